From an optimization exercise on the open Yosys and OpenROAD flow, aimed at small area, a short achievable clock period and few clock cycles per item; shortcuts taken in it are not production practice.
RTL that was checked went through simulation tests only; none was proved equivalent to the original.
Runs are listed by start time; runs that overlapped did not see each other's results, and the first one shown may already differ from the original design.
Some runs may be left out. An edit can pass the tests and still lose a function that they never use.
Function not checked in runs 5, 9, 11 to 16, 22 to 25, 29 and 30: the RTL went through the layout flow alone.
Power figures rest on the tool's default switching activity, not on a simulated workload.

[flow/config.mk]
export PLATFORM = sky130hd
export DESIGN_NAME = pq_engine
export DESIGN_NICKNAME = pq_engine
export VERILOG_FILES = /design/flow/design.v
export SDC_FILE = /design/flow/constraint.sdc
export NUM_CORES = 4
export LEC_CHECK = 0
export CAP_MARGIN = 20
export CORE_MARGIN = 2
export CORE_UTILIZATION = 30
export SLEW_MARGIN = 20
[flow/constraint.sdc]
create_clock -name core_clock -period 5.5 [get_ports {clk}]
set_input_delay 1.1000 -clock core_clock [delete_from_list [all_inputs] [get_ports {clk}]]
set_output_delay 1.1000 -clock core_clock [all_outputs]
set_load 0.01 [all_outputs]
[flow/design.v]
module gf_mul8 (
    input  wire [7:0] a,
    input  wire [7:0] b,
    output reg  [7:0] p
);
  integer i;
  reg [7:0] t;
  always @(*) begin
    t = 8'h00;
    for (i = 7; i >= 0; i = i - 1) begin
      t = {t[6:0], 1'b0} ^ (t[7] ? 8'h1D : 8'h00);
      if (b[i]) t = t ^ a;
    end
    p = t;
  end
endmodule
module gf_mul64 (
    input  wire [63:0] a,
    input  wire [7:0]  c,
    output wire [63:0] p
);
  genvar l;
  generate
    for (l = 0; l < 8; l = l + 1) begin : lane
      gf_mul8 u_mul (.a(a[8*l +: 8]), .b(c), .p(p[8*l +: 8]));
    end
  endgenerate
endmodule
module pq_consts (
    input  wire [3:0] x,
    input  wire [3:0] y,
    output reg  [7:0] gx,       
    output reg  [7:0] gnx,      
    output wire [7:0] kdd       
);
  reg [7:0] gy, inv;
  wire [7:0] gsum = gx ^ gy;
  always @(*) begin
    case (x)
      4'd0: gx = 8'h01;
      4'd1: gx = 8'h02;
      4'd2: gx = 8'h04;
      4'd3: gx = 8'h08;
      4'd4: gx = 8'h10;
      4'd5: gx = 8'h20;
      4'd6: gx = 8'h40;
      4'd7: gx = 8'h80;
      4'd8: gx = 8'h1D;
      4'd9: gx = 8'h3A;
      4'd10: gx = 8'h74;
      4'd11: gx = 8'hE8;
      4'd12: gx = 8'hCD;
      4'd13: gx = 8'h87;
      4'd14: gx = 8'h13;
      4'd15: gx = 8'h26;
      default: gx = 8'h00;
    endcase
  end
  always @(*) begin
    case (y)
      4'd0: gy = 8'h01;
      4'd1: gy = 8'h02;
      4'd2: gy = 8'h04;
      4'd3: gy = 8'h08;
      4'd4: gy = 8'h10;
      4'd5: gy = 8'h20;
      4'd6: gy = 8'h40;
      4'd7: gy = 8'h80;
      4'd8: gy = 8'h1D;
      4'd9: gy = 8'h3A;
      4'd10: gy = 8'h74;
      4'd11: gy = 8'hE8;
      4'd12: gy = 8'hCD;
      4'd13: gy = 8'h87;
      4'd14: gy = 8'h13;
      4'd15: gy = 8'h26;
      default: gy = 8'h00;
    endcase
  end
  always @(*) begin
    case (x)
      4'd0: gnx = 8'h01;
      4'd1: gnx = 8'h8E;
      4'd2: gnx = 8'h47;
      4'd3: gnx = 8'hAD;
      4'd4: gnx = 8'hD8;
      4'd5: gnx = 8'h6C;
      4'd6: gnx = 8'h36;
      4'd7: gnx = 8'h1B;
      4'd8: gnx = 8'h83;
      4'd9: gnx = 8'hCF;
      4'd10: gnx = 8'hE9;
      4'd11: gnx = 8'hFA;
      4'd12: gnx = 8'h7D;
      4'd13: gnx = 8'hB0;
      4'd14: gnx = 8'h58;
      4'd15: gnx = 8'h2C;
      default: gnx = 8'h00;
    endcase
  end
  always @(*) begin
    case (gsum)
      8'h00: inv = 8'h00;
      8'h01: inv = 8'h01;
      8'h02: inv = 8'h8E;
      8'h03: inv = 8'hF4;
      8'h04: inv = 8'h47;
      8'h05: inv = 8'hA7;
      8'h06: inv = 8'h7A;
      8'h07: inv = 8'hBA;
      8'h08: inv = 8'hAD;
      8'h09: inv = 8'h9D;
      8'h0A: inv = 8'hDD;
      8'h0B: inv = 8'h98;
      8'h0C: inv = 8'h3D;
      8'h0D: inv = 8'hAA;
      8'h0E: inv = 8'h5D;
      8'h0F: inv = 8'h96;
      8'h10: inv = 8'hD8;
      8'h11: inv = 8'h72;
      8'h12: inv = 8'hC0;
      8'h13: inv = 8'h58;
      8'h14: inv = 8'hE0;
      8'h15: inv = 8'h3E;
      8'h16: inv = 8'h4C;
      8'h17: inv = 8'h66;
      8'h18: inv = 8'h90;
      8'h19: inv = 8'hDE;
      8'h1A: inv = 8'h55;
      8'h1B: inv = 8'h80;
      8'h1C: inv = 8'hA0;
      8'h1D: inv = 8'h83;
      8'h1E: inv = 8'h4B;
      8'h1F: inv = 8'h2A;
      8'h20: inv = 8'h6C;
      8'h21: inv = 8'hED;
      8'h22: inv = 8'h39;
      8'h23: inv = 8'h51;
      8'h24: inv = 8'h60;
      8'h25: inv = 8'h56;
      8'h26: inv = 8'h2C;
      8'h27: inv = 8'h8A;
      8'h28: inv = 8'h70;
      8'h29: inv = 8'hD0;
      8'h2A: inv = 8'h1F;
      8'h2B: inv = 8'h4A;
      8'h2C: inv = 8'h26;
      8'h2D: inv = 8'h8B;
      8'h2E: inv = 8'h33;
      8'h2F: inv = 8'h6E;
      8'h30: inv = 8'h48;
      8'h31: inv = 8'h89;
      8'h32: inv = 8'h6F;
      8'h33: inv = 8'h2E;
      8'h34: inv = 8'hA4;
      8'h35: inv = 8'hC3;
      8'h36: inv = 8'h40;
      8'h37: inv = 8'h5E;
      8'h38: inv = 8'h50;
      8'h39: inv = 8'h22;
      8'h3A: inv = 8'hCF;
      8'h3B: inv = 8'hA9;
      8'h3C: inv = 8'hAB;
      8'h3D: inv = 8'h0C;
      8'h3E: inv = 8'h15;
      8'h3F: inv = 8'hE1;
      8'h40: inv = 8'h36;
      8'h41: inv = 8'h5F;
      8'h42: inv = 8'hF8;
      8'h43: inv = 8'hD5;
      8'h44: inv = 8'h92;
      8'h45: inv = 8'h4E;
      8'h46: inv = 8'hA6;
      8'h47: inv = 8'h04;
      8'h48: inv = 8'h30;
      8'h49: inv = 8'h88;
      8'h4A: inv = 8'h2B;
      8'h4B: inv = 8'h1E;
      8'h4C: inv = 8'h16;
      8'h4D: inv = 8'h67;
      8'h4E: inv = 8'h45;
      8'h4F: inv = 8'h93;
      8'h50: inv = 8'h38;
      8'h51: inv = 8'h23;
      8'h52: inv = 8'h68;
      8'h53: inv = 8'h8C;
      8'h54: inv = 8'h81;
      8'h55: inv = 8'h1A;
      8'h56: inv = 8'h25;
      8'h57: inv = 8'h61;
      8'h58: inv = 8'h13;
      8'h59: inv = 8'hC1;
      8'h5A: inv = 8'hCB;
      8'h5B: inv = 8'h63;
      8'h5C: inv = 8'h97;
      8'h5D: inv = 8'h0E;
      8'h5E: inv = 8'h37;
      8'h5F: inv = 8'h41;
      8'h60: inv = 8'h24;
      8'h61: inv = 8'h57;
      8'h62: inv = 8'hCA;
      8'h63: inv = 8'h5B;
      8'h64: inv = 8'hB9;
      8'h65: inv = 8'hC4;
      8'h66: inv = 8'h17;
      8'h67: inv = 8'h4D;
      8'h68: inv = 8'h52;
      8'h69: inv = 8'h8D;
      8'h6A: inv = 8'hEF;
      8'h6B: inv = 8'hB3;
      8'h6C: inv = 8'h20;
      8'h6D: inv = 8'hEC;
      8'h6E: inv = 8'h2F;
      8'h6F: inv = 8'h32;
      8'h70: inv = 8'h28;
      8'h71: inv = 8'hD1;
      8'h72: inv = 8'h11;
      8'h73: inv = 8'hD9;
      8'h74: inv = 8'hE9;
      8'h75: inv = 8'hFB;
      8'h76: inv = 8'hDA;
      8'h77: inv = 8'h79;
      8'h78: inv = 8'hDB;
      8'h79: inv = 8'h77;
      8'h7A: inv = 8'h06;
      8'h7B: inv = 8'hBB;
      8'h7C: inv = 8'h84;
      8'h7D: inv = 8'hCD;
      8'h7E: inv = 8'hFE;
      8'h7F: inv = 8'hFC;
      8'h80: inv = 8'h1B;
      8'h81: inv = 8'h54;
      8'h82: inv = 8'hA1;
      8'h83: inv = 8'h1D;
      8'h84: inv = 8'h7C;
      8'h85: inv = 8'hCC;
      8'h86: inv = 8'hE4;
      8'h87: inv = 8'hB0;
      8'h88: inv = 8'h49;
      8'h89: inv = 8'h31;
      8'h8A: inv = 8'h27;
      8'h8B: inv = 8'h2D;
      8'h8C: inv = 8'h53;
      8'h8D: inv = 8'h69;
      8'h8E: inv = 8'h02;
      8'h8F: inv = 8'hF5;
      8'h90: inv = 8'h18;
      8'h91: inv = 8'hDF;
      8'h92: inv = 8'h44;
      8'h93: inv = 8'h4F;
      8'h94: inv = 8'h9B;
      8'h95: inv = 8'hBC;
      8'h96: inv = 8'h0F;
      8'h97: inv = 8'h5C;
      8'h98: inv = 8'h0B;
      8'h99: inv = 8'hDC;
      8'h9A: inv = 8'hBD;
      8'h9B: inv = 8'h94;
      8'h9C: inv = 8'hAC;
      8'h9D: inv = 8'h09;
      8'h9E: inv = 8'hC7;
      8'h9F: inv = 8'hA2;
      8'hA0: inv = 8'h1C;
      8'hA1: inv = 8'h82;
      8'hA2: inv = 8'h9F;
      8'hA3: inv = 8'hC6;
      8'hA4: inv = 8'h34;
      8'hA5: inv = 8'hC2;
      8'hA6: inv = 8'h46;
      8'hA7: inv = 8'h05;
      8'hA8: inv = 8'hCE;
      8'hA9: inv = 8'h3B;
      8'hAA: inv = 8'h0D;
      8'hAB: inv = 8'h3C;
      8'hAC: inv = 8'h9C;
      8'hAD: inv = 8'h08;
      8'hAE: inv = 8'hBE;
      8'hAF: inv = 8'hB7;
      8'hB0: inv = 8'h87;
      8'hB1: inv = 8'hE5;
      8'hB2: inv = 8'hEE;
      8'hB3: inv = 8'h6B;
      8'hB4: inv = 8'hEB;
      8'hB5: inv = 8'hF2;
      8'hB6: inv = 8'hBF;
      8'hB7: inv = 8'hAF;
      8'hB8: inv = 8'hC5;
      8'hB9: inv = 8'h64;
      8'hBA: inv = 8'h07;
      8'hBB: inv = 8'h7B;
      8'hBC: inv = 8'h95;
      8'hBD: inv = 8'h9A;
      8'hBE: inv = 8'hAE;
      8'hBF: inv = 8'hB6;
      8'hC0: inv = 8'h12;
      8'hC1: inv = 8'h59;
      8'hC2: inv = 8'hA5;
      8'hC3: inv = 8'h35;
      8'hC4: inv = 8'h65;
      8'hC5: inv = 8'hB8;
      8'hC6: inv = 8'hA3;
      8'hC7: inv = 8'h9E;
      8'hC8: inv = 8'hD2;
      8'hC9: inv = 8'hF7;
      8'hCA: inv = 8'h62;
      8'hCB: inv = 8'h5A;
      8'hCC: inv = 8'h85;
      8'hCD: inv = 8'h7D;
      8'hCE: inv = 8'hA8;
      8'hCF: inv = 8'h3A;
      8'hD0: inv = 8'h29;
      8'hD1: inv = 8'h71;
      8'hD2: inv = 8'hC8;
      8'hD3: inv = 8'hF6;
      8'hD4: inv = 8'hF9;
      8'hD5: inv = 8'h43;
      8'hD6: inv = 8'hD7;
      8'hD7: inv = 8'hD6;
      8'hD8: inv = 8'h10;
      8'hD9: inv = 8'h73;
      8'hDA: inv = 8'h76;
      8'hDB: inv = 8'h78;
      8'hDC: inv = 8'h99;
      8'hDD: inv = 8'h0A;
      8'hDE: inv = 8'h19;
      8'hDF: inv = 8'h91;
      8'hE0: inv = 8'h14;
      8'hE1: inv = 8'h3F;
      8'hE2: inv = 8'hE6;
      8'hE3: inv = 8'hF0;
      8'hE4: inv = 8'h86;
      8'hE5: inv = 8'hB1;
      8'hE6: inv = 8'hE2;
      8'hE7: inv = 8'hF1;
      8'hE8: inv = 8'hFA;
      8'hE9: inv = 8'h74;
      8'hEA: inv = 8'hF3;
      8'hEB: inv = 8'hB4;
      8'hEC: inv = 8'h6D;
      8'hED: inv = 8'h21;
      8'hEE: inv = 8'hB2;
      8'hEF: inv = 8'h6A;
      8'hF0: inv = 8'hE3;
      8'hF1: inv = 8'hE7;
      8'hF2: inv = 8'hB5;
      8'hF3: inv = 8'hEA;
      8'hF4: inv = 8'h03;
      8'hF5: inv = 8'h8F;
      8'hF6: inv = 8'hD3;
      8'hF7: inv = 8'hC9;
      8'hF8: inv = 8'h42;
      8'hF9: inv = 8'hD4;
      8'hFA: inv = 8'hE8;
      8'hFB: inv = 8'h75;
      8'hFC: inv = 8'h7F;
      8'hFD: inv = 8'hFF;
      8'hFE: inv = 8'h7E;
      8'hFF: inv = 8'hFD;
      default: inv = 8'h00;
    endcase
  end
  assign kdd = inv;
endmodule
module pq_skip (
    input  wire [4:0] n,
    input  wire [2:0] o,
    input  wire [3:0] mx,
    input  wire [3:0] my,
    output wire [4:0] t
);
  wire       rec = (o == 3'd1) || (o == 3'd2) || (o == 3'd3);
  wire [4:0] t1  = (rec && n == {1'b0, mx}) ? n + 5'd1 : n;
  assign t = (o == 3'd3 && t1 == {1'b0, my}) ? t1 + 5'd1 : t1;
endmodule
module pq_engine (
    input  wire        clk,
    input  wire        rst,
    input  wire        cmd_valid,
    output wire        cmd_ready,
    input  wire [2:0]  cmd_op,
    input  wire [1:0]  cmd_width,    
    input  wire [3:0]  cmd_x,
    input  wire [3:0]  cmd_y,
    input  wire [7:0]  cmd_rows,     
    input  wire        in_valid,
    output wire        in_ready,
    input  wire [63:0] in_data,
    output reg         out_valid,
    input  wire        out_ready,
    output reg  [63:0] out_a,
    output reg  [63:0] out_b
);
  localparam OP_GEN = 3'd0;   
  localparam OP_RDP = 3'd1;   
  localparam OP_RDQ = 3'd2;   
  localparam OP_RDD = 3'd3;   
  localparam OP_RMW = 3'd4;   
  localparam OP_CHK = 3'd5;   
  localparam S_IDLE  = 3'd0;
  localparam S_SETUP = 3'd1;
  localparam S_RUN   = 3'd2;
  localparam S_FIN   = 3'd3;
  localparam S_OUT   = 3'd4;
  reg [2:0]  state;
  reg [2:0]  op;
  reg [4:0]  w;
  reg [3:0]  x, y;
  reg [7:0]  rows_left;    
  reg [7:0]  gx, gnx, kdd;
  reg [4:0]  k;            
  reg [4:0]  di;           
  reg [63:0] acc_p, acc_q;
  wire [7:0] c_gx, c_gnx, c_kdd;
  pq_consts u_consts (.x(x), .y(y), .gx(c_gx), .gnx(c_gnx), .kdd(c_kdd));
  wire [4:0] w_dec = (cmd_width == 2'd0) ? 5'd4 :
                     (cmd_width == 2'd1) ? 5'd8 : 5'd16;
  wire [4:0] row_len = (op == OP_RMW) ? 5'd4 :
                       (op == OP_CHK) ? w + 5'd2 : w;
  wire [4:0] di_skip0, di_skipn;
  pq_skip u_skip0 (.n(5'd0),        .o(op), .mx(x), .my(y), .t(di_skip0));
  pq_skip u_skipn (.n(di + 5'd1),   .o(op), .mx(x), .my(y), .t(di_skipn));
  wire [4:0] di_first = (op == OP_RMW) ? {1'b0, x} : di_skip0;
  reg is_data, is_p, is_q;
  always @(*) begin
    is_data = 1'b0;
    is_p    = 1'b0;
    is_q    = 1'b0;
    case (op)
      OP_GEN: is_data = 1'b1;
      OP_CHK: begin
        is_data = (k < w);
        is_p    = (k == w);
        is_q    = (k == w + 5'd1);
      end
      OP_RDP: begin
        is_data = (k < w - 5'd1);
        is_q    = (k == w - 5'd1);
      end
      OP_RDQ: begin
        is_data = (k < w - 5'd1);
        is_p    = (k == w - 5'd1);
      end
      OP_RDD: begin
        is_data = (k < w - 5'd2);
        is_p    = (k == w - 5'd2);
        is_q    = (k == w - 5'd1);
      end
      OP_RMW: begin
        is_data = (k >= 5'd2);
        is_p    = (k == 5'd0);
        is_q    = (k == 5'd1);
      end
      default: ;
    endcase
  end
  wire [7:0]  c_gdi;
  wire [63:0] beat_gq;
  pq_consts u_pow (.x(di[3:0]), .y(4'd0), .gx(c_gdi), .gnx(), .kdd());
  gf_mul64 u_mul_acc (.a(in_data), .c(c_gdi), .p(beat_gq));
  wire [63:0] gx_p, qxy_gnx, dd_y;
  wire [63:0] dd_t = acc_q ^ gx_p;             
  gf_mul64 u_mul_gx  (.a(acc_p), .c(gx),  .p(gx_p));
  gf_mul64 u_mul_gnx (.a(acc_q), .c(gnx), .p(qxy_gnx));
  gf_mul64 u_mul_kdd (.a(dd_t),  .c(kdd), .p(dd_y));
  reg [63:0] res_a, res_b;
  always @(*) begin
    res_a = acc_p;
    res_b = acc_q;
    case (op)
      OP_RDP: begin
        res_a = qxy_gnx;               
        res_b = acc_p ^ qxy_gnx;       
      end
      OP_RDQ: begin
        res_a = acc_p;                 
        res_b = dd_t;                  
      end
      OP_RDD: begin
        res_a = acc_p ^ dd_y;          
        res_b = dd_y;                  
      end
      default: ;                       
    endcase
  end
  assign cmd_ready = (state == S_IDLE);
  assign in_ready  = (state == S_RUN);
  wire beat = in_valid && in_ready;
  always @(posedge clk) begin
    if (rst) begin
      state     <= S_IDLE;
      out_valid <= 1'b0;
    end else begin
      case (state)
        S_IDLE: begin
          if (cmd_valid) begin
            op        <= cmd_op;
            w         <= w_dec;
            x         <= cmd_x;
            y         <= cmd_y;
            rows_left <= cmd_rows;
            state     <= S_SETUP;
          end
        end
        S_SETUP: begin
          gx    <= c_gx;
          gnx   <= c_gnx;
          kdd   <= c_kdd;
          k     <= 5'd0;
          di    <= di_first;
          acc_p <= 64'd0;
          acc_q <= 64'd0;
          state <= S_RUN;
        end
        S_RUN: begin
          if (beat) begin
            if (is_data) begin
              acc_p <= acc_p ^ in_data;
              acc_q <= acc_q ^ beat_gq;
              if (op != OP_RMW)
                di <= di_skipn;
            end
            if (is_p) acc_p <= acc_p ^ in_data;
            if (is_q) acc_q <= acc_q ^ in_data;
            k <= k + 5'd1;
            if (k == row_len - 5'd1)
              state <= S_FIN;
          end
        end
        S_FIN: begin
          out_a     <= res_a;
          out_b     <= res_b;
          out_valid <= 1'b1;
          state     <= S_OUT;
        end
        S_OUT: begin
          if (out_ready) begin
            out_valid <= 1'b0;
            if (rows_left == 8'd0) begin
              state <= S_IDLE;
            end else begin
              rows_left <= rows_left - 8'd1;
              k         <= 5'd0;
              di        <= di_first;
              acc_p     <= 64'd0;
              acc_q     <= 64'd0;
              state     <= S_RUN;
            end
          end
        end
        default: state <= S_IDLE;
      endcase
    end
  end
endmodule
[flow/run.sh]
#!/bin/bash
# synth_recipe.tcl (not shown) runs the flow's synth.tcl, then flattens the netlist and writes it again
# the make line also repeats each setting of config.mk as NAME=value (left out here)
make -C /OpenROAD-flow-scripts/flow DESIGN_CONFIG=/design/flow/config.mk WORK_HOME=/design/flow/orfs CLKGATE_MAP_FILE= SYNTH_SCRIPT=/design/flow/synth_recipe.tcl finish
==> flow_metrics.env, run 1 <==
export IMPL_synth_area_top_cells="xnor2_1, edfxtp_1, nand2_1"
export IMPL_setup_violations=0
export IMPL_die_h_um=433
export IMPL_dp_hpwl_um=159000
export IMPL_drt_pass1_iterations=6
export IMPL_crit_path_start_kind="flip-flop"
export IMPL_skew_ps=67.7
export IMPL_yosys_cell_types_count=94
export IMPL_wl_per_cell_um=22.1
export IMPL_overflow=0
export IMPL_port_buffers=220
export IMPL_tightest_slew_ps=1220
export IMPL_syn_area_per_cell_um2=7.53
export IMPL_start_util=0.301
export IMPL_status="complete, no violations"
export IMPL_wirelength_um=216000
export IMPL_layout_nets=7376
export IMPL_synthToLayoutAreaGrowth_pct=12.9
export IMPL_synth_top_cell_area_share=0.258
export IMPL_netlist_area_um2=55100
export IMPL_period_share=0.935
export IMPL_ff2ff_setup_slack_ps=360
export IMPL_ios=221
export IMPL_crit_type="flip-flop to flip-flop"
export IMPL_pre_cts_ws_ps=189
export IMPL_max_freq_mhz=194
export IMPL_cts_root_buf="clkbuf_16"
export IMPL_n_fill_cell=19000
export IMPL_hold_class="flip-flop to flip-flop"
export IMPL_drive_above_1_share=0.0752
export IMPL_grt_use_total=0.223
export IMPL_chipWidth_um=433
export IMPL_drv_cap=0
export IMPL_yosysWarnings=3
export IMPL_arrival_ps=5580
export IMPL_drc=0
export IMPL_synth_nets=7443
export IMPL_synth_cells=7316
export IMPL_synth_most_common_cell="nand2_1"
export IMPL_coreArea_um2=183000
export IMPL_htree_levels=2
export IMPL_synth_edf_count=312
export IMPL_avgViaCountPerCell=5.28
export IMPL_fin_ws_ps=358
export IMPL_grt_setup_unrepaired="false"
export IMPL_cts_inserted_buffers=45
export IMPL_grt_pass1_vias=47600
export IMPL_gp_congestion=0.969
export IMPL_postRouteAntennaNets=0
export IMPL_vias=51500
export IMPL_grt_max_degree=124
export IMPL_clk_latency_ps=660
export IMPL_yosys_area_top_type="xnor2_1"
export IMPL_dpl_cell_area_um2=60600
export IMPL_clock_sinks=340
export IMPL_register_area_um2=9940
export IMPL_fin_util=0.340
export IMPL_drt_iter0_drc=6614
export IMPL_ys_seq_area_frac=0.180
export IMPL_synth_seq_cells=340
export IMPL_grt_pass1_wl_um=318000
export IMPL_die_area_um2=187000
export IMPL_row_count=157
export IMPL_crit_fanout=21
export IMPL_synthTopCellsByCount="nand2_1, xnor2_1, xor2_1, clkbuf_1, nor2_1"
export IMPL_hold_viol_final=0
export IMPL_fin_area_um2=62300
export IMPL_period_minus_slack_ps=5140
export IMPL_worstPathRequired_ps=5940
export IMPL_setup_tns_ps=0
export IMPL_ys_async_sr_fraction=0
export IMPL_relSlewSlack=0.179
export IMPL_path_clk_slew_ps=60
export IMPL_report_final_slew_viol_count=0
export IMPL_end_kind="flip-flop"
export IMPL_antenna_found_initial=48
export IMPL_multi_input_area_um2=42400
export IMPL_synthFlopType="edfxtp_1"
export IMPL_cts_tree="done"
export IMPL_cts_buffer_depth=3
## worst paths after layout
kind / startpoint / to / depth (start not counted)
setup / recovery: gx[6]$_DFFE_PP_ / out_a[5]$_DFFE_PP_ / 16
hold / removal: out_valid$_SDFFE_PP0P_ / out_valid$_SDFFE_PP0P_ / 2
setup reg to reg: gx[6]$_DFFE_PP_ / out_a[5]$_DFFE_PP_ / 16
hold reg to reg: out_valid$_SDFFE_PP0P_ / out_valid$_SDFFE_PP0P_ / 2
## metrics by stage
step,cells,hold slack (ps)
after floorplan,7316,428
after global placement,9662,470
after detailed placement,9663,485
after CTS,9747,492
after global routing,9755,511
final,9758,488
## cell usage in the layout (no fill, tap or decap), types with 24 or more instances in the layout
master and count:
a221oi_1 44, clkdlybuf4s50_1 220, nor2_1 362, nand2b_1 45, ha_1 37, a22oi_1 79, xnor2_1 1620, nand3_1 61
nor3_1 67, mux2_2 26, a2bb2oi_1 24, xor2_1 558, nand2_1 2111, o22ai_1 47, a31oi_1 29, inv_1 51
nor2b_1 40, clkbuf_16 47, o211ai_1 28, buf_4 297, o311ai_0 24, mux2i_1 109, a211oi_1 43, xnor3_1 101
xnor2_2 46, o21ai_0 183, a21oi_1 248, buf_12 28, edfxtp_1 312, a21o_1 44
## cells by family (layout without fill, tap and decap cells)
logic type / Yosys count / in the layout / share of synthesized area
compound gates: 950 / 950 / 0.115
xor+xnor: 2366 / 2366 / 0.415
fa+ha+maj: 37 / 37 / 0.00840
buf+inv: 717 / 687 / 0.0542
flops: 340 / 340 / 0.180
mux: 140 / 140 / 0.0266
other cells: 0 / 8 / 0
simple gates: 2766 / 2766 / 0.200
## timing repair
item                                    4_1_cts  5_1_grt
setup buffers                                 0        3
resized for setup                             0        1
endpoints found under the setup margin        0        1
hold buffers                                  0        0
## area by class of cell
type | count | area share
multi-input cells | 6259 | 0.681
flip-flops and latches | 340 | 0.160
repair buffers | 546 | 0.0804
well taps | 2464 | 0.0495
clock buffers | 56 | 0.0194
clock inverters | 28 | 0.00573
inverters | 57 | 0.00344
diodes | 8 | 0.000322
## critical path, stage by stage, from the launching register on
cell and delay [ps]:
edfxtp_1 380, buf_12 210, buf_4 270, nand2_1 90, xor2_1 170, xnor2_1 490, xnor3_1 520, xor2_1 620
nand2_1 120, xnor3_1 410, xor2_1 190, xnor2_1 340, xnor2_1 220, xnor2_1 130, xnor2_1 330, mux2i_1 130
a221oi_1 320
## state kept, by name, indices dropped and copies added, names as in the netlist
| signal | flops |
|---|---|
| out_a | 64 |
| op | 3 |
| c_gx | 8 |
| k | 5 |
| gx | 8 |
| gnx | 8 |
| out_valid | 1 |
| w | 3 |
| c_gdi | 8 |
| u_consts.gy | 8 |
| state | 3 |
| out_b | 64 |
| rows_left | 8 |
| y | 4 |
| di | 5 |
| x | 4 |
| kdd | 8 |
| acc_q | 64 |
| acc_p | 64 |
## layer usage
| layer | vias to the layer above | GRT usage | part of all wire |
|---|---|---|---|
| met5 | - | 0 | 0.0017 |
| met4 | 62 | 0.0942 | 0.046 |
| met3 | 461 | 0.0501 | 0.11 |
| met2 | 2790 | 0.326 | 0.42 |
| met1 | 24500 | 0.313 | 0.43 |
| li1 | 23700 | - | - |
Testbench counts, summed over its fixed seeds: cycles 29,434, rows 2,762.
Power of run 1 is not shown: default switching activity piles up to over one toggle a cycle in this logic, so the estimate is an artifact.
==> run 2: changes to the inputs <==
==> flow/design.v (replaced) <==
module gf_mul64 (
    input  wire [63:0] a,
    input  wire [7:0]  c,
    output wire [63:0] p
);
  function [7:0] xt;             
    input [7:0] v;
    xt = {v[6:0], 1'b0} ^ (v[7] ? 8'h1D : 8'h00);
  endfunction
  wire [7:0] col [0:7];          
  assign col[0] = c;
  genvar j, l, k;
  generate
    for (j = 1; j < 8; j = j + 1) begin : cj
      assign col[j] = xt(col[j-1]);
    end
    for (l = 0; l < 8; l = l + 1) begin : lane
      for (k = 0; k < 8; k = k + 1) begin : bt
        assign p[8*l+k] = ^{a[8*l+7] & col[7][k], a[8*l+6] & col[6][k],
                            a[8*l+5] & col[5][k], a[8*l+4] & col[4][k],
                            a[8*l+3] & col[3][k], a[8*l+2] & col[2][k],
                            a[8*l+1] & col[1][k], a[8*l+0] & col[0][k]};
      end
    end
  endgenerate
endmodule
module pq_gpow (
    input  wire [3:0] x,
    output reg  [7:0] gx,
    output reg  [7:0] gnx
);
  always @(*) begin
    case (x)
      4'd0:  begin gx = 8'h01; gnx = 8'h01; end
      4'd1:  begin gx = 8'h02; gnx = 8'h8E; end
      4'd2:  begin gx = 8'h04; gnx = 8'h47; end
      4'd3:  begin gx = 8'h08; gnx = 8'hAD; end
      4'd4:  begin gx = 8'h10; gnx = 8'hD8; end
      4'd5:  begin gx = 8'h20; gnx = 8'h6C; end
      4'd6:  begin gx = 8'h40; gnx = 8'h36; end
      4'd7:  begin gx = 8'h80; gnx = 8'h1B; end
      4'd8:  begin gx = 8'h1D; gnx = 8'h83; end
      4'd9:  begin gx = 8'h3A; gnx = 8'hCF; end
      4'd10: begin gx = 8'h74; gnx = 8'hE9; end
      4'd11: begin gx = 8'hE8; gnx = 8'hFA; end
      4'd12: begin gx = 8'hCD; gnx = 8'h7D; end
      4'd13: begin gx = 8'h87; gnx = 8'hB0; end
      4'd14: begin gx = 8'h13; gnx = 8'h58; end
      default: begin gx = 8'h26; gnx = 8'h2C; end
    endcase
  end
endmodule
module pq_k1 (
    input  wire [3:0] d,
    output reg  [7:0] k
);
  always @(*) begin
    case (d)
      4'd0:  k = 8'h00;
      4'd1:  k = 8'hF4;
      4'd2:  k = 8'hA7;
      4'd3:  k = 8'h9D;
      4'd4:  k = 8'h72;
      4'd5:  k = 8'hED;
      4'd6:  k = 8'h5F;
      4'd7:  k = 8'h54;
      4'd8:  k = 8'hA0;
      4'd9:  k = 8'hA9;
      4'd10: k = 8'hFB;
      4'd11: k = 8'h74;
      4'd12: k = 8'h85;
      4'd13: k = 8'hE4;
      4'd14: k = 8'hC0;
      default: k = 8'h8A;
    endcase
  end
endmodule
module pq_engine (
    input  wire        clk,
    input  wire        rst,
    input  wire        cmd_valid,
    output wire        cmd_ready,
    input  wire [2:0]  cmd_op,
    input  wire [1:0]  cmd_width,    
    input  wire [3:0]  cmd_x,
    input  wire [3:0]  cmd_y,
    input  wire [7:0]  cmd_rows,     
    input  wire        in_valid,
    output wire        in_ready,
    input  wire [63:0] in_data,
    output reg         out_valid,
    input  wire        out_ready,
    output wire [63:0] out_a,
    output wire [63:0] out_b
);
  localparam OP_GEN = 3'd0;
  localparam OP_RDP = 3'd1;
  localparam OP_RDQ = 3'd2;
  localparam OP_RDD = 3'd3;
  localparam OP_RMW = 3'd4;
  localparam OP_CHK = 3'd5;
  function [7:0] xt;             
    input [7:0] v;
    xt = {v[6:0], 1'b0} ^ (v[7] ? 8'h1D : 8'h00);
  endfunction
  function [7:0] xi;             
    input [7:0] v;
    xi = {1'b0, v[7:1]} ^ (v[0] ? 8'h8E : 8'h00);
  endfunction
  reg        n_valid, n_init;
  reg [2:0]  n_op;
  reg [1:0]  n_wc;
  reg [3:0]  n_x, n_y, n_cnt;
  reg [7:0]  n_rows;
  reg [7:0]  n_t;                
  assign cmd_ready = !n_valid;
  wire [7:0] n_gx, n_gnx, n_k1;
  pq_gpow u_gpow (.x(n_x), .gx(n_gx), .gnx(n_gnx));
  pq_k1   u_k1   (.d(n_y - n_x), .k(n_k1));
  wire n_ready = n_valid && (n_op != OP_RDD || (!n_init && n_cnt == 4'd0));
  wire [4:0] n_w   = (n_wc == 2'd0) ? 5'd4 : (n_wc == 2'd1) ? 5'd8 : 5'd16;
  wire       n_x0  = (n_x == 4'd0);
  reg  [4:0] n_nd, n_rlm1;
  reg  [7:0] n_off, n_tq, n_r0;
  reg  [3:0] n_p0;
  always @(*) begin
    n_nd   = n_w;
    n_rlm1 = n_w - 5'd1;
    n_off  = 8'h00;
    n_tq   = 8'h01;
    n_r0   = 8'h01;
    n_p0   = 4'd0;
    case (n_op)
      OP_RDP: begin
        n_nd = n_w - 5'd1;
        n_tq = n_gnx;
        n_r0 = n_x0 ? 8'h02 : n_gnx;
        n_p0 = n_x0 ? 4'd1 : 4'd0;
      end
      OP_RDQ: begin
        n_nd  = n_w - 5'd1;
        n_off = n_gx;
        n_r0  = n_x0 ? 8'h02 : 8'h01;
        n_p0  = n_x0 ? 4'd1 : 4'd0;
      end
      OP_RDD: begin
        n_nd  = n_w - 5'd2;
        n_off = n_k1;
        n_tq  = n_t;
        n_r0  = !n_x0 ? n_t : (n_y == 4'd1) ? xt(xt(n_t)) : xt(n_t);
        n_p0  = !n_x0 ? 4'd0 : (n_y == 4'd1) ? 4'd2 : 4'd1;
      end
      OP_RMW: begin
        n_nd   = 5'd0;
        n_rlm1 = 5'd3;
        n_off  = n_gx;
      end
      OP_CHK: n_rlm1 = n_w + 5'd1;
      default: ;
    endcase
  end
  reg        c_act;
  reg [2:0]  c_op;
  reg [3:0]  c_x, c_y;
  reg [4:0]  c_nd, c_rlm1;
  reg [7:0]  c_rows;
  reg [7:0]  c_off, c_tq, c_r0;
  reg [3:0]  c_p0;
  reg        c_fa;
  reg        first;              
  reg [4:0]  k;                  
  reg [3:0]  pos;                
  reg [7:0]  r;                  
  reg [7:0]  coef;               
  reg        ea, eb;             
  assign in_ready = c_act && (!first || !out_valid || out_ready);
  wire beat = in_valid && in_ready;
  wire last = (k == c_rlm1);
  wire [63:0] prod;
  gf_mul64 u_mul (.a(in_data), .c(coef), .p(prod));
  reg [63:0] acc_a, acc_b;
  assign out_a = acc_a;
  assign out_b = acc_b;
  wire keep = !(beat && first);
  always @(posedge clk) begin
    acc_a <= (acc_a & {64{keep}}) ^ (in_data & {64{beat & ea}})
           ^ (prod & {64{beat & c_fa}});
    acc_b <= (acc_b & {64{keep}}) ^ (in_data & {64{beat & eb}})
           ^ (prod & {64{beat}});
  end
  wire       rec   = (c_op == OP_RDP) || (c_op == OP_RDQ) || (c_op == OP_RDD);
  wire [3:0] p1    = pos + 4'd1;
  wire [3:0] p2    = pos + 4'd2;
  wire       skip1 = (rec && p1 == c_x) || (c_op == OP_RDD && p1 == c_y);
  wire       skip2 = (c_op == OP_RDD && p2 == c_y);
  wire [7:0] r1    = xt(r);
  wire [7:0] r2    = xt(r1);
  wire [7:0] r3    = xt(r2);
  wire [3:0] pos_n = !skip1 ? p1 : skip2 ? pos + 4'd3 : p2;
  wire [7:0] r_n   = !skip1 ? r1 : skip2 ? r3 : r2;
  wire [4:0] k_n   = k + 5'd1;
  wire       d_n   = (k_n < c_nd);
  wire [1:0] t_n   = k_n[1:0] - c_nd[1:0];   
  reg [7:0] tr_coef;
  reg       tr_ea;
  always @(*) begin
    tr_coef = c_off;
    tr_ea   = 1'b1;
    case (c_op)
      OP_CHK: begin
        tr_coef = t_n[0] ? c_tq : 8'h00;
        tr_ea   = !t_n[0];
      end
      OP_RDP: begin
        tr_coef = c_tq;
        tr_ea   = 1'b0;
      end
      OP_RDD: begin
        tr_coef = t_n[0] ? c_tq : c_off;
        tr_ea   = !t_n[0];
      end
      OP_RMW: begin
        tr_coef = t_n[1] ? c_off : t_n[0] ? c_tq : 8'h00;
        tr_ea   = t_n[1] || !t_n[0];
      end
      default: ;
    endcase
  end
  wire       take_n = n_ready && (!c_act || (beat && last && c_rows == 8'd0));
  wire [2:0] s_op   = take_n ? n_op   : c_op;
  wire [7:0] s_r0   = take_n ? n_r0   : c_r0;
  wire [7:0] s_off  = take_n ? n_off  : c_off;
  wire [3:0] s_p0   = take_n ? n_p0   : c_p0;
  always @(posedge clk) begin
    if (rst) begin
      n_valid   <= 1'b0;
      c_act     <= 1'b0;
      out_valid <= 1'b0;
    end else begin
      if (cmd_valid && cmd_ready) begin
        n_valid <= 1'b1;
        n_init  <= 1'b1;
        n_op    <= cmd_op;
        n_wc    <= cmd_width;
        n_x     <= cmd_x;
        n_y     <= cmd_y;
        n_rows  <= cmd_rows;
      end else if (take_n) begin
        n_valid <= 1'b0;
      end else if (n_valid) begin
        if (n_init) begin
          n_init <= 1'b0;
          n_t    <= n_k1;
          n_cnt  <= n_x;
        end else if (n_cnt != 4'd0) begin
          n_t   <= xi(n_t);
          n_cnt <= n_cnt - 4'd1;
        end
      end
      if (out_valid && out_ready) out_valid <= 1'b0;
      if (beat && last) out_valid <= 1'b1;
      if (take_n) begin
        c_act  <= 1'b1;
        c_op   <= n_op;
        c_x    <= n_x;
        c_y    <= n_y;
        c_nd   <= n_nd;
        c_rlm1 <= n_rlm1;
        c_rows <= n_rows;
        c_off  <= n_off;
        c_tq   <= n_tq;
        c_r0   <= n_r0;
        c_p0   <= n_p0;
        c_fa   <= (n_op == OP_RDP) || (n_op == OP_RDD);
      end else if (beat && last) begin
        if (c_rows == 8'd0) c_act <= 1'b0;
        else c_rows <= c_rows - 8'd1;
      end
      if (take_n || (beat && last)) begin
        first <= 1'b1;
        k     <= 5'd0;
        pos   <= s_p0;
        r     <= s_r0;
        coef  <= (s_op == OP_RMW) ? 8'h00 : s_r0 ^ s_off;
        ea    <= (s_op != OP_RDP);
        eb    <= (s_op == OP_RDP);
      end else if (beat) begin
        first <= 1'b0;
        k     <= k_n;
        pos   <= pos_n;
        r     <= r_n;
        if (d_n) begin
          coef <= r_n ^ c_off;
          ea   <= (c_op != OP_RDP);
          eb   <= (c_op == OP_RDP);
        end else begin
          coef <= tr_coef;
          ea   <= tr_ea;
          eb   <= 1'b0;
        end
      end
    end
  end
endmodule
==> flow_metrics.env, run 2 <==
export IMPL_status="complete, no violations"
export IMPL_grt_setup_unrepaired="false"
export IMPL_report_final_slew_viol_count=0
export IMPL_port_buffers=220
export IMPL_internal_power_uw=6850
export IMPL_hold_slack_ps=475
export IMPL_r2r_start="n_x[1]$_DFFE_PP_"
export IMPL_chipWidth_um=281
export IMPL_antenna_found_initial=12
export IMPL_path_clk_slew_ps=60
export IMPL_fin_ws_ps=1490
export IMPL_crit_path_start_kind="flip-flop"
export IMPL_pwr_share_seq=0.273
export IMPL_pre_cts_ws_ps=1200
export IMPL_dp_hpwl_um=57200
export IMPL_clkPwrFrac=0.204
export IMPL_avgViaCountPerCell=5.08
export IMPL_period_share=0.729
export IMPL_hold_class="flip-flop to flip-flop"
export IMPL_ys_async_sr_fraction=0
export IMPL_ios=221
export IMPL_hold_viol_final=0
export IMPL_synth_most_common_cell="nand2_1"
export IMPL_postRouteAntennaNets=0
export IMPL_end_kind="flip-flop"
export IMPL_cts_inserted_buffers=34
export IMPL_drv_cap=0
export IMPL_die_h_um=281
export IMPL_gp_congestion=0.918
export IMPL_synthToLayoutAreaGrowth_pct=18.6
export IMPL_synth_seq_cells=266
export IMPL_power_density_nw_per_um2=404
export IMPL_drive_above_1_share=0.0567
export IMPL_setup_violations=0
export IMPL_crit_type="flip-flop to flip-flop"
export IMPL_post_cts_setup_buffer_count=0
export IMPL_layout_nets=3089
export IMPL_grt_use_total=0.199
export IMPL_vias=20500
export IMPL_synth_area_top_cells="edfxtp_1, xnor2_1, nand2_1"
export IMPL_cts_buffer_depth=3
export IMPL_wirelength_um=80000
export IMPL_ys_seq_area_frac=0.283
export IMPL_skew_ps=42.3
export IMPL_cp_num_buf_inv=1
export IMPL_synth_edf_count=119
export IMPL_htree_levels=2
export IMPL_wl_per_cell_um=19.9
export IMPL_synthFlopType="dfxtp_1"
export IMPL_leakagePower_uw=0.0107
export IMPL_period_minus_slack_ps=4010
export IMPL_drc=0
export IMPL_die_area_um2=79100
export IMPL_clock_sinks=266
export IMPL_setup_tns_ps=0
export IMPL_crit_family="compound AO/OA/AOI/OAI gates"
export IMPL_synth_cells=2869
export IMPL_hp_start="acc_b[56]$_DFF_P_"
export IMPL_final_common_cell="nand2_1"
export IMPL_start_util=0.303
export IMPL_netlist_area_um2=23100
export IMPL_crit_fanout=6
export IMPL_coreArea_um2=76100
export IMPL_ctsResizeCount=0
export IMPL_cp_slowest_stage_delay_ps=590
export IMPL_crit_start="n_x[1]$_DFFE_PP_"
export IMPL_drt_pass1_iterations=6
export IMPL_yosys_area_top_type="edfxtp_1"
export IMPL_clk_latency_ps=570
export IMPL_switchingPower_uw=4190
export IMPL_reg_top3="acc_a x64, acc_b x64"
export IMPL_grt_pass1_vias=19100
export IMPL_grt_max_degree=99
export IMPL_crit_path_cell_trace="inv_1 -> ha_1 -> nor2b_1 -> o21a_1 -> o21ai_0 -> nand3_1 -> a41oi_1 -> xnor2_1 -> a211oi_1 -> or4_1"
export IMPL_power_frac_comb=0.523
export IMPL_vdd_drop_max_v=0.000200
export IMPL_layout_common_cells="nand2_1, xnor2_1, clkdlybuf4s50_1, nor2_1, xor2_1"
export IMPL_critPathSlowestCell="a41oi_1"
export IMPL_synthTopCellsByCount="nand2_1, xnor2_1, nor2_1, xor2_1, clkbuf_1"
export IMPL_netSwitchingFraction=0.379
export IMPL_tightest_slew_ps=1060
export IMPL_overflow=0
export IMPL_ctsHoldBuffers=0
export IMPL_max_freq_mhz=249
export IMPL_synth_nets=2984
export IMPL_yosysWarnings=4
export IMPL_yosys_cell_types_count=76
export IMPL_power_uw=11000
export IMPL_row_count=101
export IMPL_relSlewSlack=0.287
export IMPL_grt_pass1_wl_um=120000
export IMPL_syn_area_per_cell_um2=8.04
export IMPL_worstPathRequired_ps=5800
export IMPL_cts_tree="done"
export IMPL_drt_iter0_drc=1971
export IMPL_synth_top_cell_area_share=0.155
export IMPL_cts_root_buf="clkbuf_16"
export IMPL_arrival_ps=4310
## run 2: cell count changes after synthesis, moves of 137 or more
cell      change
clkbuf_1    -239
xnor2_1    -1230
xor2_1      -397
nand2_1    -1289
nor2_1      -178
buf_1       -137
edfxtp_1    -193
## run 2: path summary, 6_finish.rpt
path                        to  cells after the start  slack, ps
max          coef[4]$_DFFE_PP_                     10       1490
max reg2reg  coef[4]$_DFFE_PP_                     10       1490
min          acc_b[56]$_DFF_P_                      2        470
min reg2reg  acc_b[56]$_DFF_P_                      2        470
## run 2: cell families after synthesis
group / after synthesis / synth area share
simple gates: 1191 / 0.213
xor+xnor: 657 / 0.305
compound gates: 427 / 0.118
flops: 266 / 0.283
buf+inv: 252 / 0.0435
mux: 51 / 0.0232
fa+ha+maj: 25 / 0.0139
## run 2: power groups by stage
stage	sequential [µW]	clock (µW)	combinational (µW)
2_1_floorplan	3130	0	3690
3_3_place_gp	3050	0	5720
3_5_place_dp	3060	0	5780
4_1_cts	3030	2300	5800
5_1_grt	3080	2380	6250
6_report	3010	2250	5780
## run 2: final cells by class
class	count	area, µm²
clock inverters	9	116
well taps	1030	1290
diodes	1	2.50
multi-input cells	2351	15600
inverters	34	128
flip-flops and latches	266	6520
repair buffers	287	2720
fillers	7891	48700
clock buffers	50	972
## run 2: tightest hold or removal path: stages (launching register included)
cell and delay [ps]:
dfxtp_1 310, nand2_1 60, xor2_1 60
## run 2: per-stage QoR
stage / instance area, µm² / instances / util
floorplan: 23100 / 2869 / -
global placement: 26300 / 3968 / 0.345
finish: 27300 / 4028 / 0.359
CTS: 27300 / 4027 / 0.359
global route: 27300 / 4027 / 0.359
detailed placement: 26300 / 3968 / 0.345
## run 2: per-layer routing
layer  GRT usage  part of all wire
met4      0.0675             0.036
met5           0            0.0017
met3      0.0429             0.086
met2       0.325              0.46
met1       0.258              0.42
Testbench counts for the RTL of run 2, summed over its fixed seeds: cycles 23,294, rows 2,762.
==> run 3: changes to the inputs <==
==> flow/design.v (replaced) <==
module gf_mul64 (
    input  wire [63:0] a,
    input  wire [7:0]  c,
    output wire [63:0] p
);
  wire [63:0] m;                 
  assign m[0] = c[0];
  assign m[1] = c[1];
  assign m[2] = c[2];
  assign m[3] = c[3];
  assign m[4] = c[4];
  assign m[5] = c[5];
  assign m[6] = c[6];
  assign m[7] = c[7];
  assign m[8] = c[7];
  assign m[9] = c[0];
  assign m[10] = c[1] ^ c[7];
  assign m[11] = c[2] ^ c[7];
  assign m[12] = c[3] ^ c[7];
  assign m[13] = c[4];
  assign m[14] = c[5];
  assign m[15] = c[6];
  assign m[16] = c[6];
  assign m[17] = c[7];
  assign m[18] = c[0] ^ c[6];
  assign m[19] = c[1] ^ c[6] ^ c[7];
  assign m[20] = c[2] ^ c[6] ^ c[7];
  assign m[21] = c[3] ^ c[7];
  assign m[22] = c[4];
  assign m[23] = c[5];
  assign m[24] = c[5];
  assign m[25] = c[6];
  assign m[26] = c[5] ^ c[7];
  assign m[27] = c[0] ^ c[5] ^ c[6];
  assign m[28] = c[1] ^ c[5] ^ c[6] ^ c[7];
  assign m[29] = c[2] ^ c[6] ^ c[7];
  assign m[30] = c[3] ^ c[7];
  assign m[31] = c[4];
  assign m[32] = c[4];
  assign m[33] = c[5];
  assign m[34] = c[4] ^ c[6];
  assign m[35] = c[4] ^ c[5] ^ c[7];
  assign m[36] = c[0] ^ c[4] ^ c[5] ^ c[6];
  assign m[37] = c[1] ^ c[5] ^ c[6] ^ c[7];
  assign m[38] = c[2] ^ c[6] ^ c[7];
  assign m[39] = c[3] ^ c[7];
  assign m[40] = c[3] ^ c[7];
  assign m[41] = c[4];
  assign m[42] = c[3] ^ c[5] ^ c[7];
  assign m[43] = c[3] ^ c[4] ^ c[6] ^ c[7];
  assign m[44] = c[3] ^ c[4] ^ c[5];
  assign m[45] = c[0] ^ c[4] ^ c[5] ^ c[6];
  assign m[46] = c[1] ^ c[5] ^ c[6] ^ c[7];
  assign m[47] = c[2] ^ c[6] ^ c[7];
  assign m[48] = c[2] ^ c[6] ^ c[7];
  assign m[49] = c[3] ^ c[7];
  assign m[50] = c[2] ^ c[4] ^ c[6] ^ c[7];
  assign m[51] = c[2] ^ c[3] ^ c[5] ^ c[6];
  assign m[52] = c[2] ^ c[3] ^ c[4];
  assign m[53] = c[3] ^ c[4] ^ c[5];
  assign m[54] = c[0] ^ c[4] ^ c[5] ^ c[6];
  assign m[55] = c[1] ^ c[5] ^ c[6] ^ c[7];
  assign m[56] = c[1] ^ c[5] ^ c[6] ^ c[7];
  assign m[57] = c[2] ^ c[6] ^ c[7];
  assign m[58] = c[1] ^ c[3] ^ c[5] ^ c[6];
  assign m[59] = c[1] ^ c[2] ^ c[4] ^ c[5];
  assign m[60] = c[1] ^ c[2] ^ c[3] ^ c[7];
  assign m[61] = c[2] ^ c[3] ^ c[4];
  assign m[62] = c[3] ^ c[4] ^ c[5];
  assign m[63] = c[0] ^ c[4] ^ c[5] ^ c[6];
  genvar l, k;
  generate
    for (l = 0; l < 8; l = l + 1) begin : lane
      for (k = 0; k < 8; k = k + 1) begin : bt
        assign p[8*l+k] = ^({m[56+k], m[48+k], m[40+k], m[32+k],
                             m[24+k], m[16+k], m[8+k], m[k]} & a[8*l +: 8]);
      end
    end
  endgenerate
endmodule
module pq_gpow (
    input  wire [3:0] x,
    output reg  [7:0] gx,
    output reg  [7:0] gnx
);
  always @(*) begin
    case (x)
      4'd0: begin gx = 8'h01; gnx = 8'h01; end
      4'd1: begin gx = 8'h02; gnx = 8'h8E; end
      4'd2: begin gx = 8'h04; gnx = 8'h47; end
      4'd3: begin gx = 8'h08; gnx = 8'hAD; end
      4'd4: begin gx = 8'h10; gnx = 8'hD8; end
      4'd5: begin gx = 8'h20; gnx = 8'h6C; end
      4'd6: begin gx = 8'h40; gnx = 8'h36; end
      4'd7: begin gx = 8'h80; gnx = 8'h1B; end
      4'd8: begin gx = 8'h1D; gnx = 8'h83; end
      4'd9: begin gx = 8'h3A; gnx = 8'hCF; end
      4'd10: begin gx = 8'h74; gnx = 8'hE9; end
      4'd11: begin gx = 8'hE8; gnx = 8'hFA; end
      4'd12: begin gx = 8'hCD; gnx = 8'h7D; end
      4'd13: begin gx = 8'h87; gnx = 8'hB0; end
      4'd14: begin gx = 8'h13; gnx = 8'h58; end
      default: begin gx = 8'h26; gnx = 8'h2C; end
    endcase
  end
endmodule
module pq_k1 (
    input  wire [3:0] x,
    input  wire [3:0] y,
    output reg  [7:0] k
);
  always @(*) begin
    case (y - x)
      4'd0: k = 8'h00;
      4'd1: k = 8'hF4;
      4'd2: k = 8'hA7;
      4'd3: k = 8'h9D;
      4'd4: k = 8'h72;
      4'd5: k = 8'hED;
      4'd6: k = 8'h5F;
      4'd7: k = 8'h54;
      4'd8: k = 8'hA0;
      4'd9: k = 8'hA9;
      4'd10: k = 8'hFB;
      4'd11: k = 8'h74;
      4'd12: k = 8'h85;
      4'd13: k = 8'hE4;
      4'd14: k = 8'hC0;
      default: k = 8'h8A;
    endcase
  end
endmodule
module pq_rdd0 (
    input  wire [3:0] y,
    output reg  [7:0] r0,
    output reg  [7:0] c0
);
  always @(*) begin
    case (y)
      4'd0: begin r0 = 8'h00; c0 = 8'h00; end
      4'd1: begin r0 = 8'hF7; c0 = 8'h03; end
      4'd2: begin r0 = 8'h53; c0 = 8'hF4; end
      4'd3: begin r0 = 8'h27; c0 = 8'hBA; end
      4'd4: begin r0 = 8'hE4; c0 = 8'h96; end
      4'd5: begin r0 = 8'hC7; c0 = 8'h2A; end
      4'd6: begin r0 = 8'hBE; c0 = 8'hE1; end
      4'd7: begin r0 = 8'hA8; c0 = 8'hFC; end
      4'd8: begin r0 = 8'h5D; c0 = 8'hFD; end
      4'd9: begin r0 = 8'h4F; c0 = 8'hE6; end
      4'd10: begin r0 = 8'hEB; c0 = 8'h10; end
      4'd11: begin r0 = 8'hE8; c0 = 8'h9C; end
      4'd12: begin r0 = 8'h17; c0 = 8'h92; end
      4'd13: begin r0 = 8'hD5; c0 = 8'h31; end
      4'd14: begin r0 = 8'h9D; c0 = 8'h5D; end
      default: begin r0 = 8'h09; c0 = 8'h83; end
    endcase
  end
endmodule
module pq_engine (
    input  wire        clk,
    input  wire        rst,
    input  wire        cmd_valid,
    output wire        cmd_ready,
    input  wire [2:0]  cmd_op,
    input  wire [1:0]  cmd_width,    
    input  wire [3:0]  cmd_x,
    input  wire [3:0]  cmd_y,
    input  wire [7:0]  cmd_rows,     
    input  wire        in_valid,
    output wire        in_ready,
    input  wire [63:0] in_data,
    output reg         out_valid,
    input  wire        out_ready,
    output wire [63:0] out_a,
    output wire [63:0] out_b
);
  localparam OP_GEN = 3'd0;
  localparam OP_RDP = 3'd1;
  localparam OP_RDQ = 3'd2;
  localparam OP_RDD = 3'd3;
  localparam OP_RMW = 3'd4;
  localparam OP_CHK = 3'd5;
  function [7:0] xt;             
    input [7:0] v;
    xt = {v[6:0], 1'b0} ^ (v[7] ? 8'h1D : 8'h00);
  endfunction
  function [7:0] xi;             
    input [7:0] v;
    xi = {1'b0, v[7:1]} ^ (v[0] ? 8'h8E : 8'h00);
  endfunction
  reg        c_act;              
  reg [2:0]  c_op;
  reg [3:0]  c_x, c_y, c_dl, c_cnt;
  reg [7:0]  c_rows;             
  reg [1:0]  c_tl, c_p0;
  reg [7:0]  c_off, c_tq;        
  reg        c_fa;
  reg        first;              
  reg        last;               
  reg        ll;                 
  reg        upd;                
  reg [3:0]  dl;                 
  reg [1:0]  tix;                
  reg [3:0]  pos;                
  reg [7:0]  r;                  
  reg [7:0]  coef;               
  reg        ea;                 
  reg        rdy_free, rdy_wait;
  assign in_ready  = rdy_free || (rdy_wait && out_ready);
  assign cmd_ready = !c_act || (ll && in_valid);
  wire beat = in_valid && in_ready;
  wire take = cmd_valid && cmd_ready;
  wire [63:0] prod;
  gf_mul64 u_mul (.a(in_data), .c(coef), .p(prod));
  reg [63:0] acc_a, acc_b;
  assign out_a = acc_a;
  assign out_b = acc_b;
  wire keep = !(beat && first);
  always @(posedge clk) begin
    acc_a <= (acc_a & {64{keep}}) ^ (in_data & {64{beat & ea}})
           ^ (prod & {64{beat & c_fa}});
    acc_b <= (acc_b & {64{keep}}) ^ (prod & {64{beat}});
  end
  wire [7:0] i_gx, i_gnx, i_k1, i_dr0, i_dc0;
  pq_gpow u_gpow (.x(cmd_x), .gx(i_gx), .gnx(i_gnx));
  pq_k1   u_k1   (.x(cmd_x), .y(cmd_y), .k(i_k1));
  pq_rdd0 u_rdd0 (.y(cmd_y), .r0(i_dr0), .c0(i_dc0));
  wire [3:0] i_w  = (cmd_width == 2'd0) ? 4'd3 : (cmd_width == 2'd1) ? 4'd7 : 4'd15;
  wire       i_x0 = (cmd_x == 4'd0);
  reg  [3:0] i_dl;               
  reg  [1:0] i_tl;               
  reg  [7:0] i_off, i_tq, i_r0, i_c0;
  reg  [1:0] i_p0;
  always @(*) begin
    i_dl  = i_w;
    i_tl  = 2'd0;
    i_off = 8'h00;
    i_tq  = 8'h01;
    i_r0  = 8'h01;
    i_c0  = 8'h01;
    i_p0  = 2'd0;
    case (cmd_op)
      OP_RDP: begin
        i_dl  = i_w - 4'd1;
        i_off = 8'h01;
        i_tq  = i_gnx;
        i_r0  = i_x0 ? 8'h02 : i_gnx;
        i_c0  = i_x0 ? 8'h03 : (i_gnx ^ 8'h01);
        i_p0 = i_x0 ? 2'd1 : 2'd0;
      end
      OP_RDQ: begin
        i_dl  = i_w - 4'd1;
        i_off = i_gx;
        i_r0  = i_x0 ? 8'h02 : 8'h01;
        i_c0  = i_x0 ? 8'h03 : (i_gx ^ 8'h01);
        i_p0  = i_x0 ? 2'd1 : 2'd0;
      end
      OP_RDD: begin              
        i_dl  = i_w - 4'd2;
        i_tl  = 2'd1;
        i_off = i_k1;
        i_tq  = i_k1;
        i_r0  = i_x0 ? i_dr0 : i_k1;
        i_c0  = i_dc0;
        i_p0  = !i_x0 ? 2'd0 : (cmd_y == 4'd1) ? 2'd2 : 2'd1;
      end
      OP_RMW: begin
        i_tl  = 2'd3;
        i_off = i_gx;
        i_c0  = 8'h00;
      end
      OP_CHK: i_tl = 2'd1;
      default: ;
    endcase
  end
  wire       rec   = (c_op == OP_RDP) || (c_op == OP_RDQ) || (c_op == OP_RDD);
  wire [3:0] p1    = pos + 4'd1;
  wire [3:0] p2    = pos + 4'd2;
  wire       skip1 = (rec && p1 == c_x) || (c_op == OP_RDD && p1 == c_y);
  wire       skip2 = (c_op == OP_RDD && p2 == c_y);
  wire [7:0] r1    = xt(r);
  wire [7:0] r2    = xt(r1);
  wire [7:0] r3    = xt(r2);
  wire [3:0] pos_n = !skip1 ? p1 : skip2 ? pos + 4'd3 : p2;
  wire [7:0] r_n   = !skip1 ? r1 : skip2 ? r3 : r2;
  wire       d_n   = upd && (dl != 4'd0);        
  wire [1:0] t_n   = upd ? 2'd0 : tix + 2'd1;    
  wire       l_n   = d_n ? (dl == 4'd1 && c_op == OP_GEN) : (t_n == c_tl);
  reg [7:0] tr_coef;
  reg       tr_ea;
  always @(*) begin
    tr_coef = c_off;
    tr_ea   = 1'b1;
    case (c_op)
      OP_CHK: begin
        tr_coef = t_n[0] ? c_tq : 8'h00;
        tr_ea   = !t_n[0];
      end
      OP_RDP: begin
        tr_coef = c_tq;
        tr_ea   = 1'b0;
      end
      OP_RDD: begin
        tr_coef = t_n[0] ? c_tq : c_off;
        tr_ea   = !t_n[0];
      end
      OP_RMW: begin
        tr_coef = t_n[1] ? c_off : t_n[0] ? c_tq : 8'h00;
        tr_ea   = t_n[1] || !t_n[0];
      end
      default: ;
    endcase
  end
  wire       c_x0 = (c_x == 4'd0);
  reg  [7:0] c_r0;
  always @(*) begin
    case (c_op)
      OP_RDP:  c_r0 = c_x0 ? 8'h02 : c_tq;
      OP_RDQ:  c_r0 = c_x0 ? 8'h02 : 8'h01;
      OP_RDD:  c_r0 = !c_x0 ? c_tq : (c_y == 4'd1) ? xt(xt(c_tq)) : xt(c_tq);
      default: c_r0 = 8'h01;
    endcase
  end
  wire rowend = beat && last;
  wire c_done = rowend && (c_rows == 8'd0);
  wire again  = rowend && (c_rows != 8'd0);      
  wire act_n  = take || (c_act && !c_done);
  wire [3:0] cnt_n = take ? ((cmd_op == OP_RDD) ? cmd_x : 4'd0)
                          : (c_cnt != 4'd0) ? c_cnt - 4'd1 : 4'd0;
  wire first_n = take || again || (first && !beat);
  wire ov_n    = rowend || (out_valid && !out_ready);
  always @(posedge clk) begin
    if (rst) begin
      c_act     <= 1'b0;
      out_valid <= 1'b0;
      rdy_free  <= 1'b0;
      rdy_wait  <= 1'b0;
      ll        <= 1'b0;
    end else begin
      c_act     <= act_n;
      out_valid <= ov_n;
      c_cnt     <= cnt_n;
      rdy_free  <= act_n && (cnt_n == 4'd0) && (!first_n || !ov_n);
      rdy_wait  <= act_n && (cnt_n == 4'd0) && first_n && ov_n;
      if (take) begin
        c_op   <= cmd_op;
        c_x    <= cmd_x;
        c_y    <= cmd_y;
        c_dl   <= i_dl;
        c_tl   <= i_tl;
        c_rows <= cmd_rows;
        c_off  <= i_off;
        c_tq   <= i_tq;
        c_p0   <= i_p0;
        c_fa   <= (cmd_op == OP_RDP) || (cmd_op == OP_RDD);
      end else begin
        if (rowend) c_rows <= c_rows - 8'd1;
        if (c_cnt != 4'd0) c_tq <= xi(c_tq);
      end
      if (take) begin
        first <= 1'b1;
        last  <= 1'b0;
        ll    <= 1'b0;
        upd   <= (cmd_op != OP_RMW);
        dl    <= i_dl;
        tix   <= 2'd0;
        pos   <= {2'b00, i_p0};
        r     <= i_r0;
        coef  <= i_c0;
        ea    <= 1'b1;
      end else if (c_cnt != 4'd0) begin
        r     <= xi(r);
        coef  <= xi(r) ^ c_off;
      end else if (again) begin
        first <= 1'b1;
        last  <= 1'b0;
        ll    <= 1'b0;
        upd   <= (c_op != OP_RMW);
        dl    <= c_dl;
        tix   <= 2'd0;
        pos   <= {2'b00, c_p0};
        r     <= c_r0;
        coef  <= (c_op == OP_RMW) ? 8'h00 : c_r0 ^ c_off;
        ea    <= 1'b1;
      end else if (beat) begin
        first <= 1'b0;
        last  <= l_n;
        ll    <= l_n && (c_rows == 8'd0);
        upd   <= d_n;
        dl    <= dl - 4'd1;
        tix   <= t_n;
        pos   <= pos_n;
        r     <= r_n;
        if (d_n) begin
          coef <= r_n ^ c_off;
          ea   <= 1'b1;
        end else begin
          coef <= tr_coef;
          ea   <= tr_ea;
        end
      end
    end
  end
endmodule
--- a/flow/config.mk
+++ b/flow/config.mk
@@ -10,2 +10,3 @@
 export CORE_UTILIZATION = 30
+export SETUP_SLACK_MARGIN = 2.5
 export SLEW_MARGIN = 20
==> flow_metrics.env, run 3 <==
export IMPL_n_fill_cell=6874
export IMPL_setup_violations=0
export IMPL_path_clk_slew_ps=60
export IMPL_crit_fanout=25
export IMPL_drt_pass1_iterations=5
export IMPL_drv_cap=0
export IMPL_skew_ps=21.8
export IMPL_grt_setup_unrepaired="true"
export IMPL_power_density_nw_per_um2=450
export IMPL_postRouteAntennaNets=0
export IMPL_hold_class="flip-flop to flip-flop"
export IMPL_overflow=0
export IMPL_wirelength_um=69500
export IMPL_antenna_found_initial=4
export IMPL_ctsHoldBuffers=0
export IMPL_htree_levels=1
export IMPL_synth_edf_count=78
export IMPL_synthFlopType="dfxtp_1"
export IMPL_grt_use_total=0.197
export IMPL_vias=18400
export IMPL_status="complete, no violations"
export IMPL_yosys_cell_types_count=76
export IMPL_end_kind="flip-flop"
export IMPL_drt_iter0_drc=1462
export IMPL_pwr_share_seq=0.227
export IMPL_ys_seq_area_frac=0.252
export IMPL_cts_inserted_buffers=27
export IMPL_power_frac_comb=0.612
export IMPL_crit_path_start_kind="input port"
export IMPL_synthToLayoutAreaGrowth_pct=23.5
export IMPL_tightest_slew_ps=1020
export IMPL_cts_tree="done"
export IMPL_clock_sinks=211
export IMPL_synth_area_top_cells="xnor2_1, nand2_1, dfxtp_1"
export IMPL_relSlewSlack=0.317
export IMPL_reg_top3="acc_a x64, acc_b x64"
export IMPL_dp_hpwl_um=50800
export IMPL_cts_root_buf="clkbuf_16"
export IMPL_period_share=0.546
export IMPL_synthTopCellsByCount="nand2_1, xnor2_1, xor2_1, nor2_1, clkbuf_1"
export IMPL_vdd_drop_max_v=0.000259
export IMPL_clkPwrFrac=0.160
export IMPL_coreArea_um2=65600
export IMPL_register_area_um2=5000
export IMPL_cts_buffer_depth=3
export IMPL_chipWidth_um=261
export IMPL_avgViaCountPerCell=4.97
export IMPL_hold_viol_final=0
export IMPL_grt_pass1_wl_um=105000
export IMPL_ios=221
export IMPL_switchingPower_uw=4720
export IMPL_setup_tns_ps=0
export IMPL_port_buffers=220
export IMPL_yosys_area_top_type="xnor2_1"
export IMPL_syn_area_per_cell_um2=7.36
export IMPL_synth_nets=2814
export IMPL_drive_above_1_share=0.0918
export IMPL_crit_type="input port to flip-flop"
export IMPL_internal_power_uw=6320
export IMPL_grt_pass1_vias=17100
export IMPL_synth_cells=2697
export IMPL_yosysWarnings=4
export IMPL_die_h_um=261
export IMPL_gp_congestion=0.910
export IMPL_wl_per_cell_um=18.7
export IMPL_drc=0
export IMPL_report_final_slew_viol_count=0
export IMPL_die_area_um2=68200
export IMPL_leakagePower_uw=0.00892
export IMPL_start_util=0.302
export IMPL_grt_max_degree=60
export IMPL_layout_nets=2938
export IMPL_row_count=94
export IMPL_synth_top_cell_area_share=0.228
export IMPL_synth_most_common_cell="nand2_1"
export IMPL_synth_seq_cells=211
export IMPL_netSwitchingFraction=0.428
export IMPL_ys_async_sr_fraction=0
export IMPL_netlist_area_um2=19900
export IMPL_max_freq_mhz=333
export IMPL_multi_input_area_um2=14500
export IMPL_power_uw=11000
export IMPL_layout_common_cells="nand2_1, xnor2_1, clkdlybuf4s50_1, xor2_1, nor2_1"
export IMPL_clk_latency_ps=590
export IMPL_worstPathRequired_ps=5820
export IMPL_arrival_ps=3320
export IMPL_final_common_cell="nand2_1"
export IMPL_period_minus_slack_ps=3000
## run 3: cell types whose count changed in the layout (fill, tap and decap cells not counted), moves of 16 or more
cell / delta
xnor2_1: +105
xnor3_1: -69
edfxtp_1: -41
nor2_1: -33
a21oi_1: -32
a311oi_1: -22
o21ai_0: -17
mux2i_1: -16
## run 3: stage by stage
stage | area [µm²] | cells | hold WS, ps | util | setup slack [ps]
final | 24500 | 3707 | 467 | 0.374 | 2500
after global routing | 24500 | 3706 | 487 | 0.374 | 2410
after CTS | 24300 | 3696 | 473 | 0.370 | 2500
after detailed placement | 22800 | 3612 | 464 | 0.348 | 1230
after global placement | 22800 | 3612 | 457 | 0.348 | 1250
after floorplan | 20000 | 2697 | 490 | - | 2250
## run 3: layout make-up
type                       instances  area share
sequential                       211       0.204
timing repair buffer             307       0.119
clock buffer                      42      0.0327
antenna                            1    0.000102
clock inverter                     8     0.00255
tap                              864      0.0441
inverter                          38     0.00653
multi-input combinational       2236       0.591
## run 3: cell families (layout without fill, tap and decap cells)
logic type	count (synthesis)	count (layout)	synth area share
compound gates	351	351	0.110
xor+xnor	709	710	0.320
fa+ha+maj	27	27	0.0174
buf+inv	251	395	0.0520
flops	211	211	0.252
mux	40	40	0.0226
other cells	0	1	0
simple gates	1108	1108	0.226
## run 3: power groups by stage
stage                     Combinational (µW)  Sequential [µW]  Clock [µW]
after floorplan                         4210             2660           0
after global placement                  6500             2560           0
after detailed placement                6560             2570           0
after CTS                               6770             2510        1810
after global routing                    7320             2580        1870
final                                   6760             2510        1770
## run 3: layer usage
layer | GRT usage | up-vias | routed length, µm
met5 | 0 | - | 36
met4 | 0.0600 | 6 | 2230
met3 | 0.0303 | 128 | 4470
met2 | 0.343 | 632 | 33600
met1 | 0.249 | 8729 | 29200
li1 | - | 8914 | -
## run 3: critical path: stages
cell and delay (ps):
clkdlybuf4s50_1 550, buf_6 230, nor2_2 100, a21o_1 170
a21oi_1 190, a211oi_1 110, o21a_1 250, a2111o_1 310
a2111oi_2 210, nor3_1 90
## run 3: what timing repair did
item,CTS,global route
gates cloned,2,0
endpoints found under the setup margin,206,92
setup buffers,32,10
pin swaps,16,12
resized for setup,83,39
## run 3: final timing paths
| check | startpoint | endpoint | slack, ps | depth (start not counted) |
|---|---|---|---|---|
| min | acc_b[63]$_DFF_P_ | acc_b[63]$_DFF_P_ | 470 | 2 |
| min reg2reg | acc_b[63]$_DFF_P_ | acc_b[63]$_DFF_P_ | 470 | 2 |
| max | cmd_y[2] | coef[5]$_DFFE_PP_ | 2500 | 10 |
| max reg2reg | pos[1]$_DFFE_PP_ | coef[2]$_DFFE_PP_ | 2510 | 10 |
Testbench counts for the RTL of run 3, summed over its fixed seeds: cycles 23,337, rows 2,762.
==> run 4: changes to the inputs <==
--- a/flow/config.mk
+++ b/flow/config.mk
@@ -10,3 +10,3 @@
 export CORE_UTILIZATION = 30
-export SETUP_SLACK_MARGIN = 2.5
+export SETUP_SLACK_MARGIN = 3.0
 export SLEW_MARGIN = 20
==> flow_metrics.env, run 4 <==
export IMPL_layout_common_cells="nand2_1, xnor2_1, dlygate4sd2_1, buf_4, xor2_1"
export IMPL_power_uw=14500
export IMPL_die_h_um=261
export IMPL_yosys_area_top_type="xnor2_1"
export IMPL_grt_busiest_layer="met2"
export IMPL_globalRouteMet2Util=0.403
export IMPL_synth_seq_cells=211
export IMPL_drc=0
export IMPL_arrival_ps=3680
export IMPL_final_common_cell="nand2_1"
export IMPL_vias=21000
export IMPL_avgViaCountPerCell=5.35
export IMPL_drive_above_1_share=0.280
export IMPL_report_final_slew_viol_count=0
export IMPL_postRouteAntennaNets=0
export IMPL_pre_cts_ws_ps=1140
export IMPL_port_buffers=220
export IMPL_hold_viol_final=0
export IMPL_crit_fanout=9
export IMPL_dp_hpwl_um=50600
export IMPL_end_kind="flip-flop"
export IMPL_drt_pass1_iterations=6
export IMPL_relSlewSlack=0.369
export IMPL_ys_seq_area_frac=0.252
export IMPL_status="complete, no violations"
export IMPL_synth_edf_count=78
export IMPL_vdd_drop_max_v=0.000236
export IMPL_hold_class="flip-flop to flip-flop"
export IMPL_die_area_um2=68200
export IMPL_path_clk_slew_ps=60
export IMPL_tightest_slew_ps=946
export IMPL_synth_top_cell_area_share=0.228
export IMPL_syn_area_per_cell_um2=7.36
export IMPL_crit_type="input port to flip-flop"
export IMPL_grt_max_degree=51
export IMPL_yosysWarnings=4
export IMPL_synthTopCellsByCount="nand2_1, xnor2_1, xor2_1, nor2_1, clkbuf_1"
export IMPL_power_density_nw_per_um2=484
export IMPL_antenna_found_initial=11
export IMPL_synthToLayoutAreaGrowth_pct=51.3
export IMPL_period_minus_slack_ps=3230
export IMPL_netlist_area_um2=19900
export IMPL_row_count=94
export IMPL_grt_setup_unrepaired="true"
export IMPL_clk_latency_ps=570
export IMPL_wirelength_um=87900
export IMPL_cts_tree="done"
export IMPL_layout_nets=3153
export IMPL_cts_buffer_depth=3
export IMPL_grt_pass1_wl_um=122000
export IMPL_drt_iter0_drc=2318
export IMPL_period_share=0.587
export IMPL_leakagePower_uw=0.0123
export IMPL_wl_per_cell_um=22.4
export IMPL_clock_sinks=211
export IMPL_synth_area_top_cells="xnor2_1, nand2_1, dfxtp_1"
export IMPL_chipWidth_um=261
export IMPL_grt_use_total=0.234
export IMPL_skew_ps=10.7
export IMPL_worstPathRequired_ps=5950
export IMPL_ys_async_sr_fraction=0
export IMPL_grt_met3_usage=0.0537
export IMPL_synth_nets=2814
export IMPL_grt_pass1_vias=19700
export IMPL_reg_top3="acc_a x64, acc_b x64"
export IMPL_overflow=0
export IMPL_start_util=0.302
export IMPL_setup_violations=0
export IMPL_cts_root_buf="clkbuf_16"
export IMPL_max_freq_mhz=310
export IMPL_synth_cells=2697
export IMPL_drv_cap=0
export IMPL_coreArea_um2=65600
export IMPL_synthFlopType="dfxtp_1"
export IMPL_htree_levels=1
export IMPL_synth_most_common_cell="nand2_1"
export IMPL_ctsHoldBuffers=0
export IMPL_grt_met1_usage=0.271
export IMPL_yosys_cell_types_count=76
export IMPL_ios=221
export IMPL_crit_path_start_kind="input port"
export IMPL_fin_ws_ps=2270
export IMPL_setup_tns_ps=0
export IMPL_cts_inserted_buffers=26
export IMPL_gp_congestion=0.932
run 4: cell counts after synthesis:
No cell type changed its count.
run 4: where the power goes:
group | total, µW | internal [µW] | switching, µW
Clock | 1860 | 1130 | 725
Sequential | 2480 | 2160 | 328
Combinational | 10200 | 4910 | 5260
Total | 14500 | 8200 | 6320
run 4: per-layer routing:
layer  share of wire  wire, µm
met5         0.00072        63
met4           0.073      6450
met1            0.35     31200
met2            0.47     41500
met3           0.099      8730
run 4: what timing repair did:
item | CTS | global route
gates cloned | 24 | 1
setup buffers | 194 | 46
setup endpoints to repair | 381 | 187
resized for setup | 673 | 363
pin swaps | 342 | 316
run 4: kinds of logic (layout without fill, tap and decap cells):
kind of cell	Yosys count	count (layout)	share of synthesized area
other cells	0	4	0
simple gates	1108	1112	0.226
fa+ha+maj	27	27	0.0174
compound gates	351	352	0.110
buf+inv	251	602	0.0520
xor+xnor	709	712	0.320
flops	211	211	0.252
mux	40	40	0.0226
run 4: worst max-delay path: stages:
cell and delay, ps:
dlygate4sd2_1 680, nand2_1 450, xnor2_2 570, xnor2_2 170, xnor2_2 190, xnor2_2 270
nor2_1 90, xnor2_1 150
run 4: area by class of cell:
cell class              count  area, µm²
diodes                      4       10.0
clock buffers              36        749
clock inverters            12        161
fillers                  6037      35600
inverters                  38        174
multi-input cells        2243      17500
flip-flops and latches    211       5000
well taps                 864       1080
repair buffers            516       5370
run 4: final timing paths:
check	start	end	depth (start not counted)	slack, ps
setup / recovery	in_data[51]	acc_a[50]$_DFF_P_	8	2270
hold / removal	acc_b[7]$_DFF_P_	acc_b[7]$_DFF_P_	2	460
setup reg to reg	coef[7]$_DFFE_PP_	acc_a[50]$_DFF_P_	13	2360
hold reg to reg	acc_b[7]$_DFF_P_	acc_b[7]$_DFF_P_	2	460
run 4: through the flow:
| step | util | cells | hold slack, ps | instance area (µm²) |
|---|---|---|---|---|
| after CTS | 0.425 | 3873 | 472 | 27900 |
| final | 0.458 | 3924 | 463 | 30000 |
| after global routing | 0.457 | 3922 | 484 | 30000 |
| after floorplan | - | 2697 | 492 | 20300 |
| after detailed placement | 0.349 | 3607 | 461 | 22900 |
| after global placement | 0.349 | 3607 | 458 | 22900 |
==> run 5: changes to the inputs <==
--- a/flow/design.v
+++ b/flow/design.v
@@ -1 +1,21 @@
+module gf_cext (
+    input  wire [7:0] c,
+    output wire [14:0] e
+);
+  assign e[0] = c[2] ^ c[3] ^ c[4];
+  assign e[1] = c[1] ^ c[2] ^ c[4] ^ c[5];
+  assign e[2] = c[3] ^ c[4] ^ c[5];
+  assign e[3] = c[0] ^ c[5] ^ c[6];
+  assign e[4] = c[1] ^ c[3] ^ c[5] ^ c[6];
+  assign e[5] = c[2] ^ c[3] ^ c[5] ^ c[6];
+  assign e[6] = c[0] ^ c[4] ^ c[5] ^ c[6];
+  assign e[7] = c[1] ^ c[2] ^ c[3] ^ c[7];
+  assign e[8] = c[3] ^ c[5] ^ c[7];
+  assign e[9] = c[4] ^ c[5] ^ c[7];
+  assign e[10] = c[1] ^ c[6] ^ c[7];
+  assign e[11] = c[2] ^ c[6] ^ c[7];
+  assign e[12] = c[2] ^ c[4] ^ c[6] ^ c[7];
+  assign e[13] = c[3] ^ c[4] ^ c[6] ^ c[7];
+  assign e[14] = c[1] ^ c[5] ^ c[6] ^ c[7];
+endmodule
 module gf_mul64 (
@@ -3,2 +23,3 @@
     input  wire [7:0]  c,
+    input  wire [14:0] e,
     output wire [63:0] p
@@ -25,4 +46,4 @@
   assign m[18] = c[0] ^ c[6];
-  assign m[19] = c[1] ^ c[6] ^ c[7];
-  assign m[20] = c[2] ^ c[6] ^ c[7];
+  assign m[19] = e[10];
+  assign m[20] = e[11];
   assign m[21] = c[3] ^ c[7];
@@ -33,5 +54,5 @@
   assign m[26] = c[5] ^ c[7];
-  assign m[27] = c[0] ^ c[5] ^ c[6];
-  assign m[28] = c[1] ^ c[5] ^ c[6] ^ c[7];
-  assign m[29] = c[2] ^ c[6] ^ c[7];
+  assign m[27] = e[3];
+  assign m[28] = e[14];
+  assign m[29] = e[11];
   assign m[30] = c[3] ^ c[7];
@@ -41,6 +62,6 @@
   assign m[34] = c[4] ^ c[6];
-  assign m[35] = c[4] ^ c[5] ^ c[7];
-  assign m[36] = c[0] ^ c[4] ^ c[5] ^ c[6];
-  assign m[37] = c[1] ^ c[5] ^ c[6] ^ c[7];
-  assign m[38] = c[2] ^ c[6] ^ c[7];
+  assign m[35] = e[9];
+  assign m[36] = e[6];
+  assign m[37] = e[14];
+  assign m[38] = e[11];
   assign m[39] = c[3] ^ c[7];
@@ -48,24 +69,24 @@
   assign m[41] = c[4];
-  assign m[42] = c[3] ^ c[5] ^ c[7];
-  assign m[43] = c[3] ^ c[4] ^ c[6] ^ c[7];
-  assign m[44] = c[3] ^ c[4] ^ c[5];
-  assign m[45] = c[0] ^ c[4] ^ c[5] ^ c[6];
-  assign m[46] = c[1] ^ c[5] ^ c[6] ^ c[7];
-  assign m[47] = c[2] ^ c[6] ^ c[7];
-  assign m[48] = c[2] ^ c[6] ^ c[7];
+  assign m[42] = e[8];
+  assign m[43] = e[13];
+  assign m[44] = e[2];
+  assign m[45] = e[6];
+  assign m[46] = e[14];
+  assign m[47] = e[11];
+  assign m[48] = e[11];
   assign m[49] = c[3] ^ c[7];
-  assign m[50] = c[2] ^ c[4] ^ c[6] ^ c[7];
-  assign m[51] = c[2] ^ c[3] ^ c[5] ^ c[6];
-  assign m[52] = c[2] ^ c[3] ^ c[4];
-  assign m[53] = c[3] ^ c[4] ^ c[5];
-  assign m[54] = c[0] ^ c[4] ^ c[5] ^ c[6];
-  assign m[55] = c[1] ^ c[5] ^ c[6] ^ c[7];
-  assign m[56] = c[1] ^ c[5] ^ c[6] ^ c[7];
-  assign m[57] = c[2] ^ c[6] ^ c[7];
-  assign m[58] = c[1] ^ c[3] ^ c[5] ^ c[6];
-  assign m[59] = c[1] ^ c[2] ^ c[4] ^ c[5];
-  assign m[60] = c[1] ^ c[2] ^ c[3] ^ c[7];
-  assign m[61] = c[2] ^ c[3] ^ c[4];
-  assign m[62] = c[3] ^ c[4] ^ c[5];
-  assign m[63] = c[0] ^ c[4] ^ c[5] ^ c[6];
+  assign m[50] = e[12];
+  assign m[51] = e[5];
+  assign m[52] = e[0];
+  assign m[53] = e[2];
+  assign m[54] = e[6];
+  assign m[55] = e[14];
+  assign m[56] = e[14];
+  assign m[57] = e[11];
+  assign m[58] = e[4];
+  assign m[59] = e[1];
+  assign m[60] = e[7];
+  assign m[61] = e[0];
+  assign m[62] = e[2];
+  assign m[63] = e[6];
   genvar l, k;
@@ -186,2 +207,13 @@
   endfunction
+  function [1:0] step;
+    input [3:0] p;
+    input       rec, dd;         
+    input [3:0] mx, my;
+    reg         sk1, sk2;
+    begin
+      sk1  = (rec && p + 4'd1 == mx) || (dd && p + 4'd1 == my);
+      sk2  = dd && p + 4'd2 == my;
+      step = !sk1 ? 2'd1 : sk2 ? 2'd3 : 2'd2;
+    end
+  endfunction
   function [7:0] xi;             
@@ -194,3 +226,3 @@
   reg [7:0]  c_rows;             
-  reg [1:0]  c_tl, c_p0;
+  reg [1:0]  c_tl, c_p0, c_s0;
   reg [7:0]  c_off, c_tq;        
@@ -204,4 +236,6 @@
   reg [3:0]  pos;                
+  reg [1:0]  s;                  
   reg [7:0]  r;                  
   reg [7:0]  coef;               
+  reg [14:0] cx;                 
   reg        ea;                 
@@ -213,3 +247,3 @@
   wire [63:0] prod;
-  gf_mul64 u_mul (.a(in_data), .c(coef), .p(prod));
+  gf_mul64 u_mul (.a(in_data), .c(coef), .e(cx), .p(prod));
   reg [63:0] acc_a, acc_b;
@@ -233,2 +267,4 @@
   reg  [1:0] i_p0;
+  wire       i_rec = (cmd_op == OP_RDP) || (cmd_op == OP_RDQ) || (cmd_op == OP_RDD);
+  wire [1:0] i_s0  = step({2'b00, i_p0}, i_rec, cmd_op == OP_RDD, cmd_x, cmd_y);
   always @(*) begin
@@ -276,6 +312,2 @@
   wire       rec   = (c_op == OP_RDP) || (c_op == OP_RDQ) || (c_op == OP_RDD);
-  wire [3:0] p1    = pos + 4'd1;
-  wire [3:0] p2    = pos + 4'd2;
-  wire       skip1 = (rec && p1 == c_x) || (c_op == OP_RDD && p1 == c_y);
-  wire       skip2 = (c_op == OP_RDD && p2 == c_y);
   wire [7:0] r1    = xt(r);
@@ -283,4 +315,5 @@
   wire [7:0] r3    = xt(r2);
-  wire [3:0] pos_n = !skip1 ? p1 : skip2 ? pos + 4'd3 : p2;
-  wire [7:0] r_n   = !skip1 ? r1 : skip2 ? r3 : r2;
+  wire [3:0] pos_n = pos + {2'b00, s};
+  wire [7:0] r_n   = (s == 2'd1) ? r1 : (s == 2'd2) ? r2 : r3;
+  wire [1:0] s_n   = step(pos_n, rec, c_op == OP_RDD, c_x, c_y);
   wire       d_n   = upd && (dl != 4'd0);        
@@ -331,2 +364,24 @@
   wire ov_n    = rowend || (out_valid && !out_ready);
+  reg  [7:0]  coef_n;
+  wire [14:0] cx_n;
+  gf_cext u_cext (.c(coef_n), .e(cx_n));
+  always @(*) begin
+    if (take)
+      coef_n = i_c0;
+    else if (c_cnt != 4'd0)
+      coef_n = xi(r) ^ c_off;
+    else if (again)
+      coef_n = (c_op == OP_RMW) ? 8'h00 : c_r0 ^ c_off;
+    else if (d_n)
+      coef_n = r_n ^ c_off;
+    else
+      coef_n = tr_coef;
+  end
+  wire coef_en = take || (c_cnt != 4'd0) || beat;
+  always @(posedge clk) begin
+    if (coef_en) begin
+      coef <= coef_n;
+      cx   <= cx_n;
+    end
+  end
   always @(posedge clk) begin
@@ -354,2 +409,3 @@
         c_p0   <= i_p0;
+        c_s0   <= i_s0;
         c_fa   <= (cmd_op == OP_RDP) || (cmd_op == OP_RDD);
@@ -367,4 +423,4 @@
         pos   <= {2'b00, i_p0};
+        s     <= i_s0;
         r     <= i_r0;
-        coef  <= i_c0;
         ea    <= 1'b1;
@@ -372,3 +428,2 @@
         r     <= xi(r);
-        coef  <= xi(r) ^ c_off;
       end else if (again) begin
@@ -381,4 +436,4 @@
         pos   <= {2'b00, c_p0};
+        s     <= c_s0;
         r     <= c_r0;
-        coef  <= (c_op == OP_RMW) ? 8'h00 : c_r0 ^ c_off;
         ea    <= 1'b1;
@@ -392,10 +447,5 @@
         pos   <= pos_n;
+        s     <= s_n;
         r     <= r_n;
-        if (d_n) begin
-          coef <= r_n ^ c_off;
-          ea   <= 1'b1;
-        end else begin
-          coef <= tr_coef;
-          ea   <= tr_ea;
-        end
+        ea    <= d_n || tr_ea;
       end
==> flow/flow/run.sh (new file) <==
#!/bin/bash
# Standard layout, with the port buffers made from buf_2 instead of the
# default delay buffers.
export BUFFER_PORTS_ARGS="-buffer_cell sky130_fd_sc_hd__buf_2"
bash standard.sh > standard.log 2>&1
==> flow/standard.sh (new file) <==
#!/bin/bash
# synth_recipe.tcl (not shown) runs the flow's synth.tcl, then flattens the netlist and writes it again
# the make line also repeats each setting of config.mk as NAME=value (left out here)
make -C /OpenROAD-flow-scripts/flow DESIGN_CONFIG=/design/flow/config.mk WORK_HOME=/design/flow/orfs CLKGATE_MAP_FILE= SYNTH_SCRIPT=/design/flow/synth_recipe.tcl "${@:-finish}"
--- a/flow/config.mk
+++ b/flow/config.mk
@@ -10,3 +10,3 @@
 export CORE_UTILIZATION = 30
-export SETUP_SLACK_MARGIN = 3.0
+export SETUP_SLACK_MARGIN = 2.7
 export SLEW_MARGIN = 20
removed: flow/run.sh
==> flow_metrics.env, run 5 <==
export IMPL_relSlewSlack=0.292
export IMPL_period_minus_slack_ps=3080
export IMPL_die_h_um=266
export IMPL_avgViaCountPerCell=5.10
export IMPL_postRouteAntennaNets=0
export IMPL_hold_viol_final=0
export IMPL_die_area_um2=70800
export IMPL_htree_levels=1
export IMPL_cts_tree="done"
export IMPL_cts_root_buf="clkbuf_16"
export IMPL_synth_top_cell_area_share=0.214
export IMPL_port_buffers=220
export IMPL_layout_nets=3066
export IMPL_switchingPower_uw=5450
export IMPL_placed_cells=3650
export IMPL_row_count=96
export IMPL_synth_cells=2746
export IMPL_vias=19600
export IMPL_arrival_ps=3400
export IMPL_power_density_nw_per_um2=474
export IMPL_synthFlopType="dfxtp_1"
export IMPL_grt_setup_unrepaired="true"
export IMPL_setup_violations=0
export IMPL_syn_area_per_cell_um2=7.51
export IMPL_synth_seq_cells=230
export IMPL_yosys_cell_types_count=78
export IMPL_grt_pass1_wl_um=111000
export IMPL_drv_cap=0
export IMPL_start_util=0.302
export IMPL_reg_top3="acc_a x64, acc_b x64, cx x15"
export IMPL_fin_util=0.377
export IMPL_worstPathRequired_ps=5820
export IMPL_tightest_slew_ps=1060
export IMPL_coreArea_um2=68300
export IMPL_final_cells=3851
export IMPL_pwr_share_seq=0.245
export IMPL_yosysWarnings=4
export IMPL_wl_per_cell_um=19.1
export IMPL_skew_ps=22.6
export IMPL_synth_edf_count=97
export IMPL_status="complete, no violations"
export IMPL_layout_common_cells="nand2_1, xnor2_1, buf_2, xor2_1, o21ai_0"
export IMPL_netlist_area_um2=20600
export IMPL_drt_iter0_drc=1647
export IMPL_power_frac_comb=0.594
export IMPL_vdd_drop_max_v=0.000256
export IMPL_synth_nets=2866
export IMPL_crit_type="input port to flip-flop"
export IMPL_antenna_found_initial=1
export IMPL_crit_fanout=4
export IMPL_ys_async_sr_fraction=0
export IMPL_final_common_cell="nand2_1"
export IMPL_grt_pass1_vias=18200
export IMPL_period_share=0.560
export IMPL_hold_class="flip-flop to flip-flop"
export IMPL_overflow=0
export IMPL_crit_path_start_kind="input port"
export IMPL_wirelength_um=73400
export IMPL_end_kind="flip-flop"
export IMPL_internal_power_uw=6770
export IMPL_leakagePower_uw=0.00966
export IMPL_chipWidth_um=266
export IMPL_max_freq_mhz=325
export IMPL_cts_inserted_buffers=29
export IMPL_clkPwrFrac=0.160
export IMPL_drc=0
export IMPL_drive_above_1_share=0.210
export IMPL_dp_hpwl_um=48500
export IMPL_clock_sinks=230
export IMPL_clk_latency_ps=590
export IMPL_setup_tns_ps=0
export IMPL_grt_max_degree=114
export IMPL_ctsHoldBuffers=0
export IMPL_ys_seq_area_frac=0.270
export IMPL_yosys_area_top_type="xnor2_1"
export IMPL_synth_area_top_cells="xnor2_1, nand2_1, edfxtp_1"
export IMPL_gp_congestion=0.940
export IMPL_synthToLayoutAreaGrowth_pct=25.1
export IMPL_hold_slack_ps=473
export IMPL_drt_pass1_iterations=6
export IMPL_ios=221
export IMPL_cts_buffer_depth=3
export IMPL_path_clk_slew_ps=60
export IMPL_netSwitchingFraction=0.446
export IMPL_antennaDiodeCount=0
export IMPL_synth_most_common_cell="nand2_1"
export IMPL_synthTopCellsByCount="nand2_1, xnor2_1, clkbuf_1, o21ai_0, xor2_1"
export IMPL_report_final_slew_viol_count=0
export IMPL_grt_use_total=0.199
==> run 5: metal layers <==
layer,wire (µm),share of wire,track usage
met5,8,0.00011,0
met4,2830,0.039,0.0670
met3,4820,0.066,0.0303
met2,33600,0.46,0.327
met1,32200,0.44,0.266
==> run 5: power by group through the flow <==
stage / Clock (µW) / Combinational (µW) / Sequential (µW)
after floorplan: 0 / 5190 / 2900
after global placement: 0 / 6750 / 3100
after detailed placement: 0 / 6800 / 3110
after CTS: 2000 / 7050 / 3060
after global routing: 2050 / 7920 / 3070
final: 1960 / 7260 / 3000
==> run 5: layout make-up <==
type                            count  area, µm²
Timing Repair Buffer              389       2700
Inverter                           31        160
Tap cell                          882       1100
Clock buffer                       40        848
Clock inverter                     14        121
Multi-Input combinational cell   2265      15300
Fill cell                        6941      42500
Sequential cell                   230       5580
==> run 5: what timing repair did <==
action,4_1_cts,5_1_grt
pin swaps,48,37
setup buffers,88,53
resized for setup,128,76
endpoints found under the hold margin,0,0
endpoints found under the setup margin,222,107
cloned,5,1
==> run 5: path summary, 6_finish.rpt <==
| path | from | end | slack, ps | cells after the start |
|---|---|---|---|---|
| worst max-delay path | cmd_op[2] | s[0]$_DFFE_PP_ | 2420 | 16 |
| worst min-delay path | acc_b[2]$_DFF_P_ | acc_b[2]$_DFF_P_ | 470 | 2 |
| worst max register to register | c_y[3]$_DFFE_PP_ | cx[0]$_DFFE_PP_ | 2600 | 10 |
| worst min register to register | acc_b[2]$_DFF_P_ | acc_b[2]$_DFF_P_ | 470 | 2 |
==> run 5: kinds of logic after synthesis <==
kind of cell,count (synthesis),synth area share
muxes,28,0.0155
buffers and inverters,255,0.0483
and+or+nand+nor,1066,0.211
adders and majority gates,30,0.0189
AOI/OAI and AO/OA,452,0.142
DFF,230,0.270
xor gates and xnor gates,685,0.294
==> run 5: worst max-delay path: stages <==
cell	delay [ps]
buf_12	90
nand2b_4	140
clkinv_4	50
and2_4	160
inv_8	80
a21oi_4	40
o31ai_4	220
inv_2	90
ha_4	250
xor2_1	150
nor4_2	290
a21oi_1	120
mux2_4	290
a21o_1	170
o21ai_1	120
a21oi_1	50
==> run 5: per-stage QoR <==
stage / setup slack (ps) / cell area [µm²] / total power [µW]
2_1_floorplan: 1930 / 21200 / 8090
3_3_place_gp: 1200 / 22600 / 9840
3_5_place_dp: 1220 / 22600 / 9910
4_1_cts: 2500 / 25000 / 12100
5_1_grt: 2310 / 25800 / 13000
6_report: 2420 / 25800 / 12200
==> run 6: changes to the inputs <==
==> flow/design.v: back to that of run 3 <==
--- a/flow/config.mk
+++ b/flow/config.mk
@@ -10,3 +10,3 @@
 export CORE_UTILIZATION = 30
-export SETUP_SLACK_MARGIN = 2.7
+export SETUP_SLACK_MARGIN = 2.5
 export SLEW_MARGIN = 20
==> flow_metrics.env, run 6 <==
export IMPL_layout_common_cells="nand2_1, xnor2_1, buf_2, xor2_1, nor2_1"
export IMPL_yosys_area_top_type="xnor2_1"
export IMPL_final_common_cell="nand2_1"
export IMPL_wl_per_cell_um=18.5
export IMPL_report_final_slew_viol_count=0
export IMPL_yosysWarnings=4
export IMPL_power_frac_comb=0.609
export IMPL_synth_edf_count=78
export IMPL_period_share=0.549
export IMPL_relSlewSlack=0.270
export IMPL_power_density_nw_per_um2=444
export IMPL_r2r_end="coef[2]$_DFFE_PP_"
export IMPL_port_buffers=220
export IMPL_grt_use_total=0.194
export IMPL_synthFlopType="dfxtp_1"
export IMPL_ff2ff_setup_slack_ps=2500
export IMPL_cts_root_buf="clkbuf_16"
export IMPL_synth_area_top_cells="xnor2_1, nand2_1, dfxtp_1"
export IMPL_skew_ps=10.2
export IMPL_end_kind="flip-flop"
export IMPL_crit_start="cmd_y[0]"
export IMPL_reg_top3="acc_a x64, acc_b x64"
export IMPL_row_count=94
export IMPL_crit_path_cell_trace="buf_6 -> clkinvlp_4 -> buf_4 -> ha_1 -> inv_1 -> mux4_2 -> nand2_1 -> o31a_1 -> nor2_1 -> o21ai_0 -> nand3_1"
export IMPL_coreArea_um2=65600
export IMPL_ios=221
export IMPL_drive_above_1_share=0.163
export IMPL_drt_pass1_iterations=6
export IMPL_setup_tns_ps=0
export IMPL_synthToLayoutAreaGrowth_pct=17.3
export IMPL_cts_buffer_depth=3
export IMPL_die_h_um=261
export IMPL_crit_path_start_kind="input port"
export IMPL_arrival_ps=3290
export IMPL_hold_class="flip-flop to flip-flop"
export IMPL_gp_congestion=0.911
export IMPL_avgViaCountPerCell=4.96
export IMPL_switchingPower_uw=4580
export IMPL_wirelength_um=68300
export IMPL_dp_hpwl_um=50000
export IMPL_cts_inserted_buffers=25
export IMPL_antenna_found_initial=7
export IMPL_path_clk_slew_ps=60
export IMPL_synth_seq_cells=211
export IMPL_overflow=0
export IMPL_clk_latency_ps=550
export IMPL_htree_levels=1
export IMPL_max_freq_mhz=331
export IMPL_fin_area_um2=23300
export IMPL_ctsHoldBuffers=0
export IMPL_grt_pass1_vias=17000
export IMPL_start_util=0.302
export IMPL_status="complete, no violations"
export IMPL_ys_seq_area_frac=0.252
export IMPL_netlist_area_um2=19900
export IMPL_register_area_um2=5000
export IMPL_reg2reg_depth=9
export IMPL_critPathSlowestCell="mux4_2"
export IMPL_endpoint="coef[3]$_DFFE_PP_"
export IMPL_r2r_start="pos[1]$_DFFE_PP_"
export IMPL_synth_top_cell_area_share=0.228
export IMPL_drv_cap=0
export IMPL_clkPwrFrac=0.150
export IMPL_synthTopCellsByCount="nand2_1, xnor2_1, xor2_1, nor2_1, clkbuf_1"
export IMPL_drt_iter0_drc=1568
export IMPL_chipWidth_um=261
export IMPL_netSwitchingFraction=0.443
export IMPL_vdd_drop_max_v=0.000251
export IMPL_multi_input_area_um2=14500
export IMPL_crit_fanout=8
export IMPL_internal_power_uw=5750
export IMPL_cp_slowest_stage_delay_ps=470
export IMPL_tightest_slew_ps=1090
export IMPL_n_fill_cell=6939
export IMPL_worstPathRequired_ps=5760
export IMPL_grt_max_degree=83
export IMPL_grt_pass1_wl_um=104000
export IMPL_setup_violations=0
export IMPL_grt_setup_unrepaired="true"
export IMPL_clock_sinks=211
export IMPL_vias=18300
export IMPL_cts_tree="done"
export IMPL_pwr_share_seq=0.241
export IMPL_die_area_um2=68200
export IMPL_syn_area_per_cell_um2=7.36
export IMPL_crit_type="input port to flip-flop"
export IMPL_synth_most_common_cell="nand2_1"
export IMPL_yosys_cell_types_count=76
export IMPL_layout_nets=2933
export IMPL_synth_nets=2814
export IMPL_drc=0
export IMPL_dpl_cell_area_um2=21600
export IMPL_period_minus_slack_ps=3020
export IMPL_ys_async_sr_fraction=0
export IMPL_postRouteAntennaNets=0
export IMPL_synth_cells=2697
export IMPL_hold_viol_final=0
export IMPL_leakagePower_uw=0.00889
==> run 6: what timing repair did <==
action                     4_1_cts  5_1_grt
setup endpoints to repair      133      108
gates cloned                     1        1
setup buffers                   30       20
gates resized for setup         31       55
pin swaps                        8       21
==> run 6: per-stage QoR <==
| stage | power, µW | util | hold WS (ps) | std cells | worst slack (ps) |
|---|---|---|---|---|---|
| 4_1_cts | 10300 | 0.348 | 469 | 3674 | 2450 |
| 3_5_place_dp | 8590 | 0.329 | 463 | 3601 | 1550 |
| 6_report | 10300 | 0.355 | 465 | 3698 | 2480 |
| 3_3_place_gp | 8530 | 0.329 | 456 | 3600 | 1580 |
| 5_1_grt | 11100 | 0.355 | 484 | 3695 | 2360 |
| 2_1_floorplan | 6880 | - | 490 | 2697 | 2250 |
==> run 6: cell type report <==
cell class	count	share of cell area
Antenna cell	3	0.000322
Multi-Input combinational cell	2237	0.621
Clock buffer	37	0.0301
Clock inverter	5	0.00118
Sequential cell	211	0.215
Inverter	38	0.00688
Tap cell	864	0.0464
Timing Repair Buffer	303	0.0790
==> run 6: per-layer routing <==
layer  wire length [µm]  up-vias  GRT usage
li1                   -     8909          -
met1              28300     8623      0.245
met2              33300      664      0.336
met3               4770      123     0.0357
met4               1900       10     0.0552
met5                 61        -          0
==> run 6: power groups by stage <==
stage / clock network [µW] / registers [µW] / logic, µW
final: 1550 / 2500 / 6290
after global routing: 1640 / 2560 / 6880
after CTS: 1590 / 2500 / 6210
after detailed placement: 0 / 2550 / 6040
after global placement: 0 / 2550 / 5990
after floorplan: 0 / 2660 / 4210
==> run 6: worst min-delay path by stage <==
stage                 startpoint           endpoint  slack, ps  cells past startpoint
2_1_floorplan   c_act$_SDFF_PP0_   c_act$_SDFF_PP0_        490                      2
3_3_place_gp    acc_b[6]$_DFF_P_   acc_b[6]$_DFF_P_        460                      2
6_report       acc_b[63]$_DFF_P_  acc_b[63]$_DFF_P_        460                      2
3_5_place_dp   acc_b[25]$_DFF_P_  acc_b[25]$_DFF_P_        460                      2
5_1_grt        acc_b[36]$_DFF_P_  acc_b[36]$_DFF_P_        480                      2
4_1_cts        acc_b[25]$_DFF_P_  acc_b[25]$_DFF_P_        470                      2
==> run 6: cells by family after synthesis <==
kind of cell               after synthesis  synth area share
and+or+nand+nor                       1108             0.226
xor gates and xnor gates               709             0.320
AOI/OAI and AO/OA                      351             0.110
buffers and inverters                  251            0.0520
DFF                                    211             0.252
muxes                                   40            0.0226
adders and majority gates               27            0.0174
==> run 6: worst max-delay path, delay by kind of cell <==
family	cells	cell delay [ps]
buffers and inverters	4	490
AO/OA/AOI/OAI	2	540
AND/OR/NAND/NOR	3	290
adder cells (fa/ha/maj)	1	400
multiplexers	1	470
Testbench counts for the RTL of run 6, summed over its fixed seeds: cycles 23,337, rows 2,762.
==> run 7: changes to the inputs <==
--- a/flow/config.mk
+++ b/flow/config.mk
@@ -9,3 +9,4 @@
 export CORE_MARGIN = 2
-export CORE_UTILIZATION = 30
+export CORE_UTILIZATION = 45
+export CTS_BUF_LIST = sky130_fd_sc_hd__clkbuf_8
 export SETUP_SLACK_MARGIN = 2.5
==> flow_metrics.env, run 7 <==
export IMPL_status="complete, no violations"
export IMPL_netlist_area_um2=19900
export IMPL_htree_levels=2
export IMPL_clock_sinks=211
export IMPL_period_minus_slack_ps=2960
export IMPL_yosys_cell_types_count=76
export IMPL_dp_hpwl_um=49500
export IMPL_layout_nets=2936
export IMPL_hold_class="flip-flop to flip-flop"
export IMPL_whs_endpoint="acc_b[5]$_DFF_P_"
export IMPL_arrival_ps=3330
export IMPL_ys_async_sr_fraction=0
export IMPL_cts_tree="done"
export IMPL_overflow=0
export IMPL_layout_common_cells="nand2_1, xnor2_1, buf_2, xor2_1, nor2_1"
export IMPL_relSlewSlack=0.200
export IMPL_synthMuxAreaShare=0.0226
export IMPL_path_clk_slew_ps=60
export IMPL_clk_latency_ps=620
export IMPL_gp_congestion=0.961
export IMPL_vias=18800
export IMPL_wirelength_um=68900
export IMPL_drc=0
export IMPL_grt_pass1_vias=18300
export IMPL_reg2reg_depth=10
export IMPL_synth_fa_ha_area_frac=0.0174
export IMPL_synth_compound_area_frac=0.110
export IMPL_die_h_um=214
export IMPL_chipWidth_um=214
export IMPL_synth_comb_area_leader="XOR/XNOR gates"
export IMPL_reg_top3="acc_a x64, acc_b x64"
export IMPL_antenna_found_initial=5
export IMPL_end_kind="flip-flop"
export IMPL_cts_root_buf="clkbuf_8"
export IMPL_power_density_nw_per_um2=450
export IMPL_synth_nets=2814
export IMPL_synthToLayoutAreaGrowth_pct=15.1
export IMPL_grt_max_degree=65
export IMPL_crit_type="flip-flop to flip-flop"
export IMPL_synthTopCellsByCount="nand2_1, xnor2_1, xor2_1, nor2_1, clkbuf_1"
export IMPL_synth_most_common_cell="nand2_1"
export IMPL_synth_seq_cells=211
export IMPL_avgViaCountPerCell=5.47
export IMPL_tightest_slew_ps=1200
export IMPL_period_share=0.539
export IMPL_worstPathRequired_ps=5860
export IMPL_setup_tns_ps=0
export IMPL_synthFlopType="dfxtp_1"
export IMPL_ff2ff_setup_slack_ps=2540
export IMPL_setup_violations=0
export IMPL_drt_iter0_drc=1391
export IMPL_ctsHoldBuffers=0
export IMPL_grt_pass1_wl_um=106000
export IMPL_synth_top_cell_area_share=0.228
export IMPL_start_util=0.459
export IMPL_leakagePower_uw=0.00894
export IMPL_yosysWarnings=4
export IMPL_crit_path_start_kind="flip-flop"
export IMPL_synth_area_top_cells="xnor2_1, nand2_1, dfxtp_1"
export IMPL_r2r_start="pos[1]$_DFFE_PP_"
export IMPL_wl_per_cell_um=20.0
export IMPL_grt_setup_unrepaired="true"
export IMPL_yosys_area_top_type="xnor2_1"
export IMPL_postRouteAntennaNets=0
export IMPL_max_freq_mhz=338
export IMPL_row_count=76
export IMPL_hold_depth=2
export IMPL_grt_use_total=0.293
export IMPL_report_final_slew_viol_count=0
export IMPL_port_buffers=220
export IMPL_die_area_um2=45800
export IMPL_coreArea_um2=43300
export IMPL_final_common_cell="nand2_1"
export IMPL_drv_cap=0
export IMPL_hold_viol_final=0
export IMPL_synth_cells=2697
export IMPL_vdd_drop_max_v=0.000209
export IMPL_drive_above_1_share=0.165
export IMPL_ys_seq_area_frac=0.252
export IMPL_hp_start="acc_b[5]$_DFF_P_"
export IMPL_ios=221
export IMPL_fin_util=0.528
export IMPL_skew_ps=25.9
export IMPL_r2r_end="coef[7]$_DFFE_PP_"
export IMPL_crit_fanout=5
export IMPL_drt_pass1_iterations=7
export IMPL_syn_area_per_cell_um2=7.36
export IMPL_synth_edf_count=78
export IMPL_cts_buffer_depth=3
export IMPL_yosys_area_share_xor_xnor=0.320
export IMPL_cts_inserted_buffers=41
export IMPL_synth_simple_area_share=0.226
run 7: cell families after synthesis:
| group | after synthesis |
|---|---|
| XOR/XNOR | 709 |
| adder cells (fa/ha/maj) | 27 |
| AO/OA/AOI/OAI | 351 |
| buffers and inverters | 251 |
| AND/OR/NAND/NOR | 1108 |
| flip-flops | 211 |
| multiplexers | 40 |
run 7: area by class of cell:
| class | count | area (µm²) |
|---|---|---|
| clock buffers | 46 | 633 |
| diodes | 2 | 5.00 |
| fillers | 4243 | 20400 |
| repair buffers | 289 | 1670 |
| well taps | 585 | 732 |
| inverters | 38 | 159 |
| clock inverters | 29 | 130 |
| multi-input cells | 2238 | 14500 |
| flip-flops and latches | 211 | 5000 |
run 7: routing by layer:
metal / wire [µm] / vias to the layer above / GRT usage
met2: 34500 / 680 / 0.523
met1: 26000 / 8989 / 0.329
met5: 42 / - / 0
li1: - / 8910 / -
met4: 4190 / 6 / 0.174
met3: 4170 / 225 / 0.0470
run 7: worst max-delay path: stages (launching register included):
cell and delay [ps]:
edfxtp_1 500, inv_2 150, ha_4 250, xor2_4 190, nor4_4 350, a22oi_2 230, buf_4 190, o21ai_4 140
o21bai_1 80, a221o_1 300, a221o_1 320
run 7: per-stage QoR:
stage	instance area [µm²]	instances	hold WS [ps]	setup slack, ps	total power (µW)
2_1_floorplan	20000	2697	490	2250	6880
3_3_place_gp	21300	3318	456	1580	8420
3_5_place_dp	21300	3318	460	1510	8520
4_1_cts	22400	3421	469	2490	10200
5_1_grt	22800	3437	485	2450	11000
6_report	22800	3438	464	2540	10300
run 7: how the worst max path moves through the flow:
| stage | from | to | slack, ps | cells past startpoint |
|---|---|---|---|---|
| detailed placement | coef[7]$_DFFE_PP_ | acc_b[21]$_DFF_P_ | 1510 | 9 |
| global placement | coef[7]$_DFFE_PP_ | acc_a[21]$_DFF_P_ | 1580 | 9 |
| floorplan | cmd_x[2] | c_off[0]$_DFFE_PP_ | 2250 | 10 |
| global route | pos[1]$_DFFE_PP_ | coef[7]$_DFFE_PP_ | 2450 | 10 |
| finish | pos[1]$_DFFE_PP_ | coef[7]$_DFFE_PP_ | 2540 | 10 |
| CTS | coef[5]$_DFFE_PP_ | acc_a[21]$_DFF_P_ | 2490 | 10 |
run 7: where the power goes:
| group | switching [µW] | leakage (µW) | internal (µW) |
|---|---|---|---|
| Sequential | 361 | 0.00185 | 2160 |
| Clock | 759 | 0.000464 | 771 |
| Combinational | 3530 | 0.00662 | 2700 |
| Total | 4650 | 0.00894 | 5630 |
run 7: what timing repair did:
action,CTS,global route
pin swaps,10,16
setup endpoints to repair,147,81
setup buffers,26,14
gates resized for setup,30,52
gates cloned,2,1
==> run 8: changes to the inputs <==
--- a/flow/config.mk
+++ b/flow/config.mk
@@ -9,3 +9,3 @@
 export CORE_MARGIN = 2
-export CORE_UTILIZATION = 45
+export CORE_UTILIZATION = 60
 export CTS_BUF_LIST = sky130_fd_sc_hd__clkbuf_8
==> flow_metrics.env, run 8 <==
export IMPL_status="complete, no violations"
export IMPL_vdd_drop_max_v=0.000222
export IMPL_grt_setup_unrepaired="true"
export IMPL_ys_seq_area_frac=0.252
export IMPL_arrival_ps=3330
export IMPL_max_freq_mhz=336
export IMPL_coreArea_um2=32500
export IMPL_synth_top_cell_area_share=0.228
export IMPL_drc=0
export IMPL_path_clk_slew_ps=60
export IMPL_die_h_um=186
export IMPL_port_buffers=220
export IMPL_vias=19400
export IMPL_synth_area_top_cells="xnor2_1, nand2_1, dfxtp_1"
export IMPL_setup_tns_ps=0
export IMPL_skew_ps=27.5
export IMPL_synthToLayoutAreaGrowth_pct=14.3
export IMPL_synthFlopType="dfxtp_1"
export IMPL_hold_slack_ps=463
export IMPL_grt_pass1_wl_um=101000
export IMPL_ff2ff_setup_slack_ps=2530
export IMPL_htree_levels=2
export IMPL_drt_iter0_drc=1738
export IMPL_relSlewSlack=0.345
export IMPL_worstPathRequired_ps=5860
export IMPL_layout_common_cells="nand2_1, xnor2_1, buf_2, xor2_1, nor2_1"
export IMPL_layout_nets=2946
export IMPL_antenna_found_initial=0
export IMPL_critPathSlowestCell="or4_4"
export IMPL_syn_area_per_cell_um2=7.36
export IMPL_crit_type="flip-flop to flip-flop"
export IMPL_synth_edf_count=78
export IMPL_whs_endpoint="acc_b[54]$_DFF_P_"
export IMPL_synth_most_common_cell="nand2_1"
export IMPL_chipWidth_um=186
export IMPL_grt_max_degree=100
export IMPL_overflow=0
export IMPL_grt_use_total=0.380
export IMPL_wirelength_um=66500
export IMPL_dp_hpwl_um=47700
export IMPL_drv_cap=0
export IMPL_synth_seq_cells=211
export IMPL_row_count=66
export IMPL_grt_pass1_vias=18700
export IMPL_avgViaCountPerCell=5.86
export IMPL_synth_cells=2697
export IMPL_cts_root_buf="clkbuf_8"
export IMPL_postRouteAntennaNets=0
export IMPL_ctsHoldBuffers=0
export IMPL_yosys_cell_types_count=76
export IMPL_crit_path_start_kind="flip-flop"
export IMPL_clock_sinks=211
export IMPL_wl_per_cell_um=20.1
export IMPL_reg_top3="acc_a x64, acc_b x64"
export IMPL_cts_tree="done"
export IMPL_r2r_end="coef[2]$_DFFE_PP_"
export IMPL_report_final_slew_viol_count=0
export IMPL_drt_pass1_iterations=6
export IMPL_fin_util=0.697
export IMPL_setup_violations=0
export IMPL_leakagePower_uw=0.00894
export IMPL_r2r_start="pos[1]$_DFFE_PP_"
export IMPL_clk_latency_ps=610
export IMPL_crit_fanout=6
export IMPL_start_util=0.610
export IMPL_drive_above_1_share=0.166
export IMPL_power_density_nw_per_um2=452
export IMPL_cts_inserted_buffers=39
export IMPL_hold_depth=2
export IMPL_synthTopCellsByCount="nand2_1, xnor2_1, xor2_1, nor2_1, clkbuf_1"
export IMPL_hp_start="acc_b[54]$_DFF_P_"
export IMPL_cp_slowest_stage_delay_ps=540
export IMPL_ys_async_sr_fraction=0
export IMPL_cts_buffer_depth=3
export IMPL_crit_path_cell_trace="buf_6 -> inv_4 -> ha_4 -> xor2_2 -> nor4_4 -> a22o_4 -> nor3b_2 -> or4_4 -> mux2i_1 -> o211ai_1 -> nand2_1"
export IMPL_synth_nets=2814
export IMPL_tightest_slew_ps=980
export IMPL_period_share=0.541
export IMPL_gp_congestion=1.00
export IMPL_ios=221
export IMPL_die_area_um2=34600
export IMPL_period_minus_slack_ps=2970
export IMPL_reg2reg_depth=11
export IMPL_yosys_area_top_type="xnor2_1"
export IMPL_netlist_area_um2=19900
export IMPL_yosysWarnings=4
export IMPL_end_kind="flip-flop"
export IMPL_hold_viol_final=0
export IMPL_final_common_cell="nand2_1"
export IMPL_hold_class="flip-flop to flip-flop"
## run 8: cell counts after synthesis
Identical to the previous run, type by type.
## run 8: critical path, delay by kind of cell (launching register included)
family                     cells  cell delay, ps
AOI/OAI and AO/OA              2             440
DFF                            1             430
and+or+nand+nor                4            1090
xor gates and xnor gates       1             190
adders and majority gates      1             220
muxes                          1             140
buffers and inverters          2             220
## run 8: what timing repair did
item,CTS,global route
setup buffers,29,22
resized for setup,21,44
gates cloned,1,0
pin swaps,10,17
endpoints found under the setup margin,147,59
## run 8: worst max-delay path by stage
stage                     slack [ps]              start                  to  cells past startpoint
final                           2530   pos[1]$_DFFE_PP_   coef[2]$_DFFE_PP_                     11
after global routing            2370   pos[1]$_DFFE_PP_   coef[2]$_DFFE_PP_                     11
after CTS                       2510   pos[1]$_DFFE_PP_   coef[1]$_DFFE_PP_                     10
after detailed placement        1760  coef[7]$_DFFE_PP_   acc_a[31]$_DFF_P_                      9
after global placement          1820  coef[7]$_DFFE_PP_   acc_a[31]$_DFF_P_                      9
after floorplan                 2250           cmd_x[2]  c_off[0]$_DFFE_PP_                     10
## run 8: cells by family after synthesis
| logic type | Yosys count | synth area share |
|---|---|---|
| AOI/OAI and AO/OA | 351 | 0.110 |
| muxes | 40 | 0.0226 |
| xor gates and xnor gates | 709 | 0.320 |
| and+or+nand+nor | 1108 | 0.226 |
| buffers and inverters | 251 | 0.0520 |
| DFF | 211 | 0.252 |
| adders and majority gates | 27 | 0.0174 |
## run 8: final cells by class
class,instances,area [µm²]
fill,2848,9860
multi-input combinational,2236,14400
clock buffer,50,688
clock inverter,19,109
timing repair buffer,303,1790
sequential,211,5000
inverter,38,161
antenna,1,2.50
tap,442,553
## run 8: layer usage
layer	track usage	up-vias	share of wire
met4	0.269	0	0.083
met3	0.0652	337	0.072
li1	-	8925	-
met1	0.410	9091	0.36
met5	0	-	0
met2	0.672	997	0.49
## run 8: per-stage QoR
step	cells	setup WS [ps]	instance area, µm²	power, µW
after global routing	3299	2370	22700	10900
after global placement	3178	1820	21100	8340
final	3300	2530	22700	10300
after CTS	3277	2510	22300	10200
after detailed placement	3178	1760	21100	8480
after floorplan	2697	2250	20000	6880
## run 8: where the power goes
group / leakage (µW) / switching, µW / internal [µW]
combinational: 0.00663 / 3500 / 2670
clock: 0.000461 / 720 / 861
sequential: 0.00185 / 356 / 2160
==> run 9: changes to the inputs <==
--- a/flow/design.v
+++ b/flow/design.v
@@ -186,2 +186,13 @@
   endfunction
+  function [1:0] step;
+    input [3:0] p;
+    input       rec, dd;         
+    input [3:0] mx, my;
+    reg         sk1, sk2;
+    begin
+      sk1  = (rec && p + 4'd1 == mx) || (dd && p + 4'd1 == my);
+      sk2  = dd && p + 4'd2 == my;
+      step = !sk1 ? 2'd1 : sk2 ? 2'd3 : 2'd2;
+    end
+  endfunction
   function [7:0] xi;             
@@ -194,3 +205,3 @@
   reg [7:0]  c_rows;             
-  reg [1:0]  c_tl, c_p0;
+  reg [1:0]  c_tl, c_p0, c_s0;
   reg [7:0]  c_off, c_tq;        
@@ -204,2 +215,3 @@
   reg [3:0]  pos;                
+  reg [1:0]  s;                  
   reg [7:0]  r;                  
@@ -232,3 +244,7 @@
   reg  [7:0] i_off, i_tq, i_r0, i_c0;
-  reg  [1:0] i_p0;
+  wire       i_rec = (cmd_op == OP_RDP) || (cmd_op == OP_RDQ) || (cmd_op == OP_RDD);
+  wire       i_dd  = (cmd_op == OP_RDD);
+  wire [1:0] i_p0  = (i_rec && i_x0) ? ((i_dd && cmd_y == 4'd1) ? 2'd2 : 2'd1) : 2'd0;
+  wire [1:0] i_s0  = (i_rec && cmd_x == 4'd1) ? ((i_dd && cmd_y == 4'd2) ? 2'd3 : 2'd2) :
+                     (i_dd && i_x0 && cmd_y == 4'd2) ? 2'd2 : 2'd1;
   always @(*) begin
@@ -240,3 +256,2 @@
     i_c0  = 8'h01;
-    i_p0  = 2'd0;
     case (cmd_op)
@@ -248,3 +263,2 @@
         i_c0  = i_x0 ? 8'h03 : (i_gnx ^ 8'h01);
-        i_p0 = i_x0 ? 2'd1 : 2'd0;
       end
@@ -255,3 +269,2 @@
         i_c0  = i_x0 ? 8'h03 : (i_gx ^ 8'h01);
-        i_p0  = i_x0 ? 2'd1 : 2'd0;
       end
@@ -264,3 +277,2 @@
         i_c0  = i_dc0;
-        i_p0  = !i_x0 ? 2'd0 : (cmd_y == 4'd1) ? 2'd2 : 2'd1;
       end
@@ -276,6 +288,2 @@
   wire       rec   = (c_op == OP_RDP) || (c_op == OP_RDQ) || (c_op == OP_RDD);
-  wire [3:0] p1    = pos + 4'd1;
-  wire [3:0] p2    = pos + 4'd2;
-  wire       skip1 = (rec && p1 == c_x) || (c_op == OP_RDD && p1 == c_y);
-  wire       skip2 = (c_op == OP_RDD && p2 == c_y);
   wire [7:0] r1    = xt(r);
@@ -283,4 +291,5 @@
   wire [7:0] r3    = xt(r2);
-  wire [3:0] pos_n = !skip1 ? p1 : skip2 ? pos + 4'd3 : p2;
-  wire [7:0] r_n   = !skip1 ? r1 : skip2 ? r3 : r2;
+  wire [3:0] pos_n = pos + {2'b00, s};
+  wire [7:0] r_n   = (s == 2'd1) ? r1 : (s == 2'd2) ? r2 : r3;
+  wire [1:0] s_n   = step(pos_n, rec, c_op == OP_RDD, c_x, c_y);
   wire       d_n   = upd && (dl != 4'd0);        
@@ -354,2 +363,3 @@
         c_p0   <= i_p0;
+        c_s0   <= i_s0;
         c_fa   <= (cmd_op == OP_RDP) || (cmd_op == OP_RDD);
@@ -367,2 +377,3 @@
         pos   <= {2'b00, i_p0};
+        s     <= i_s0;
         r     <= i_r0;
@@ -381,2 +392,3 @@
         pos   <= {2'b00, c_p0};
+        s     <= c_s0;
         r     <= c_r0;
@@ -392,2 +404,3 @@
         pos   <= pos_n;
+        s     <= s_n;
         r     <= r_n;
--- a/flow/config.mk
+++ b/flow/config.mk
@@ -9,3 +9,3 @@
 export CORE_MARGIN = 2
-export CORE_UTILIZATION = 60
+export CORE_UTILIZATION = 45
 export CTS_BUF_LIST = sky130_fd_sc_hd__clkbuf_8
==> flow_metrics.env, run 9 <==
export IMPL_grt_use_total=0.300
export IMPL_ff2ff_setup_slack_ps=2570
export IMPL_gp_congestion=0.961
export IMPL_pre_cts_ws_ps=1640
export IMPL_crit_family="adder cells"
export IMPL_relSlewSlack=0.284
export IMPL_fin_ws_ps=2570
export IMPL_path_clk_slew_ps=60
export IMPL_setup_tns_ps=0
export IMPL_crit_type="flip-flop to flip-flop"
export IMPL_synth_area_top_cells="xnor2_1, nand2_1, dfxtp_1"
export IMPL_clock_sinks=215
export IMPL_wl_met2_um=34100
export IMPL_route_layer_met1_wl_um=29600
export IMPL_wl_per_cell_um=21.0
export IMPL_fin_area_um2=23400
export IMPL_layout_common_cells="nand2_1, xnor2_1, buf_2, xor2_1, nor2_1"
export IMPL_drv_cap=0
export IMPL_ios=221
export IMPL_hold_viol_final=0
export IMPL_critPathSlowestCell="fa_2"
export IMPL_arrival_ps=3310
export IMPL_synth_top_cell_area_share=0.153
export IMPL_cts_buffer_depth=3
export IMPL_endpoint="s[0]$_DFFE_PP_"
export IMPL_power_density_nw_per_um2=456
export IMPL_grt_pass1_wl_um=110000
export IMPL_period_share=0.533
export IMPL_synth_nets=2789
export IMPL_power_uw=10700
export IMPL_cts_inserted_buffers=42
export IMPL_met3_length_um=5270
export IMPL_crit_cells=11
export IMPL_postRouteAntennaNets=0
export IMPL_grt_max_degree=85
export IMPL_drt_iter0_drc=1596
export IMPL_cts_tree="done"
export IMPL_synthFlopType="dfxtp_1"
export IMPL_grt_setup_unrepaired="true"
export IMPL_ys_async_sr_fraction=0
export IMPL_dp_hpwl_um=50300
export IMPL_layout_nets=2893
export IMPL_status="complete, no violations"
export IMPL_coreArea_um2=45200
export IMPL_n_fill_cell=4402
export IMPL_ctsHoldBuffers=0
export IMPL_r2r_start="s[0]$_DFFE_PP_"
export IMPL_cp_slowest_stage_delay_ps=610
export IMPL_skew_ps=23.0
export IMPL_worstPathRequired_ps=5880
export IMPL_ys_seq_area_frac=0.250
export IMPL_crit_path_frequent_cell="inv_2"
export IMPL_crit_path_cell_trace="ha_2 -> inv_2 -> fa_2 -> inv_2 -> ha_4 -> xnor2_4 -> xor2_1 -> or4_1 -> o22ai_2 -> and3_1 -> o21ai_1"
export IMPL_synthTopCellsByCount="nand2_1, xnor2_1, xor2_1, nor2_1, clkbuf_1"
export IMPL_start_util=0.453
export IMPL_synth_edf_count=82
export IMPL_wirelength_um=71600
export IMPL_top_layer="met5"
export IMPL_synth_seq_cells=215
export IMPL_syn_area_per_cell_um2=7.66
export IMPL_die_area_um2=47200
export IMPL_synth_cells=2673
export IMPL_yosys_cell_types_count=74
export IMPL_htree_levels=2
export IMPL_die_h_um=217
export IMPL_chipWidth_um=217
export IMPL_port_buffers=220
export IMPL_vias=19000
export IMPL_crit_path_start_kind="flip-flop"
export IMPL_clk_latency_ps=630
export IMPL_drt_pass1_iterations=6
export IMPL_leakagePower_uw=0.00989
export IMPL_cts_root_buf="clkbuf_8"
export IMPL_crit_start="s[0]$_DFFE_PP_"
export IMPL_drc=0
export IMPL_vdd_drop_max_v=0.000260
export IMPL_fin_util=0.517
export IMPL_yosysWarnings=4
export IMPL_reg2reg_depth=11
export IMPL_reg_top3="acc_a x64, acc_b x64"
export IMPL_avgViaCountPerCell=5.58
export IMPL_cp_num_buf_inv=2
export IMPL_report_final_slew_viol_count=0
export IMPL_synth_most_common_cell="nand2_1"
export IMPL_netlist_area_um2=20500
export IMPL_yosys_area_top_type="xnor2_1"
export IMPL_tightest_slew_ps=1070
export IMPL_grt_pass1_vias=18200
export IMPL_synthToLayoutAreaGrowth_pct=14.0
export IMPL_setup_violations=0
export IMPL_max_freq_mhz=341
export IMPL_drive_above_1_share=0.152
export IMPL_row_count=78
export IMPL_end_kind="flip-flop"
export IMPL_overflow=0
export IMPL_dpl_cell_area_um2=21900
export IMPL_hold_class="flip-flop to flip-flop"
export IMPL_period_minus_slack_ps=2930
export IMPL_r2r_end="s[0]$_DFFE_PP_"
export IMPL_crit_fanout=3
export IMPL_final_common_cell="nand2_1"
export IMPL_antenna_found_initial=3
run 9: report_power, final:
group          total, µW  internal (µW)  switching, µW  leakage [µW]
clock network       1780           1000            780      0.000519
logic               6350           2960           3390       0.00749
registers           2520           2150            369       0.00188
total              10700           6120           4540       0.00989
run 9: tightest hold or removal path, stage by stage, from the launching register on:
cell and delay, ps:
dfxtp_1 300, nand2_1 60, xor2_1 60
run 9: cell families (layout without fill, tap and decap cells):
family,after synthesis,after routing,share of synthesized area
AO/OA/AOI/OAI,413,413,0.127
XOR/XNOR,614,614,0.317
adder cells (fa/ha/maj),26,26,0.0166
buffers and inverters,256,392,0.0492
flip-flops,215,215,0.250
multiplexers,45,45,0.0236
other,0,1,0
AND/OR/NAND/NOR,1104,1104,0.217
run 9: final cells by class:
type	instances	area (µm²)	share of cell area
clock buffers	49	674	0.0289
inverters	40	161	0.00691
well taps	600	751	0.0321
flip-flops and latches	215	5120	0.219
multi-input cells	2202	14800	0.635
clock inverters	27	224	0.00959
diodes	1	2.50	0.000107
repair buffers	276	1590	0.0680
run 9: routing by layer:
metal / track usage / vias up
met2: 0.502 / 704
met3: 0.0521 / 152
met1: 0.383 / 9148
met5: 0 / -
met4: 0.119 / 4
li1: - / 9007
run 9: worst min path at each step:
stage | start | endpoint | slack (ps) | cells past startpoint
after global placement | acc_b[15]$_DFF_P_ | acc_b[15]$_DFF_P_ | 460 | 2
after CTS | acc_b[31]$_DFF_P_ | acc_b[31]$_DFF_P_ | 470 | 2
final | acc_b[15]$_DFF_P_ | acc_b[15]$_DFF_P_ | 470 | 2
after global routing | acc_b[63]$_DFF_P_ | acc_b[63]$_DFF_P_ | 500 | 2
after floorplan | acc_b[11]$_DFF_P_ | acc_b[11]$_DFF_P_ | 490 | 2
after detailed placement | acc_b[31]$_DFF_P_ | acc_b[31]$_DFF_P_ | 460 | 2
run 9: stage by stage:
step / cells / hold slack [ps]
5_1_grt: 3410 / 497
6_report: 3410 / 470
4_1_cts: 3403 / 471
3_5_place_dp: 3307 / 463
3_3_place_gp: 3307 / 457
2_1_floorplan: 2673 / 495
run 9: repair_timing:
action | CTS | global route
hold endpoints to repair | 0 | 0
resized for setup | 22 | 42
endpoints found under the setup margin | 138 | 96
setup buffers | 20 | 6
pin swaps | 0 | 8
==> run 10: changes to the inputs <==
==> flow/design.v: back to that of run 3 <==
--- a/flow/config.mk
+++ b/flow/config.mk
@@ -11,3 +11,3 @@
 export CTS_BUF_LIST = sky130_fd_sc_hd__clkbuf_8
-export SETUP_SLACK_MARGIN = 2.5
+export SETUP_SLACK_MARGIN = 2.75
 export SLEW_MARGIN = 20
==> flow_metrics.env, run 10 <==
export IMPL_reg2reg_depth=10
export IMPL_dp_hpwl_um=50000
export IMPL_hold_viol_final=0
export IMPL_yosys_cell_types_count=76
export IMPL_clk_latency_ps=620
export IMPL_coreArea_um2=43300
export IMPL_reg_top3="acc_a x64, acc_b x64"
export IMPL_wirelength_um=71400
export IMPL_status="complete, no violations"
export IMPL_path_clk_slew_ps=80
export IMPL_synth_edf_count=78
export IMPL_critPathSlowestCell="or4_4"
export IMPL_postRouteAntennaNets=0
export IMPL_cts_tree="done"
export IMPL_wl_met2_um=35400
export IMPL_gp_congestion=0.924
export IMPL_synth_area_top_cells="xnor2_1, nand2_1, dfxtp_1"
export IMPL_drive_above_1_share=0.189
export IMPL_layout_nets=2980
export IMPL_vdd_drop_max_v=0.000218
export IMPL_vias=19200
export IMPL_max_freq_mhz=344
export IMPL_report_final_slew_viol_count=0
export IMPL_layout_common_cells="nand2_1, xnor2_1, buf_2, xor2_1, nor2_1"
export IMPL_grt_use_total=0.297
export IMPL_yosys_area_top_type="xnor2_1"
export IMPL_port_buffers=220
export IMPL_ys_async_sr_fraction=0
export IMPL_ios=221
export IMPL_clock_sinks=211
export IMPL_antenna_found_initial=6
export IMPL_drv_cap=0
export IMPL_crit_type="flip-flop to flip-flop"
export IMPL_crit_fanout=6
export IMPL_cp_num_buf_inv=1
export IMPL_cts_inserted_buffers=40
export IMPL_skew_ps=28.0
export IMPL_synth_most_common_cell="nand2_1"
export IMPL_crit_path_start_kind="flip-flop"
export IMPL_grt_setup_unrepaired="true"
export IMPL_drc=0
export IMPL_fin_util=0.551
export IMPL_cp_slowest_stage_delay_ps=520
export IMPL_synthTopCellsByCount="nand2_1, xnor2_1, xor2_1, nor2_1, clkbuf_1"
export IMPL_setup_tns_ps=0
export IMPL_power_density_nw_per_um2=453
export IMPL_hp_start="acc_b[6]$_DFF_P_"
export IMPL_cts_root_buf="clkbuf_8"
export IMPL_route_layer_met1_wl_um=26900
export IMPL_synthToLayoutAreaGrowth_pct=20.0
export IMPL_syn_area_per_cell_um2=7.36
export IMPL_die_area_um2=45800
export IMPL_crit_path_cell_trace="buf_6 -> ha_4 -> xor3_1 -> nor4_4 -> a22o_4 -> nor3b_2 -> or4_4 -> mux2i_1 -> o211ai_1 -> nand2_1"
export IMPL_power_uw=10800
export IMPL_leakagePower_uw=0.00930
export IMPL_start_util=0.459
export IMPL_hold_class="flip-flop to flip-flop"
export IMPL_grt_pass1_vias=18500
export IMPL_final_common_cell="nand2_1"
export IMPL_chipWidth_um=214
export IMPL_top_layer="met5"
export IMPL_yosysWarnings=4
export IMPL_arrival_ps=3280
export IMPL_netlist_area_um2=19900
export IMPL_crit_family="simple AND/OR/NAND/NOR gates"
export IMPL_end_kind="flip-flop"
export IMPL_tightest_slew_ps=945
export IMPL_grt_pass1_wl_um=107000
export IMPL_r2r_end="coef[2]$_DFFE_PP_"
export IMPL_synthFlopType="dfxtp_1"
export IMPL_synth_top_cell_area_share=0.228
export IMPL_period_share=0.529
export IMPL_grt_max_degree=79
export IMPL_die_h_um=214
export IMPL_worstPathRequired_ps=5870
export IMPL_synth_cells=2697
export IMPL_r2r_start="pos[1]$_DFFE_PP_"
export IMPL_synth_nets=2814
export IMPL_drt_pass1_iterations=5
export IMPL_htree_levels=2
export IMPL_ff2ff_setup_slack_ps=2590
export IMPL_hold_depth=2
export IMPL_fin_ws_ps=2590
export IMPL_setup_violations=0
export IMPL_fin_area_um2=23800
export IMPL_avgViaCountPerCell=5.52
export IMPL_row_count=76
export IMPL_ys_seq_area_frac=0.252
export IMPL_relSlewSlack=0.369
export IMPL_wl_per_cell_um=20.5
export IMPL_period_minus_slack_ps=2910
export IMPL_cts_buffer_depth=3
export IMPL_met3_length_um=4340
export IMPL_synth_seq_cells=211
export IMPL_whs_endpoint="acc_b[6]$_DFF_P_"
export IMPL_dpl_cell_area_um2=21400
export IMPL_pre_cts_ws_ps=1780
export IMPL_overflow=0
export IMPL_drt_iter0_drc=1413
## run 10: changes by cell type in the layout (fill, tap and decap cells not counted), sizes merged, moves of 8 or more
cell | previous run | this run
nand3 | 38 | 22
xnor2 | 360 | 519
nor2b | 22 | 12
a21oi | 122 | 92
o211ai | 35 | 15
mux2i | 27 | 19
nand2 | 806 | 825
xnor3 | 75 | 1
o21ai | 98 | 109
buf | 272 | 328
xor2 | 176 | 189
## run 10: kinds of logic after synthesis
| group | synth area share |
|---|---|
| adders and majority gates | 0.0174 |
| and+or+nand+nor | 0.226 |
| buffers and inverters | 0.0520 |
| DFF | 0.252 |
| muxes | 0.0226 |
| AOI/OAI and AO/OA | 0.110 |
| xor gates and xnor gates | 0.320 |
## run 10: power by group
group          switching [µW]  leakage, µW  internal [µW]
Combinational            3700      0.00700           2960
Clock                     757     0.000455            874
Sequential                355      0.00185           2160
Total                    4810      0.00930           5990
## run 10: stage by stage
stage / hold slack, ps / instances
finish: 467 / 3479
global route: 485 / 3479
global placement: 456 / 3317
floorplan: 490 / 2697
detailed placement: 462 / 3317
CTS: 469 / 3442
## run 10: layout make-up
| type | instances | area [µm²] |
|---|---|---|
| fillers | 4083 | 19400 |
| multi-input cells | 2239 | 14900 |
| flip-flops and latches | 211 | 5000 |
| repair buffers | 333 | 2240 |
| well taps | 585 | 732 |
| clock buffers | 47 | 647 |
| clock inverters | 25 | 165 |
| inverters | 38 | 160 |
| diodes | 1 | 2.50 |
## run 10: per-layer routing
layer  track usage  vias to the layer above
met5             0                        -
met4         0.177                       10
met3        0.0513                      284
met2         0.529                      783
met1         0.332                     9109
li1              -                     9005
## run 10: repair_timing
action / CTS / global route
endpoints found under the setup margin: 163 / 154
resized for setup: 82 / 70
pin swaps: 24 / 51
hold buffers: 0 / 0
cloned: 3 / 3
setup buffers: 50 / 33
hold endpoints to repair: 0 / 0
## run 10: worst min-delay path: cells and delay by family, from the launching register on
kind	cells	cell delay [ps]
AND/OR/NAND/NOR	1	60
flip-flops	1	300
XOR/XNOR	1	50
## run 10: worst max path at each step
stage / from / endpoint / cells past startpoint
finish: pos[1]$_DFFE_PP_ / coef[2]$_DFFE_PP_ / 10
global route: pos[2]$_SDFFCE_PP0P_ / coef[2]$_DFFE_PP_ / 8
CTS: pos[0]$_DFFE_PP_ / coef[2]$_DFFE_PP_ / 10
detailed placement: cmd_x[0] / coef[5]$_DFFE_PP_ / 10
global placement: coef[2]$_DFFE_PP_ / acc_a[21]$_DFF_P_ / 9
floorplan: cmd_x[1] / r[4]$_DFFE_PP_ / 11
Testbench counts for the RTL of run 10, summed over its fixed seeds: cycles 23,337, rows 2,762.
==> run 11: changes to the inputs <==
==> flow/design.v: back to that of run 9 <==
==> flow_metrics.env, run 11 <==
export IMPL_worstPathRequired_ps=5980
export IMPL_htree_levels=2
export IMPL_cts_inserted_buffers=42
export IMPL_critPathSlowestCell="edfxtp_1"
export IMPL_clock_sinks=215
export IMPL_drt_iter0_drc=1791
export IMPL_r2r_end="acc_b[44]$_DFF_P_"
export IMPL_tightest_slew_ps=1070
export IMPL_syn_area_per_cell_um2=7.66
export IMPL_die_h_um=217
export IMPL_netlist_area_um2=20500
export IMPL_ctsHoldBuffers=0
export IMPL_layout_common_cells="nand2_1, xnor2_1, buf_2, xor2_1, nor2_1"
export IMPL_grt_pass1_wl_um=107000
export IMPL_drive_above_1_share=0.177
export IMPL_port_buffers=220
export IMPL_yosys_cell_types_count=74
export IMPL_internal_power_uw=6180
export IMPL_synth_seq_cells=215
export IMPL_switchingPower_uw=4660
export IMPL_synth_most_common_cell="nand2_1"
export IMPL_ios=221
export IMPL_vias=19500
export IMPL_synth_cells=2673
export IMPL_path_clk_slew_ps=60
export IMPL_overflow=0
export IMPL_synth_top_cell_area_share=0.153
export IMPL_grt_pass1_vias=18300
export IMPL_crit_fanout=13
export IMPL_clkPwrFrac=0.143
export IMPL_placed_cells=3303
export IMPL_final_cells=3451
export IMPL_skew_ps=47.2
export IMPL_n_fill_cell=4272
export IMPL_vdd_drop_max_v=0.000216
export IMPL_leakagePower_uw=0.0102
export IMPL_drt_pass1_iterations=6
export IMPL_register_area_um2=5120
export IMPL_hp_start="acc_b[31]$_DFF_P_"
export IMPL_setup_tns_ps=0
export IMPL_coreArea_um2=45200
export IMPL_gp_congestion=0.945
export IMPL_end_kind="flip-flop"
export IMPL_netSwitchingFraction=0.430
export IMPL_hold_class="flip-flop to flip-flop"
export IMPL_drv_cap=0
export IMPL_ff2ff_setup_slack_ps=2710
export IMPL_grt_setup_unrepaired="true"
export IMPL_arrival_ps=3270
export IMPL_crit_path_start_kind="flip-flop"
export IMPL_relSlewSlack=0.282
export IMPL_yosys_area_top_type="xnor2_1"
export IMPL_row_count=78
export IMPL_power_frac_comb=0.626
export IMPL_period_share=0.507
export IMPL_postRouteAntennaNets=0
export IMPL_period_minus_slack_ps=2790
export IMPL_final_common_cell="nand2_1"
export IMPL_cp_slowest_stage_delay_ps=520
export IMPL_dp_hpwl_um=49300
export IMPL_whs_endpoint="acc_b[31]$_DFF_P_"
export IMPL_pwr_share_seq=0.231
export IMPL_synth_edf_count=82
export IMPL_start_util=0.453
export IMPL_hold_viol_final=0
export IMPL_max_freq_mhz=359
export IMPL_layout_nets=2932
export IMPL_setup_violations=0
export IMPL_grt_use_total=0.293
export IMPL_cts_tree="done"
export IMPL_synth_area_top_cells="xnor2_1, nand2_1, dfxtp_1"
export IMPL_cts_buffer_depth=3
export IMPL_clk_latency_ps=630
export IMPL_crit_path_cell_trace="buf_6 -> xnor2_4 -> xnor2_4 -> buf_6 -> nand2_1 -> xnor3_1 -> xnor3_1 -> mux2i_1 -> a21oi_1"
export IMPL_ys_async_sr_fraction=0
export IMPL_grt_max_degree=85
export IMPL_multi_input_area_um2=15300
export IMPL_drc=0
export IMPL_crit_type="flip-flop to flip-flop"
export IMPL_cts_root_buf="clkbuf_8"
export IMPL_synthToLayoutAreaGrowth_pct=18.2
export IMPL_wl_per_cell_um=21.0
export IMPL_synthFlopType="dfxtp_1"
export IMPL_report_final_slew_viol_count=0
export IMPL_synth_nets=2789
export IMPL_power_density_nw_per_um2=448
export IMPL_antenna_found_initial=6
export IMPL_reg_top3="acc_a x64, acc_b x64"
export IMPL_reg2reg_depth=9
export IMPL_r2r_start="coef[5]$_DFFE_PP_"
export IMPL_die_area_um2=47200
export IMPL_ys_seq_area_frac=0.250
export IMPL_chipWidth_um=217
export IMPL_status="complete, no violations"
export IMPL_yosysWarnings=4
export IMPL_avgViaCountPerCell=5.64
export IMPL_wirelength_um=72500
export IMPL_synthTopCellsByCount="nand2_1, xnor2_1, xor2_1, nor2_1, clkbuf_1"
export IMPL_hold_depth=2
run 11: area by class of cell:
| type | instances | area share |
|---|---|---|
| multi-input cells | 2205 | 0.632 |
| flip-flops and latches | 215 | 0.212 |
| repair buffers | 312 | 0.0858 |
| well taps | 600 | 0.0310 |
| clock buffers | 47 | 0.0267 |
| inverters | 40 | 0.00698 |
| clock inverters | 28 | 0.00517 |
| diodes | 4 | 0.000413 |
run 11: kinds of logic (layout without fill, tap and decap cells):
group / Yosys count / in the layout / synth area share
buf+inv: 256 / 427 / 0.0492
other cells: 0 / 4 / 0
xor+xnor: 614 / 614 / 0.317
compound gates: 413 / 414 / 0.127
fa+ha+maj: 26 / 26 / 0.0166
flops: 215 / 215 / 0.250
simple gates: 1104 / 1106 / 0.217
mux: 45 / 45 / 0.0236
run 11: worst max-delay path by stage:
| stage | start | end | slack, ps |
|---|---|---|---|
| 6_report | coef[5]$_DFFE_PP_ | acc_b[44]$_DFF_P_ | 2710 |
| 5_1_grt | s[0]$_DFFE_PP_ | s[0]$_DFFE_PP_ | 2620 |
| 4_1_cts | s[0]$_DFFE_PP_ | s[0]$_DFFE_PP_ | 2710 |
| 3_5_place_dp | coef[7]$_DFFE_PP_ | acc_b[44]$_DFF_P_ | 1480 |
| 3_3_place_gp | coef[7]$_DFFE_PP_ | acc_b[44]$_DFF_P_ | 1650 |
| 2_1_floorplan | cmd_x[1] | r[6]$_DFFE_PP_ | 2260 |
run 11: through the flow:
stage          power (µW)  worst slack [ps]  hold WS [ps]  instance area [µm²]   util
2_1_floorplan        7040              2260           495                20700      -
3_3_place_gp         8580              1650           457                21900  0.485
3_5_place_dp         8690              1480           462                21900  0.485
4_1_cts             10600              2710           469                23600  0.521
5_1_grt             11500              2620           481                24200  0.536
6_report            10800              2710           468                24200  0.536
run 11: timing repair:
action / in CTS / in global routing
setup buffers: 44 / 18
pin swaps: 15 / 24
gates cloned: 0 / 7
endpoints found under the setup margin: 162 / 124
gates resized for setup: 83 / 71
run 11: routing by layer:
| layer | track usage | vias up | wire [µm] |
|---|---|---|---|
| met5 | 0 | - | 28 |
| met4 | 0.116 | 4 | 2900 |
| met3 | 0.0622 | 182 | 5870 |
| met2 | 0.479 | 837 | 33800 |
| met1 | 0.379 | 9344 | 29900 |
| li1 | - | 9093 | - |
run 11: critical path: cells and delay by family (launching register included):
kind / cells / cell delay [ps]
XOR/XNOR: 4 / 1320
AND/OR/NAND/NOR: 1 / 70
flip-flops: 1 / 520
multiplexers: 1 / 220
buffers and inverters: 2 / 430
AO/OA/AOI/OAI: 1 / 100
run 11: power groups by stage:
stage                     registers, µW  clock network [µW]  logic [µW]
final                              2510                1550        6780
after CTS                          2500                1590        6500
after global placement             2550                   0        6030
after floorplan                    2640                   0        4400
after global routing               2570                1650        7290
after detailed placement           2570                   0        6110
==> run 12: changes to the inputs <==
--- a/flow/config.mk
+++ b/flow/config.mk
@@ -10,3 +10,5 @@
 export CORE_UTILIZATION = 45
-export CTS_BUF_LIST = sky130_fd_sc_hd__clkbuf_8
+export CTS_BUF_LIST = sky130_fd_sc_hd__clkbuf_16
+export CTS_CLUSTER_DIAMETER = 80
+export CTS_CLUSTER_SIZE = 40
 export SETUP_SLACK_MARGIN = 2.75
==> flow_metrics.env, run 12 <==
export IMPL_cts_root_buf="clkbuf_16"
export IMPL_syn_area_per_cell_um2=7.66
export IMPL_grt_max_degree=85
export IMPL_setup_violations=0
export IMPL_drt_iter0_drc=1788
export IMPL_wirelength_um=72900
export IMPL_synth_most_common_cell="nand2_1"
export IMPL_netSwitchingFraction=0.432
export IMPL_yosysWarnings=4
export IMPL_clock_sinks=215
export IMPL_relSlewSlack=0.271
export IMPL_setup_tns_ps=0
export IMPL_htree_levels=1
export IMPL_hold_class="flip-flop to flip-flop"
export IMPL_avgViaCountPerCell=5.62
export IMPL_vdd_drop_max_v=0.000294
export IMPL_drc=0
export IMPL_arrival_ps=3220
export IMPL_skew_ps=29.8
export IMPL_ys_async_sr_fraction=0
export IMPL_coreArea_um2=45200
export IMPL_ys_seq_area_frac=0.250
export IMPL_synth_area_top_cells="xnor2_1, nand2_1, dfxtp_1"
export IMPL_status="complete, no violations"
export IMPL_synth_nets=2789
export IMPL_synthToLayoutAreaGrowth_pct=19.8
export IMPL_period_minus_slack_ps=2840
export IMPL_power_density_nw_per_um2=452
export IMPL_synth_cells=2673
export IMPL_synth_top_cell_area_share=0.153
export IMPL_die_h_um=217
export IMPL_cts_buffer_depth=3
export IMPL_leakagePower_uw=0.0103
export IMPL_vias=19400
export IMPL_grt_pass1_wl_um=107000
export IMPL_placed_cells=3303
export IMPL_cts_inserted_buffers=20
export IMPL_die_area_um2=47200
export IMPL_power_uw=11100
export IMPL_antenna_found_initial=4
export IMPL_overflow=0
export IMPL_netlist_area_um2=20500
export IMPL_port_buffers=220
export IMPL_report_final_slew_viol_count=0
export IMPL_fin_area_um2=24500
export IMPL_power_frac_comb=0.625
export IMPL_wl_per_cell_um=21.2
export IMPL_tightest_slew_ps=1090
export IMPL_ctsHoldBuffers=0
export IMPL_crit_path_start_kind="input port"
export IMPL_postRouteAntennaNets=0
export IMPL_period_share=0.517
export IMPL_layout_nets=2949
export IMPL_row_count=78
export IMPL_clk_latency_ps=560
export IMPL_synth_seq_cells=215
export IMPL_max_freq_mhz=352
export IMPL_final_cells=3448
export IMPL_crit_type="input port to flip-flop"
export IMPL_path_clk_slew_ps=90
export IMPL_dpl_cell_area_um2=21900
export IMPL_dp_hpwl_um=49300
export IMPL_synth_edf_count=82
export IMPL_ios=221
export IMPL_crit_fanout=6
export IMPL_grt_setup_unrepaired="true"
export IMPL_synthFlopType="dfxtp_1"
export IMPL_drt_pass1_iterations=6
export IMPL_end_kind="flip-flop"
export IMPL_hold_viol_final=0
export IMPL_fin_util=0.543
export IMPL_chipWidth_um=217
export IMPL_pwr_share_seq=0.226
export IMPL_clkPwrFrac=0.150
export IMPL_worstPathRequired_ps=5880
export IMPL_grt_use_total=0.290
export IMPL_synthTopCellsByCount="nand2_1, xnor2_1, xor2_1, nor2_1, clkbuf_1"
export IMPL_layout_common_cells="nand2_1, xnor2_1, buf_2, xor2_1, nor2_1"
export IMPL_drv_cap=0
export IMPL_yosys_cell_types_count=74
export IMPL_reg_top3="acc_a x64, acc_b x64"
export IMPL_yosys_area_top_type="xnor2_1"
export IMPL_gp_congestion=0.945
export IMPL_drive_above_1_share=0.185
export IMPL_switchingPower_uw=4790
export IMPL_internal_power_uw=6300
export IMPL_grt_pass1_vias=18100
export IMPL_cts_tree="done"
export IMPL_final_common_cell="nand2_1"
export IMPL_start_util=0.453
run 12: layout make-up:
class | count | area (µm²)
clock buffer | 21 | 526
tap | 600 | 751
timing repair buffer | 352 | 2440
clock inverter | 15 | 255
sequential | 215 | 5120
multi-input combinational | 2204 | 15300
fill | 4210 | 20600
antenna | 1 | 2.50
inverter | 40 | 173
run 12: power by group through the flow:
stage | logic [µW] | clock network (µW) | registers (µW)
after floorplan | 4400 | 0 | 2640
after global placement | 6030 | 0 | 2550
after detailed placement | 6110 | 0 | 2570
after CTS | 6500 | 1690 | 2510
after global routing | 7430 | 1740 | 2560
final | 6930 | 1660 | 2510
run 12: cells by family after synthesis:
logic type	count (synthesis)	synth area share
AND/OR/NAND/NOR	1104	0.217
flip-flops	215	0.250
AO/OA/AOI/OAI	413	0.127
adder cells (fa/ha/maj)	26	0.0166
XOR/XNOR	614	0.317
multiplexers	45	0.0236
buffers and inverters	256	0.0492
run 12: final timing paths:
path / startpoint / endpoint / slack (ps) / cells after the start
setup / recovery: cmd_y[0] / c_tq[0]$_DFFE_PP_ / 2660 / 12
hold / removal: acc_b[63]$_DFF_P_ / acc_b[63]$_DFF_P_ / 470 / 2
setup reg to reg: s[0]$_DFFE_PP_ / s[0]$_DFFE_PP_ / 2700 / 11
hold reg to reg: acc_b[63]$_DFF_P_ / acc_b[63]$_DFF_P_ / 470 / 2
run 12: routing by layer:
layer,routed length (µm),share of wire,global-route usage
met5,33,0.00045,0
met4,3340,0.046,0.109
met2,33800,0.46,0.476
met1,29800,0.41,0.382
met3,5960,0.082,0.0477
run 12: critical path, cell delays in order:
cell	delay (ps)
buf_12	110
clkinvlp_4	90
ha_4	140
inv_2	30
fa_2	390
buf_4	180
xor2_4	180
buf_4	150
nand3_2	160
o22ai_2	320
o21ai_0	110
a41oi_1	250
run 12: repair_timing:
action	4_1_cts	5_1_grt
setup endpoints to repair	163	157
pin swaps	23	33
gates cloned	0	9
setup buffers	50	49
resized for setup	95	67
run 12: stage by stage:
step	hold slack, ps	worst slack [ps]
2_1_floorplan	495	2260
5_1_grt	488	2620
6_report	472	2660
3_3_place_gp	457	1650
4_1_cts	475	2710
3_5_place_dp	462	1480
==> run 13: changes to the inputs <==
--- a/flow/config.mk
+++ b/flow/config.mk
@@ -10,6 +10,4 @@
 export CORE_UTILIZATION = 45
-export CTS_BUF_LIST = sky130_fd_sc_hd__clkbuf_16
-export CTS_CLUSTER_DIAMETER = 80
-export CTS_CLUSTER_SIZE = 40
-export SETUP_SLACK_MARGIN = 2.75
+export CTS_BUF_LIST = sky130_fd_sc_hd__clkbuf_8
+export SETUP_SLACK_MARGIN = 3.0
 export SLEW_MARGIN = 20
==> flow_metrics.env, run 13 <==
export IMPL_ys_seq_area_frac=0.250
export IMPL_layout_common_cells="nand2_1, xnor2_1, buf_2, xor2_1, buf_4"
export IMPL_cts_inserted_buffers=44
export IMPL_avgViaCountPerCell=5.85
export IMPL_period_share=0.538
export IMPL_hold_viol_final=0
export IMPL_yosys_area_top_type="xnor2_1"
export IMPL_arrival_ps=3530
export IMPL_setup_violations=0
export IMPL_power_density_nw_per_um2=471
export IMPL_grt_setup_unrepaired="true"
export IMPL_synth_seq_cells=215
export IMPL_start_util=0.453
export IMPL_drc=0
export IMPL_status="complete, no violations"
export IMPL_wl_per_cell_um=22.9
export IMPL_synth_edf_count=82
export IMPL_cp_slowest_stage_delay_ps=600
export IMPL_row_count=78
export IMPL_ys_async_sr_fraction=0
export IMPL_cts_buffer_depth=3
export IMPL_synthTopCellsByCount="nand2_1, xnor2_1, xor2_1, nor2_1, clkbuf_1"
export IMPL_leakagePower_uw=0.0120
export IMPL_ios=221
export IMPL_cts_root_buf="clkbuf_8"
export IMPL_final_common_cell="nand2_1"
export IMPL_synth_most_common_cell="nand2_1"
export IMPL_layout_nets=3098
export IMPL_vdd_drop_max_v=0.000368
export IMPL_grt_pass1_wl_um=114000
export IMPL_end_kind="flip-flop"
export IMPL_grt_max_degree=85
export IMPL_crit_path_start_kind="flip-flop"
export IMPL_synthFlopType="dfxtp_1"
export IMPL_crit_fanout=5
export IMPL_crit_type="flip-flop to flip-flop"
export IMPL_clk_latency_ps=680
export IMPL_grt_use_total=0.313
export IMPL_coreArea_um2=45200
export IMPL_grt_pass1_vias=19200
export IMPL_crit_family="XOR/XNOR gates"
export IMPL_postRouteAntennaNets=0
export IMPL_synth_top_cell_area_share=0.153
export IMPL_synth_cells=2673
export IMPL_tightest_slew_ps=1150
export IMPL_max_freq_mhz=338
export IMPL_drv_cap=0
export IMPL_drt_iter0_drc=2238
export IMPL_synth_area_top_cells="xnor2_1, nand2_1, dfxtp_1"
export IMPL_htree_levels=2
export IMPL_cp_num_buf_inv=4
export IMPL_die_h_um=217
export IMPL_fin_util=0.614
export IMPL_cts_tree="done"
export IMPL_dp_hpwl_um=47400
export IMPL_port_buffers=220
export IMPL_gp_congestion=0.910
export IMPL_clock_sinks=215
export IMPL_die_area_um2=47200
export IMPL_reg_top3="acc_a x64, acc_b x64"
export IMPL_relSlewSlack=0.231
export IMPL_chipWidth_um=217
export IMPL_overflow=0
export IMPL_syn_area_per_cell_um2=7.66
export IMPL_yosysWarnings=4
export IMPL_netlist_area_um2=20500
export IMPL_synth_nets=2789
export IMPL_yosys_cell_types_count=74
export IMPL_synthToLayoutAreaGrowth_pct=35.4
export IMPL_wirelength_um=82700
export IMPL_skew_ps=38.5
export IMPL_period_minus_slack_ps=2960
export IMPL_hold_class="flip-flop to flip-flop"
export IMPL_antenna_found_initial=4
export IMPL_drt_pass1_iterations=6
export IMPL_path_clk_slew_ps=60
export IMPL_setup_tns_ps=0
export IMPL_critPathSlowestCell="xnor3_2"
export IMPL_crit_path_cell_trace="buf_12 -> buf_6 -> xor2_4 -> xnor2_4 -> buf_4 -> clkbuf_16 -> nand2_1 -> xnor2_2 -> xnor3_2 -> nor2_2 -> xnor2_1"
export IMPL_drive_above_1_share=0.295
export IMPL_worstPathRequired_ps=6070
export IMPL_vias=21200
export IMPL_report_final_slew_viol_count=0
[run 13: cell count changes in the layout (fill, tap and decap cells not counted), sizes merged, moves of 2 or more]
| cell | previous run | this run |
|---|---|---|
| buf | 344 | 458 |
| diode | 1 | 3 |
| clkinv | 6 | 12 |
| clkbuf | 29 | 56 |
| and2 | 5 | 7 |
| bufbuf | 0 | 8 |
| clkinvlp | 3 | 5 |
| inv | 45 | 49 |
| bufinv | 1 | 5 |
[run 13: final timing paths]
kind | from | slack, ps | endpoint | depth (start not counted)
max | coef[7]$_DFFE_PP_ | 2540 | acc_a[37]$_DFF_P_ | 11
max reg2reg | coef[7]$_DFFE_PP_ | 2540 | acc_a[37]$_DFF_P_ | 11
min reg2reg | acc_b[22]$_DFF_P_ | 470 | acc_b[22]$_DFF_P_ | 2
min | acc_b[22]$_DFF_P_ | 470 | acc_b[22]$_DFF_P_ | 2
[run 13: timing repair]
item,in CTS,in global routing
gates resized for setup,253,287
pin swaps,107,216
endpoints found under the hold margin,0,0
hold buffers,0,0
cloned,14,10
endpoints found under the setup margin,197,151
setup buffers,114,94
[run 13: stage by stage]
stage	cells	setup WS (ps)	instance area [µm²]	power, µW	hold WS [ps]
global route	3616	2530	27700	13600	497
CTS	3510	2790	25500	11600	477
detailed placement	3304	1640	21900	8620	466
global placement	3304	1680	21900	8510	457
floorplan	2673	2260	20900	7050	495
finish	3617	2540	27700	13100	472
[run 13: layer usage]
layer  up-vias  global-route usage  wire length [µm]
met2      1272               0.529             38600
met5         -                   0                 8
met3       408              0.0594              7880
li1       9430                   -                 -
met1     10000               0.384             30300
met4         2               0.152              5820
[run 13: cell families (layout without fill, tap and decap cells)]
| kind of cell | after synthesis | in the layout | synth area share |
|---|---|---|---|
| muxes | 45 | 45 | 0.0236 |
| buffers and inverters | 256 | 593 | 0.0492 |
| other | 0 | 3 | 0 |
| xor gates and xnor gates | 614 | 615 | 0.317 |
| AOI/OAI and AO/OA | 413 | 413 | 0.127 |
| adders and majority gates | 26 | 26 | 0.0166 |
| and+or+nand+nor | 1104 | 1107 | 0.217 |
| DFF | 215 | 215 | 0.250 |
[run 13: layout make-up]
type / count / area [µm²]
Fill cell: 3794 / 17500
Timing Repair Buffer: 475 / 4160
Antenna cell: 3 / 7.51
Clock inverter: 31 / 302
Clock buffer: 47 / 647
Tap cell: 600 / 751
Multi-Input combinational cell: 2206 / 16600
Inverter: 40 / 185
Sequential cell: 215 / 5120
[run 13: where the power goes]
part | total [µW] | switching [µW] | internal, µW
sequential | 2520 | 371 | 2150
combinational | 8660 | 4320 | 4340
clock | 1880 | 838 | 1040
total | 13100 | 5530 | 7530
[run 13: tightest hold or removal path: stages (launching register included)]
cell and delay, ps:
dfxtp_1 310, nand2_1 60, xor2_1 60
==> run 14: changes to the inputs <==
--- a/flow/design.v
+++ b/flow/design.v
@@ -207,3 +207,4 @@
   reg [7:0]  c_off, c_tq;        
-  reg        c_fa;
+  reg        c_fa;               
+  reg        o_fa;               
   reg        first;              
@@ -227,3 +228,3 @@
   reg [63:0] acc_a, acc_b;
-  assign out_a = acc_a;
+  assign out_a = acc_a ^ (acc_b & {64{o_fa}});
   assign out_b = acc_b;
@@ -231,4 +232,3 @@
   always @(posedge clk) begin
-    acc_a <= (acc_a & {64{keep}}) ^ (in_data & {64{beat & ea}})
-           ^ (prod & {64{beat & c_fa}});
+    acc_a <= (acc_a & {64{keep}}) ^ (in_data & {64{beat & ea}});
     acc_b <= (acc_b & {64{keep}}) ^ (prod & {64{beat}});
@@ -350,2 +350,3 @@
       out_valid <= ov_n;
+      if (rowend) o_fa <= c_fa;
       c_cnt     <= cnt_n;
--- a/flow/config.mk
+++ b/flow/config.mk
@@ -11,3 +11,3 @@
 export CTS_BUF_LIST = sky130_fd_sc_hd__clkbuf_8
-export SETUP_SLACK_MARGIN = 3.0
+export SETUP_SLACK_MARGIN = 2.75
 export SLEW_MARGIN = 20
==> flow_metrics.env, run 14 <==
export IMPL_critPathSlowestCell="fa_2"
export IMPL_cp_slowest_stage_delay_ps=560
export IMPL_skew_ps=44.4
export IMPL_power_density_nw_per_um2=433
export IMPL_synth_most_common_cell="nand2_1"
export IMPL_start_util=0.453
export IMPL_die_h_um=220
export IMPL_cts_tree="done"
export IMPL_dp_hpwl_um=47000
export IMPL_cts_inserted_buffers=44
export IMPL_antennaDiodeCount=0
export IMPL_synth_edf_count=83
export IMPL_path_clk_slew_ps=60
export IMPL_hp_start="acc_a[29]$_DFF_P_"
export IMPL_avgViaCountPerCell=5.70
export IMPL_chipWidth_um=220
export IMPL_setup_violations=0
export IMPL_setup_tns_ps=0
export IMPL_grt_setup_unrepaired="true"
export IMPL_grt_max_degree=82
export IMPL_report_final_slew_viol_count=0
export IMPL_crit_family="adder cells"
export IMPL_netlist_area_um2=21000
export IMPL_pwr_share_seq=0.241
export IMPL_layout_nets=2980
export IMPL_htree_levels=2
export IMPL_final_common_cell="nand2_1"
export IMPL_synthFlopType="dfxtp_1"
export IMPL_reg2reg_depth=11
export IMPL_relSlewSlack=0.341
export IMPL_synthTopCellsByCount="nand2_1, xnor2_1, xor2_1, clkbuf_1, a21oi_1"
export IMPL_layout_common_cells="nand2_1, xnor2_1, buf_2, xor2_1, a21oi_1"
export IMPL_crit_cells=11
export IMPL_synth_cells=2713
export IMPL_vdd_drop_max_v=0.000250
export IMPL_drt_iter0_drc=1655
export IMPL_drive_above_1_share=0.207
export IMPL_synth_top_cell_area_share=0.141
export IMPL_gp_congestion=0.950
export IMPL_internal_power_uw=6360
export IMPL_synth_area_top_cells="nand2_1, xnor2_1, dfxtp_1"
export IMPL_netSwitchingFraction=0.417
export IMPL_ys_seq_area_frac=0.246
export IMPL_crit_path_frequent_cell="inv_2"
export IMPL_hold_viol_final=0
export IMPL_cp_num_buf_inv=2
export IMPL_syn_area_per_cell_um2=7.72
export IMPL_crit_path_cell_trace="ha_2 -> inv_2 -> fa_2 -> inv_2 -> ha_4 -> xnor2_4 -> xor2_1 -> or4_1 -> o22ai_2 -> a31oi_1 -> mux2_4"
export IMPL_coreArea_um2=46300
export IMPL_yosysWarnings=4
export IMPL_cts_root_buf="clkbuf_8"
export IMPL_n_fill_cell=4254
export IMPL_clock_sinks=216
export IMPL_register_area_um2=5150
export IMPL_power_uw=10900
export IMPL_row_count=79
export IMPL_wirelength_um=73000
export IMPL_period_share=0.537
export IMPL_status="complete, no violations"
export IMPL_clk_latency_ps=650
export IMPL_end_kind="flip-flop"
export IMPL_yosys_area_top_type="nand2_1"
export IMPL_hold_class="flip-flop to flip-flop"
export IMPL_tightest_slew_ps=989
export IMPL_grt_pass1_wl_um=108000
export IMPL_fin_util=0.545
export IMPL_die_area_um2=48300
export IMPL_drt_pass1_iterations=6
export IMPL_vias=20000
export IMPL_postRouteAntennaNets=0
export IMPL_crit_path_start_kind="flip-flop"
export IMPL_dpl_cell_area_um2=22400
export IMPL_ctsHoldBuffers=0
export IMPL_max_freq_mhz=338
export IMPL_antenna_found_initial=0
export IMPL_worstPathRequired_ps=5900
export IMPL_leakagePower_uw=0.0107
export IMPL_yosys_cell_types_count=76
export IMPL_ys_async_sr_fraction=0
export IMPL_fin_area_um2=25200
export IMPL_ios=221
export IMPL_crit_start="s[0]$_DFFE_PP_"
export IMPL_port_buffers=220
export IMPL_synth_nets=2829
export IMPL_cts_buffer_depth=3
export IMPL_r2r_start="s[0]$_DFFE_PP_"
export IMPL_power_frac_comb=0.594
export IMPL_ff2ff_setup_slack_ps=2540
export IMPL_arrival_ps=3350
export IMPL_synth_seq_cells=216
export IMPL_drc=0
export IMPL_period_minus_slack_ps=2960
export IMPL_synthToLayoutAreaGrowth_pct=20.2
export IMPL_wl_per_cell_um=20.9
export IMPL_endpoint="s[0]$_DFFE_PP_"
export IMPL_multi_input_area_um2=15900
export IMPL_crit_type="flip-flop to flip-flop"
export IMPL_overflow=0
export IMPL_switchingPower_uw=4550
export IMPL_grt_use_total=0.289
export IMPL_grt_pass1_vias=18600
export IMPL_r2r_end="s[0]$_DFFE_PP_"
export IMPL_crit_fanout=2
export IMPL_reg_top3="acc_a x64, acc_b x64"
export IMPL_clkPwrFrac=0.165
export IMPL_drv_cap=0
run 14: changes by cell type after synthesis, sizes merged, moves of 10 or more:
cell / previous run / this run
nor2: 162 / 125
nand2: 806 / 788
mux2: 17 / 32
a22oi: 15 / 33
inv: 38 / 48
mux2i: 27 / 38
xnor2: 360 / 318
a21oi: 122 / 146
nand3: 38 / 64
o21ai: 98 / 117
run 14: kinds of logic after synthesis:
| group | after synthesis | synth area share |
|---|---|---|
| AOI/OAI and AO/OA | 482 | 0.144 |
| muxes | 71 | 0.0364 |
| and+or+nand+nor | 1074 | 0.208 |
| buffers and inverters | 274 | 0.0533 |
| DFF | 216 | 0.246 |
| xor gates and xnor gates | 570 | 0.296 |
| adders and majority gates | 26 | 0.0162 |
run 14: power groups by stage:
| stage | clock [µW] | sequential (µW) | combinational, µW |
|---|---|---|---|
| 6_report | 1800 | 2630 | 6480 |
| 3_3_place_gp | 0 | 2590 | 5760 |
| 5_1_grt | 1890 | 2680 | 7000 |
| 2_1_floorplan | 0 | 2520 | 4480 |
| 4_1_cts | 1830 | 2560 | 6160 |
| 3_5_place_dp | 0 | 2620 | 5890 |
run 14: cell type report:
class / count / area share
repair buffers: 328 / 0.0901
clock buffers: 48 / 0.0262
clock inverters: 28 / 0.00914
flip-flops and latches: 216 / 0.205
multi-input cells: 2224 / 0.632
inverters: 50 / 0.00805
well taps: 607 / 0.0301
run 14: what timing repair did:
item / CTS / global route
setup buffers: 35 / 36
gates resized for setup: 67 / 162
setup endpoints to repair: 180 / 158
gates cloned: 4 / 5
pin swaps: 15 / 75
run 14: metrics by stage:
step / hold slack (ps) / worst slack [ps] / std cells
floorplan: 400 / 2330 / 2713
global placement: 454 / 1720 / 3344
detailed placement: 474 / 1650 / 3345
CTS: 491 / 2540 / 3460
global route: 507 / 2490 / 3501
finish: 487 / 2540 / 3501
run 14: layer usage:
| layer | track usage | vias up | routed length, µm | share of wire |
|---|---|---|---|---|
| met5 | 0 | - | 0 | 0 |
| met4 | 0.132 | 0 | 3470 | 0.047 |
| met3 | 0.0467 | 183 | 5290 | 0.072 |
| met2 | 0.484 | 834 | 34800 | 0.48 |
| met1 | 0.364 | 9565 | 29500 | 0.40 |
| li1 | - | 9390 | - | - |
run 14: worst min path at each step:
stage	endpoint	slack (ps)	depth (start not counted)
after global routing	acc_a[36]$_DFF_P_	510	2
after detailed placement	ll$_SDFFE_PP0P_	470	2
after global placement	ll$_SDFFE_PP0P_	450	2
after CTS	acc_a[29]$_DFF_P_	490	2
final	acc_a[29]$_DFF_P_	490	2
after floorplan	o_fa$_DFFE_PP_	400	0
run 14: worst register-to-register path: stages (launching register included):
cell      delay [ps]
edfxtp_1         360
ha_2             200
inv_2             40
fa_2             560
inv_2             60
ha_4             170
xnor2_4          120
xor2_1           150
or4_1            500
o22ai_2          180
a31oi_1          110
mux2_4           260
==> run 15: changes to the inputs <==
--- a/flow/design.v
+++ b/flow/design.v
@@ -207,4 +207,3 @@
   reg [7:0]  c_off, c_tq;        
-  reg        c_fa;               
-  reg        o_fa;               
+  reg        c_fa;
   reg        first;              
@@ -228,3 +227,3 @@
   reg [63:0] acc_a, acc_b;
-  assign out_a = acc_a ^ (acc_b & {64{o_fa}});
+  assign out_a = acc_a;
   assign out_b = acc_b;
@@ -232,3 +231,4 @@
   always @(posedge clk) begin
-    acc_a <= (acc_a & {64{keep}}) ^ (in_data & {64{beat & ea}});
+    acc_a <= (acc_a & {64{keep}}) ^ (in_data & {64{beat & ea}})
+           ^ (prod & {64{beat & c_fa}});
     acc_b <= (acc_b & {64{keep}}) ^ (prod & {64{beat}});
@@ -350,3 +350,2 @@
       out_valid <= ov_n;
-      if (rowend) o_fa <= c_fa;
       c_cnt     <= cnt_n;
--- a/flow/config.mk
+++ b/flow/config.mk
@@ -11,2 +11,4 @@
 export CTS_BUF_LIST = sky130_fd_sc_hd__clkbuf_8
+export CTS_CLUSTER_DIAMETER = 60
+export CTS_CLUSTER_SIZE = 16
 export SETUP_SLACK_MARGIN = 2.75
==> flow_metrics.env, run 15 <==
export IMPL_dp_hpwl_um=49300
export IMPL_arrival_ps=3170
export IMPL_ys_async_sr_fraction=0
export IMPL_clock_sinks=215
export IMPL_clk_latency_ps=660
export IMPL_setup_violations=0
export IMPL_grt_pass1_vias=18000
export IMPL_synth_compound_area_frac=0.127
export IMPL_drt_pass1_iterations=5
export IMPL_drv_cap=0
export IMPL_path_clk_slew_ps=90
export IMPL_reg_top3="acc_a x64, acc_b x64"
export IMPL_skew_ps=28.7
export IMPL_netSwitchingFraction=0.439
export IMPL_hold_class="flip-flop to flip-flop"
export IMPL_tightest_slew_ps=1060
export IMPL_crit_path_start_kind="input port"
export IMPL_critPathSlowestCell="o31ai_1"
export IMPL_htree_levels=1
export IMPL_grt_use_total=0.289
export IMPL_chipWidth_um=217
export IMPL_cts_buffer_depth=3
export IMPL_grt_max_degree=85
export IMPL_crit_path_cell_trace="buf_6 -> inv_8 -> ha_4 -> nor2b_4 -> o21ai_0 -> a21boi_2 -> o31ai_1 -> a21oi_2 -> o31ai_1 -> o21ai_0"
export IMPL_layout_common_cells="nand2_1, xnor2_1, buf_2, xor2_1, nor2_1"
export IMPL_grt_pass1_wl_um=106000
export IMPL_internal_power_uw=6060
export IMPL_drive_above_1_share=0.182
export IMPL_register_area_um2=5120
export IMPL_synth_nets=2789
export IMPL_hold_viol_final=0
export IMPL_coreArea_um2=45200
export IMPL_final_common_cell="nand2_1"
export IMPL_drc=0
export IMPL_vias=19500
export IMPL_synth_cells=2673
export IMPL_netlist_area_um2=20500
export IMPL_switchingPower_uw=4740
export IMPL_yosysWarnings=4
export IMPL_power_density_nw_per_um2=446
export IMPL_synth_comb_area_leader="XOR/XNOR gates"
export IMPL_period_minus_slack_ps=2780
export IMPL_n_fill_cell=4269
export IMPL_yosys_area_top_type="xnor2_1"
export IMPL_end_kind="flip-flop"
export IMPL_cp_slowest_stage_delay_ps=370
export IMPL_cts_inserted_buffers=29
export IMPL_worstPathRequired_ps=5890
export IMPL_synth_seq_cells=215
export IMPL_wl_per_cell_um=21.1
export IMPL_power_frac_comb=0.635
export IMPL_clkPwrFrac=0.133
export IMPL_overflow=0
export IMPL_avgViaCountPerCell=5.64
export IMPL_yosys_area_share_xor_xnor=0.317
export IMPL_max_freq_mhz=360
export IMPL_setup_tns_ps=0
export IMPL_cts_root_buf="clkbuf_8"
export IMPL_die_area_um2=47200
export IMPL_antenna_found_initial=4
export IMPL_pwr_share_seq=0.232
export IMPL_fin_util=0.536
export IMPL_vdd_drop_max_v=0.000221
export IMPL_crit_type="input port to flip-flop"
export IMPL_status="complete, no violations"
export IMPL_yosys_cell_types_count=74
export IMPL_synth_top_cell_area_share=0.153
export IMPL_period_share=0.505
export IMPL_wirelength_um=73000
export IMPL_cp_num_buf_inv=2
export IMPL_row_count=78
export IMPL_grt_setup_unrepaired="true"
export IMPL_relSlewSlack=0.295
export IMPL_report_final_slew_viol_count=0
export IMPL_start_util=0.453
export IMPL_synth_edf_count=82
export IMPL_synthToLayoutAreaGrowth_pct=18.2
export IMPL_synth_fa_ha_area_frac=0.0166
export IMPL_die_h_um=217
export IMPL_synth_simple_area_share=0.217
export IMPL_multi_input_area_um2=15200
export IMPL_synthFlopType="dfxtp_1"
export IMPL_synth_most_common_cell="nand2_1"
export IMPL_synth_area_top_cells="xnor2_1, nand2_1, dfxtp_1"
export IMPL_synthMuxAreaShare=0.0236
export IMPL_ys_seq_area_frac=0.250
export IMPL_layout_nets=2943
export IMPL_crit_fanout=15
export IMPL_leakagePower_uw=0.0102
export IMPL_synthTopCellsByCount="nand2_1, xnor2_1, xor2_1, nor2_1, clkbuf_1"
export IMPL_drt_iter0_drc=1710
export IMPL_postRouteAntennaNets=0
export IMPL_crit_family="compound AO/OA/AOI/OAI gates"
export IMPL_ios=221
export IMPL_syn_area_per_cell_um2=7.66
export IMPL_port_buffers=220
export IMPL_gp_congestion=0.945
export IMPL_cts_tree="done"
run 15: path summary, 6_finish.rpt:
kind              slack (ps)                 end  depth (start not counted)               from
setup / recovery        2720  c_off[0]$_DFFE_PP_                         10           cmd_x[1]
hold / removal           470   acc_b[22]$_DFF_P_                          2  acc_b[22]$_DFF_P_
setup reg to reg        2740      s[0]$_DFFE_PP_                         11     s[0]$_DFFE_PP_
hold reg to reg          470   acc_b[22]$_DFF_P_                          2  acc_b[22]$_DFF_P_
run 15: cells by family (layout without fill, tap and decap cells):
kind of cell | Yosys count | in the layout
buf+inv | 256 | 430
simple gates | 1104 | 1105
mux | 45 | 45
fa+ha+maj | 26 | 26
flops | 215 | 215
xor+xnor | 614 | 615
other cells | 0 | 1
compound gates | 413 | 414
run 15: repair_timing:
| action | in CTS | in global routing |
|---|---|---|
| setup buffers | 41 | 43 |
| gates cloned | 0 | 9 |
| gates resized for setup | 74 | 69 |
| setup endpoints to repair | 162 | 105 |
| hold buffers | 0 | 0 |
| pin swaps | 12 | 22 |
run 15: area by class of cell:
| cell class | count | area share |
|---|---|---|
| Inverter | 40 | 0.00698 |
| Clock inverter | 24 | 0.0106 |
| Tap cell | 600 | 0.0310 |
| Antenna cell | 1 | 0.000103 |
| Multi-Input combinational cell | 2205 | 0.629 |
| Timing Repair Buffer | 336 | 0.0938 |
| Clock buffer | 30 | 0.0171 |
| Sequential cell | 215 | 0.212 |
run 15: metrics by stage:
stage          hold slack, ps  setup WS (ps)  instance area (µm²)  power [µW]  cells
2_1_floorplan             495           2260                20700        7040   2673
5_1_grt                   490           2660                24200       11400   3451
4_1_cts                   477           2710                23400       10400   3398
3_3_place_gp              457           1650                21900        8580   3303
3_5_place_dp              462           1480                21900        8690   3303
6_report                  473           2720                24200       10800   3451
run 15: metal layers:
metal  track usage  share of wire  vias up
met5             0        0.00040        -
met4         0.112          0.044        4
met3        0.0546          0.081      191
met2         0.475           0.46      822
met1         0.377           0.41     9352
li1              -              -     9088
run 15: worst reg2reg max path, delay by kind of cell, from the launching register on:
family,cells,cell delay [ps]
and+or+nand+nor,2,660
DFF,1,370
adders and majority gates,3,920
xor gates and xnor gates,2,290
AOI/OAI and AO/OA,2,180
buffers and inverters,2,110
run 15: power by group through the flow:
stage               clock, µW  combinational, µW  sequential, µW
CTS                      1470               6460            2500
floorplan                   0               4400            2640
detailed placement          0               6110            2570
global route             1530               7360            2560
global placement            0               6030            2550
finish                   1440               6860            2500
==> run 16: changes to the inputs <==
--- a/flow/design.v
+++ b/flow/design.v
@@ -132,28 +132,2 @@
 endmodule
-module pq_rdd0 (
-    input  wire [3:0] y,
-    output reg  [7:0] r0,
-    output reg  [7:0] c0
-);
-  always @(*) begin
-    case (y)
-      4'd0: begin r0 = 8'h00; c0 = 8'h00; end
-      4'd1: begin r0 = 8'hF7; c0 = 8'h03; end
-      4'd2: begin r0 = 8'h53; c0 = 8'hF4; end
-      4'd3: begin r0 = 8'h27; c0 = 8'hBA; end
-      4'd4: begin r0 = 8'hE4; c0 = 8'h96; end
-      4'd5: begin r0 = 8'hC7; c0 = 8'h2A; end
-      4'd6: begin r0 = 8'hBE; c0 = 8'hE1; end
-      4'd7: begin r0 = 8'hA8; c0 = 8'hFC; end
-      4'd8: begin r0 = 8'h5D; c0 = 8'hFD; end
-      4'd9: begin r0 = 8'h4F; c0 = 8'hE6; end
-      4'd10: begin r0 = 8'hEB; c0 = 8'h10; end
-      4'd11: begin r0 = 8'hE8; c0 = 8'h9C; end
-      4'd12: begin r0 = 8'h17; c0 = 8'h92; end
-      4'd13: begin r0 = 8'hD5; c0 = 8'h31; end
-      4'd14: begin r0 = 8'h9D; c0 = 8'h5D; end
-      default: begin r0 = 8'h09; c0 = 8'h83; end
-    endcase
-  end
-endmodule
 module pq_engine (
@@ -186,13 +160,2 @@
   endfunction
-  function [1:0] step;
-    input [3:0] p;
-    input       rec, dd;         
-    input [3:0] mx, my;
-    reg         sk1, sk2;
-    begin
-      sk1  = (rec && p + 4'd1 == mx) || (dd && p + 4'd1 == my);
-      sk2  = dd && p + 4'd2 == my;
-      step = !sk1 ? 2'd1 : sk2 ? 2'd3 : 2'd2;
-    end
-  endfunction
   function [7:0] xi;             
@@ -235,6 +198,5 @@
   end
-  wire [7:0] i_gx, i_gnx, i_k1, i_dr0, i_dc0;
+  wire [7:0] i_gx, i_gnx, i_k1;
   pq_gpow u_gpow (.x(cmd_x), .gx(i_gx), .gnx(i_gnx));
   pq_k1   u_k1   (.x(cmd_x), .y(cmd_y), .k(i_k1));
-  pq_rdd0 u_rdd0 (.y(cmd_y), .r0(i_dr0), .c0(i_dc0));
   wire [3:0] i_w  = (cmd_width == 2'd0) ? 4'd3 : (cmd_width == 2'd1) ? 4'd7 : 4'd15;
@@ -275,4 +237,4 @@
         i_tq  = i_k1;
-        i_r0  = i_x0 ? i_dr0 : i_k1;
-        i_c0  = i_dc0;
+        i_r0  = i_k1;
+        i_c0  = 8'h00;
       end
@@ -293,3 +255,9 @@
   wire [7:0] r_n   = (s == 2'd1) ? r1 : (s == 2'd2) ? r2 : r3;
-  wire [1:0] s_n   = step(pos_n, rec, c_op == OP_RDD, c_x, c_y);
+  wire       dd    = (c_op == OP_RDD);
+  wire [3:0] xm2 = c_x - 4'd2, xm3 = c_x - 4'd3, xm4 = c_x - 4'd4;
+  wire [3:0] ym2 = c_y - 4'd2, ym3 = c_y - 4'd3, ym4 = c_y - 4'd4, ym5 = c_y - 4'd5;
+  wire [1:0] s_1   = (rec && pos == xm2 || dd && pos == ym2) ? ((dd && pos == ym3) ? 2'd3 : 2'd2) : 2'd1;
+  wire [1:0] s_2   = (rec && pos == xm3 || dd && pos == ym3) ? ((dd && pos == ym4) ? 2'd3 : 2'd2) : 2'd1;
+  wire [1:0] s_3   = (rec && pos == xm4 || dd && pos == ym4) ? ((dd && pos == ym5) ? 2'd3 : 2'd2) : 2'd1;
+  wire [1:0] s_n   = (s == 2'd1) ? s_1 : (s == 2'd2) ? s_2 : s_3;
   wire       d_n   = upd && (dl != 4'd0);        
@@ -332,2 +300,3 @@
   end
+  wire [7:0] r_lp = c_x0 ? xt(r) : xi(r);
   wire rowend = beat && last;
@@ -336,3 +305,3 @@
   wire act_n  = take || (c_act && !c_done);
-  wire [3:0] cnt_n = take ? ((cmd_op == OP_RDD) ? cmd_x : 4'd0)
+  wire [3:0] cnt_n = take ? ((cmd_op == OP_RDD) ? (i_x0 ? {2'b00, i_p0} : cmd_x) : 4'd0)
                           : (c_cnt != 4'd0) ? c_cnt - 4'd1 : 4'd0;
@@ -367,3 +336,3 @@
         if (rowend) c_rows <= c_rows - 8'd1;
-        if (c_cnt != 4'd0) c_tq <= xi(c_tq);
+        if (c_cnt != 4'd0 && !c_x0) c_tq <= xi(c_tq);
       end
@@ -382,4 +351,4 @@
       end else if (c_cnt != 4'd0) begin
-        r     <= xi(r);
-        coef  <= xi(r) ^ c_off;
+        r     <= r_lp;
+        coef  <= r_lp ^ c_off;
       end else if (again) begin
--- a/flow/config.mk
+++ b/flow/config.mk
@@ -11,4 +11,2 @@
 export CTS_BUF_LIST = sky130_fd_sc_hd__clkbuf_8
-export CTS_CLUSTER_DIAMETER = 60
-export CTS_CLUSTER_SIZE = 16
 export SETUP_SLACK_MARGIN = 2.75
==> flow_metrics.env, run 16 <==
export IMPL_grt_pass1_wl_um=119000
export IMPL_crit_start="cmd_y[0]"
export IMPL_ys_seq_area_frac=0.242
export IMPL_hold_slack_ps=482
export IMPL_yosysWarnings=3
export IMPL_die_area_um2=48800
export IMPL_synth_edf_count=82
export IMPL_report_final_slew_viol_count=0
export IMPL_cts_root_buf="clkbuf_8"
export IMPL_final_common_cell="nand2_1"
export IMPL_leakagePower_uw=0.0110
export IMPL_wl_per_cell_um=22.5
export IMPL_ff2ff_setup_slack_ps=2730
export IMPL_crit_family="XOR/XNOR gates"
export IMPL_setup_tns_ps=0
export IMPL_skew_ps=54.2
export IMPL_vias=20900
export IMPL_ios=221
export IMPL_synth_cells=2735
export IMPL_synth_area_top_cells="nand2_1, xnor2_1, dfxtp_1"
export IMPL_crit_fanout=3
export IMPL_status="complete, no violations"
export IMPL_drc=0
export IMPL_cp_slowest_stage_delay_ps=510
export IMPL_synthTopCellsByCount="nand2_1, xnor2_1, nor2_1, a21oi_1, clkbuf_1"
export IMPL_layout_nets=3045
export IMPL_n_fill_cell=4304
export IMPL_overflow=0
export IMPL_port_buffers=220
export IMPL_grt_setup_unrepaired="true"
export IMPL_antenna_found_initial=4
export IMPL_drt_iter0_drc=2232
export IMPL_cp_num_buf_inv=3
export IMPL_crit_path_cell_trace="buf_6 -> inv_4 -> ha_4 -> inv_2 -> fa_2 -> xnor2_4 -> xnor3_2 -> xnor2_2 -> a32oi_2 -> o221ai_1"
export IMPL_grt_max_degree=92
export IMPL_yosys_area_top_type="nand2_1"
export IMPL_synth_seq_cells=215
export IMPL_critPathSlowestCell="xnor3_2"
export IMPL_power_density_nw_per_um2=453
export IMPL_arrival_ps=3150
export IMPL_end_kind="flip-flop"
export IMPL_drive_above_1_share=0.194
export IMPL_vdd_drop_max_v=0.000317
export IMPL_reg_top3="acc_a x64, acc_b x64"
export IMPL_path_clk_slew_ps=60
export IMPL_clock_sinks=215
export IMPL_grt_use_total=0.311
export IMPL_start_util=0.455
export IMPL_synth_most_common_cell="nand2_1"
export IMPL_row_count=79
export IMPL_avgViaCountPerCell=5.86
export IMPL_hold_class="flip-flop to flip-flop"
export IMPL_cts_buffer_depth=3
export IMPL_max_freq_mhz=361
export IMPL_gp_congestion=0.948
export IMPL_ctsHoldBuffers=0
export IMPL_wirelength_um=80200
export IMPL_hold_viol_final=0
export IMPL_cts_tree="done"
export IMPL_fin_area_um2=25300
export IMPL_layout_common_cells="nand2_1, xnor2_1, buf_2, nor2_1, a21oi_1"
export IMPL_setup_violations=0
export IMPL_relSlewSlack=0.314
export IMPL_syn_area_per_cell_um2=7.75
export IMPL_cts_inserted_buffers=43
export IMPL_clk_latency_ps=650
export IMPL_dp_hpwl_um=52200
export IMPL_htree_levels=2
export IMPL_grt_pass1_vias=19500
export IMPL_ys_async_sr_fraction=0
export IMPL_synthToLayoutAreaGrowth_pct=19.5
export IMPL_dpl_cell_area_um2=22500
export IMPL_coreArea_um2=46600
export IMPL_synth_nets=2856
export IMPL_period_share=0.504
export IMPL_synthFlopType="dfxtp_1"
export IMPL_die_h_um=221
export IMPL_crit_type="input port to flip-flop"
export IMPL_synth_top_cell_area_share=0.138
export IMPL_hp_start="ll$_SDFFE_PP0P_"
export IMPL_period_minus_slack_ps=2770
export IMPL_tightest_slew_ps=1030
export IMPL_r2r_start="coef[7]$_DFFE_PP_"
export IMPL_drt_pass1_iterations=9
export IMPL_crit_path_start_kind="input port"
export IMPL_chipWidth_um=221
export IMPL_worstPathRequired_ps=5880
export IMPL_yosys_cell_types_count=83
export IMPL_netlist_area_um2=21200
export IMPL_postRouteAntennaNets=0
export IMPL_drv_cap=0
run 16: layer usage:
metal	part of all wire	track usage
met1	0.42	0.430
met3	0.11	0.0673
met4	0.029	0.103
met2	0.44	0.480
met5	0.00026	0
run 16: final cells by class:
| cell class | instances | area (µm²) | area share |
|---|---|---|---|
| Multi-Input combinational cell | 2257 | 15800 | 0.622 |
| Sequential cell | 215 | 5120 | 0.202 |
| Timing Repair Buffer | 356 | 2550 | 0.101 |
| Tap cell | 607 | 759 | 0.0300 |
| Clock buffer | 50 | 688 | 0.0272 |
| Clock inverter | 30 | 244 | 0.00963 |
| Inverter | 51 | 205 | 0.00810 |
| Antenna cell | 2 | 5.00 | 0.000198 |
run 16: where the power goes:
part / switching [µW] / total [µW] / internal, µW
Clock: 821 / 1850 / 1030
Combinational: 3670 / 7030 / 3360
Sequential: 437 / 2600 / 2160
Total: 4930 / 11500 / 6540
run 16: final timing paths:
kind / end / cells past startpoint
min: ll$_SDFFE_PP0P_ / 2
max: r[3]$_DFFE_PP_ / 10
max reg2reg: acc_a[27]$_DFF_P_ / 9
min reg2reg: ll$_SDFFE_PP0P_ / 2
run 16: through the flow:
step	instances	util	setup slack [ps]	power [µW]
4_1_cts	3495	0.522	2670	11000
2_1_floorplan	2735	-	2290	7080
5_1_grt	3567	0.544	2650	12100
6_report	3568	0.544	2730	11500
3_5_place_dp	3377	0.483	1590	8790
3_3_place_gp	3377	0.483	1610	8670
run 16: repair_timing:
item | CTS | global route
endpoints found under the setup margin | 183 | 109
gates resized for setup | 85 | 65
pin swaps | 15 | 34
cloned | 4 | 7
setup buffers | 34 | 64
run 16: cell families after synthesis:
logic type                 after synthesis  synth area share
and+or+nand+nor                       1127             0.219
AOI/OAI and AO/OA                      482             0.144
xor gates and xnor gates               574             0.302
muxes                                   40            0.0204
buffers and inverters                  266            0.0534
adders and majority gates               31            0.0190
DFF                                    215             0.242
run 16: worst min-delay path, stage by stage, from the launching register on:
cell and delay [ps]:
dfxtp_1 310, nand2_1 60, a211oi_1 60
==> run 17: changes to the inputs <==
--- a/flow/design.v
+++ b/flow/design.v
@@ -160,2 +160,13 @@
   endfunction
+  function [1:0] step;
+    input [3:0] p;
+    input       rec, dd;         
+    input [3:0] mx, my;
+    reg         sk1, sk2;
+    begin
+      sk1  = (rec && p + 4'd1 == mx) || (dd && p + 4'd1 == my);
+      sk2  = dd && p + 4'd2 == my;
+      step = !sk1 ? 2'd1 : sk2 ? 2'd3 : 2'd2;
+    end
+  endfunction
   function [7:0] xi;             
@@ -255,9 +266,3 @@
   wire [7:0] r_n   = (s == 2'd1) ? r1 : (s == 2'd2) ? r2 : r3;
-  wire       dd    = (c_op == OP_RDD);
-  wire [3:0] xm2 = c_x - 4'd2, xm3 = c_x - 4'd3, xm4 = c_x - 4'd4;
-  wire [3:0] ym2 = c_y - 4'd2, ym3 = c_y - 4'd3, ym4 = c_y - 4'd4, ym5 = c_y - 4'd5;
-  wire [1:0] s_1   = (rec && pos == xm2 || dd && pos == ym2) ? ((dd && pos == ym3) ? 2'd3 : 2'd2) : 2'd1;
-  wire [1:0] s_2   = (rec && pos == xm3 || dd && pos == ym3) ? ((dd && pos == ym4) ? 2'd3 : 2'd2) : 2'd1;
-  wire [1:0] s_3   = (rec && pos == xm4 || dd && pos == ym4) ? ((dd && pos == ym5) ? 2'd3 : 2'd2) : 2'd1;
-  wire [1:0] s_n   = (s == 2'd1) ? s_1 : (s == 2'd2) ? s_2 : s_3;
+  wire [1:0] s_n   = step(pos_n, rec, c_op == OP_RDD, c_x, c_y);
   wire       d_n   = upd && (dl != 4'd0);        
--- a/flow/config.mk
+++ b/flow/config.mk
@@ -13 +13,2 @@
 export SLEW_MARGIN = 20
+export TNS_END_PERCENT = 5
==> flow_metrics.env, run 17 <==
export IMPL_drt_iter0_drc=1525
export IMPL_synthToLayoutAreaGrowth_pct=16.0
export IMPL_tightest_slew_ps=928
export IMPL_ys_seq_area_frac=0.249
export IMPL_cts_root_buf="clkbuf_8"
export IMPL_relSlewSlack=0.382
export IMPL_wl_met2_um=33700
export IMPL_die_h_um=218
export IMPL_clock_sinks=215
export IMPL_layout_nets=2923
export IMPL_vdd_drop_max_v=0.000233
export IMPL_hp_start="acc_b[23]$_DFF_P_"
export IMPL_top_layer="met5"
export IMPL_hold_depth=2
export IMPL_ys_async_sr_fraction=0
export IMPL_crit_family="simple AND/OR/NAND/NOR gates"
export IMPL_synth_nets=2767
export IMPL_period_share=0.522
export IMPL_synth_cells=2657
export IMPL_cts_inserted_buffers=43
export IMPL_cts_tree="done"
export IMPL_crit_path_frequent_cell="nor2_1"
export IMPL_end_kind="flip-flop"
export IMPL_arrival_ps=3220
export IMPL_avgViaCountPerCell=5.63
export IMPL_reg2reg_depth=12
export IMPL_die_area_um2=47400
export IMPL_route_layer_met1_wl_um=28700
export IMPL_power_density_nw_per_um2=458
export IMPL_wl_per_cell_um=20.8
export IMPL_grt_use_total=0.299
export IMPL_ios=221
export IMPL_grt_max_degree=64
export IMPL_whs_endpoint="acc_b[23]$_DFF_P_"
export IMPL_synth_seq_cells=215
export IMPL_yosys_cell_types_count=77
export IMPL_crit_path_cell_trace="buf_2 -> a21o_1 -> nand3_1 -> nor2_1 -> buf_4 -> nor2_1 -> o311ai_0 -> o211ai_1"
export IMPL_max_freq_mhz=348
export IMPL_final_common_cell="nand2_1"
export IMPL_synthTopCellsByCount="nand2_1, xnor2_1, nor2_1, a21oi_1, xor2_1"
export IMPL_syn_area_per_cell_um2=7.73
export IMPL_port_buffers=220
export IMPL_synth_edf_count=82
export IMPL_drv_cap=0
export IMPL_drive_above_1_share=0.175
export IMPL_coreArea_um2=45200
export IMPL_start_util=0.455
export IMPL_cp_num_buf_inv=2
export IMPL_postRouteAntennaNets=0
export IMPL_netlist_area_um2=20500
export IMPL_drt_pass1_iterations=5
export IMPL_synth_most_common_cell="nand2_1"
export IMPL_setup_violations=0
export IMPL_grt_pass1_vias=18800
export IMPL_hold_slack_ps=468
export IMPL_grt_setup_unrepaired="true"
export IMPL_crit_path_start_kind="input port"
export IMPL_crit_type="input port to flip-flop"
export IMPL_report_final_slew_viol_count=0
export IMPL_yosysWarnings=3
export IMPL_gp_congestion=0.902
export IMPL_cp_slowest_stage_delay_ps=530
export IMPL_r2r_end="s[1]$_DFFE_PP_"
export IMPL_crit_cells=8
export IMPL_yosys_area_top_type="xnor2_1"
export IMPL_clk_latency_ps=630
export IMPL_overflow=0
export IMPL_antenna_found_initial=5
export IMPL_synth_top_cell_area_share=0.153
export IMPL_status="complete, no violations"
export IMPL_row_count=78
export IMPL_reg_top3="acc_a x64, acc_b x64"
export IMPL_ctsHoldBuffers=0
export IMPL_r2r_start="s[0]$_DFFE_PP_"
export IMPL_dp_hpwl_um=48800
export IMPL_synthFlopType="dfxtp_1"
export IMPL_met3_length_um=5850
export IMPL_n_fill_cell=4276
export IMPL_synth_area_top_cells="xnor2_1, nand2_1, dfxtp_1"
export IMPL_wirelength_um=71700
export IMPL_ff2ff_setup_slack_ps=2640
export IMPL_vias=19400
export IMPL_drc=0
export IMPL_grt_pass1_wl_um=110000
export IMPL_layout_common_cells="nand2_1, xnor2_1, buf_2, nor2_1, a21oi_1"
export IMPL_skew_ps=31.8
export IMPL_hold_class="flip-flop to flip-flop"
export IMPL_period_minus_slack_ps=2870
export IMPL_crit_fanout=11
export IMPL_worstPathRequired_ps=5850
export IMPL_cts_buffer_depth=3
export IMPL_htree_levels=2
export IMPL_path_clk_slew_ps=50
export IMPL_leakagePower_uw=0.0102
export IMPL_setup_tns_ps=0
export IMPL_hold_viol_final=0
export IMPL_critPathSlowestCell="nor2_1"
export IMPL_chipWidth_um=218
==> run 17: through the flow <==
stage	std cells	setup slack [ps]	total power [µW]	utilization	area, µm²
floorplan	2657	2390	7060	-	20700
global placement	3302	1590	8640	0.485	21900
detailed placement	3302	1470	8760	0.485	21900
CTS	3430	2600	10800	0.521	23500
global route	3444	2550	11600	0.527	23800
finish	3445	2630	10900	0.527	23800
==> run 17: cells by family (layout without fill, tap and decap cells) <==
| kind of cell | count (synthesis) | count (layout) | share of synthesized area |
|---|---|---|---|
| and+or+nand+nor | 1100 | 1100 | 0.217 |
| xor gates and xnor gates | 597 | 600 | 0.315 |
| AOI/OAI and AO/OA | 421 | 421 | 0.130 |
| buffers and inverters | 259 | 443 | 0.0521 |
| DFF | 215 | 215 | 0.249 |
| muxes | 44 | 44 | 0.0233 |
| adders and majority gates | 21 | 21 | 0.0134 |
| other | 0 | 1 | 0 |
==> run 17: worst register-to-register path: cells and delay by family, from the launching register on <==
kind / cells / cell delay, ps
AOI/OAI and AO/OA: 2 / 470
adders and majority gates: 3 / 800
DFF: 1 / 370
buffers and inverters: 2 / 110
and+or+nand+nor: 2 / 150
xor gates and xnor gates: 3 / 710
==> run 17: layer usage <==
metal  vias up  global-route usage
li1       9086                   -
met1      9258               0.371
met2       830               0.491
met3       202              0.0625
met4         8               0.148
met5         -                   0
==> run 17: timing repair <==
item / 4_1_cts / 5_1_grt
cloned: 3 / 1
gates resized for setup: 42 / 38
pin swaps: 15 / 12
endpoints found under the setup margin: 167 / 188
setup buffers: 49 / 13
==> run 17: power by group <==
group,switching [µW],internal (µW)
Sequential,418,2160
Combinational,3520,3110
Clock,798,894
Total,4740,6170
==> run 17: how the worst max path moves through the flow <==
stage               slack (ps)  startpoint                end
floorplan                 2390    cmd_x[1]     r[7]$_DFFE_PP_
global placement          1590    cmd_x[0]     r[0]$_DFFE_PP_
detailed placement        1470    cmd_x[0]     r[3]$_DFFE_PP_
CTS                       2600    cmd_x[3]     r[4]$_DFFE_PP_
global route              2550   out_ready  acc_a[54]$_DFF_P_
finish                    2630   out_ready     r[1]$_DFFE_PP_
==> run 17: final cells by class <==
cell class / count / area (µm²) / area share
flip-flops and latches: 215 / 5120 / 0.215
multi-input cells: 2186 / 14900 / 0.626
diodes: 1 / 2.50 / 0.000105
well taps: 600 / 751 / 0.0315
repair buffers: 320 / 2000 / 0.0840
clock buffers: 48 / 661 / 0.0277
clock inverters: 28 / 176 / 0.00740
inverters: 47 / 184 / 0.00772
Testbench counts for the RTL of run 17, summed over its fixed seeds: cycles 23,351, rows 2,762.
==> run 18: changes to the inputs <==
--- a/flow/config.mk
+++ b/flow/config.mk
@@ -11,4 +11,3 @@
 export CTS_BUF_LIST = sky130_fd_sc_hd__clkbuf_8
-export SETUP_SLACK_MARGIN = 2.75
+export SETUP_SLACK_MARGIN = 2.6
 export SLEW_MARGIN = 20
-export TNS_END_PERCENT = 5
==> flow_metrics.env, run 18 <==
export IMPL_dpl_cell_area_um2=22000
export IMPL_route_layer_met1_wl_um=29400
export IMPL_htree_levels=2
export IMPL_yosys_area_top_type="xnor2_1"
export IMPL_chipWidth_um=218
export IMPL_setup_tns_ps=0
export IMPL_layout_common_cells="nand2_1, xnor2_1, buf_2, nor2_1"
export IMPL_synth_top_cell_area_share=0.153
export IMPL_tightest_slew_ps=985
export IMPL_grt_max_degree=72
export IMPL_netlist_area_um2=20500
export IMPL_start_util=0.455
export IMPL_drv_cap=0
export IMPL_synth_cells=2657
export IMPL_grt_pass1_vias=18600
export IMPL_wirelength_um=72200
export IMPL_met3_length_um=5530
export IMPL_drive_above_1_share=0.164
export IMPL_synth_nets=2767
export IMPL_power_density_nw_per_um2=455
export IMPL_cts_buffer_depth=3
export IMPL_synthToLayoutAreaGrowth_pct=14.8
export IMPL_wl_met2_um=34800
export IMPL_cts_inserted_buffers=43
export IMPL_arrival_ps=3440
export IMPL_n_fill_cell=4413
export IMPL_cts_tree="done"
export IMPL_synthTopCellsByCount="nand2_1, xnor2_1, nor2_1, a21oi_1, xor2_1"
export IMPL_ios=221
export IMPL_period_minus_slack_ps=2870
export IMPL_drt_iter0_drc=1603
export IMPL_crit_path_start_kind="input port"
export IMPL_crit_fanout=41
export IMPL_cts_root_buf="clkbuf_8"
export IMPL_report_final_slew_viol_count=0
export IMPL_dp_hpwl_um=49300
export IMPL_grt_use_total=0.298
export IMPL_clk_latency_ps=640
export IMPL_period_share=0.522
export IMPL_vias=19300
export IMPL_final_common_cell="nand2_1"
export IMPL_grt_pass1_wl_um=109000
export IMPL_skew_ps=29.7
export IMPL_die_area_um2=47400
export IMPL_syn_area_per_cell_um2=7.73
export IMPL_ys_seq_area_frac=0.249
export IMPL_path_clk_slew_ps=60
export IMPL_avgViaCountPerCell=5.63
export IMPL_top_layer="met5"
export IMPL_synthFlopType="dfxtp_1"
export IMPL_ctsHoldBuffers=0
export IMPL_yosysWarnings=3
export IMPL_ys_async_sr_fraction=0
export IMPL_synth_area_top_cells="xnor2_1, nand2_1, dfxtp_1"
export IMPL_synth_most_common_cell="nand2_1"
export IMPL_hold_slack_ps=471
export IMPL_hold_class="flip-flop to flip-flop"
export IMPL_synth_seq_cells=215
export IMPL_ff2ff_setup_slack_ps=2710
export IMPL_layout_nets=2899
export IMPL_power_uw=10700
export IMPL_coreArea_um2=45200
export IMPL_setup_violations=0
export IMPL_antenna_found_initial=6
export IMPL_die_h_um=218
export IMPL_row_count=78
export IMPL_drt_pass1_iterations=5
export IMPL_grt_setup_unrepaired="true"
export IMPL_overflow=0
export IMPL_worstPathRequired_ps=6070
export IMPL_gp_congestion=0.937
export IMPL_postRouteAntennaNets=0
export IMPL_clock_sinks=215
export IMPL_vdd_drop_max_v=0.000210
export IMPL_leakagePower_uw=0.0101
export IMPL_crit_type="input port to flip-flop"
export IMPL_end_kind="flip-flop"
export IMPL_fin_area_um2=23600
export IMPL_status="complete, no violations"
export IMPL_drc=0
export IMPL_port_buffers=220
export IMPL_reg_top3="acc_a x64, acc_b x64"
export IMPL_yosys_cell_types_count=77
export IMPL_max_freq_mhz=348
export IMPL_synth_edf_count=82
export IMPL_wl_per_cell_um=21.1
export IMPL_relSlewSlack=0.344
export IMPL_hold_viol_final=0
==> run 18: layer usage <==
layer | vias to the layer above | GRT usage
met5 | - | 0
met4 | 8 | 0.123
met3 | 158 | 0.0515
met2 | 758 | 0.497
met1 | 9294 | 0.382
li1 | 9059 | -
==> run 18: logic make-up (layout without fill, tap and decap cells) <==
group	count (synthesis)	after routing	share of synthesized area
mux	44	44	0.0233
compound gates	421	421	0.130
simple gates	1100	1100	0.217
xor+xnor	597	599	0.315
buf+inv	259	421	0.0521
flops	215	215	0.249
fa+ha+maj	21	21	0.0134
other cells	0	4	0
==> run 18: worst max-delay path: stages <==
cell	delay, ps
buf_2	170
nand2_1	80
nand2_1	120
nand2_2	550
nand2_1	630
o22ai_1	170
or3_1	420
nor3b_1	180
==> run 18: per-stage QoR <==
stage	cells	utilization	setup WS, ps
6_report	3425	0.522	2630
5_1_grt	3421	0.522	2530
4_1_cts	3401	0.514	2600
3_5_place_dp	3300	0.486	1430
3_3_place_gp	3300	0.486	1490
2_1_floorplan	2657	-	2390
==> run 18: layout make-up <==
class / instances / area, µm² / area share
well taps: 600 / 751 / 0.0318
clock buffers: 53 / 729 / 0.0309
inverters: 47 / 184 / 0.00780
diodes: 4 / 10.0 / 0.000425
multi-input cells: 2185 / 14800 / 0.629
flip-flops and latches: 215 / 5120 / 0.217
repair buffers: 297 / 1830 / 0.0777
clock inverters: 24 / 114 / 0.00483
==> run 18: path summary, 6_finish.rpt <==
check | startpoint | to | cells after the start
worst min-delay path | acc_b[47]$_DFF_P_ | acc_b[47]$_DFF_P_ | 2
worst min register to register | acc_b[47]$_DFF_P_ | acc_b[47]$_DFF_P_ | 2
worst max register to register | coef[7]$_DFFE_PP_ | acc_a[22]$_DFF_P_ | 9
worst max-delay path | in_valid | rdy_wait$_SDFF_PP0_ | 8
==> run 18: power breakdown <==
group          internal (µW)  total, µW  switching [µW]
clock                    873       1670             796
combinational           3040       6480            3440
sequential              2160       2590             433
total                   6070      10700            4660
==> run 18: timing repair <==
| action | CTS | global route |
|---|---|---|
| gates cloned | 2 | 2 |
| setup endpoints to repair | 153 | 111 |
| gates resized for setup | 30 | 25 |
| pin swaps | 8 | 7 |
| setup buffers | 22 | 18 |
==> run 19: changes to the inputs <==
--- a/flow/config.mk
+++ b/flow/config.mk
@@ -11,3 +11,3 @@
 export CTS_BUF_LIST = sky130_fd_sc_hd__clkbuf_8
-export SETUP_SLACK_MARGIN = 2.6
+export SETUP_SLACK_MARGIN = 2.75
 export SLEW_MARGIN = 20
==> flow_metrics.env, run 19 <==
export IMPL_avgViaCountPerCell=5.58
export IMPL_chipWidth_um=218
export IMPL_htree_levels=2
export IMPL_dp_hpwl_um=48200
export IMPL_die_h_um=218
export IMPL_tightest_slew_ps=943
export IMPL_ys_seq_area_frac=0.249
export IMPL_yosys_area_top_type="xnor2_1"
export IMPL_grt_max_degree=72
export IMPL_end_kind="output pin"
export IMPL_grt_pass1_vias=18400
export IMPL_cp_slowest_stage_delay_ps=170
export IMPL_path_clk_slew_ps=50
export IMPL_power_density_nw_per_um2=456
export IMPL_switchingPower_uw=4730
export IMPL_hold_viol_final=0
export IMPL_start_util=0.455
export IMPL_wirelength_um=72600
export IMPL_grt_use_total=0.296
export IMPL_final_common_cell="nand2_1"
export IMPL_skew_ps=44.3
export IMPL_status="complete, no violations"
export IMPL_postRouteAntennaNets=0
export IMPL_synthFlopType="dfxtp_1"
export IMPL_hold_class="flip-flop to flip-flop"
export IMPL_crit_path_start_kind="input port"
export IMPL_drv_cap=0
export IMPL_drt_pass1_iterations=6
export IMPL_layout_common_cells="nand2_1, xnor2_1, buf_2, nor2_1, a21oi_1"
export IMPL_vdd_drop_max_v=0.000226
export IMPL_relSlewSlack=0.370
export IMPL_row_count=78
export IMPL_wl_per_cell_um=21.0
export IMPL_power_uw=11000
export IMPL_report_final_slew_viol_count=0
export IMPL_crit_path_cell_trace="buf_2 -> nand2_1 -> nand2_1 -> buf_2"
export IMPL_clk_latency_ps=650
export IMPL_period_minus_slack_ps=2740
export IMPL_synth_area_top_cells="xnor2_1, nand2_1, dfxtp_1"
export IMPL_internal_power_uw=6270
export IMPL_synth_seq_cells=215
export IMPL_cts_buffer_depth=3
export IMPL_setup_tns_ps=0
export IMPL_overflow=0
export IMPL_period_share=0.499
export IMPL_ys_async_sr_fraction=0
export IMPL_arrival_ps=1640
export IMPL_die_area_um2=47400
export IMPL_syn_area_per_cell_um2=7.73
export IMPL_ios=221
export IMPL_drt_iter0_drc=1575
export IMPL_critPathSlowestCell="buf_2"
export IMPL_synth_edf_count=82
export IMPL_synth_nets=2767
export IMPL_cts_inserted_buffers=43
export IMPL_vias=19300
export IMPL_port_buffers=220
export IMPL_drive_above_1_share=0.181
export IMPL_n_fill_cell=4322
export IMPL_netSwitchingFraction=0.430
export IMPL_setup_violations=0
export IMPL_synth_top_cell_area_share=0.153
export IMPL_cts_tree="done"
export IMPL_layout_nets=2929
export IMPL_synthTopCellsByCount="nand2_1, xnor2_1, nor2_1, a21oi_1, xor2_1"
export IMPL_synth_most_common_cell="nand2_1"
export IMPL_cp_num_buf_inv=2
export IMPL_cts_root_buf="clkbuf_8"
export IMPL_clock_sinks=215
export IMPL_synthToLayoutAreaGrowth_pct=17.4
export IMPL_coreArea_um2=45200
export IMPL_synth_cells=2657
export IMPL_grt_pass1_wl_um=109000
export IMPL_power_frac_comb=0.609
export IMPL_gp_congestion=0.929
export IMPL_fin_util=0.534
export IMPL_yosys_cell_types_count=77
export IMPL_antenna_found_initial=5
export IMPL_reg_top3="acc_a x64, acc_b x64"
export IMPL_crit_fanout=6
export IMPL_crit_family="buffers and inverters"
export IMPL_drc=0
export IMPL_leakagePower_uw=0.0103
export IMPL_pwr_share_seq=0.236
export IMPL_ctsHoldBuffers=0
export IMPL_netlist_area_um2=20500
export IMPL_worstPathRequired_ps=4400
export IMPL_grt_setup_unrepaired="true"
export IMPL_crit_type="input port to output pin"
export IMPL_clkPwrFrac=0.156
export IMPL_max_freq_mhz=364
export IMPL_yosysWarnings=3
==> run 19: changes by cell type in the layout (fill, tap and decap cells not counted), moves of 3 or more <==
cell        change
xnor2_2         -3
xnor3_1         -4
xnor3_2         +4
buf_12          +9
clkinvlp_4      +3
buf_4          +13
clkinv_1        -3
buf_8           +3
==> run 19: final cells by class <==
type,count,area [µm²],share of cell area
inverter,47,184,0.00762
multi-input combinational,2188,15000,0.622
clock inverter,24,133,0.00550
timing repair buffer,324,2180,0.0903
tap,600,751,0.0311
clock buffer,54,743,0.0308
sequential,215,5120,0.212
antenna,3,7.51,0.000311
==> run 19: metal layers <==
metal / GRT usage / routed length, µm
met1: 0.375 / 29200
met2: 0.500 / 34600
met3: 0.0517 / 5800
met4: 0.114 / 2930
met5: 0 / 50
==> run 19: kinds of logic after synthesis <==
kind of cell	share of synthesized area
AOI/OAI and AO/OA	0.130
xor gates and xnor gates	0.315
adders and majority gates	0.0134
buffers and inverters	0.0521
DFF	0.249
muxes	0.0233
and+or+nand+nor	0.217
==> run 19: timing repair <==
item	CTS	global route
endpoints found under the setup margin	165	184
setup buffers	42	24
endpoints found under the hold margin	0	0
pin swaps	20	16
cloned	4	4
gates resized for setup	43	60
==> run 19: worst reg2reg max path: stages, from the launching register on <==
cell and delay (ps):
edfxtp_1 350, ha_1 170, inv_1 60, fa_2 580, inv_1 70, ha_1 200
nand2_1 80, xor3_1 270, xor2_1 160, a32oi_1 180, nor2_1 70, a211o_1 270
==> run 19: worst paths after layout <==
check	from	end	slack (ps)	cells after the start
worst max register to register	s[0]$_DFFE_PP_	s[1]$_DFFE_PP_	2780	11
worst min register to register	acc_b[39]$_DFF_P_	acc_b[39]$_DFF_P_	470	2
worst max-delay path	in_valid	cmd_ready	2760	4
worst min-delay path	acc_b[39]$_DFF_P_	acc_b[39]$_DFF_P_	470	2
==> run 19: through the flow <==
stage                     worst slack [ps]  instance area [µm²]  cells  hold WS [ps]
after global placement                1520                21900   3300           457
after floorplan                       2390                20700   2657           441
after CTS                             2660                23600   3424           470
after detailed placement              1420                21900   3300           459
final                                 2760                24100   3455           466
after global routing                  2660                24100   3452           481
==> run 19: power groups by stage <==
stage	Combinational, µW	Sequential [µW]	Clock [µW]
after CTS	6510	2580	1760
after global routing	7200	2650	1820
after floorplan	4360	2700	0
after global placement	6010	2610	0
after detailed placement	6100	2640	0
final	6700	2590	1710
==> run 20: changes to the inputs <==
--- a/flow/config.mk
+++ b/flow/config.mk
@@ -10,3 +10,3 @@
 export CORE_UTILIZATION = 45
-export CTS_BUF_LIST = sky130_fd_sc_hd__clkbuf_8
+export CTS_BUF_LIST = sky130_fd_sc_hd__clkbuf_4
 export SETUP_SLACK_MARGIN = 2.75
==> flow_metrics.env, run 20 <==
export IMPL_die_h_um=218
export IMPL_yosysWarnings=3
export IMPL_placed_cells=3300
export IMPL_antenna_found_initial=6
export IMPL_start_util=0.455
export IMPL_dp_hpwl_um=48200
export IMPL_grt_use_total=0.297
export IMPL_period_minus_slack_ps=2740
export IMPL_reg_top3="acc_a x64, acc_b x64"
export IMPL_netlist_area_um2=20500
export IMPL_synthFlopType="dfxtp_1"
export IMPL_setup_violations=0
export IMPL_layout_common_cells="nand2_1, xnor2_1, buf_2, nor2_1, a21oi_1"
export IMPL_ys_seq_area_frac=0.249
export IMPL_yosys_cell_types_count=77
export IMPL_vdd_drop_max_v=0.000263
export IMPL_synth_most_common_cell="nand2_1"
export IMPL_synth_nets=2767
export IMPL_ios=221
export IMPL_hold_viol_final=0
export IMPL_cts_tree="done"
export IMPL_drv_cap=0
export IMPL_synth_seq_cells=215
export IMPL_grt_max_degree=72
export IMPL_final_cells=3498
export IMPL_row_count=78
export IMPL_overflow=0
export IMPL_period_share=0.499
export IMPL_coreArea_um2=45200
export IMPL_grt_pass1_wl_um=109000
export IMPL_power_uw=11100
export IMPL_avgViaCountPerCell=5.55
export IMPL_synthToLayoutAreaGrowth_pct=17.2
export IMPL_drc=0
export IMPL_path_clk_slew_ps=60
export IMPL_drive_above_1_share=0.188
export IMPL_crit_path_start_kind="flip-flop"
export IMPL_cts_inserted_buffers=67
export IMPL_gp_congestion=0.929
export IMPL_max_freq_mhz=364
export IMPL_synth_area_top_cells="xnor2_1, nand2_1, dfxtp_1"
export IMPL_port_buffers=220
export IMPL_crit_type="flip-flop to flip-flop"
export IMPL_grt_setup_unrepaired="true"
export IMPL_htree_levels=3
export IMPL_drt_pass1_iterations=5
export IMPL_wl_per_cell_um=20.7
export IMPL_worstPathRequired_ps=6030
export IMPL_tightest_slew_ps=1110
export IMPL_synth_top_cell_area_share=0.153
export IMPL_postRouteAntennaNets=0
export IMPL_crit_fanout=3
export IMPL_clock_sinks=215
export IMPL_syn_area_per_cell_um2=7.73
export IMPL_report_final_slew_viol_count=0
export IMPL_grt_pass1_vias=18600
export IMPL_synth_edf_count=82
export IMPL_skew_ps=54.7
export IMPL_drt_iter0_drc=1591
export IMPL_hold_class="flip-flop to flip-flop"
export IMPL_final_common_cell="nand2_1"
export IMPL_end_kind="flip-flop"
export IMPL_crit_start="s[0]$_DFFE_PP_"
export IMPL_clk_latency_ps=810
export IMPL_ys_async_sr_fraction=0
export IMPL_layout_nets=2951
export IMPL_synthTopCellsByCount="nand2_1, xnor2_1, nor2_1, a21oi_1, xor2_1"
export IMPL_r2r_start="s[0]$_DFFE_PP_"
export IMPL_setup_tns_ps=0
export IMPL_die_area_um2=47400
export IMPL_cts_buffer_depth=3
export IMPL_chipWidth_um=218
export IMPL_relSlewSlack=0.259
export IMPL_power_density_nw_per_um2=459
export IMPL_cts_root_buf="clkbuf_4"
export IMPL_leakagePower_uw=0.0103
export IMPL_status="complete, no violations"
export IMPL_synth_cells=2657
export IMPL_arrival_ps=3270
export IMPL_hp_start="acc_b[39]$_DFF_P_"
export IMPL_vias=19400
export IMPL_yosys_area_top_type="xnor2_1"
export IMPL_wirelength_um=72600
run 20: cell counts after synthesis:
Identical to the previous run, type by type.
run 20: worst max-delay path, stage by stage, from the launching register on:
cell and delay [ps]:
edfxtp_1 350, ha_1 170, inv_1 60, fa_2 580
inv_2 70, ha_1 200, nand2_1 80, xor3_1 270
xor2_1 160, a32oi_1 190, nor2_1 90, a211o_1 280
run 20: worst paths after layout:
kind                       endpoint  slack, ps  depth (start not counted)
setup / recovery     s[1]$_DFFE_PP_       2760                         11
hold reg to reg   acc_b[39]$_DFF_P_        470                          2
setup reg to reg     s[1]$_DFFE_PP_       2760                         11
hold / removal    acc_b[39]$_DFF_P_        470                          2
run 20: timing repair:
item                                    CTS  global route
endpoints found under the setup margin  154           150
setup buffers                            42            22
resized for setup                        33            48
gates cloned                              3             5
pin swaps                                14            16
hold buffers                              0             0
run 20: report_power, final:
part | leakage, µW | internal [µW] | switching [µW]
Combinational | 0.00790 | 3200 | 3530
Clock | 0.000507 | 910 | 833
Sequential | 0.00188 | 2160 | 429
Total | 0.0103 | 6270 | 4790
run 20: logic make-up (layout without fill, tap and decap cells):
kind of cell	count (synthesis)	in the layout	synth area share
compound gates	421	421	0.130
xor+xnor	597	601	0.315
fa+ha+maj	21	21	0.0134
buf+inv	259	489	0.0521
flops	215	215	0.249
mux	44	44	0.0233
other cells	0	7	0
simple gates	1100	1100	0.217
run 20: final cells by class:
| type | count | area, µm² |
|---|---|---|
| tap | 600 | 751 |
| clock inverter | 36 | 262 |
| fill | 4348 | 21100 |
| sequential | 215 | 5120 |
| antenna | 7 | 17.5 |
| inverter | 47 | 184 |
| timing repair buffer | 323 | 2140 |
| clock buffer | 83 | 623 |
| multi-input combinational | 2187 | 15000 |
run 20: per-layer routing:
metal | up-vias | global-route usage | wire length (µm)
li1 | 9205 | - | -
met1 | 9267 | 0.375 | 29300
met2 | 771 | 0.495 | 34500
met3 | 150 | 0.0630 | 6040
met4 | 8 | 0.116 | 2660
met5 | - | 0 | 45
run 20: metrics by stage:
step	hold slack (ps)	area [µm²]	setup WS [ps]	utilization
floorplan	441	20700	2390	-
global placement	457	21900	1520	0.486
detailed placement	459	21900	1420	0.486
CTS	442	23500	2650	0.521
global route	435	24100	2660	0.533
finish	469	24100	2760	0.533
==> run 21: changes to the inputs <==
==> flow/flow/run.sh (replaced) <==
#!/bin/bash
# Standard layout, with the port buffers made from buf_1 instead of the
# default delay buffers.
export BUFFER_PORTS_ARGS="-buffer_cell sky130_fd_sc_hd__buf_1"
bash standard.sh > standard.log 2>&1
--- a/flow/config.mk
+++ b/flow/config.mk
@@ -10,3 +10,3 @@
 export CORE_UTILIZATION = 45
-export CTS_BUF_LIST = sky130_fd_sc_hd__clkbuf_4
+export CTS_BUF_LIST = sky130_fd_sc_hd__clkbuf_8
 export SETUP_SLACK_MARGIN = 2.75
==> flow_metrics.env, run 21 <==
export IMPL_status="complete, no violations"
export IMPL_synth_seq_cells=215
export IMPL_setup_tns_ps=0
export IMPL_htree_levels=2
export IMPL_ctsHoldBuffers=0
export IMPL_drv_cap=0
export IMPL_vias=19600
export IMPL_yosys_cell_types_count=77
export IMPL_yosysWarnings=3
export IMPL_skew_ps=42.2
export IMPL_drt_iter0_drc=1848
export IMPL_synth_top_cell_area_share=0.153
export IMPL_synth_cells=2657
export IMPL_grt_setup_unrepaired="true"
export IMPL_syn_area_per_cell_um2=7.73
export IMPL_die_area_um2=47400
export IMPL_hold_viol_final=0
export IMPL_power_density_nw_per_um2=459
export IMPL_synth_area_top_cells="xnor2_1, nand2_1, dfxtp_1"
export IMPL_die_h_um=218
export IMPL_end_kind="flip-flop"
export IMPL_ys_seq_area_frac=0.249
export IMPL_reg_top3="acc_a x64, acc_b x64"
export IMPL_crit_type="flip-flop to flip-flop"
export IMPL_port_buffers=220
export IMPL_cts_root_buf="clkbuf_8"
export IMPL_cts_inserted_buffers=43
export IMPL_chipWidth_um=218
export IMPL_clk_latency_ps=640
export IMPL_relSlewSlack=0.340
export IMPL_vdd_drop_max_v=0.000231
export IMPL_clock_sinks=215
export IMPL_avgViaCountPerCell=5.64
export IMPL_grt_use_total=0.301
export IMPL_crit_fanout=2
export IMPL_row_count=78
export IMPL_r2r_end="s[1]$_DFFE_PP_"
export IMPL_worstPathRequired_ps=5860
export IMPL_cts_buffer_depth=3
export IMPL_postRouteAntennaNets=0
export IMPL_coreArea_um2=45200
export IMPL_r2r_start="s[0]$_DFFE_PP_"
export IMPL_overflow=0
export IMPL_max_freq_mhz=360
export IMPL_ff2ff_setup_slack_ps=2720
export IMPL_drc=0
export IMPL_synth_most_common_cell="nand2_1"
export IMPL_layout_common_cells="nand2_1, xnor2_1, buf_1, nor2_1"
export IMPL_antenna_found_initial=4
export IMPL_crit_path_start_kind="flip-flop"
export IMPL_grt_pass1_wl_um=110000
export IMPL_start_util=0.455
export IMPL_tightest_slew_ps=990
export IMPL_wirelength_um=73500
export IMPL_gp_congestion=0.976
export IMPL_final_common_cell="nand2_1"
export IMPL_grt_max_degree=72
export IMPL_reg2reg_depth=11
export IMPL_hold_class="flip-flop to flip-flop"
export IMPL_ys_async_sr_fraction=0
export IMPL_period_share=0.506
export IMPL_arrival_ps=3140
export IMPL_netlist_area_um2=20500
export IMPL_setup_violations=0
export IMPL_drive_above_1_share=0.124
export IMPL_leakagePower_uw=0.00987
export IMPL_hp_start="acc_b[15]$_DFF_P_"
export IMPL_ios=221
export IMPL_synthTopCellsByCount="nand2_1, xnor2_1, nor2_1, a21oi_1, xor2_1"
export IMPL_period_minus_slack_ps=2780
export IMPL_power_uw=11100
export IMPL_synthFlopType="dfxtp_1"
export IMPL_synth_edf_count=82
export IMPL_hold_depth=2
export IMPL_layout_nets=2954
export IMPL_drt_pass1_iterations=8
export IMPL_path_clk_slew_ps=60
export IMPL_report_final_slew_viol_count=0
export IMPL_fin_util=0.534
export IMPL_grt_pass1_vias=18700
export IMPL_synthToLayoutAreaGrowth_pct=17.5
export IMPL_whs_endpoint="acc_b[15]$_DFF_P_"
export IMPL_yosys_area_top_type="xnor2_1"
export IMPL_synth_nets=2767
export IMPL_wl_per_cell_um=21.2
export IMPL_dp_hpwl_um=50000
export IMPL_cts_tree="done"
[run 21: layer usage]
layer | vias to the layer above | share of wire | GRT usage | wire length, µm
li1 | 9146 | - | - | -
met1 | 9400 | 0.40 | 0.372 | 29700
met2 | 847 | 0.47 | 0.501 | 34800
met3 | 177 | 0.081 | 0.0625 | 5950
met4 | 6 | 0.042 | 0.140 | 3050
met5 | - | 0.00058 | 0 | 43
[run 21: worst max path at each step]
stage | from | end | slack [ps] | cells after the start
floorplan | cmd_x[1] | r[7]$_DFFE_PP_ | 2390 | 10
global placement | cmd_x[0] | r[0]$_DFFE_PP_ | 1650 | 10
detailed placement | cmd_x[0] | r[0]$_DFFE_PP_ | 1630 | 10
CTS | coef[5]$_DFFE_PP_ | acc_a[50]$_DFF_P_ | 2700 | 8
global route | upd$_DFFE_PP_ | coef[2]$_DFFE_PP_ | 2570 | 7
finish | s[0]$_DFFE_PP_ | s[1]$_DFFE_PP_ | 2720 | 11
[run 21: cells by family (layout without fill, tap and decap cells)]
kind of cell,Yosys count,count (layout),share of synthesized area
other,0,1,0
AOI/OAI and AO/OA,421,421,0.130
DFF,215,215,0.249
adders and majority gates,21,21,0.0134
xor gates and xnor gates,597,599,0.315
and+or+nand+nor,1100,1100,0.217
buffers and inverters,259,473,0.0521
muxes,44,44,0.0233
[run 21: critical path, stage by stage (launching register included)]
cell      delay [ps]
edfxtp_1         360
ha_2             200
inv_2             50
fa_2             590
inv_2             70
ha_4             160
nand2_2           60
xor3_2           280
xor2_1           160
a32oi_1          200
nor2_1            90
a211o_1          300
[run 21: timing repair]
item                       4_1_cts  5_1_grt
setup endpoints to repair      180      125
resized for setup               55       93
setup buffers                   64       26
pin swaps                       16       38
gates cloned                     2        2
[run 21: power breakdown]
| group | total (µW) | internal [µW] | switching, µW |
|---|---|---|---|
| clock | 1730 | 936 | 789 |
| combinational | 6750 | 3160 | 3590 |
| sequential | 2600 | 2160 | 438 |
[run 21: area by class of cell]
class | count | area (µm²)
Tap cell | 600 | 751
Sequential cell | 215 | 5120
Timing Repair Buffer | 352 | 2120
Antenna cell | 1 | 2.50
Clock inverter | 26 | 194
Clock buffer | 48 | 661
Fill cell | 4263 | 21000
Multi-Input combinational cell | 2185 | 15100
Inverter | 47 | 189
[run 21: metrics by stage]
step                      area (µm²)  hold slack [ps]  setup slack [ps]  cells
after floorplan                20700              441              2390   2657
after global placement         21700              457              1650   3305
after detailed placement       21700              464              1630   3305
after CTS                      23500              470              2700   3445
after global routing           24100              482              2570   3473
final                          24100              470              2720   3474
==> run 22: changes to the inputs <==
--- a/flow/design.v
+++ b/flow/design.v
@@ -179,3 +179,2 @@
   reg [7:0]  c_rows;             
-  reg [1:0]  c_tl, c_p0, c_s0;
   reg [7:0]  c_off, c_tq;        
@@ -215,3 +214,2 @@
   reg  [3:0] i_dl;               
-  reg  [1:0] i_tl;               
   reg  [7:0] i_off, i_tq, i_r0, i_c0;
@@ -224,3 +222,2 @@
     i_dl  = i_w;
-    i_tl  = 2'd0;
     i_off = 8'h00;
@@ -245,3 +242,2 @@
         i_dl  = i_w - 4'd2;
-        i_tl  = 2'd1;
         i_off = i_k1;
@@ -252,3 +248,2 @@
       OP_RMW: begin
-        i_tl  = 2'd3;
         i_off = i_gx;
@@ -256,3 +251,2 @@
       end
-      OP_CHK: i_tl = 2'd1;
       default: ;
@@ -269,2 +263,4 @@
   wire [1:0] t_n   = upd ? 2'd0 : tix + 2'd1;    
+  wire [1:0] c_tl  = (c_op == OP_CHK || c_op == OP_RDD) ? 2'd1 :    
+                     (c_op == OP_RMW) ? 2'd3 : 2'd0;                 
   wire       l_n   = d_n ? (dl == 4'd1 && c_op == OP_GEN) : (t_n == c_tl);
@@ -296,2 +292,6 @@
   wire       c_x0 = (c_x == 4'd0);
+  wire       c_dd = (c_op == OP_RDD);
+  wire [1:0] c_p0 = (rec && c_x0) ? ((c_dd && c_y == 4'd1) ? 2'd2 : 2'd1) : 2'd0;
+  wire [1:0] c_s0 = (rec && c_x == 4'd1) ? ((c_dd && c_y == 4'd2) ? 2'd3 : 2'd2) :
+                    (c_dd && c_x0 && c_y == 4'd2) ? 2'd2 : 2'd1;
   reg  [7:0] c_r0;
@@ -332,3 +332,2 @@
         c_dl   <= i_dl;
-        c_tl   <= i_tl;
         c_rows <= cmd_rows;
@@ -336,4 +335,2 @@
         c_tq   <= i_tq;
-        c_p0   <= i_p0;
-        c_s0   <= i_s0;
         c_fa   <= (cmd_op == OP_RDP) || (cmd_op == OP_RDD);
==> flow/flow/run.sh (replaced) <==
#!/bin/bash
# Standard layout, with the port buffers made from buf_2 instead of the
# default delay buffers.
export BUFFER_PORTS_ARGS="-buffer_cell sky130_fd_sc_hd__buf_2"
bash standard.sh > standard.log 2>&1
--- a/flow/config.mk
+++ b/flow/config.mk
@@ -10,3 +10,3 @@
 export CORE_UTILIZATION = 45
-export CTS_BUF_LIST = sky130_fd_sc_hd__clkbuf_8
+export CTS_BUF_LIST = sky130_fd_sc_hd__clkbuf_4
 export SETUP_SLACK_MARGIN = 2.75
==> flow_metrics.env, run 22 <==
export IMPL_yosys_area_top_type="xnor2_1"
export IMPL_crit_family="XOR/XNOR gates"
export IMPL_worstPathRequired_ps=6200
export IMPL_reg_top3="acc_a x64, acc_b x64"
export IMPL_port_buffers=220
export IMPL_layout_common_cells="nand2_1, xnor2_1, buf_2, nor2_1, a21oi_1"
export IMPL_start_util=0.456
export IMPL_pwr_share_seq=0.222
export IMPL_internal_power_uw=6160
export IMPL_drive_above_1_share=0.195
export IMPL_max_freq_mhz=361
export IMPL_hp_start="acc_b[28]$_DFF_P_"
export IMPL_dp_hpwl_um=49500
export IMPL_clkPwrFrac=0.151
export IMPL_crit_start="coef[6]$_DFFE_PP_"
export IMPL_gp_congestion=0.912
export IMPL_coreArea_um2=44200
export IMPL_ctsHoldBuffers=0
export IMPL_grt_pass1_wl_um=112000
export IMPL_tightest_slew_ps=1110
export IMPL_layout_nets=2975
export IMPL_hold_depth=1
export IMPL_grt_pass1_vias=18600
export IMPL_hold_viol_final=0
export IMPL_yosys_cell_types_count=80
export IMPL_synth_most_common_cell="nand2_1"
export IMPL_dpl_cell_area_um2=21700
export IMPL_avgViaCountPerCell=5.65
export IMPL_hold_class="flip-flop to flip-flop"
export IMPL_die_h_um=216
export IMPL_crit_path_cell_trace="buf_4 -> xor3_2 -> xor2_4 -> buf_4 -> nand2_1 -> xnor3_1 -> xnor3_1 -> nor2_1 -> xnor2_1"
export IMPL_synth_area_top_cells="xnor2_1, nand2_1, dfxtp_1"
export IMPL_synthFlopType="dfxtp_1"
export IMPL_crit_fanout=12
export IMPL_netlist_area_um2=20200
export IMPL_synthTopCellsByCount="nand2_1, xnor2_1, nor2_1, clkbuf_1, a21oi_1"
export IMPL_critPathSlowestCell="xor3_2"
export IMPL_drc=0
export IMPL_final_common_cell="nand2_1"
export IMPL_status="complete, no violations"
export IMPL_power_uw=11100
export IMPL_wl_per_cell_um=21.2
export IMPL_cp_slowest_stage_delay_ps=480
export IMPL_grt_setup_unrepaired="true"
export IMPL_period_share=0.503
export IMPL_drt_pass1_iterations=8
export IMPL_syn_area_per_cell_um2=7.54
export IMPL_reg2reg_depth=9
export IMPL_vias=19800
export IMPL_synth_nets=2786
export IMPL_antenna_found_initial=4
export IMPL_setup_violations=0
export IMPL_leakagePower_uw=0.0100
export IMPL_grt_max_degree=84
export IMPL_r2r_start="coef[6]$_DFFE_PP_"
export IMPL_netSwitchingFraction=0.447
export IMPL_synth_cells=2676
export IMPL_ys_seq_area_frac=0.245
export IMPL_crit_cells=9
export IMPL_vdd_drop_max_v=0.000194
export IMPL_die_area_um2=46500
export IMPL_period_minus_slack_ps=2770
export IMPL_arrival_ps=3470
export IMPL_synth_seq_cells=209
export IMPL_cts_tree="done"
export IMPL_cp_num_buf_inv=2
export IMPL_hold_slack_ps=491
export IMPL_end_kind="flip-flop"
export IMPL_yosysWarnings=3
export IMPL_chipWidth_um=216
export IMPL_wirelength_um=74500
export IMPL_setup_tns_ps=0
export IMPL_cts_buffer_depth=3
export IMPL_cts_root_buf="clkbuf_4"
export IMPL_clk_latency_ps=840
export IMPL_power_density_nw_per_um2=469
export IMPL_grt_use_total=0.310
export IMPL_ios=221
export IMPL_placed_cells=3306
export IMPL_drt_iter0_drc=1858
export IMPL_synth_top_cell_area_share=0.176
export IMPL_crit_type="flip-flop to flip-flop"
export IMPL_drv_cap=0
export IMPL_htree_levels=3
export IMPL_ys_async_sr_fraction=0
export IMPL_clock_sinks=209
export IMPL_crit_path_start_kind="flip-flop"
export IMPL_synth_edf_count=76
export IMPL_path_clk_slew_ps=60
export IMPL_fin_area_um2=23800
export IMPL_switchingPower_uw=4980
export IMPL_final_cells=3507
export IMPL_relSlewSlack=0.260
export IMPL_postRouteAntennaNets=0
export IMPL_row_count=77
export IMPL_cts_inserted_buffers=67
export IMPL_skew_ps=64.4
export IMPL_power_frac_comb=0.627
export IMPL_report_final_slew_viol_count=0
export IMPL_synthToLayoutAreaGrowth_pct=17.9
export IMPL_overflow=0
run 22: path summary, 6_finish.rpt:
path                        to  slack, ps
max reg2reg  acc_a[12]$_DFF_P_       2730
max          acc_a[12]$_DFF_P_       2730
min reg2reg  acc_b[28]$_DFF_P_        490
min          acc_b[28]$_DFF_P_        490
run 22: worst register-to-register path, stage by stage, from the launching register on:
cell      delay (ps)
edfxtp_1         390
buf_4            180
xor3_2           480
xor2_4           270
buf_4            260
nand2_1           80
xnor3_1          380
xnor3_1          380
nor2_1           100
xnor2_1          160
run 22: repair_timing:
item / in CTS / in global routing
setup buffers: 49 / 27
setup endpoints to repair: 181 / 90
endpoints found under the hold margin: 0 / 0
resized for setup: 49 / 51
pin swaps: 8 / 16
gates cloned: 2 / 4
run 22: cell type report:
class                   instances  area (µm²)
inverters                      35         170
multi-input cells            2221       14900
clock inverters                20         153
clock buffers                  92         691
repair buffers                331        2160
fillers                      4230       20400
diodes                          7        17.5
flip-flops and latches        209        4940
well taps                     592         741
run 22: stage by stage:
step           utilization  setup slack (ps)
3_3_place_gp         0.490              1450
3_5_place_dp         0.490              1390
4_1_cts              0.525              2750
2_1_floorplan            -              2300
5_1_grt              0.537              2640
6_report             0.538              2730
run 22: logic make-up (layout without fill, tap and decap cells):
group                    count (synthesis)  in the layout  synth area share
other                                    0              7                 0
adder cells (fa/ha/maj)                 21             21            0.0136
flip-flops                             209            209             0.245
multiplexers                            42             42            0.0227
AND/OR/NAND/NOR                       1128           1128             0.229
AO/OA/AOI/OAI                          429            429             0.134
XOR/XNOR                               599            601             0.306
buffers and inverters                  248            478            0.0489
run 22: power groups by stage:
stage	Sequential (µW)	Combinational (µW)	Clock, µW
after global routing	2530	7470	1810
after global placement	2510	6190	0
after floorplan	2580	4420	0
final	2470	6990	1690
after detailed placement	2530	6290	0
after CTS	2470	6680	1730
run 22: per-layer routing:
metal  share of wire  wire length (µm)  track usage  vias up
met3           0.091              6800       0.0771      167
met1            0.43             31800        0.416     9467
met5               0                 0            0        -
met4           0.030              2260        0.107        0
li1                -                 -            -     9289
met2            0.45             33600        0.484      908
==> run 23: changes to the inputs <==
--- a/flow/config.mk
+++ b/flow/config.mk
@@ -10,3 +10,3 @@
 export CORE_UTILIZATION = 45
-export CTS_BUF_LIST = sky130_fd_sc_hd__clkbuf_4
+export CTS_BUF_LIST = sky130_fd_sc_hd__clkbuf_8
 export SETUP_SLACK_MARGIN = 2.75
==> flow_metrics.env, run 23 <==
export IMPL_cts_root_buf="clkbuf_8"
export IMPL_row_count=77
export IMPL_synthMuxAreaShare=0.0227
export IMPL_ys_async_sr_fraction=0
export IMPL_grt_pass1_wl_um=113000
export IMPL_arrival_ps=3330
export IMPL_netlist_area_um2=20200
export IMPL_hold_viol_final=0
export IMPL_port_buffers=220
export IMPL_grt_use_total=0.311
export IMPL_setup_violations=0
export IMPL_ff2ff_setup_slack_ps=2690
export IMPL_synth_top_cell_area_share=0.176
export IMPL_internal_power_uw=6620
export IMPL_cts_inserted_buffers=42
export IMPL_pre_cts_ws_ps=1390
export IMPL_wl_met2_um=34500
export IMPL_endpoint="acc_a[36]$_DFF_P_"
export IMPL_netSwitchingFraction=0.437
export IMPL_coreArea_um2=44200
export IMPL_max_freq_mhz=355
export IMPL_met3_length_um=7100
export IMPL_grt_setup_unrepaired="true"
export IMPL_synthToLayoutAreaGrowth_pct=21.8
export IMPL_multi_input_area_um2=15200
export IMPL_overflow=0
export IMPL_power_uw=11800
export IMPL_crit_path_cell_trace="buf_6 -> buf_6 -> xor2_4 -> xor2_4 -> buf_12 -> buf_12 -> nand2_4 -> xor2_1 -> xnor3_2 -> nor2_1 -> xnor2_1"
export IMPL_die_h_um=216
export IMPL_antenna_found_initial=4
export IMPL_drt_iter0_drc=2091
export IMPL_yosys_cell_types_count=80
export IMPL_ctsHoldBuffers=0
export IMPL_wl_per_cell_um=21.7
export IMPL_r2r_start="coef[5]$_DFFE_PP_"
export IMPL_fin_ws_ps=2690
export IMPL_power_density_nw_per_um2=479
export IMPL_r2r_end="acc_a[36]$_DFF_P_"
export IMPL_critPathSlowestCell="xnor3_2"
export IMPL_htree_levels=2
export IMPL_gp_congestion=0.912
export IMPL_vias=20000
export IMPL_crit_start="coef[5]$_DFFE_PP_"
export IMPL_drt_pass1_iterations=6
export IMPL_synth_cells=2676
export IMPL_period_share=0.512
export IMPL_yosysWarnings=3
export IMPL_tightest_slew_ps=1070
export IMPL_n_fill_cell=4132
export IMPL_synthTopCellsByCount="nand2_1, xnor2_1, nor2_1, clkbuf_1, a21oi_1"
export IMPL_crit_fanout=8
export IMPL_synth_fa_ha_area_frac=0.0136
export IMPL_ios=221
export IMPL_worstPathRequired_ps=6020
export IMPL_pwr_share_seq=0.210
export IMPL_cp_slowest_stage_delay_ps=540
export IMPL_grt_max_degree=84
export IMPL_cts_buffer_depth=3
export IMPL_synth_seq_cells=209
export IMPL_ys_seq_area_frac=0.245
export IMPL_yosys_area_top_type="xnor2_1"
export IMPL_dp_hpwl_um=49500
export IMPL_synth_most_common_cell="nand2_1"
export IMPL_clkPwrFrac=0.157
export IMPL_setup_tns_ps=0
export IMPL_route_layer_met1_wl_um=32000
export IMPL_final_common_cell="nand2_1"
export IMPL_power_frac_comb=0.633
export IMPL_reg_top3="acc_a x64, acc_b x64"
export IMPL_synthFlopType="dfxtp_1"
export IMPL_status="complete, no violations"
export IMPL_avgViaCountPerCell=5.72
export IMPL_synth_compound_area_frac=0.134
export IMPL_grt_pass1_vias=18500
export IMPL_period_minus_slack_ps=2810
export IMPL_die_area_um2=46500
export IMPL_vdd_drop_max_v=0.000214
export IMPL_final_cells=3499
export IMPL_clk_latency_ps=660
export IMPL_switchingPower_uw=5140
export IMPL_start_util=0.456
export IMPL_placed_cells=3306
export IMPL_relSlewSlack=0.285
export IMPL_layout_nets=2984
export IMPL_drv_cap=0
export IMPL_layout_common_cells="nand2_1, xnor2_1, buf_2, nor2_1, a21oi_1"
export IMPL_end_kind="flip-flop"
export IMPL_chipWidth_um=216
export IMPL_top_layer="met5"
export IMPL_skew_ps=49.2
export IMPL_cts_tree="done"
export IMPL_hold_class="flip-flop to flip-flop"
export IMPL_path_clk_slew_ps=60
export IMPL_crit_path_start_kind="flip-flop"
export IMPL_drive_above_1_share=0.212
export IMPL_report_final_slew_viol_count=0
export IMPL_syn_area_per_cell_um2=7.54
export IMPL_postRouteAntennaNets=0
export IMPL_synth_simple_area_share=0.229
export IMPL_synth_edf_count=76
export IMPL_register_area_um2=4940
export IMPL_leakagePower_uw=0.0104
export IMPL_synth_nets=2786
export IMPL_yosys_area_share_xor_xnor=0.306
export IMPL_wirelength_um=75900
export IMPL_reg2reg_depth=11
export IMPL_drc=0
export IMPL_synth_comb_area_leader="XOR/XNOR gates"
export IMPL_synth_area_top_cells="xnor2_1, nand2_1, dfxtp_1"
export IMPL_crit_type="flip-flop to flip-flop"
export IMPL_clock_sinks=209
[run 23: cell counts after synthesis]
No cell type changed its count.
[run 23: critical path: cells and delay by family, from the launching register on]
kind                      cells  cell delay [ps]
xor gates and xnor gates      5             1370
buffers and inverters         4              570
DFF                           1              510
and+or+nand+nor               2              210
[run 23: through the flow]
step,area [µm²],hold WS (ps),utilization
after global placement,21700,462,0.490
after global routing,24600,521,0.556
after CTS,23600,491,0.533
final,24600,493,0.556
after detailed placement,21700,479,0.490
after floorplan,20400,441,-
[run 23: area by class of cell]
class,instances,area share
Timing Repair Buffer,364,0.103
Multi-Input combinational cell,2222,0.620
Sequential cell,209,0.201
Inverter,35,0.00713
Antenna cell,2,0.000204
Clock inverter,27,0.0106
Tap cell,592,0.0301
Clock buffer,48,0.0269
[run 23: worst min path at each step]
stage                            startpoint                end  slack [ps]  cells after the start
after floorplan             ll$_SDFFE_PP0P_    ll$_SDFFE_PP0P_         440                      2
after global placement    acc_b[28]$_DFF_P_  acc_b[28]$_DFF_P_         460                      1
after detailed placement    ll$_SDFFE_PP0P_    ll$_SDFFE_PP0P_         480                      2
after CTS                   ll$_SDFFE_PP0P_    ll$_SDFFE_PP0P_         490                      2
after global routing        ll$_SDFFE_PP0P_    ll$_SDFFE_PP0P_         520                      2
final                     acc_b[28]$_DFF_P_  acc_b[28]$_DFF_P_         490                      1
[run 23: cells by family after synthesis]
logic type      Yosys count
flops                   209
buf+inv                 248
simple gates           1128
xor+xnor                599
mux                      42
compound gates          429
fa+ha+maj                21
[run 23: repair_timing]
action                                  4_1_cts  5_1_grt
setup buffers                                61       48
pin swaps                                    16       54
cloned                                        4        3
endpoints found under the setup margin      198      156
resized for setup                            77      121
[run 23: power by group through the flow]
| stage | Combinational [µW] | Clock (µW) | Sequential, µW |
|---|---|---|---|
| after floorplan | 4420 | 0 | 2580 |
| after CTS | 6830 | 1870 | 2470 |
| after global placement | 6190 | 0 | 2510 |
| final | 7440 | 1850 | 2470 |
| after detailed placement | 6290 | 0 | 2530 |
| after global routing | 7920 | 1940 | 2530 |
[run 23: layer usage]
metal / global-route usage / vias to the layer above
met5: 0 / -
met4: 0.0979 / 4
met3: 0.0592 / 172
met2: 0.493 / 1000
met1: 0.429 / 9571
li1: - / 9259
==> run 24: changes to the inputs <==
--- a/flow/design.v
+++ b/flow/design.v
@@ -209,2 +209,4 @@
   wire [7:0] i_gx, i_gnx, i_k1;
+  wire [7:0] i_g4 = (cmd_x[3:2] == 2'd0) ? 8'h01 : (cmd_x[3:2] == 2'd1) ? 8'hD8 :
+                    (cmd_x[3:2] == 2'd2) ? 8'h83 : 8'h7D;
   pq_gpow u_gpow (.x(cmd_x), .gx(i_gx), .gnx(i_gnx));
@@ -230,5 +232,5 @@
         i_off = 8'h01;
-        i_tq  = i_gnx;
-        i_r0  = i_x0 ? 8'h02 : i_gnx;
-        i_c0  = i_x0 ? 8'h03 : (i_gnx ^ 8'h01);
+        i_tq  = i_g4;                
+        i_r0  = i_x0 ? 8'h02 : i_g4;
+        i_c0  = i_x0 ? 8'h03 : (i_g4 ^ 8'h01);
       end
@@ -310,3 +312,4 @@
   wire act_n  = take || (c_act && !c_done);
-  wire [3:0] cnt_n = take ? ((cmd_op == OP_RDD) ? (i_x0 ? {2'b00, i_p0} : cmd_x) : 4'd0)
+  wire [3:0] cnt_n = take ? ((cmd_op == OP_RDD) ? (i_x0 ? {2'b00, i_p0} : cmd_x) :
+                             (cmd_op == OP_RDP) ? {2'b00, cmd_x[1:0]} : 4'd0)
                           : (c_cnt != 4'd0) ? c_cnt - 4'd1 : 4'd0;
--- a/flow/config.mk
+++ b/flow/config.mk
@@ -10,3 +10,3 @@
 export CORE_UTILIZATION = 45
-export CTS_BUF_LIST = sky130_fd_sc_hd__clkbuf_8
+export CTS_BUF_LIST = sky130_fd_sc_hd__clkbuf_4
 export SETUP_SLACK_MARGIN = 2.75
==> flow_metrics.env, run 24 <==
export IMPL_status="complete, no violations"
export IMPL_path_clk_slew_ps=70
export IMPL_postRouteAntennaNets=0
export IMPL_reg_top3="acc_a x64, acc_b x64"
export IMPL_grt_setup_unrepaired="true"
export IMPL_gp_congestion=0.947
export IMPL_leakagePower_uw=0.0102
export IMPL_hold_viol_final=0
export IMPL_syn_area_per_cell_um2=7.61
export IMPL_grt_met3_usage=0.0589
export IMPL_synth_cells=2663
export IMPL_synth_edf_count=76
export IMPL_chipWidth_um=216
export IMPL_drt_pass1_iterations=7
export IMPL_power_density_nw_per_um2=457
export IMPL_antenna_found_initial=7
export IMPL_drv_cap=0
export IMPL_globalRouteMet2Util=0.559
export IMPL_final_cells=3506
export IMPL_arrival_ps=3490
export IMPL_hold_class="flip-flop to flip-flop"
export IMPL_tightest_slew_ps=887
export IMPL_avgViaCountPerCell=5.71
export IMPL_synthTopCellsByCount="nand2_1, xnor2_1, nor2_1, clkbuf_1, dfxtp_1"
export IMPL_row_count=77
export IMPL_overflow=0
export IMPL_period_share=0.507
export IMPL_synth_top_cell_area_share=0.168
export IMPL_vdd_drop_max_v=0.000183
export IMPL_yosysWarnings=3
export IMPL_grt_met1_usage=0.348
export IMPL_synth_seq_cells=209
export IMPL_drive_above_1_share=0.196
export IMPL_layout_nets=2968
export IMPL_skew_ps=77.4
export IMPL_grt_busiest_layer="met2"
export IMPL_crit_type="flip-flop to flip-flop"
export IMPL_setup_violations=0
export IMPL_start_util=0.457
export IMPL_critPathSlowestCell="edfxtp_1"
export IMPL_clock_sinks=209
export IMPL_cts_inserted_buffers=66
export IMPL_clk_latency_ps=840
export IMPL_ios=221
export IMPL_yosys_area_top_type="xnor2_1"
export IMPL_ys_async_sr_fraction=0
export IMPL_layout_common_cells="nand2_1, xnor2_1, buf_2, nor2_1, dfxtp_1"
export IMPL_crit_path_cell_trace="buf_6 -> buf_12 -> xor2_4 -> buf_4 -> buf_6 -> nand2_1 -> xnor3_1 -> xnor3_1 -> xnor2_2 -> mux2i_1 -> nand2_1"
export IMPL_worstPathRequired_ps=6200
export IMPL_multi_input_area_um2=15000
export IMPL_setup_tns_ps=0
export IMPL_crit_fanout=30
export IMPL_ys_seq_area_frac=0.244
export IMPL_period_minus_slack_ps=2790
export IMPL_final_common_cell="nand2_1"
export IMPL_drc=0
export IMPL_dp_hpwl_um=51400
export IMPL_max_freq_mhz=359
export IMPL_report_final_slew_viol_count=0
export IMPL_coreArea_um2=44300
export IMPL_synth_area_top_cells="xnor2_1, nand2_1, dfxtp_1"
export IMPL_wl_per_cell_um=21.4
export IMPL_synthFlopType="dfxtp_1"
export IMPL_cts_root_buf="clkbuf_4"
export IMPL_synthToLayoutAreaGrowth_pct=18.3
export IMPL_grt_max_degree=76
export IMPL_ff2ff_setup_slack_ps=2710
export IMPL_cts_buffer_depth=3
export IMPL_port_buffers=220
export IMPL_drt_iter0_drc=1611
export IMPL_grt_pass1_vias=19200
export IMPL_n_fill_cell=4276
export IMPL_cts_tree="done"
export IMPL_wirelength_um=74900
export IMPL_yosys_cell_types_count=78
export IMPL_synth_nets=2777
export IMPL_htree_levels=3
export IMPL_grt_pass1_wl_um=113000
export IMPL_netlist_area_um2=20300
export IMPL_register_area_um2=4940
export IMPL_fin_area_um2=24000
export IMPL_relSlewSlack=0.408
export IMPL_grt_use_total=0.312
export IMPL_die_area_um2=46700
export IMPL_cp_slowest_stage_delay_ps=450
export IMPL_end_kind="flip-flop"
export IMPL_dpl_cell_area_um2=21600
export IMPL_crit_path_start_kind="flip-flop"
export IMPL_synth_most_common_cell="nand2_1"
export IMPL_vias=20000
export IMPL_die_h_um=216
export IMPL_placed_cells=3292
-- run 24: cell count changes after synthesis, moves of 10 or more --
cell      delta
clkbuf_1    -13
xnor2_1     -16
inv_1       +20
nor3_1      +22
a21oi_1     -15
mux2i_1     +12
buf_2       +12
nand3_1     -26
nor2_1      -10
-- run 24: cells by family after synthesis --
group	synth area share
buf+inv	0.0530
xor+xnor	0.304
compound gates	0.130
flops	0.244
simple gates	0.225
mux	0.0280
fa+ha+maj	0.0161
-- run 24: area by class of cell --
cell class / count / area share
flip-flops and latches: 209 / 0.206
diodes: 10 / 0.00104
inverters: 50 / 0.00835
clock buffers: 100 / 0.0313
multi-input cells: 2197 / 0.626
repair buffers: 330 / 0.0889
well taps: 592 / 0.0309
clock inverters: 18 / 0.00679
-- run 24: through the flow --
| step | hold WS, ps | worst slack (ps) | power (µW) | utilization |
|---|---|---|---|---|
| finish | 489 | 2710 | 11000 | 0.541 |
| global route | 420 | 2610 | 11600 | 0.540 |
| CTS | 451 | 2730 | 10700 | 0.522 |
| detailed placement | 472 | 1720 | 8700 | 0.488 |
| global placement | 457 | 1760 | 8570 | 0.488 |
| floorplan | 440 | 2180 | 7080 | - |
-- run 24: per-layer routing --
metal  routed length [µm]  share of wire
met1                27900           0.37
met2                37600           0.50
met3                 5060          0.068
met4                 4390          0.059
met5                   13        0.00017
-- run 24: worst max-delay path, delay by kind of cell, from the launching register on --
family	cells	cell delay, ps
flip-flops	1	450
AND/OR/NAND/NOR	2	110
multiplexers	1	220
XOR/XNOR	4	1240
buffers and inverters	4	620
-- run 24: final timing paths --
| kind | from | endpoint | depth (start not counted) |
|---|---|---|---|
| max | coef[5]$_DFFE_PP_ | acc_b[26]$_DFF_P_ | 11 |
| min reg2reg | acc_b[56]$_DFF_P_ | acc_b[56]$_DFF_P_ | 2 |
| min | acc_b[56]$_DFF_P_ | acc_b[56]$_DFF_P_ | 2 |
| max reg2reg | coef[5]$_DFFE_PP_ | acc_b[26]$_DFF_P_ | 11 |
-- run 24: where the power goes --
part | internal [µW] | switching (µW) | leakage, µW
sequential | 2090 | 386 | 0.00182
clock | 972 | 791 | 0.000533
combinational | 3170 | 3550 | 0.00784
-- run 24: timing repair --
action / in CTS / in global routing
pin swaps: 8 / 34
setup buffers: 33 / 46
gates cloned: 4 / 3
resized for setup: 52 / 64
hold buffers: 0 / 0
hold endpoints to repair: 0 / 0
endpoints found under the setup margin: 147 / 101
==> run 25: changes to the inputs <==
--- a/flow/config.mk
+++ b/flow/config.mk
@@ -10,3 +10,3 @@
 export CORE_UTILIZATION = 45
-export CTS_BUF_LIST = sky130_fd_sc_hd__clkbuf_4
+export CTS_BUF_LIST = sky130_fd_sc_hd__clkbuf_8
 export SETUP_SLACK_MARGIN = 2.75
==> flow_metrics.env, run 25 <==
export IMPL_hold_viol_final=0
export IMPL_fin_util=0.537
export IMPL_htree_levels=2
export IMPL_synthMuxAreaShare=0.0280
export IMPL_synth_comb_area_leader="XOR/XNOR gates"
export IMPL_drc=0
export IMPL_wirelength_um=74900
export IMPL_crit_start="cmd_y[0]"
export IMPL_overflow=0
export IMPL_postRouteAntennaNets=0
export IMPL_final_common_cell="nand2_1"
export IMPL_skew_ps=43.7
export IMPL_cts_inserted_buffers=42
export IMPL_report_final_slew_viol_count=0
export IMPL_synth_seq_cells=209
export IMPL_layout_nets=2936
export IMPL_synth_edf_count=76
export IMPL_arrival_ps=3210
export IMPL_clk_latency_ps=620
export IMPL_yosys_area_top_type="xnor2_1"
export IMPL_netlist_area_um2=20300
export IMPL_wl_per_cell_um=21.8
export IMPL_row_count=77
export IMPL_die_h_um=216
export IMPL_setup_violations=0
export IMPL_synth_top_cell_area_share=0.168
export IMPL_synth_simple_area_share=0.225
export IMPL_cts_buffer_depth=3
export IMPL_cts_tree="done"
export IMPL_drv_cap=0
export IMPL_period_share=0.517
export IMPL_layout_common_cells="nand2_1, xnor2_1, buf_2, nor2_1, dfxtp_1"
export IMPL_dp_hpwl_um=51400
export IMPL_ys_async_sr_fraction=0
export IMPL_hp_start="acc_b[56]$_DFF_P_"
export IMPL_grt_pass1_vias=19200
export IMPL_avgViaCountPerCell=5.74
export IMPL_antenna_found_initial=5
export IMPL_period_minus_slack_ps=2840
export IMPL_power_density_nw_per_um2=449
export IMPL_synthToLayoutAreaGrowth_pct=17.5
export IMPL_grt_max_degree=76
export IMPL_synthFlopType="dfxtp_1"
export IMPL_n_fill_cell=4280
export IMPL_grt_pass1_wl_um=113000
export IMPL_leakagePower_uw=0.0101
export IMPL_setup_tns_ps=0
export IMPL_drive_above_1_share=0.181
export IMPL_synthTopCellsByCount="nand2_1, xnor2_1, nor2_1, clkbuf_1, dfxtp_1"
export IMPL_yosys_cell_types_count=78
export IMPL_end_kind="flip-flop"
export IMPL_yosys_area_share_xor_xnor=0.304
export IMPL_relSlewSlack=0.396
export IMPL_power_uw=10700
export IMPL_path_clk_slew_ps=60
export IMPL_start_util=0.457
export IMPL_r2r_start="r[5]$_DFFE_PP_"
export IMPL_coreArea_um2=44300
export IMPL_cts_root_buf="clkbuf_8"
export IMPL_synth_cells=2663
export IMPL_ios=221
export IMPL_yosysWarnings=3
export IMPL_final_cells=3442
export IMPL_status="complete, no violations"
export IMPL_synth_area_top_cells="xnor2_1, nand2_1, dfxtp_1"
export IMPL_crit_type="input port to flip-flop"
export IMPL_drt_pass1_iterations=5
export IMPL_syn_area_per_cell_um2=7.61
export IMPL_placed_cells=3292
export IMPL_crit_fanout=3
export IMPL_port_buffers=220
export IMPL_tightest_slew_ps=906
export IMPL_synth_fa_ha_area_frac=0.0161
export IMPL_synth_most_common_cell="nand2_1"
export IMPL_grt_setup_unrepaired="true"
export IMPL_max_freq_mhz=352
export IMPL_synth_compound_area_frac=0.130
export IMPL_drt_iter0_drc=1785
export IMPL_die_area_um2=46700
export IMPL_gp_congestion=0.947
export IMPL_reg_top3="acc_a x64, acc_b x64"
export IMPL_vias=19700
export IMPL_grt_use_total=0.312
export IMPL_chipWidth_um=216
export IMPL_synth_nets=2777
export IMPL_crit_path_start_kind="input port"
export IMPL_worstPathRequired_ps=5870
export IMPL_ys_seq_area_frac=0.244
export IMPL_clock_sinks=209
export IMPL_vdd_drop_max_v=0.000245
export IMPL_hold_class="flip-flop to flip-flop"
export IMPL_hold_slack_ps=487
run 25: cell counts after synthesis:
No cell type changed its count.
run 25: timing repair:
action | CTS | global route
setup buffers | 44 | 27
pin swaps | 19 | 34
hold buffers | 0 | 0
resized for setup | 69 | 63
gates cloned | 6 | 1
endpoints found under the setup margin | 177 | 96
run 25: layout make-up:
cell class	count	area, µm²	share of cell area
Multi-Input combinational cell	2197	15000	0.632
Sequential cell	209	4940	0.208
Timing Repair Buffer	322	2090	0.0878
Tap cell	592	741	0.0311
Clock buffer	45	619	0.0260
Inverter	50	211	0.00889
Clock inverter	24	135	0.00568
Antenna cell	3	7.51	0.000316
run 25: report_power, final:
part	leakage [µW]	switching [µW]	internal (µW)	total, µW
Sequential	0.00182	381	2090	2470
Clock	0.000429	744	796	1540
Combinational	0.00782	3540	3140	6680
Total	0.0101	4670	6030	10700
run 25: kinds of logic (layout without fill, tap and decap cells):
logic type               Yosys count  in the layout
AND/OR/NAND/NOR                 1113           1113
XOR/XNOR                         588            593
AO/OA/AOI/OAI                    411            412
buffers and inverters            263            441
flip-flops                       209            209
multiplexers                      54             54
adder cells (fa/ha/maj)           25             25
other                              0              3
run 25: worst max-delay path, cell delays in order:
cell and delay (ps):
buf_8 100, inv_6 50, ha_4 120, inv_2 30, fa_2 400, xor2_4 180, xnor3_1 440, a221o_1 340
and2_4 150, o32a_1 280
run 25: metal layers:
layer / wire [µm] / track usage / up-vias
li1: - / - / 9115
met1: 27800 / 0.351 / 9479
met2: 38100 / 0.568 / 871
met3: 4520 / 0.0439 / 276
met4: 4520 / 0.166 / 4
met5: 26 / 0 / -
run 25: stage by stage:
step	cell area, µm²	setup slack (ps)
floorplan	20400	2180
global placement	21600	1760
global route	23800	2610
CTS	23200	2700
finish	23800	2660
detailed placement	21600	1720
run 25: final timing paths:
kind / endpoint / slack, ps / cells past startpoint
setup / recovery: c_tq[0]$_DFFE_PP_ / 2660 / 10
hold reg to reg: acc_b[56]$_DFF_P_ / 490 / 2
setup reg to reg: coef[4]$_DFFE_PP_ / 2710 / 7
hold / removal: acc_b[56]$_DFF_P_ / 490 / 2
==> run 26: changes to the inputs <==
--- a/flow/design.v
+++ b/flow/design.v
@@ -209,4 +209,2 @@
   wire [7:0] i_gx, i_gnx, i_k1;
-  wire [7:0] i_g4 = (cmd_x[3:2] == 2'd0) ? 8'h01 : (cmd_x[3:2] == 2'd1) ? 8'hD8 :
-                    (cmd_x[3:2] == 2'd2) ? 8'h83 : 8'h7D;
   pq_gpow u_gpow (.x(cmd_x), .gx(i_gx), .gnx(i_gnx));
@@ -232,5 +230,4 @@
         i_off = 8'h01;
-        i_tq  = i_g4;                
-        i_r0  = i_x0 ? 8'h02 : i_g4;
-        i_c0  = i_x0 ? 8'h03 : (i_g4 ^ 8'h01);
+        i_r0  = i_x0 ? 8'h02 : 8'h01;   
+        i_c0  = 8'h03;
       end
@@ -313,3 +310,3 @@
   wire [3:0] cnt_n = take ? ((cmd_op == OP_RDD) ? (i_x0 ? {2'b00, i_p0} : cmd_x) :
-                             (cmd_op == OP_RDP) ? {2'b00, cmd_x[1:0]} : 4'd0)
+                             (cmd_op == OP_RDP) ? cmd_x : 4'd0)
                           : (c_cnt != 4'd0) ? c_cnt - 4'd1 : 4'd0;
--- a/flow/config.mk
+++ b/flow/config.mk
@@ -10,3 +10,3 @@
 export CORE_UTILIZATION = 45
-export CTS_BUF_LIST = sky130_fd_sc_hd__clkbuf_8
+export CTS_BUF_LIST = sky130_fd_sc_hd__clkbuf_4
 export SETUP_SLACK_MARGIN = 2.75
==> flow_metrics.env, run 26 <==
export IMPL_ctsHoldBuffers=0
export IMPL_synthMuxAreaShare=0.0315
export IMPL_switchingPower_uw=4660
export IMPL_antenna_found_initial=2
export IMPL_syn_area_per_cell_um2=7.69
export IMPL_crit_path_start_kind="flip-flop"
export IMPL_grt_busiest_layer="met2"
export IMPL_grt_setup_unrepaired="true"
export IMPL_dpl_cell_area_um2=21600
export IMPL_skew_ps=82.2
export IMPL_synth_simple_area_share=0.222
export IMPL_synth_edf_count=76
export IMPL_globalRouteMet2Util=0.511
export IMPL_synth_cells=2619
export IMPL_ys_seq_area_frac=0.245
export IMPL_cts_tree="done"
export IMPL_synth_comb_area_leader="XOR/XNOR gates"
export IMPL_coreArea_um2=44200
export IMPL_yosys_area_share_xor_xnor=0.311
export IMPL_layout_common_cells="nand2_1, xnor2_1, buf_2, nor2_1, dfxtp_1"
export IMPL_hold_class="flip-flop to flip-flop"
export IMPL_final_common_cell="nand2_1"
export IMPL_cts_root_buf="clkbuf_4"
export IMPL_synth_top_cell_area_share=0.169
export IMPL_grt_pass1_vias=18400
export IMPL_synth_area_top_cells="xnor2_1, nand2_1, dfxtp_1"
export IMPL_htree_levels=3
export IMPL_synth_seq_cells=209
export IMPL_vias=19400
export IMPL_postRouteAntennaNets=0
export IMPL_relSlewSlack=0.296
export IMPL_dp_hpwl_um=49500
export IMPL_start_util=0.455
export IMPL_grt_max_degree=73
export IMPL_drt_pass1_iterations=6
export IMPL_clk_latency_ps=850
export IMPL_grt_met3_usage=0.0544
export IMPL_leakagePower_uw=0.0101
export IMPL_clkPwrFrac=0.163
export IMPL_synthFlopType="dfxtp_1"
export IMPL_die_h_um=216
export IMPL_synth_compound_area_frac=0.127
export IMPL_gp_congestion=0.956
export IMPL_wl_per_cell_um=21.0
export IMPL_grt_use_total=0.306
export IMPL_report_final_slew_viol_count=0
export IMPL_setup_tns_ps=0
export IMPL_pwr_share_seq=0.225
export IMPL_row_count=77
export IMPL_tightest_slew_ps=1060
export IMPL_netlist_area_um2=20100
export IMPL_drv_cap=0
export IMPL_drc=0
export IMPL_setup_violations=0
export IMPL_worstPathRequired_ps=6130
export IMPL_chipWidth_um=216
export IMPL_die_area_um2=46500
export IMPL_arrival_ps=3380
export IMPL_yosys_cell_types_count=83
export IMPL_avgViaCountPerCell=5.61
export IMPL_ys_async_sr_fraction=0
export IMPL_max_freq_mhz=364
export IMPL_cts_buffer_depth=3
export IMPL_fin_area_um2=23800
export IMPL_layout_nets=2916
export IMPL_wirelength_um=72500
export IMPL_period_share=0.499
export IMPL_synth_fa_ha_area_frac=0.0130
export IMPL_drive_above_1_share=0.199
export IMPL_status="complete, no violations"
export IMPL_crit_fanout=2
export IMPL_overflow=0
export IMPL_cts_inserted_buffers=67
export IMPL_end_kind="flip-flop"
export IMPL_ios=221
export IMPL_power_frac_comb=0.612
export IMPL_grt_met1_usage=0.397
export IMPL_internal_power_uw=6160
export IMPL_hold_viol_final=0
export IMPL_power_density_nw_per_um2=454
export IMPL_reg_top3="acc_a x64, acc_b x64"
export IMPL_grt_pass1_wl_um=110000
export IMPL_period_minus_slack_ps=2740
export IMPL_synth_most_common_cell="nand2_1"
export IMPL_yosysWarnings=3
export IMPL_path_clk_slew_ps=60
export IMPL_synthToLayoutAreaGrowth_pct=18.2
export IMPL_synth_nets=2728
export IMPL_port_buffers=220
export IMPL_synthTopCellsByCount="nand2_1, xnor2_1, nor2_1, clkbuf_1"
export IMPL_yosys_area_top_type="xnor2_1"
export IMPL_drt_iter0_drc=2072
export IMPL_netSwitchingFraction=0.431
export IMPL_crit_type="flip-flop to flip-flop"
export IMPL_clock_sinks=209
export IMPL_vdd_drop_max_v=0.000177
[run 26: cell types whose count changed in the layout (fill, tap and decap cells not counted), sizes merged, moves of 8 or more]
| cell | previous run | this run |
|---|---|---|
| mux2i | 33 | 42 |
| o21ai | 77 | 96 |
| a211oi | 19 | 8 |
| clkinv | 8 | 19 |
| inv | 62 | 37 |
| clkbuf | 46 | 92 |
| nor3 | 37 | 26 |
| buf | 321 | 329 |
| nand2b | 17 | 30 |
| nand2 | 766 | 733 |
| o211ai | 44 | 27 |
[run 26: what timing repair did]
| item | 4_1_cts | 5_1_grt |
|---|---|---|
| pin swaps | 22 | 24 |
| setup buffers | 53 | 25 |
| cloned | 3 | 0 |
| resized for setup | 54 | 49 |
| endpoints found under the setup margin | 139 | 111 |
[run 26: power groups by stage]
stage / Clock [µW] / Combinational, µW / Sequential (µW)
finish: 1760 / 6620 / 2440
global route: 1890 / 7100 / 2490
CTS: 1800 / 6400 / 2430
detailed placement: 0 / 5990 / 2490
global placement: 0 / 5910 / 2480
floorplan: 0 / 4290 / 2570
[run 26: layout make-up]
cell class | instances | area (µm²)
inverter | 37 | 163
fill | 4158 | 20400
sequential | 209 | 4940
tap | 592 | 741
clock buffer | 92 | 691
timing repair buffer | 329 | 2090
clock inverter | 25 | 211
antenna | 4 | 10.0
multi-input combinational | 2163 | 15000
[run 26: metal layers]
metal / wire (µm) / vias to the layer above
met5: 0 / -
met4: 2810 / 0
met3: 5680 / 192
met2: 34000 / 892
met1: 30000 / 9220
li1: - / 9062
[run 26: logic make-up (layout without fill, tap and decap cells)]
group	after synthesis	count (layout)
adder cells (fa/ha/maj)	20	20
multiplexers	61	61
flip-flops	209	209
AO/OA/AOI/OAI	407	407
other	0	4
buffers and inverters	250	483
AND/OR/NAND/NOR	1078	1078
XOR/XNOR	594	597
[run 26: final timing paths]
kind	cells past startpoint	endpoint	slack [ps]	start
min	2	acc_b[14]$_DFF_P_	470	acc_b[14]$_DFF_P_
min reg2reg	2	acc_b[14]$_DFF_P_	470	acc_b[14]$_DFF_P_
max reg2reg	10	s[0]$_DFFE_PP_	2760	s[1]$_DFFE_PP_
max	10	s[0]$_DFFE_PP_	2760	s[1]$_DFFE_PP_
[run 26: worst max-delay path, cell delays in order (launching register included)]
cell,delay (ps)
edfxtp_1,510
inv_4,80
fa_2,580
inv_2,60
ha_4,160
nand2_2,60
xor3_1,260
xor2_1,170
a32oi_1,210
nor2_1,100
a311oi_1,370
[run 26: per-stage QoR]
step	hold slack (ps)	cells	util	power, µW	setup slack, ps
final	465	3451	0.539	10800	2760
after floorplan	441	2619	-	6860	2400
after CTS	442	3422	0.527	10600	2590
after detailed placement	460	3249	0.488	8480	1620
after global placement	456	3249	0.488	8390	1700
after global routing	450	3451	0.539	11500	2690
Testbench counts for the RTL of run 26, summed over its fixed seeds: cycles 23,550, rows 2,762.
==> run 27: changes to the inputs <==
--- a/flow/config.mk
+++ b/flow/config.mk
@@ -7,3 +7,3 @@
 export LEC_CHECK = 0
-export CAP_MARGIN = 20
+export CAP_MARGIN = 0
 export CORE_MARGIN = 2
@@ -12,2 +12,2 @@
 export SETUP_SLACK_MARGIN = 2.75
-export SLEW_MARGIN = 20
+export SLEW_MARGIN = 0
==> flow_metrics.env, run 27 <==
export IMPL_overflow=0
export IMPL_cts_root_buf="clkbuf_4"
export IMPL_reg_top3="acc_a x64, acc_b x64"
export IMPL_cts_inserted_buffers=68
export IMPL_crit_start="coef[2]$_DFFE_PP_"
export IMPL_grt_pass1_wl_um=111000
export IMPL_synth_most_common_cell="nand2_1"
export IMPL_crit_type="flip-flop to flip-flop"
export IMPL_port_buffers=220
export IMPL_ff2ff_setup_slack_ps=2720
export IMPL_hold_class="flip-flop to flip-flop"
export IMPL_hold_viol_final=0
export IMPL_cts_buffer_depth=3
export IMPL_ctsHoldBuffers=0
export IMPL_drc=0
export IMPL_dpl_cell_area_um2=21600
export IMPL_endpoint="acc_b[52]$_DFF_P_"
export IMPL_die_h_um=216
export IMPL_setup_violations=0
export IMPL_layout_common_cells="nand2_1, xnor2_1, buf_2, nor2_1, dfxtp_1"
export IMPL_die_area_um2=46500
export IMPL_start_util=0.455
export IMPL_netlist_area_um2=20100
export IMPL_coreArea_um2=44200
export IMPL_synth_nets=2728
export IMPL_vias=19500
export IMPL_multi_input_area_um2=15100
export IMPL_synthTopCellsByCount="nand2_1, xnor2_1, nor2_1, clkbuf_1"
export IMPL_avgViaCountPerCell=5.66
export IMPL_drt_pass1_iterations=5
export IMPL_reg2reg_depth=8
export IMPL_row_count=77
export IMPL_r2r_end="acc_b[52]$_DFF_P_"
export IMPL_antenna_found_initial=2
export IMPL_synth_fa_ha_area_frac=0.0130
export IMPL_power_uw=10900
export IMPL_synthToLayoutAreaGrowth_pct=18.9
export IMPL_status="complete, no violations"
export IMPL_power_density_nw_per_um2=456
export IMPL_ios=221
export IMPL_wl_per_cell_um=21.4
export IMPL_clock_sinks=209
export IMPL_grt_setup_unrepaired="true"
export IMPL_worstPathRequired_ps=6170
export IMPL_cts_tree="done"
export IMPL_drive_above_1_share=0.202
export IMPL_r2r_start="coef[2]$_DFFE_PP_"
export IMPL_relSlewSlack=0.214
export IMPL_grt_max_degree=73
export IMPL_synth_simple_area_share=0.222
export IMPL_vdd_drop_max_v=0.000177
export IMPL_postRouteAntennaNets=0
export IMPL_end_kind="flip-flop"
export IMPL_yosys_area_share_xor_xnor=0.311
export IMPL_chipWidth_um=216
export IMPL_synth_compound_area_frac=0.127
export IMPL_dp_hpwl_um=49700
export IMPL_period_share=0.505
export IMPL_htree_levels=3
export IMPL_yosys_area_top_type="xnor2_1"
export IMPL_max_freq_mhz=360
export IMPL_path_clk_slew_ps=60
export IMPL_crit_fanout=21
export IMPL_clk_latency_ps=850
export IMPL_yosysWarnings=3
export IMPL_synth_top_cell_area_share=0.169
export IMPL_period_minus_slack_ps=2780
export IMPL_synthFlopType="dfxtp_1"
export IMPL_register_area_um2=4940
export IMPL_synth_cells=2619
export IMPL_tightest_slew_ps=1180
export IMPL_synthMuxAreaShare=0.0315
export IMPL_fin_area_um2=23900
export IMPL_synth_seq_cells=209
export IMPL_n_fill_cell=4130
export IMPL_grt_pass1_vias=18600
export IMPL_ys_seq_area_frac=0.245
export IMPL_drt_iter0_drc=1733
export IMPL_final_common_cell="nand2_1"
export IMPL_ys_async_sr_fraction=0
export IMPL_crit_path_start_kind="flip-flop"
export IMPL_setup_tns_ps=0
export IMPL_synth_comb_area_leader="XOR/XNOR gates"
export IMPL_report_final_slew_viol_count=0
export IMPL_arrival_ps=3450
export IMPL_wirelength_um=73600
export IMPL_grt_use_total=0.309
export IMPL_gp_congestion=0.956
export IMPL_synth_area_top_cells="xnor2_1, nand2_1, dfxtp_1"
export IMPL_synth_edf_count=76
export IMPL_skew_ps=83.3
export IMPL_yosys_cell_types_count=83
export IMPL_drv_cap=0
export IMPL_leakagePower_uw=0.0102
export IMPL_syn_area_per_cell_um2=7.69
export IMPL_fin_util=0.541
export IMPL_layout_nets=2917
## run 27: cell counts after synthesis
No cell type changed its count.
## run 27: critical path, cell delays in order, from the launching register on
cell	delay [ps]
edfxtp_1	500
buf_12	220
xor3_4	510
buf_4	230
nand2_1	100
xor2_1	180
xnor3_2	500
mux2i_1	140
o22a_1	220
## run 27: what timing repair did
| action | 4_1_cts | 5_1_grt |
|---|---|---|
| setup endpoints to repair | 143 | 104 |
| pin swaps | 27 | 28 |
| setup buffers | 52 | 22 |
| gates resized for setup | 65 | 53 |
| gates cloned | 4 | 3 |
## run 27: final cells by class
| type | count | share of cell area |
|---|---|---|
| multi-input cells | 2165 | 0.629 |
| flip-flops and latches | 209 | 0.207 |
| repair buffers | 327 | 0.0902 |
| well taps | 592 | 0.0309 |
| clock buffers | 93 | 0.0292 |
| clock inverters | 21 | 0.00679 |
| inverters | 37 | 0.00669 |
| diodes | 3 | 0.000314 |
## run 27: logic make-up (layout without fill, tap and decap cells)
kind of cell,count (synthesis),count (layout)
xor gates and xnor gates,594,598
AOI/OAI and AO/OA,407,407
buffers and inverters,250,478
muxes,61,61
other,0,3
DFF,209,209
and+or+nand+nor,1078,1079
adders and majority gates,20,20
## run 27: how the worst min path moves through the flow
stage,startpoint,to,slack (ps),depth (start not counted)
detailed placement,ll$_SDFFE_PP0P_,ll$_SDFFE_PP0P_,460,2
floorplan,ll$_SDFFE_PP0P_,ll$_SDFFE_PP0P_,440,2
global route,cmd_width[1],c_dl[3]$_DFFE_PP_,470,1
CTS,cmd_width[1],c_dl[3]$_DFFE_PP_,460,1
finish,acc_b[6]$_DFF_P_,acc_b[6]$_DFF_P_,470,2
global placement,acc_b[14]$_DFF_P_,acc_b[14]$_DFF_P_,460,2
## run 27: through the flow
stage               hold slack [ps]  std cells  setup WS, ps
floorplan                       441       2619          2400
global placement                456       3249          1700
finish                          466       3447          2720
detailed placement              457       3249          1640
CTS                             457       3419          2630
global route                    473       3447          2640
## run 27: report_power, final
part	total, µW	switching, µW	internal, µW
clock network	1700	784	919
registers	2440	357	2080
logic	6780	3560	3220
total	10900	4700	6220
## run 27: metal layers
metal,vias to the layer above,share of wire,GRT usage
met5,-,0,0
met4,0,0.043,0.128
met3,213,0.083,0.0613
met2,912,0.46,0.509
met1,9315,0.41,0.397
li1,9082,-,-
==> run 28: changes to the inputs <==
--- a/flow/config.mk
+++ b/flow/config.mk
@@ -7,3 +7,3 @@
 export LEC_CHECK = 0
-export CAP_MARGIN = 0
+export CAP_MARGIN = 20
 export CORE_MARGIN = 2
@@ -11,3 +11,3 @@
 export CTS_BUF_LIST = sky130_fd_sc_hd__clkbuf_4
-export SETUP_SLACK_MARGIN = 2.75
-export SLEW_MARGIN = 0
+export SETUP_SLACK_MARGIN = 2.85
+export SLEW_MARGIN = 20
==> flow_metrics.env, run 28 <==
export IMPL_clk_latency_ps=860
export IMPL_synth_top_cell_area_share=0.169
export IMPL_overflow=0
export IMPL_arrival_ps=3480
export IMPL_reg_top3="acc_a x64, acc_b x64"
export IMPL_crit_type="flip-flop to flip-flop"
export IMPL_synth_most_common_cell="nand2_1"
export IMPL_drive_above_1_share=0.236
export IMPL_port_buffers=220
export IMPL_grt_use_total=0.320
export IMPL_netlist_area_um2=20100
export IMPL_yosysWarnings=3
export IMPL_ys_async_sr_fraction=0
export IMPL_critPathSlowestCell="xor3_4"
export IMPL_synth_seq_cells=209
export IMPL_drt_pass1_iterations=6
export IMPL_synth_edf_count=76
export IMPL_fin_area_um2=24900
export IMPL_crit_path_cell_trace="buf_12 -> xor3_4 -> xor2_4 -> buf_6 -> buf_16 -> nand2_2 -> xnor3_1 -> xnor3_2 -> buf_4 -> nor2_4 -> xnor2_1"
export IMPL_vias=20200
export IMPL_wl_per_cell_um=22.1
export IMPL_cts_inserted_buffers=67
export IMPL_avgViaCountPerCell=5.75
export IMPL_grt_setup_unrepaired="true"
export IMPL_setup_violations=0
export IMPL_clkPwrFrac=0.153
export IMPL_synthToLayoutAreaGrowth_pct=23.6
export IMPL_yosys_cell_types_count=83
export IMPL_grt_pass1_wl_um=114000
export IMPL_tightest_slew_ps=1060
export IMPL_switchingPower_uw=4850
export IMPL_relSlewSlack=0.292
export IMPL_die_area_um2=46500
export IMPL_drv_cap=0
export IMPL_ys_seq_area_frac=0.245
export IMPL_max_freq_mhz=363
export IMPL_dp_hpwl_um=50000
export IMPL_crit_path_start_kind="flip-flop"
export IMPL_grt_pass1_vias=19100
export IMPL_layout_nets=2978
export IMPL_cp_slowest_stage_delay_ps=520
export IMPL_final_common_cell="nand2_1"
export IMPL_antenna_found_initial=5
export IMPL_path_clk_slew_ps=60
export IMPL_synthFlopType="dfxtp_1"
export IMPL_start_util=0.455
export IMPL_report_final_slew_viol_count=0
export IMPL_ctsHoldBuffers=0
export IMPL_row_count=77
export IMPL_ios=221
export IMPL_synthTopCellsByCount="nand2_1, xnor2_1, nor2_1, clkbuf_1"
export IMPL_hold_slack_ps=468
export IMPL_chipWidth_um=216
export IMPL_vdd_drop_max_v=0.000213
export IMPL_skew_ps=63.8
export IMPL_synth_area_top_cells="xnor2_1, nand2_1, dfxtp_1"
export IMPL_power_frac_comb=0.632
export IMPL_yosys_area_top_type="xnor2_1"
export IMPL_cts_root_buf="clkbuf_4"
export IMPL_syn_area_per_cell_um2=7.69
export IMPL_dpl_cell_area_um2=21600
export IMPL_setup_tns_ps=0
export IMPL_status="complete, no violations"
export IMPL_drt_iter0_drc=1920
export IMPL_cts_buffer_depth=3
export IMPL_hold_class="flip-flop to flip-flop"
export IMPL_drc=0
export IMPL_clock_sinks=209
export IMPL_leakagePower_uw=0.0106
export IMPL_period_share=0.500
export IMPL_end_kind="flip-flop"
export IMPL_netSwitchingFraction=0.426
export IMPL_coreArea_um2=44200
export IMPL_internal_power_uw=6530
export IMPL_synth_nets=2728
export IMPL_grt_max_degree=73
export IMPL_layout_common_cells="nand2_1, xnor2_1, buf_2, nor2_1, dfxtp_1"
export IMPL_synth_cells=2619
export IMPL_crit_fanout=5
export IMPL_period_minus_slack_ps=2750
export IMPL_worstPathRequired_ps=6230
export IMPL_postRouteAntennaNets=0
export IMPL_power_density_nw_per_um2=457
export IMPL_hold_viol_final=0
export IMPL_wirelength_um=77500
export IMPL_gp_congestion=0.929
export IMPL_cts_tree="done"
export IMPL_die_h_um=216
export IMPL_pwr_share_seq=0.215
export IMPL_htree_levels=3
-- run 28: power by group through the flow --
stage | sequential (µW) | combinational (µW) | clock (µW)
after global routing | 2510 | 7650 | 1880
after global placement | 2490 | 5890 | 0
after detailed placement | 2510 | 5990 | 0
after CTS | 2450 | 6590 | 1780
final | 2450 | 7190 | 1740
after floorplan | 2570 | 4320 | 0
-- run 28: final timing paths --
check / from / to / slack, ps / depth (start not counted)
max reg2reg: coef[0]$_DFFE_PP_ / acc_a[52]$_DFF_P_ / 2750 / 11
max: coef[0]$_DFFE_PP_ / acc_a[52]$_DFF_P_ / 2750 / 11
min reg2reg: acc_b[6]$_DFF_P_ / acc_b[6]$_DFF_P_ / 470 / 2
min: acc_b[6]$_DFF_P_ / acc_b[6]$_DFF_P_ / 470 / 2
-- run 28: kinds of logic after synthesis --
group,Yosys count,synth area share
and+or+nand+nor,1078,0.222
muxes,61,0.0315
buffers and inverters,250,0.0494
AOI/OAI and AO/OA,407,0.127
adders and majority gates,20,0.0130
xor gates and xnor gates,594,0.311
DFF,209,0.245
-- run 28: what timing repair did --
| action | CTS | global route |
|---|---|---|
| setup endpoints to repair | 151 | 151 |
| pin swaps | 56 | 78 |
| setup buffers | 61 | 67 |
| gates cloned | 7 | 6 |
| resized for setup | 78 | 120 |
-- run 28: worst max-delay path, delay by kind of cell (launching register included) --
kind	cells	cell delay, ps
buffers and inverters	4	580
flip-flops	1	420
AND/OR/NAND/NOR	2	140
XOR/XNOR	5	1520
-- run 28: layout make-up --
| class | instances | area (µm²) |
|---|---|---|
| inverters | 37 | 160 |
| well taps | 592 | 741 |
| clock buffers | 92 | 691 |
| diodes | 7 | 17.5 |
| multi-input cells | 2167 | 15300 |
| repair buffers | 387 | 2810 |
| fillers | 4051 | 19300 |
| flip-flops and latches | 209 | 4950 |
| clock inverters | 21 | 186 |
-- run 28: per-stage QoR --
step / worst slack, ps / total power (µW) / std cells / utilization
final: 2750 / 11400 / 3512 / 0.563
after global routing: 2690 / 12000 / 3512 / 0.563
after CTS: 2780 / 10800 / 3432 / 0.535
after detailed placement: 1570 / 8500 / 3251 / 0.489
after global placement: 1660 / 8380 / 3250 / 0.489
after floorplan: 2400 / 6890 / 2619 / -
-- run 28: routing by layer --
metal	vias up	routed length [µm]	track usage
li1	9209	-	-
met1	9720	31300	0.404
met2	1031	35200	0.515
met3	225	7500	0.0823
met4	2	3490	0.146
met5	-	16	0
==> run 29: changes to the inputs <==
--- a/flow/design.v
+++ b/flow/design.v
@@ -209,2 +209,4 @@
   wire [7:0] i_gx, i_gnx, i_k1;
+  wire [7:0] i_g4 = (cmd_x[3:2] == 2'd0) ? 8'h01 : (cmd_x[3:2] == 2'd1) ? 8'hD8 :
+                    (cmd_x[3:2] == 2'd2) ? 8'h83 : 8'h7D;
   pq_gpow u_gpow (.x(cmd_x), .gx(i_gx), .gnx(i_gnx));
@@ -230,4 +232,5 @@
         i_off = 8'h01;
-        i_r0  = i_x0 ? 8'h02 : 8'h01;   
-        i_c0  = 8'h03;
+        i_tq  = i_g4;                
+        i_r0  = i_x0 ? 8'h02 : i_g4;
+        i_c0  = i_x0 ? 8'h03 : (i_g4 ^ 8'h01);
       end
@@ -310,3 +313,3 @@
   wire [3:0] cnt_n = take ? ((cmd_op == OP_RDD) ? (i_x0 ? {2'b00, i_p0} : cmd_x) :
-                             (cmd_op == OP_RDP) ? cmd_x : 4'd0)
+                             (cmd_op == OP_RDP) ? {2'b00, cmd_x[1:0]} : 4'd0)
                           : (c_cnt != 4'd0) ? c_cnt - 4'd1 : 4'd0;
--- a/flow/config.mk
+++ b/flow/config.mk
@@ -9,5 +9,5 @@
 export CORE_MARGIN = 2
-export CORE_UTILIZATION = 45
+export CORE_UTILIZATION = 55
 export CTS_BUF_LIST = sky130_fd_sc_hd__clkbuf_4
-export SETUP_SLACK_MARGIN = 2.85
+export SETUP_SLACK_MARGIN = 2.75
 export SLEW_MARGIN = 20
==> flow_metrics.env, run 29 <==
export IMPL_status="complete, no violations"
export IMPL_grt_setup_unrepaired="true"
export IMPL_wl_met2_um=36500
export IMPL_synth_simple_area_share=0.225
export IMPL_grt_pass1_wl_um=109000
export IMPL_crit_path_start_kind="input port"
export IMPL_synthTopCellsByCount="nand2_1, xnor2_1, nor2_1, clkbuf_1, dfxtp_1"
export IMPL_r2r_end="acc_b[10]$_DFF_P_"
export IMPL_crit_family="compound AO/OA/AOI/OAI gates"
export IMPL_tightest_slew_ps=946
export IMPL_hold_class="input port to flip-flop"
export IMPL_top_layer="met5"
export IMPL_synth_fa_ha_area_frac=0.0161
export IMPL_coreArea_um2=36400
export IMPL_wl_per_cell_um=21.6
export IMPL_dp_hpwl_um=50600
export IMPL_layout_nets=2943
export IMPL_end_kind="flip-flop"
export IMPL_synth_area_top_cells="xnor2_1, nand2_1, dfxtp_1"
export IMPL_path_clk_slew_ps=70
export IMPL_crit_type="input port to flip-flop"
export IMPL_leakagePower_uw=0.0100
export IMPL_wirelength_um=72500
export IMPL_ctsHoldBuffers=0
export IMPL_hold_viol_final=0
export IMPL_overflow=0
export IMPL_endpoint="c_tq[0]$_DFFE_PP_"
export IMPL_met3_length_um=4800
export IMPL_grt_pass1_vias=19600
export IMPL_ios=221
export IMPL_htree_levels=2
export IMPL_yosys_cell_types_count=78
export IMPL_crit_start="cmd_y[0]"
export IMPL_setup_tns_ps=0
export IMPL_die_h_um=196
export IMPL_fin_util=0.644
export IMPL_report_final_slew_viol_count=0
export IMPL_synth_edf_count=76
export IMPL_synth_compound_area_frac=0.130
export IMPL_vdd_drop_max_v=0.000190
export IMPL_synth_nets=2777
export IMPL_synth_comb_area_leader="XOR/XNOR gates"
export IMPL_cp_num_buf_inv=3
export IMPL_ff2ff_setup_slack_ps=2770
export IMPL_synth_top_cell_area_share=0.168
export IMPL_synth_most_common_cell="nand2_1"
export IMPL_crit_fanout=4
export IMPL_period_share=0.508
export IMPL_crit_path_cell_trace="buf_4 -> inv_4 -> ha_4 -> inv_1 -> fa_2 -> xor2_4 -> xnor3_1 -> a221o_1 -> and2_4 -> o32a_1"
export IMPL_synth_cells=2663
export IMPL_yosys_area_share_xor_xnor=0.304
export IMPL_final_common_cell="nand2_1"
export IMPL_layout_common_cells="nand2_1, xnor2_1, buf_2, nor2_1, dfxtp_1"
export IMPL_netlist_area_um2=20300
export IMPL_syn_area_per_cell_um2=7.61
export IMPL_clk_latency_ps=860
export IMPL_route_layer_met1_wl_um=25900
export IMPL_cp_slowest_stage_delay_ps=460
export IMPL_arrival_ps=3410
export IMPL_synthMuxAreaShare=0.0280
export IMPL_clock_sinks=209
export IMPL_gp_congestion=0.982
export IMPL_chipWidth_um=196
export IMPL_reg2reg_depth=9
export IMPL_antenna_found_initial=7
export IMPL_final_cells=3358
export IMPL_crit_cells=10
export IMPL_skew_ps=82.8
export IMPL_placed_cells=3169
export IMPL_cts_root_buf="clkbuf_4"
export IMPL_max_freq_mhz=358
export IMPL_relSlewSlack=0.369
export IMPL_grt_max_degree=76
export IMPL_r2r_start="coef[5]$_DFFE_PP_"
export IMPL_synth_seq_cells=209
export IMPL_period_minus_slack_ps=2800
export IMPL_ys_seq_area_frac=0.244
export IMPL_drv_cap=0
export IMPL_port_buffers=220
export IMPL_start_util=0.556
export IMPL_die_area_um2=38400
export IMPL_yosysWarnings=3
export IMPL_grt_use_total=0.367
export IMPL_avgViaCountPerCell=5.91
export IMPL_drt_iter0_drc=1606
export IMPL_critPathSlowestCell="xnor3_1"
export IMPL_worstPathRequired_ps=6110
export IMPL_drt_pass1_iterations=6
export IMPL_cts_tree="done"
export IMPL_drc=0
export IMPL_reg_top3="acc_a x64, acc_b x64"
export IMPL_cts_buffer_depth=3
export IMPL_vias=19800
export IMPL_cts_inserted_buffers=60
export IMPL_row_count=70
export IMPL_postRouteAntennaNets=0
export IMPL_synthFlopType="dfxtp_1"
export IMPL_power_density_nw_per_um2=458
export IMPL_ys_async_sr_fraction=0
export IMPL_synthToLayoutAreaGrowth_pct=15.9
export IMPL_setup_violations=0
export IMPL_yosys_area_top_type="xnor2_1"
export IMPL_drive_above_1_share=0.187
[run 29: cell count changes in the layout (fill, tap and decap cells not counted), moves of 14 or more]
| cell | before | now |
|---|---|---|
| buf_4 | 128 | 77 |
| nand2_1 | 711 | 761 |
| o211ai_1 | 27 | 44 |
| xnor2_1 | 351 | 368 |
| o21ai_0 | 88 | 72 |
| xnor2_2 | 33 | 17 |
| inv_1 | 29 | 43 |
| nand2_2 | 18 | 4 |
| nor2_1 | 155 | 169 |
[run 29: final cells by class]
type,instances,area [µm²]
inverters,50,204
clock buffers,92,691
multi-input cells,2195,15000
flip-flops and latches,209,4940
repair buffers,313,1970
fillers,3260,13000
well taps,468,586
diodes,9,22.5
clock inverters,22,96.3
[run 29: stage by stage]
step	hold slack, ps	area [µm²]	setup slack, ps	total power [µW]
floorplan	440	20400	2180	7080
global placement	462	21500	1690	8570
detailed placement	460	21500	1720	8710
CTS	395	23000	2750	10500
global route	424	23500	2680	11400
finish	445	23500	2700	10700
[run 29: logic make-up (layout without fill, tap and decap cells)]
kind of cell | Yosys count | count (layout)
AO/OA/AOI/OAI | 411 | 411
XOR/XNOR | 588 | 592
adder cells (fa/ha/maj) | 25 | 25
buffers and inverters | 263 | 477
flip-flops | 209 | 209
multiplexers | 54 | 54
other | 0 | 9
AND/OR/NAND/NOR | 1113 | 1113
[run 29: what timing repair did]
| action | CTS | global route |
|---|---|---|
| endpoints found under the setup margin | 152 | 127 |
| setup buffers | 37 | 23 |
| pin swaps | 11 | 33 |
| gates resized for setup | 54 | 53 |
| gates cloned | 3 | 3 |
[run 29: layer usage]
metal | vias up | GRT usage
met5 | - | 0
met2 | 918 | 0.662
li1 | 9203 | -
met4 | 2 | 0.258
met3 | 308 | 0.0583
met1 | 9398 | 0.392
[run 29: how the worst min path moves through the flow]
stage | startpoint | endpoint | cells past startpoint
finish | cmd_width[1] | c_dl[3]$_DFFE_PP_ | 1
global route | cmd_width[1] | c_dl[3]$_DFFE_PP_ | 1
CTS | cmd_width[1] | c_dl[3]$_DFFE_PP_ | 1
detailed placement | ll$_SDFFE_PP0P_ | ll$_SDFFE_PP0P_ | 2
global placement | ll$_SDFFE_PP0P_ | ll$_SDFFE_PP0P_ | 2
floorplan | ll$_SDFFE_PP0P_ | ll$_SDFFE_PP0P_ | 2
[run 29: where the power goes]
| group | switching [µW] | leakage, µW | internal, µW |
|---|---|---|---|
| logic | 3590 | 0.00772 | 3170 |
| registers | 382 | 0.00182 | 2090 |
| clock network | 751 | 0.000473 | 767 |
| total | 4720 | 0.0100 | 6020 |
==> run 30: changes to the inputs <==
--- a/flow/config.mk
+++ b/flow/config.mk
@@ -9,4 +9,4 @@
 export CORE_MARGIN = 2
-export CORE_UTILIZATION = 55
-export CTS_BUF_LIST = sky130_fd_sc_hd__clkbuf_4
+export CORE_UTILIZATION = 45
+export CTS_BUF_LIST = sky130_fd_sc_hd__clkbuf_4 sky130_fd_sc_hd__clkbuf_8
 export SETUP_SLACK_MARGIN = 2.75
==> flow_metrics.env, run 30 <==
export IMPL_synthFlopType="dfxtp_1"
export IMPL_hold_class="flip-flop to flip-flop"
export IMPL_htree_levels=2
export IMPL_report_final_slew_viol_count=0
export IMPL_yosys_area_top_type="xnor2_1"
export IMPL_max_freq_mhz=352
export IMPL_coreArea_um2=44300
export IMPL_arrival_ps=3300
export IMPL_dpl_cell_area_um2=21600
export IMPL_avgViaCountPerCell=5.73
export IMPL_wl_per_cell_um=21.8
export IMPL_end_kind="flip-flop"
export IMPL_setup_violations=0
export IMPL_power_density_nw_per_um2=451
export IMPL_drc=0
export IMPL_cts_inserted_buffers=42
export IMPL_crit_type="input port to flip-flop"
export IMPL_gp_congestion=0.947
export IMPL_die_h_um=216
export IMPL_port_buffers=220
export IMPL_fin_ws_ps=2660
export IMPL_layout_nets=2951
export IMPL_multi_input_area_um2=15100
export IMPL_synth_seq_cells=209
export IMPL_status="complete, no violations"
export IMPL_final_common_cell="nand2_1"
export IMPL_clk_latency_ps=630
export IMPL_drv_cap=0
export IMPL_cts_root_buf="clkbuf_8"
export IMPL_grt_pass1_vias=19200
export IMPL_yosysWarnings=3
export IMPL_layout_common_cells="nand2_1, xnor2_1, buf_2, nor2_1, dfxtp_1"
export IMPL_grt_pass1_wl_um=114000
export IMPL_drive_above_1_share=0.189
export IMPL_synth_edf_count=76
export IMPL_drt_iter0_drc=1722
export IMPL_synth_cells=2663
export IMPL_overflow=0
export IMPL_antenna_found_initial=5
export IMPL_n_fill_cell=4253
export IMPL_grt_setup_unrepaired="true"
export IMPL_ys_seq_area_frac=0.244
export IMPL_ys_async_sr_fraction=0
export IMPL_syn_area_per_cell_um2=7.61
export IMPL_die_area_um2=46700
export IMPL_period_minus_slack_ps=2840
export IMPL_clock_sinks=209
export IMPL_leakagePower_uw=0.0102
export IMPL_reg_top3="acc_a x64, acc_b x64"
export IMPL_register_area_um2=4940
export IMPL_grt_max_degree=76
export IMPL_vias=19800
export IMPL_crit_fanout=7
export IMPL_drt_pass1_iterations=5
export IMPL_synth_most_common_cell="nand2_1"
export IMPL_dp_hpwl_um=51400
export IMPL_vdd_drop_max_v=0.000245
export IMPL_cts_buffer_depth=3
export IMPL_period_share=0.516
export IMPL_path_clk_slew_ps=60
export IMPL_relSlewSlack=0.408
export IMPL_worstPathRequired_ps=5960
export IMPL_ios=221
export IMPL_netlist_area_um2=20300
export IMPL_skew_ps=50.5
export IMPL_ff2ff_setup_slack_ps=2790
export IMPL_synth_top_cell_area_share=0.168
export IMPL_yosys_cell_types_count=78
export IMPL_synth_area_top_cells="xnor2_1, nand2_1, dfxtp_1"
export IMPL_pre_cts_ws_ps=1720
export IMPL_synth_nets=2777
export IMPL_synthTopCellsByCount="nand2_1, xnor2_1, nor2_1, clkbuf_1, dfxtp_1"
export IMPL_postRouteAntennaNets=0
export IMPL_fin_area_um2=24000
export IMPL_synthToLayoutAreaGrowth_pct=18.4
export IMPL_wirelength_um=75400
export IMPL_row_count=77
export IMPL_start_util=0.457
export IMPL_setup_tns_ps=0
export IMPL_tightest_slew_ps=887
export IMPL_cts_tree="done"
export IMPL_ctsHoldBuffers=0
export IMPL_chipWidth_um=216
export IMPL_grt_use_total=0.313
export IMPL_hold_viol_final=0
export IMPL_crit_path_start_kind="input port"
## run 30: cell counts after synthesis
No cell type changed its count.
## run 30: layout make-up
cell class,count,area share
multi-input cells,2197,0.628
flip-flops and latches,209,0.206
repair buffers,337,0.0924
well taps,592,0.0309
clock buffers,57,0.0296
inverters,50,0.00882
clock inverters,12,0.00376
diodes,2,0.000209
## run 30: kinds of logic after synthesis
family,Yosys count,share of synthesized area
simple gates,1113,0.225
mux,54,0.0280
flops,209,0.244
fa+ha+maj,25,0.0161
buf+inv,263,0.0530
xor+xnor,588,0.304
compound gates,411,0.130
## run 30: metrics by stage
step	hold WS, ps	total power [µW]	instances	utilization
2_1_floorplan	440	7080	2663	-
3_3_place_gp	457	8570	3292	0.488
3_5_place_dp	472	8700	3292	0.488
4_1_cts	492	10600	3415	0.526
5_1_grt	524	11400	3454	0.541
6_report	489	10800	3456	0.541
## run 30: repair_timing
action                                  in CTS  in global routing
endpoints found under the hold margin        0                  0
resized for setup                           76                 61
cloned                                       6                  2
setup buffers                               48                 37
endpoints found under the setup margin     177                 95
pin swaps                                   20                 31
## run 30: critical path, stage by stage
cell and delay [ps]:
buf_12 90, clkinv_8 60, ha_4 200, nor2b_1 120
o21a_1 210, buf_4 150, nor3_1 400, o21ai_0 180
a311o_1 420, o21ai_1 140, a22o_1 230
## run 30: worst paths after layout
path | start | to | cells after the start
worst min register to register | acc_b[56]$_DFF_P_ | acc_b[56]$_DFF_P_ | 2
worst max register to register | coef[6]$_DFFE_PP_ | acc_a[11]$_DFF_P_ | 10
worst min-delay path | acc_b[56]$_DFF_P_ | acc_b[56]$_DFF_P_ | 2
worst max-delay path | cmd_x[1] | r[1]$_DFFE_PP_ | 11
## run 30: per-layer routing
metal	share of wire	GRT usage	wire length [µm]	vias up
li1	-	-	-	9158
met1	0.37	0.352	28100	9552
met5	0.00049	0	37	-
met4	0.056	0.165	4220	6
met3	0.061	0.0453	4620	267
met2	0.51	0.570	38500	822
## run 30: power breakdown
part / internal [µW] / total (µW) / leakage [µW] / switching, µW
registers: 2090 / 2470 / 0.00182 / 379
logic: 3170 / 6730 / 0.00791 / 3560
clock network: 877 / 1620 / 0.000420 / 745
total: 6130 / 10800 / 0.0102 / 4690
==> run 31: changes to the inputs <==
--- a/flow/design.v
+++ b/flow/design.v
@@ -209,4 +209,2 @@
   wire [7:0] i_gx, i_gnx, i_k1;
-  wire [7:0] i_g4 = (cmd_x[3:2] == 2'd0) ? 8'h01 : (cmd_x[3:2] == 2'd1) ? 8'hD8 :
-                    (cmd_x[3:2] == 2'd2) ? 8'h83 : 8'h7D;
   pq_gpow u_gpow (.x(cmd_x), .gx(i_gx), .gnx(i_gnx));
@@ -232,5 +230,4 @@
         i_off = 8'h01;
-        i_tq  = i_g4;                
-        i_r0  = i_x0 ? 8'h02 : i_g4;
-        i_c0  = i_x0 ? 8'h03 : (i_g4 ^ 8'h01);
+        i_r0  = i_x0 ? 8'h02 : 8'h01;   
+        i_c0  = 8'h03;
       end
@@ -313,3 +310,3 @@
   wire [3:0] cnt_n = take ? ((cmd_op == OP_RDD) ? (i_x0 ? {2'b00, i_p0} : cmd_x) :
-                             (cmd_op == OP_RDP) ? {2'b00, cmd_x[1:0]} : 4'd0)
+                             (cmd_op == OP_RDP) ? cmd_x : 4'd0)
                           : (c_cnt != 4'd0) ? c_cnt - 4'd1 : 4'd0;
==> flow_metrics.env, run 31 <==
export IMPL_status="complete, no violations"
export IMPL_yosys_cell_types_count=83
export IMPL_final_common_cell="nand2_1"
export IMPL_clock_sinks=209
export IMPL_end_kind="flip-flop"
export IMPL_netlist_area_um2=20100
export IMPL_ys_async_sr_fraction=0
export IMPL_dpl_cell_area_um2=21600
export IMPL_hold_viol_final=0
export IMPL_r2r_end="s[0]$_DFFE_PP_"
export IMPL_arrival_ps=3190
export IMPL_period_minus_slack_ps=2770
export IMPL_layout_common_cells="nand2_1, xnor2_1, buf_2, nor2_1, dfxtp_1"
export IMPL_synth_seq_cells=209
export IMPL_synth_area_top_cells="xnor2_1, nand2_1, dfxtp_1"
export IMPL_syn_area_per_cell_um2=7.69
export IMPL_port_buffers=220
export IMPL_drive_above_1_share=0.204
export IMPL_postRouteAntennaNets=0
export IMPL_drv_cap=0
export IMPL_power_uw=11100
export IMPL_leakagePower_uw=0.0103
export IMPL_row_count=77
export IMPL_yosysWarnings=3
export IMPL_synth_cells=2619
export IMPL_hp_start="acc_b[14]$_DFF_P_"
export IMPL_synth_edf_count=76
export IMPL_synthToLayoutAreaGrowth_pct=20.4
export IMPL_setup_tns_ps=0
export IMPL_final_cells=3428
export IMPL_tightest_slew_ps=1070
export IMPL_setup_violations=0
export IMPL_grt_setup_unrepaired="true"
export IMPL_wl_per_cell_um=21.4
export IMPL_drt_pass1_iterations=7
export IMPL_antennaDiodeCount=0
export IMPL_drc=0
export IMPL_synthTopCellsByCount="nand2_1, xnor2_1, nor2_1, clkbuf_1"
export IMPL_path_clk_slew_ps=60
export IMPL_grt_pass1_vias=18300
export IMPL_synthFlopType="dfxtp_1"
export IMPL_chipWidth_um=216
export IMPL_cts_tree="done"
export IMPL_grt_pass1_wl_um=110000
export IMPL_cts_root_buf="clkbuf_8"
export IMPL_ios=221
export IMPL_crit_fanout=2
export IMPL_cts_buffer_depth=3
export IMPL_hold_class="flip-flop to flip-flop"
export IMPL_whs_endpoint="acc_b[14]$_DFF_P_"
export IMPL_reg_top3="acc_a x64, acc_b x64"
export IMPL_antenna_found_initial=0
export IMPL_worstPathRequired_ps=5920
export IMPL_ys_seq_area_frac=0.245
export IMPL_die_h_um=216
export IMPL_dp_hpwl_um=49500
export IMPL_htree_levels=2
export IMPL_drt_iter0_drc=1968
export IMPL_crit_type="flip-flop to flip-flop"
export IMPL_yosys_area_top_type="xnor2_1"
export IMPL_grt_max_degree=73
export IMPL_gp_congestion=0.956
export IMPL_hold_depth=2
export IMPL_fin_area_um2=24300
export IMPL_start_util=0.455
export IMPL_crit_path_start_kind="flip-flop"
export IMPL_skew_ps=35.3
export IMPL_vdd_drop_max_v=0.000213
export IMPL_die_area_um2=46500
export IMPL_period_share=0.504
export IMPL_power_density_nw_per_um2=459
export IMPL_synth_nets=2728
export IMPL_report_final_slew_viol_count=0
export IMPL_reg2reg_depth=10
export IMPL_wirelength_um=73200
export IMPL_grt_use_total=0.306
export IMPL_synth_top_cell_area_share=0.169
export IMPL_coreArea_um2=44200
export IMPL_clk_latency_ps=640
export IMPL_cts_inserted_buffers=43
export IMPL_layout_nets=2914
export IMPL_placed_cells=3249
export IMPL_avgViaCountPerCell=5.68
export IMPL_overflow=0
export IMPL_ff2ff_setup_slack_ps=2730
export IMPL_ctsHoldBuffers=0
export IMPL_relSlewSlack=0.285
export IMPL_synth_most_common_cell="nand2_1"
export IMPL_vias=19500
export IMPL_max_freq_mhz=361
export IMPL_crit_start="s[1]$_DFFE_PP_"
export IMPL_r2r_start="s[1]$_DFFE_PP_"
## run 31: cell count changes after synthesis, moves of 11 or more
cell      delta
o211ai_1    -17
clkbuf_1    +12
a211oi_1    -11
nand2b_1    +13
buf_2       -11
o21ai_0     +19
inv_1       -15
nand2_1     -33
## run 31: how the worst max path moves through the flow
stage               cells past startpoint  slack [ps]           endpoint
floorplan                              10        2400     r[0]$_DFFE_PP_
global placement                        7        1700  acc_a[52]$_DFF_P_
detailed placement                      8        1620  acc_b[60]$_DFF_P_
CTS                                     7        2590  coef[7]$_DFFE_PP_
global route                           10        2690  acc_a[26]$_DFF_P_
finish                                 10        2730     s[0]$_DFFE_PP_
## run 31: metrics by stage
step	hold WS [ps]	util	setup slack [ps]
2_1_floorplan	441	-	2400
3_3_place_gp	456	0.488	1700
3_5_place_dp	460	0.488	1620
4_1_cts	470	0.531	2590
5_1_grt	499	0.549	2690
6_report	464	0.549	2730
## run 31: cell type report
class                   instances  area, µm²
fillers                      4100      20000
multi-input cells            2165      15100
flip-flops and latches        209       4940
repair buffers                349       2310
well taps                     592        741
clock buffers                  55        713
clock inverters                21        251
inverters                      37        163
## run 31: report_power, final
part	internal [µW]	leakage, µW	switching (µW)
registers	2080	0.00183	357
logic	3230	0.00795	3570
clock network	1100	0.000503	800
total	6410	0.0103	4730
## run 31: cell families after synthesis
| logic type | Yosys count | share of synthesized area |
|---|---|---|
| flip-flops | 209 | 0.245 |
| buffers and inverters | 250 | 0.0494 |
| multiplexers | 61 | 0.0315 |
| AO/OA/AOI/OAI | 407 | 0.127 |
| AND/OR/NAND/NOR | 1078 | 0.222 |
| XOR/XNOR | 594 | 0.311 |
| adder cells (fa/ha/maj) | 20 | 0.0130 |
## run 31: critical path, cell delays in order (launching register included)
cell      delay, ps
edfxtp_1        510
inv_4            80
fa_2            580
inv_2            60
ha_1            250
xnor2_2         190
xnor2_1         150
nor4_1           60
a32oi_1         190
nor2_1          100
a311oi_1        390
## run 31: routing by layer
metal | vias up | global-route usage | wire length, µm
li1 | 9032 | - | -
met1 | 9274 | 0.403 | 30400
met2 | 938 | 0.506 | 34000
met3 | 210 | 0.0417 | 5920
met4 | 0 | 0.127 | 2980
met5 | - | 0 | 0
## run 31: what timing repair did
item	4_1_cts	5_1_grt
resized for setup	59	74
cloned	5	3
setup buffers	60	35
setup endpoints to repair	168	109
pin swaps	29	18
Testbench counts for the RTL of run 31, summed over its fixed seeds: cycles 23,550, rows 2,762.

==> static timing again, ports no longer ideal <==
In the flow no input, the clock included, has a driving cell. The finished layouts below were timed again as built, in two steps.
Step 1, drivers: a clkbuf_16 drives clk and a buf_2 each remaining input, both assumed.
Step 2 also shifts input and output timing later by t, the mid clock arrival at the registers, as if the neighbouring blocks saw the same clock.
a / b / c = ideal / step 1 / step 2; a / b = the first two.
| run | t (ns) | slack for setup (ns) | worst setup path after step 2 | slew at the worst register clock pin (ns) | cell pins on the clock port's net |
|---|---|---|---|---|---|
| run 1 | 0.705 | 0.358 / 0.358 / 0.358 | register to register | 0.07 / 0.07 | 1 |
| run 2 | 0.611 | 1.490 / 1.490 / 1.221 | input to register | 0.06 / 0.06 | 1 |
| run 3 | 0.639 | 2.497 / 2.513 / 1.894 | input to register | 0.06 / 0.06 | 1 |
| run 4 | 0.621 | 2.270 / 2.298 / 1.677 | input to register | 0.07 / 0.07 | 1 |
| run 5 | 0.643 | 2.420 / 2.426 / 1.783 | input to register | 0.07 / 0.07 | 1 |
| run 6 | 0.600 | 2.478 / 2.495 / 1.900 | input to register | 0.06 / 0.06 | 1 |
| run 7 | 0.667 | 2.538 / 2.538 / 1.945 | input to register | 0.07 / 0.07 | 1 |
| run 8 | 0.647 | 2.526 / 2.526 / 1.922 | input to register | 0.07 / 0.07 | 1 |
| run 9 | 0.678 | 2.567 / 2.567 / 1.941 | input to register | 0.07 / 0.07 | 1 |
| run 10 | 0.664 | 2.593 / 2.593 / 2.055 | input to register | 0.08 / 0.08 | 1 |
| run 11 | 0.656 | 2.714 / 2.714 / 2.083 | input to register | 0.07 / 0.07 | 1 |
| run 12 | 0.601 | 2.656 / 2.665 / 2.063 | input to register | 0.11 / 0.11 | 1 |
| run 13 | 0.722 | 2.543 / 2.543 / 2.124 | input to register | 0.08 / 0.08 | 1 |
| run 14 | 0.679 | 2.544 / 2.500 / 2.029 | input to register | 0.07 / 0.07 | 1 |
| run 15 | 0.703 | 2.723 / 2.717 / 2.031 | input to register | 0.11 / 0.11 | 1 |
| run 16 | 0.679 | 2.728 / 2.734 / 2.072 | input to register | 0.07 / 0.07 | 1 |
| run 17 | 0.670 | 2.627 / 2.638 / 1.989 | input to register | 0.07 / 0.07 | 1 |
| run 18 | 0.688 | 2.627 / 2.648 / 1.960 | input to register | 0.07 / 0.07 | 1 |
| run 19 | 0.676 | 2.755 / 2.732 / 2.116 | input to register | 0.07 / 0.07 | 1 |
| run 20 | 0.836 | 2.755 / 2.755 / 2.018 | input to register | 0.08 / 0.08 | 1 |
| run 21 | 0.677 | 2.719 / 2.719 / 2.061 | input to register | 0.07 / 0.07 | 1 |
| run 22 | 0.859 | 2.733 / 2.733 / 1.986 | input to register | 0.07 / 0.07 | 1 |
| run 23 | 0.692 | 2.687 / 2.686 / 2.030 | input to register | 0.07 / 0.07 | 1 |
| run 24 | 0.851 | 2.712 / 2.712 / 1.953 | input to register | 0.08 / 0.08 | 1 |
| run 25 | 0.657 | 2.657 / 2.667 / 2.010 | input to register | 0.07 / 0.07 | 1 |
| run 26 | 0.865 | 2.756 / 2.756 / 2.000 | input to register | 0.08 / 0.08 | 1 |
| run 27 | 0.858 | 2.720 / 2.720 / 1.987 | input to register | 0.08 / 0.08 | 1 |
| run 28 | 0.879 | 2.749 / 2.749 / 2.050 | input to register | 0.08 / 0.08 | 1 |
| run 29 | 0.868 | 2.705 / 2.737 / 1.869 | input to register | 0.08 / 0.08 | 1 |
| run 30 | 0.661 | 2.663 / 2.657 / 1.995 | input to register | 0.07 / 0.07 | 1 |
| run 31 | 0.679 | 2.729 / 2.729 / 2.111 | input to register | 0.07 / 0.07 | 1 |
After both steps setup and hold are still met in every run listed. For run 29, which loses most, drivers alone change the setup slack by +0.032 ns; drivers and shift together by -0.836 ns.
